Context: an optimization exercise on an open-source flow, tuned for small area, a short achievable clock period and few clock cycles. The choices shown serve that exercise and are no tape-out recipe. Where RTL was checked, it was by simulation tests only, not by an equivalence proof against the original. Order is by start time. A run may have started before the one above it ended, and the first run may already hold edits. Not every run is shown, and edits may drop behaviour that the tests do not exercise. Only the layout flow was run in runs 3, 4, 7 to 11, 13, 14 and 17 to 22; the RTL was not checked for function there. Power figures rest on the tool's default switching activity, not on a simulated workload.

[flow/design.v]
module cmd_rx_check (
    input  wire         clk,
    input  wire         rst,           
    input  wire         in_valid,
    output wire         in_ready,
    input  wire [63:0]  in_data,
    input  wire         in_last,
    input  wire [3:0]   in_nbytes,     
    output reg          out_valid,
    output reg  [2:0]   out_kind,
    output reg  [7:0]   out_status,
    output reg  [127:0] out_hdr
);
    localparam [2:0] K_ACCEPT     = 3'd0;
    localparam [2:0] K_RETRANSMIT = 3'd1;
    localparam [2:0] K_REPLY      = 3'd2;
    localparam [2:0] K_EVENT      = 3'd3;
    localparam [2:0] K_DISCARD    = 3'd4;
    localparam [2:0] K_DROP       = 3'd5;
    localparam [7:0] ST_OK       = 8'h00;
    localparam [7:0] ST_BAD_CRC  = 8'h02;
    localparam [7:0] ST_UNKNOWN  = 8'h03;
    localparam [7:0] ST_SEQUENCE = 8'h08;
    localparam [31:0] CRC_RESIDUE = 32'hB798B438;
    localparam integer HIST = 32;
    assign in_ready = 1'b1;
    wire beat = in_valid && in_ready;
    function [31:0] crc_byte(input [31:0] c, input [7:0] d);
        integer i;
        reg [31:0] x;
        begin
            x = c ^ {24'd0, d};
            for (i = 0; i < 8; i = i + 1)
                x = x[0] ? ((x >> 1) ^ 32'h82F63B78) : (x >> 1);
            crc_byte = x;
        end
    endfunction
    reg [31:0]  crc;           
    reg [12:0]  nbytes;        
    reg [1:0]   beat_idx;      
    reg [127:0] hdr;           
    reg [31:0] crc_k [0:8];
    integer k;
    always @(*) begin
        crc_k[0] = crc;
        for (k = 0; k < 8; k = k + 1)
            crc_k[k + 1] = crc_byte(crc_k[k], in_data[8*k +: 8]);
    end
    wire [3:0]  beat_bytes = in_last ? in_nbytes : 4'd8;
    wire [31:0] crc_next   = crc_k[beat_bytes];
    reg [63:0] beat_mask;
    always @(*) begin
        for (k = 0; k < 8; k = k + 1)
            beat_mask[8*k +: 8] = (k < beat_bytes) ? 8'hFF : 8'h00;
    end
    wire [63:0] beat_data = in_data & beat_mask;
    reg [127:0] hdr_next;
    always @(*) begin
        hdr_next = hdr;
        if (beat_idx == 2'd0)
            hdr_next = {64'd0, beat_data};
        else if (beat_idx == 2'd1)
            hdr_next[127:64] = beat_data;
    end
    wire [13:0] nbytes_sum  = {1'b0, nbytes} + {10'd0, beat_bytes};
    wire [12:0] nbytes_next = nbytes_sum[13] ? 13'h1FFF : nbytes_sum[12:0];
    always @(posedge clk) begin
        if (rst) begin
            crc      <= 32'hFFFFFFFF;
            nbytes   <= 13'd0;
            beat_idx <= 2'd0;
        end else if (beat) begin
            if (in_last) begin
                crc      <= 32'hFFFFFFFF;
                nbytes   <= 13'd0;
                beat_idx <= 2'd0;
            end else begin
                crc      <= crc_next;
                nbytes   <= nbytes_next;
                beat_idx <= (beat_idx == 2'd2) ? 2'd2 : beat_idx + 2'd1;
            end
        end
    end
    always @(posedge clk) begin
        if (beat)
            hdr <= hdr_next;
    end
    reg         s1_valid;
    reg [31:0]  s1_crc;
    reg [12:0]  s1_nbytes;
    reg [127:0] s1_hdr;
    always @(posedge clk) begin
        if (rst)
            s1_valid <= 1'b0;
        else
            s1_valid <= beat && in_last;
    end
    always @(posedge clk) begin
        if (beat && in_last) begin
            s1_crc    <= crc_next;
            s1_nbytes <= nbytes_next;
            s1_hdr    <= hdr_next;
        end
    end
    wire [7:0]  h_version = s1_hdr[7:0];
    wire [7:0]  h_opcode  = s1_hdr[15:8];
    wire [15:0] h_seq     = s1_hdr[31:16];
    wire [15:0] h_length  = s1_hdr[47:32];
    wire [7:0]  h_flags   = s1_hdr[55:48];
    wire [31:0] h_address = s1_hdr[95:64];
    wire [31:0] h_param   = s1_hdr[127:96];
    wire        h_posted  = h_flags[1];
    wire crc_ok    = (s1_crc == CRC_RESIDUE);
    wire length_ok = (h_length <= 16'd4080) &&
                     ({3'd0, s1_nbytes} == h_length + 16'd20);
    wire packet_ok = crc_ok && length_ok;
    wire frame_ok  = (s1_nbytes >= 13'd20) && (s1_nbytes <= 13'd4100);
    wire version_ok = (h_version == 8'h02);
    reg         have_expected;
    reg [15:0]  expected;
    reg [15:0]  hist_seq   [0:HIST-1];
    reg [HIST-1:0] hist_valid;
    reg [HIST-1:0] hist_posted;
    reg in_history;
    reg hist_was_posted;
    always @(*) begin
        in_history      = 1'b0;
        hist_was_posted = 1'b0;
        for (k = 0; k < HIST; k = k + 1)
            if (hist_valid[k] && hist_seq[k] == h_seq) begin
                in_history      = 1'b1;
                hist_was_posted = hist_posted[k];
            end
    end
    wire seq_expected = !have_expected || (h_seq == expected);
    reg [2:0] kind;
    reg [7:0] status;
    reg       accept;
    always @(*) begin
        accept = 1'b0;
        if (!frame_ok) begin
            kind   = K_DROP;
            status = ST_OK;
        end else if (!packet_ok) begin
            kind   = K_REPLY;
            status = ST_BAD_CRC;
        end else if (!version_ok) begin
            kind   = K_REPLY;
            status = ST_UNKNOWN;
        end else if (seq_expected) begin
            kind   = K_ACCEPT;
            status = ST_OK;
            accept = 1'b1;
        end else if (in_history) begin
            kind   = hist_was_posted ? K_DISCARD : K_RETRANSMIT;
            status = ST_OK;
        end else begin
            kind   = h_posted ? K_EVENT : K_REPLY;
            status = ST_SEQUENCE;
        end
    end
    wire [7:0]  reply_flags = (h_flags & 8'b0000_1101) | 8'b0100_0000;
    wire [31:0] reply_param = (status == ST_SEQUENCE) ?
                              {16'd0, expected} : h_param;
    wire [127:0] reply_hdr = {reply_param, h_address, status, reply_flags,
                              16'd0, h_seq, h_opcode, 8'h02};
    integer j;
    always @(posedge clk) begin
        if (rst) begin
            have_expected <= 1'b0;
            expected      <= 16'd0;
            hist_valid    <= {HIST{1'b0}};
        end else if (s1_valid && accept) begin
            have_expected <= 1'b1;
            expected      <= h_seq + 16'd1;
            hist_valid    <= {hist_valid[HIST-2:0], 1'b1};
        end
    end
    always @(posedge clk) begin
        if (s1_valid && accept) begin
            hist_seq[0]    <= h_seq;
            hist_posted[0] <= h_posted;
            for (j = 1; j < HIST; j = j + 1) begin
                hist_seq[j]    <= hist_seq[j - 1];
                hist_posted[j] <= hist_posted[j - 1];
            end
        end
    end
    always @(posedge clk) begin
        if (rst)
            out_valid <= 1'b0;
        else
            out_valid <= s1_valid;
    end
    always @(posedge clk) begin
        if (s1_valid) begin
            out_kind   <= kind;
            out_status <= status;
            out_hdr    <= (kind == K_REPLY || kind == K_EVENT) ? reply_hdr : s1_hdr;
        end
    end
endmodule
[flow/run.sh]
#!/bin/bash
# synth_recipe.tcl (not shown) runs the flow's synth.tcl, then flattens the netlist and writes it again
# the make line also repeats each setting of config.mk as NAME=value (left out here)
make -C /OpenROAD-flow-scripts/flow DESIGN_CONFIG=/design/flow/config.mk WORK_HOME=/design/flow/orfs CLKGATE_MAP_FILE= SYNTH_SCRIPT=/design/flow/synth_recipe.tcl finish
[flow/config.mk]
export PLATFORM = sky130hd
export DESIGN_NAME = cmd_rx_check
export DESIGN_NICKNAME = cmd_rx_check
export VERILOG_FILES = /design/flow/design.v
export SDC_FILE = /design/flow/constraint.sdc
export NUM_CORES = 4
export LEC_CHECK = 0
export CAP_MARGIN = 20
export CORE_MARGIN = 2
export CORE_UTILIZATION = 40
export PLACE_DENSITY = 0.6
export SLEW_MARGIN = 20
[flow/constraint.sdc]
create_clock -name core_clock -period 11.0 [get_ports {clk}]
set_input_delay 2.2000 -clock core_clock [delete_from_list [all_inputs] [get_ports {clk}]]
set_output_delay 2.2000 -clock core_clock [all_outputs]
set_load 0.01 [all_outputs]
==> impl_results.md, run 1 <==
- Worst path most repeated cell: buf_4
- Hold crit path type: reg -> reg
- Worst Path Max Fanout: 6
- RSZ-0062 raised after global routing: false
- Crit end category: flop
- Final ANT Viol Nets: 0
- Nets: ~4700
- Dpl hpwl: approximately 120000 um
- Hold Buf Count CTS: 0
- Number of distinct library cells after synthesis: between 70 and 80
- Vias post-DR: 34500
- Via-per-instance ratio: between 5 and 6
- Final clock period utilization by the worst path: 0.962
- Post-CTS resize count: 0
- Die width: between 300 and 400 um
- CTS clk-pin slew, worst paths: about 0.060 ns
- Clk Latency, worst-skew pair: a little under 0.8 ns
- Delay-heaviest family, CP: XOR/XNOR gates
- Minimum clock period: around 11 ns
- Hold Vio Cnt, Final: 0
- Yosys warns: 3
- Outcome: timing/DRC/antenna clean
- Diode count: 0
- Detailed-route DRC error count: 0
- MaxCap Viol Count: 0
- Row cnt: around 140
- Most common flop cell mapped by yosys: edfxtp_1
- Critical path's slowest cell: xnor2_1
- TritonRoute pass-1 iters: 5
- CP peak stage delay: between 0.5 and 0.6 ns
- Buf+Inv Stages, Crit Path: 10
- Mapped Cells: 4035
- CTS sink cnt: between 1000 and 1500
- Die Ht: 375 um
- Number of synthesized flops with an enable pin: between 900 and 1000
- FFs w/ async S/R, synth: 0
- Max H-tree Level: 3
- Clock Tree Root: clkbuf_16
- Max Slew Vio Count: 0
- Crit path kind: in -> reg
- Initial DRC Count: ~3500
- Die area: approximately 140000 um^2
- Initial cell density of the core: 0.402
- P&R area growth vs syn: 20.5%
- Largest net degree at the start of global routing: between 200 and 250
- Total Routing Usage GR: 0.239
- Max Root-Sink Buffers: 3
- Startpoint types: input pin
- Avg Cell Area, Syn: between 10 and 15 um^2
- Finish-stage setup viols: 0
- Total congestion overflow: 0
- Core Area: 137000 um^2
- Share of layout cells above drive strength 1: 0.167
- CTS tree: built
- Slew margin rel.: 0.224
- Post-CTS Setup Bufs: 0
- Max Clock Skew: 0.119 ns
- WHS: around 0.41 ns
- I/O pin total: between 200 and 250
- Routed wire length: around 170000 um
- Vias in the first global route: about 34000
- Synthesized area: 55100 um^2
- Max Clk Rate: around 95 MHz
- Avg WL per Cell: approximately 26 um
- Sequential element share of the synthesized area: 0.569
- TritonCTS buffer count: ~120
- Arr. time, crit path: about 11 ns
- Seq cells post-synth: 1076
- Placer Congestion: slightly below 1
- First-pass GRT wire length: approximately 240000 um
- CP required: about 12 ns
- PortBufs: 206
- Initial antenna violation count: 6
- Worst Max-Slew Pin Slew: 1.16 ns
kinds of logic (layout without fill, tap and decap cells):
| group | count (synthesis) | count (layout) | share of synthesized area |
|---|---|---|---|
| fa+ha+maj | 10 | 10 | 0.00241 |
| mux | 55 | 55 | 0.0104 |
| compound gates | 418 | 418 | 0.0479 |
| other cells | 2 | 6 | 0.000136 |
| xor+xnor | 1352 | 1352 | 0.271 |
| simple gates | 849 | 849 | 0.0799 |
| flops | 1076 | 1076 | 0.569 |
| buf+inv | 273 | 999 | 0.0197 |
area by class of cell:
class	instances	area [um^2]
clock inverters	68	697
repair buffers	691	5860
fillers	12100	70600
well taps	1794	2240
inverters	87	327
flip-flops and latches	1076	31300
clock buffers	153	3150
multi-input cells	2690	22700
cells in the mapped netlist, drive strengths merged, types with 6 or more instances:
cell    instances  area (um^2)
clkbuf        129          484
nor2b          43          269
o221ai         40          350
xnor2         755         7100
mux2           16          180
or4            21          158
nor2          164          616
nand4          44          275
o21a           14          105
a211oi         18          135
a221oi         31          272
nor3           10         50.1
o211ai          6         45.0
o22a           13          114
a21oi         143          716
edfxtp        979        29400
and2           38          238
nand3         183          916
inv            87          327
xnor3         139         3160
nand2         126          473
nand2b         70          438
nor4          121          757
dfxtp          97         1940
mux2i          39          390
ha              9          113
buf            57          273
xor2          428         3910
xor3           30          724
o21ai         112          561
and3           14         87.6
a31oi          11         68.8
sequential cells by signal, summed over array words and instances (netlist names), 2 cells and up:
| name | cells |
|---|---|
| hist_posted | 32 |
| out_hdr | 128 |
| out_kind | 3 |
| hist_seq | 512 |
| hist_valid | 32 |
| s1_crc | 32 |
| expected | 16 |
| nbytes | 13 |
| out_status | 3 |
| s1_hdr | 128 |
| s1_nbytes | 13 |
| crc | 32 |
| beat_idx | 2 |
| hdr | 128 |
layout by cell type (no fill, tap or decap), types with 16 or more instances in the layout:
cell	n
edfxtp_1	979
xnor2_1	708
buf_4	473
xor2_1	412
clkdlybuf4s50_1	204
nand3_1	183
nor2_1	162
a21oi_1	143
nand2_1	126
nor4_1	120
clkbuf_16	117
xnor3_1	116
o21ai_0	111
dfxtp_1	96
inv_1	87
nand2b_1	70
nand4_1	44
nor2b_1	41
o221ai_1	40
mux2i_1	39
and2_1	35
xnor2_2	33
a221oi_1	31
clkbuf_1	27
clkinv_2	24
or4_1	21
xnor3_2	21
xor3_1	21
a211oi_1	18
clkinv_1	17
mux2_2	16
per-layer routing:
layer	part of all wire	vias to the layer above	wire, um	global-route usage
li1	-	15800	-	-
met1	0.44	17300	74100	0.331
met2	0.46	1205	78200	0.377
met3	0.073	253	12400	0.0520
met4	0.031	6	5350	0.0738
met5	0.00024	-	41	0
path summary, 6_finish.rpt:
check	from	to	slack, ns	depth (start not counted)
worst max-delay path	in_data[4]	s1_crc[2]$_DFFE_PP_	0.42	30
worst min register to register	s1_hdr[81]$_DFFE_PP_	out_hdr[81]$_DFFE_PP_	0.41	0
worst min-delay path	s1_hdr[81]$_DFFE_PP_	out_hdr[81]$_DFFE_PP_	0.41	0
worst max register to register	crc[3]$_SDFFE_PP1P_	crc[31]$_SDFFE_PP1P_	1.96	26
stage by stage:
| stage | setup TNS, ns | cell area [um^2] | setup WS, ns | utilization | instances |
|---|---|---|---|---|---|
| after CTS | 0 | 66300 | 0.480 | 0.484 | 6558 |
| after floorplan | 0 | 55100 | 0.0226 | - | 4039 |
| final | 0 | 66400 | 0.421 | 0.484 | 6559 |
| after global routing | 0 | 66400 | 0.0790 | 0.484 | 6559 |
| after detailed placement | -3.16 | 62500 | -0.242 | 0.456 | 6337 |
| after global placement | -2.31 | 62500 | -0.233 | 0.456 | 6337 |
Testbench counts, summed over its fixed seeds: cycles 87,206.
Power of run 1 is left out: the tool's default activity adds up to more than one toggle a clock period on the data nets, which glitch-free logic cannot reach.
==> run 2: changes to the inputs <==
==> flow/design.v (replaced) <==
module cmd_rx_check (
    input  wire         clk,
    input  wire         rst,           
    input  wire         in_valid,
    output wire         in_ready,
    input  wire [63:0]  in_data,
    input  wire         in_last,
    input  wire [3:0]   in_nbytes,     
    output reg          out_valid,
    output wire [2:0]   out_kind,
    output wire [7:0]   out_status,
    output wire [127:0] out_hdr
);
    localparam [2:0] K_ACCEPT     = 3'd0;
    localparam [2:0] K_RETRANSMIT = 3'd1;
    localparam [2:0] K_REPLY      = 3'd2;
    localparam [2:0] K_EVENT      = 3'd3;
    localparam [2:0] K_DISCARD    = 3'd4;
    localparam [2:0] K_DROP       = 3'd5;
    assign in_ready = 1'b1;
    function [31:0] residue(input [3:0] n);
        case (n)
            4'd1:    residue = 32'h552E4907;
            4'd2:    residue = 32'h1C220F94;
            4'd3:    residue = 32'h441A975C;
            4'd4:    residue = 32'h73D74D75;
            4'd5:    residue = 32'h44C19592;
            4'd6:    residue = 32'hA8D58375;
            4'd7:    residue = 32'hBA8D89CA;
            default: residue = 32'hB798B438;
        endcase
    endfunction
    reg         r_v;
    reg         r_last;
    reg [3:0]   r_n;
    reg [63:0]  r_d;
    integer k;
    reg [63:0] in_mask;
    always @(*) begin
        for (k = 0; k < 8; k = k + 1)
            in_mask[8*k +: 8] = (!in_last || k < in_nbytes) ? 8'hFF : 8'h00;
    end
    always @(posedge clk) begin
        if (rst)
            r_v <= 1'b0;
        else
            r_v <= in_valid;
    end
    always @(posedge clk) begin
        r_last <= in_last;
        r_n    <= in_nbytes;
        r_d    <= in_data & in_mask;
    end
    reg [31:0]  crc;           
    reg [9:0]   bidx;          
    reg [127:0] hdr;           
    wire [31:0] crc_next;
    crc32c_x64 u_crc (.u(r_d ^ {32'd0, crc}), .c(crc_next));
    wire b0 = (bidx == 10'd0);
    wire b1 = (bidx == 10'd1);
    always @(posedge clk) begin
        if (rst) begin
            crc  <= 32'hFFFFFFFF;
            bidx <= 10'd0;
        end else if (r_v) begin
            if (r_last) begin
                crc  <= 32'hFFFFFFFF;
                bidx <= 10'd0;
            end else begin
                crc  <= crc_next;
                if (!(bidx[9] && bidx[1]))
                    bidx <= bidx + 10'd1;
            end
        end
    end
    always @(posedge clk) begin
        if (r_v && b0)
            hdr[63:0] <= r_d;
        if (r_v && (b0 || b1))
            hdr[127:64] <= b1 ? r_d : 64'd0;
    end
    wire [7:0]  h_version = hdr[7:0];
    wire [15:0] h_seq     = hdr[31:16];
    wire [15:0] h_length  = hdr[47:32];
    wire [7:0]  h_flags   = hdr[55:48];
    wire        h_posted  = h_flags[1];
    wire        crc_ok  = (crc_next == residue(r_n));
    wire [15:0] len19   = h_length + 16'd19;       
    wire [2:0]  nm1     = r_n[2:0] - 3'd1;
    wire        len_ok  = (h_length <= 16'd4080) &&
                          ({6'd0, bidx} == {3'd0, len19[15:3]}) &&
                          (nm1 == len19[2:0]);
    wire        short   = (bidx < 10'd2) || (bidx == 10'd2 && r_n < 4'd4);
    wire        long    = bidx[9] && (bidx[1] || bidx[0] || r_n > 4'd4);
    wire        drop    = short || long;
    wire        bad     = !(crc_ok && len_ok);
    wire        badver  = (h_version != 8'h02);
    reg         have_expected;
    reg [15:0]  expected;
    reg [5:0]   count;         
    reg [31:0]  posted_tab;    
    wire [15:0] back       = expected - h_seq;
    wire        seq_exp    = !have_expected || (back == 16'd0);
    wire        in_history = (back[15:6] == 10'd0) && (back[5:0] <= count);
    wire        hist_post  = posted_tab[h_seq[4:0]];
    reg [2:0] v_kind;
    reg       v_st1, v_st0, v_st3;    
    reg       v_reply;                
    reg [2:0] kind;
    reg       st1, st0, st3, reply;
    always @(*) begin
        st1 = 1'b0; st0 = 1'b0; st3 = 1'b0; reply = 1'b0;
        if (drop) begin
            kind = K_DROP;
        end else if (bad) begin
            kind = K_REPLY; st1 = 1'b1; reply = 1'b1;
        end else if (badver) begin
            kind = K_REPLY; st1 = 1'b1; st0 = 1'b1; reply = 1'b1;
        end else if (seq_exp) begin
            kind = K_ACCEPT;
        end else if (in_history) begin
            kind = hist_post ? K_DISCARD : K_RETRANSMIT;
        end else begin
            kind = h_posted ? K_EVENT : K_REPLY; st3 = 1'b1; reply = 1'b1;
        end
    end
    always @(posedge clk) begin
        if (rst)
            out_valid <= 1'b0;
        else
            out_valid <= r_v && r_last;
    end
    always @(posedge clk) begin
        v_kind  <= kind;
        v_st1   <= st1;
        v_st0   <= st0;
        v_st3   <= st3;
        v_reply <= reply;
    end
    wire accept = out_valid && (v_kind == K_ACCEPT);
    always @(posedge clk) begin
        if (rst) begin
            have_expected <= 1'b0;
            expected      <= 16'd0;
            count         <= 6'd0;
        end else if (accept) begin
            have_expected <= 1'b1;
            expected      <= h_seq + 16'd1;
            if (!count[5])
                count <= count + 6'd1;
        end
    end
    always @(posedge clk) begin
        if (accept)
            posted_tab[h_seq[4:0]] <= h_posted;
    end
    wire [7:0] status = {4'd0, v_st3, 1'b0, v_st1, v_st0};
    assign out_kind   = v_kind;
    assign out_status = status;
    wire [7:0] flags_out = v_reply ? ((h_flags & 8'b0000_1101) | 8'b0100_0000)
                                   : h_flags;
    assign out_hdr[7:0]    = v_reply ? 8'h02 : h_version;
    assign out_hdr[31:8]   = hdr[31:8];
    assign out_hdr[47:32]  = v_reply ? 16'd0 : h_length;
    assign out_hdr[55:48]  = flags_out;
    assign out_hdr[63:56]  = v_reply ? status : hdr[63:56];
    assign out_hdr[95:64]  = hdr[95:64];
    assign out_hdr[127:96] = v_st3 ? {16'd0, expected} : hdr[127:96];
endmodule
module crc32c_x64 (
    input  wire [63:0] u,
    output wire [31:0] c
);
    wire t64 = u[32] ^ u[55];
    wire t65 = u[18] ^ u[38];
    wire t66 = u[12] ^ u[13];
    wire t67 = u[11] ^ u[47];
    wire t68 = u[33] ^ u[52];
    wire t69 = u[34] ^ u[57];
    wire t70 = u[23] ^ u[29];
    wire t71 = u[53] ^ u[54];
    wire t72 = u[14] ^ u[63];
    wire t73 = u[15] ^ u[27];
    wire t74 = u[31] ^ u[50];
    wire t75 = u[30] ^ u[49];
    wire t76 = u[1] ^ u[59];
    wire t77 = u[36] ^ u[45];
    wire t78 = u[42] ^ u[58];
    wire t79 = u[37] ^ u[46];
    wire t80 = u[24] ^ u[43];
    wire t81 = u[16] ^ u[28];
    wire t82 = u[39] ^ u[48];
    wire t83 = u[25] ^ u[44];
    wire t84 = u[0] ^ u[62];
    wire t85 = u[26] ^ t64;
    wire t86 = u[3] ^ u[61];
    wire t87 = u[2] ^ u[60];
    wire t88 = u[22] ^ u[35];
    wire t89 = u[21] ^ u[41];
    wire t90 = u[7] ^ u[40];
    wire t91 = u[4] ^ t73;
    wire t92 = t65 ^ t67;
    wire t93 = u[17] ^ u[56];
    wire t94 = u[6] ^ u[51];
    wire t95 = u[5] ^ u[10];
    wire t96 = t68 ^ t75;
    wire t97 = u[19] ^ u[20];
    wire t98 = u[8] ^ t80;
    wire t99 = u[9] ^ t83;
    wire t100 = t72 ^ t74;
    wire t101 = t66 ^ t71;
    wire t102 = u[35] ^ t77;
    wire t103 = t79 ^ t89;
    wire t104 = t78 ^ t86;
    wire t105 = t81 ^ t95;
    wire t106 = u[58] ^ t84;
    wire t107 = t70 ^ t76;
    wire t108 = t70 ^ t94;
    wire t109 = u[55] ^ t69;
    wire t110 = t82 ^ t93;
    wire t111 = t87 ^ t90;
    wire t112 = t88 ^ t92;
    wire t113 = t85 ^ t91;
    wire t114 = u[12] ^ u[63];
    wire t115 = u[61] ^ t65;
    wire t116 = u[60] ^ t99;
    wire t117 = u[14] ^ t98;
    wire t118 = u[13] ^ t105;
    wire t119 = u[51] ^ t103;
    wire t120 = u[0] ^ u[42];
    wire t121 = u[25] ^ u[46];
    wire t122 = u[38] ^ u[41];
    wire t123 = u[22] ^ u[36];
    wire t124 = u[17] ^ u[59];
    wire t125 = u[10] ^ u[31];
    wire t126 = u[24] ^ u[39];
    wire t127 = u[44] ^ u[53];
    wire t128 = u[30] ^ u[45];
    wire t129 = u[33] ^ u[47];
    wire t130 = u[18] ^ u[62];
    wire t131 = u[21] ^ u[51];
    wire t132 = u[54] ^ u[57];
    wire t133 = t77 ^ t97;
    wire t134 = u[4] ^ t66;
    wire t135 = u[34] ^ t68;
    wire t136 = t82 ^ t84;
    wire t137 = u[40] ^ t69;
    wire t138 = u[16] ^ t76;
    wire t139 = u[41] ^ t79;
    wire t140 = u[23] ^ t88;
    wire t141 = t75 ^ t97;
    wire t142 = u[15] ^ t111;
    wire t143 = t101 ^ t108;
    wire t144 = t87 ^ t104;
    wire t145 = t71 ^ t96;
    wire t146 = u[43] ^ t109;
    wire t147 = t78 ^ t100;
    wire t148 = u[56] ^ t101;
    wire t149 = u[1] ^ t85;
    wire t150 = u[9] ^ t113;
    wire t151 = u[18] ^ u[30];
    wire t152 = u[29] ^ u[55];
    wire t153 = u[7] ^ u[15];
    wire t154 = u[14] ^ u[37];
    wire t155 = u[20] ^ u[50];
    wire t156 = u[31] ^ u[37];
    wire t157 = u[28] ^ u[48];
    wire t158 = u[26] ^ u[54];
    wire t159 = u[3] ^ u[8];
    wire t160 = u[11] ^ u[61];
    wire t161 = u[27] ^ u[59];
    wire t162 = u[0] ^ u[12];
    wire t163 = u[10] ^ u[40];
    wire t164 = u[17] ^ u[49];
    wire t165 = t71 ^ t74;
    wire t166 = t72 ^ t94;
    wire t167 = t80 ^ t89;
    wire t168 = t68 ^ t87;
    wire t169 = t81 ^ t114;
    wire t170 = t64 ^ t123;
    wire t171 = u[5] ^ t67;
    wire t172 = t80 ^ t151;
    wire t173 = u[22] ^ t114;
    wire t174 = t79 ^ t131;
    wire t175 = u[11] ^ t93;
    wire t176 = u[2] ^ t90;
    wire t177 = u[57] ^ t67;
    wire t178 = t76 ^ t163;
    wire t179 = u[16] ^ t73;
    wire t180 = t69 ^ t86;
    wire t181 = u[56] ^ t125;
    wire t182 = u[20] ^ t65;
    wire t183 = u[13] ^ t83;
    wire t184 = u[32] ^ t91;
    wire t185 = t99 ^ t106;
    wire t186 = t85 ^ t139;
    wire t187 = t102 ^ t178;
    wire t188 = u[60] ^ t104;
    wire t189 = t120 ^ t171;
    wire t190 = t100 ^ t108;
    wire t191 = t96 ^ t140;
    wire t192 = t132 ^ t134;
    wire t193 = t92 ^ t156;
    wire t194 = u[36] ^ t136;
    wire t195 = t110 ^ t154;
    wire t196 = t69 ^ t102;
    wire t197 = t92 ^ t103;
    wire t198 = t77 ^ t106;
    wire t199 = u[8] ^ t100;
    wire t200 = t102 ^ t115;
    wire t201 = u[19] ^ t109;
    wire t202 = u[38] ^ t98;
    wire t203 = t107 ^ t141;
    wire t204 = t96 ^ t130;
    wire t205 = t147 ^ t152;
    wire t206 = u[29] ^ t118;
    wire t207 = t116 ^ t122;
    wire t208 = t129 ^ t148;
    wire t209 = u[6] ^ t112;
    wire t210 = t107 ^ t146;
    wire t211 = t138 ^ t144;
    wire t212 = t117 ^ t176;
    wire t213 = t119 ^ t184;
    wire t214 = t118 ^ t190;
    wire t215 = t111 ^ t149;
    wire t216 = t116 ^ t135;
    wire t217 = t112 ^ t164;
    wire t218 = t150 ^ t174;
    wire o0_0 = u[0] ^ u[19];
    wire o0_1 = u[58] ^ o0_0;
    wire o0_2 = t123 ^ t161;
    wire o0_3 = o0_1 ^ o0_2;
    wire o0_4 = t110 ^ t168;
    wire o0_5 = o0_3 ^ o0_4;
    wire o0_6 = t146 ^ t197;
    wire o0_7 = o0_5 ^ o0_6;
    wire o0_8 = t206 ^ o0_7;
    assign c[0] = o0_8;
    wire o1_0 = u[28] ^ t127;
    wire o1_1 = t162 ^ o1_0;
    wire o1_2 = t137 ^ o1_1;
    wire o1_3 = t188 ^ t195;
    wire o1_4 = t203 ^ o1_2;
    wire o1_5 = o1_3 ^ t209;
    wire o1_6 = o1_4 ^ o1_5;
    assign c[1] = o1_6;
    wire o2_0 = t74 ^ t82;
    wire o2_1 = o2_0 ^ t106;
    wire o2_2 = t167 ^ o2_1;
    wire o2_3 = t142 ^ t192;
    wire o2_4 = t200 ^ t203;
    wire o2_5 = o2_2 ^ o2_3;
    wire o2_6 = o2_4 ^ o2_5;
    assign c[2] = o2_6;
    wire o3_0 = u[40] ^ u[5];
    wire o3_1 = u[62] ^ o3_0;
    wire o3_2 = t126 ^ o3_1;
    wire o3_3 = t141 ^ t170;
    wire o3_4 = t183 ^ o3_2;
    wire o3_5 = o3_3 ^ t119;
    wire o3_6 = t199 ^ o3_4;
    wire o3_7 = o3_5 ^ t211;
    wire o3_8 = o3_6 ^ o3_7;
    assign c[3] = o3_8;
    wire o4_0 = u[11] ^ t121;
    wire o4_1 = t130 ^ t82;
    wire o4_2 = o4_0 ^ o4_1;
    wire o4_3 = t104 ^ t133;
    wire o4_4 = t137 ^ o4_2;
    wire o4_5 = o4_3 ^ o4_4;
    wire o4_6 = t150 ^ t214;
    wire o4_7 = o4_5 ^ o4_6;
    assign c[4] = o4_7;
    wire o5_0 = u[24] ^ t69;
    wire o5_1 = t75 ^ t88;
    wire o5_2 = o5_0 ^ o5_1;
    wire o5_3 = t134 ^ t166;
    wire o5_4 = t182 ^ t85;
    wire o5_5 = o5_2 ^ o5_3;
    wire o5_6 = o5_4 ^ t142;
    wire o5_7 = t194 ^ o5_5;
    wire o5_8 = o5_6 ^ o5_7;
    assign c[5] = o5_8;
    wire o6_0 = u[10] ^ t121;
    wire o6_1 = t157 ^ t86;
    wire o6_2 = o6_0 ^ o6_1;
    wire o6_3 = o6_2 ^ t142;
    wire o6_4 = t199 ^ o6_3;
    wire o6_5 = t210 ^ t217;
    wire o6_6 = o6_4 ^ o6_5;
    assign c[6] = o6_6;
    wire o7_0 = u[28] ^ u[44];
    wire o7_1 = u[50] ^ u[62];
    wire o7_2 = o7_0 ^ o7_1;
    wire o7_3 = t124 ^ t66;
    wire o7_4 = t95 ^ o7_2;
    wire o7_5 = o7_3 ^ t180;
    wire o7_6 = o7_4 ^ o7_5;
    wire o7_7 = t191 ^ t202;
    wire o7_8 = o7_6 ^ o7_7;
    wire o7_9 = o7_8 ^ t218;
    assign c[7] = o7_9;
    wire o8_0 = u[27] ^ u[4];
    wire o8_1 = u[53] ^ u[56];
    wire o8_2 = o8_0 ^ o8_1;
    wire o8_3 = t126 ^ o8_2;
    wire o8_4 = o8_3 ^ t112;
    wire o8_5 = t198 ^ o8_4;
    wire o8_6 = t214 ^ t216;
    wire o8_7 = o8_5 ^ o8_6;
    assign c[8] = o8_7;
    wire o9_0 = u[25] ^ u[58];
    wire o9_1 = o9_0 ^ t128;
    wire o9_2 = o9_1 ^ t115;
    wire o9_3 = t140 ^ t166;
    wire o9_4 = t167 ^ t179;
    wire o9_5 = o9_2 ^ o9_3;
    wire o9_6 = o9_4 ^ o9_5;
    wire o9_7 = t208 ^ t215;
    wire o9_8 = o9_6 ^ o9_7;
    assign c[9] = o9_8;
    wire o10_0 = u[21] ^ t153;
    wire o10_1 = t158 ^ t70;
    wire o10_2 = t83 ^ t84;
    wire o10_3 = t95 ^ o10_0;
    wire o10_4 = o10_1 ^ o10_2;
    wire o10_5 = o10_3 ^ o10_4;
    wire o10_6 = t117 ^ t188;
    wire o10_7 = t193 ^ o10_5;
    wire o10_8 = o10_6 ^ o10_7;
    assign c[10] = o10_8;
    wire o11_0 = u[19] ^ u[6];
    wire o11_1 = o11_0 ^ t128;
    wire o11_2 = t160 ^ o11_1;
    wire o11_3 = t136 ^ t138;
    wire o11_4 = t173 ^ t99;
    wire o11_5 = o11_2 ^ o11_3;
    wire o11_6 = o11_4 ^ t113;
    wire o11_7 = t202 ^ o11_5;
    wire o11_8 = o11_6 ^ o11_7;
    assign c[11] = o11_8;
    wire o12_0 = u[26] ^ u[48];
    wire o12_1 = u[49] ^ u[52];
    wire o12_2 = o12_0 ^ o12_1;
    wire o12_3 = t89 ^ t90;
    wire o12_4 = o12_2 ^ o12_3;
    wire o12_5 = t133 ^ t173;
    wire o12_6 = o12_4 ^ o12_5;
    wire o12_7 = t185 ^ t193;
    wire o12_8 = o12_6 ^ o12_7;
    wire o12_9 = t210 ^ o12_8;
    assign c[12] = o12_9;
    wire o13_0 = u[17] ^ u[18];
    wire o13_1 = o13_0 ^ t127;
    wire o13_2 = t155 ^ t70;
    wire o13_3 = o13_1 ^ o13_2;
    wire o13_4 = t169 ^ t96;
    wire o13_5 = t98 ^ o13_3;
    wire o13_6 = o13_4 ^ t149;
    wire o13_7 = t189 ^ t196;
    wire o13_8 = o13_5 ^ o13_6;
    wire o13_9 = o13_7 ^ o13_8;
    assign c[13] = o13_9;
    wire o14_0 = u[52] ^ u[55];
    wire o14_1 = o14_0 ^ t126;
    wire o14_2 = t128 ^ t162;
    wire o14_3 = t76 ^ t88;
    wire o14_4 = t94 ^ o14_1;
    wire o14_5 = o14_2 ^ o14_3;
    wire o14_6 = t105 ^ t165;
    wire o14_7 = t177 ^ o14_4;
    wire o14_8 = o14_5 ^ o14_6;
    wire o14_9 = o14_7 ^ o14_8;
    wire o14_10 = t207 ^ o14_9;
    assign c[14] = o14_10;
    wire o15_0 = u[52] ^ t121;
    wire o15_1 = t125 ^ t160;
    wire o15_2 = t77 ^ t78;
    wire o15_3 = o15_0 ^ o15_1;
    wire o15_4 = o15_2 ^ t110;
    wire o15_5 = o15_3 ^ o15_4;
    wire o15_6 = t143 ^ o15_5;
    wire o15_7 = t215 ^ o15_6;
    assign c[15] = o15_7;
    wire o16_0 = t161 ^ t86;
    wire o16_1 = o16_0 ^ t177;
    wire o16_2 = o16_1 ^ t148;
    wire o16_3 = t186 ^ t204;
    wire o16_4 = o16_2 ^ o16_3;
    wire o16_5 = t212 ^ o16_4;
    assign c[16] = o16_5;
    wire o17_0 = u[62] ^ t157;
    wire o17_1 = t159 ^ o17_0;
    wire o17_2 = t91 ^ o17_1;
    wire o17_3 = t147 ^ t201;
    wire o17_4 = o17_2 ^ o17_3;
    wire o17_5 = t207 ^ t208;
    wire o17_6 = o17_4 ^ o17_5;
    assign c[17] = o17_6;
    wire o18_0 = u[61] ^ u[9];
    wire o18_1 = o18_0 ^ t120;
    wire o18_2 = t158 ^ t72;
    wire o18_3 = o18_1 ^ o18_2;
    wire o18_4 = t133 ^ t168;
    wire o18_5 = o18_3 ^ o18_4;
    wire o18_6 = o18_5 ^ t213;
    wire o18_7 = t217 ^ o18_6;
    assign c[18] = o18_7;
    wire o19_0 = u[15] ^ u[41];
    wire o19_1 = u[53] ^ u[57];
    wire o19_2 = o19_0 ^ o19_1;
    wire o19_3 = t155 ^ t66;
    wire o19_4 = t84 ^ o19_2;
    wire o19_5 = o19_3 ^ t107;
    wire o19_6 = t175 ^ o19_4;
    wire o19_7 = o19_5 ^ t144;
    wire o19_8 = o19_6 ^ o19_7;
    assign c[19] = o19_8;
    wire o20_0 = t131 ^ t72;
    wire o20_1 = t84 ^ o20_0;
    wire o20_2 = t172 ^ o20_1;
    wire o20_3 = t192 ^ o20_2;
    wire o20_4 = t211 ^ o20_3;
    assign c[20] = o20_4;
    wire o21_0 = u[1] ^ u[29];
    wire o21_1 = u[33] ^ o21_0;
    wire o21_2 = t72 ^ t81;
    wire o21_3 = t83 ^ o21_1;
    wire o21_4 = o21_2 ^ t180;
    wire o21_5 = t181 ^ t91;
    wire o21_6 = o21_3 ^ o21_4;
    wire o21_7 = o21_5 ^ t194;
    wire o21_8 = t197 ^ o21_6;
    wire o21_9 = o21_7 ^ o21_8;
    assign c[21] = o21_9;
    wire o22_0 = u[42] ^ u[43];
    wire o22_1 = u[46] ^ u[56];
    wire o22_2 = u[60] ^ u[63];
    wire o22_3 = o22_0 ^ o22_1;
    wire o22_4 = o22_2 ^ t66;
    wire o22_5 = t89 ^ o22_3;
    wire o22_6 = o22_4 ^ o22_5;
    wire o22_7 = t113 ^ t187;
    wire o22_8 = t204 ^ o22_6;
    wire o22_9 = o22_7 ^ o22_8;
    assign c[22] = o22_9;
    wire o23_0 = u[10] ^ u[21];
    wire o23_1 = u[52] ^ o23_0;
    wire o23_2 = t124 ^ t127;
    wire o23_3 = t82 ^ o23_1;
    wire o23_4 = o23_2 ^ t115;
    wire o23_5 = o23_3 ^ o23_4;
    wire o23_6 = o23_5 ^ t205;
    assign c[23] = o23_6;
    wire o24_0 = u[17] ^ u[2];
    wire o24_1 = u[38] ^ u[47];
    wire o24_2 = u[48] ^ o24_0;
    wire o24_3 = o24_1 ^ t64;
    wire o24_4 = t73 ^ o24_2;
    wire o24_5 = o24_3 ^ t137;
    wire o24_6 = o24_4 ^ o24_5;
    wire o24_7 = t119 ^ t145;
    wire o24_8 = t198 ^ o24_6;
    wire o24_9 = o24_7 ^ t206;
    wire o24_10 = o24_8 ^ o24_9;
    assign c[24] = o24_10;
    wire o25_0 = u[34] ^ u[3];
    wire o25_1 = o25_0 ^ t76;
    wire o25_2 = t81 ^ o25_1;
    wire o25_3 = t110 ^ t139;
    wire o25_4 = o25_2 ^ o25_3;
    wire o25_5 = t145 ^ o25_4;
    wire o25_6 = t205 ^ t209;
    wire o25_7 = o25_5 ^ o25_6;
    assign c[25] = o25_7;
    wire o26_0 = u[11] ^ t74;
    wire o26_1 = t78 ^ t90;
    wire o26_2 = o26_0 ^ o26_1;
    wire o26_3 = t101 ^ t105;
    wire o26_4 = o26_2 ^ o26_3;
    wire o26_5 = t191 ^ o26_4;
    wire o26_6 = t213 ^ o26_5;
    assign c[26] = o26_6;
    wire o27_0 = t122 ^ t124;
    wire o27_1 = t74 ^ t81;
    wire o27_2 = o27_0 ^ o27_1;
    wire o27_3 = t135 ^ t170;
    wire o27_4 = o27_2 ^ o27_3;
    wire o27_5 = t117 ^ t143;
    wire o27_6 = t189 ^ o27_4;
    wire o27_7 = o27_5 ^ o27_6;
    assign c[27] = o27_7;
    wire o28_0 = u[1] ^ u[35];
    wire o28_1 = u[42] ^ o28_0;
    wire o28_2 = t153 ^ t64;
    wire o28_3 = o28_1 ^ o28_2;
    wire o28_4 = t172 ^ o28_3;
    wire o28_5 = t143 ^ t195;
    wire o28_6 = o28_4 ^ o28_5;
    wire o28_7 = t216 ^ o28_6;
    assign c[28] = o28_7;
    wire o29_0 = u[15] ^ u[16];
    wire o29_1 = u[26] ^ o29_0;
    wire o29_2 = o29_1 ^ t181;
    wire o29_3 = t183 ^ o29_2;
    wire o29_4 = t145 ^ t200;
    wire o29_5 = t201 ^ o29_3;
    wire o29_6 = o29_4 ^ t212;
    wire o29_7 = o29_5 ^ o29_6;
    assign c[29] = o29_7;
    wire o30_0 = u[14] ^ u[39];
    wire o30_1 = o30_0 ^ t159;
    wire o30_2 = t97 ^ o30_1;
    wire o30_3 = t165 ^ t175;
    wire o30_4 = t179 ^ o30_2;
    wire o30_5 = o30_3 ^ t185;
    wire o30_6 = t186 ^ t196;
    wire o30_7 = o30_4 ^ o30_5;
    wire o30_8 = o30_6 ^ o30_7;
    assign c[30] = o30_8;
    wire o31_0 = t129 ^ t132;
    wire o31_1 = t78 ^ t93;
    wire o31_2 = o31_0 ^ o31_1;
    wire o31_3 = t169 ^ t182;
    wire o31_4 = o31_2 ^ o31_3;
    wire o31_5 = t187 ^ o31_4;
    wire o31_6 = o31_5 ^ t218;
    assign c[31] = o31_6;
endmodule
==> run 2 against run 1 <==
Effect of this change: still clean on timing, DRC and antenna; final cell count down 60%; design area down 65%; wire length down 60%; utilization down 0.97 points; worst hold slack better by 0.074 ns; critical path depth down 20; critical endpoint is now v_kind[0]$_SDFF_PP1_.
==> impl_results.md, run 2 <==
- Outcome: timing/DRC/antenna clean
- Top cells by area in the synthesized netlist: edfxtp_1 24%, dfxtp_1 14%, xnor2_1 12%, xnor3_1 9.8%, xor2_1 3.7%
- Total Routing Usage GR: 0.264 (+0.0247)
- Sequential element share of the synthesized area: 0.387 (-0.182)
- Hold crit path type: reg -> reg
- Clk Latency, worst-skew pair: 0.56 ns (-0.22 ns)
- Initial DRC Count: 1250 (-64%)
- Vias in the first global route: 13500 (-61%)
- Most common flop cell mapped by yosys: edfxtp_1
- RSZ-0062 raised after global routing: false
- PortBufs: 206 (unchanged)
- TritonCTS buffer count: 35 (-70%)
- Worst Max-Slew Pin Slew: 1.08 ns (-0.0801 ns)
- Hold Crit Start: r_d[20]$_DFF_P_
- Crit end category: flop
- Max Clk Rate: 206 MHz (+120%)
- CTS sink cnt: 302 (-72%)
- Via-per-instance ratio: 5.36 (+1.7%)
- Max H-tree Level: 2 (-1)
- Post-CTS Setup Bufs: 0 (unchanged)
- CP peak stage delay: 0.76 ns (+0.18 ns)
- CTS clk-pin slew, worst paths: 0.06 ns (about the same)
- WHS: 0.489 ns (+0.0739 ns)
- Critical path launch point: r_d[57]$_DFF_P_
- Vias post-DR: 13900 (-60%)
- Seq cells post-synth: 302 (-72%)
- Largest net degree at the start of global routing: 69 (-68%)
- Largest register FFs: 128 (-75%)
- Crit-path cells: xnor3_2 > xnor2_1 > xnor3_1 > xnor3_1 > xnor2_1 > or3b_1 > a21o_1 > a2111oi_4 > nand4_2 > o41ai_1
- First-pass GRT wire length: 95800 um (-61%)
- TNS Setup: 0 ns (unchanged)
- Worst r2r src: r_d[57]$_DFF_P_
- Avg Cell Area, Syn: 11.1 um^2 (-19%)
- Leading cell type by number of instances after synthesis: xnor2_1
- Avg WL per Cell: 26.2 um (+0.95%)
- Top Registers: hdr x128, r_d x64
- Die area: 51200 um^2 (-64%)
- Minimum clock period: 4.86 ns (-5.72 ns)
- Initial cell density of the core: 0.405 (+0.00284)
- Number of synthesized flops with an enable pin: 160 (-84%)
- Synth area leader: edfxtp_1
- CP required: 11.43 ns (-0.17 ns)
- Finished Cell Area: 23200 um^2 (-65%)
- Nets: 2008 (-58%)
- Die Ht: 226 um (-40%)
- Final clock period utilization by the worst path: 0.442 (-0.520)
- FFs w/ async S/R, synth: 0 (unchanged)
- Dpl hpwl: 52300 um (-58%)
- Initial antenna violation count: 3 (-3)
- Max Slew Vio Count: 0 (unchanged)
- Final Util: 0.475 (-0.00968)
- Critical path's slowest cell: dfxtp_1
- Placer Congestion: 1.00 (+1.6%)
- TritonRoute pass-1 iters: 5 (unchanged)
- Hold Buf Count CTS: 0 (unchanged)
- Final ANT Viol Nets: 0 (unchanged)
- Most frequent cells after synthesis: 262 x xnor2_1, 160 x edfxtp_1, 142 x dfxtp_1
- Delay-heaviest family, CP: XOR/XNOR gates
- Max Clock Skew: 0.0218 ns (-0.0971 ns)
- Die width: 226 um (-40%)
- Mapped Cells: 1785 (-56%)
- Core Area: 48800 um^2 (-64%)
- Detailed-route DRC error count: 0 (unchanged)
- Share of the synthesized area in the top cell type: 0.243 (-0.291)
- Clock Tree Root: clkbuf_16
- Hold Vio Cnt, Final: 0 (unchanged)
- Max Root-Sink Buffers: 3 (unchanged)
- Synthesized area: 19800 um^2 (-64%)
- Commonest non-fill, non-tap cell in the layout: xnor2_1
- Leading cell types in the layout, fill and taps excluded: 262 x xnor2_1, 206 x clkdlybuf4s50_1, 160 x edfxtp_1
- Number of distinct library cells after synthesis: 78 (+8.3%)
- MaxCap Viol Count: 0 (unchanged)
- Finish-stage setup viols: 0 (unchanged)
- I/O pin total: 213 (unchanged)
- P&R area growth vs syn: 17.3%
- Routed wire length: 67900 um (-60%)
- Share of layout cells above drive strength 1: 0.0820 (-0.0848)
- CTS tree: built
- Buf+Inv Stages, Crit Path: 0 (-10)
- Row cnt: 81 (-40%)
- Arr. time, crit path: 5.29 ns (-5.89 ns)
- Startpoint types: flop
- Top reg by flops: hdr
- Yosys warns: 1 (-2)
- Crit path kind: reg -> reg
- Slew margin rel.: 0.275 (+0.0518)
- Cell Area, Placed: 22100 um^2 (-65%)
- Total congestion overflow: 0 (unchanged)
- Post-CTS resize count: 0 (unchanged)
- Worst Path Max Fanout: 10 (+4)
[run 2: changes by cell type after synthesis, sizes merged, moves of 54 or more]
cell,previous run,this run
edfxtp,979,160
xnor2,755,268
xor2,428,92
nand3,183,13
a21oi,143,29
nor4,121,14
nand2b,70,9
nor2,164,105
and3,14,72
clkbuf,129,75
[run 2: kinds of logic (layout without fill, tap and decap cells)]
logic type | count (synthesis) | count (layout) | share of synthesized area
AO/OA/AOI/OAI | 192 | 192 | 0.0657
flip-flops | 302 | 302 | 0.387
other | 2 | 7 | 0.000380
adder cells (fa/ha/maj) | 37 | 37 | 0.0238
AND/OR/NAND/NOR | 534 | 534 | 0.142
buffers and inverters | 194 | 331 | 0.0501
XOR/XNOR | 475 | 475 | 0.298
multiplexers | 49 | 49 | 0.0329
[run 2: path summary, 6_finish.rpt]
path,to,slack [ns],depth (start not counted)
setup / recovery,v_kind[0]$_SDFF_PP1_,6.14,10
hold / removal,hdr[20]$_DFFE_PP_,0.49,0
setup reg to reg,v_kind[0]$_SDFF_PP1_,6.14,10
hold reg to reg,hdr[20]$_DFFE_PP_,0.49,0
[run 2: metrics by stage]
step                std cells  setup WS [ns]
finish                   2591           6.14
global route             2590           6.07
CTS                      2590           6.28
detailed placement       2526           6.30
global placement         2526           6.36
floorplan                1789           3.22
[run 2: cell type report]
cell class | count | area, um^2
fill | 4511 | 25700
multi-input combinational | 1293 | 11200
sequential | 302 | 7650
timing repair buffer | 227 | 2220
clock buffer | 49 | 958
tap | 664 | 831
clock inverter | 15 | 168
inverter | 40 | 150
antenna | 1 | 2.50
[run 2: routing by layer]
layer  track usage  vias to the layer above  routed length [um]
met5             0                        -                   0
met4        0.0985                        0                2600
met3        0.0438                      102                4580
met2         0.421                      556               31300
met1         0.361                     6885               29400
li1              -                     6337                   -
Testbench counts for the RTL of run 2, summed over its fixed seeds: cycles 87,206.
Power of run 2 is not shown: the default activity estimate is doubtful for this run.
==> run 3: changes to the inputs <==
==> flow/design.v (replaced) <==
module cmd_rx_check (
    input  wire         clk,
    input  wire         rst,           
    input  wire         in_valid,
    output wire         in_ready,
    input  wire [63:0]  in_data,
    input  wire         in_last,
    input  wire [3:0]   in_nbytes,     
    output reg          out_valid,
    output wire [2:0]   out_kind,
    output wire [7:0]   out_status,
    output wire [127:0] out_hdr
);
    localparam [2:0] K_ACCEPT     = 3'd0;
    localparam [2:0] K_RETRANSMIT = 3'd1;
    localparam [2:0] K_REPLY      = 3'd2;
    localparam [2:0] K_EVENT      = 3'd3;
    localparam [2:0] K_DISCARD    = 3'd4;
    localparam [2:0] K_DROP       = 3'd5;
    assign in_ready = 1'b1;
    function [31:0] crc_byte(input [31:0] c, input [7:0] d);
        integer i;
        reg [31:0] x;
        begin
            x = c ^ {24'd0, d};
            for (i = 0; i < 8; i = i + 1)
                x = x[0] ? ((x >> 1) ^ 32'h82F63B78) : (x >> 1);
            crc_byte = x;
        end
    endfunction
    function [31:0] residue(input [3:0] n);
        case (n)
            4'd1:    residue = 32'h552E4907;
            4'd2:    residue = 32'h1C220F94;
            4'd3:    residue = 32'h441A975C;
            4'd4:    residue = 32'h73D74D75;
            4'd5:    residue = 32'h44C19592;
            4'd6:    residue = 32'hA8D58375;
            4'd7:    residue = 32'hBA8D89CA;
            default: residue = 32'hB798B438;
        endcase
    endfunction
    reg         r_v;
    reg         r_last;
    reg [3:0]   r_n;
    reg [63:0]  r_d;
    always @(posedge clk) begin
        if (rst)
            r_v <= 1'b0;
        else
            r_v <= in_valid;
    end
    always @(posedge clk) begin
        r_last <= in_last;
        r_n    <= in_nbytes;
        r_d    <= in_data;
    end
    reg [31:0]  crc;           
    reg [9:0]   bidx;          
    reg [127:0] hdr;           
    integer k;
    reg [63:0] mask;
    always @(*) begin
        for (k = 0; k < 8; k = k + 1)
            mask[8*k +: 8] = (!r_last || k < r_n) ? 8'hFF : 8'h00;
    end
    wire [63:0] md = r_d & mask;
    reg [31:0] crc_next;
    always @(*) begin
        crc_next = crc;
        for (k = 0; k < 8; k = k + 1)
            crc_next = crc_byte(crc_next, md[8*k +: 8]);
    end
    wire b0 = (bidx == 10'd0);
    wire b1 = (bidx == 10'd1);
    always @(posedge clk) begin
        if (rst) begin
            crc  <= 32'hFFFFFFFF;
            bidx <= 10'd0;
        end else if (r_v) begin
            if (r_last) begin
                crc  <= 32'hFFFFFFFF;
                bidx <= 10'd0;
            end else begin
                crc  <= crc_next;
                if (!(bidx[9] && bidx[1]))
                    bidx <= bidx + 10'd1;
            end
        end
    end
    always @(posedge clk) begin
        if (r_v && b0)
            hdr[63:0] <= md;
        if (r_v && (b0 || b1))
            hdr[127:64] <= b1 ? md : 64'd0;
    end
    wire [7:0]  h_version = hdr[7:0];
    wire [15:0] h_seq     = hdr[31:16];
    wire [15:0] h_length  = hdr[47:32];
    wire [7:0]  h_flags   = hdr[55:48];
    wire        h_posted  = h_flags[1];
    wire        crc_ok  = (crc_next == residue(r_n));
    wire [15:0] len19   = h_length + 16'd19;       
    wire [2:0]  nm1     = r_n[2:0] - 3'd1;
    wire        len_ok  = (h_length <= 16'd4080) &&
                          ({6'd0, bidx} == {3'd0, len19[15:3]}) &&
                          (nm1 == len19[2:0]);
    wire        short   = (bidx < 10'd2) || (bidx == 10'd2 && r_n < 4'd4);
    wire        long    = bidx[9] && (bidx[1] || bidx[0] || r_n > 4'd4);
    wire        drop    = short || long;
    wire        bad     = !(crc_ok && len_ok);
    wire        badver  = (h_version != 8'h02);
    reg         have_expected;
    reg [15:0]  expected;
    reg [5:0]   count;         
    reg [31:0]  posted_tab;    
    wire [15:0] back       = expected - h_seq;
    wire        seq_exp    = !have_expected || (back == 16'd0);
    wire        in_history = (back[15:6] == 10'd0) && (back[5:0] <= count);
    wire        hist_post  = posted_tab[h_seq[4:0]];
    reg [2:0] v_kind;
    reg       v_st1, v_st0, v_st3;    
    reg       v_reply;                
    reg       v_pexp;                 
    reg [2:0] kind;
    reg       st1, st0, st3, reply;
    always @(*) begin
        st1 = 1'b0; st0 = 1'b0; st3 = 1'b0; reply = 1'b0;
        if (drop) begin
            kind = K_DROP;
        end else if (bad) begin
            kind = K_REPLY; st1 = 1'b1; reply = 1'b1;
        end else if (badver) begin
            kind = K_REPLY; st1 = 1'b1; st0 = 1'b1; reply = 1'b1;
        end else if (seq_exp) begin
            kind = K_ACCEPT;
        end else if (in_history) begin
            kind = hist_post ? K_DISCARD : K_RETRANSMIT;
        end else begin
            kind = h_posted ? K_EVENT : K_REPLY; st3 = 1'b1; reply = 1'b1;
        end
    end
    always @(posedge clk) begin
        if (rst)
            out_valid <= 1'b0;
        else
            out_valid <= r_v && r_last;
    end
    always @(posedge clk) begin
        v_kind  <= kind;
        v_st1   <= st1;
        v_st0   <= st0;
        v_st3   <= st3;
        v_reply <= reply;
        v_pexp  <= st3;
    end
    wire accept = out_valid && (v_kind == K_ACCEPT);
    always @(posedge clk) begin
        if (rst) begin
            have_expected <= 1'b0;
            expected      <= 16'd0;
            count         <= 6'd0;
        end else if (accept) begin
            have_expected <= 1'b1;
            expected      <= h_seq + 16'd1;
            if (!count[5])
                count <= count + 6'd1;
        end
    end
    always @(posedge clk) begin
        if (accept)
            posted_tab[h_seq[4:0]] <= h_posted;
    end
    wire [7:0] status = {4'd0, v_st3, 1'b0, v_st1, v_st0};
    assign out_kind   = v_kind;
    assign out_status = status;
    wire [7:0] flags_out = v_reply ? ((h_flags & 8'b0000_1101) | 8'b0100_0000)
                                   : h_flags;
    assign out_hdr[7:0]    = v_reply ? 8'h02 : h_version;
    assign out_hdr[31:8]   = hdr[31:8];
    assign out_hdr[47:32]  = v_reply ? 16'd0 : h_length;
    assign out_hdr[55:48]  = flags_out;
    assign out_hdr[63:56]  = v_reply ? status : hdr[63:56];
    assign out_hdr[95:64]  = hdr[95:64];
    assign out_hdr[127:96] = v_pexp ? {16'd0, expected} : hdr[127:96];
endmodule
==> run 3 against run 2 <==
Effect of this change: worst hold slack improved by 0.0090 ns; register-to-register slack got worse by 5.7 ns; clock skew rose by 0.011 ns; sequential share of layout area fell by 7.6 points; critical path depth rose by 22; synthesized cell count rose by 22%; non-clock buffer count rose by 131; area after synthesis rose by 27%; design area rose by 30%; global-route usage fell by 3.3 points; first-iteration DRC count rose by 9.0%; die area rose by 26%; critical path type unchanged.
==> impl_results.md, run 3 <==
- Top cells by area in the synthesized netlist: edfxtp_1 19%, xnor3_1 18%, xnor2_1 15%, dfxtp_1 11%, xor2_1 4.6%
- Final ANT Viol Nets: 0 (unchanged)
- Critical path's slowest cell: or4_4
- Top Registers: hdr x128, r_d x64
- Minimum clock period: 10.57 ns (+5.71 ns)
- Vias post-DR: 16700 (+20%)
- Worst path most repeated cell: xnor3_1
- TritonCTS buffer count: 34 (-2.9%)
- MaxCap Viol Count: 0 (unchanged)
- Synthesized area: 25100 um^2 (+27%)
- Max Clock Skew: 0.0323 ns (+0.0105 ns)
- Most frequent cells after synthesis: 421 x xnor2_1, 199 x xnor3_1, 169 x nand2_1
- CP peak stage delay: 0.62 ns (-0.14 ns)
- CTS clk-pin slew, worst paths: 0.06 ns (about the same)
- Largest net degree at the start of global routing: 68 (-1.4%)
- Total congestion overflow: 0 (unchanged)
- Final clock period utilization by the worst path: 0.961 (+0.519)
- Avg Cell Area, Syn: 11.5 um^2 (+3.9%)
- Non-Filler Instances: 3305 (+28%)
- Final Util: 0.488 (+0.0136)
- Dpl hpwl: 60400 um (+15%)
- Worst Path Max Fanout: 13 (+3)
- Finish-stage setup viols: 0 (unchanged)
- CP required: 11.45 ns (+0.02 ns)
- Die width: 254 um (+12%)
- TritonRoute pass-1 iters: 7 (+2)
- Most common flop cell mapped by yosys: edfxtp_1
- Seq cells post-synth: 302 (unchanged)
- Via-per-instance ratio: 5.05 (-5.8%)
- Hold Vio Cnt, Final: 0 (unchanged)
- Initial DRC Count: 1363 (+9.0%)
- Max H-tree Level: 2 (unchanged)
- Initial antenna violation count: 2 (-1)
- Mapped Cells: 2178 (+22%)
- Number of distinct library cells after synthesis: 76 (-2.6%)
- P&R area growth vs syn: 20.5%
- Number of synthesized flops with an enable pin: 160 (unchanged)
- Outcome: timing/DRC/antenna clean
- Avg WL per Cell: 22.7 um (-13%)
- Placer Congestion: 0.944 (-5.7%)
- First-pass GRT wire length: 110000 um (+15%)
- Die area: 64700 um^2 (+26%)
- Max Root-Sink Buffers: 3 (unchanged)
- Share of layout cells above drive strength 1: 0.167 (+0.0854)
- PortBufs: 206 (unchanged)
- Commonest non-fill, non-tap cell in the layout: xnor2_1
- Top reg by flops: hdr
- Share of the synthesized area in the top cell type: 0.192 (-0.0512)
- Leading cell type by number of instances after synthesis: xnor2_1
- Arr. time, crit path: 11.02 ns (+5.73 ns)
- FFs w/ async S/R, synth: 0 (unchanged)
- Max Clk Rate: 94.6 MHz (-54%)
- Synth area leader: edfxtp_1
- Hold crit path type: reg -> reg
- Crit path kind: reg -> reg
- Hold Buf Count CTS: 0 (unchanged)
- Placed Instances: 3221 (+28%)
- CTS sink cnt: 302 (unchanged)
- Leading cell types in the layout, fill and taps excluded: 401 x xnor2_1, 206 x clkdlybuf4s50_1, 174 x xnor3_1
- Slew margin rel.: 0.334 (+0.0589)
- Clk Latency, worst-skew pair: 0.56 ns (about the same)
- Total Routing Usage GR: 0.231 (-0.0334)
- Largest register FFs: 128 (unchanged)
- Detailed-route DRC error count: 0 (unchanged)
- Row cnt: 91 (+12%)
- Max Slew Vio Count: 0 (unchanged)
- Initial cell density of the core: 0.405 (+0.000493)
- Sequential element share of the synthesized area: 0.305 (-0.0815)
- Vias in the first global route: 17000 (+26%)
- Nets: 2551 (+27%)
- Crit end category: flop
- Core Area: 61800 um^2 (+27%)
- TNS Setup: 0 ns (unchanged)
- Die Ht: 254 um (+12%)
- CTS tree: built
- Startpoint types: flop
- Routed wire length: 75100 um (+11%)
- Yosys warns: 1 (unchanged)
- Worst Max-Slew Pin Slew: 0.994 ns (-0.0906 ns)
- Clock Tree Root: clkbuf_16
- I/O pin total: 213 (unchanged)
[run 3: cell count changes after synthesis, moves of 30 or more]
cell	delta
xnor2_1	+159
xnor3_1	+113
inv_1	+57
nand2_1	+51
xor2_1	+48
and3_1	-47
nor2_1	+35
nor2b_1	-32
clkbuf_1	-30
[run 3: critical path, delay by kind of cell, from the launching register on]
family	cells	cell delay (ns)
XOR/XNOR	19	6.70
buffers and inverters	6	1.19
AND/OR/NAND/NOR	3	1.05
AO/OA/AOI/OAI	3	0.94
flip-flops	1	0.34
adder cells (fa/ha/maj)	1	0.24
[run 3: cell families after synthesis]
group,after synthesis,share of synthesized area
AO/OA/AOI/OAI,197,0.0478
XOR/XNOR,852,0.457
adder cells (fa/ha/maj),37,0.0188
buffers and inverters,232,0.0472
flip-flops,302,0.305
multiplexers,55,0.0288
other,2,0.000300
AND/OR/NAND/NOR,501,0.0947
[run 3: path summary, 6_finish.rpt]
| path | startpoint | endpoint | slack (ns) | depth (start not counted) |
|---|---|---|---|---|
| setup reg to reg | r_n[1]$_DFF_P_ | v_kind[2]$_SDFF_PP1_ | 0.43 | 32 |
| hold / removal | count[3]$_SDFFE_PP0P_ | count[5]$_SDFFE_PP0P_ | 0.50 | 2 |
| hold reg to reg | count[3]$_SDFFE_PP0P_ | count[5]$_SDFFE_PP0P_ | 0.50 | 2 |
| setup / recovery | r_n[1]$_DFF_P_ | v_kind[2]$_SDFF_PP1_ | 0.43 | 32 |
[run 3: per-stage QoR]
step	area [um^2]	setup WS [ns]	hold slack, ns
floorplan	25100	0.451	0.462
global placement	28400	-0.0709	0.478
detailed placement	28400	-0.135	0.487
CTS	29600	0.0187	0.501
global route	30200	-0.0612	0.512
finish	30200	0.427	0.497
[run 3: timing repair]
action,in CTS,in global routing
gates resized for setup,8,78
setup endpoints to repair,2,6
pin swaps,0,20
setup buffers,0,21
[run 3: final cells by class]
cell class / instances / area, um^2
sequential: 302 / 7650
fill: 5535 / 31600
multi-input combinational: 1648 / 16700
clock buffer: 44 / 940
tap: 837 / 1050
clock inverter: 17 / 208
antenna: 1 / 2.50
inverter: 98 / 368
timing repair buffer: 358 / 3250
[run 3: routing by layer]
layer	wire, um	part of all wire	vias up	track usage
li1	-	-	7834	-
met2	36400	0.49	511	0.391
met1	32400	0.43	8227	0.306
met3	4150	0.055	104	0.0332
met5	13	0.00017	-	0
met4	2120	0.028	2	0.0687
Power of run 3 is left out: the tool's default activity adds up to more than one toggle a clock period on the data nets, which glitch-free logic cannot reach.
==> run 4: changes to the inputs <==
--- a/flow/design.v
+++ b/flow/design.v
@@ -18,16 +18,6 @@
     localparam [2:0] K_DISCARD    = 3'd4;
     localparam [2:0] K_DROP       = 3'd5;
     assign in_ready = 1'b1;
-    function [31:0] crc_byte(input [31:0] c, input [7:0] d);
-        integer i;
-        reg [31:0] x;
-        begin
-            x = c ^ {24'd0, d};
-            for (i = 0; i < 8; i = i + 1)
-                x = x[0] ? ((x >> 1) ^ 32'h82F63B78) : (x >> 1);
-            crc_byte = x;
-        end
-    endfunction
     function [31:0] residue(input [3:0] n);
         case (n)
             4'd1:    residue = 32'h552E4907;
@@ -44,6 +34,12 @@
     reg         r_last;
     reg [3:0]   r_n;
     reg [63:0]  r_d;
+    integer k;
+    reg [63:0] in_mask;
+    always @(*) begin
+        for (k = 0; k < 8; k = k + 1)
+            in_mask[8*k +: 8] = (!in_last || k < in_nbytes) ? 8'hFF : 8'h00;
+    end
     always @(posedge clk) begin
         if (rst)
             r_v <= 1'b0;
@@ -53,24 +49,13 @@
     always @(posedge clk) begin
         r_last <= in_last;
         r_n    <= in_nbytes;
-        r_d    <= in_data;
+        r_d    <= in_data & in_mask;
     end
     reg [31:0]  crc;           
     reg [9:0]   bidx;          
     reg [127:0] hdr;           
-    integer k;
-    reg [63:0] mask;
-    always @(*) begin
-        for (k = 0; k < 8; k = k + 1)
-            mask[8*k +: 8] = (!r_last || k < r_n) ? 8'hFF : 8'h00;
-    end
-    wire [63:0] md = r_d & mask;
-    reg [31:0] crc_next;
-    always @(*) begin
-        crc_next = crc;
-        for (k = 0; k < 8; k = k + 1)
-            crc_next = crc_byte(crc_next, md[8*k +: 8]);
-    end
+    wire [31:0] crc_next;
+    crc32c_x64 u_crc (.u(r_d ^ {32'd0, crc}), .c(crc_next));
     wire b0 = (bidx == 10'd0);
     wire b1 = (bidx == 10'd1);
     always @(posedge clk) begin
@@ -90,9 +75,9 @@
     end
     always @(posedge clk) begin
         if (r_v && b0)
-            hdr[63:0] <= md;
+            hdr[63:0] <= r_d;
         if (r_v && (b0 || b1))
-            hdr[127:64] <= b1 ? md : 64'd0;
+            hdr[127:64] <= b1 ? r_d : 64'd0;
     end
     wire [7:0]  h_version = hdr[7:0];
     wire [15:0] h_seq     = hdr[31:16];
@@ -121,7 +106,6 @@
     reg [2:0] v_kind;
     reg       v_st1, v_st0, v_st3;    
     reg       v_reply;                
-    reg       v_pexp;                 
     reg [2:0] kind;
     reg       st1, st0, st3, reply;
     always @(*) begin
@@ -152,7 +136,6 @@
         v_st0   <= st0;
         v_st3   <= st3;
         v_reply <= reply;
-        v_pexp  <= st3;
     end
     wire accept = out_valid && (v_kind == K_ACCEPT);
     always @(posedge clk) begin
@@ -182,5 +165,895 @@
     assign out_hdr[55:48]  = flags_out;
     assign out_hdr[63:56]  = v_reply ? status : hdr[63:56];
     assign out_hdr[95:64]  = hdr[95:64];
-    assign out_hdr[127:96] = v_pexp ? {16'd0, expected} : hdr[127:96];
+    assign out_hdr[127:96] = v_st3 ? {16'd0, expected} : hdr[127:96];
+endmodule
+module crc32c_x64 (
+    input  wire [63:0] u,
+    output wire [31:0] c
+);
+    wire t64;
+    x2 g_t64 (.a(u[32]), .b(u[55]), .y(t64));
+    wire t65;
+    x2 g_t65 (.a(u[18]), .b(u[38]), .y(t65));
+    wire t66;
+    x2 g_t66 (.a(u[12]), .b(u[13]), .y(t66));
+    wire t67;
+    x2 g_t67 (.a(u[11]), .b(u[47]), .y(t67));
+    wire t68;
+    x2 g_t68 (.a(u[33]), .b(u[52]), .y(t68));
+    wire t69;
+    x2 g_t69 (.a(u[34]), .b(u[57]), .y(t69));
+    wire t70;
+    x2 g_t70 (.a(u[23]), .b(u[29]), .y(t70));
+    wire t71;
+    x2 g_t71 (.a(u[53]), .b(u[54]), .y(t71));
+    wire t72;
+    x2 g_t72 (.a(u[14]), .b(u[63]), .y(t72));
+    wire t73;
+    x2 g_t73 (.a(u[15]), .b(u[27]), .y(t73));
+    wire t74;
+    x2 g_t74 (.a(u[31]), .b(u[50]), .y(t74));
+    wire t75;
+    x2 g_t75 (.a(u[30]), .b(u[49]), .y(t75));
+    wire t76;
+    x2 g_t76 (.a(u[1]), .b(u[59]), .y(t76));
+    wire t77;
+    x2 g_t77 (.a(u[36]), .b(u[45]), .y(t77));
+    wire t78;
+    x2 g_t78 (.a(u[42]), .b(u[58]), .y(t78));
+    wire t79;
+    x2 g_t79 (.a(u[37]), .b(u[46]), .y(t79));
+    wire t80;
+    x2 g_t80 (.a(u[24]), .b(u[43]), .y(t80));
+    wire t81;
+    x2 g_t81 (.a(u[16]), .b(u[28]), .y(t81));
+    wire t82;
+    x2 g_t82 (.a(u[39]), .b(u[48]), .y(t82));
+    wire t83;
+    x2 g_t83 (.a(u[25]), .b(u[44]), .y(t83));
+    wire t84;
+    x2 g_t84 (.a(u[0]), .b(u[62]), .y(t84));
+    wire t85;
+    x2 g_t85 (.a(u[26]), .b(t64), .y(t85));
+    wire t86;
+    x2 g_t86 (.a(u[3]), .b(u[61]), .y(t86));
+    wire t87;
+    x2 g_t87 (.a(u[2]), .b(u[60]), .y(t87));
+    wire t88;
+    x2 g_t88 (.a(u[22]), .b(u[35]), .y(t88));
+    wire t89;
+    x2 g_t89 (.a(u[21]), .b(u[41]), .y(t89));
+    wire t90;
+    x2 g_t90 (.a(u[7]), .b(u[40]), .y(t90));
+    wire t91;
+    x2 g_t91 (.a(u[4]), .b(t73), .y(t91));
+    wire t92;
+    x2 g_t92 (.a(t65), .b(t67), .y(t92));
+    wire t93;
+    x2 g_t93 (.a(u[17]), .b(u[56]), .y(t93));
+    wire t94;
+    x2 g_t94 (.a(u[6]), .b(u[51]), .y(t94));
+    wire t95;
+    x2 g_t95 (.a(u[5]), .b(u[10]), .y(t95));
+    wire t96;
+    x2 g_t96 (.a(t68), .b(t75), .y(t96));
+    wire t97;
+    x2 g_t97 (.a(u[19]), .b(u[20]), .y(t97));
+    wire t98;
+    x2 g_t98 (.a(u[8]), .b(t80), .y(t98));
+    wire t99;
+    x2 g_t99 (.a(u[9]), .b(t83), .y(t99));
+    wire t100;
+    x2 g_t100 (.a(t72), .b(t74), .y(t100));
+    wire t101;
+    x2 g_t101 (.a(t66), .b(t71), .y(t101));
+    wire t102;
+    x2 g_t102 (.a(u[35]), .b(t77), .y(t102));
+    wire t103;
+    x2 g_t103 (.a(t79), .b(t89), .y(t103));
+    wire t104;
+    x2 g_t104 (.a(t78), .b(t86), .y(t104));
+    wire t105;
+    x2 g_t105 (.a(t81), .b(t95), .y(t105));
+    wire t106;
+    x2 g_t106 (.a(u[58]), .b(t84), .y(t106));
+    wire t107;
+    x2 g_t107 (.a(t70), .b(t76), .y(t107));
+    wire t108;
+    x2 g_t108 (.a(t70), .b(t94), .y(t108));
+    wire t109;
+    x2 g_t109 (.a(u[55]), .b(t69), .y(t109));
+    wire t110;
+    x2 g_t110 (.a(t82), .b(t93), .y(t110));
+    wire t111;
+    x2 g_t111 (.a(t87), .b(t90), .y(t111));
+    wire t112;
+    x2 g_t112 (.a(t88), .b(t92), .y(t112));
+    wire t113;
+    x2 g_t113 (.a(t85), .b(t91), .y(t113));
+    wire t114;
+    x2 g_t114 (.a(u[12]), .b(u[63]), .y(t114));
+    wire t115;
+    x2 g_t115 (.a(u[61]), .b(t65), .y(t115));
+    wire t116;
+    x2 g_t116 (.a(u[60]), .b(t99), .y(t116));
+    wire t117;
+    x2 g_t117 (.a(u[14]), .b(t98), .y(t117));
+    wire t118;
+    x2 g_t118 (.a(u[13]), .b(t105), .y(t118));
+    wire t119;
+    x2 g_t119 (.a(u[51]), .b(t103), .y(t119));
+    wire t120;
+    x2 g_t120 (.a(u[0]), .b(u[42]), .y(t120));
+    wire t121;
+    x2 g_t121 (.a(u[25]), .b(u[46]), .y(t121));
+    wire t122;
+    x2 g_t122 (.a(u[38]), .b(u[41]), .y(t122));
+    wire t123;
+    x2 g_t123 (.a(u[22]), .b(u[36]), .y(t123));
+    wire t124;
+    x2 g_t124 (.a(u[17]), .b(u[59]), .y(t124));
+    wire t125;
+    x2 g_t125 (.a(u[10]), .b(u[31]), .y(t125));
+    wire t126;
+    x2 g_t126 (.a(u[24]), .b(u[39]), .y(t126));
+    wire t127;
+    x2 g_t127 (.a(u[44]), .b(u[53]), .y(t127));
+    wire t128;
+    x2 g_t128 (.a(u[30]), .b(u[45]), .y(t128));
+    wire t129;
+    x2 g_t129 (.a(u[33]), .b(u[47]), .y(t129));
+    wire t130;
+    x2 g_t130 (.a(u[18]), .b(u[62]), .y(t130));
+    wire t131;
+    x2 g_t131 (.a(u[21]), .b(u[51]), .y(t131));
+    wire t132;
+    x2 g_t132 (.a(u[54]), .b(u[57]), .y(t132));
+    wire t133;
+    x2 g_t133 (.a(t77), .b(t97), .y(t133));
+    wire t134;
+    x2 g_t134 (.a(u[4]), .b(t66), .y(t134));
+    wire t135;
+    x2 g_t135 (.a(u[34]), .b(t68), .y(t135));
+    wire t136;
+    x2 g_t136 (.a(t82), .b(t84), .y(t136));
+    wire t137;
+    x2 g_t137 (.a(u[40]), .b(t69), .y(t137));
+    wire t138;
+    x2 g_t138 (.a(u[16]), .b(t76), .y(t138));
+    wire t139;
+    x2 g_t139 (.a(u[41]), .b(t79), .y(t139));
+    wire t140;
+    x2 g_t140 (.a(u[23]), .b(t88), .y(t140));
+    wire t141;
+    x2 g_t141 (.a(t75), .b(t97), .y(t141));
+    wire t142;
+    x2 g_t142 (.a(u[15]), .b(t111), .y(t142));
+    wire t143;
+    x2 g_t143 (.a(t101), .b(t108), .y(t143));
+    wire t144;
+    x2 g_t144 (.a(t87), .b(t104), .y(t144));
+    wire t145;
+    x2 g_t145 (.a(t71), .b(t96), .y(t145));
+    wire t146;
+    x2 g_t146 (.a(u[43]), .b(t109), .y(t146));
+    wire t147;
+    x2 g_t147 (.a(t78), .b(t100), .y(t147));
+    wire t148;
+    x2 g_t148 (.a(u[56]), .b(t101), .y(t148));
+    wire t149;
+    x2 g_t149 (.a(u[1]), .b(t85), .y(t149));
+    wire t150;
+    x2 g_t150 (.a(u[9]), .b(t113), .y(t150));
+    wire t151;
+    x2 g_t151 (.a(u[18]), .b(u[30]), .y(t151));
+    wire t152;
+    x2 g_t152 (.a(u[29]), .b(u[55]), .y(t152));
+    wire t153;
+    x2 g_t153 (.a(u[7]), .b(u[15]), .y(t153));
+    wire t154;
+    x2 g_t154 (.a(u[14]), .b(u[37]), .y(t154));
+    wire t155;
+    x2 g_t155 (.a(u[20]), .b(u[50]), .y(t155));
+    wire t156;
+    x2 g_t156 (.a(u[31]), .b(u[37]), .y(t156));
+    wire t157;
+    x2 g_t157 (.a(u[28]), .b(u[48]), .y(t157));
+    wire t158;
+    x2 g_t158 (.a(u[26]), .b(u[54]), .y(t158));
+    wire t159;
+    x2 g_t159 (.a(u[3]), .b(u[8]), .y(t159));
+    wire t160;
+    x2 g_t160 (.a(u[11]), .b(u[61]), .y(t160));
+    wire t161;
+    x2 g_t161 (.a(u[27]), .b(u[59]), .y(t161));
+    wire t162;
+    x2 g_t162 (.a(u[0]), .b(u[12]), .y(t162));
+    wire t163;
+    x2 g_t163 (.a(u[10]), .b(u[40]), .y(t163));
+    wire t164;
+    x2 g_t164 (.a(u[17]), .b(u[49]), .y(t164));
+    wire t165;
+    x2 g_t165 (.a(t71), .b(t74), .y(t165));
+    wire t166;
+    x2 g_t166 (.a(t72), .b(t94), .y(t166));
+    wire t167;
+    x2 g_t167 (.a(t80), .b(t89), .y(t167));
+    wire t168;
+    x2 g_t168 (.a(t68), .b(t87), .y(t168));
+    wire t169;
+    x2 g_t169 (.a(t81), .b(t114), .y(t169));
+    wire t170;
+    x2 g_t170 (.a(t64), .b(t123), .y(t170));
+    wire t171;
+    x2 g_t171 (.a(u[5]), .b(t67), .y(t171));
+    wire t172;
+    x2 g_t172 (.a(t80), .b(t151), .y(t172));
+    wire t173;
+    x2 g_t173 (.a(u[22]), .b(t114), .y(t173));
+    wire t174;
+    x2 g_t174 (.a(t79), .b(t131), .y(t174));
+    wire t175;
+    x2 g_t175 (.a(u[11]), .b(t93), .y(t175));
+    wire t176;
+    x2 g_t176 (.a(u[2]), .b(t90), .y(t176));
+    wire t177;
+    x2 g_t177 (.a(u[57]), .b(t67), .y(t177));
+    wire t178;
+    x2 g_t178 (.a(t76), .b(t163), .y(t178));
+    wire t179;
+    x2 g_t179 (.a(u[16]), .b(t73), .y(t179));
+    wire t180;
+    x2 g_t180 (.a(t69), .b(t86), .y(t180));
+    wire t181;
+    x2 g_t181 (.a(u[56]), .b(t125), .y(t181));
+    wire t182;
+    x2 g_t182 (.a(u[20]), .b(t65), .y(t182));
+    wire t183;
+    x2 g_t183 (.a(u[13]), .b(t83), .y(t183));
+    wire t184;
+    x2 g_t184 (.a(u[32]), .b(t91), .y(t184));
+    wire t185;
+    x2 g_t185 (.a(t99), .b(t106), .y(t185));
+    wire t186;
+    x2 g_t186 (.a(t85), .b(t139), .y(t186));
+    wire t187;
+    x2 g_t187 (.a(t102), .b(t178), .y(t187));
+    wire t188;
+    x2 g_t188 (.a(u[60]), .b(t104), .y(t188));
+    wire t189;
+    x2 g_t189 (.a(t120), .b(t171), .y(t189));
+    wire t190;
+    x2 g_t190 (.a(t100), .b(t108), .y(t190));
+    wire t191;
+    x2 g_t191 (.a(t96), .b(t140), .y(t191));
+    wire t192;
+    x2 g_t192 (.a(t132), .b(t134), .y(t192));
+    wire t193;
+    x2 g_t193 (.a(t92), .b(t156), .y(t193));
+    wire t194;
+    x2 g_t194 (.a(u[36]), .b(t136), .y(t194));
+    wire t195;
+    x2 g_t195 (.a(t110), .b(t154), .y(t195));
+    wire t196;
+    x2 g_t196 (.a(t69), .b(t102), .y(t196));
+    wire t197;
+    x2 g_t197 (.a(t92), .b(t103), .y(t197));
+    wire t198;
+    x2 g_t198 (.a(t77), .b(t106), .y(t198));
+    wire t199;
+    x2 g_t199 (.a(u[8]), .b(t100), .y(t199));
+    wire t200;
+    x2 g_t200 (.a(t102), .b(t115), .y(t200));
+    wire t201;
+    x2 g_t201 (.a(u[19]), .b(t109), .y(t201));
+    wire t202;
+    x2 g_t202 (.a(u[38]), .b(t98), .y(t202));
+    wire t203;
+    x2 g_t203 (.a(t107), .b(t141), .y(t203));
+    wire t204;
+    x2 g_t204 (.a(t96), .b(t130), .y(t204));
+    wire t205;
+    x2 g_t205 (.a(t147), .b(t152), .y(t205));
+    wire t206;
+    x2 g_t206 (.a(u[29]), .b(t118), .y(t206));
+    wire t207;
+    x2 g_t207 (.a(t116), .b(t122), .y(t207));
+    wire t208;
+    x2 g_t208 (.a(t129), .b(t148), .y(t208));
+    wire t209;
+    x2 g_t209 (.a(u[6]), .b(t112), .y(t209));
+    wire t210;
+    x2 g_t210 (.a(t107), .b(t146), .y(t210));
+    wire t211;
+    x2 g_t211 (.a(t138), .b(t144), .y(t211));
+    wire t212;
+    x2 g_t212 (.a(t117), .b(t176), .y(t212));
+    wire t213;
+    x2 g_t213 (.a(t119), .b(t184), .y(t213));
+    wire t214;
+    x2 g_t214 (.a(t118), .b(t190), .y(t214));
+    wire t215;
+    x2 g_t215 (.a(t111), .b(t149), .y(t215));
+    wire t216;
+    x2 g_t216 (.a(t116), .b(t135), .y(t216));
+    wire t217;
+    x2 g_t217 (.a(t112), .b(t164), .y(t217));
+    wire t218;
+    x2 g_t218 (.a(t150), .b(t174), .y(t218));
+    wire o0_0;
+    x2 g_o0_0 (.a(u[0]), .b(u[19]), .y(o0_0));
+    wire o0_1;
+    x2 g_o0_1 (.a(u[58]), .b(o0_0), .y(o0_1));
+    wire o0_2;
+    x2 g_o0_2 (.a(t123), .b(t161), .y(o0_2));
+    wire o0_3;
+    x2 g_o0_3 (.a(o0_1), .b(o0_2), .y(o0_3));
+    wire o0_4;
+    x2 g_o0_4 (.a(t110), .b(t168), .y(o0_4));
+    wire o0_5;
+    x2 g_o0_5 (.a(o0_3), .b(o0_4), .y(o0_5));
+    wire o0_6;
+    x2 g_o0_6 (.a(t146), .b(t197), .y(o0_6));
+    wire o0_7;
+    x2 g_o0_7 (.a(o0_5), .b(o0_6), .y(o0_7));
+    wire o0_8;
+    x2 g_o0_8 (.a(t206), .b(o0_7), .y(o0_8));
+    assign c[0] = o0_8;
+    wire o1_0;
+    x2 g_o1_0 (.a(u[28]), .b(t127), .y(o1_0));
+    wire o1_1;
+    x2 g_o1_1 (.a(t162), .b(o1_0), .y(o1_1));
+    wire o1_2;
+    x2 g_o1_2 (.a(t137), .b(o1_1), .y(o1_2));
+    wire o1_3;
+    x2 g_o1_3 (.a(t188), .b(t195), .y(o1_3));
+    wire o1_4;
+    x2 g_o1_4 (.a(t203), .b(o1_2), .y(o1_4));
+    wire o1_5;
+    x2 g_o1_5 (.a(o1_3), .b(t209), .y(o1_5));
+    wire o1_6;
+    x2 g_o1_6 (.a(o1_4), .b(o1_5), .y(o1_6));
+    assign c[1] = o1_6;
+    wire o2_0;
+    x2 g_o2_0 (.a(t74), .b(t82), .y(o2_0));
+    wire o2_1;
+    x2 g_o2_1 (.a(o2_0), .b(t106), .y(o2_1));
+    wire o2_2;
+    x2 g_o2_2 (.a(t167), .b(o2_1), .y(o2_2));
+    wire o2_3;
+    x2 g_o2_3 (.a(t142), .b(t192), .y(o2_3));
+    wire o2_4;
+    x2 g_o2_4 (.a(t200), .b(t203), .y(o2_4));
+    wire o2_5;
+    x2 g_o2_5 (.a(o2_2), .b(o2_3), .y(o2_5));
+    wire o2_6;
+    x2 g_o2_6 (.a(o2_4), .b(o2_5), .y(o2_6));
+    assign c[2] = o2_6;
+    wire o3_0;
+    x2 g_o3_0 (.a(u[40]), .b(u[5]), .y(o3_0));
+    wire o3_1;
+    x2 g_o3_1 (.a(u[62]), .b(o3_0), .y(o3_1));
+    wire o3_2;
+    x2 g_o3_2 (.a(t126), .b(o3_1), .y(o3_2));
+    wire o3_3;
+    x2 g_o3_3 (.a(t141), .b(t170), .y(o3_3));
+    wire o3_4;
+    x2 g_o3_4 (.a(t183), .b(o3_2), .y(o3_4));
+    wire o3_5;
+    x2 g_o3_5 (.a(o3_3), .b(t119), .y(o3_5));
+    wire o3_6;
+    x2 g_o3_6 (.a(t199), .b(o3_4), .y(o3_6));
+    wire o3_7;
+    x2 g_o3_7 (.a(o3_5), .b(t211), .y(o3_7));
+    wire o3_8;
+    x2 g_o3_8 (.a(o3_6), .b(o3_7), .y(o3_8));
+    assign c[3] = o3_8;
+    wire o4_0;
+    x2 g_o4_0 (.a(u[11]), .b(t121), .y(o4_0));
+    wire o4_1;
+    x2 g_o4_1 (.a(t130), .b(t82), .y(o4_1));
+    wire o4_2;
+    x2 g_o4_2 (.a(o4_0), .b(o4_1), .y(o4_2));
+    wire o4_3;
+    x2 g_o4_3 (.a(t104), .b(t133), .y(o4_3));
+    wire o4_4;
+    x2 g_o4_4 (.a(t137), .b(o4_2), .y(o4_4));
+    wire o4_5;
+    x2 g_o4_5 (.a(o4_3), .b(o4_4), .y(o4_5));
+    wire o4_6;
+    x2 g_o4_6 (.a(t150), .b(t214), .y(o4_6));
+    wire o4_7;
+    x2 g_o4_7 (.a(o4_5), .b(o4_6), .y(o4_7));
+    assign c[4] = o4_7;
+    wire o5_0;
+    x2 g_o5_0 (.a(u[24]), .b(t69), .y(o5_0));
+    wire o5_1;
+    x2 g_o5_1 (.a(t75), .b(t88), .y(o5_1));
+    wire o5_2;
+    x2 g_o5_2 (.a(o5_0), .b(o5_1), .y(o5_2));
+    wire o5_3;
+    x2 g_o5_3 (.a(t134), .b(t166), .y(o5_3));
+    wire o5_4;
+    x2 g_o5_4 (.a(t182), .b(t85), .y(o5_4));
+    wire o5_5;
+    x2 g_o5_5 (.a(o5_2), .b(o5_3), .y(o5_5));
+    wire o5_6;
+    x2 g_o5_6 (.a(o5_4), .b(t142), .y(o5_6));
+    wire o5_7;
+    x2 g_o5_7 (.a(t194), .b(o5_5), .y(o5_7));
+    wire o5_8;
+    x2 g_o5_8 (.a(o5_6), .b(o5_7), .y(o5_8));
+    assign c[5] = o5_8;
+    wire o6_0;
+    x2 g_o6_0 (.a(u[10]), .b(t121), .y(o6_0));
+    wire o6_1;
+    x2 g_o6_1 (.a(t157), .b(t86), .y(o6_1));
+    wire o6_2;
+    x2 g_o6_2 (.a(o6_0), .b(o6_1), .y(o6_2));
+    wire o6_3;
+    x2 g_o6_3 (.a(o6_2), .b(t142), .y(o6_3));
+    wire o6_4;
+    x2 g_o6_4 (.a(t199), .b(o6_3), .y(o6_4));
+    wire o6_5;
+    x2 g_o6_5 (.a(t210), .b(t217), .y(o6_5));
+    wire o6_6;
+    x2 g_o6_6 (.a(o6_4), .b(o6_5), .y(o6_6));
+    assign c[6] = o6_6;
+    wire o7_0;
+    x2 g_o7_0 (.a(u[28]), .b(u[44]), .y(o7_0));
+    wire o7_1;
+    x2 g_o7_1 (.a(u[50]), .b(u[62]), .y(o7_1));
+    wire o7_2;
+    x2 g_o7_2 (.a(o7_0), .b(o7_1), .y(o7_2));
+    wire o7_3;
+    x2 g_o7_3 (.a(t124), .b(t66), .y(o7_3));
+    wire o7_4;
+    x2 g_o7_4 (.a(t95), .b(o7_2), .y(o7_4));
+    wire o7_5;
+    x2 g_o7_5 (.a(o7_3), .b(t180), .y(o7_5));
+    wire o7_6;
+    x2 g_o7_6 (.a(o7_4), .b(o7_5), .y(o7_6));
+    wire o7_7;
+    x2 g_o7_7 (.a(t191), .b(t202), .y(o7_7));
+    wire o7_8;
+    x2 g_o7_8 (.a(o7_6), .b(o7_7), .y(o7_8));
+    wire o7_9;
+    x2 g_o7_9 (.a(o7_8), .b(t218), .y(o7_9));
+    assign c[7] = o7_9;
+    wire o8_0;
+    x2 g_o8_0 (.a(u[27]), .b(u[4]), .y(o8_0));
+    wire o8_1;
+    x2 g_o8_1 (.a(u[53]), .b(u[56]), .y(o8_1));
+    wire o8_2;
+    x2 g_o8_2 (.a(o8_0), .b(o8_1), .y(o8_2));
+    wire o8_3;
+    x2 g_o8_3 (.a(t126), .b(o8_2), .y(o8_3));
+    wire o8_4;
+    x2 g_o8_4 (.a(o8_3), .b(t112), .y(o8_4));
+    wire o8_5;
+    x2 g_o8_5 (.a(t198), .b(o8_4), .y(o8_5));
+    wire o8_6;
+    x2 g_o8_6 (.a(t214), .b(t216), .y(o8_6));
+    wire o8_7;
+    x2 g_o8_7 (.a(o8_5), .b(o8_6), .y(o8_7));
+    assign c[8] = o8_7;
+    wire o9_0;
+    x2 g_o9_0 (.a(u[25]), .b(u[58]), .y(o9_0));
+    wire o9_1;
+    x2 g_o9_1 (.a(o9_0), .b(t128), .y(o9_1));
+    wire o9_2;
+    x2 g_o9_2 (.a(o9_1), .b(t115), .y(o9_2));
+    wire o9_3;
+    x2 g_o9_3 (.a(t140), .b(t166), .y(o9_3));
+    wire o9_4;
+    x2 g_o9_4 (.a(t167), .b(t179), .y(o9_4));
+    wire o9_5;
+    x2 g_o9_5 (.a(o9_2), .b(o9_3), .y(o9_5));
+    wire o9_6;
+    x2 g_o9_6 (.a(o9_4), .b(o9_5), .y(o9_6));
+    wire o9_7;
+    x2 g_o9_7 (.a(t208), .b(t215), .y(o9_7));
+    wire o9_8;
+    x2 g_o9_8 (.a(o9_6), .b(o9_7), .y(o9_8));
+    assign c[9] = o9_8;
+    wire o10_0;
+    x2 g_o10_0 (.a(u[21]), .b(t153), .y(o10_0));
+    wire o10_1;
+    x2 g_o10_1 (.a(t158), .b(t70), .y(o10_1));
+    wire o10_2;
+    x2 g_o10_2 (.a(t83), .b(t84), .y(o10_2));
+    wire o10_3;
+    x2 g_o10_3 (.a(t95), .b(o10_0), .y(o10_3));
+    wire o10_4;
+    x2 g_o10_4 (.a(o10_1), .b(o10_2), .y(o10_4));
+    wire o10_5;
+    x2 g_o10_5 (.a(o10_3), .b(o10_4), .y(o10_5));
+    wire o10_6;
+    x2 g_o10_6 (.a(t117), .b(t188), .y(o10_6));
+    wire o10_7;
+    x2 g_o10_7 (.a(t193), .b(o10_5), .y(o10_7));
+    wire o10_8;
+    x2 g_o10_8 (.a(o10_6), .b(o10_7), .y(o10_8));
+    assign c[10] = o10_8;
+    wire o11_0;
+    x2 g_o11_0 (.a(u[19]), .b(u[6]), .y(o11_0));
+    wire o11_1;
+    x2 g_o11_1 (.a(o11_0), .b(t128), .y(o11_1));
+    wire o11_2;
+    x2 g_o11_2 (.a(t160), .b(o11_1), .y(o11_2));
+    wire o11_3;
+    x2 g_o11_3 (.a(t136), .b(t138), .y(o11_3));
+    wire o11_4;
+    x2 g_o11_4 (.a(t173), .b(t99), .y(o11_4));
+    wire o11_5;
+    x2 g_o11_5 (.a(o11_2), .b(o11_3), .y(o11_5));
+    wire o11_6;
+    x2 g_o11_6 (.a(o11_4), .b(t113), .y(o11_6));
+    wire o11_7;
+    x2 g_o11_7 (.a(t202), .b(o11_5), .y(o11_7));
+    wire o11_8;
+    x2 g_o11_8 (.a(o11_6), .b(o11_7), .y(o11_8));
+    assign c[11] = o11_8;
+    wire o12_0;
+    x2 g_o12_0 (.a(u[26]), .b(u[48]), .y(o12_0));
+    wire o12_1;
+    x2 g_o12_1 (.a(u[49]), .b(u[52]), .y(o12_1));
+    wire o12_2;
+    x2 g_o12_2 (.a(o12_0), .b(o12_1), .y(o12_2));
+    wire o12_3;
+    x2 g_o12_3 (.a(t89), .b(t90), .y(o12_3));
+    wire o12_4;
+    x2 g_o12_4 (.a(o12_2), .b(o12_3), .y(o12_4));
+    wire o12_5;
+    x2 g_o12_5 (.a(t133), .b(t173), .y(o12_5));
+    wire o12_6;
+    x2 g_o12_6 (.a(o12_4), .b(o12_5), .y(o12_6));
+    wire o12_7;
+    x2 g_o12_7 (.a(t185), .b(t193), .y(o12_7));
+    wire o12_8;
+    x2 g_o12_8 (.a(o12_6), .b(o12_7), .y(o12_8));
+    wire o12_9;
+    x2 g_o12_9 (.a(t210), .b(o12_8), .y(o12_9));
+    assign c[12] = o12_9;
+    wire o13_0;
+    x2 g_o13_0 (.a(u[17]), .b(u[18]), .y(o13_0));
+    wire o13_1;
+    x2 g_o13_1 (.a(o13_0), .b(t127), .y(o13_1));
+    wire o13_2;
+    x2 g_o13_2 (.a(t155), .b(t70), .y(o13_2));
+    wire o13_3;
+    x2 g_o13_3 (.a(o13_1), .b(o13_2), .y(o13_3));
+    wire o13_4;
+    x2 g_o13_4 (.a(t169), .b(t96), .y(o13_4));
+    wire o13_5;
+    x2 g_o13_5 (.a(t98), .b(o13_3), .y(o13_5));
+    wire o13_6;
+    x2 g_o13_6 (.a(o13_4), .b(t149), .y(o13_6));
+    wire o13_7;
+    x2 g_o13_7 (.a(t189), .b(t196), .y(o13_7));
+    wire o13_8;
+    x2 g_o13_8 (.a(o13_5), .b(o13_6), .y(o13_8));
+    wire o13_9;
+    x2 g_o13_9 (.a(o13_7), .b(o13_8), .y(o13_9));
+    assign c[13] = o13_9;
+    wire o14_0;
+    x2 g_o14_0 (.a(u[52]), .b(u[55]), .y(o14_0));
+    wire o14_1;
+    x2 g_o14_1 (.a(o14_0), .b(t126), .y(o14_1));
+    wire o14_2;
+    x2 g_o14_2 (.a(t128), .b(t162), .y(o14_2));
+    wire o14_3;
+    x2 g_o14_3 (.a(t76), .b(t88), .y(o14_3));
+    wire o14_4;
+    x2 g_o14_4 (.a(t94), .b(o14_1), .y(o14_4));
+    wire o14_5;
+    x2 g_o14_5 (.a(o14_2), .b(o14_3), .y(o14_5));
+    wire o14_6;
+    x2 g_o14_6 (.a(t105), .b(t165), .y(o14_6));
+    wire o14_7;
+    x2 g_o14_7 (.a(t177), .b(o14_4), .y(o14_7));
+    wire o14_8;
+    x2 g_o14_8 (.a(o14_5), .b(o14_6), .y(o14_8));
+    wire o14_9;
+    x2 g_o14_9 (.a(o14_7), .b(o14_8), .y(o14_9));
+    wire o14_10;
+    x2 g_o14_10 (.a(t207), .b(o14_9), .y(o14_10));
+    assign c[14] = o14_10;
+    wire o15_0;
+    x2 g_o15_0 (.a(u[52]), .b(t121), .y(o15_0));
+    wire o15_1;
+    x2 g_o15_1 (.a(t125), .b(t160), .y(o15_1));
+    wire o15_2;
+    x2 g_o15_2 (.a(t77), .b(t78), .y(o15_2));
+    wire o15_3;
+    x2 g_o15_3 (.a(o15_0), .b(o15_1), .y(o15_3));
+    wire o15_4;
+    x2 g_o15_4 (.a(o15_2), .b(t110), .y(o15_4));
+    wire o15_5;
+    x2 g_o15_5 (.a(o15_3), .b(o15_4), .y(o15_5));
+    wire o15_6;
+    x2 g_o15_6 (.a(t143), .b(o15_5), .y(o15_6));
+    wire o15_7;
+    x2 g_o15_7 (.a(t215), .b(o15_6), .y(o15_7));
+    assign c[15] = o15_7;
+    wire o16_0;
+    x2 g_o16_0 (.a(t161), .b(t86), .y(o16_0));
+    wire o16_1;
+    x2 g_o16_1 (.a(o16_0), .b(t177), .y(o16_1));
+    wire o16_2;
+    x2 g_o16_2 (.a(o16_1), .b(t148), .y(o16_2));
+    wire o16_3;
+    x2 g_o16_3 (.a(t186), .b(t204), .y(o16_3));
+    wire o16_4;
+    x2 g_o16_4 (.a(o16_2), .b(o16_3), .y(o16_4));
+    wire o16_5;
+    x2 g_o16_5 (.a(t212), .b(o16_4), .y(o16_5));
+    assign c[16] = o16_5;
+    wire o17_0;
+    x2 g_o17_0 (.a(u[62]), .b(t157), .y(o17_0));
+    wire o17_1;
+    x2 g_o17_1 (.a(t159), .b(o17_0), .y(o17_1));
+    wire o17_2;
+    x2 g_o17_2 (.a(t91), .b(o17_1), .y(o17_2));
+    wire o17_3;
+    x2 g_o17_3 (.a(t147), .b(t201), .y(o17_3));
+    wire o17_4;
+    x2 g_o17_4 (.a(o17_2), .b(o17_3), .y(o17_4));
+    wire o17_5;
+    x2 g_o17_5 (.a(t207), .b(t208), .y(o17_5));
+    wire o17_6;
+    x2 g_o17_6 (.a(o17_4), .b(o17_5), .y(o17_6));
+    assign c[17] = o17_6;
+    wire o18_0;
+    x2 g_o18_0 (.a(u[61]), .b(u[9]), .y(o18_0));
+    wire o18_1;
+    x2 g_o18_1 (.a(o18_0), .b(t120), .y(o18_1));
+    wire o18_2;
+    x2 g_o18_2 (.a(t158), .b(t72), .y(o18_2));
+    wire o18_3;
+    x2 g_o18_3 (.a(o18_1), .b(o18_2), .y(o18_3));
+    wire o18_4;
+    x2 g_o18_4 (.a(t133), .b(t168), .y(o18_4));
+    wire o18_5;
+    x2 g_o18_5 (.a(o18_3), .b(o18_4), .y(o18_5));
+    wire o18_6;
+    x2 g_o18_6 (.a(o18_5), .b(t213), .y(o18_6));
+    wire o18_7;
+    x2 g_o18_7 (.a(t217), .b(o18_6), .y(o18_7));
+    assign c[18] = o18_7;
+    wire o19_0;
+    x2 g_o19_0 (.a(u[15]), .b(u[41]), .y(o19_0));
+    wire o19_1;
+    x2 g_o19_1 (.a(u[53]), .b(u[57]), .y(o19_1));
+    wire o19_2;
+    x2 g_o19_2 (.a(o19_0), .b(o19_1), .y(o19_2));
+    wire o19_3;
+    x2 g_o19_3 (.a(t155), .b(t66), .y(o19_3));
+    wire o19_4;
+    x2 g_o19_4 (.a(t84), .b(o19_2), .y(o19_4));
+    wire o19_5;
+    x2 g_o19_5 (.a(o19_3), .b(t107), .y(o19_5));
+    wire o19_6;
+    x2 g_o19_6 (.a(t175), .b(o19_4), .y(o19_6));
+    wire o19_7;
+    x2 g_o19_7 (.a(o19_5), .b(t144), .y(o19_7));
+    wire o19_8;
+    x2 g_o19_8 (.a(o19_6), .b(o19_7), .y(o19_8));
+    assign c[19] = o19_8;
+    wire o20_0;
+    x2 g_o20_0 (.a(t131), .b(t72), .y(o20_0));
+    wire o20_1;
+    x2 g_o20_1 (.a(t84), .b(o20_0), .y(o20_1));
+    wire o20_2;
+    x2 g_o20_2 (.a(t172), .b(o20_1), .y(o20_2));
+    wire o20_3;
+    x2 g_o20_3 (.a(t192), .b(o20_2), .y(o20_3));
+    wire o20_4;
+    x2 g_o20_4 (.a(t211), .b(o20_3), .y(o20_4));
+    assign c[20] = o20_4;
+    wire o21_0;
+    x2 g_o21_0 (.a(u[1]), .b(u[29]), .y(o21_0));
+    wire o21_1;
+    x2 g_o21_1 (.a(u[33]), .b(o21_0), .y(o21_1));
+    wire o21_2;
+    x2 g_o21_2 (.a(t72), .b(t81), .y(o21_2));
+    wire o21_3;
+    x2 g_o21_3 (.a(t83), .b(o21_1), .y(o21_3));
+    wire o21_4;
+    x2 g_o21_4 (.a(o21_2), .b(t180), .y(o21_4));
+    wire o21_5;
+    x2 g_o21_5 (.a(t181), .b(t91), .y(o21_5));
+    wire o21_6;
+    x2 g_o21_6 (.a(o21_3), .b(o21_4), .y(o21_6));
+    wire o21_7;
+    x2 g_o21_7 (.a(o21_5), .b(t194), .y(o21_7));
+    wire o21_8;
+    x2 g_o21_8 (.a(t197), .b(o21_6), .y(o21_8));
+    wire o21_9;
+    x2 g_o21_9 (.a(o21_7), .b(o21_8), .y(o21_9));
+    assign c[21] = o21_9;
+    wire o22_0;
+    x2 g_o22_0 (.a(u[42]), .b(u[43]), .y(o22_0));
+    wire o22_1;
+    x2 g_o22_1 (.a(u[46]), .b(u[56]), .y(o22_1));
+    wire o22_2;
+    x2 g_o22_2 (.a(u[60]), .b(u[63]), .y(o22_2));
+    wire o22_3;
+    x2 g_o22_3 (.a(o22_0), .b(o22_1), .y(o22_3));
+    wire o22_4;
+    x2 g_o22_4 (.a(o22_2), .b(t66), .y(o22_4));
+    wire o22_5;
+    x2 g_o22_5 (.a(t89), .b(o22_3), .y(o22_5));
+    wire o22_6;
+    x2 g_o22_6 (.a(o22_4), .b(o22_5), .y(o22_6));
+    wire o22_7;
+    x2 g_o22_7 (.a(t113), .b(t187), .y(o22_7));
+    wire o22_8;
+    x2 g_o22_8 (.a(t204), .b(o22_6), .y(o22_8));
+    wire o22_9;
+    x2 g_o22_9 (.a(o22_7), .b(o22_8), .y(o22_9));
+    assign c[22] = o22_9;
+    wire o23_0;
+    x2 g_o23_0 (.a(u[10]), .b(u[21]), .y(o23_0));
+    wire o23_1;
+    x2 g_o23_1 (.a(u[52]), .b(o23_0), .y(o23_1));
+    wire o23_2;
+    x2 g_o23_2 (.a(t124), .b(t127), .y(o23_2));
+    wire o23_3;
+    x2 g_o23_3 (.a(t82), .b(o23_1), .y(o23_3));
+    wire o23_4;
+    x2 g_o23_4 (.a(o23_2), .b(t115), .y(o23_4));
+    wire o23_5;
+    x2 g_o23_5 (.a(o23_3), .b(o23_4), .y(o23_5));
+    wire o23_6;
+    x2 g_o23_6 (.a(o23_5), .b(t205), .y(o23_6));
+    assign c[23] = o23_6;
+    wire o24_0;
+    x2 g_o24_0 (.a(u[17]), .b(u[2]), .y(o24_0));
+    wire o24_1;
+    x2 g_o24_1 (.a(u[38]), .b(u[47]), .y(o24_1));
+    wire o24_2;
+    x2 g_o24_2 (.a(u[48]), .b(o24_0), .y(o24_2));
+    wire o24_3;
+    x2 g_o24_3 (.a(o24_1), .b(t64), .y(o24_3));
+    wire o24_4;
+    x2 g_o24_4 (.a(t73), .b(o24_2), .y(o24_4));
+    wire o24_5;
+    x2 g_o24_5 (.a(o24_3), .b(t137), .y(o24_5));
+    wire o24_6;
+    x2 g_o24_6 (.a(o24_4), .b(o24_5), .y(o24_6));
+    wire o24_7;
+    x2 g_o24_7 (.a(t119), .b(t145), .y(o24_7));
+    wire o24_8;
+    x2 g_o24_8 (.a(t198), .b(o24_6), .y(o24_8));
+    wire o24_9;
+    x2 g_o24_9 (.a(o24_7), .b(t206), .y(o24_9));
+    wire o24_10;
+    x2 g_o24_10 (.a(o24_8), .b(o24_9), .y(o24_10));
+    assign c[24] = o24_10;
+    wire o25_0;
+    x2 g_o25_0 (.a(u[34]), .b(u[3]), .y(o25_0));
+    wire o25_1;
+    x2 g_o25_1 (.a(o25_0), .b(t76), .y(o25_1));
+    wire o25_2;
+    x2 g_o25_2 (.a(t81), .b(o25_1), .y(o25_2));
+    wire o25_3;
+    x2 g_o25_3 (.a(t110), .b(t139), .y(o25_3));
+    wire o25_4;
+    x2 g_o25_4 (.a(o25_2), .b(o25_3), .y(o25_4));
+    wire o25_5;
+    x2 g_o25_5 (.a(t145), .b(o25_4), .y(o25_5));
+    wire o25_6;
+    x2 g_o25_6 (.a(t205), .b(t209), .y(o25_6));
+    wire o25_7;
+    x2 g_o25_7 (.a(o25_5), .b(o25_6), .y(o25_7));
+    assign c[25] = o25_7;
+    wire o26_0;
+    x2 g_o26_0 (.a(u[11]), .b(t74), .y(o26_0));
+    wire o26_1;
+    x2 g_o26_1 (.a(t78), .b(t90), .y(o26_1));
+    wire o26_2;
+    x2 g_o26_2 (.a(o26_0), .b(o26_1), .y(o26_2));
+    wire o26_3;
+    x2 g_o26_3 (.a(t101), .b(t105), .y(o26_3));
+    wire o26_4;
+    x2 g_o26_4 (.a(o26_2), .b(o26_3), .y(o26_4));
+    wire o26_5;
+    x2 g_o26_5 (.a(t191), .b(o26_4), .y(o26_5));
+    wire o26_6;
+    x2 g_o26_6 (.a(t213), .b(o26_5), .y(o26_6));
+    assign c[26] = o26_6;
+    wire o27_0;
+    x2 g_o27_0 (.a(t122), .b(t124), .y(o27_0));
+    wire o27_1;
+    x2 g_o27_1 (.a(t74), .b(t81), .y(o27_1));
+    wire o27_2;
+    x2 g_o27_2 (.a(o27_0), .b(o27_1), .y(o27_2));
+    wire o27_3;
+    x2 g_o27_3 (.a(t135), .b(t170), .y(o27_3));
+    wire o27_4;
+    x2 g_o27_4 (.a(o27_2), .b(o27_3), .y(o27_4));
+    wire o27_5;
+    x2 g_o27_5 (.a(t117), .b(t143), .y(o27_5));
+    wire o27_6;
+    x2 g_o27_6 (.a(t189), .b(o27_4), .y(o27_6));
+    wire o27_7;
+    x2 g_o27_7 (.a(o27_5), .b(o27_6), .y(o27_7));
+    assign c[27] = o27_7;
+    wire o28_0;
+    x2 g_o28_0 (.a(u[1]), .b(u[35]), .y(o28_0));
+    wire o28_1;
+    x2 g_o28_1 (.a(u[42]), .b(o28_0), .y(o28_1));
+    wire o28_2;
+    x2 g_o28_2 (.a(t153), .b(t64), .y(o28_2));
+    wire o28_3;
+    x2 g_o28_3 (.a(o28_1), .b(o28_2), .y(o28_3));
+    wire o28_4;
+    x2 g_o28_4 (.a(t172), .b(o28_3), .y(o28_4));
+    wire o28_5;
+    x2 g_o28_5 (.a(t143), .b(t195), .y(o28_5));
+    wire o28_6;
+    x2 g_o28_6 (.a(o28_4), .b(o28_5), .y(o28_6));
+    wire o28_7;
+    x2 g_o28_7 (.a(t216), .b(o28_6), .y(o28_7));
+    assign c[28] = o28_7;
+    wire o29_0;
+    x2 g_o29_0 (.a(u[15]), .b(u[16]), .y(o29_0));
+    wire o29_1;
+    x2 g_o29_1 (.a(u[26]), .b(o29_0), .y(o29_1));
+    wire o29_2;
+    x2 g_o29_2 (.a(o29_1), .b(t181), .y(o29_2));
+    wire o29_3;
+    x2 g_o29_3 (.a(t183), .b(o29_2), .y(o29_3));
+    wire o29_4;
+    x2 g_o29_4 (.a(t145), .b(t200), .y(o29_4));
+    wire o29_5;
+    x2 g_o29_5 (.a(t201), .b(o29_3), .y(o29_5));
+    wire o29_6;
+    x2 g_o29_6 (.a(o29_4), .b(t212), .y(o29_6));
+    wire o29_7;
+    x2 g_o29_7 (.a(o29_5), .b(o29_6), .y(o29_7));
+    assign c[29] = o29_7;
+    wire o30_0;
+    x2 g_o30_0 (.a(u[14]), .b(u[39]), .y(o30_0));
+    wire o30_1;
+    x2 g_o30_1 (.a(o30_0), .b(t159), .y(o30_1));
+    wire o30_2;
+    x2 g_o30_2 (.a(t97), .b(o30_1), .y(o30_2));
+    wire o30_3;
+    x2 g_o30_3 (.a(t165), .b(t175), .y(o30_3));
+    wire o30_4;
+    x2 g_o30_4 (.a(t179), .b(o30_2), .y(o30_4));
+    wire o30_5;
+    x2 g_o30_5 (.a(o30_3), .b(t185), .y(o30_5));
+    wire o30_6;
+    x2 g_o30_6 (.a(t186), .b(t196), .y(o30_6));
+    wire o30_7;
+    x2 g_o30_7 (.a(o30_4), .b(o30_5), .y(o30_7));
+    wire o30_8;
+    x2 g_o30_8 (.a(o30_6), .b(o30_7), .y(o30_8));
+    assign c[30] = o30_8;
+    wire o31_0;
+    x2 g_o31_0 (.a(t129), .b(t132), .y(o31_0));
+    wire o31_1;
+    x2 g_o31_1 (.a(t78), .b(t93), .y(o31_1));
+    wire o31_2;
+    x2 g_o31_2 (.a(o31_0), .b(o31_1), .y(o31_2));
+    wire o31_3;
+    x2 g_o31_3 (.a(t169), .b(t182), .y(o31_3));
+    wire o31_4;
+    x2 g_o31_4 (.a(o31_2), .b(o31_3), .y(o31_4));
+    wire o31_5;
+    x2 g_o31_5 (.a(t187), .b(o31_4), .y(o31_5));
+    wire o31_6;
+    x2 g_o31_6 (.a(o31_5), .b(t218), .y(o31_6));
+    assign c[31] = o31_6;
+endmodule
+module x2 (
+    input  wire a,
+    input  wire b,
+    output wire y
+);
+    assign y = a ^ b;
 endmodule
--- a/flow/config.mk
+++ b/flow/config.mk
@@ -10,3 +10,5 @@
 export CORE_UTILIZATION = 40
 export PLACE_DENSITY = 0.6
 export SLEW_MARGIN = 20
+export SYNTH_HIERARCHICAL = 1
+export SYNTH_MINIMUM_KEEP_SIZE = 0
==> run 4 against run 3 <==
Effect of this change: worst hold slack got worse by 0.017 ns; die area fell by 23%; largest cell class unchanged; synthesized cell count is 13% lower; fmax increased by 92%; register-to-register slack better by 5.1 ns; sequential share of layout area increased by 8.8 points; via count fell by 15%; global-route usage rose by 4.0 points; count of clock-buffer cells in the layout increased by 2; critical endpoint is now v_st3$_SDFF_PP0_; flip-flop and latch count unchanged.
==> impl_results.md, run 4 <==
- Detailed-route DRC error count: 0 (unchanged)
- Total Routing Usage GR: 0.271 (+0.0401)
- First-pass GRT wire length: 97200 um (-12%)
- Top Registers: hdr x128, r_d x64
- Max Slew Vio Count: 0 (unchanged)
- Critical path launch point: r_d[25]$_DFF_P_
- Avg WL per Cell: 25.8 um (+14%)
- Initial cell density of the core: 0.403 (-0.00217)
- Minimum clock period: 5.50 ns (-5.07 ns)
- Crit path kind: reg -> reg
- Share of layout cells above drive strength 1: 0.0692 (-0.0982)
- CTS clk-pin slew, worst paths: 0.06 ns (about the same)
- CP peak stage delay: 0.77 ns (+0.15 ns)
- Number of synthesized flops with an enable pin: 160 (unchanged)
- Yosys warns: 7 (+6)
- Leading cell type by number of instances after synthesis: xor2_1
- TNS Setup: 0 ns (unchanged)
- Startpoint types: flop
- Seq. cell area: 7650 um^2 (about the same)
- Vias post-DR: 14100 (-15%)
- Non-Filler Instances: 2625 (-21%)
- Seq cells post-synth: 302 (unchanged)
- Core Area: 47400 um^2 (-23%)
- CTS sink cnt: 302 (unchanged)
- Hold Crit Start: r_d[21]$_DFF_P_
- Max H-tree Level: 2 (unchanged)
- P&R area growth vs syn: 17.0%
- Slew margin rel.: 0.302 (-0.0322)
- Final ANT Viol Nets: 0 (unchanged)
- Post-CTS resize count: 0 (-8)
- Met3 WL post-DR: 2980 um (-28%)
- Outcome: timing/DRC/antenna clean
- Sequential element share of the synthesized area: 0.400 (+0.0946)
- TritonRoute pass-1 iters: 5 (-2)
- FFs w/ async S/R, synth: 0 (unchanged)
- Nets: 2090 (-18%)
- MaxCap Viol Count: 0 (unchanged)
- Die width: 223 um (-12%)
- Crit-path cells: xor2_1 > xor2_1 > xor2_1 > xor2_1 > xor2_1 > xor2_1 > xor2_1 > inv_1 > nor4_1 > o21ai_1 > nand2_1 > nand4_1 > nor4b_1 > and3_1 > and4b_1
- Largest net degree at the start of global routing: 67 (-1.5%)
- Max Root-Sink Buffers: 3 (unchanged)
- Max Clock Skew: 0.0236 ns (-0.00873 ns)
- Largest register FFs: 128 (unchanged)
- Number of distinct library cells after synthesis: 78 (+2.6%)
- Avg Cell Area, Syn: 10.1 um^2 (-12%)
- TritonCTS buffer count: 36 (+5.9%)
- WL met1: 29200 um (-9.8%)
- Max Clk Rate: 182 MHz (+92%)
- Critical path's slowest cell: xor2_1
- CTS tree: built
- Most frequent cells after synthesis: 482 x xor2_1, 160 x edfxtp_1, 142 x dfxtp_1
- Top reg by flops: hdr
- Initial antenna violation count: 0 (-2)
- Most common flop cell mapped by yosys: edfxtp_1
- Clk Latency, worst-skew pair: 0.56 ns (about the same)
- I/O pin total: 213 (unchanged)
- PortBufs: 206 (unchanged)
- Worst path most repeated cell: xor2_1
- Synthesized area: 19100 um^2 (-24%)
- Placer Congestion: 1.03 (+8.6%)
- Total congestion overflow: 0 (unchanged)
- Vias in the first global route: 14000 (-18%)
- Clock Tree Root: clkbuf_16
- Placed Instances: 2559 (-21%)
- Hold Vio Cnt, Final: 0 (unchanged)
- Hold Buf Count CTS: 0 (unchanged)
- Hold crit path type: reg -> reg
- Row cnt: 80 (-12%)
- Die area: 49600 um^2 (-23%)
- Area of the multi-input gates: 10400 um^2 (-38%)
- WL met2: 32700 um (-10%)
- CP required: 11.50 ns (+0.05 ns)
- Fillers: 4541 (-18%)
- Final clock period utilization by the worst path: 0.500 (-0.461)
- Share of the synthesized area in the top cell type: 0.251 (+0.0595)
- Crit end category: flop
- RSZ-0062 raised after global routing: false
- Post-CTS Setup Bufs: 0 (unchanged)
- Leading cell types in the layout, fill and taps excluded: 482 x xor2_1, 206 x clkdlybuf4s50_1, 160 x edfxtp_1
- Top cells by area in the synthesized netlist: edfxtp_1 25%, xor2_1 22%, dfxtp_1 15%, buf_4 4.0%, nor2b_1 2.7%
- Dpl hpwl: 52800 um (-12%)
- Mapped Cells: 1887 (-13%)
- DR top layer: met4
- Initial DRC Count: 1155 (-15%)
- Synth area leader: edfxtp_1
- Worst Path Max Fanout: 4 (-9)
- Routed wire length: 67800 um (-9.6%)
- Finish-stage setup viols: 0 (unchanged)
- Via-per-instance ratio: 5.37 (+6.4%)
- Worst Max-Slew Pin Slew: 1.02 ns (+0.0238 ns)
- Arr. time, crit path: 6.00 ns (-5.02 ns)
- Die Ht: 223 um (-12%)
- Worst r2r src: r_d[25]$_DFF_P_
- Commonest non-fill, non-tap cell in the layout: xor2_1
==> run 4: changes by cell type after synthesis, moves of 58 or more <==
cell,previous run,this run
xnor2_1,421,38
xor2_1,132,482
xnor3_1,199,0
nand2_1,169,84
inv_1,96,37
nor2_1,140,82
==> run 4: metal layers <==
| metal | vias to the layer above | global-route usage |
|---|---|---|
| met5 | - | 0 |
| met2 | 472 | 0.460 |
| met3 | 119 | 0.0349 |
| met4 | 0 | 0.111 |
| li1 | 6627 | - |
| met1 | 6881 | 0.348 |
==> run 4: kinds of logic after synthesis <==
kind of cell    after synthesis  share of synthesized area
fa+ha+maj                    36                     0.0239
simple gates                523                      0.150
buf+inv                     211                     0.0615
xor+xnor                    520                      0.238
other cells                   2                   0.000393
compound gates              210                     0.0744
flops                       302                      0.400
mux                          83                     0.0523
==> run 4: stage by stage <==
stage / instance area [um^2] / hold slack, ns / utilization / worst slack, ns
floorplan: 19100 / 0.442 / - / 3.21
global placement: 21100 / 0.453 / 0.445 / 5.42
detailed placement: 21200 / 0.469 / 0.446 / 5.62
CTS: 22400 / 0.483 / 0.472 / 5.57
global route: 22400 / 0.487 / 0.472 / 5.18
finish: 22400 / 0.481 / 0.472 / 5.50
==> run 4: final timing paths <==
path	end	slack (ns)	depth (start not counted)
worst max-delay path	v_st3$_SDFF_PP0_	5.50	15
worst min-delay path	hdr[21]$_DFFE_PP_	0.48	0
worst max register to register	v_st3$_SDFF_PP0_	5.50	15
worst min register to register	hdr[21]$_DFFE_PP_	0.48	0
==> run 4: layout make-up <==
| class | instances | area share |
|---|---|---|
| Antenna cell | 1 | 0.000112 |
| Clock buffer | 46 | 0.0442 |
| Clock inverter | 19 | 0.0108 |
| Inverter | 39 | 0.00654 |
| Multi-Input combinational cell | 1378 | 0.463 |
| Sequential cell | 302 | 0.342 |
| Tap cell | 615 | 0.0344 |
| Timing Repair Buffer | 225 | 0.0994 |
==> run 4: critical path: cells and delay by family, from the launching register on <==
family,cells,cell delay (ns)
AO/OA/AOI/OAI,1,0.15
AND/OR/NAND/NOR,6,1.52
XOR/XNOR,7,3.27
buffers and inverters,1,0.12
flip-flops,1,0.37
==> run 4: Yosys stat by module, one instance, submodules excluded <==
module	area, um^2	copies in the design
crc32c_x64	240	1
cmd_rx_check	15200	1
x2	8.76	423
Power of run 4 is not shown: the default activity estimate is doubtful for this run.
==> run 5: changes to the inputs <==
==> flow/design.v: back to that of run 2 <==
--- a/flow/config.mk
+++ b/flow/config.mk
@@ -5,10 +5,9 @@
 export SDC_FILE = /design/flow/constraint.sdc
 export NUM_CORES = 4
 export LEC_CHECK = 0
+export ABC_CLOCK_PERIOD_IN_PS = 3000
 export CAP_MARGIN = 20
 export CORE_MARGIN = 2
 export CORE_UTILIZATION = 40
 export PLACE_DENSITY = 0.6
 export SLEW_MARGIN = 20
-export SYNTH_HIERARCHICAL = 1
-export SYNTH_MINIMUM_KEEP_SIZE = 0
==> run 5 against run 4 <==
Effect of this change: flip-flop and latch count stayed put; sequential share of layout area shrank 1.2 points; area after synthesis grew 3.4%; via count shrank 1.6%; final cell count shrank 1.3%; count of clock-buffer cells in the layout rose by 3; highest routed layer unchanged.
==> impl_results.md, run 5 <==
- Outcome: timing/DRC/antenna clean
- FFs w/ async S/R, synth: 0 (unchanged)
- Crit end category: flop
- Post-CTS resize count: 0 (unchanged)
- Number of distinct library cells after synthesis: 78 (unchanged)
- Max Slew Vio Count: 0 (unchanged)
- Max Clk Rate: 206 MHz (+13%)
- P&R area growth vs syn: 17.3%
- CP peak stage delay: 0.76 ns (about the same)
- TritonCTS buffer count: 35 (-2.8%)
- Sequential element share of the synthesized area: 0.387 (-0.0131)
- Max H-tree Level: 2 (unchanged)
- Nets: 2008 (-3.9%)
- Placer Congestion: 1.00 (-2.4%)
- Detailed-route DRC error count: 0 (unchanged)
- I/O pin total: 213 (unchanged)
- Worst Path Max Fanout: 10 (+6)
- Final clock period utilization by the worst path: 0.442 (-0.0582)
- Top Registers: hdr x128, r_d x64
- Die Ht: 226 um (+1.7%)
- Share of the synthesized area in the top cell type: 0.243 (-0.00823)
- Vias in the first global route: 13500 (-3.6%)
- TNS Setup: 0 ns (unchanged)
- Clk Latency, worst-skew pair: 0.56 ns (about the same)
- Hold Crit Start: r_d[20]$_DFF_P_
- Critical path's slowest cell: dfxtp_1
- Slew margin rel.: 0.275 (-0.0267)
- Commonest non-fill, non-tap cell in the layout: xnor2_1
- Minimum clock period: 4.86 ns (-0.640 ns)
- First-pass GRT wire length: 95800 um (-1.4%)
- Critical path launch point: r_d[57]$_DFF_P_
- Hold Buf Count CTS: 0 (unchanged)
- Core Area: 48800 um^2 (+3.0%)
- Dpl hpwl: 52300 um (-0.93%)
- Avg Cell Area, Syn: 11.1 um^2 (+9.3%)
- Mapped Cells: 1785 (-5.4%)
- Row cnt: 81 (+1.3%)
- Seq cells post-synth: 302 (unchanged)
- Number of synthesized flops with an enable pin: 160 (unchanged)
- Largest net degree at the start of global routing: 69 (+3.0%)
- Crit-path cells: xnor3_2 > xnor2_1 > xnor3_1 > xnor3_1 > xnor2_1 > or3b_1 > a21o_1 > a2111oi_4 > nand4_2 > o41ai_1
- Most frequent cells after synthesis: 262 x xnor2_1, 160 x edfxtp_1, 142 x dfxtp_1
- Final ANT Viol Nets: 0 (unchanged)
- Buf+Inv Stages, Crit Path: 0 (-1)
- Finish-stage setup viols: 0 (unchanged)
- Delay-heaviest family, CP: XOR/XNOR gates
- Synthesized area: 19800 um^2 (+3.4%)
- Avg WL per Cell: 26.2 um (+1.3%)
- Total Routing Usage GR: 0.264 (-0.00675)
- Die area: 51200 um^2 (+3.3%)
- Share of layout cells above drive strength 1: 0.0820 (+0.0128)
- Crit path kind: reg -> reg
- Die width: 226 um (+1.7%)
- Synth area leader: edfxtp_1
- Most common flop cell mapped by yosys: edfxtp_1
- Total congestion overflow: 0 (unchanged)
- Worst Max-Slew Pin Slew: 1.08 ns (+0.0668 ns)
- Hold crit path type: reg -> reg
- Leading cell type by number of instances after synthesis: xnor2_1
- Initial antenna violation count: 3 (+3)
- Max Clock Skew: 0.0218 ns (-0.00179 ns)
- Routed wire length: 67900 um (about the same)
- CTS tree: built
- Initial cell density of the core: 0.405 (+0.00168)
- CTS clk-pin slew, worst paths: 0.06 ns (about the same)
- PortBufs: 206 (unchanged)
- Hold Vio Cnt, Final: 0 (unchanged)
- Largest register FFs: 128 (unchanged)
- MaxCap Viol Count: 0 (unchanged)
- CTS sink cnt: 302 (unchanged)
- RSZ-0062 raised after global routing: false
- Leading cell types in the layout, fill and taps excluded: 262 x xnor2_1, 206 x clkdlybuf4s50_1, 160 x edfxtp_1
- Max Root-Sink Buffers: 3 (unchanged)
- CP required: 11.43 ns (-0.07 ns)
- Via-per-instance ratio: 5.36 (-0.26%)
- Initial DRC Count: 1250 (+8.2%)
- Post-CTS Setup Bufs: 0 (unchanged)
- Top cells by area in the synthesized netlist: edfxtp_1 24%, dfxtp_1 14%, xnor2_1 12%, xnor3_1 9.8%, xor2_1 3.7%
- Clock Tree Root: clkbuf_16
- Arr. time, crit path: 5.29 ns (-0.71 ns)
- Vias post-DR: 13900 (-1.6%)
- Startpoint types: flop
- TritonRoute pass-1 iters: 5 (unchanged)
- Worst r2r src: r_d[57]$_DFF_P_
- Top reg by flops: hdr
- Yosys warns: 1 (-6)
run 5: cell families (layout without fill, tap and decap cells):
group	after synthesis	in the layout	synth area share
AND/OR/NAND/NOR	534	534	0.142
XOR/XNOR	475	475	0.298
flip-flops	302	302	0.387
buffers and inverters	194	331	0.0501
AO/OA/AOI/OAI	192	192	0.0657
multiplexers	49	49	0.0329
adder cells (fa/ha/maj)	37	37	0.0238
other	2	7	0.000380
run 5: worst paths after layout:
path	end	slack, ns	depth (start not counted)
setup / recovery	v_kind[0]$_SDFF_PP1_	6.14	10
hold reg to reg	hdr[20]$_DFFE_PP_	0.49	0
hold / removal	hdr[20]$_DFFE_PP_	0.49	0
setup reg to reg	v_kind[0]$_SDFF_PP1_	6.14	10
run 5: worst register-to-register path, stage by stage (launching register included):
cell	delay, ns
dfxtp_1	0.76
xnor3_2	0.51
xnor2_1	0.40
xnor3_1	0.58
xnor3_1	0.41
xnor2_1	0.36
or3b_1	0.39
a21o_1	0.21
a2111oi_4	0.54
nand4_2	0.23
o41ai_1	0.36
run 5: cell type report:
class	count	area (um^2)
inverters	40	150
well taps	664	831
diodes	1	2.50
flip-flops and latches	302	7650
clock inverters	15	168
multi-input cells	1293	11200
repair buffers	227	2220
fillers	4511	25700
clock buffers	49	958
run 5: metrics by stage:
step           instance area (um^2)  std cells   util  setup WS [ns]  hold WS, ns
2_1_floorplan                 19800       1789      -           3.22        0.403
3_3_place_gp                  22000       2526  0.451           6.36        0.461
3_5_place_dp                  22100       2526  0.452           6.30        0.472
4_1_cts                       23200       2590  0.475           6.28        0.485
5_1_grt                       23200       2590  0.475           6.07        0.498
6_report                      23200       2591  0.475           6.14        0.489
run 5: metal layers:
layer	vias up	share of wire	GRT usage	wire length, um
li1	6337	-	-	-
met1	6885	0.43	0.361	29400
met2	556	0.46	0.421	31300
met3	102	0.067	0.0438	4580
met4	0	0.038	0.0985	2600
met5	-	0	0	0
Testbench counts for the RTL of run 5, summed over its fixed seeds: cycles 87,206.
Power of run 5 is not shown: the default activity estimate is doubtful for this run.
==> run 6: changes to the inputs <==
==> flow/flow/run.sh (new file) <==
#!/bin/bash
# Standard synthesis and layout; the only change is that repair_timing aims
# for SETUP_SLACK_MARGIN ns of setup slack at the design's own clock period
# (the SDC is unchanged), so that the achieved period is pushed lower.
set -euo pipefail
MARGIN=$(cat flow/margin.txt)
bash standard.sh synth > synth.log 2>&1
bash standard.sh SETUP_SLACK_MARGIN=$MARGIN finish > layout.log 2>&1
==> flow/flow/margin.txt (new file) <==
7
==> flow/standard.sh (new file) <==
#!/bin/bash
# synth_recipe.tcl (not shown) runs the flow's synth.tcl, then flattens the netlist and writes it again
# the make line also repeats each setting of config.mk as NAME=value (left out here)
make -C /OpenROAD-flow-scripts/flow DESIGN_CONFIG=/design/flow/config.mk WORK_HOME=/design/flow/orfs CLKGATE_MAP_FILE= SYNTH_SCRIPT=/design/flow/synth_recipe.tcl "${@:-finish}"
--- a/flow/config.mk
+++ b/flow/config.mk
@@ -5,7 +5,6 @@
 export SDC_FILE = /design/flow/constraint.sdc
 export NUM_CORES = 4
 export LEC_CHECK = 0
-export ABC_CLOCK_PERIOD_IN_PS = 3000
 export CAP_MARGIN = 20
 export CORE_MARGIN = 2
 export CORE_UTILIZATION = 40
removed: flow/run.sh
==> run 6 against run 5 <==
Effect of this change: wire length rose by 3.5%; first-iteration DRC count increased by 24%; count of clock-buffer cells in the layout is 6 lower; still clean; synthesized cell count unchanged; final cell count is 2.3% higher; critical path depth down 6; non-clock buffer count grew 58; register-to-register slack better by 0.91 ns; global-route usage grew 0.85 points; critical endpoint is now out_hdr[114].
==> impl_results.md, run 6 <==
- Synth area leader: edfxtp_1
- WL met2: 32000 um (+2.1%)
- Most frequent cells after synthesis: 262 x xnor2_1, 160 x edfxtp_1, 142 x dfxtp_1
- MaxCap Viol Count: 0 (unchanged)
- Max Clk Rate: 247 MHz (+20%)
- Dpl hpwl: 52500 um (+0.33%)
- Max H-tree Level: 2 (unchanged)
- CP peak stage delay: 0.56 ns (-0.20 ns)
- Number of distinct library cells after synthesis: 78 (unchanged)
- CTS tree: built
- Nets: 2067 (+2.9%)
- Die width: 226 um (unchanged)
- Max Root-Sink Buffers: 3 (unchanged)
- Dpl ws: 6.13 ns (-0.175 ns)
- Placed Instances: 2525 (-0.040%)
- Vias post-DR: 14300 (+2.7%)
- Minimum clock period: 4.05 ns (-0.808 ns)
- Delay-heaviest family, CP: buffers and inverters
- TNS Setup: 0 ns (unchanged)
- Initial cell density of the core: 0.405 (unchanged)
- Synthesized area: 19800 um^2 (unchanged)
- Final ANT Viol Nets: 0 (unchanged)
- Arr. time, crit path: 1.85 ns (-3.44 ns)
- Worst Max-Slew Pin Slew: 0.972 ns (-0.112 ns)
- Worst Path Max Fanout: 14 (+4)
- WHS: 0.506 ns (+0.0176 ns)
- Placer Congestion: 1.08 (+8.0%)
- Share of the synthesized area in the top cell type: 0.243 (unchanged)
- CTS sink cnt: 302 (unchanged)
- Buf+Inv Stages, Crit Path: 3 (+3)
- Crit end category: output pin
- Share of layout cells above drive strength 1: 0.173 (+0.0907)
- I/O pin total: 213 (unchanged)
- Hold Vio Cnt, Final: 0 (unchanged)
- Clk Latency, worst-skew pair: 0.55 ns (about the same)
- Critical path's slowest cell: clkdlybuf4s50_1
- Via-per-instance ratio: 5.38 (+0.35%)
- Finish-stage setup viols: 0 (unchanged)
- Die area: 51200 um^2 (unchanged)
- Initial DRC Count: 1551 (+24%)
- Commonest non-fill, non-tap cell in the layout: xnor2_1
- Mapped Cells: 1785 (unchanged)
- Most common flop cell mapped by yosys: edfxtp_1
- Met3 WL post-DR: 5270 um (+15%)
- Largest net degree at the start of global routing: 69 (unchanged)
- Top cells by area in the synthesized netlist: edfxtp_1 24%, dfxtp_1 14%, xnor2_1 12%, xnor3_1 9.8%, xor2_1 3.7%
- Hold Crit Start: r_d[10]$_DFF_P_
- Final clock period utilization by the worst path: 0.368 (-0.0735)
- Fillers: 4425 (-1.9%)
- Initial antenna violation count: 4 (+1)
- CTS clk-pin slew, worst paths: 0.06 ns (about the same)
- Final WS setup: 6.95 ns (+0.808 ns)
- CP required: 8.80 ns (-2.63 ns)
- Non-Filler Instances: 2651 (+2.3%)
- Avg WL per Cell: 26.5 um (+1.2%)
- FFs w/ async S/R, synth: 0 (unchanged)
- Startpoint types: flop
- Max Slew Vio Count: 0 (unchanged)
- Detailed-route DRC error count: 0 (unchanged)
- Vias in the first global route: 13900 (+2.9%)
- Worst r2r src: crc[16]$_SDFFE_PP1P_
- Flop-to-flop setup slack: 7.05 ns (+0.91 ns)
- Reg2reg path depth: 12 (+2)
- PortBufs: 206 (unchanged)
- Hold Path Sink: hdr[10]$_DFFE_PP_
- Number of synthesized flops with an enable pin: 160 (unchanged)
- Total Routing Usage GR: 0.273 (+0.00853)
- Top reg by flops: hdr
- Row cnt: 81 (unchanged)
- Routed wire length: 70200 um (+3.5%)
- Leading cell types in the layout, fill and taps excluded: 221 x xnor2_1, 160 x edfxtp_1, 145 x clkdlybuf4s50_1
- Reg2reg end: v_kind[2]$_SDFF_PP1_
- Outcome: timing/DRC/antenna clean
- RSZ-0062 raised after global routing: true
- Crit-path cells: buf_12 > buf_16 > nor2b_1 > clkdlybuf4s50_1
- Largest register FFs: 128 (unchanged)
- TritonRoute pass-1 iters: 7 (+2)
- Yosys warns: 1 (unchanged)
- Clock Tree Root: clkbuf_16
- Die Ht: 226 um (unchanged)
- Core Area: 48800 um^2 (unchanged)
- Hold crit path type: reg -> reg
- Crit path kind: reg -> out
- Top Registers: hdr x128, r_d x64
- WL met1: 29600 um (+0.74%)
- P&R area growth vs syn: 23.7%
- TritonCTS buffer count: 36 (+2.9%)
- Total congestion overflow: 0 (unchanged)
- Sequential element share of the synthesized area: 0.387 (unchanged)
- DR top layer: met5
- Leading cell type by number of instances after synthesis: xnor2_1
- Hold path depth: 0 (unchanged)
- First-pass GRT wire length: 98400 um (+2.7%)
- Seq cells post-synth: 302 (unchanged)
- Slew margin rel.: 0.352 (+0.0764)
- Avg Cell Area, Syn: 11.1 um^2 (unchanged)
- Max Clock Skew: 0.0139 ns (-0.00786 ns)
## run 6: cells by family (layout without fill, tap and decap cells)
logic type,Yosys count,count (layout),synth area share
xor+xnor,475,475,0.298
flops,302,302,0.387
mux,49,49,0.0329
compound gates,192,192,0.0657
other cells,2,7,0.000380
fa+ha+maj,37,37,0.0238
simple gates,534,534,0.142
buf+inv,194,391,0.0501
## run 6: through the flow
step / utilization / cell area [um^2]
4_1_cts: 0.489 / 23900
2_1_floorplan: - / 19800
5_1_grt: 0.501 / 24500
3_5_place_dp: 0.452 / 22100
6_report: 0.501 / 24500
3_3_place_gp: 0.451 / 22000
## run 6: how the worst max path moves through the flow
stage	depth (start not counted)	to	slack, ns	from
finish	4	out_hdr[114]	6.95	v_st3$_SDFF_PP0_
global route	4	out_hdr[114]	6.88	v_st3$_SDFF_PP0_
CTS	3	out_hdr[61]	6.85	v_reply$_SDFF_PP0_
detailed placement	10	v_kind[0]$_SDFF_PP1_	6.13	r_d[57]$_DFF_P_
global placement	10	v_kind[2]$_SDFF_PP1_	6.22	r_d[57]$_DFF_P_
floorplan	6	hdr[0]$_DFFE_PP_	7.26	bidx[2]$_SDFFE_PP0P_
## run 6: final cells by class
type	count	area [um^2]	share of cell area
repair buffers	285	2700	0.110
clock buffers	43	958	0.0392
diodes	1	2.50	0.000102
inverters	40	150	0.00614
multi-input cells	1293	11800	0.483
clock inverters	23	269	0.0110
well taps	664	831	0.0340
flip-flops and latches	302	7720	0.316
## run 6: per-layer routing
metal,track usage,vias up
li1,-,6458
met1,0.365,7074
met2,0.423,589
met3,0.0555,128
met4,0.130,2
met5,0,-
## run 6: timing repair
action,4_1_cts,5_1_grt
endpoints found under the setup margin,77,26
hold buffers,0,0
pin swaps,11,22
resized for setup,139,86
setup buffers,28,29
cloned,1,0
Power of run 6 is not shown: the default activity estimate is doubtful for this run.
==> run 7: changes to the inputs <==
--- a/flow/design.v
+++ b/flow/design.v
@@ -93,7 +93,6 @@
     wire        short   = (bidx < 10'd2) || (bidx == 10'd2 && r_n < 4'd4);
     wire        long    = bidx[9] && (bidx[1] || bidx[0] || r_n > 4'd4);
     wire        drop    = short || long;
-    wire        bad     = !(crc_ok && len_ok);
     wire        badver  = (h_version != 8'h02);
     reg         have_expected;
     reg [15:0]  expected;
@@ -106,24 +105,27 @@
     reg [2:0] v_kind;
     reg       v_st1, v_st0, v_st3;    
     reg       v_reply;                
-    reg [2:0] kind;
-    reg       st1, st0, st3, reply;
+    reg [2:0] kind_g;                 
+    reg       st1_g, st0_g, st3_g, reply_g;
     always @(*) begin
-        st1 = 1'b0; st0 = 1'b0; st3 = 1'b0; reply = 1'b0;
+        st1_g = 1'b0; st0_g = 1'b0; st3_g = 1'b0; reply_g = 1'b0;
         if (drop) begin
-            kind = K_DROP;
-        end else if (bad) begin
-            kind = K_REPLY; st1 = 1'b1; reply = 1'b1;
+            kind_g = K_DROP;
+        end else if (!len_ok) begin
+            kind_g = K_REPLY; st1_g = 1'b1; reply_g = 1'b1;
         end else if (badver) begin
-            kind = K_REPLY; st1 = 1'b1; st0 = 1'b1; reply = 1'b1;
+            kind_g = K_REPLY; st1_g = 1'b1; st0_g = 1'b1; reply_g = 1'b1;
         end else if (seq_exp) begin
-            kind = K_ACCEPT;
+            kind_g = K_ACCEPT;
         end else if (in_history) begin
-            kind = hist_post ? K_DISCARD : K_RETRANSMIT;
+            kind_g = hist_post ? K_DISCARD : K_RETRANSMIT;
         end else begin
-            kind = h_posted ? K_EVENT : K_REPLY; st3 = 1'b1; reply = 1'b1;
+            kind_g = h_posted ? K_EVENT : K_REPLY; st3_g = 1'b1; reply_g = 1'b1;
         end
     end
+    wire [2:0] kind_b  = drop ? K_DROP : K_REPLY;
+    wire       st1_b   = !drop;
+    wire       reply_b = !drop;
     always @(posedge clk) begin
         if (rst)
             out_valid <= 1'b0;
@@ -131,11 +133,11 @@
             out_valid <= r_v && r_last;
     end
     always @(posedge clk) begin
-        v_kind  <= kind;
-        v_st1   <= st1;
-        v_st0   <= st0;
-        v_st3   <= st3;
-        v_reply <= reply;
+        v_kind  <= crc_ok ? kind_g  : kind_b;
+        v_st1   <= crc_ok ? st1_g   : st1_b;
+        v_st0   <= crc_ok && st0_g;
+        v_st3   <= crc_ok && st3_g;
+        v_reply <= crc_ok ? reply_g : reply_b;
     end
     wire accept = out_valid && (v_kind == K_ACCEPT);
     always @(posedge clk) begin
==> flow/run.sh (new file) <==
#!/bin/bash
# synth_recipe.tcl (not shown) runs the flow's synth.tcl, then flattens the netlist and writes it again
# the make line also repeats each setting of config.mk as NAME=value (left out here)
make -C /OpenROAD-flow-scripts/flow DESIGN_CONFIG=/design/flow/config.mk WORK_HOME=/design/flow/orfs CLKGATE_MAP_FILE= SYNTH_SCRIPT=/design/flow/synth_recipe.tcl finish
removed: flow/flow/run.sh
removed: flow/flow/margin.txt
removed: flow/standard.sh
==> run 7 against run 6 <==
Effect of this change: wire length decreased by 5.6%; global-route usage is 1.3 points lower; register-to-register slack got worse by 0.94 ns; non-clock buffer count is 58 lower; design area down 5.4%; worst setup slack got worse by 0.84 ns; worst hold slack worse by 0.029 ns; sequential share of layout area grew 1.6 points; area after synthesis is 0.53% lower; synthesized cell count down 3.0%.
==> impl_results.md, run 7 <==
- Outcome: timing/DRC/antenna clean
- TritonRoute pass-1 iters: 5 (-2)
- Startpoint types: flop
- CTS tree: built
- Max Slew Vio Count: 0 (unchanged)
- Max Clk Rate: 205 MHz (-17%)
- Clock Tree Root: clkbuf_16
- Via-per-instance ratio: 5.29 (-1.6%)
- Minimum clock period: 4.89 ns (+0.837 ns)
- Seq. cell area: 7670 um^2 (-0.71%)
- Final clock period utilization by the worst path: 0.444 (+0.0761)
- CTS clk-pin slew, worst paths: 0.06 ns (about the same)
- Critical path endpoint: v_kind[2]$_DFF_P_
- Post-CTS resize count: 0 (-100%)
- CP required: 11.48 ns (+2.68 ns)
- Area share of fa/ha/maj cells after synthesis: 0.0239 (+0.000127)
- Largest family of logic cells by synthesized area: XOR/XNOR gates
- Max Clock Skew: 0.0285 ns (+0.0146 ns)
- Final ANT Viol Nets: 0 (unchanged)
- Hold crit path type: reg -> reg
- Die Ht: 226 um (-0.26%)
- Leading cell types in the layout, fill and taps excluded: 234 x xnor2_1, 206 x clkdlybuf4s50_1, 160 x edfxtp_1
- FFs w/ async S/R, synth: 0 (unchanged)
- Vias in the first global route: 13100 (-5.5%)
- Worst Max-Slew Pin Slew: 1.14 ns (+0.172 ns)
- Yosys warns: 1 (unchanged)
- TritonCTS buffer count: 36 (unchanged)
- Die area: 51000 um^2 (-0.53%)
- Hold Vio Cnt, Final: 0 (unchanged)
- Top cells by area in the synthesized netlist: edfxtp_1 24%, dfxtp_1 15%, xnor3_1 11%, xnor2_1 10%, xor2_1 3.7%
- Top Registers: hdr x128, r_d x64
- Die width: 226 um (-0.26%)
- Seq cells post-synth: 303 (+0.33%)
- DR top layer: met5
- MaxCap Viol Count: 0 (unchanged)
- Total Routing Usage GR: 0.260 (-0.0126)
- Arr. time, crit path: 5.36 ns (+3.51 ns)
- Critical path launch point: r_d[60]$_DFF_P_
- Most frequent cells after synthesis: 234 x xnor2_1, 160 x edfxtp_1, 143 x dfxtp_1
- Leading cell type by number of instances after synthesis: xnor2_1
- Worst r2r src: r_d[60]$_DFF_P_
- PortBufs: 206 (unchanged)
- Reg2reg end: v_kind[2]$_DFF_P_
- Avg WL per Cell: 26.0 um (-1.8%)
- Post-CTS Setup Bufs: 0 (-100%)
- Xor and xnor area share after synthesis: 0.307 (+0.00878)
- Sequential element share of the synthesized area: 0.390 (+0.00308)
- Most common flop cell mapped by yosys: edfxtp_1
- Largest register FFs: 128 (unchanged)
- CTS sink cnt: 303 (+0.33%)
- Max Root-Sink Buffers: 3 (unchanged)
- I/O pin total: 213 (unchanged)
- Clk Latency, worst-skew pair: 0.55 ns (about the same)
- Nets: 1966 (-4.9%)
- Vias post-DR: 13500 (-5.4%)
- Initial antenna violation count: 3 (-1)
- Slew margin rel.: 0.232 (-0.120)
- RSZ-0062 raised after global routing: false
- Core Area: 48700 um^2 (-0.21%)
- Number of synthesized flops with an enable pin: 160 (unchanged)
- Dpl hpwl: 51100 um (-2.8%)
- Mapped Cells: 1731 (-3.0%)
- Worst Path Max Fanout: 7 (-7)
- Placer Congestion: 1.01 (-6.2%)
- Total congestion overflow: 0 (unchanged)
- Crit end category: flop
- Max H-tree Level: 2 (unchanged)
- Simple-gate share of the synthesized area: 0.134 (-0.00853)
- WL met2: 30500 um (-4.5%)
- Largest net degree at the start of global routing: 67 (-2.9%)
- Commonest non-fill, non-tap cell in the layout: xnor2_1
- Number of distinct library cells after synthesis: 73 (-6.4%)
- Fillers: 4494 (+1.6%)
- WL met1: 28100 um (-5.0%)
- Avg Cell Area, Syn: 11.4 um^2 (+2.6%)
- Crit path kind: reg -> reg
- Hold Buf Count CTS: 0 (unchanged)
- Initial DRC Count: 1171 (-25%)
- Top reg by flops: hdr
- Mux share of post-synthesis cell area: 0.0347 (+0.00183)
- First-pass GRT wire length: 93500 um (-4.9%)
- Finish-stage setup viols: 0 (unchanged)
- Routed wire length: 66300 um (-5.6%)
- Share of the synthesized area in the top cell type: 0.244 (+0.00130)
- Share of layout cells above drive strength 1: 0.0844 (-0.0883)
- Initial cell density of the core: 0.404 (-0.00131)
- Detailed-route DRC error count: 0 (unchanged)
- Reg2reg path depth: 12 (unchanged)
- Flop-to-flop setup slack: 6.11 ns (-0.94 ns)
- Area of the multi-input gates: 11100 um^2 (-5.9%)
- Met3 WL post-DR: 4570 um (-13%)
- Synth area leader: edfxtp_1
- TNS Setup: 0 ns (unchanged)
- Synthesized area: 19700 um^2 (-0.53%)
- P&R area growth vs syn: 17.6%
- Complex-gate fraction of the synthesized area: 0.0625 (-0.00321)
- Row cnt: 81 (unchanged)
-- run 7: cell count changes after synthesis, moves of 5 or more --
cell	before	now
a21o_1	13	7
a21oi_1	29	38
a22o_1	25	20
clkbuf_1	75	61
nand2_1	118	103
nand3_1	13	22
nand4_1	16	8
o21a_1	5	11
xnor2_1	262	234
xnor2_2	5	12
xnor3_1	86	97
xor2_2	8	3
-- run 7: how the worst min path moves through the flow --
stage	from	endpoint	slack, ns	depth (start not counted)
global placement	r_d[10]$_DFF_P_	hdr[10]$_DFFE_PP_	0.47	0
global route	r_d[10]$_DFF_P_	hdr[10]$_DFFE_PP_	0.51	0
CTS	r_d[10]$_DFF_P_	hdr[10]$_DFFE_PP_	0.48	0
finish	r_d[10]$_DFF_P_	hdr[10]$_DFFE_PP_	0.48	0
floorplan	r_d[35]$_DFF_P_	hdr[35]$_DFFE_PP_	0.40	0
detailed placement	r_d[10]$_DFF_P_	hdr[10]$_DFFE_PP_	0.47	0
-- run 7: final cells by class --
type,instances,area share
Antenna cell,2,0.000216
Clock buffer,49,0.0428
Clock inverter,15,0.00665
Inverter,38,0.00617
Multi-Input combinational cell,1251,0.481
Sequential cell,303,0.332
Tap cell,664,0.0359
Timing Repair Buffer,227,0.0959
-- run 7: stage by stage --
step | worst slack, ns | hold slack, ns | instance area (um^2) | util | std cells
3_3_place_gp | 6.25 | 0.469 | 22000 | 0.451 | 2483
3_5_place_dp | 6.32 | 0.469 | 22000 | 0.451 | 2483
2_1_floorplan | 6.47 | 0.403 | 19700 | - | 1735
6_report | 6.11 | 0.477 | 23100 | 0.475 | 2549
4_1_cts | 6.15 | 0.477 | 23100 | 0.474 | 2547
5_1_grt | 6.06 | 0.508 | 23100 | 0.474 | 2547
-- run 7: logic make-up (layout without fill, tap and decap cells) --
family                     count (synthesis)  count (layout)
and+or+nand+nor                          503             503
adders and majority gates                 37              37
buffers and inverters                    181             329
DFF                                      303             303
AOI/OAI and AO/OA                        190             190
other                                      2               8
xor gates and xnor gates                 463             463
muxes                                     52              52
-- run 7: critical path, stage by stage (launching register included) --
cell and delay (ns):
dfxtp_1 0.77, xor3_2 0.49, xor2_2 0.37, xnor3_1 0.48
xnor2_1 0.41, xnor3_1 0.47, nor2_1 0.13, nand4_1 0.12
or4_4 0.54, a2111oi_4 0.39, and2b_1 0.31, and4b_1 0.21
nand2b_1 0.10
-- run 7: layer usage --
layer	global-route usage	vias up
met5	0	-
met4	0.116	2
met3	0.0501	113
met2	0.410	507
met1	0.347	6669
li1	-	6197
Power of run 7 is not shown: the default activity estimate is doubtful for this run.
==> run 8: changes to the inputs <==
==> flow/design.v (replaced) <==
module cmd_rx_check (
    input  wire         clk,
    input  wire         rst,           
    input  wire         in_valid,
    output wire         in_ready,
    input  wire [63:0]  in_data,
    input  wire         in_last,
    input  wire [3:0]   in_nbytes,     
    output reg          out_valid,
    output wire [2:0]   out_kind,
    output wire [7:0]   out_status,
    output wire [127:0] out_hdr
);
    localparam [2:0] K_ACCEPT     = 3'd0;
    localparam [2:0] K_RETRANSMIT = 3'd1;
    localparam [2:0] K_REPLY      = 3'd2;
    localparam [2:0] K_EVENT      = 3'd3;
    localparam [2:0] K_DISCARD    = 3'd4;
    localparam [2:0] K_DROP       = 3'd5;
    assign in_ready = 1'b1;
    function [31:0] residue(input [3:0] n);
        case (n)
            4'd1:    residue = 32'h552E4907;
            4'd2:    residue = 32'h1C220F94;
            4'd3:    residue = 32'h441A975C;
            4'd4:    residue = 32'h73D74D75;
            4'd5:    residue = 32'h44C19592;
            4'd6:    residue = 32'hA8D58375;
            4'd7:    residue = 32'hBA8D89CA;
            default: residue = 32'hB798B438;
        endcase
    endfunction
    reg         r_v;
    reg         r_last;
    reg [3:0]   r_n;
    reg [63:0]  r_d;
    integer k;
    reg [63:0] in_mask;
    always @(*) begin
        for (k = 0; k < 8; k = k + 1)
            in_mask[8*k +: 8] = (!in_last || k < in_nbytes) ? 8'hFF : 8'h00;
    end
    always @(posedge clk) begin
        if (rst)
            r_v <= 1'b0;
        else
            r_v <= in_valid;
    end
    always @(posedge clk) begin
        r_last <= in_last;
        r_n    <= in_nbytes;
        r_d    <= in_data & in_mask;
    end
    reg [31:0]  crc;           
    reg [9:0]   bidx;          
    reg [127:0] hdr;           
    wire [31:0] crc_e;
    crc32c_step u_crc (.d(r_d), .s(crc), .k(r_last ? residue(r_n) : 32'd0),
                       .e(crc_e));
    wire crc_ok = (crc_e == 32'd0);
    wire b0   = (bidx == 10'd0);
    wire b1   = (bidx == 10'd1);
    wire last = r_v && r_last;
    always @(posedge clk) begin
        if (rst) begin
            crc  <= 32'hFFFFFFFF;
            bidx <= 10'd0;
        end else if (r_v) begin
            if (r_last) begin
                crc  <= 32'hFFFFFFFF;
                bidx <= 10'd0;
            end else begin
                crc  <= crc_e;
                if (!(bidx[9] && bidx[1]))
                    bidx <= bidx + 10'd1;
            end
        end
    end
    wire [7:0]  h_version = hdr[7:0];
    wire [15:0] h_seq     = hdr[31:16];
    wire [15:0] h_length  = hdr[47:32];
    wire [7:0]  h_flags   = hdr[55:48];
    wire        h_posted  = h_flags[1];
    wire [15:0] len19   = h_length + 16'd19;       
    wire [2:0]  nm1     = r_n[2:0] - 3'd1;
    wire        len_ok  = (h_length <= 16'd4080) &&
                          ({6'd0, bidx} == {3'd0, len19[15:3]}) &&
                          (nm1 == len19[2:0]);
    wire        short   = (bidx < 10'd2) || (bidx == 10'd2 && r_n < 4'd4);
    wire        long    = bidx[9] && (bidx[1] || bidx[0] || r_n > 4'd4);
    wire        drop    = short || long;
    wire        badver  = (h_version != 8'h02);
    reg         have_expected;
    reg [15:0]  expected;
    reg [5:0]   count;         
    reg [31:0]  posted_tab;    
    wire [15:0] back       = expected - h_seq;
    wire        seq_exp    = !have_expected || (back == 16'd0);
    wire        in_history = (back[15:6] == 10'd0) && (back[5:0] <= count);
    wire        hist_post  = posted_tab[h_seq[4:0]];
    reg [2:0] kind_g;                 
    reg       st1_g, st0_g, st3_g, reply_g;
    always @(*) begin
        st1_g = 1'b0; st0_g = 1'b0; st3_g = 1'b0; reply_g = 1'b0;
        if (drop) begin
            kind_g = K_DROP;
        end else if (!len_ok) begin
            kind_g = K_REPLY; st1_g = 1'b1; reply_g = 1'b1;
        end else if (badver) begin
            kind_g = K_REPLY; st1_g = 1'b1; st0_g = 1'b1; reply_g = 1'b1;
        end else if (seq_exp) begin
            kind_g = K_ACCEPT;
        end else if (in_history) begin
            kind_g = hist_post ? K_DISCARD : K_RETRANSMIT;
        end else begin
            kind_g = h_posted ? K_EVENT : K_REPLY; st3_g = 1'b1; reply_g = 1'b1;
        end
    end
    wire [2:0] kind = crc_ok ? kind_g : (drop ? K_DROP : K_REPLY);
    wire       st1  = crc_ok ? st1_g : !drop;
    wire       st0  = crc_ok && st0_g;
    wire       st3  = crc_ok && st3_g;
    wire       reply_now = last && (crc_ok ? reply_g : !drop);
    wire       pexp_now  = last && st3;    
    reg [2:0] v_kind;
    reg       v_st1, v_st0, v_st3;    
    always @(posedge clk) begin
        if (rst)
            out_valid <= 1'b0;
        else
            out_valid <= last;
    end
    always @(posedge clk) begin
        v_kind <= kind;
        v_st1  <= st1;
        v_st0  <= st0;
        v_st3  <= st3;
    end
    wire cap_lo = r_v && b0;
    wire cap_hi = r_v && (b0 || b1);
    wire [63:0] beat_hi = b1 ? r_d : 64'd0;
    always @(posedge clk) begin
        if (reply_now) begin
            hdr[7:0]   <= 8'h02;
            hdr[47:32] <= 16'd0;
            hdr[49]    <= 1'b0;
            hdr[55:52] <= 4'b0100;
            hdr[63:56] <= {4'd0, st3, 1'b0, st1, st0};
        end else if (cap_lo) begin
            hdr[7:0]   <= r_d[7:0];
            hdr[47:32] <= r_d[47:32];
            hdr[49]    <= r_d[49];
            hdr[55:52] <= r_d[55:52];
            hdr[63:56] <= r_d[63:56];
        end
        if (cap_lo) begin
            hdr[31:8]  <= r_d[31:8];
            hdr[48]    <= r_d[48];
            hdr[51:50] <= r_d[51:50];
        end
        if (cap_hi)
            hdr[95:64] <= beat_hi[31:0];
        if (pexp_now)
            hdr[127:96] <= {16'd0, expected};
        else if (cap_hi)
            hdr[127:96] <= beat_hi[63:32];
    end
    wire accept = out_valid && (v_kind == K_ACCEPT);
    always @(posedge clk) begin
        if (rst) begin
            have_expected <= 1'b0;
            expected      <= 16'd0;
            count         <= 6'd0;
        end else if (accept) begin
            have_expected <= 1'b1;
            expected      <= h_seq + 16'd1;
            if (!count[5])
                count <= count + 6'd1;
        end
    end
    always @(posedge clk) begin
        if (accept)
            posted_tab[h_seq[4:0]] <= h_posted;
    end
    assign out_kind   = v_kind;
    assign out_status = {4'd0, v_st3, 1'b0, v_st1, v_st0};
    assign out_hdr    = hdr;
endmodule
module crc32c_step (
    input  wire [63:0] d,
    input  wire [31:0] s,
    input  wire [31:0] k,
    output wire [31:0] e
);
    wire t128 = d[18] ^ s[18];
    wire t129 = d[12] ^ s[12];
    wire t130 = d[15] ^ s[15];
    wire t131 = d[11] ^ s[11];
    wire t132 = d[13] ^ s[13];
    wire t133 = d[14] ^ s[14];
    wire t134 = d[0] ^ s[0];
    wire t135 = d[29] ^ s[29];
    wire t136 = d[1] ^ s[1];
    wire t137 = d[31] ^ s[31];
    wire t138 = d[16] ^ s[16];
    wire t139 = d[30] ^ s[30];
    wire t140 = d[25] ^ s[25];
    wire t141 = d[10] ^ s[10];
    wire t142 = d[23] ^ s[23];
    wire t143 = d[24] ^ s[24];
    wire t144 = d[32] ^ d[55];
    wire t145 = d[27] ^ s[27];
    wire t146 = d[28] ^ s[28];
    wire t147 = d[26] ^ s[26];
    wire t148 = d[21] ^ s[21];
    wire t149 = d[22] ^ s[22];
    wire t150 = d[17] ^ s[17];
    wire t151 = d[38] ^ d[47];
    wire t152 = t128 ^ t133;
    wire t153 = d[2] ^ s[2];
    wire t154 = d[3] ^ s[3];
    wire t155 = d[4] ^ s[4];
    wire t156 = d[34] ^ d[57];
    wire t157 = d[33] ^ d[52];
    wire t158 = t129 ^ t139;
    wire t159 = t131 ^ t134;
    wire t160 = d[53] ^ d[54];
    wire t161 = d[36] ^ d[45];
    wire t162 = d[42] ^ d[58];
    wire t163 = d[60] ^ t132;
    wire t164 = t137 ^ t140;
    wire t165 = d[62] ^ t130;
    wire t166 = t135 ^ t142;
    wire t167 = d[59] ^ t136;
    wire t168 = d[9] ^ s[9];
    wire t169 = d[5] ^ s[5];
    wire t170 = d[35] ^ d[49];
    wire t171 = d[37] ^ d[46];
    wire t172 = d[8] ^ s[8];
    wire t173 = d[19] ^ s[19];
    wire t174 = d[7] ^ s[7];
    wire t175 = d[20] ^ s[20];
    wire t176 = d[39] ^ d[48];
    wire t177 = d[6] ^ s[6];
    wire t178 = t138 ^ t146;
    wire t179 = d[43] ^ t143;
    wire t180 = t144 ^ t147;
    wire t181 = t145 ^ t155;
    wire t182 = d[41] ^ t151;
    wire t183 = d[61] ^ t153;
    wire t184 = d[63] ^ t149;
    wire t185 = d[40] ^ t174;
    wire t186 = t141 ^ t148;
    wire t187 = d[44] ^ d[50];
    wire t188 = t154 ^ t162;
    wire t189 = t150 ^ t157;
    wire t190 = t158 ^ t179;
    wire t191 = t173 ^ t175;
    wire t192 = t176 ^ t177;
    wire t193 = t159 ^ t166;
    wire t194 = t161 ^ t168;
    wire t195 = t156 ^ t170;
    wire t196 = d[51] ^ t171;
    wire t197 = t152 ^ t183;
    wire t198 = t164 ^ t172;
    wire t199 = t165 ^ t180;
    wire t200 = t178 ^ t182;
    wire t201 = d[35] ^ d[56];
    wire t202 = t132 ^ t160;
    wire t203 = t169 ^ t187;
    wire t204 = t167 ^ t184;
    wire t205 = t181 ^ t186;
    wire t206 = d[56] ^ t163;
    wire t207 = t152 ^ t192;
    wire t208 = d[44] ^ d[61];
    wire t209 = d[58] ^ t156;
    wire t210 = d[50] ^ t137;
    wire t211 = t131 ^ t185;
    wire t212 = d[42] ^ t189;
    wire t213 = t191 ^ t194;
    wire t214 = t135 ^ t200;
    wire t215 = d[43] ^ d[55];
    wire t216 = d[40] ^ d[63];
    wire t217 = d[49] ^ d[62];
    wire t218 = d[54] ^ d[57];
    wire t219 = d[34] ^ d[51];
    wire t220 = t160 ^ t201;
    wire t221 = d[41] ^ t170;
    wire t222 = d[55] ^ t160;
    wire t223 = t134 ^ t155;
    wire t224 = t149 ^ t169;
    wire t225 = d[60] ^ t151;
    wire t226 = t145 ^ t171;
    wire t227 = t128 ^ t161;
    wire t228 = d[39] ^ t143;
    wire t229 = d[59] ^ t172;
    wire t230 = d[53] ^ t150;
    wire t231 = t138 ^ t148;
    wire t232 = t163 ^ t184;
    wire t233 = t203 ^ t228;
    wire t234 = t167 ^ t188;
    wire t235 = t130 ^ t196;
    wire t236 = t157 ^ t202;
    wire t237 = d[52] ^ t164;
    wire t238 = t190 ^ t197;
    wire t239 = d[33] ^ d[63];
    wire t240 = d[37] ^ d[44];
    wire t241 = d[45] ^ d[51];
    wire t242 = d[41] ^ d[57];
    wire t243 = d[38] ^ d[55];
    wire t244 = d[46] ^ d[50];
    wire t245 = t141 ^ t161;
    wire t246 = d[36] ^ t133;
    wire t247 = t136 ^ t140;
    wire t248 = d[48] ^ t146;
    wire t249 = d[37] ^ t208;
    wire t250 = t139 ^ t144;
    wire t251 = t129 ^ t175;
    wire t252 = t150 ^ t154;
    wire t253 = t156 ^ t239;
    wire t254 = d[56] ^ t171;
    wire t255 = t168 ^ t173;
    wire t256 = t141 ^ t244;
    wire t257 = t147 ^ t148;
    wire t258 = t150 ^ t162;
    wire t259 = t149 ^ t168;
    wire t260 = t177 ^ t241;
    wire t261 = t128 ^ t215;
    wire t262 = t177 ^ t219;
    wire t263 = t151 ^ t201;
    wire t264 = t133 ^ t187;
    wire t265 = t147 ^ t179;
    wire t266 = t138 ^ t159;
    wire t267 = t152 ^ t186;
    wire t268 = t178 ^ t194;
    wire t269 = t158 ^ t195;
    wire t270 = t196 ^ t250;
    wire t271 = d[51] ^ t223;
    wire t272 = t154 ^ t229;
    wire t273 = t220 ^ t247;
    wire t274 = t186 ^ t189;
    wire t275 = t188 ^ t222;
    wire t276 = t163 ^ t231;
    wire t277 = t209 ^ t261;
    wire t278 = d[60] ^ t159;
    wire t279 = t163 ^ t166;
    wire t280 = t180 ^ t258;
    wire t281 = t210 ^ t221;
    wire t282 = t166 ^ t256;
    wire t283 = t182 ^ t257;
    wire t284 = t152 ^ t164;
    wire t285 = d[47] ^ t180;
    wire t286 = t165 ^ t183;
    wire t287 = t167 ^ t227;
    wire t288 = t195 ^ t203;
    wire t289 = t165 ^ t169;
    wire t290 = t181 ^ t255;
    wire t291 = t165 ^ t253;
    wire t292 = t225 ^ t249;
    wire t293 = t199 ^ t205;
    wire t294 = t207 ^ t269;
    wire t295 = t230 ^ t234;
    wire t296 = t213 ^ t283;
    wire t297 = t211 ^ t236;
    wire t298 = t198 ^ t265;
    wire t299 = t205 ^ t235;
    wire t300 = t198 ^ t204;
    wire t301 = t193 ^ t212;
    wire t302 = t190 ^ t288;
    wire t303 = t198 ^ t264;
    wire t304 = t193 ^ t292;
    wire t305 = t199 ^ t266;
    wire t306 = t190 ^ t279;
    wire o0_0 = d[36] ^ d[59];
    wire o0_1 = o0_0 ^ t153;
    wire o0_2 = t173 ^ t176;
    wire o0_3 = k[0] ^ o0_1;
    wire o0_4 = o0_2 ^ t159;
    wire o0_5 = t224 ^ t226;
    wire o0_6 = o0_3 ^ o0_4;
    wire o0_7 = o0_5 ^ t206;
    wire o0_8 = t274 ^ t277;
    wire o0_9 = o0_6 ^ o0_7;
    wire o0_10 = o0_8 ^ t214;
    wire o0_11 = o0_10 ^ o0_9;
    assign e[0] = o0_11;
    wire o1_0 = d[40] ^ d[56];
    wire o1_1 = o1_0 ^ t146;
    wire o1_2 = t149 ^ k[1];
    wire o1_3 = o1_1 ^ t191;
    wire o1_4 = o1_2 ^ o1_3;
    wire o1_5 = o1_4 ^ t294;
    wire o1_6 = t295 ^ t304;
    wire o1_7 = o1_5 ^ o1_6;
    assign e[1] = o1_7;
    wire o2_0 = d[38] ^ d[58];
    wire o2_1 = o2_0 ^ t148;
    wire o2_2 = t176 ^ t218;
    wire o2_3 = k[2] ^ o2_1;
    wire o2_4 = o2_2 ^ t185;
    wire o2_5 = t191 ^ t223;
    wire o2_6 = o2_3 ^ o2_4;
    wire o2_7 = o2_5 ^ t281;
    wire o2_8 = t286 ^ t287;
    wire o2_9 = o2_6 ^ o2_7;
    wire o2_10 = o2_8 ^ t306;
    wire o2_11 = o2_10 ^ o2_9;
    assign e[2] = o2_11;
    wire o3_0 = d[40] ^ d[41];
    wire o3_1 = o3_0 ^ t217;
    wire o3_2 = k[3] ^ o3_1;
    wire o3_3 = t183 ^ t188;
    wire o3_4 = t191 ^ t246;
    wire o3_5 = o3_2 ^ o3_3;
    wire o3_6 = o3_4 ^ t233;
    wire o3_7 = t270 ^ t276;
    wire o3_8 = o3_5 ^ o3_6;
    wire o3_9 = o3_7 ^ t300;
    wire o3_10 = o3_8 ^ o3_9;
    assign e[3] = o3_10;
    wire o4_0 = d[51] ^ d[61];
    wire o4_1 = o4_0 ^ t131;
    wire o4_2 = t132 ^ t156;
    wire o4_3 = t169 ^ t216;
    wire o4_4 = k[4] ^ o4_1;
    wire o4_5 = o4_2 ^ o4_3;
    wire o4_6 = t164 ^ t178;
    wire o4_7 = t181 ^ t188;
    wire o4_8 = o4_4 ^ o4_5;
    wire o4_9 = o4_6 ^ o4_7;
    wire o4_10 = t199 ^ t207;
    wire o4_11 = t213 ^ t282;
    wire o4_12 = o4_10 ^ o4_11;
    wire o4_13 = o4_8 ^ o4_9;
    wire o4_14 = o4_12 ^ o4_13;
    assign e[4] = o4_14;
    wire o5_0 = d[36] ^ d[38];
    wire o5_1 = o5_0 ^ t143;
    wire o5_2 = t153 ^ t175;
    wire o5_3 = k[5] ^ o5_1;
    wire o5_4 = o5_2 ^ t185;
    wire o5_5 = o5_3 ^ o5_4;
    wire o5_6 = t199 ^ t232;
    wire o5_7 = t271 ^ o5_5;
    wire o5_8 = o5_6 ^ t294;
    wire o5_9 = o5_7 ^ o5_8;
    assign e[5] = o5_9;
    wire o6_0 = t130 ^ t215;
    wire o6_1 = k[6] ^ o6_0;
    wire o6_2 = t195 ^ t225;
    wire o6_3 = t248 ^ t252;
    wire o6_4 = o6_1 ^ o6_2;
    wire o6_5 = o6_3 ^ t197;
    wire o6_6 = t211 ^ t282;
    wire o6_7 = o6_4 ^ o6_5;
    wire o6_8 = o6_6 ^ t300;
    wire o6_9 = o6_7 ^ o6_8;
    assign e[6] = o6_9;
    wire o7_0 = d[38] ^ d[61];
    wire o7_1 = o7_0 ^ t132;
    wire o7_2 = t142 ^ t146;
    wire o7_3 = k[7] ^ o7_1;
    wire o7_4 = o7_2 ^ t189;
    wire o7_5 = t196 ^ t259;
    wire o7_6 = o7_3 ^ o7_4;
    wire o7_7 = o7_5 ^ t272;
    wire o7_8 = o7_6 ^ o7_7;
    wire o7_9 = t293 ^ t302;
    wire o7_10 = o7_8 ^ o7_9;
    assign e[7] = o7_10;
    wire o8_0 = d[53] ^ d[58];
    wire o8_1 = d[62] ^ o8_0;
    wire o8_2 = t141 ^ t157;
    wire o8_3 = k[8] ^ o8_1;
    wire o8_4 = o8_2 ^ t181;
    wire o8_5 = t262 ^ t263;
    wire o8_6 = o8_3 ^ o8_4;
    wire o8_7 = o8_5 ^ t193;
    wire o8_8 = t232 ^ t233;
    wire o8_9 = t268 ^ t284;
    wire o8_10 = o8_6 ^ o8_7;
    wire o8_11 = o8_8 ^ o8_9;
    wire o8_12 = o8_10 ^ o8_11;
    assign e[8] = o8_12;
    wire o9_0 = d[33] ^ d[58];
    wire o9_1 = o9_0 ^ t130;
    wire o9_2 = t142 ^ t145;
    wire o9_3 = k[9] ^ o9_1;
    wire o9_4 = o9_2 ^ t180;
    wire o9_5 = t182 ^ t185;
    wire o9_6 = t231 ^ t260;
    wire o9_7 = o9_3 ^ o9_4;
    wire o9_8 = o9_5 ^ o9_6;
    wire o9_9 = t232 ^ t273;
    wire o9_10 = o9_7 ^ o9_8;
    wire o9_11 = o9_9 ^ t238;
    wire o9_12 = o9_10 ^ o9_11;
    assign e[9] = o9_12;
    wire o10_0 = d[54] ^ t174;
    wire o10_1 = k[10] ^ o10_0;
    wire o10_2 = t188 ^ o10_1;
    wire o10_3 = t267 ^ t289;
    wire o10_4 = o10_2 ^ o10_3;
    wire o10_5 = t298 ^ t304;
    wire o10_6 = o10_4 ^ o10_5;
    assign e[10] = o10_6;
    wire o11_0 = d[38] ^ d[45];
    wire o11_1 = o11_0 ^ t140;
    wire o11_2 = t172 ^ t208;
    wire o11_3 = k[11] ^ o11_1;
    wire o11_4 = o11_2 ^ t192;
    wire o11_5 = o11_3 ^ o11_4;
    wire o11_6 = t190 ^ t204;
    wire o11_7 = t290 ^ o11_5;
    wire o11_8 = o11_6 ^ t305;
    wire o11_9 = o11_7 ^ o11_8;
    assign e[11] = o11_9;
    wire o12_0 = d[48] ^ t129;
    wire o12_1 = t217 ^ t240;
    wire o12_2 = k[12] ^ o12_0;
    wire o12_3 = o12_1 ^ t185;
    wire o12_4 = o12_2 ^ o12_3;
    wire o12_5 = t193 ^ t204;
    wire o12_6 = t237 ^ t277;
    wire o12_7 = o12_4 ^ o12_5;
    wire o12_8 = o12_6 ^ t296;
    wire o12_9 = o12_7 ^ o12_8;
    assign e[12] = o12_9;
    wire o13_0 = d[53] ^ d[63];
    wire o13_1 = o13_0 ^ t136;
    wire o13_2 = t172 ^ t175;
    wire o13_3 = k[13] ^ o13_1;
    wire o13_4 = o13_2 ^ t178;
    wire o13_5 = t227 ^ o13_3;
    wire o13_6 = o13_4 ^ t285;
    wire o13_7 = o13_5 ^ o13_6;
    wire o13_8 = t301 ^ t302;
    wire o13_9 = o13_7 ^ o13_8;
    assign e[13] = o13_9;
    wire o14_0 = d[35] ^ d[57];
    wire o14_1 = o14_0 ^ t141;
    wire o14_2 = k[14] ^ o14_1;
    wire o14_3 = t158 ^ t167;
    wire o14_4 = t222 ^ t259;
    wire o14_5 = t260 ^ o14_2;
    wire o14_6 = o14_3 ^ o14_4;
    wire o14_7 = t200 ^ t233;
    wire o14_8 = t237 ^ t278;
    wire o14_9 = o14_5 ^ o14_6;
    wire o14_10 = o14_7 ^ o14_8;
    wire o14_11 = o14_10 ^ o14_9;
    assign e[14] = o14_11;
    wire o15_0 = d[46] ^ d[51];
    wire o15_1 = o15_0 ^ t129;
    wire o15_2 = t136 ^ t160;
    wire o15_3 = k[15] ^ o15_1;
    wire o15_4 = o15_2 ^ t166;
    wire o15_5 = t183 ^ t192;
    wire o15_6 = t245 ^ o15_3;
    wire o15_7 = o15_4 ^ o15_5;
    wire o15_8 = t206 ^ t211;
    wire o15_9 = t237 ^ t280;
    wire o15_10 = o15_6 ^ o15_7;
    wire o15_11 = o15_8 ^ o15_9;
    wire o15_12 = o15_10 ^ o15_11;
    assign e[15] = o15_12;
    wire o16_0 = d[56] ^ t217;
    wire o16_1 = t242 ^ k[16];
    wire o16_2 = o16_0 ^ t226;
    wire o16_3 = o16_1 ^ o16_2;
    wire o16_4 = t272 ^ t285;
    wire o16_5 = o16_3 ^ o16_4;
    wire o16_6 = t238 ^ t297;
    wire o16_7 = o16_5 ^ o16_6;
    assign e[16] = o16_7;
    wire o17_0 = t129 ^ k[17];
    wire o17_1 = t182 ^ t248;
    wire o17_2 = o17_0 ^ o17_1;
    wire o17_3 = t206 ^ t275;
    wire o17_4 = t290 ^ t291;
    wire o17_5 = o17_2 ^ o17_3;
    wire o17_6 = o17_4 ^ t303;
    wire o17_7 = o17_5 ^ o17_6;
    assign e[17] = o17_7;
    wire o18_0 = d[32] ^ d[54];
    wire o18_1 = o18_0 ^ t170;
    wire o18_2 = k[18] ^ o18_1;
    wire o18_3 = t181 ^ t184;
    wire o18_4 = o18_2 ^ o18_3;
    wire o18_5 = t197 ^ t212;
    wire o18_6 = t235 ^ t278;
    wire o18_7 = o18_4 ^ o18_5;
    wire o18_8 = o18_6 ^ t296;
    wire o18_9 = o18_7 ^ o18_8;
    assign e[18] = o18_9;
    wire o19_0 = d[50] ^ t242;
    wire o19_1 = k[19] ^ o19_0;
    wire o19_2 = t251 ^ o19_1;
    wire o19_3 = t193 ^ t206;
    wire o19_4 = t286 ^ o19_2;
    wire o19_5 = o19_3 ^ t295;
    wire o19_6 = o19_4 ^ o19_5;
    assign e[19] = o19_6;
    wire o20_0 = d[62] ^ d[63];
    wire o20_1 = o20_0 ^ t218;
    wire o20_2 = k[20] ^ o20_1;
    wire o20_3 = o20_2 ^ t234;
    wire o20_4 = t271 ^ t276;
    wire o20_5 = o20_3 ^ o20_4;
    wire o20_6 = t238 ^ o20_5;
    assign e[20] = o20_6;
    wire o21_0 = d[36] ^ t136;
    wire o21_1 = t154 ^ t176;
    wire o21_2 = t208 ^ k[21];
    wire o21_3 = o21_0 ^ o21_1;
    wire o21_4 = t159 ^ t254;
    wire o21_5 = o21_2 ^ o21_3;
    wire o21_6 = o21_4 ^ t205;
    wire o21_7 = t284 ^ t291;
    wire o21_8 = o21_5 ^ o21_6;
    wire o21_9 = o21_7 ^ t214;
    wire o21_10 = o21_8 ^ o21_9;
    assign e[21] = o21_10;
    wire o22_0 = d[42] ^ d[43];
    wire o22_1 = d[46] ^ o22_0;
    wire o22_2 = t157 ^ t216;
    wire o22_3 = k[22] ^ o22_1;
    wire o22_4 = o22_2 ^ t158;
    wire o22_5 = t221 ^ o22_3;
    wire o22_6 = o22_4 ^ t206;
    wire o22_7 = t287 ^ o22_5;
    wire o22_8 = o22_6 ^ t293;
    wire o22_9 = o22_7 ^ o22_8;
    assign e[22] = o22_9;
    wire o23_0 = d[52] ^ d[59];
    wire o23_1 = d[61] ^ d[63];
    wire o23_2 = o23_0 ^ o23_1;
    wire o23_3 = t135 ^ t137;
    wire o23_4 = t162 ^ t176;
    wire o23_5 = t187 ^ t243;
    wire o23_6 = k[23] ^ o23_2;
    wire o23_7 = o23_3 ^ o23_4;
    wire o23_8 = o23_5 ^ t230;
    wire o23_9 = o23_6 ^ o23_7;
    wire o23_10 = o23_8 ^ t267;
    wire o23_11 = o23_10 ^ o23_9;
    assign e[23] = o23_11;
    wire o24_0 = d[40] ^ d[48];
    wire o24_1 = d[49] ^ o24_0;
    wire o24_2 = t134 ^ t145;
    wire o24_3 = t153 ^ t161;
    wire o24_4 = k[24] ^ o24_1;
    wire o24_5 = o24_2 ^ o24_3;
    wire o24_6 = t202 ^ t209;
    wire o24_7 = o24_4 ^ o24_5;
    wire o24_8 = o24_6 ^ t270;
    wire o24_9 = t274 ^ t289;
    wire o24_10 = o24_7 ^ o24_8;
    wire o24_11 = o24_9 ^ t214;
    wire o24_12 = o24_10 ^ o24_11;
    assign e[24] = o24_12;
    wire o25_0 = d[34] ^ t131;
    wire o25_1 = t139 ^ t170;
    wire o25_2 = k[25] ^ o25_0;
    wire o25_3 = o25_1 ^ t189;
    wire o25_4 = t210 ^ t254;
    wire o25_5 = o25_2 ^ o25_3;
    wire o25_6 = o25_4 ^ t204;
    wire o25_7 = t207 ^ t275;
    wire o25_8 = o25_5 ^ o25_6;
    wire o25_9 = o25_7 ^ t214;
    wire o25_10 = o25_8 ^ o25_9;
    assign e[25] = o25_10;
    wire o26_0 = d[32] ^ t142;
    wire o26_1 = t162 ^ k[26];
    wire o26_2 = o26_0 ^ t158;
    wire o26_3 = t178 ^ t224;
    wire o26_4 = o26_1 ^ o26_2;
    wire o26_5 = o26_3 ^ t281;
    wire o26_6 = o26_4 ^ o26_5;
    wire o26_7 = t297 ^ t299;
    wire o26_8 = o26_6 ^ o26_7;
    assign e[26] = o26_8;
    wire o27_0 = t129 ^ t144;
    wire o27_1 = k[27] ^ o27_0;
    wire o27_2 = t179 ^ t202;
    wire o27_3 = t210 ^ t224;
    wire o27_4 = t229 ^ t246;
    wire o27_5 = t262 ^ o27_1;
    wire o27_6 = o27_2 ^ o27_3;
    wire o27_7 = o27_4 ^ t200;
    wire o27_8 = o27_5 ^ o27_6;
    wire o27_9 = o27_7 ^ t301;
    wire o27_10 = o27_8 ^ o27_9;
    assign e[27] = o27_10;
    wire o28_0 = t130 ^ t144;
    wire o28_1 = t168 ^ t174;
    wire o28_2 = t219 ^ t240;
    wire o28_3 = k[28] ^ o28_0;
    wire o28_4 = o28_1 ^ o28_2;
    wire o28_5 = o28_3 ^ o28_4;
    wire o28_6 = t207 ^ t212;
    wire o28_7 = t273 ^ o28_5;
    wire o28_8 = o28_6 ^ t306;
    wire o28_9 = o28_7 ^ o28_8;
    assign e[28] = o28_9;
    wire o29_0 = d[44] ^ d[56];
    wire o29_1 = o29_0 ^ t130;
    wire o29_2 = t138 ^ t139;
    wire o29_3 = t173 ^ t243;
    wire o29_4 = k[29] ^ o29_1;
    wire o29_5 = o29_2 ^ o29_3;
    wire o29_6 = t185 ^ t195;
    wire o29_7 = t245 ^ o29_4;
    wire o29_8 = o29_5 ^ o29_6;
    wire o29_9 = t197 ^ t236;
    wire o29_10 = o29_7 ^ o29_8;
    wire o29_11 = o29_9 ^ t298;
    wire o29_12 = o29_10 ^ o29_11;
    assign e[29] = o29_12;
    wire o30_0 = d[39] ^ d[41];
    wire o30_1 = o30_0 ^ k[30];
    wire o30_2 = t209 ^ t220;
    wire o30_3 = t226 ^ t252;
    wire o30_4 = o30_1 ^ o30_2;
    wire o30_5 = o30_3 ^ t213;
    wire o30_6 = o30_4 ^ o30_5;
    wire o30_7 = t303 ^ t305;
    wire o30_8 = o30_6 ^ o30_7;
    assign e[30] = o30_8;
    wire o31_0 = d[33] ^ t128;
    wire o31_1 = t216 ^ t218;
    wire o31_2 = k[31] ^ o31_0;
    wire o31_3 = o31_1 ^ t167;
    wire o31_4 = t251 ^ t263;
    wire o31_5 = o31_2 ^ o31_3;
    wire o31_6 = o31_4 ^ t268;
    wire o31_7 = t280 ^ o31_5;
    wire o31_8 = o31_6 ^ t299;
    wire o31_9 = o31_7 ^ o31_8;
    assign e[31] = o31_9;
endmodule
==> run 8 against run 7 <==
Effect of this change: still clean; non-clock buffer count rose by 9; count of clock-buffer cells in the layout stayed put; area after synthesis down 3.5%; sequential share of layout area shrank 1.8 points; critical path type unchanged; largest cell class unchanged.
==> impl_results.md, run 8 <==
- PortBufs: 206 (unchanged)
- TritonCTS buffer count: 37 (+2.8%)
- Via-per-instance ratio: 5.52 (+4.3%)
- Largest net degree at the start of global routing: 71 (+6.0%)
- Worst Max-Slew Pin Slew: 1.11 ns (-0.0297 ns)
- Total power: 0.00715 W
- PwrDens: roughly 310 nW/um^2
- Fillers: 4290 (-4.5%)
- Worst Path Max Fanout: 17 (+10)
- Final ANT Viol Nets: 0 (unchanged)
- Area share of fa/ha/maj cells after synthesis: 0.0254 (+0.00152)
- TritonRoute pass-1 iters: 5 (unchanged)
- Diode count: 0 (-2)
- Top Registers: hdr x128, r_d x64
- RSZ-0062 raised after global routing: false
- Initial cell density of the core: 0.406 (+0.00266)
- Max Slew Vio Count: 0 (unchanged)
- Top cells by area in the synthesized netlist: dfxtp_1 20%, edfxtp_1 17%, xnor2_1 12%, xnor3_1 11%, nand2_1 4.5%
- Hold crit path type: reg -> reg
- Nets: 2092 (+6.4%)
- Leading cell types in the layout, fill and taps excluded: 251 x xnor2_1, 228 x nand2_1, 206 x clkdlybuf4s50_1
- Simple-gate share of the synthesized area: 0.140 (+0.00617)
- Minimum clock period: 6.45 ns (+1.56 ns)
- First-pass GRT wire length: 101000 um (+8.3%)
- Total congestion overflow: 0 (unchanged)
- Max H-tree Level: 2 (unchanged)
- Die area: 49200 um^2 (-3.4%)
- Synth area leader: dfxtp_1
- VDD IR-drop max: about 0.00026 V
- Most common flop cell mapped by yosys: dfxtp_1
- Max Clk Rate: 155 MHz (-24%)
- Sequential element share of the synthesized area: 0.376 (-0.0134)
- Clock Tree Root: clkbuf_16
- Initial antenna violation count: 2 (-1)
- Finished Cell Area: 22800 um^2 (-1.3%)
- Outcome: timing/DRC/antenna clean
- Routed wire length: 70300 um (+6.1%)
- MaxCap Viol Count: 0 (unchanged)
- Post-CTS resize count: 0 (unchanged)
- TNS Setup: 0 ns (unchanged)
- Final clock period utilization by the worst path: 0.586 (+0.142)
- Number of distinct library cells after synthesis: 81 (+11%)
- Mux share of post-synthesis cell area: 0.0283 (-0.00646)
- Crit path kind: reg -> reg
- Crit end category: flop
- Core Area: 46800 um^2 (-4.1%)
- Synthesized area: 19000 um^2 (-3.5%)
- Final Util: 0.488 (+0.0136)
- Most frequent cells after synthesis: 253 x xnor2_1, 228 x nand2_1, 192 x dfxtp_1
- Vias in the first global route: 14200 (+8.1%)
- Vias post-DR: 14400 (+7.1%)
- FFs w/ async S/R, synth: 0 (unchanged)
- Placer Congestion: 1.03 (+1.9%)
- CTS sink cnt: 302 (-0.33%)
- Share of the synthesized area in the top cell type: 0.202 (-0.0418)
- Largest register FFs: 128 (unchanged)
- Startpoint types: flop
- Row cnt: 79 (-2.5%)
- CTS tree: built
- Slew margin rel.: 0.252 (+0.0199)
- Share of layout cells above drive strength 1: 0.0825 (-0.00189)
- Complex-gate fraction of the synthesized area: 0.0875 (+0.0250)
- Hold Buf Count CTS: 0 (unchanged)
- Finish-stage setup viols: 0 (unchanged)
- Die width: 222 um (-1.7%)
- Avg Cell Area, Syn: 10.4 um^2 (-8.1%)
- Mapped Cells: 1819 (+5.1%)
- Arr. time, crit path: 6.63 ns (+1.27 ns)
- I/O pin total: 213 (unchanged)
- P_leak: 9.17 nW
- CTS clk-pin slew, worst paths: 0.06 ns (about the same)
- Largest family of logic cells by synthesized area: XOR/XNOR gates
- Clk Latency, worst-skew pair: 0.56 ns (about the same)
- Total Routing Usage GR: 0.283 (+0.0233)
- Top reg by flops: hdr
- Xor and xnor area share after synthesis: 0.305 (-0.00204)
- Number of synthesized flops with an enable pin: 110 (-31%)
- Avg WL per Cell: 26.9 um (+3.3%)
- Dpl hpwl: 53900 um (+5.6%)
- Hold Vio Cnt, Final: 0 (unchanged)
- Post-CTS Setup Bufs: 0 (unchanged)
- Seq cells post-synth: 302 (-0.33%)
- Commonest non-fill, non-tap cell in the layout: xnor2_1
- Cell Area, Placed: 21600 um^2 (-1.8%)
- Leading cell type by number of instances after synthesis: xnor2_1
- Max Root-Sink Buffers: 3 (unchanged)
- WHS: 0.457 ns (-0.0204 ns)
- P&R area growth vs syn: 20.2%
- Die Ht: 222 um (-1.7%)
- Max Clock Skew: 0.0241 ns (-0.00435 ns)
- CP required: 11.18 ns (-0.30 ns)
- Yosys warns: 1 (unchanged)
- Detailed-route DRC error count: 0 (unchanged)
- Initial DRC Count: 1520 (+30%)
[run 8: logic make-up (layout without fill, tap and decap cells)]
| kind of cell | after synthesis | count (layout) |
|---|---|---|
| AOI/OAI and AO/OA | 262 | 262 |
| xor gates and xnor gates | 466 | 466 |
| adders and majority gates | 38 | 38 |
| buffers and inverters | 166 | 354 |
| DFF | 302 | 302 |
| muxes | 40 | 40 |
| other | 2 | 6 |
| and+or+nand+nor | 543 | 543 |
[run 8: per-layer routing]
metal  GRT usage  vias to the layer above  wire length [um]  share of wire
met4       0.107                        0              2830          0.040
met1       0.391                     7153             31100           0.44
li1            -                     6565                 -              -
met3      0.0474                      122              4760          0.068
met2       0.446                      608             31600           0.45
met5           0                        -                 0              0
[run 8: power by group]
| group | switching [W] | total [W] | internal, W | leakage, nW |
|---|---|---|---|---|
| Clock | 0.000506 | 0.00123 | 0.000726 | 0.610 |
| Combinational | 0.00234 | 0.00456 | 0.00222 | 5.93 |
| Sequential | 0.000114 | 0.00136 | 0.00125 | 2.63 |
[run 8: metrics by stage]
stage | setup slack (ns) | cells
floorplan | 6.40 | 1823
global placement | 4.75 | 2549
detailed placement | 4.67 | 2549
CTS | 4.63 | 2617
global route | 4.42 | 2618
finish | 4.55 | 2618
[run 8: critical path: stages (launching register included)]
cell,delay [ns]
dfxtp_1,0.73
xor3_2,0.57
xnor3_2,0.35
xnor2_4,0.36
xnor3_1,0.45
xnor3_1,0.59
o2111ai_1,0.42
nor4b_2,0.50
nand4_2,0.34
or4_1,1.04
nand2_1,0.70
[run 8: cell type report]
class,instances,area [um^2],area share
Multi-Input combinational cell,1355,11200,0.491
Sequential cell,302,7150,0.313
Timing Repair Buffer,236,2310,0.101
Clock buffer,49,1050,0.0462
Tap cell,607,759,0.0333
Inverter,50,188,0.00822
Clock inverter,19,163,0.00713
[run 8: worst paths after layout]
check / from / to / slack (ns) / depth (start not counted)
worst max-delay path: r_d[43]$_DFF_P_ / hdr[106]$_DFFE_PP_ / 4.55 / 10
worst min-delay path: hdr[116]$_SDFFE_PP0P_ / hdr[116]$_SDFFE_PP0P_ / 0.46 / 2
worst max register to register: r_d[43]$_DFF_P_ / hdr[106]$_DFFE_PP_ / 4.55 / 10
worst min register to register: hdr[116]$_SDFFE_PP0P_ / hdr[116]$_SDFFE_PP0P_ / 0.46 / 2
==> run 9: changes to the inputs <==
==> flow/flow/run.sh (new file) <==
#!/bin/bash
set -euo pipefail
MARGIN=$(cat flow/margin.txt)
bash standard.sh synth > synth.log 2>&1
bash standard.sh SETUP_SLACK_MARGIN=$MARGIN \
    "BUFFER_PORTS_ARGS=-buffer_cell sky130_fd_sc_hd__buf_2" finish > layout.log 2>&1
==> flow/flow/margin.txt (new file) <==
7
==> flow/standard.sh (new file) <==
#!/bin/bash
# synth_recipe.tcl (not shown) runs the flow's synth.tcl, then flattens the netlist and writes it again
# the make line also repeats each setting of config.mk as NAME=value (left out here)
make -C /OpenROAD-flow-scripts/flow DESIGN_CONFIG=/design/flow/config.mk WORK_HOME=/design/flow/orfs CLKGATE_MAP_FILE= SYNTH_SCRIPT=/design/flow/synth_recipe.tcl "${@:-finish}"
removed: flow/run.sh
==> run 9 against run 8 <==
Effect of this change: sequential power is essentially flat; flip-flop and latch count is the same; sequential share of layout area shrank 1.4 points; clock power is essentially flat; highest routed layer unchanged; worst setup slack gained 2.3 ns; count of clock-buffer cells in the layout grew 1; clock skew grew 0.012 ns.
==> impl_results.md, run 9 <==
- Outcome: timing/DRC/antenna clean
- Die width: 222 um (unchanged)
- Placed Instances: 2541 (-0.31%)
- CP peak stage delay: 0.60 ns (-0.44 ns)
- Row cnt: 79 (unchanged)
- Finished Cell Area: 24300 um^2 (+6.4%)
- Worst path most repeated cell: xnor3_1
- Detailed-route DRC error count: 0 (unchanged)
- Max Clk Rate: 242 MHz (+56%)
- Nets: 2192 (+4.8%)
- Die area: 49200 um^2 (unchanged)
- Crit end category: flop
- Avg WL per Cell: 26.0 um (-3.0%)
- Number of distinct library cells after synthesis: 81 (unchanged)
- Top reg by flops: hdr
- Worst Path Max Fanout: 8 (-9)
- Hold Crit Start: hdr[121]$_SDFFE_PP0P_
- Seq. cell area: 7270 um^2 (+1.7%)
- P&R area growth vs syn: 27.9%
- Top Registers: hdr x128, r_d x64
- Most common flop cell mapped by yosys: dfxtp_1
- WHS: 0.453 ns (-0.00373 ns)
- Via-per-instance ratio: 5.55 (+0.63%)
- Synth area leader: dfxtp_1
- Share of layout cells above drive strength 1: 0.310 (+0.227)
- Share of the synthesized area in the top cell type: 0.202 (unchanged)
- Final ANT Viol Nets: 0 (unchanged)
- Max Clock Skew: 0.0362 ns (+0.0120 ns)
- VDD IR-drop max: 0.000246 V (-6.0%)
- Yosys warns: 1 (unchanged)
- Cell Area, Placed: 20500 um^2 (-4.8%)
- Leading cell type by number of instances after synthesis: xnor2_1
- Crit-path cells: xnor2_4 > xor3_2 > xnor3_2 > xnor3_1 > xnor3_1 > nand3_1 > nor4_4 > nand4_4 > or4_4 > buf_12 > nand2_8
- CTS sink cnt: 302 (unchanged)
- CP required: 11.28 ns (+0.10 ns)
- Number of synthesized flops with an enable pin: 110 (unchanged)
- Most frequent cells after synthesis: 253 x xnor2_1, 228 x nand2_1, 192 x dfxtp_1
- P_leak: 10.3 nW (+13%)
- Die Ht: 222 um (unchanged)
- Non-Filler Instances: 2718 (+3.8%)
- Final clock period utilization by the worst path: 0.375 (-0.211)
- WL met1: 29500 um (-5.4%)
- Placer Congestion: 1.06 (+2.7%)
- Worst Max-Slew Pin Slew: 1.06 ns (-0.0563 ns)
- Seq cells post-synth: 302 (unchanged)
- Top cells by area in the synthesized netlist: dfxtp_1 20%, edfxtp_1 17%, xnor2_1 12%, xnor3_1 11%, nand2_1 4.5%
- Total congestion overflow: 0 (unchanged)
- Slew margin rel.: 0.295 (+0.0429)
- PortBufs: 206 (unchanged)
- Fillers: 4185 (-2.4%)
- TritonCTS buffer count: 36 (-2.7%)
- Critical path's slowest cell: or4_4
- MaxCap Viol Count: 0 (unchanged)
- Hold crit path type: reg -> reg
- Sequential element share of the synthesized area: 0.376 (unchanged)
- Commonest non-fill, non-tap cell in the layout: nand2_1
- FFs w/ async S/R, synth: 0 (unchanged)
- Worst r2r src: crc[25]$_SDFFE_PP1P_
- Total Routing Usage GR: 0.284 (+0.000462)
- Met3 WL post-DR: 5650 um (+19%)
- Minimum clock period: 4.12 ns (-2.32 ns)
- Initial DRC Count: 1417 (-6.8%)
- Initial antenna violation count: 0 (-2)
- Avg Cell Area, Syn: 10.4 um^2 (unchanged)
- Largest net degree at the start of global routing: 71 (unchanged)
- Clk Latency, worst-skew pair: 0.57 ns (about the same)
- Leading cell types in the layout, fill and taps excluded: 225 x nand2_1, 206 x buf_2, 191 x xnor2_1
- DR top layer: met4
- Critical path launch point: crc[25]$_SDFFE_PP1P_
- CTS tree: built
- Max Slew Vio Count: 0 (unchanged)
- WL met2: 32200 um (+1.7%)
- Dpl hpwl: 52700 um (-2.2%)
- Area of the multi-input gates: 12700 um^2 (+13%)
- Clock Tree Root: clkbuf_16
- Crit path kind: reg -> reg
- I/O pin total: 213 (unchanged)
- Initial cell density of the core: 0.406 (unchanged)
- Max H-tree Level: 2 (unchanged)
- Vias post-DR: 15100 (+4.5%)
- Finish-stage setup viols: 0 (unchanged)
- Largest register FFs: 128 (unchanged)
- TNS Setup: 0 ns (unchanged)
- First-pass GRT wire length: 102000 um (+0.52%)
- Hold Vio Cnt, Final: 0 (unchanged)
- TritonRoute pass-1 iters: 5 (unchanged)
- Max Root-Sink Buffers: 3 (unchanged)
- RSZ-0062 raised after global routing: true
- CTS clk-pin slew, worst paths: 0.06 ns (about the same)
- PwrDens: 325 nW/um^2 (+3.7%)
- Startpoint types: flop
- Core Area: 46800 um^2 (unchanged)
- Mapped Cells: 1819 (unchanged)
- Routed wire length: 70800 um (+0.68%)
- Vias in the first global route: 14700 (+3.2%)
- Arr. time, crit path: 4.40 ns (-2.23 ns)
- Synthesized area: 19000 um^2 (unchanged)
==> run 9: cell counts after synthesis <==
Identical to the previous run, type by type.
==> run 9: final cells by class <==
type	count	area share
Multi-Input combinational cell	1356	0.521
Clock buffer	50	0.0422
Sequential cell	302	0.299
Antenna cell	1	0.000103
Inverter	50	0.00793
Clock inverter	16	0.00633
Tap cell	607	0.0313
Timing Repair Buffer	336	0.0920
==> run 9: final timing paths <==
| kind | slack (ns) | cells after the start | end |
|---|---|---|---|
| worst max-delay path | 6.88 | 11 | hdr[111]$_DFFE_PP_ |
| worst min register to register | 0.45 | 2 | hdr[121]$_SDFFE_PP0P_ |
| worst min-delay path | 0.45 | 2 | hdr[121]$_SDFFE_PP0P_ |
| worst max register to register | 6.88 | 11 | hdr[111]$_DFFE_PP_ |
==> run 9: logic make-up (layout without fill, tap and decap cells) <==
logic type,count (synthesis),in the layout,synth area share
other cells,2,7,0.000395
compound gates,262,262,0.0875
simple gates,543,544,0.140
mux,40,40,0.0283
fa+ha+maj,38,38,0.0254
xor+xnor,466,466,0.305
buf+inv,166,452,0.0373
flops,302,302,0.376
==> run 9: metal layers <==
layer,GRT usage,vias to the layer above
met5,0,-
met4,0.126,0
met3,0.0455,152
met2,0.446,680
met1,0.387,7469
li1,-,6794
==> run 9: repair_timing <==
item,in CTS,in global routing
hold buffers,0,0
setup buffers,80,27
gates cloned,2,1
gates resized for setup,238,53
pin swaps,55,23
endpoints found under the setup margin,94,61
==> run 9: metrics by stage <==
stage	total power (W)	utilization	setup slack, ns
2_1_floorplan	0.00451	-	7.01
3_3_place_gp	0.00576	0.439	5.34
3_5_place_dp	0.00570	0.439	5.57
4_1_cts	0.00763	0.509	6.96
5_1_grt	0.00814	0.520	6.83
6_report	0.00790	0.520	6.88
==> run 9: power breakdown <==
| group | internal [W] | switching, W | leakage [nW] |
|---|---|---|---|
| sequential | 0.00125 | 0.000143 | 2.65 |
| clock | 0.000704 | 0.000497 | 0.563 |
| combinational | 0.00277 | 0.00254 | 7.13 |
| total | 0.00472 | 0.00318 | 10.3 |
==> run 9: worst max-delay path, delay by kind of cell (launching register included) <==
kind          cells  cell delay (ns)
xor+xnor          5             1.87
simple gates      5             1.41
flops             1             0.36
buf+inv           1             0.18
==> run 10: too many edits to list; what changed since run 9 <==
flow/design.v: 742 -> 1264 lines; modules unchanged: 1
  crc32c_step: edited, 554 -> 1069 lines, shown in part
  x2: new, 7 lines
==> module crc32c_step as of run 10, first 59 of 1069 lines <==
module crc32c_step (
    input  wire [63:0] d,
    input  wire [31:0] s,
    input  wire [31:0] k,
    output wire [31:0] e
);
    wire t128;
    x2 g_t128 (.a(d[18]), .b(s[18]), .y(t128));
    wire t129;
    x2 g_t129 (.a(d[12]), .b(s[12]), .y(t129));
    wire t130;
    x2 g_t130 (.a(d[15]), .b(s[15]), .y(t130));
    wire t131;
    x2 g_t131 (.a(d[11]), .b(s[11]), .y(t131));
    wire t132;
    x2 g_t132 (.a(d[13]), .b(s[13]), .y(t132));
    wire t133;
    x2 g_t133 (.a(d[14]), .b(s[14]), .y(t133));
    wire t134;
    x2 g_t134 (.a(d[0]), .b(s[0]), .y(t134));
    wire t135;
    x2 g_t135 (.a(d[29]), .b(s[29]), .y(t135));
    wire t136;
    x2 g_t136 (.a(d[1]), .b(s[1]), .y(t136));
    wire t137;
    x2 g_t137 (.a(d[31]), .b(s[31]), .y(t137));
    wire t138;
    x2 g_t138 (.a(d[16]), .b(s[16]), .y(t138));
    wire t139;
    x2 g_t139 (.a(d[30]), .b(s[30]), .y(t139));
    wire t140;
    x2 g_t140 (.a(d[25]), .b(s[25]), .y(t140));
    wire t141;
    x2 g_t141 (.a(d[10]), .b(s[10]), .y(t141));
    wire t142;
    x2 g_t142 (.a(d[23]), .b(s[23]), .y(t142));
    wire t143;
    x2 g_t143 (.a(d[24]), .b(s[24]), .y(t143));
    wire t144;
    x2 g_t144 (.a(d[32]), .b(d[55]), .y(t144));
    wire t145;
    x2 g_t145 (.a(d[27]), .b(s[27]), .y(t145));
    wire t146;
    x2 g_t146 (.a(d[28]), .b(s[28]), .y(t146));
    wire t147;
    x2 g_t147 (.a(d[26]), .b(s[26]), .y(t147));
    wire t148;
    x2 g_t148 (.a(d[21]), .b(s[21]), .y(t148));
    wire t149;
    x2 g_t149 (.a(d[22]), .b(s[22]), .y(t149));
    wire t150;
    x2 g_t150 (.a(d[17]), .b(s[17]), .y(t150));
    wire t151;
    x2 g_t151 (.a(d[38]), .b(d[47]), .y(t151));
    wire t152;
    x2 g_t152 (.a(t128), .b(t133), .y(t152));
    wire t153;
    x2 g_t153 (.a(d[2]), .b(s[2]), .y(t153));
    wire t154;
==> module x2 as of run 10 <==
module x2 (
    input  wire a,
    input  wire b,
    output wire y
);
    assign y = a ^ b;
endmodule
--- a/flow/config.mk
+++ b/flow/config.mk
@@ -10,3 +10,5 @@
 export CORE_UTILIZATION = 40
 export PLACE_DENSITY = 0.6
 export SLEW_MARGIN = 20
+export SYNTH_HIERARCHICAL = 1
+export SYNTH_MINIMUM_KEEP_SIZE = 0
==> run 10 against run 9 <==
Effect of this change: die area down 3.2%; global-route usage down 1.1 points; clock power about the same; worst hold slack better by 0.039 ns; total power down 14%; utilization up 1.8 points; wire length down 7.4%; area after synthesis down 3.2%; sequential power about the same; critical path type unchanged; highest routed layer unchanged.
==> impl_results.md, run 10 <==
- Outcome: timing/DRC/antenna clean
- Reg2reg path depth: 19 (+8)
- Initial DRC Count: 1130 (-20%)
- Crit path kind: reg -> reg
- Vias post-DR: 14500 (-4.0%)
- CTS sink cnt: 302 (unchanged)
- Core Area: 45400 um^2 (-2.9%)
- Number of distinct library cells after synthesis: 85 (+4.9%)
- Worst r2r src: r_n[1]$_DFF_P_
- Total Routing Usage GR: 0.273 (-0.0112)
- Die Ht: 218 um (-1.6%)
- Slew margin rel.: 0.316 (+0.0213)
- Commonest non-fill, non-tap cell in the layout: xor2_1
- TritonCTS buffer count: 35 (-2.8%)
- Leading cell types in the layout, fill and taps excluded: 386 x xor2_1, 206 x buf_2, 145 x dfxtp_1
- Hold crit path type: reg -> reg
- Top reg by flops: hdr
- FFs w/ async S/R, synth: 0 (unchanged)
- Max Slew Vio Count: 0 (unchanged)
- Finish-stage setup viols: 0 (unchanged)
- Yosys warns: 7 (+6)
- Avg WL per Cell: 23.9 um (-8.1%)
- Finished Cell Area: 24400 um^2 (+0.43%)
- Flop-to-flop setup slack: 6.33 ns (-0.55 ns)
- MaxCap Viol Count: 0 (unchanged)
- PortBufs: 206 (unchanged)
- Met3 WL post-DR: 4090 um (-28%)
- WL met1: 27600 um (-6.4%)
- DR top layer: met4
- Max Clock Skew: 0.0247 ns (-0.0115 ns)
- Die area: 47700 um^2 (-3.2%)
- Avg Cell Area, Syn: 9.94 um^2 (-4.8%)
- RSZ-0062 raised after global routing: true
- Worst Max-Slew Pin Slew: 1.02 ns (-0.0376 ns)
- Final ANT Viol Nets: 0 (unchanged)
- Largest register FFs: 128 (unchanged)
- Hold Crit Start: r_d[9]$_DFF_P_
- Clock Tree Root: clkbuf_16
- Hold Vio Cnt, Final: 0 (unchanged)
- Via-per-instance ratio: 5.29 (-4.8%)
- First-pass GRT wire length: 94900 um (-6.8%)
- Initial antenna violation count: 1 (+1)
- Synthesized area: 18400 um^2 (-3.2%)
- Startpoint types: flop
- Minimum clock period: 4.67 ns (+0.548 ns)
- P&R area growth vs syn: 32.8%
- Total power: 0.00682 W (-14%)
- Placer Congestion: 1.03 (-2.8%)
- I/O pin total: 213 (unchanged)
- CTS tree: built
- Dpl hpwl: 49400 um (-6.2%)
- Max Root-Sink Buffers: 3 (unchanged)
- Seq cells post-synth: 302 (unchanged)
- Detailed-route DRC error count: 0 (unchanged)
- Mapped Cells: 1850 (+1.7%)
- Diode count: 0 (-1)
- VDD IR-drop max: 0.000221 V (-10%)
- Arr. time, crit path: 5.07 ns (+0.67 ns)
- Sequential element share of the synthesized area: 0.389 (+0.0125)
- Die width: 218 um (-1.6%)
- Top Registers: hdr x128, r_d x64
- Max Clk Rate: 214 MHz (-12%)
- TNS Setup: 0 ns (unchanged)
- Number of synthesized flops with an enable pin: 110 (unchanged)
- Routed wire length: 65600 um (-7.4%)
- Row cnt: 78 (-1.3%)
- TritonRoute pass-1 iters: 5 (unchanged)
- Largest net degree at the start of global routing: 68 (-4.2%)
- Leading cell type by number of instances after synthesis: xor2_1
- Vias in the first global route: 14400 (-1.9%)
- Hold Path Sink: hdr[9]$_DFFE_PP_
- Reg2reg end: hdr[99]$_DFFE_PP_
- Worst Path Max Fanout: 8 (unchanged)
- Final clock period utilization by the worst path: 0.425 (+0.0498)
- Hold path depth: 0 (-2)
- Share of layout cells above drive strength 1: 0.313 (+0.00313)
- Synth area leader: xor2_1
- Most common flop cell mapped by yosys: dfxtp_1
- Hold Buf Count CTS: 0 (unchanged)
- CP required: 11.40 ns (+0.12 ns)
- WL met2: 30700 um (-4.5%)
- Top cells by area in the synthesized netlist: xor2_1 25%, dfxtp_1 21%, edfxtp_1 18%, mux2i_1 4.5%, ha_1 2.5%
- Max H-tree Level: 2 (unchanged)
- Nets: 2224 (+1.5%)
- Crit end category: flop
- Share of the synthesized area in the top cell type: 0.252 (+0.0492)
- Total congestion overflow: 0 (unchanged)
- P_leak: 9.84 nW (-4.8%)
- Initial cell density of the core: 0.405 (-0.00117)
- Cell Area, Placed: 20200 um^2 (-1.5%)
- CTS clk-pin slew, worst paths: 0.06 ns (about the same)
- PwrDens: 279 nW/um^2 (-14%)
- Most frequent cells after synthesis: 528 x xor2_1, 192 x dfxtp_1, 121 x nor2_1
- Clk Latency, worst-skew pair: 0.56 ns (about the same)
-- run 10: changes by cell type after synthesis, moves of 38 or more --
cell | before | now
nand2_1 | 228 | 113
xnor2_1 | 253 | 35
nor2_1 | 76 | 121
clkbuf_1 | 77 | 39
a21oi_1 | 84 | 36
mux2i_1 | 21 | 83
xor2_1 | 79 | 528
xnor3_1 | 96 | 0
-- run 10: cell type report --
cell class	instances	area (um^2)
inverters	66	256
multi-input cells	1384	12700
fillers	4001	21000
flip-flops and latches	302	7230
repair buffers	325	2240
well taps	600	751
clock buffers	45	955
clock inverters	18	239
-- run 10: power by group --
group          total [W]  switching [W]  internal [W]
registers        0.00141       0.000152       0.00125
logic            0.00421        0.00253       0.00168
clock network    0.00121       0.000490      0.000717
total            0.00682        0.00317       0.00365
-- run 10: per-module statistics from Yosys (local to each module, per instance) --
| module | cells | copies in the design | flops+latches |
|---|---|---|---|
| x2 | 1 | 515 | 0 |
| crc32c_step | 32 | 1 | 0 |
| cmd_rx_check | 1303 | 1 | 302 |
-- run 10: critical path, stage by stage (launching register included) --
cell	delay [ns]
dfxtp_4	0.39
inv_4	0.05
ha_4	0.20
nor3_4	0.21
o31a_1	0.22
xor2_1	0.37
xor2_1	0.32
xor2_1	0.34
xor2_1	0.20
nor4_2	0.28
nand4_1	0.19
nor3_4	0.27
nand4_1	0.13
nor4_2	0.31
and3_4	0.26
nand2_4	0.06
nor3_4	0.19
buf_12	0.16
buf_12	0.13
mux2i_2	0.21
-- run 10: worst max-delay path by stage --
stage	startpoint	endpoint	depth (start not counted)
2_1_floorplan	r_n[0]$_DFF_P_	hdr[100]$_DFFE_PP_	22
3_3_place_gp	r_d[31]$_DFF_P_	hdr[107]$_DFFE_PP_	16
3_5_place_dp	r_d[31]$_DFF_P_	hdr[106]$_DFFE_PP_	16
4_1_cts	r_n[1]$_DFF_P_	hdr[110]$_DFFE_PP_	21
5_1_grt	r_n[0]$_DFF_P_	hdr[99]$_DFFE_PP_	23
6_report	r_n[1]$_DFF_P_	hdr[99]$_DFFE_PP_	19
-- run 10: cells by family after synthesis --
group,count (synthesis),share of synthesized area
buf+inv,169,0.0456
xor+xnor,563,0.268
other cells,2,0.000409
fa+ha+maj,38,0.0263
simple gates,468,0.129
mux,101,0.0624
flops,302,0.389
compound gates,207,0.0792
-- run 10: per-layer routing --
metal	up-vias	track usage
met2	612	0.441
met3	154	0.0337
met1	7073	0.364
li1	6646	-
met4	0	0.124
met5	-	0
-- run 10: through the flow --
stage	instances	hold slack (ns)	setup WS, ns	util
CTS	2718	0.498	6.49	0.523
detailed placement	2575	0.471	4.29	0.446
finish	2740	0.493	6.33	0.538
global route	2740	0.513	6.23	0.538
global placement	2574	0.454	4.21	0.446
floorplan	1854	0.442	6.87	-
-- run 10: what timing repair did --
action	CTS	global route
cloned	2	0
setup endpoints to repair	94	94
gates resized for setup	230	73
pin swaps	68	43
setup buffers	78	22
--- run 11: outline of the changes from run 10 ---
flow/design.v: 1264 -> 1351 lines; modules unchanged: 1
  cmd_rx_check: edited, 188 -> 214 lines, not shown
  crc32c_step: edited, 1069 -> 1089 lines, shown in part
  nor2_g: new, 7 lines
  nand3_g: new, 8 lines
  nand4_g: new, 9 lines
  a21o_g: new, 8 lines
  a31o_g: new, 9 lines
==> module crc32c_step, changes in run 11, first 48 of 1634 lines <==
@@ -7,1063 +7,1083 @@
     wire t128;
     x2 g_t128 (.a(d[18]), .b(s[18]), .y(t128));
     wire t129;
-    x2 g_t129 (.a(d[12]), .b(s[12]), .y(t129));
+    x2 g_t129 (.a(d[14]), .b(s[14]), .y(t129));
     wire t130;
-    x2 g_t130 (.a(d[15]), .b(s[15]), .y(t130));
+    x2 g_t130 (.a(d[11]), .b(s[11]), .y(t130));
     wire t131;
-    x2 g_t131 (.a(d[11]), .b(s[11]), .y(t131));
+    x2 g_t131 (.a(d[12]), .b(s[12]), .y(t131));
     wire t132;
-    x2 g_t132 (.a(d[13]), .b(s[13]), .y(t132));
+    x2 g_t132 (.a(d[15]), .b(s[15]), .y(t132));
     wire t133;
-    x2 g_t133 (.a(d[14]), .b(s[14]), .y(t133));
+    x2 g_t133 (.a(d[13]), .b(s[13]), .y(t133));
     wire t134;
-    x2 g_t134 (.a(d[0]), .b(s[0]), .y(t134));
+    x2 g_t134 (.a(d[29]), .b(s[29]), .y(t134));
     wire t135;
-    x2 g_t135 (.a(d[29]), .b(s[29]), .y(t135));
+    x2 g_t135 (.a(d[30]), .b(s[30]), .y(t135));
     wire t136;
     x2 g_t136 (.a(d[1]), .b(s[1]), .y(t136));
     wire t137;
     x2 g_t137 (.a(d[31]), .b(s[31]), .y(t137));
     wire t138;
-    x2 g_t138 (.a(d[16]), .b(s[16]), .y(t138));
+    x2 g_t138 (.a(d[0]), .b(s[0]), .y(t138));
     wire t139;
-    x2 g_t139 (.a(d[30]), .b(s[30]), .y(t139));
+    x2 g_t139 (.a(d[16]), .b(s[16]), .y(t139));
     wire t140;
-    x2 g_t140 (.a(d[25]), .b(s[25]), .y(t140));
+    x2 g_t140 (.a(d[27]), .b(s[27]), .y(t140));
     wire t141;
-    x2 g_t141 (.a(d[10]), .b(s[10]), .y(t141));
+    x2 g_t141 (.a(d[21]), .b(s[21]), .y(t141));
     wire t142;
-    x2 g_t142 (.a(d[23]), .b(s[23]), .y(t142));
+    x2 g_t142 (.a(d[17]), .b(s[17]), .y(t142));
     wire t143;
-    x2 g_t143 (.a(d[24]), .b(s[24]), .y(t143));
+    x2 g_t143 (.a(d[26]), .b(s[26]), .y(t143));
     wire t144;
-    x2 g_t144 (.a(d[32]), .b(d[55]), .y(t144));
==> module nor2_g as of run 11 <==
module nor2_g (
    input  wire a,
    input  wire b,
    output wire y
);
    assign y = !(a || b);
endmodule
==> module nand3_g as of run 11 <==
module nand3_g (
    input  wire a,
    input  wire b,
    input  wire c,
    output wire y
);
    assign y = !(a && b && c);
endmodule
==> module nand4_g as of run 11 <==
module nand4_g (
    input  wire a,
    input  wire b,
    input  wire c,
    input  wire d,
    output wire y
);
    assign y = !(a && b && c && d);
endmodule
==> module a21o_g as of run 11 <==
module a21o_g (
    input  wire a1,
    input  wire a2,
    input  wire b1,
    output wire x
);
    assign x = (a1 && a2) || b1;
endmodule
==> module a31o_g as of run 11 <==
module a31o_g (
    input  wire a1,
    input  wire a2,
    input  wire a3,
    input  wire b1,
    output wire x
);
    assign x = (a1 && a2 && a3) || b1;
endmodule
==> flow/flow/margin.txt (replaced) <==
7.6
==> run 11 against run 10 <==
Effect of this change: still clean; utilization up 3.2 points; die area up 1.1%; design area up 6.3%; worst hold slack worse by 0.040 ns.
==> impl_results.md, run 11 <==
- Outcome: timing/DRC/antenna clean
- Vias post-DR: 14800 (+2.2%)
- TNS Setup: 0 ns (unchanged)
- Commonest non-fill, non-tap cell in the layout: xor2_1
- PortBufs: 206 (unchanged)
- Row cnt: 78 (unchanged)
- Most common flop cell mapped by yosys: edfxtp_1
- Largest register FFs: 128 (unchanged)
- Placer Congestion: 1.01 (-1.6%)
- Avg Cell Area, Syn: 10.2 um^2 (+2.9%)
- Max Root-Sink Buffers: 3 (unchanged)
- MaxCap Viol Count: 0 (unchanged)
- Worst Path Max Fanout: 9 (+1)
- Seq cells post-synth: 310 (+2.6%)
- Detailed-route DRC error count: 0 (unchanged)
- Sequential element share of the synthesized area: 0.420 (+0.0312)
- Leading cell type by number of instances after synthesis: xor2_1
- Worst Max-Slew Pin Slew: 1.03 ns (+0.0143 ns)
- Crit end category: flop
- I/O pin total: 213 (unchanged)
- CP peak stage delay: 0.37 ns (-0.02 ns)
- Vias in the first global route: 14500 (+0.97%)
- Finish-stage setup viols: 0 (unchanged)
- Number of synthesized flops with an enable pin: 160 (+45%)
- Crit-path cells: xor2_4 > buf_12 > xor2_4 > xor2_1 > xor2_1 > xor2_2 > xor2_2 > nor2_1 > nand4_1 > nor2_4 > buf_4 > buf_6 > nand3_4 > a21o_4 > buf_12
- CTS sink cnt: 310 (+2.6%)
- Share of layout cells above drive strength 1: 0.365 (+0.0523)
- Top reg by flops: hdr
- Die width: 220 um (+0.55%)
- FFs w/ async S/R, synth: 0 (unchanged)
- Max Clk Rate: 255 MHz (+19%)
- Buf+Inv Stages, Crit Path: 4 (+1)
- Synth area leader: edfxtp_1
- Top cells by area in the synthesized netlist: edfxtp_1 26%, xor2_1 26%, dfxtp_1 16%, and2_1 2.8%, ha_1 2.4%
- Die area: 48200 um^2 (+1.1%)
- Number of distinct library cells after synthesis: 72 (-15%)
- CTS tree: built
- Yosys warns: 7 (unchanged)
- Routed wire length: 67000 um (+2.2%)
- Max Slew Vio Count: 0 (unchanged)
- First-pass GRT wire length: 92100 um (-2.9%)
- Diode count: 0 (unchanged)
- Most frequent cells after synthesis: 545 x xor2_1, 160 x edfxtp_1, 150 x dfxtp_1
- Synthesized area: 18600 um^2 (+1.1%)
- P&R area growth vs syn: 39.6%
- RSZ-0062 raised after global routing: true
- Hold path depth: 1 (+1)
- Slew margin rel.: 0.310 (-0.00584)
- Die Ht: 220 um (+0.55%)
- Total Routing Usage GR: 0.263 (-0.00943)
- TritonCTS buffer count: 36 (+2.9%)
- Fillers: 3730 (-6.8%)
- Initial antenna violation count: 2 (+1)
- Top Registers: hdr x128, r_d x64
- Max H-tree Level: 2 (unchanged)
- Clock Tree Root: clkbuf_16
- TritonRoute pass-1 iters: 5 (unchanged)
- Initial cell density of the core: 0.408 (+0.00282)
- Largest net degree at the start of global routing: 68 (unchanged)
- CTS clk-pin slew, worst paths: 0.06 ns (about the same)
- Hold crit path type: reg -> reg
- Nets: 2266 (+1.9%)
- Mapped Cells: 1818 (-1.7%)
- Leading cell types in the layout, fill and taps excluded: 355 x xor2_1, 204 x buf_2, 160 x edfxtp_1
- Final clock period utilization by the worst path: 0.356 (-0.0689)
- Hold Buf Count CTS: 0 (unchanged)
- Reg2reg path depth: 15 (-4)
- Total congestion overflow: 0 (unchanged)
- Avg WL per Cell: 24.1 um (+0.57%)
- Share of the synthesized area in the top cell type: 0.258 (+0.00688)
- Core Area: 45600 um^2 (+0.43%)
- Final ANT Viol Nets: 0 (unchanged)
- Minimum clock period: 3.92 ns (-0.757 ns)
- Hold Vio Cnt, Final: 0 (unchanged)
- Flop-to-flop setup slack: 7.08 ns (+0.76 ns)
- Crit path kind: reg -> reg
- CP required: 11.31 ns (-0.09 ns)
- Max Clock Skew: 0.0347 ns (+0.00995 ns)
- Clk Latency, worst-skew pair: 0.56 ns (about the same)
- Dpl hpwl: 46700 um (-5.5%)
- Crit path depth: 15 (-4)
- Initial DRC Count: 1298 (+15%)
- Startpoint types: flop
- Delay-heaviest family, CP: XOR/XNOR gates
- Critical path's slowest cell: dfxtp_4
- Via-per-instance ratio: 5.32 (+0.61%)
- Arr. time, crit path: 4.22 ns (-0.85 ns)
## run 11: worst register-to-register path: stages (launching register included)
cell and delay [ns]:
dfxtp_4 0.37, xor2_4 0.31, buf_12 0.19, xor2_4 0.26, xor2_1 0.26, xor2_1 0.30, xor2_2 0.35, xor2_2 0.15
nor2_1 0.16, nand4_1 0.22, nor2_4 0.24, buf_4 0.14, buf_6 0.13, nand3_4 0.15, a21o_4 0.28, buf_12 0.15
## run 11: kinds of logic after synthesis
family,Yosys count,synth area share
adder cells (fa/ha/maj),38,0.0264
AO/OA/AOI/OAI,203,0.0691
flip-flops,310,0.420
multiplexers,34,0.0263
other,2,0.000404
AND/OR/NAND/NOR,503,0.144
buffers and inverters,147,0.0396
XOR/XNOR,581,0.274
## run 11: per-module statistics from Yosys (local to each module, per instance)
module	copies in the design	flops+latches	cells inside	area, um^2
a21o_g	1	0	1	7.51
a31o_g	1	0	1	8.76
cmd_rx_check	1	310	1236	13600
crc32c_step	1	0	32	240
nand3_g	1	0	1	5.00
nand4_g	4	0	1	6.26
nor2_g	18	0	1	3.75
x2	525	0	1	8.76
## run 11: stage by stage
step	setup slack, ns	cells	util	hold slack (ns)	area, um^2
finish	7.08	2784	0.569	0.452	25900
global route	7.09	2784	0.569	0.475	25900
CTS	7.40	2730	0.546	0.453	24900
detailed placement	6.59	2536	0.448	0.427	20400
global placement	6.45	2534	0.448	0.423	20400
floorplan	7.61	1822	-	0.364	19100
## run 11: layout make-up
class | instances | area [um^2] | area share
flip-flops and latches | 310 | 8000 | 0.309
clock inverters | 17 | 108 | 0.00415
repair inverters | 1 | 7.51 | 0.000289
inverters | 44 | 170 | 0.00656
repair buffers | 392 | 3080 | 0.119
multi-input cells | 1371 | 12800 | 0.493
well taps | 600 | 751 | 0.0289
clock buffers | 49 | 1030 | 0.0398
## run 11: worst paths after layout
| path | to | startpoint |
|---|---|---|
| setup reg to reg | hdr[34]$_SDFFCE_PN0P_ | r_d[10]$_DFF_P_ |
| hold reg to reg | q_seqexp$_DFF_P_ | have_expected$_SDFFE_PP0P_ |
| setup / recovery | hdr[34]$_SDFFCE_PN0P_ | r_d[10]$_DFF_P_ |
| hold / removal | q_seqexp$_DFF_P_ | have_expected$_SDFFE_PP0P_ |
## run 11: metal layers
metal | GRT usage | vias to the layer above | share of wire
met2 | 0.434 | 656 | 0.48
met4 | 0.134 | 4 | 0.059
met5 | 0 | - | 0.00040
li1 | - | 6641 | -
met3 | 0.0462 | 198 | 0.068
met1 | 0.331 | 7309 | 0.39
## run 11: timing repair
action                                  in CTS  in global routing
gates resized for setup                    291                 93
setup buffers                              125                 49
pin swaps                                   84                 54
gates cloned                                 3                  5
endpoints found under the setup margin      97                 97
Power of run 11 is not shown: the default activity estimate is doubtful for this run.
==> run 12: changes to the inputs <==
--- a/flow/design.v
+++ b/flow/design.v
@@ -77,56 +77,42 @@
     wire b0   = (bidx == 10'd0);
     wire b1   = (bidx == 10'd1);
     wire last = r_v && r_last;
-    wire [9:0] bidx_d = !r_v ? bidx :
-                        r_last ? 10'd0 :
-                        (bidx[9] && bidx[1]) ? bidx : bidx + 10'd1;
     always @(posedge clk) begin
         if (rst) begin
             crc  <= 32'hFFFFFFFF;
+            bidx <= 10'd0;
         end else if (r_v) begin
-            if (r_last)
+            if (r_last) begin
                 crc  <= 32'hFFFFFFFF;
-            else
+                bidx <= 10'd0;
+            end else begin
                 crc  <= crc_e;
+                if (!(bidx[9] && bidx[1]))
+                    bidx <= bidx + 10'd1;
+            end
         end
     end
-    always @(posedge clk) begin
-        if (rst)
-            bidx <= 10'd0;
-        else
-            bidx <= bidx_d;
-    end
     wire [7:0]  h_version = hdr[7:0];
     wire [15:0] h_seq     = hdr[31:16];
     wire [15:0] h_length  = hdr[47:32];
     wire [7:0]  h_flags   = hdr[55:48];
     wire        h_posted  = h_flags[1];
+    wire [15:0] len19   = h_length + 16'd19;       
+    wire        len_ok  = (h_length <= 16'd4080) &&
+                          ({6'd0, bidx} == {3'd0, len19[15:3]}) &&
+                          (r_nm1 == len19[2:0]);
     wire        short   = (bidx < 10'd2) || (bidx == 10'd2 && r_nm1 < 3'd3);
     wire        long    = bidx[9] && (bidx[1] || bidx[0] || r_nm1[2]);
     wire        drop    = short || long;
+    wire        badver  = (h_version != 8'h02);
     reg         have_expected;
     reg [15:0]  expected;
     reg [5:0]   count;         
     reg [31:0]  posted_tab;    
     wire [15:0] back       = expected - h_seq;
-    wire [15:0] len19    = h_length + 16'd19;      
-    reg         q_lenle;       
-    reg         q_lenbeat;     
-    reg [2:0]   q_lenlo;       
-    reg         q_badver;      
-    reg         q_seqexp;      
-    reg         q_inhist;      
-    reg         q_hpost;       
-    always @(posedge clk) begin
-        q_lenle   <= (h_length <= 16'd4080);
-        q_lenbeat <= ({6'd0, bidx_d} == {3'd0, len19[15:3]});
-        q_lenlo   <= len19[2:0];
-        q_badver  <= (h_version != 8'h02);
-        q_seqexp  <= !have_expected || (back == 16'd0);
-        q_inhist  <= (back[15:6] == 10'd0) && (back[5:0] <= count);
-        q_hpost   <= posted_tab[h_seq[4:0]];
-    end
-    wire len_ok = q_lenle && q_lenbeat && (r_nm1 == q_lenlo);
+    wire        seq_exp    = !have_expected || (back == 16'd0);
+    wire        in_history = (back[15:6] == 10'd0) && (back[5:0] <= count);
+    wire        hist_post  = posted_tab[h_seq[4:0]];
     reg [2:0] kind_g;                 
     reg       st1_g, st0_g, st3_g, reply_g;
     always @(*) begin
@@ -135,12 +121,12 @@
             kind_g = K_DROP;
         end else if (!len_ok) begin
             kind_g = K_REPLY; st1_g = 1'b1; reply_g = 1'b1;
-        end else if (q_badver) begin
+        end else if (badver) begin
             kind_g = K_REPLY; st1_g = 1'b1; st0_g = 1'b1; reply_g = 1'b1;
-        end else if (q_seqexp) begin
+        end else if (seq_exp) begin
             kind_g = K_ACCEPT;
-        end else if (q_inhist) begin
-            kind_g = q_hpost ? K_DISCARD : K_RETRANSMIT;
+        end else if (in_history) begin
+            kind_g = hist_post ? K_DISCARD : K_RETRANSMIT;
         end else begin
             kind_g = h_posted ? K_EVENT : K_REPLY; st3_g = 1'b1; reply_g = 1'b1;
         end
==> flow/flow/margin.txt (replaced) <==
7
==> run 12 against run 11 <==
Effect of this change: flip-flop and latch count down 9; highest routed layer is now met4; area after synthesis down 1.0%; design area down 14%; final cell count down 5.3%; critical path type unchanged; synthesized cell count down 0.33%; largest cell class unchanged.
==> impl_results.md, run 12 <==
- Crit path kind: reg -> reg
- CP required: 11.28 ns (-0.03 ns)
- First-pass GRT wire length: 91800 um (-0.31%)
- Arr. time, crit path: 4.27 ns (+0.05 ns)
- Synth area leader: edfxtp_1
- Core Area: 45400 um^2 (-0.43%)
- Hold Vio Cnt, Final: 0 (unchanged)
- Total congestion overflow: 0 (unchanged)
- Synthesized area: 18400 um^2 (-1.0%)
- Initial antenna violation count: 1 (-1)
- Final Util: 0.492 (-0.0776)
- RSZ-0062 raised after global routing: true
- Max Slew Vio Count: 0 (unchanged)
- Row cnt: 78 (unchanged)
- Clock Tree Root: clkbuf_16
- Minimum clock period: 3.99 ns (+0.0739 ns)
- Initial DRC Count: 1255 (-3.3%)
- Number of synthesized flops with an enable pin: 160 (unchanged)
- Detailed-route DRC error count: 0 (unchanged)
- Die width: 218 um (-0.51%)
- Area of the multi-input gates: 11100 um^2 (-13%)
- Max Clk Rate: 251 MHz (-1.9%)
- Die area: 47700 um^2 (-1.0%)
- Fillers: 4199 (+13%)
- Mapped Cells: 1812 (-0.33%)
- Vias in the first global route: 13800 (-4.9%)
- Final clock period utilization by the worst path: 0.363 (+0.00672)
- Final ANT Viol Nets: 0 (unchanged)
- Top cells by area in the synthesized netlist: edfxtp_1 26%, xor2_1 26%, dfxtp_1 15%, and2_1 2.9%, nand2_1 2.3%
- P_leak: between 9 and 10 nW
- Placer Congestion: 1.01 (-0.59%)
- Outcome: timing/DRC/antenna clean
- Hold Buf Count CTS: 0 (unchanged)
- Largest register FFs: 128 (unchanged)
- Worst Max-Slew Pin Slew: 1.07 ns (+0.0374 ns)
- Leading cell types in the layout, fill and taps excluded: 470 x xor2_1, 206 x buf_2, 160 x edfxtp_1
- Most common flop cell mapped by yosys: edfxtp_1
- TNS Setup: 0 ns (unchanged)
- Commonest non-fill, non-tap cell in the layout: xor2_1
- Clk Latency, worst-skew pair: 0.54 ns (-0.02 ns)
- PortBufs: 206 (unchanged)
- Crit end category: flop
- Critical path launch point: hdr[16]$_DFFE_PP_
- MaxCap Viol Count: 0 (unchanged)
- Leading cell type by number of instances after synthesis: xor2_1
- Initial cell density of the core: 0.405 (-0.00246)
- Seq cells post-synth: 301 (-2.9%)
- Flop-to-flop setup slack: 7.01 ns (-0.07 ns)
- TritonRoute pass-1 iters: 6 (+1)
- Sequential element share of the synthesized area: 0.415 (-0.00542)
- Seq. cell area: 7640 um^2 (-4.5%)
- Worst Path Max Fanout: 7 (-2)
- Worst r2r src: hdr[16]$_DFFE_PP_
- Max H-tree Level: 2 (unchanged)
- Share of the synthesized area in the top cell type: 0.261 (+0.00269)
- CTS tree: built
- VDD IR-drop max: ~0.00018 V
- Nets: 2118 (-6.5%)
- Startpoint types: flop
- Via-per-instance ratio: 5.26 (-1.1%)
- Finished Cell Area: 22300 um^2 (-14%)
- Largest net degree at the start of global routing: 76 (+12%)
- Top reg by flops: hdr
- Cell Area, Placed: 19900 um^2 (-2.8%)
- Yosys warns: 7 (unchanged)
- Max Root-Sink Buffers: 3 (unchanged)
- Die Ht: 218 um (-0.51%)
- Hold Crit Start: r_d[22]$_DFF_P_
- Routed wire length: 63700 um (-4.9%)
- P&R area growth vs syn: 21.3%
- CTS clk-pin slew, worst paths: 0.06 ns (about the same)
- CTS sink cnt: 301 (-2.9%)
- TritonCTS buffer count: 34 (-5.6%)
- Dpl hpwl: 47400 um (+1.6%)
- Total power: ~0.0060 W
- Finish-stage setup viols: 0 (unchanged)
- Top Registers: hdr x128, r_d x64
- Total Routing Usage GR: 0.264 (+0.000468)
- Slew margin rel.: 0.276 (-0.0343)
- Most frequent cells after synthesis: 543 x xor2_1, 160 x edfxtp_1, 141 x dfxtp_1
- Avg Cell Area, Syn: 10.2 um^2 (-0.70%)
- I/O pin total: 213 (unchanged)
- Share of layout cells above drive strength 1: 0.229 (-0.136)
- FFs w/ async S/R, synth: 0 (unchanged)
- PwrDens: around 270 nW/um^2
- Number of distinct library cells after synthesis: 74 (+2.8%)
- Avg WL per Cell: 24.2 um (+0.42%)
- Max Clock Skew: 0.0199 ns (-0.0148 ns)
- Vias post-DR: 13900 (-6.3%)
- Hold crit path type: reg -> reg
[run 12: cell types whose count changed in the layout (fill, tap and decap cells not counted), sizes merged, moves of 9 or more]
| cell | change |
|---|---|
| nand2b | -20 |
| a21oi | +11 |
| buf | -140 |
| nor3 | -13 |
| nand2 | +36 |
| o22ai | -31 |
| mux2i | +33 |
| dfxtp | -9 |
[run 12: path summary, 6_finish.rpt]
check,endpoint,cells after the start
max,hdr[3]$_SDFFCE_PN0P_,14
min,hdr[22]$_DFFE_PP_,0
max reg2reg,hdr[3]$_SDFFCE_PN0P_,14
min reg2reg,hdr[22]$_DFFE_PP_,0
[run 12: layer usage]
layer  vias up  global-route usage  wire length (um)
li1       6409                   -                 -
met1      6869               0.348             27200
met2       466               0.430             30300
met3       125              0.0386              3430
met4         0               0.113              2780
met5         -                   0                 0
[run 12: worst max-delay path, cell delays in order (launching register included)]
cell and delay [ns]:
edfxtp_1 0.40, ha_2 0.19, inv_2 0.04, fa_2 0.41
a211oi_4 0.26, o21ai_4 0.10, o41ai_2 0.25, o211ai_1 0.14
or4_1 0.49, or4_4 0.52, o21a_1 0.22, o21ai_2 0.13
nand3_2 0.11, buf_12 0.18, a21o_4 0.27
[run 12: kinds of logic (layout without fill, tap and decap cells)]
| family | after synthesis | in the layout | share of synthesized area |
|---|---|---|---|
| buffers and inverters | 144 | 356 | 0.0381 |
| and+or+nand+nor | 498 | 498 | 0.139 |
| AOI/OAI and AO/OA | 191 | 199 | 0.0656 |
| other | 2 | 7 | 0.000408 |
| xor gates and xnor gates | 575 | 575 | 0.274 |
| muxes | 65 | 65 | 0.0427 |
| DFF | 301 | 301 | 0.415 |
| adders and majority gates | 36 | 36 | 0.0253 |
[run 12: final cells by class]
type	count	share of cell area
Clock inverter	16	0.00628
Tap cell	600	0.0336
Antenna cell	1	0.000112
Inverter	42	0.00740
Sequential cell	301	0.342
Clock buffer	46	0.0463
Timing Repair Buffer	251	0.0649
Multi-Input combinational cell	1379	0.499
Timing Repair inverter	1	0.000224
[run 12: repair_timing]
item,in CTS,in global routing
gates cloned,8,1
gates resized for setup,91,53
pin swaps,11,7
endpoints found under the setup margin,78,76
setup buffers,15,7
[run 12: where the power goes]
group,total [W],switching (W),internal [W]
registers,0.00135,0.0000937,0.00126
logic,0.00342,0.00222,0.00120
clock network,0.00119,0.000475,0.000710
total,0.00596,0.00279,0.00317
[run 12: Yosys stat by module, one instance, submodules excluded, a selection]
module        flops+latches  cells  area (um^2)  times used
nor2_g                    0      1         3.75          18
a21o_g                    0      1         7.51           1
x2                        0      1         8.76         525
cmd_rx_check            301   1230        13400           1
nand3_g                   0      1         5.00           1
crc32c_step               0     32          240           1
nand4_g                   0      1         6.26           4
[run 12: through the flow]
| stage | hold WS [ns] | cells | worst slack, ns |
|---|---|---|---|
| after floorplan | 0.442 | 1816 | 7.00 |
| after global placement | 0.460 | 2542 | 5.44 |
| after detailed placement | 0.471 | 2543 | 5.94 |
| after CTS | 0.490 | 2628 | 6.88 |
| after global routing | 0.503 | 2637 | 6.92 |
| final | 0.485 | 2637 | 7.01 |
Testbench counts for the RTL of run 12, summed over its fixed seeds: cycles 87,206.
==> run 13: changes to the inputs <==
==> flow/design.v: back to that of run 11 <==
==> flow/flow/margin.txt (replaced) <==
7.0
==> run 13 against run 12 <==
Effect of this change: wire length is 0.77% higher; clock skew is 0.0080 ns lower; synthesized cell count is 0.33% higher; critical path depth is 1 lower; critical endpoint is now hdr[57]$_DFFE_PP_; largest cell class unchanged; highest routed layer unchanged.
==> impl_results.md, run 13 <==
- RSZ-0062 raised after global routing: true
- CP required: 11.29 ns (about the same)
- Fillers: 4100 (-2.4%)
- Hold Vio Cnt, Final: 0 (unchanged)
- Diode count: 0 (-1)
- Max Clk Rate: 251 MHz (about the same)
- Top reg by flops: hdr
- Final WS setup: 7.01 ns (-0.000570 ns)
- I/O pin total: 213 (unchanged)
- TritonRoute pass-1 iters: 7 (+1)
- Total Routing Usage GR: 0.264 (+0.000288)
- CTS sink cnt: 310 (+3.0%)
- Outcome: timing/DRC/antenna clean
- TritonCTS buffer count: 36 (+5.9%)
- Nets: 2154 (+1.7%)
- Commonest non-fill, non-tap cell in the layout: xor2_1
- Yosys warns: 7 (unchanged)
- Sequential element share of the synthesized area: 0.420 (+0.00542)
- FFs w/ async S/R, synth: 0 (unchanged)
- Leading cell types in the layout, fill and taps excluded: 430 x xor2_1, 206 x buf_2, 160 x edfxtp_1
- Crit end category: flop
- Largest net degree at the start of global routing: 68 (-11%)
- Leading cell type by number of instances after synthesis: xor2_1
- Worst Max-Slew Pin Slew: 1.01 ns (-0.0642 ns)
- Slew margin rel.: 0.325 (+0.0491)
- Final clock period utilization by the worst path: 0.363 (about the same)
- Max H-tree Level: 2 (unchanged)
- CTS clk-pin slew, worst paths: 0.06 ns (about the same)
- Most common flop cell mapped by yosys: edfxtp_1
- Crit path kind: reg -> reg
- Avg Cell Area, Syn: 10.2 um^2 (+0.71%)
- PortBufs: 206 (unchanged)
- Initial cell density of the core: 0.408 (+0.00246)
- Top Registers: hdr x128, r_d x64
- Via-per-instance ratio: 5.25 (-0.15%)
- Dpl hpwl: 48700 um (+2.8%)
- Largest register FFs: 128 (unchanged)
- Share of the synthesized area in the top cell type: 0.258 (-0.00269)
- Max Clock Skew: 0.0119 ns (-0.00795 ns)
- Dpl ws: 5.60 ns (-0.346 ns)
- Die area: 48200 um^2 (+1.0%)
- Hold crit path type: reg -> reg
- Top cells by area in the synthesized netlist: edfxtp_1 26%, xor2_1 26%, dfxtp_1 16%, and2_1 2.8%, ha_1 2.4%
- Worst Path Max Fanout: 6 (-1)
- Number of synthesized flops with an enable pin: 160 (unchanged)
- Arr. time, crit path: 4.28 ns (about the same)
- Row cnt: 78 (unchanged)
- Core Area: 45600 um^2 (+0.43%)
- Mapped Cells: 1818 (+0.33%)
- CTS tree: built
- Startpoint types: flop
- Initial antenna violation count: 0 (-1)
- Synth area leader: edfxtp_1
- Vias post-DR: 14000 (+1.2%)
- Final Util: 0.517 (+0.0251)
- Seq cells post-synth: 310 (+3.0%)
- Share of layout cells above drive strength 1: 0.265 (+0.0361)
- Die Ht: 220 um (+0.51%)
- Final ANT Viol Nets: 0 (unchanged)
- Max Slew Vio Count: 0 (unchanged)
- Finish-stage setup viols: 0 (unchanged)
- TNS Setup: 0 ns (unchanged)
- Initial DRC Count: 1078 (-14%)
- Clock Tree Root: clkbuf_16
- Number of distinct library cells after synthesis: 72 (-2.7%)
- Hold Buf Count CTS: 0 (unchanged)
- MaxCap Viol Count: 0 (unchanged)
- Total congestion overflow: 0 (unchanged)
- Minimum clock period: 3.99 ns (+0.000570 ns)
- Detailed-route DRC error count: 0 (unchanged)
- Most frequent cells after synthesis: 545 x xor2_1, 160 x edfxtp_1, 150 x dfxtp_1
- Die width: 220 um (+0.51%)
- Routed wire length: 64200 um (+0.77%)
- Synthesized area: 18600 um^2 (+1.0%)
- Avg WL per Cell: 24.0 um (-0.55%)
- P&R area growth vs syn: 26.7%
- Max Root-Sink Buffers: 3 (unchanged)
- Vias in the first global route: 13700 (-0.46%)
- First-pass GRT wire length: 92200 um (+0.48%)
- Placer Congestion: 1.02 (+0.95%)
- Clk Latency, worst-skew pair: 0.55 ns (about the same)
## run 13: final cells by class
cell class	count	area (um^2)	share of cell area
well taps	600	751	0.0319
repair buffers	286	1910	0.0810
repair inverters	1	7.51	0.000319
inverters	44	169	0.00717
flip-flops and latches	310	7860	0.334
clock inverters	17	128	0.00542
multi-input cells	1365	11700	0.497
clock buffers	49	1010	0.0429
## run 13: cell families (layout without fill, tap and decap cells)
group,count (synthesis),in the layout,share of synthesized area
flops,310,310,0.420
other cells,2,6,0.000404
fa+ha+maj,38,38,0.0264
xor+xnor,581,581,0.274
simple gates,503,503,0.144
mux,34,34,0.0263
compound gates,203,203,0.0691
buf+inv,147,397,0.0396
## run 13: metrics by stage
step | instances | hold WS, ns | cell area (um^2)
2_1_floorplan | 1822 | 0.364 | 18600
3_3_place_gp | 2549 | 0.419 | 20000
3_5_place_dp | 2549 | 0.420 | 20000
4_1_cts | 2634 | 0.448 | 22600
5_1_grt | 2672 | 0.455 | 23600
6_report | 2672 | 0.449 | 23600
## run 13: worst paths after layout
| kind | start | to | cells past startpoint | slack [ns] |
|---|---|---|---|---|
| setup / recovery | r_d[36]$_DFF_P_ | hdr[57]$_DFFE_PP_ | 13 | 7.01 |
| hold / removal | have_expected$_SDFFE_PP0P_ | q_seqexp$_DFF_P_ | 1 | 0.45 |
| setup reg to reg | r_d[36]$_DFF_P_ | hdr[57]$_DFFE_PP_ | 13 | 7.01 |
| hold reg to reg | have_expected$_SDFFE_PP0P_ | q_seqexp$_DFF_P_ | 1 | 0.45 |
## run 13: modules after synthesis (local to each module, per instance)
module        cells  cell area (um^2)
a21o_g            1              7.51
a31o_g            1              8.76
cmd_rx_check   1236             13600
crc32c_step      32               240
nand3_g           1              5.00
nand4_g           1              6.26
nor2_g            1              3.75
x2                1              8.76
## run 13: worst max-delay path, cell delays in order (launching register included)
cell and delay (ns):
dfxtp_2 0.52, xor2_4 0.28, xor2_1 0.30, xor2_1 0.41, xor2_1 0.28, xor2_2 0.31
xor2_1 0.15, nor2_1 0.12, nand4_1 0.17, nor2_4 0.25, nand2_1 0.11, or3_1 0.37
nor2b_1 0.17, mux2_2 0.28
## run 13: metal layers
metal  global-route usage  up-vias  wire length, um
met5                    0        -                0
met4               0.0993        0             2520
met3               0.0359      108             3370
met2                0.438      487            30900
met1                0.351     6972            27400
li1                     -     6465                -
## run 13: timing repair
item,CTS,global route
pin swaps,8,26
setup buffers,18,38
endpoints found under the setup margin,81,34
cloned,1,0
resized for setup,167,63
endpoints found under the hold margin,0,0
Power of run 13 is not shown: the default activity estimate is doubtful for this run.
==> run 14: changes to the inputs <==
==> flow/flow/margin.txt (replaced) <==
6.5
==> run 14 against run 13 <==
Effect of this change: still clean; count of clock-buffer cells in the layout is the same; fmax shrank 9.7%; utilization shrank 3.6 points; critical path type unchanged; critical endpoint unchanged; largest cell class unchanged.
==> impl_results.md, run 14 <==
- Hold Vio Cnt, Final: 0 (unchanged)
- Avg WL per Cell: 24.2 um (+0.66%)
- CTS tree: built
- Largest family of logic cells by synthesized area: XOR/XNOR gates
- WL met2: 30100 um (-2.5%)
- Sequential element share of the synthesized area: 0.420 (unchanged)
- Placer Congestion: 1.02 (unchanged)
- Detailed-route DRC error count: 0 (unchanged)
- Worst Path Max Fanout: 5 (-1)
- Share of the synthesized area in the top cell type: 0.258 (unchanged)
- Clk Latency, worst-skew pair: 0.55 ns (about the same)
- Vias post-DR: 13700 (-2.2%)
- Synthesized area: 18600 um^2 (unchanged)
- Minimum clock period: 4.42 ns (+0.430 ns)
- Fillers: 4275 (+4.3%)
- Die Ht: 220 um (unchanged)
- MaxCap Viol Count: 0 (unchanged)
- Max H-tree Level: 2 (unchanged)
- CTS clk-pin slew, worst paths: 0.06 ns (about the same)
- Number of distinct library cells after synthesis: 72 (unchanged)
- Largest register FFs: 128 (unchanged)
- Row cnt: 78 (unchanged)
- Complex-gate fraction of the synthesized area: 0.0691 (unchanged)
- TritonRoute pass-1 iters: 5 (-2)
- Top Registers: hdr x128, r_d x64
- Final WS setup: 6.58 ns (-0.430 ns)
- Share of layout cells above drive strength 1: 0.205 (-0.0601)
- Seq cells post-synth: 310 (unchanged)
- Crit path kind: reg -> reg
- Mapped Cells: 1818 (unchanged)
- Yosys warns: 7 (unchanged)
- Arr. time, crit path: 4.71 ns (+0.43 ns)
- Initial antenna violation count: 0 (unchanged)
- Xor and xnor area share after synthesis: 0.274 (unchanged)
- TritonCTS buffer count: 36 (unchanged)
- Total congestion overflow: 0 (unchanged)
- Non-Filler Instances: 2616 (-2.1%)
- I/O pin total: 213 (unchanged)
- TNS Setup: 0 ns (unchanged)
- Area share of fa/ha/maj cells after synthesis: 0.0264 (unchanged)
- RSZ-0062 raised after global routing: false
- Final ANT Viol Nets: 0 (unchanged)
- Mux share of post-synthesis cell area: 0.0263 (unchanged)
- Dpl hpwl: 48700 um (unchanged)
- Slew margin rel.: 0.336 (+0.0106)
- WL met1: 27500 um (+0.32%)
- DR top layer: met4
- Number of synthesized flops with an enable pin: 160 (unchanged)
- Max Clock Skew: 0.0147 ns (+0.00276 ns)
- Most common flop cell mapped by yosys: edfxtp_1
- Largest net degree at the start of global routing: 68 (unchanged)
- Avg Cell Area, Syn: 10.2 um^2 (unchanged)
- Die width: 220 um (unchanged)
- Vias in the first global route: 13500 (-1.5%)
- Most frequent cells after synthesis: 545 x xor2_1, 160 x edfxtp_1, 150 x dfxtp_1
- PortBufs: 206 (unchanged)
- Outcome: timing/DRC/antenna clean
- CP required: 11.29 ns (about the same)
- Crit end category: flop
- Hold Buf Count CTS: 0 (unchanged)
- WHS: 0.436 ns (-0.0130 ns)
- Leading cell types in the layout, fill and taps excluded: 481 x xor2_1, 206 x buf_2, 160 x edfxtp_1
- Max Root-Sink Buffers: 3 (unchanged)
- Initial DRC Count: 1018 (-5.6%)
- FFs w/ async S/R, synth: 0 (unchanged)
- Clock Tree Root: clkbuf_16
- Dpl ws: 5.60 ns (unchanged)
- P&R area growth vs syn: 17.8%
- Leading cell type by number of instances after synthesis: xor2_1
- Commonest non-fill, non-tap cell in the layout: xor2_1
- Met3 WL post-DR: 3290 um (-2.1%)
- Core Area: 45600 um^2 (unchanged)
- Top cells by area in the synthesized netlist: edfxtp_1 26%, xor2_1 26%, dfxtp_1 16%, and2_1 2.8%, ha_1 2.4%
- Nets: 2098 (-2.6%)
- Worst Max-Slew Pin Slew: 0.992 ns (-0.0159 ns)
- Max Clk Rate: 226 MHz (-9.7%)
- Die area: 48200 um^2 (unchanged)
- Placed Instances: 2549 (unchanged)
- First-pass GRT wire length: 90900 um (-1.4%)
- Routed wire length: 63300 um (-1.4%)
- Startpoint types: flop
- Final clock period utilization by the worst path: 0.402 (+0.0391)
- Synth area leader: edfxtp_1
- Diode count: 0 (unchanged)
- Simple-gate share of the synthesized area: 0.144 (unchanged)
- Finish-stage setup viols: 0 (unchanged)
- Max Slew Vio Count: 0 (unchanged)
- Via-per-instance ratio: 5.24 (-0.14%)
- Total Routing Usage GR: 0.260 (-0.00400)
- Top reg by flops: hdr
- Initial cell density of the core: 0.408 (unchanged)
- CTS sink cnt: 310 (unchanged)
- Hold crit path type: reg -> reg
-- run 14: cell counts after synthesis --
Identical to the previous run, type by type.
-- run 14: metal layers --
| layer | global-route usage | up-vias |
|---|---|---|
| met5 | 0 | - |
| met4 | 0.0933 | 0 |
| met3 | 0.0335 | 104 |
| met2 | 0.429 | 449 |
| met1 | 0.350 | 6794 |
| li1 | - | 6371 |
-- run 14: cell families after synthesis --
kind of cell             count (synthesis)
XOR/XNOR                               581
AND/OR/NAND/NOR                        503
flip-flops                             310
AO/OA/AOI/OAI                          203
buffers and inverters                  147
adder cells (fa/ha/maj)                 38
multiplexers                            34
other                                    2
-- run 14: final timing paths --
| kind | start | end | slack, ns | depth (start not counted) |
|---|---|---|---|---|
| worst max-delay path | r_d[17]$_DFF_P_ | hdr[57]$_DFFE_PP_ | 6.58 | 14 |
| worst min-delay path | have_expected$_SDFFE_PP0P_ | q_seqexp$_DFF_P_ | 0.44 | 1 |
| worst max register to register | r_d[17]$_DFF_P_ | hdr[57]$_DFFE_PP_ | 6.58 | 14 |
| worst min register to register | have_expected$_SDFFE_PP0P_ | q_seqexp$_DFF_P_ | 0.44 | 1 |
-- run 14: critical path: stages, from the launching register on --
cell and delay [ns]:
dfxtp_1 0.42, xor2_1 0.18, buf_4 0.24, xor2_1 0.42, xor2_1 0.58, xor2_1 0.22, xor2_1 0.36, xor2_1 0.21
nor2_1 0.13, nand4_1 0.11, nor2_1 0.32, nand2_1 0.13, or3_1 0.39, nor2b_1 0.16, mux2_2 0.28
-- run 14: final cells by class --
cell class,instances,area [um^2],share of cell area
multi-input cells,1365,10800,0.493
flip-flops and latches,310,7820,0.357
repair buffers,230,1210,0.0553
clock buffers,49,1010,0.0462
well taps,600,751,0.0343
inverters,44,169,0.00772
clock inverters,17,128,0.00583
repair inverters,1,7.51,0.000343
-- run 14: timing repair --
action | CTS | global route
cloned | 0 | 1
pin swaps | 1 | 2
endpoints found under the setup margin | 78 | 73
gates resized for setup | 50 | 47
setup buffers | 0 | 0
-- run 14: modules after synthesis (local to each module, per instance), a selection --
module	flip-flops and latches	copies in the design	cells inside	cell area (um^2)
cmd_rx_check	310	1	1236	13600
crc32c_step	0	1	32	240
a31o_g	0	1	1	8.76
a21o_g	0	1	1	7.51
nand4_g	0	4	1	6.26
nand3_g	0	1	1	5.00
nor2_g	0	18	1	3.75
-- run 14: metrics by stage --
stage	util	cell area [um^2]
after floorplan	-	18600
after global placement	0.439	20000
after detailed placement	0.439	20000
after CTS	0.472	21500
after global routing	0.480	21900
final	0.480	21900
Power of run 14 is not shown: the default activity estimate is doubtful for this run.
==> run 15: changes to the inputs <==
--- a/flow/design.v
+++ b/flow/design.v
@@ -73,7 +73,8 @@
             nor2_g u (.a(z2[2*gi]), .b(z2[2*gi+1]), .y(z3[gi]));
         end
     endgenerate
-    wire crc_ok = z3[0] && z3[1];
+    wire crc_ok;
+    and2_g u_ok (.a(z3[0]), .b(z3[1]), .y(crc_ok));
     wire b0   = (bidx == 10'd0);
     wire b1   = (bidx == 10'd1);
     wire last = r_v && r_last;
@@ -107,26 +108,40 @@
     reg         have_expected;
     reg [15:0]  expected;
     reg [5:0]   count;         
-    reg [31:0]  posted_tab;    
-    wire [15:0] back       = expected - h_seq;
-    wire [15:0] len19    = h_length + 16'd19;      
+    reg [31:0]  ptab;
+    wire [9:0]  hh     = h_seq[15:6];
+    wire [9:0]  eh     = expected[15:6];
+    wire        borrow = (expected[5:0] < h_seq[5:0]);
+    reg  [9:0]  hh_c;          
+    integer j;
+    always @(*) begin
+        hh_c[0] = 1'b1;
+        for (j = 1; j < 10; j = j + 1)
+            hh_c[j] = hh_c[j - 1] && hh[j - 1];
+    end
+    wire        hi_eq  = (eh == hh);
+    wire        hi_eq1 = ((eh ^ hh) == hh_c);      
+    wire [15:0] len19  = h_length + 16'd19;      
     reg         q_lenle;       
     reg         q_lenbeat;     
     reg [2:0]   q_lenlo;       
     reg         q_badver;      
-    reg         q_seqexp;      
-    reg         q_inhist;      
-    reg         q_hpost;       
+    reg         q_seqeq;       
+    reg         q_bhz;         
+    reg [5:0]   q_back;        
     always @(posedge clk) begin
         q_lenle   <= (h_length <= 16'd4080);
         q_lenbeat <= ({6'd0, bidx_d} == {3'd0, len19[15:3]});
         q_lenlo   <= len19[2:0];
         q_badver  <= (h_version != 8'h02);
-        q_seqexp  <= !have_expected || (back == 16'd0);
-        q_inhist  <= (back[15:6] == 10'd0) && (back[5:0] <= count);
-        q_hpost   <= posted_tab[h_seq[4:0]];
+        q_seqeq   <= (h_seq == expected);
+        q_bhz     <= borrow ? hi_eq1 : hi_eq;
+        q_back    <= expected[5:0] - h_seq[5:0];
     end
-    wire len_ok = q_lenle && q_lenbeat && (r_nm1 == q_lenlo);
+    wire len_ok     = q_lenle && q_lenbeat && (r_nm1 == q_lenlo);
+    wire seq_exp    = !have_expected || q_seqeq;
+    wire in_history = q_bhz && (q_back <= count);
+    wire hist_post  = ptab[q_back[4:0]];
     reg [2:0] kind_g;                 
     reg       st1_g, st0_g, st3_g, reply_g;
     always @(*) begin
@@ -137,18 +152,25 @@
             kind_g = K_REPLY; st1_g = 1'b1; reply_g = 1'b1;
         end else if (q_badver) begin
             kind_g = K_REPLY; st1_g = 1'b1; st0_g = 1'b1; reply_g = 1'b1;
-        end else if (q_seqexp) begin
+        end else if (seq_exp) begin
             kind_g = K_ACCEPT;
-        end else if (q_inhist) begin
-            kind_g = q_hpost ? K_DISCARD : K_RETRANSMIT;
+        end else if (in_history) begin
+            kind_g = hist_post ? K_DISCARD : K_RETRANSMIT;
         end else begin
             kind_g = h_posted ? K_EVENT : K_REPLY; st3_g = 1'b1; reply_g = 1'b1;
         end
     end
-    wire [2:0] kind = crc_ok ? kind_g : (drop ? K_DROP : K_REPLY);
-    wire       st1  = crc_ok ? st1_g : !drop;
-    wire       st0  = crc_ok && st0_g;
-    wire       st3  = crc_ok && st3_g;
+    wire [2:0] kind_b = drop ? K_DROP : K_REPLY;
+    wire [2:0] kind;
+    wire       st1, st0, st3;
+    mux2_g u_k0 (.a(kind_b[0]), .b(kind_g[0]), .s(crc_ok), .y(kind[0]));
+    mux2_g u_k1 (.a(kind_b[1]), .b(kind_g[1]), .s(crc_ok), .y(kind[1]));
+    mux2_g u_k2 (.a(kind_b[2]), .b(kind_g[2]), .s(crc_ok), .y(kind[2]));
+    mux2_g u_s1 (.a(!drop),     .b(st1_g),     .s(crc_ok), .y(st1));
+    and3_g u_s0 (.a(z3[0]), .b(z3[1]), .c(st0_g), .y(st0));
+    and3_g u_s3 (.a(z3[0]), .b(z3[1]), .c(st3_g), .y(st3));
+    wire st1_r;
+    nand3_g u_s1r (.a(z3[0]), .b(z3[1]), .c(!st1_g), .y(st1_r));
     wire rq = last && !drop;
     wire rp = last && reply_g;
     wire ps = last && st3_g;
@@ -179,7 +201,7 @@
             hdr[47:32] <= cap_lo ? r_d[47:32] : 16'd0;
             hdr[49]    <= cap_lo && r_d[49];
             hdr[55:52] <= cap_lo ? r_d[55:52] : 4'b0100;
-            hdr[63:56] <= cap_lo ? r_d[63:56] : {4'd0, st3, 1'b0, st1, st0};
+            hdr[63:56] <= cap_lo ? r_d[63:56] : {4'd0, st3, 1'b0, st1_r, st0};
         end
         if (cap_lo) begin
             hdr[31:8]  <= r_d[31:8];
@@ -192,6 +214,12 @@
             hdr[127:96] <= cap_hi ? beat_hi[63:32] : {16'd0, expected};
     end
     wire accept = out_valid && (v_kind == K_ACCEPT);
+    reg [15:0] seq_c;              
+    always @(*) begin
+        seq_c[0] = 1'b1;
+        for (j = 1; j < 16; j = j + 1)
+            seq_c[j] = seq_c[j - 1] && h_seq[j - 1];
+    end
     always @(posedge clk) begin
         if (rst) begin
             have_expected <= 1'b0;
@@ -199,14 +227,14 @@
             count         <= 6'd0;
         end else if (accept) begin
             have_expected <= 1'b1;
-            expected      <= h_seq + 16'd1;
+            expected      <= h_seq ^ seq_c;
             if (!count[5])
                 count <= count + 6'd1;
         end
     end
     always @(posedge clk) begin
         if (accept)
-            posted_tab[h_seq[4:0]] <= h_posted;
+            ptab <= {ptab[30:1], h_posted, ptab[31]};
     end
     assign out_kind   = v_kind;
     assign out_status = {4'd0, v_st3, 1'b0, v_st1, v_st0};
@@ -1301,51 +1329,30 @@
     x2 g_o31_11 (.a(o31_10), .b(o31_9), .y(o31_11));
     assign e[31] = o31_11;
 endmodule
-module x2 (
-    input  wire a,
-    input  wire b,
-    output wire y
-);
+module x2 (input wire a, input wire b, output wire y);
     assign y = a ^ b;
 endmodule
-module nor2_g (
-    input  wire a,
-    input  wire b,
-    output wire y
-);
+module nor2_g (input wire a, input wire b, output wire y);
     assign y = !(a || b);
 endmodule
-module nand3_g (
-    input  wire a,
-    input  wire b,
-    input  wire c,
-    output wire y
-);
+module and2_g (input wire a, input wire b, output wire y);
+    assign y = a && b;
+endmodule
+module and3_g (input wire a, input wire b, input wire c, output wire y);
+    assign y = a && b && c;
+endmodule
+module nand3_g (input wire a, input wire b, input wire c, output wire y);
     assign y = !(a && b && c);
 endmodule
-module nand4_g (
-    input  wire a,
-    input  wire b,
-    input  wire c,
-    input  wire d,
-    output wire y
-);
+module nand4_g (input wire a, input wire b, input wire c, input wire d, output wire y);
     assign y = !(a && b && c && d);
 endmodule
-module a21o_g (
-    input  wire a1,
-    input  wire a2,
-    input  wire b1,
-    output wire x
-);
+module mux2_g (input wire a, input wire b, input wire s, output wire y);
+    assign y = s ? b : a;
+endmodule
+module a21o_g (input wire a1, input wire a2, input wire b1, output wire x);
     assign x = (a1 && a2) || b1;
 endmodule
-module a31o_g (
-    input  wire a1,
-    input  wire a2,
-    input  wire a3,
-    input  wire b1,
-    output wire x
-);
+module a31o_g (input wire a1, input wire a2, input wire a3, input wire b1, output wire x);
     assign x = (a1 && a2 && a3) || b1;
 endmodule
==> flow/flow/margin.txt (replaced) <==
7.0
==> run 15 against run 14 <==
Effect of this change: critical path depth down 2; first-iteration DRC count down 0.39%; via count down 7.7%; largest cell class unchanged; synthesized cell count down 8.4%; flip-flop and latch count up 5; count of clock-buffer cells in the layout down 1.
==> impl_results.md, run 15 <==
- Seq cells post-synth: 315 (+1.6%)
- Vias post-DR: 12700 (-7.7%)
- Startpoint types: flop
- Routed wire length: 58400 um (-7.7%)
- Clock Tree Root: clkbuf_16
- Final WS setup: 7.08 ns (+0.500 ns)
- Most common flop cell mapped by yosys: edfxtp_1
- Top cells by area in the synthesized netlist: edfxtp_1 27%, xor2_1 27%, dfxtp_1 17%, and2_1 2.9%, ha_1 2.4%
- Dpl ws: 6.05 ns (+0.453 ns)
- Die area: 46100 um^2 (-4.4%)
- Total congestion overflow: 0 (unchanged)
- Critical path launch point: r_d[31]$_DFF_P_
- Seq. cell area: 7930 um^2 (+1.4%)
- Number of distinct library cells after synthesis: 73 (+1.4%)
- Initial cell density of the core: 0.403 (-0.00439)
- CTS sink cnt: 315 (+1.6%)
- Worst Max-Slew Pin Slew: 0.824 ns (-0.168 ns)
- Slew margin rel.: 0.450 (+0.114)
- Via-per-instance ratio: 5.13 (-2.1%)
- Vias in the first global route: 12800 (-5.7%)
- Row cnt: 77 (-1.3%)
- Synth area leader: edfxtp_1
- I/O pin total: 213 (unchanged)
- Fillers: 4048 (-5.3%)
- Worst r2r src: r_d[31]$_DFF_P_
- TNS Setup: 0 ns (unchanged)
- Largest register FFs: 128 (unchanged)
- Area of the multi-input gates: 10100 um^2 (-6.5%)
- PortBufs: 206 (unchanged)
- Finish-stage setup viols: 0 (unchanged)
- TritonCTS buffer count: 37 (+2.8%)
- Initial DRC Count: 1014 (-0.39%)
- Hold Vio Cnt, Final: 0 (unchanged)
- Yosys warns: 7 (unchanged)
- Nets: 1954 (-6.9%)
- Crit end category: flop
- Initial antenna violation count: 0 (unchanged)
- Total Routing Usage GR: 0.246 (-0.0142)
- Crit path kind: reg -> reg
- Max Clock Skew: 0.0203 ns (+0.00567 ns)
- CTS clk-pin slew, worst paths: 0.06 ns (about the same)
- Hold Crit Start: ptab[31]$_DFFE_PP_
- Diode count: 0 (unchanged)
- Final ANT Viol Nets: 0 (unchanged)
- Placer Congestion: 1.03 (+1.0%)
- Mapped Cells: 1666 (-8.4%)
- CTS tree: built
- Die width: 215 um (-2.2%)
- Commonest non-fill, non-tap cell in the layout: xor2_1
- Minimum clock period: 3.92 ns (-0.500 ns)
- Arr. time, crit path: 4.14 ns (-0.57 ns)
- Largest net degree at the start of global routing: 68 (unchanged)
- Max Root-Sink Buffers: 3 (unchanged)
- Share of layout cells above drive strength 1: 0.225 (+0.0192)
- Detailed-route DRC error count: 0 (unchanged)
- CP required: 11.22 ns (-0.07 ns)
- Dpl hpwl: 44500 um (-8.7%)
- Leading cell types in the layout, fill and taps excluded: 470 x xor2_1, 206 x buf_2, 160 x edfxtp_1
- Avg WL per Cell: 23.7 um (-2.1%)
- Avg Cell Area, Syn: 10.7 um^2 (+4.3%)
- Number of synthesized flops with an enable pin: 160 (unchanged)
- Final clock period utilization by the worst path: 0.356 (-0.0455)
- Clk Latency, worst-skew pair: 0.56 ns (about the same)
- Hold Buf Count CTS: 0 (unchanged)
- P&R area growth vs syn: 19.8%
- Share of the synthesized area in the top cell type: 0.270 (+0.0120)
- Worst Path Max Fanout: 32 (+27)
- Hold crit path type: reg -> reg
- MaxCap Viol Count: 0 (unchanged)
- Most frequent cells after synthesis: 541 x xor2_1, 160 x edfxtp_1, 155 x dfxtp_1
- Outcome: timing/DRC/antenna clean
- Leading cell type by number of instances after synthesis: xor2_1
- Synthesized area: 17800 um^2 (-4.4%)
- First-pass GRT wire length: 83700 um (-7.9%)
- TritonRoute pass-1 iters: 5 (unchanged)
- Max Slew Vio Count: 0 (unchanged)
- Final Util: 0.483 (+0.00293)
- Top Registers: hdr x128, r_d x64
- Die Ht: 215 um (-2.2%)
- Top reg by flops: hdr
- Sequential element share of the synthesized area: 0.445 (+0.0251)
- FFs w/ async S/R, synth: 0 (unchanged)
- Max Clk Rate: 255 MHz (+13%)
- RSZ-0062 raised after global routing: false
- Max H-tree Level: 2 (unchanged)
- Core Area: 44000 um^2 (-3.4%)
run 15: changes by cell type after synthesis, moves of 12 or more:
cell / delta
o21ai_0: -52
clkbuf_1: -19
nand2_1: +23
nor2_1: -39
mux2_2: -18
a21oi_1: +12
run 15: cell families (layout without fill, tap and decap cells):
| family | count (synthesis) | after routing | synth area share |
|---|---|---|---|
| simple gates | 447 | 448 | 0.135 |
| compound gates | 142 | 143 | 0.0521 |
| other cells | 2 | 6 | 0.000423 |
| buf+inv | 130 | 333 | 0.0390 |
| fa+ha+maj | 36 | 36 | 0.0262 |
| flops | 315 | 315 | 0.445 |
| mux | 22 | 22 | 0.0199 |
| xor+xnor | 572 | 572 | 0.282 |
run 15: per-module statistics from Yosys, one instance, submodules excluded, a selection:
module / area, um^2 / flops+latches / cells inside
x2: 8.76 / 0 / 1
nor2_g: 3.75 / 0 / 1
a21o_g: 7.51 / 0 / 1
nand3_g: 5.00 / 0 / 1
crc32c_step: 240 / 0 / 32
a31o_g: 8.76 / 0 / 1
and3_g: 6.26 / 0 / 1
cmd_rx_check: 12700 / 315 / 1076
run 15: layout make-up:
cell class              count  area share
multi-input cells        1227       0.474
flip-flops and latches    315       0.372
repair buffers            224      0.0550
clock buffers              48      0.0479
well taps                 592      0.0348
clock inverters            20     0.00823
inverters                  40     0.00723
repair inverters            1    0.000235
run 15: path summary, 6_finish.rpt:
check	to	slack, ns	depth (start not counted)
setup / recovery	hdr[127]$_SDFFCE_PN0P_	7.08	12
hold / removal	ptab[0]$_DFFE_PP_	0.45	0
setup reg to reg	hdr[127]$_SDFFCE_PN0P_	7.08	12
hold reg to reg	ptab[0]$_DFFE_PP_	0.45	0
run 15: worst max-delay path, cell delays in order, from the launching register on:
cell	delay [ns]
dfxtp_1	0.48
xor2_2	0.41
xor2_1	0.18
buf_4	0.21
xor2_2	0.34
xor2_1	0.43
xor2_1	0.26
xor2_1	0.12
nor2_1	0.12
nand4_1	0.21
nor2_4	0.26
a31o_1	0.20
buf_6	0.31
run 15: per-stage QoR:
| step | instance area (um^2) | cells | hold slack, ns |
|---|---|---|---|
| finish | 21300 | 2467 | 0.447 |
| global route | 21300 | 2467 | 0.455 |
| CTS | 20900 | 2463 | 0.448 |
| detailed placement | 19200 | 2395 | 0.433 |
| global placement | 19100 | 2395 | 0.424 |
| floorplan | 17800 | 1670 | 0.421 |
run 15: layer usage:
layer  GRT usage  up-vias  part of all wire
li1            -     5836                 -
met1       0.314     6256              0.42
met2       0.418      445              0.49
met3      0.0362      122             0.057
met4      0.0991        0             0.042
met5           0        -                 0
run 15: timing repair:
action	4_1_cts	5_1_grt
endpoints found under the setup margin	78	73
setup buffers	0	1
endpoints found under the hold margin	0	0
resized for setup	86	38
gates cloned	0	3
pin swaps	0	2
Testbench counts for the RTL of run 15, summed over its fixed seeds: cycles 87,206.
Power of run 15 is not shown: the default activity estimate is doubtful for this run.
==> run 16: changes to the inputs <==
--- a/flow/config.mk
+++ b/flow/config.mk
@@ -7,8 +7,8 @@
 export LEC_CHECK = 0
 export CAP_MARGIN = 20
 export CORE_MARGIN = 2
-export CORE_UTILIZATION = 40
-export PLACE_DENSITY = 0.6
+export CORE_UTILIZATION = 55
+export PLACE_DENSITY = 0.75
 export SLEW_MARGIN = 20
 export SYNTH_HIERARCHICAL = 1
 export SYNTH_MINIMUM_KEEP_SIZE = 0
==> run 16 against run 15 <==
Effect of this change: still clean on timing, DRC and antenna; worst setup slack got worse by 0.023 ns; worst hold slack lost 0.0034 ns; register-to-register slack worse by 0.02 ns; sequential share of layout area grew 0.11 points; global-route usage is 8.8 points higher; flip-flop and latch count unchanged; design area is 0.18% lower; largest cell class unchanged.
==> impl_results.md, run 16 <==
- Outcome: timing/DRC/antenna clean
- Detailed-route DRC error count: 0 (unchanged)
- Slew margin rel.: 0.416 (-0.0342)
- Diode count: 0 (unchanged)
- Hold Vio Cnt, Final: 0 (unchanged)
- WL met2: 27000 um (-4.9%)
- Vias in the first global route: 12800 (+0.54%)
- Max H-tree Level: 2 (unchanged)
- Initial antenna violation count: 1 (+1)
- Final clock period utilization by the worst path: 0.358 (+0.00211)
- Vias post-DR: 13000 (+2.3%)
- Finish-stage setup viols: 0 (unchanged)
- Seq cells post-synth: 315 (unchanged)
- CP required: 11.24 ns (+0.02 ns)
- Largest register FFs: 128 (unchanged)
- I/O pin total: 213 (unchanged)
- Initial DRC Count: 1315 (+30%)
- Routed wire length: 56800 um (-2.7%)
- Fillers: 2397 (-41%)
- Initial cell density of the core: 0.560 (+0.157)
- Startpoint types: flop
- Worst path most repeated cell: xor2_1
- Largest net degree at the start of global routing: 69 (+1.5%)
- Placer Congestion: 1.07 (+4.5%)
- CP peak stage delay: 0.51 ns (+0.03 ns)
- Row cnt: 65 (-16%)
- Hold crit path type: reg -> reg
- Clock Tree Root: clkbuf_16
- Avg WL per Cell: 25.0 um (+5.5%)
- Most frequent cells after synthesis: 541 x xor2_1, 160 x edfxtp_1, 155 x dfxtp_1
- Critical path's slowest cell: xor2_1
- Die width: 184 um (-14%)
- Top cells by area in the synthesized netlist: edfxtp_1 27%, xor2_1 27%, dfxtp_1 17%, and2_1 2.9%, ha_1 2.4%
- Total Routing Usage GR: 0.333 (+0.0876)
- MaxCap Viol Count: 0 (unchanged)
- CTS clk-pin slew, worst paths: 0.06 ns (about the same)
- Yosys warns: 7 (unchanged)
- Avg Cell Area, Syn: 10.7 um^2 (unchanged)
- Minimum clock period: 3.94 ns (+0.0232 ns)
- Core Area: 31700 um^2 (-28%)
- Leading cell types in the layout, fill and taps excluded: 465 x xor2_1, 206 x buf_2, 160 x edfxtp_1
- Max Root-Sink Buffers: 3 (unchanged)
- Most common flop cell mapped by yosys: edfxtp_1
- WHS: 0.443 ns (-0.00344 ns)
- Non-Filler Instances: 2274 (-7.8%)
- Finished Cell Area: 21200 um^2 (-0.18%)
- Die Ht: 184 um (-14%)
- Mapped Cells: 1666 (unchanged)
- Synthesized area: 17800 um^2 (unchanged)
- Top Registers: hdr x128, r_d x64
- RSZ-0062 raised after global routing: false
- Share of layout cells above drive strength 1: 0.229 (+0.00463)
- Via-per-instance ratio: 5.70 (+11%)
- Sequential element share of the synthesized area: 0.445 (unchanged)
- Crit path kind: reg -> reg
- DR top layer: met5
- Met3 WL post-DR: 4700 um (+42%)
- Synth area leader: edfxtp_1
- TritonCTS buffer count: 35 (-5.4%)
- Commonest non-fill, non-tap cell in the layout: xor2_1
- Nets: 1954 (unchanged)
- FFs w/ async S/R, synth: 0 (unchanged)
- Cell Area, Placed: 18900 um^2 (-1.3%)
- TNS Setup: 0 ns (unchanged)
- Number of distinct library cells after synthesis: 73 (unchanged)
- CTS sink cnt: 315 (unchanged)
- Crit end category: flop
- Clk Latency, worst-skew pair: 0.53 ns (-0.03 ns)
- Leading cell type by number of instances after synthesis: xor2_1
- PortBufs: 206 (unchanged)
- Worst Path Max Fanout: 29 (-9.4%)
- Total congestion overflow: 0 (unchanged)
- Number of synthesized flops with an enable pin: 160 (unchanged)
- Dpl hpwl: 42900 um (-3.6%)
- Hold Buf Count CTS: 0 (unchanged)
- Crit-path cells: xor2_2 > xor2_1 > xor2_1 > xor2_1 > xor2_1 > xor2_1 > nor2_1 > nand4_1 > nor2_4 > nand3_1 > a21o_2 > buf_6
- Final ANT Viol Nets: 0 (unchanged)
- Arr. time, crit path: 4.18 ns (+0.04 ns)
- Die area: 33800 um^2 (-27%)
- CTS tree: built
- Worst Max-Slew Pin Slew: 0.871 ns (+0.0474 ns)
- First-pass GRT wire length: 81800 um (-2.3%)
- Share of the synthesized area in the top cell type: 0.270 (unchanged)
- Max Clock Skew: 0.0200 ns (-0.000298 ns)
- P&R area growth vs syn: 19.6%
- Top reg by flops: hdr
- WL met1: 22400 um (-7.6%)
- Placed Instances: 2204 (-8.0%)
- Max Clk Rate: 254 MHz (-0.59%)
- Max Slew Vio Count: 0 (unchanged)
- TritonRoute pass-1 iters: 7 (+2)
[run 16: cell counts after synthesis]
Identical to the previous run, type by type.
[run 16: cell families after synthesis]
family,share of synthesized area
compound gates,0.0521
xor+xnor,0.282
fa+ha+maj,0.0262
buf+inv,0.0390
flops,0.445
mux,0.0199
other cells,0.000423
simple gates,0.135
[run 16: critical path, delay by kind of cell, from the launching register on]
family          cells  cell delay [ns]
buf+inv             1             0.24
simple gates        4             0.72
xor+xnor            6             1.96
compound gates      1             0.31
flops               1             0.39
[run 16: metrics by stage]
step	util	worst slack, ns
floorplan	-	7.04
global placement	0.596	5.74
detailed placement	0.596	5.83
CTS	0.658	7.02
global route	0.670	7.01
finish	0.670	7.06
[run 16: modules after synthesis, one instance, submodules excluded]
module | cells | cell area [um^2] | flip-flops and latches
cmd_rx_check | 1076 | 12700 | 315
a21o_g | 1 | 7.51 | 0
nand3_g | 1 | 5.00 | 0
nor2_g | 1 | 3.75 | 0
nand4_g | 1 | 6.26 | 0
a31o_g | 1 | 8.76 | 0
x2 | 1 | 8.76 | 0
and2_g | 1 | 6.26 | 0
mux2_g | 1 | 15.0 | 0
and3_g | 1 | 6.26 | 0
crc32c_step | 32 | 240 | 0
[run 16: layout make-up]
cell class | instances | area [um^2] | area share
multi-input combinational | 1226 | 10200 | 0.482
clock buffer | 49 | 1000 | 0.0471
timing repair inverter | 1 | 5.00 | 0.000236
tap | 402 | 503 | 0.0237
clock inverter | 14 | 196 | 0.00925
timing repair buffer | 227 | 1210 | 0.0571
sequential | 315 | 7940 | 0.374
inverter | 40 | 154 | 0.00725
[run 16: what timing repair did]
action / 4_1_cts / 5_1_grt
endpoints found under the setup margin: 82 / 65
pin swaps: 2 / 3
setup buffers: 1 / 4
resized for setup: 100 / 49
gates cloned: 1 / 1
[run 16: path summary, 6_finish.rpt]
| path | from | end | slack, ns | depth (start not counted) |
|---|---|---|---|---|
| setup / recovery | r_d[24]$_DFF_P_ | hdr[43]$_SDFFCE_PN0P_ | 7.06 | 12 |
| hold / removal | ptab[10]$_DFFE_PP_ | ptab[11]$_DFFE_PP_ | 0.44 | 0 |
| setup reg to reg | r_d[24]$_DFF_P_ | hdr[43]$_SDFFCE_PN0P_ | 7.06 | 12 |
| hold reg to reg | ptab[10]$_DFFE_PP_ | ptab[11]$_DFFE_PP_ | 0.44 | 0 |
[run 16: per-layer routing]
layer / vias to the layer above / track usage
li1: 5830 / -
met1: 6371 / 0.426
met2: 602 / 0.548
met3: 146 / 0.0687
met4: 4 / 0.145
met5: - / 0.0133
Power of run 16 is not shown: the default activity estimate is doubtful for this run.
==> run 17: changes to the inputs <==
--- a/flow/design.v
+++ b/flow/design.v
@@ -53,13 +53,11 @@
     end
     reg [31:0]  crc;           
     reg [9:0]   bidx;          
-    reg [127:0] hdr;           
     wire [31:0] crc_e;
     crc32c_step u_crc (.d(r_d), .s(crc), .k(r_last ? residue(r_nm1) : 32'd0),
                        .e(crc_e));
     wire [15:0] z1;
     wire [3:0]  z2;
-    wire [1:0]  z3;
     genvar gi;
     generate
         for (gi = 0; gi < 16; gi = gi + 1) begin : g_z1
@@ -69,12 +67,7 @@
             nand4_g u (.a(z1[4*gi]), .b(z1[4*gi+1]), .c(z1[4*gi+2]), .d(z1[4*gi+3]),
                        .y(z2[gi]));
         end
-        for (gi = 0; gi < 2; gi = gi + 1) begin : g_z3
-            nor2_g u (.a(z2[2*gi]), .b(z2[2*gi+1]), .y(z3[gi]));
-        end
     endgenerate
-    wire crc_ok;
-    and2_g u_ok (.a(z3[0]), .b(z3[1]), .y(crc_ok));
     wire b0   = (bidx == 10'd0);
     wire b1   = (bidx == 10'd1);
     wire last = r_v && r_last;
@@ -97,96 +90,113 @@
         else
             bidx <= bidx_d;
     end
+    wire short = (bidx < 10'd2) || (bidx == 10'd2 && r_nm1 < 3'd3);
+    wire long  = bidx[9] && (bidx[1] || bidx[0] || r_nm1[2]);
+    reg [63:0]  r2_d;
+    reg         r2_lo;         
+    reg         r2_hi;         
+    reg         r2_b1;         
+    reg [127:0] hdr;           
+    always @(posedge clk) begin
+        r2_d <= r_d;
+        if (rst) begin
+            r2_lo <= 1'b0;
+            r2_hi <= 1'b0;
+        end else begin
+            r2_lo <= r_v && b0;
+            r2_hi <= r_v && (b0 || b1);
+        end
+        r2_b1 <= b1;
+    end
     wire [7:0]  h_version = hdr[7:0];
     wire [15:0] h_seq     = hdr[31:16];
     wire [15:0] h_length  = hdr[47:32];
     wire [7:0]  h_flags   = hdr[55:48];
     wire        h_posted  = h_flags[1];
-    wire        short   = (bidx < 10'd2) || (bidx == 10'd2 && r_nm1 < 3'd3);
-    wire        long    = bidx[9] && (bidx[1] || bidx[0] || r_nm1[2]);
-    wire        drop    = short || long;
     reg         have_expected;
     reg [15:0]  expected;
     reg [5:0]   count;         
     reg [31:0]  ptab;
+    wire [9:0]  lh     = h_length[12:3];
+    wire [2:0]  ll     = h_length[2:0];
+    wire        lc     = (ll >= 3'd5);
+    wire [9:0]  tgt;
+    wire [9:0]  tgt_c;
+    assign tgt_c[0] = 1'b0;
+    assign tgt_c[1] = lh[0] && lc;
+    assign tgt_c[2] = lh[1] || tgt_c[1];
+    generate
+        for (gi = 3; gi < 10; gi = gi + 1) begin : g_tgt
+            assign tgt_c[gi] = tgt_c[2] && (&lh[gi - 1:2]);
+        end
+    endgenerate
+    assign tgt = lh ^ tgt_c ^ {8'd0, 1'b1, lc};
+    wire len_ok = (h_length <= 16'd4080) && (bidx == tgt) &&
+                  (r_nm1 == ll + 3'd3);
     wire [9:0]  hh     = h_seq[15:6];
     wire [9:0]  eh     = expected[15:6];
     wire        borrow = (expected[5:0] < h_seq[5:0]);
-    reg  [9:0]  hh_c;          
-    integer j;
-    always @(*) begin
-        hh_c[0] = 1'b1;
-        for (j = 1; j < 10; j = j + 1)
-            hh_c[j] = hh_c[j - 1] && hh[j - 1];
-    end
+    wire [9:0]  hh_c;          
+    assign hh_c[0] = 1'b1;
+    generate
+        for (gi = 1; gi < 10; gi = gi + 1) begin : g_hhc
+            assign hh_c[gi] = &hh[gi - 1:0];
+        end
+    endgenerate
     wire        hi_eq  = (eh == hh);
     wire        hi_eq1 = ((eh ^ hh) == hh_c);      
-    wire [15:0] len19  = h_length + 16'd19;      
-    reg         q_lenle;       
-    reg         q_lenbeat;     
-    reg [2:0]   q_lenlo;       
+    reg         v_last;        
+    reg         v_drop;        
+    reg         v_lenok;       
+    reg [3:0]   v_z2;          
     reg         q_badver;      
     reg         q_seqeq;       
     reg         q_bhz;         
     reg [5:0]   q_back;        
     always @(posedge clk) begin
-        q_lenle   <= (h_length <= 16'd4080);
-        q_lenbeat <= ({6'd0, bidx_d} == {3'd0, len19[15:3]});
-        q_lenlo   <= len19[2:0];
-        q_badver  <= (h_version != 8'h02);
-        q_seqeq   <= (h_seq == expected);
-        q_bhz     <= borrow ? hi_eq1 : hi_eq;
-        q_back    <= expected[5:0] - h_seq[5:0];
+        if (rst)
+            v_last <= 1'b0;
+        else
+            v_last <= last;
+        v_drop   <= short || long;
+        v_lenok  <= len_ok;
+        v_z2     <= z2;
+        q_badver <= (h_version != 8'h02);
+        q_seqeq  <= (h_seq == expected);
+        q_bhz    <= borrow ? hi_eq1 : hi_eq;
+        q_back   <= expected[5:0] - h_seq[5:0];
     end
-    wire len_ok     = q_lenle && q_lenbeat && (r_nm1 == q_lenlo);
+    wire crc_ok     = (v_z2 == 4'd0);
     wire seq_exp    = !have_expected || q_seqeq;
     wire in_history = q_bhz && (q_back <= count);
     wire hist_post  = ptab[q_back[4:0]];
-    reg [2:0] kind_g;                 
-    reg       st1_g, st0_g, st3_g, reply_g;
+    reg [2:0] kind;
+    reg       st1, st0, st3, reply;
     always @(*) begin
-        st1_g = 1'b0; st0_g = 1'b0; st3_g = 1'b0; reply_g = 1'b0;
-        if (drop) begin
-            kind_g = K_DROP;
-        end else if (!len_ok) begin
-            kind_g = K_REPLY; st1_g = 1'b1; reply_g = 1'b1;
+        st1 = 1'b0; st0 = 1'b0; st3 = 1'b0; reply = 1'b0;
+        if (v_drop) begin
+            kind = K_DROP;
+        end else if (!(crc_ok && v_lenok)) begin
+            kind = K_REPLY; st1 = 1'b1; reply = 1'b1;
         end else if (q_badver) begin
-            kind_g = K_REPLY; st1_g = 1'b1; st0_g = 1'b1; reply_g = 1'b1;
+            kind = K_REPLY; st1 = 1'b1; st0 = 1'b1; reply = 1'b1;
         end else if (seq_exp) begin
-            kind_g = K_ACCEPT;
+            kind = K_ACCEPT;
         end else if (in_history) begin
-            kind_g = hist_post ? K_DISCARD : K_RETRANSMIT;
+            kind = hist_post ? K_DISCARD : K_RETRANSMIT;
         end else begin
-            kind_g = h_posted ? K_EVENT : K_REPLY; st3_g = 1'b1; reply_g = 1'b1;
+            kind = h_posted ? K_EVENT : K_REPLY; st3 = 1'b1; reply = 1'b1;
         end
     end
-    wire [2:0] kind_b = drop ? K_DROP : K_REPLY;
-    wire [2:0] kind;
-    wire       st1, st0, st3;
-    mux2_g u_k0 (.a(kind_b[0]), .b(kind_g[0]), .s(crc_ok), .y(kind[0]));
-    mux2_g u_k1 (.a(kind_b[1]), .b(kind_g[1]), .s(crc_ok), .y(kind[1]));
-    mux2_g u_k2 (.a(kind_b[2]), .b(kind_g[2]), .s(crc_ok), .y(kind[2]));
-    mux2_g u_s1 (.a(!drop),     .b(st1_g),     .s(crc_ok), .y(st1));
-    and3_g u_s0 (.a(z3[0]), .b(z3[1]), .c(st0_g), .y(st0));
-    and3_g u_s3 (.a(z3[0]), .b(z3[1]), .c(st3_g), .y(st3));
-    wire st1_r;
-    nand3_g u_s1r (.a(z3[0]), .b(z3[1]), .c(!st1_g), .y(st1_r));
-    wire rq = last && !drop;
-    wire rp = last && reply_g;
-    wire ps = last && st3_g;
-    wire cap_lo = r_v && b0;
-    wire cap_hi = r_v && (b0 || b1);
-    wire en_lo, en_par, nok_np;
-    nand3_g u_nok (.a(z3[0]), .b(z3[1]), .c(!rp), .y(nok_np));
-    a21o_g  u_enlo (.a1(rq), .a2(nok_np), .b1(cap_lo), .x(en_lo));
-    a31o_g  u_enpar (.a1(z3[0]), .a2(z3[1]), .a3(ps), .b1(cap_hi), .x(en_par));
+    wire reply_now = v_last && reply;
+    wire pexp_now  = v_last && st3;    
     reg [2:0] v_kind;
     reg       v_st1, v_st0, v_st3;    
     always @(posedge clk) begin
         if (rst)
             out_valid <= 1'b0;
         else
-            out_valid <= last;
+            out_valid <= v_last;
     end
     always @(posedge clk) begin
         v_kind <= kind;
@@ -194,32 +204,33 @@
         v_st0  <= st0;
         v_st3  <= st3;
     end
-    wire [63:0] beat_hi = b1 ? r_d : 64'd0;
+    wire [63:0] beat_hi = r2_b1 ? r2_d : 64'd0;
     always @(posedge clk) begin
-        if (en_lo) begin
-            hdr[7:0]   <= cap_lo ? r_d[7:0] : 8'h02;
-            hdr[47:32] <= cap_lo ? r_d[47:32] : 16'd0;
-            hdr[49]    <= cap_lo && r_d[49];
-            hdr[55:52] <= cap_lo ? r_d[55:52] : 4'b0100;
-            hdr[63:56] <= cap_lo ? r_d[63:56] : {4'd0, st3, 1'b0, st1_r, st0};
+        if (r2_lo || reply_now) begin
+            hdr[7:0]   <= r2_lo ? r2_d[7:0] : 8'h02;
+            hdr[47:32] <= r2_lo ? r2_d[47:32] : 16'd0;
+            hdr[49]    <= r2_lo && r2_d[49];
+            hdr[55:52] <= r2_lo ? r2_d[55:52] : 4'b0100;
+            hdr[63:56] <= r2_lo ? r2_d[63:56] : {4'd0, st3, 1'b0, st1, st0};
         end
-        if (cap_lo) begin
-            hdr[31:8]  <= r_d[31:8];
-            hdr[48]    <= r_d[48];
-            hdr[51:50] <= r_d[51:50];
+        if (r2_lo) begin
+            hdr[31:8]  <= r2_d[31:8];
+            hdr[48]    <= r2_d[48];
+            hdr[51:50] <= r2_d[51:50];
         end
-        if (cap_hi)
+        if (r2_hi)
             hdr[95:64] <= beat_hi[31:0];
-        if (en_par)
-            hdr[127:96] <= cap_hi ? beat_hi[63:32] : {16'd0, expected};
+        if (r2_hi || pexp_now)
+            hdr[127:96] <= r2_hi ? beat_hi[63:32] : {16'd0, expected};
     end
     wire accept = out_valid && (v_kind == K_ACCEPT);
-    reg [15:0] seq_c;              
-    always @(*) begin
-        seq_c[0] = 1'b1;
-        for (j = 1; j < 16; j = j + 1)
-            seq_c[j] = seq_c[j - 1] && h_seq[j - 1];
-    end
+    wire [15:0] seq_c;             
+    assign seq_c[0] = 1'b1;
+    generate
+        for (gi = 1; gi < 16; gi = gi + 1) begin : g_seqc
+            assign seq_c[gi] = &h_seq[gi - 1:0];
+        end
+    endgenerate
     always @(posedge clk) begin
         if (rst) begin
             have_expected <= 1'b0;
@@ -1335,24 +1346,6 @@
 module nor2_g (input wire a, input wire b, output wire y);
     assign y = !(a || b);
 endmodule
-module and2_g (input wire a, input wire b, output wire y);
-    assign y = a && b;
-endmodule
-module and3_g (input wire a, input wire b, input wire c, output wire y);
-    assign y = a && b && c;
-endmodule
-module nand3_g (input wire a, input wire b, input wire c, output wire y);
-    assign y = !(a && b && c);
-endmodule
 module nand4_g (input wire a, input wire b, input wire c, input wire d, output wire y);
     assign y = !(a && b && c && d);
 endmodule
-module mux2_g (input wire a, input wire b, input wire s, output wire y);
-    assign y = s ? b : a;
-endmodule
-module a21o_g (input wire a1, input wire a2, input wire b1, output wire x);
-    assign x = (a1 && a2) || b1;
-endmodule
-module a31o_g (input wire a1, input wire a2, input wire a3, input wire b1, output wire x);
-    assign x = (a1 && a2 && a3) || b1;
-endmodule
==> flow/flow/margin.txt (replaced) <==
7.2
--- a/flow/config.mk
+++ b/flow/config.mk
@@ -7,8 +7,8 @@
 export LEC_CHECK = 0
 export CAP_MARGIN = 20
 export CORE_MARGIN = 2
-export CORE_UTILIZATION = 55
-export PLACE_DENSITY = 0.75
+export CORE_UTILIZATION = 40
+export PLACE_DENSITY = 0.6
 export SLEW_MARGIN = 20
 export SYNTH_HIERARCHICAL = 1
 export SYNTH_MINIMUM_KEEP_SIZE = 0
==> run 17 against run 16 <==
Effect of this change: count of clock-buffer cells in the layout is 8 higher; clock skew is 0.0011 ns higher; sequential share of layout area is 5.6 points higher; wire length is 0.42% lower; via count is 3.5% lower; global-route usage is 11 points lower; first-iteration DRC count is 34% lower; final cell count is 11% higher.
==> impl_results.md, run 17 <==
- Outcome: timing/DRC/antenna clean
- Non-Filler Instances: 2526 (+11%)
- Synthesized area: 18900 um^2 (+6.3%)
- Avg Cell Area, Syn: 11.1 um^2 (+4.1%)
- TNS Setup: 0 ns (unchanged)
- First-pass GRT wire length: 82800 um (+1.3%)
- Synth area leader: xor2_1
- Sequential element share of the synthesized area: 0.492 (+0.0469)
- Clk Latency, worst-skew pair: 0.56 ns (+0.03 ns)
- CTS clk-pin slew, worst paths: 0.06 ns (about the same)
- Die Ht: 221 um (+20%)
- Total congestion overflow: 0 (unchanged)
- Share of the synthesized area in the top cell type: 0.255 (-0.0157)
- Most common flop cell mapped by yosys: dfxtp_1
- Routed wire length: 56600 um (-0.42%)
- Die area: 48900 um^2 (+45%)
- Minimum clock period: 3.71 ns (-0.228 ns)
- Top reg by flops: hdr
- VDD IR-drop max: between 0.0001 and 0.00015 V
- Largest net degree at the start of global routing: 70 (+1.4%)
- Slew margin rel.: 0.226 (-0.190)
- WHS: 0.366 ns (-0.0775 ns)
- Top Registers: hdr x128, r2_d x64, r_d x64
- P_leak: 9.09 nW
- Hold crit path type: reg -> reg
- Top cells by area in the synthesized netlist: xor2_1 25%, edfxtp_1 25%, dfxtp_1 24%, and2_1 3.4%, ha_1 1.9%
- Hold Vio Cnt, Final: 0 (unchanged)
- Max Clock Skew: 0.0212 ns (+0.00114 ns)
- Vias in the first global route: 12700 (-1.3%)
- P&R area growth vs syn: 14.7%
- Reg2reg path depth: 8 (-4)
- Share of layout cells above drive strength 1: 0.163 (-0.0665)
- Initial cell density of the core: 0.405 (-0.155)
- Largest family of logic cells by synthesized area: XOR/XNOR gates
- PortBufs: 206 (unchanged)
- Placed Instances: 2446 (+11%)
- Die width: 221 um (+20%)
- Total Routing Usage GR: 0.227 (-0.106)
- Max Clk Rate: 269 MHz (+6.1%)
- CTS sink cnt: 384 (+22%)
- FFs w/ async S/R, synth: 0 (unchanged)
- Dpl hpwl: 43800 um (+2.1%)
- Clock Tree Root: clkbuf_16
- Arr. time, crit path: 4.03 ns (-0.15 ns)
- TritonRoute pass-1 iters: 4 (-3)
- Via-per-instance ratio: 4.95 (-13%)
- Hold path depth: 0 (unchanged)
- Finish-stage setup viols: 0 (unchanged)
- Yosys warns: 7 (unchanged)
- Hold Buf Count CTS: 0 (unchanged)
- Worst path most repeated cell: xor2_1
- Critical path's slowest cell: xor2_1
- Max H-tree Level: 2 (unchanged)
- Initial antenna violation count: 0 (-1)
- CP peak stage delay: 0.75 ns (+0.24 ns)
- Worst Path Max Fanout: 5 (-83%)
- Complex-gate fraction of the synthesized area: 0.0327 (-0.0194)
- Final clock period utilization by the worst path: 0.338 (-0.0207)
- Post-CTS resize count: 0 (-100%)
- Leading cell types in the layout, fill and taps excluded: 549 x xor2_1, 221 x dfxtp_1, 206 x buf_2
- Crit path depth: 8 (-4)
- MaxCap Viol Count: 0 (unchanged)
- Number of distinct library cells after synthesis: 53 (-27%)
- Delay-heaviest family, CP: XOR/XNOR gates
- Core Area: 46600 um^2 (+47%)
- I/O pin total: 213 (unchanged)
- Buf+Inv Stages, Crit Path: 0 (-1)
- TritonCTS buffer count: 42 (+20%)
- Max Slew Vio Count: 0 (unchanged)
- Startpoint types: flop
- Most frequent cells after synthesis: 549 x xor2_1, 224 x dfxtp_1, 160 x edfxtp_1
- Initial DRC Count: 869 (-34%)
- Seq cells post-synth: 384 (+22%)
- Placer Congestion: 0.982 (-8.6%)
- Avg WL per Cell: 22.4 um (-10%)
- PwrDens: 280 nW/um^2
- Xor and xnor area share after synthesis: 0.271 (-0.0110)
- Leading cell type by number of instances after synthesis: xor2_1
- Detailed-route DRC error count: 0 (unchanged)
- Crit path kind: reg -> reg
- Fillers: 4321 (+80%)
- Mux share of post-synthesis cell area: 0.0319 (+0.0120)
- Area share of fa/ha/maj cells after synthesis: 0.0207 (-0.00552)
- Worst Max-Slew Pin Slew: 1.16 ns (+0.285 ns)
- Nets: 1987 (+1.7%)
- CTS tree: built
- Crit-path cells: xor2_1 > xor2_1 > xor2_1 > xor2_1 > xor2_1 > xor2_1 > nor2_1 > nand4_1
- CP required: 11.32 ns (+0.08 ns)
- Mapped Cells: 1700 (+2.0%)
- Number of synthesized flops with an enable pin: 160 (unchanged)
- Final ANT Viol Nets: 0 (unchanged)
- Row cnt: 79 (+22%)
- Crit end category: flop
- Post-CTS Setup Bufs: 0 (-1)
- Max Root-Sink Buffers: 3 (unchanged)
- RSZ-0062 raised after global routing: false
- Commonest non-fill, non-tap cell in the layout: xor2_1
- Largest register FFs: 128 (unchanged)
- Final Util: 0.465 (-0.205)
- Simple-gate share of the synthesized area: 0.115 (-0.0199)
- Vias post-DR: 12500 (-3.5%)
==> run 17: cell count changes after synthesis, moves of 15 or more <==
cell and delta:
o22ai_1 -34, nand2b_1 -32, mux2i_1 +24, nor2_1 +17, nand2_1 -23, and3_1 -15
and2_1 +21, dfxtp_1 +69
==> run 17: report_power, final <==
part | leakage, nW | internal (W) | switching [W]
Combinational | 5.04 | 0.00108 | 0.00204
Clock | 0.634 | 0.000746 | 0.000560
Sequential | 3.41 | 0.00156 | 0.0000809
==> run 17: area by class of cell <==
class,count,area [um^2],area share
Clock buffer,57,1170,0.0539
Antenna cell,1,2.50,0.000116
Sequential cell,384,9290,0.429
Clock inverter,20,116,0.00537
Multi-Input combinational cell,1183,8940,0.413
Inverter,46,173,0.00797
Tap cell,607,759,0.0351
Timing Repair Buffer,228,1210,0.0557
==> run 17: routing by layer <==
layer / GRT usage / share of wire / up-vias
li1: - / - / 5924
met1: 0.304 / 0.45 / 6135
met2: 0.376 / 0.48 / 361
met3: 0.0376 / 0.052 / 79
met4: 0.0680 / 0.026 / 0
met5: 0 / 0 / -
==> run 17: through the flow <==
step                      worst slack [ns]  power, W  instance area (um^2)
after floorplan                       7.80   0.00463                 18900
after global placement                7.24   0.00473                 20300
after detailed placement              7.11   0.00473                 20300
after CTS                             7.35   0.00606                 21600
after global routing                  7.26   0.00640                 21700
final                                 7.29   0.00607                 21700
==> run 17: worst paths after layout <==
check	from	end	slack, ns
setup / recovery	r_d[46]$_DFF_P_	v_z2[0]$_DFF_P_	7.29
hold / removal	r_d[2]$_DFF_P_	r2_d[2]$_DFF_P_	0.37
setup reg to reg	r_d[46]$_DFF_P_	v_z2[0]$_DFF_P_	7.29
hold reg to reg	r_d[2]$_DFF_P_	r2_d[2]$_DFF_P_	0.37
==> run 17: cells by family after synthesis <==
group                      count (synthesis)
buffers and inverters                    137
AOI/OAI and AO/OA                        100
muxes                                     47
xor gates and xnor gates                 585
and+or+nand+nor                          415
other                                      2
DFF                                      384
adders and majority gates                 30
==> run 17: Yosys stat by module (local to each module, per instance) <==
module / cell area, um^2 / cells
cmd_rx_check: 14000 / 1123
crc32c_step: 240 / 32
x2: 8.76 / 1
nand4_g: 6.26 / 1
nor2_g: 3.75 / 1
==> run 18: changes to the inputs <==
==> flow/flow/margin.txt (replaced) <==
7.5
==> run 18 against run 17 <==
Effect of this change: still clean; sequential power hardly changed; sequential share of layout area is 0.40 points lower; count of clock-buffer cells in the layout stayed put; worst setup slack better by 0.24 ns; largest power group unchanged; critical endpoint is now out_hdr[49]; flip-flop and latch count stayed put.
==> impl_results.md, run 18 <==
- Leading cell type by number of instances after synthesis: xor2_1
- Synthesized area: 18900 um^2 (unchanged)
- Top reg by flops: hdr
- Seq. cell area: 9290 um^2 (unchanged)
- Hold crit path type: reg -> reg
- Crit end category: output pin
- Most frequent cells after synthesis: 549 x xor2_1, 224 x dfxtp_1, 160 x edfxtp_1
- Switching Share: 0.442 (+0.000466)
- Non-Filler Instances: 2541 (+0.59%)
- VDD IR-drop max: 0.000149 V (+1.1%)
- Area of the multi-input gates: 9030 um^2 (+1.0%)
- Hold Path Sink: r2_d[2]$_DFF_P_
- Max H-tree Level: 2 (unchanged)
- Hold Vio Cnt, Final: 0 (unchanged)
- Initial DRC Count: 919 (+5.8%)
- Fillers: 4300 (-0.49%)
- Busiest grt layer: met2
- Clk Latency, worst-skew pair: 0.57 ns (about the same)
- Startpoint types: flop
- Leading cell types in the layout, fill and taps excluded: 537 x xor2_1, 221 x dfxtp_1, 206 x buf_2
- Part of the power in combinational logic: 0.515 (about the same)
- Outcome: timing/DRC/antenna clean
- Met2 Usage GRT: 0.375 (-0.000806)
- Met1 Usage GRT: 0.303 (-0.000977)
- Worst r2r src: r_d[58]$_DFF_P_
- Share of layout cells above drive strength 1: 0.175 (+0.0127)
- Hold Crit Start: r_d[2]$_DFF_P_
- Dpl hpwl: 43800 um (unchanged)
- Cell-internal power: 0.00339 W (+0.15%)
- MaxCap Viol Count: 0 (unchanged)
- Sequential Power Share: 0.271 (about the same)
- Delay-heaviest family, CP: flip-flops
- Synth area leader: xor2_1
- Reg2reg path depth: 8 (unchanged)
- Flop-to-flop setup slack: 7.52 ns (+0.24 ns)
- Max Clk Rate: 288 MHz (+6.9%)
- Hold Buf Count CTS: 0 (unchanged)
- Sequential element share of the synthesized area: 0.492 (unchanged)
- Clock Tree Root: clkbuf_16
- Initial antenna violation count: 0 (unchanged)
- Placer Congestion: 0.982 (unchanged)
- Reg2reg end: v_z2[0]$_DFF_P_
- Initial cell density of the core: 0.405 (unchanged)
- Final ANT Viol Nets: 0 (unchanged)
- Top cells by area in the synthesized netlist: xor2_1 25%, edfxtp_1 25%, dfxtp_1 24%, and2_1 3.4%, ha_1 1.9%
- Top Registers: hdr x128, r2_d x64, r_d x64
- Avg WL per Cell: 22.4 um (-0.14%)
- Number of distinct library cells after synthesis: 53 (unchanged)
- PortBufs: 206 (unchanged)
- Number of synthesized flops with an enable pin: 160 (unchanged)
- Hold path depth: 0 (unchanged)
- Nets: 2002 (+0.75%)
- First-pass GRT wire length: 83000 um (+0.23%)
- Most common flop cell mapped by yosys: dfxtp_1
- P_leak: 9.18 nW (+1.0%)
- Minimum clock period: 3.48 ns (-0.238 ns)
- Core Area: 46600 um^2 (unchanged)
- RSZ-0062 raised after global routing: true
- Critical path's slowest cell: edfxtp_1
- TritonRoute pass-1 iters: 5 (+1)
- Arr. time, crit path: 1.28 ns (-2.75 ns)
- Detailed-route DRC error count: 0 (unchanged)
- CTS clk-pin slew, worst paths: 0.06 ns (about the same)
- Die width: 221 um (unchanged)
- Crit-path cells: buf_2
- FFs w/ async S/R, synth: 0 (unchanged)
- Worst Max-Slew Pin Slew: 0.998 ns (-0.159 ns)
- Share of the synthesized area in the top cell type: 0.255 (unchanged)
- Largest register FFs: 128 (unchanged)
- Yosys warns: 7 (unchanged)
- CP peak stage delay: 0.52 ns (-0.23 ns)
- WHS: 0.367 ns (+0.00104 ns)
- Crit path depth: 1 (-7)
- PwrDens: 278 nW/um^2 (-0.70%)
- Die Ht: 221 um (unchanged)
- Crit path kind: reg -> out
- Placed Instances: 2446 (unchanged)
- Vias post-DR: 12600 (+0.69%)
- Max Slew Vio Count: 0 (unchanged)
- CP required: 8.80 ns (-2.52 ns)
- Max Root-Sink Buffers: 3 (unchanged)
- Seq cells post-synth: 384 (unchanged)
- Buf+Inv Stages, Crit Path: 1 (+1)
- Final clock period utilization by the worst path: 0.316 (-0.0217)
- TritonCTS buffer count: 42 (unchanged)
- Routed wire length: 56800 um (+0.45%)
- Slew margin rel.: 0.333 (+0.106)
- Die area: 48900 um^2 (unchanged)
- Mapped Cells: 1700 (unchanged)
- CTS sink cnt: 384 (unchanged)
- Row cnt: 79 (unchanged)
- Clock power share: 0.215 (about the same)
- I/O pin total: 213 (unchanged)
- Via-per-instance ratio: 4.95 (about the same)
- Largest net degree at the start of global routing: 70 (unchanged)
- CTS tree: built
- TNS Setup: 0 ns (unchanged)
- Met3 Resource Use GR: 0.0392 (+0.00159)
- Vias in the first global route: 12700 (+0.51%)
- Worst Path Max Fanout: 2 (-3)
- Final Util: 0.470 (+0.00435)
- Commonest non-fill, non-tap cell in the layout: xor2_1
- Max Clock Skew: 0.0223 ns (+0.00111 ns)
- P&R area growth vs syn: 15.8%
- NetSw: 0.00269 W (+0.34%)
- Total congestion overflow: 0 (unchanged)
- Finish-stage setup viols: 0 (unchanged)
- Avg Cell Area, Syn: 11.1 um^2 (unchanged)
- Total Routing Usage GR: 0.227 (+0.000434)
[run 18: cell count changes in the layout (fill, tap and decap cells not counted), sizes merged]
| cell | previous run | this run |
|---|---|---|
| buf | 227 | 242 |
[run 18: what timing repair did]
item / CTS / global route
setup endpoints to repair: 10 / 9
setup buffers: 8 / 7
resized for setup: 4 / 8
[run 18: worst max-delay path by stage]
stage	start	end	slack, ns
after floorplan	in_nbytes[0]	r_d[0]$_DFF_P_	7.80
after global routing	r_d[32]$_DFF_P_	v_z2[0]$_DFF_P_	7.42
after CTS	hdr[49]$_DFFE_PP_	out_hdr[49]	7.48
after detailed placement	in_nbytes[3]	r_d[4]$_DFF_P_	7.11
after global placement	in_nbytes[3]	r_d[29]$_DFF_P_	7.24
final	hdr[49]$_DFFE_PP_	out_hdr[49]	7.52
[run 18: metrics by stage]
stage	instance area, um^2	setup WS (ns)	power (W)
5_1_grt	21900	7.42	0.00641
2_1_floorplan	18900	7.80	0.00463
4_1_cts	21700	7.48	0.00607
3_5_place_dp	20300	7.11	0.00473
3_3_place_gp	20300	7.24	0.00473
6_report	21900	7.52	0.00608
[run 18: layout make-up]
cell class,instances,share of cell area
diodes,1,0.000114
flip-flops and latches,384,0.425
clock buffers,57,0.0534
inverters,46,0.00790
repair buffers,243,0.0603
multi-input cells,1183,0.413
clock inverters,20,0.00532
well taps,607,0.0347
[run 18: per-layer routing]
metal	vias to the layer above	share of wire
met2	387	0.47
met3	84	0.054
met5	-	0
met4	0	0.029
li1	5946	-
met1	6168	0.44
[run 18: per-module statistics from Yosys, one instance, submodules excluded]
module	flip-flops and latches	cell area, um^2	times used	cells
cmd_rx_check	384	14000	1	1123
crc32c_step	0	240	1	32
nand4_g	0	6.26	4	1
nor2_g	0	3.75	16	1
x2	0	8.76	525	1
[run 18: cells by family (layout without fill, tap and decap cells)]
logic type | Yosys count | after routing | share of synthesized area
XOR/XNOR | 585 | 585 | 0.271
AND/OR/NAND/NOR | 415 | 415 | 0.115
flip-flops | 384 | 384 | 0.492
buffers and inverters | 137 | 366 | 0.0360
AO/OA/AOI/OAI | 100 | 100 | 0.0327
multiplexers | 47 | 47 | 0.0319
adder cells (fa/ha/maj) | 30 | 30 | 0.0207
other | 2 | 7 | 0.000398
[run 18: power groups by stage]
| stage | registers [W] | logic, W | clock network, W |
|---|---|---|---|
| floorplan | 0.00164 | 0.00299 | 0 |
| global placement | 0.00167 | 0.00306 | 0 |
| finish | 0.00165 | 0.00313 | 0.00131 |
| global route | 0.00165 | 0.00336 | 0.00140 |
| CTS | 0.00164 | 0.00308 | 0.00134 |
| detailed placement | 0.00168 | 0.00305 | 0 |
==> run 19: too many edits to list; what changed since run 18 <==
flow/design.v: 1351 -> 1265 lines; modules unchanged: 4
  crc32c_step: edited, 1089 -> 1003 lines, shown in part
==> module crc32c_step, changes in run 19, first 48 of 1605 lines <==
@@ -7,1083 +7,997 @@
     wire t128;
     x2 g_t128 (.a(d[18]), .b(s[18]), .y(t128));
     wire t129;
-    x2 g_t129 (.a(d[14]), .b(s[14]), .y(t129));
+    x2 g_t129 (.a(d[11]), .b(s[11]), .y(t129));
     wire t130;
-    x2 g_t130 (.a(d[11]), .b(s[11]), .y(t130));
+    x2 g_t130 (.a(d[13]), .b(s[13]), .y(t130));
     wire t131;
-    x2 g_t131 (.a(d[12]), .b(s[12]), .y(t131));
+    x2 g_t131 (.a(d[14]), .b(s[14]), .y(t131));
     wire t132;
-    x2 g_t132 (.a(d[15]), .b(s[15]), .y(t132));
+    x2 g_t132 (.a(d[12]), .b(s[12]), .y(t132));
     wire t133;
-    x2 g_t133 (.a(d[13]), .b(s[13]), .y(t133));
+    x2 g_t133 (.a(d[15]), .b(s[15]), .y(t133));
     wire t134;
     x2 g_t134 (.a(d[29]), .b(s[29]), .y(t134));
     wire t135;
-    x2 g_t135 (.a(d[30]), .b(s[30]), .y(t135));
+    x2 g_t135 (.a(d[31]), .b(s[31]), .y(t135));
     wire t136;
-    x2 g_t136 (.a(d[1]), .b(s[1]), .y(t136));
+    x2 g_t136 (.a(d[16]), .b(s[16]), .y(t136));
     wire t137;
-    x2 g_t137 (.a(d[31]), .b(s[31]), .y(t137));
+    x2 g_t137 (.a(d[30]), .b(s[30]), .y(t137));
     wire t138;
     x2 g_t138 (.a(d[0]), .b(s[0]), .y(t138));
     wire t139;
-    x2 g_t139 (.a(d[16]), .b(s[16]), .y(t139));
+    x2 g_t139 (.a(d[1]), .b(s[1]), .y(t139));
     wire t140;
-    x2 g_t140 (.a(d[27]), .b(s[27]), .y(t140));
+    x2 g_t140 (.a(d[38]), .b(d[47]), .y(t140));
     wire t141;
-    x2 g_t141 (.a(d[21]), .b(s[21]), .y(t141));
+    x2 g_t141 (.a(d[26]), .b(s[26]), .y(t141));
     wire t142;
-    x2 g_t142 (.a(d[17]), .b(s[17]), .y(t142));
+    x2 g_t142 (.a(d[23]), .b(s[23]), .y(t142));
     wire t143;
-    x2 g_t143 (.a(d[26]), .b(s[26]), .y(t143));
+    x2 g_t143 (.a(d[32]), .b(d[55]), .y(t143));
     wire t144;
-    x2 g_t144 (.a(d[38]), .b(d[55]), .y(t144));
==> run 19 against run 18 <==
Effect of this change: sequential share of layout area up 0.44 points; critical path depth unchanged; largest power group unchanged; worst setup slack better by 0.0099 ns; global-route usage up 0.43 points; utilization up 0.63 points; highest routed layer unchanged; wire length down 1.1%; area after synthesis down 2.0%; largest cell class unchanged; register-to-register slack better by 0.03 ns.
==> impl_results.md, run 19 <==
- Share of the synthesized area in the top cell type: 0.260 (+0.00498)
- Max H-tree Level: 2 (unchanged)
- Row cnt: 78 (-1.3%)
- Most common flop cell mapped by yosys: dfxtp_1
- Final clock period utilization by the worst path: 0.315 (-0.000902)
- RSZ-0062 raised after global routing: true
- Cell Area, Placed: 19900 um^2 (-2.2%)
- Final ANT Viol Nets: 0 (unchanged)
- CTS clk-pin slew, worst paths: 0.06 ns (about the same)
- Clk Latency, worst-skew pair: 0.56 ns (about the same)
- MaxCap Viol Count: 0 (unchanged)
- Number of synthesized flops with an enable pin: 160 (unchanged)
- Minimum clock period: 3.47 ns (-0.00992 ns)
- PortBufs: 206 (unchanged)
- Share of layout cells above drive strength 1: 0.184 (+0.00853)
- Top Registers: hdr x128, r2_d x64, r_d x64
- FFs w/ async S/R, synth: 0 (unchanged)
- Crit path kind: reg -> out
- Crit-path cells: buf_2
- Die Ht: 219 um (-0.99%)
- Buf+Inv Stages, Crit Path: 1 (unchanged)
- Max Root-Sink Buffers: 3 (unchanged)
- Mapped Cells: 1657 (-2.5%)
- Startpoint types: flop
- Nets: 1945 (-2.8%)
- CP peak stage delay: 0.51 ns (about the same)
- Worst Path Max Fanout: 2 (unchanged)
- TNS Setup: 0 ns (unchanged)
- Placer Congestion: 1.01 (+2.6%)
- Initial cell density of the core: 0.407 (+0.00132)
- Max Clk Rate: 289 MHz (+0.29%)
- Diode count: 0 (-1)
- PwrDens: 291 nW/um^2 (+4.4%)
- Clock Tree Root: clkbuf_16
- VDD IR-drop max: 0.000173 V (+17%)
- Total Routing Usage GR: 0.231 (+0.00431)
- Top cells by area in the synthesized netlist: edfxtp_1 26%, dfxtp_1 24%, xor2_1 24%, and2_1 3.5%, ha_1 1.9%
- Total congestion overflow: 0 (unchanged)
- Number of distinct library cells after synthesis: 53 (unchanged)
- Crit end category: output pin
- Die area: 48000 um^2 (-2.0%)
- Core Area: 45500 um^2 (-2.3%)
- Delay-heaviest family, CP: flip-flops
- Synthesized area: 18500 um^2 (-2.0%)
- TritonCTS buffer count: 41 (-2.4%)
- Leading cell types in the layout, fill and taps excluded: 493 x xor2_1, 220 x dfxtp_1, 206 x buf_2
- Avg Cell Area, Syn: 11.2 um^2 (+0.55%)
- Flop-to-flop setup slack: 7.55 ns (+0.03 ns)
- CP required: 8.80 ns (about the same)
- CTS tree: built
- Outcome: timing/DRC/antenna clean
- Routed wire length: 56200 um (-1.1%)
- TritonRoute pass-1 iters: 5 (unchanged)
- I/O pin total: 213 (unchanged)
- Arr. time, crit path: 1.27 ns (about the same)
- Detailed-route DRC error count: 0 (unchanged)
- P&R area growth vs syn: 17.0%
- CTS sink cnt: 384 (unchanged)
- Vias post-DR: 12300 (-2.3%)
- Worst Max-Slew Pin Slew: 1.08 ns (+0.0837 ns)
- Placed Instances: 2387 (-2.4%)
- Synth area leader: edfxtp_1
- Commonest non-fill, non-tap cell in the layout: xor2_1
- Initial DRC Count: 820 (-11%)
- Dpl hpwl: 43900 um (+0.31%)
- Finish-stage setup viols: 0 (unchanged)
- Avg WL per Cell: 22.7 um (+1.5%)
- Slew margin rel.: 0.277 (-0.0560)
- Seq cells post-synth: 384 (unchanged)
- P_leak: 9.04 nW (-1.5%)
- Total power: 0.00629 W (+3.4%)
- Die width: 219 um (-0.99%)
- Hold crit path type: reg -> reg
- Max Slew Vio Count: 0 (unchanged)
- Leading cell type by number of instances after synthesis: xor2_1
- Most frequent cells after synthesis: 506 x xor2_1, 224 x dfxtp_1, 160 x edfxtp_1
- Max Clock Skew: 0.0155 ns (-0.00682 ns)
- Vias in the first global route: 12100 (-5.2%)
- WHS: 0.364 ns (-0.00312 ns)
- Initial antenna violation count: 0 (unchanged)
- Critical path's slowest cell: edfxtp_1
- Finished Cell Area: 21600 um^2 (-1.0%)
- Top reg by flops: hdr
- Hold Vio Cnt, Final: 0 (unchanged)
- Non-Filler Instances: 2476 (-2.6%)
- Sequential element share of the synthesized area: 0.502 (+0.0100)
- Largest register FFs: 128 (unchanged)
- Via-per-instance ratio: 4.96 (+0.24%)
- Yosys warns: 7 (unchanged)
- First-pass GRT wire length: 80100 um (-3.6%)
- Largest net degree at the start of global routing: 70 (unchanged)
## run 19: cell types whose count changed after synthesis
| cell | before | now |
|---|---|---|
| xor2_1 | 549 | 506 |
## run 19: per-layer routing
metal	GRT usage	wire length, um
met1	0.309	24800
met2	0.376	26100
met3	0.0444	3590
met4	0.0788	1770
met5	0	0
## run 19: kinds of logic (layout without fill, tap and decap cells)
group,Yosys count,after routing,share of synthesized area
xor gates and xnor gates,542,542,0.257
and+or+nand+nor,415,415,0.117
DFF,384,384,0.502
buffers and inverters,137,352,0.0367
AOI/OAI and AO/OA,100,100,0.0333
muxes,47,47,0.0325
adders and majority gates,30,30,0.0211
other,2,6,0.000406
## run 19: worst paths after layout
check	cells past startpoint	startpoint	endpoint
min	0	r_d[3]$_DFF_P_	r2_d[3]$_DFF_P_
min reg2reg	0	r_d[3]$_DFF_P_	r2_d[3]$_DFF_P_
max	1	hdr[49]$_DFFE_PP_	out_hdr[49]
max reg2reg	9	r_d[40]$_DFF_P_	crc[26]$_SDFFE_PP1P_
## run 19: Yosys stat by module, one instance, submodules excluded
module	area, um^2	flip-flops and latches	times used	cells
x2	8.76	0	482	1
cmd_rx_check	14000	384	1	1123
crc32c_step	240	0	1	32
nor2_g	3.75	0	16	1
nand4_g	6.26	0	4	1
## run 19: final cells by class
type / instances / area [um^2]
Fill cell: 4294 / 23800
Sequential cell: 384 / 9290
Multi-Input combinational cell: 1140 / 8680
Timing Repair Buffer: 230 / 1210
Clock buffer: 49 / 1140
Tap cell: 600 / 751
Clock inverter: 27 / 393
Inverter: 46 / 173
## run 19: power breakdown
part,switching (W),total [W],internal (W)
clock network,0.000594,0.00153,0.000939
logic,0.00206,0.00311,0.00105
registers,0.0000830,0.00165,0.00156
## run 19: metrics by stage
| stage | util | setup slack, ns |
|---|---|---|
| CTS | 0.473 | 7.49 |
| detailed placement | 0.437 | 7.07 |
| global placement | 0.437 | 7.19 |
| finish | 0.476 | 7.53 |
| floorplan | - | 7.80 |
| global route | 0.476 | 7.44 |
## run 19: what timing repair did
item | 4_1_cts | 5_1_grt
gates resized for setup | 3 | 11
setup buffers | 9 | 4
hold endpoints to repair | 0 | 0
endpoints found under the setup margin | 20 | 23
hold buffers | 0 | 0
==> run 20: changes to the inputs <==
==> flow/design.v: back to that of run 17 <==
==> flow/flow/margin.txt (replaced) <==
7.8
==> run 20 against run 19 <==
Effect of this change: still clean; synthesized cell count increased by 2.6%; worst setup slack got worse by 0.017 ns; design area increased by 4.4%; die area up 2.0%; fmax fell by 0.50%; sequential share of layout area fell by 1.7 points; critical path depth unchanged; final cell count increased by 3.8%; clock power down 14%; utilization is 0.95 points higher; wire length up 2.6%; critical endpoint unchanged; highest routed layer unchanged.
==> impl_results.md, run 20 <==
- Initial DRC Count: 897 (+9.4%)
- Row cnt: 79 (+1.3%)
- Slew margin rel.: 0.335 (+0.0585)
- Worst Max-Slew Pin Slew: 0.994 ns (-0.0875 ns)
- PwrDens: 272 nW/um^2 (-6.4%)
- Vias in the first global route: 12900 (+6.5%)
- Detailed-route DRC error count: 0 (unchanged)
- Max Clk Rate: 287 MHz (-0.50%)
- Avg Cell Area, Syn: 11.1 um^2 (-0.55%)
- Top reg by flops: hdr
- CTS tree: built
- Crit-path cells: buf_2
- Area share of fa/ha/maj cells after synthesis: 0.0207 (-0.000421)
- Largest register FFs: 128 (unchanged)
- CTS clk-pin slew, worst paths: 0.06 ns (about the same)
- Max Slew Vio Count: 0 (unchanged)
- FFs w/ async S/R, synth: 0 (unchanged)
- Minimum clock period: 3.48 ns (+0.0175 ns)
- Placer Congestion: 0.982 (-2.5%)
- Avg WL per Cell: 22.4 um (-1.2%)
- Yosys warns: 7 (unchanged)
- Largest net degree at the start of global routing: 70 (unchanged)
- Most frequent cells after synthesis: 549 x xor2_1, 224 x dfxtp_1, 160 x edfxtp_1
- Hold Crit Start: r_d[2]$_DFF_P_
- Total power: 0.00615 W (-2.2%)
- I/O pin total: 213 (unchanged)
- Arr. time, crit path: 1.28 ns (about the same)
- Crit path kind: reg -> out
- Seq cells post-synth: 384 (unchanged)
- First-pass GRT wire length: 83600 um (+4.5%)
- Total congestion overflow: 0 (unchanged)
- Seq. cell area: 9320 um^2 (+0.23%)
- TNS Setup: 0 ns (unchanged)
- Non-Filler Instances: 2571 (+3.8%)
- Via-per-instance ratio: 4.95 (-0.24%)
- Final clock period utilization by the worst path: 0.317 (+0.00159)
- MaxCap Viol Count: 0 (unchanged)
- Initial antenna violation count: 0 (unchanged)
- Mapped Cells: 1700 (+2.6%)
- P_leak: 9.42 nW (+4.1%)
- TritonRoute pass-1 iters: 5 (unchanged)
- Sequential element share of the synthesized area: 0.492 (-0.0100)
- Total Routing Usage GR: 0.229 (-0.00220)
- Largest family of logic cells by synthesized area: XOR/XNOR gates
- TritonCTS buffer count: 42 (+2.4%)
- Buf+Inv Stages, Crit Path: 1 (unchanged)
- PortBufs: 206 (unchanged)
- Finish-stage setup viols: 0 (unchanged)
- Area of the multi-input gates: 9490 um^2 (+9.3%)
- CTS sink cnt: 384 (unchanged)
- Max H-tree Level: 2 (unchanged)
- Number of distinct library cells after synthesis: 53 (unchanged)
- RSZ-0062 raised after global routing: true
- Core Area: 46600 um^2 (+2.4%)
- Max Root-Sink Buffers: 3 (unchanged)
- Number of synthesized flops with an enable pin: 160 (unchanged)
- Startpoint types: flop
- Crit end category: output pin
- Commonest non-fill, non-tap cell in the layout: xor2_1
- Dpl hpwl: 43800 um (-0.31%)
- Die width: 221 um (+1.0%)
- Fillers: 4245 (-1.1%)
- Complex-gate fraction of the synthesized area: 0.0327 (-0.000665)
- Hold crit path type: reg -> reg
- Synthesized area: 18900 um^2 (+2.0%)
- Share of the synthesized area in the top cell type: 0.255 (-0.00498)
- Leading cell type by number of instances after synthesis: xor2_1
- Placed Instances: 2446 (+2.5%)
- Initial cell density of the core: 0.405 (-0.00132)
- CP required: 8.80 ns (about the same)
- Top cells by area in the synthesized netlist: xor2_1 25%, edfxtp_1 25%, dfxtp_1 24%, and2_1 3.4%, ha_1 1.9%
- Outcome: timing/DRC/antenna clean
- Most common flop cell mapped by yosys: dfxtp_1
- Die Ht: 221 um (+1.0%)
- Mux share of post-synthesis cell area: 0.0319 (-0.000649)
- Simple-gate share of the synthesized area: 0.115 (-0.00234)
- Routed wire length: 57700 um (+2.6%)
- Share of layout cells above drive strength 1: 0.219 (+0.0352)
- Final ANT Viol Nets: 0 (unchanged)
- Worst Path Max Fanout: 2 (unchanged)
- Leading cell types in the layout, fill and taps excluded: 494 x xor2_1, 205 x dfxtp_1, 198 x buf_2
- Vias post-DR: 12700 (+3.6%)
- Hold Vio Cnt, Final: 0 (unchanged)
- Clock Tree Root: clkbuf_16
- Max Clock Skew: 0.0213 ns (+0.00589 ns)
- Synth area leader: xor2_1
- CP peak stage delay: 0.52 ns (about the same)
- Top Registers: hdr x128, r2_d x64, r_d x64
- Clk Latency, worst-skew pair: 0.57 ns (about the same)
- Nets: 2032 (+4.5%)
- Xor and xnor area share after synthesis: 0.271 (+0.0148)
- Worst r2r src: r_d[20]$_DFF_P_
- Critical path launch point: hdr[49]$_DFFE_PP_
- Die area: 48900 um^2 (+2.0%)
- Delay-heaviest family, CP: flip-flops
- P&R area growth vs syn: 19.7%
- VDD IR-drop max: 0.000152 V (-13%)
- Critical path's slowest cell: edfxtp_1
## run 20: changes by cell type after synthesis
cell    previous run  this run
xor2_1           506       549
## run 20: report_power, final
| group | total [W] | internal, W | switching (W) | leakage [nW] |
|---|---|---|---|---|
| Combinational | 0.00319 | 0.00111 | 0.00208 | 5.37 |
| Clock | 0.00131 | 0.000746 | 0.000560 | 0.634 |
| Sequential | 0.00165 | 0.00157 | 0.0000892 | 3.41 |
## run 20: what timing repair did
action,in CTS,in global routing
cloned,0,1
setup buffers,30,16
gates resized for setup,54,39
pin swaps,0,0
setup endpoints to repair,203,195
hold buffers,0,0
## run 20: metal layers
metal  up-vias  track usage  wire (um)
met3        95       0.0402       3050
met2       393        0.380      27400
met4         0       0.0719       1700
li1       5967            -          -
met5         -            0          0
met1      6279        0.306      25500
## run 20: cell type report
type                       count  area share
inverter                      46     0.00764
clock buffer                  57      0.0517
timing repair buffer         272      0.0698
tap                          607      0.0336
clock inverter                20     0.00515
antenna                        1    0.000111
multi-input combinational   1184       0.420
sequential                   384       0.412
## run 20: worst paths after layout
path                           to  slack [ns]  cells after the start
max                   out_hdr[49]        7.52                      1
min               r2_d[2]$_DFF_P_        0.37                      0
max reg2reg  crc[18]$_SDFFE_PP1P_        7.80                      8
min reg2reg       r2_d[2]$_DFF_P_        0.37                      0
## run 20: metrics by stage
step	cell area, um^2	hold slack, ns	utilization	setup slack, ns
final	22600	0.367	0.485	7.52
after global routing	22600	0.382	0.485	7.49
after CTS	22200	0.370	0.477	7.48
after detailed placement	20300	0.362	0.437	7.11
after global placement	20300	0.355	0.437	7.24
after floorplan	18900	0.349	-	7.80
## run 20: logic make-up (layout without fill, tap and decap cells)
family / after synthesis / count (layout)
AO/OA/AOI/OAI: 100 / 101
buffers and inverters: 137 / 395
flip-flops: 384 / 384
AND/OR/NAND/NOR: 415 / 415
multiplexers: 47 / 47
adder cells (fa/ha/maj): 30 / 30
other: 2 / 7
XOR/XNOR: 585 / 585
## run 20: modules after synthesis (local to each module, per instance)
module        flops+latches  cells inside  copies in the design  cell area [um^2]
cmd_rx_check            384          1123                     1             14000
crc32c_step               0            32                     1               240
nand4_g                   0             1                     4              6.26
nor2_g                    0             1                    16              3.75
x2                        0             1                   525              8.76
==> run 21: changes to the inputs <==
--- a/flow/design.v
+++ b/flow/design.v
@@ -205,24 +205,40 @@
         v_st3  <= st3;
     end
     wire [63:0] beat_hi = r2_b1 ? r2_d : 64'd0;
-    always @(posedge clk) begin
-        if (r2_lo || reply_now) begin
-            hdr[7:0]   <= r2_lo ? r2_d[7:0] : 8'h02;
-            hdr[47:32] <= r2_lo ? r2_d[47:32] : 16'd0;
-            hdr[49]    <= r2_lo && r2_d[49];
-            hdr[55:52] <= r2_lo ? r2_d[55:52] : 4'b0100;
-            hdr[63:56] <= r2_lo ? r2_d[63:56] : {4'd0, st3, 1'b0, st1, st0};
-        end
-        if (r2_lo) begin
-            hdr[31:8]  <= r2_d[31:8];
-            hdr[48]    <= r2_d[48];
-            hdr[51:50] <= r2_d[51:50];
-        end
-        if (r2_hi)
-            hdr[95:64] <= beat_hi[31:0];
-        if (r2_hi || pexp_now)
-            hdr[127:96] <= r2_hi ? beat_hi[63:32] : {16'd0, expected};
+    reg [127:0] hdr_n;
+    reg [127:0] hdr_en;
+    always @(*) begin
+        hdr_n[7:0]     = r2_lo ? r2_d[7:0] : 8'h02;
+        hdr_n[47:32]   = r2_lo ? r2_d[47:32] : 16'd0;
+        hdr_n[49]      = r2_lo && r2_d[49];
+        hdr_n[55:52]   = r2_lo ? r2_d[55:52] : 4'b0100;
+        hdr_n[63:56]   = r2_lo ? r2_d[63:56] : {4'd0, st3, 1'b0, st1, st0};
+        hdr_en[7:0]    = {8{r2_lo || reply_now}};
+        hdr_en[47:32]  = {16{r2_lo || reply_now}};
+        hdr_en[49]     = r2_lo || reply_now;
+        hdr_en[55:52]  = {4{r2_lo || reply_now}};
+        hdr_en[63:56]  = {8{r2_lo || reply_now}};
+        hdr_n[31:8]    = r2_d[31:8];
+        hdr_n[48]      = r2_d[48];
+        hdr_n[51:50]   = r2_d[51:50];
+        hdr_en[31:8]   = {24{r2_lo}};
+        hdr_en[48]     = r2_lo;
+        hdr_en[51:50]  = {2{r2_lo}};
+        hdr_n[95:64]   = beat_hi[31:0];
+        hdr_en[95:64]  = {32{r2_hi}};
+        hdr_n[127:96]  = r2_hi ? beat_hi[63:32] : {16'd0, expected};
+        hdr_en[127:96] = {32{r2_hi || pexp_now}};
     end
+    wire [127:0] hdr_d;
+    wire [127:0] hdr_hold = ~hdr_en;
+    generate
+        for (gi = 0; gi < 128; gi = gi + 1) begin : g_hdr
+            a22o_g u (.a1(hdr_en[gi]), .a2(hdr_n[gi]), .b1(hdr_hold[gi]), .b2(hdr[gi]),
+                      .x(hdr_d[gi]));
+        end
+    endgenerate
+    always @(posedge clk)
+        hdr <= hdr_d;
     wire accept = out_valid && (v_kind == K_ACCEPT);
     wire [15:0] seq_c;             
     assign seq_c[0] = 1'b1;
@@ -1349,3 +1365,6 @@
 module nand4_g (input wire a, input wire b, input wire c, input wire d, output wire y);
     assign y = !(a && b && c && d);
 endmodule
+module a22o_g (input wire a1, input wire a2, input wire b1, input wire b2, output wire x);
+    assign x = (a1 && a2) || (b1 && b2);
+endmodule
==> flow/flow/margin.txt (replaced) <==
7.5
==> run 21 against run 20 <==
Effect of this change: sequential share of layout area shrank 4.3 points; area after synthesis down 0.32%; utilization is 1.7 points lower; synthesized cell count rose by 8.2%; worst setup slack improved by 0.027 ns; die area shrank 0.31%; sequential power is essentially flat; wire length rose by 5.4%; combinational power up 2%.
==> impl_results.md, run 21 <==
- WHS: 0.364 ns (-0.00326 ns)
- Share of layout cells above drive strength 1: 0.167 (-0.0525)
- Hold Crit Start: r_d[0]$_DFF_P_
- P_leak: 9.60 nW (+2.0%)
- Non-Filler Instances: 2661 (+3.5%)
- Top Registers: hdr x128, r2_d x64, r_d x64
- Hold crit path type: reg -> reg
- Critical path's slowest cell: dfxtp_2
- Avg WL per Cell: 22.9 um (+1.9%)
- Initial antenna violation count: 2 (+2)
- Buf+Inv Stages, Crit Path: 1 (unchanged)
- Startpoint types: flop
- Max Root-Sink Buffers: 3 (unchanged)
- Top reg by flops: hdr
- Met3 Resource Use GR: 0.0365 (-0.00372)
- Share of the synthesized area in the top cell type: 0.375 (+0.120)
- Worst r2r src: r_d[58]$_DFF_P_
- Post-CTS Setup Bufs: 0 (-100%)
- Max H-tree Level: 2 (unchanged)
- Top cells by area in the synthesized netlist: dfxtp_1 37%, xor2_1 26%, a22o_1 6.3%, edfxtp_1 5.1%, and2_1 3.4%
- Vias in the first global route: 13800 (+7.4%)
- Most frequent cells after synthesis: 551 x xor2_1, 352 x dfxtp_1, 135 x a22o_1
- Max Clk Rate: 289 MHz (+0.79%)
- P&R area growth vs syn: 15.6%
- Core Area: 46500 um^2 (-0.21%)
- Seq. cell area: 8030 um^2 (-14%)
- RSZ-0062 raised after global routing: false
- Crit-path cells: buf_2
- FFs w/ async S/R, synth: 0 (unchanged)
- Finish-stage setup viols: 0 (unchanged)
- Mapped Cells: 1839 (+8.2%)
- Max Slew Vio Count: 0 (unchanged)
- Clk Latency, worst-skew pair: 0.58 ns (about the same)
- PwrDens: 290 nW/um^2 (+6.7%)
- Worst Path Max Fanout: 10 (+8)
- Arr. time, crit path: 1.26 ns (-0.02 ns)
- Final ANT Viol Nets: 0 (unchanged)
- TNS Setup: 0 ns (unchanged)
- Met2 Usage GRT: 0.407 (+0.0273)
- Critical path launch point: hdr[28]$_DFF_P_
- I/O pin total: 213 (unchanged)
- Sequential element share of the synthesized area: 0.426 (-0.0665)
- Die width: 221 um (-0.16%)
- Via-per-instance ratio: 5.15 (+4.0%)
- Seq cells post-synth: 384 (unchanged)
- Crit end category: output pin
- CTS sink cnt: 384 (unchanged)
- Final clock period utilization by the worst path: 0.314 (-0.00250)
- Initial DRC Count: 1169 (+30%)
- Avg Cell Area, Syn: 10.2 um^2 (-7.9%)
- Number of distinct library cells after synthesis: 63 (+19%)
- Finished Cell Area: 21700 um^2 (-3.8%)
- Outcome: timing/DRC/antenna clean
- Total power: 0.00631 W (+2.7%)
- Met1 Usage GRT: 0.311 (+0.00552)
- Leading cell type by number of instances after synthesis: xor2_1
- Largest net degree at the start of global routing: 62 (-11%)
- Delay-heaviest family, CP: flip-flops
- Die Ht: 221 um (-0.16%)
- Synth area leader: dfxtp_1
- Yosys warns: 7 (unchanged)
- Most common flop cell mapped by yosys: dfxtp_1
- Busiest grt layer: met2
- Largest register FFs: 128 (unchanged)
- Slew margin rel.: 0.320 (-0.0149)
- CTS clk-pin slew, worst paths: 0.06 ns (about the same)
- Minimum clock period: 3.46 ns (-0.0274 ns)
- TritonCTS buffer count: 42 (unchanged)
- PortBufs: 206 (unchanged)
- Clock Tree Root: clkbuf_16
- Total Routing Usage GR: 0.242 (+0.0127)
- CP peak stage delay: 0.49 ns (-0.03 ns)
- Crit path kind: reg -> out
- Die area: 48800 um^2 (-0.31%)
- Routed wire length: 60800 um (+5.4%)
- Cell Area, Placed: 20300 um^2 (-0.30%)
- Area of the multi-input gates: 10200 um^2 (+7.9%)
- First-pass GRT wire length: 88500 um (+5.8%)
- Hold Vio Cnt, Final: 0 (unchanged)
- CTS tree: built
- Worst Max-Slew Pin Slew: 1.02 ns (+0.0223 ns)
- Detailed-route DRC error count: 0 (unchanged)
- Number of synthesized flops with an enable pin: 32 (-80%)
- VDD IR-drop max: 0.000165 V (+8.7%)
- Vias post-DR: 13700 (+7.6%)
- Dpl hpwl: 46000 um (+5.1%)
- Leading cell types in the layout, fill and taps excluded: 542 x xor2_1, 335 x dfxtp_1, 206 x buf_2
- Nets: 2127 (+4.7%)
- Initial cell density of the core: 0.405 (-0.000430)
- Placed Instances: 2587 (+5.8%)
- TritonRoute pass-1 iters: 5 (unchanged)
- Max Clock Skew: 0.0274 ns (+0.00607 ns)
- Row cnt: 79 (unchanged)
- Commonest non-fill, non-tap cell in the layout: xor2_1
- CP required: 8.80 ns (about the same)
- Fillers: 4454 (+4.9%)
- Placer Congestion: 1.04 (+6.0%)
- MaxCap Viol Count: 0 (unchanged)
- Total congestion overflow: 0 (unchanged)
- Synthesized area: 18800 um^2 (-0.32%)
run 21: cell types whose count changed after synthesis, sizes merged, moves of 8 or more:
cell and delta:
a22o +135, buf +8, clkbuf -8, dfxtp +128, edfxtp -128, mux2i +9
mux4 -8, o21ai -9
run 21: worst paths after layout:
path | to | depth (start not counted) | slack [ns]
worst max-delay path | out_hdr[28] | 1 | 7.54
worst min-delay path | r2_d[0]$_DFF_P_ | 0 | 0.36
worst max register to register | v_z2[0]$_DFF_P_ | 8 | 7.55
worst min register to register | r2_d[0]$_DFF_P_ | 0 | 0.36
run 21: repair_timing:
item                                    in CTS  in global routing
endpoints found under the setup margin      32                 23
gates resized for setup                     15                 10
hold buffers                                 0                  0
gates cloned                                 0                  0
endpoints found under the hold margin        0                  0
run 21: area by class of cell:
class                      count  area share
antenna                        1    0.000115
clock buffer                  61      0.0572
clock inverter                12     0.00547
inverter                      43     0.00742
multi-input combinational   1325       0.471
sequential                   384       0.369
tap                          607      0.0349
timing repair buffer         228      0.0550
run 21: layer usage:
layer,vias up,share of wire
li1,6490,-
met1,6719,0.43
met2,380,0.48
met3,115,0.046
met4,2,0.036
met5,-,0.00015
run 21: Yosys stat by module, one instance, submodules excluded:
| module | times used | cells inside | flip-flops and latches |
|---|---|---|---|
| a22o_g | 128 | 1 | 0 |
| nor2_g | 16 | 1 | 0 |
| nand4_g | 4 | 1 | 0 |
| cmd_rx_check | 1 | 1134 | 384 |
| crc32c_step | 1 | 32 | 0 |
| x2 | 525 | 1 | 0 |
run 21: metrics by stage:
stage / utilization / setup slack [ns]
final: 0.468 / 7.54
after global routing: 0.468 / 7.51
after CTS: 0.466 / 7.50
after detailed placement: 0.437 / 7.08
after global placement: 0.437 / 7.17
after floorplan: - / 7.79
run 21: power by group:
group          switching [W]  internal, W
Combinational        0.00209      0.00116
Sequential          0.000145      0.00153
Clock               0.000577     0.000809
Total                0.00282      0.00350
run 21: kinds of logic (layout without fill, tap and decap cells):
kind of cell	Yosys count	in the layout	synth area share
simple gates	420	420	0.119
flops	384	384	0.426
buf+inv	134	344	0.0365
compound gates	236	236	0.0986
fa+ha+maj	31	31	0.0214
mux	48	48	0.0272
other cells	2	7	0.000399
xor+xnor	584	584	0.272
--- run 22: outline of the changes from run 21 ---
flow/design.v: 1370 -> 1284 lines; modules unchanged: 5
  crc32c_step: edited, 1089 -> 1003 lines, shown in part
==> module crc32c_step, changes in run 22, first 48 of 1605 lines <==
@@ -7,1083 +7,997 @@
     wire t128;
     x2 g_t128 (.a(d[18]), .b(s[18]), .y(t128));
     wire t129;
-    x2 g_t129 (.a(d[14]), .b(s[14]), .y(t129));
+    x2 g_t129 (.a(d[11]), .b(s[11]), .y(t129));
     wire t130;
-    x2 g_t130 (.a(d[11]), .b(s[11]), .y(t130));
+    x2 g_t130 (.a(d[13]), .b(s[13]), .y(t130));
     wire t131;
-    x2 g_t131 (.a(d[12]), .b(s[12]), .y(t131));
+    x2 g_t131 (.a(d[14]), .b(s[14]), .y(t131));
     wire t132;
-    x2 g_t132 (.a(d[15]), .b(s[15]), .y(t132));
+    x2 g_t132 (.a(d[12]), .b(s[12]), .y(t132));
     wire t133;
-    x2 g_t133 (.a(d[13]), .b(s[13]), .y(t133));
+    x2 g_t133 (.a(d[15]), .b(s[15]), .y(t133));
     wire t134;
     x2 g_t134 (.a(d[29]), .b(s[29]), .y(t134));
     wire t135;
-    x2 g_t135 (.a(d[30]), .b(s[30]), .y(t135));
+    x2 g_t135 (.a(d[31]), .b(s[31]), .y(t135));
     wire t136;
-    x2 g_t136 (.a(d[1]), .b(s[1]), .y(t136));
+    x2 g_t136 (.a(d[16]), .b(s[16]), .y(t136));
     wire t137;
-    x2 g_t137 (.a(d[31]), .b(s[31]), .y(t137));
+    x2 g_t137 (.a(d[30]), .b(s[30]), .y(t137));
     wire t138;
     x2 g_t138 (.a(d[0]), .b(s[0]), .y(t138));
     wire t139;
-    x2 g_t139 (.a(d[16]), .b(s[16]), .y(t139));
+    x2 g_t139 (.a(d[1]), .b(s[1]), .y(t139));
     wire t140;
-    x2 g_t140 (.a(d[27]), .b(s[27]), .y(t140));
+    x2 g_t140 (.a(d[38]), .b(d[47]), .y(t140));
     wire t141;
-    x2 g_t141 (.a(d[21]), .b(s[21]), .y(t141));
+    x2 g_t141 (.a(d[26]), .b(s[26]), .y(t141));
     wire t142;
-    x2 g_t142 (.a(d[17]), .b(s[17]), .y(t142));
+    x2 g_t142 (.a(d[23]), .b(s[23]), .y(t142));
     wire t143;
-    x2 g_t143 (.a(d[26]), .b(s[26]), .y(t143));
+    x2 g_t143 (.a(d[32]), .b(d[55]), .y(t143));
     wire t144;
-    x2 g_t144 (.a(d[38]), .b(d[55]), .y(t144));
==> run 22 against run 21 <==
Effect of this change: combinational power up 3%; synthesized cell count down 2.3%; area after synthesis down 2.0%; worst setup slack got worse by 0.034 ns; total power grew 2.5%; global-route usage increased by 1.0 points; still clean.
==> impl_results.md, run 22 <==
- Initial DRC Count: 1064 (-9.0%)
- Vias post-DR: 13400 (-2.2%)
- Simple-gate share of the synthesized area: 0.121 (+0.00242)
- Max Clk Rate: 286 MHz (-0.98%)
- Sequential element share of the synthesized area: 0.434 (+0.00869)
- Top cells by area in the synthesized netlist: dfxtp_1 38%, xor2_1 24%, a22o_1 6.4%, edfxtp_1 5.2%, and2_1 3.4%
- Clk Latency, worst-skew pair: 0.57 ns (about the same)
- Cell-internal power: 0.00354 W (+1.4%)
- Routed wire length: 61500 um (+1.1%)
- Number of distinct library cells after synthesis: 63 (unchanged)
- Reg2reg end: crc[3]$_SDFFE_PP1P_
- Buf+Inv Stages, Crit Path: 0 (-1)
- CP peak stage delay: 0.67 ns (+0.18 ns)
- Outcome: timing/DRC/antenna clean
- Hold Buf Count CTS: 0 (unchanged)
- WHS: 0.366 ns (+0.00251 ns)
- Final WS setup: 7.51 ns (-0.0343 ns)
- TritonCTS buffer count: 43 (+2.4%)
- Initial antenna violation count: 1 (-1)
- Placer Congestion: 1.02 (-1.9%)
- TritonRoute pass-1 iters: 7 (+2)
- CTS sink cnt: 384 (unchanged)
- Delay-heaviest family, CP: XOR/XNOR gates
- CP required: 11.50 ns (+2.70 ns)
- Via-per-instance ratio: 5.13 (-0.50%)
- Avg WL per Cell: 23.5 um (+2.9%)
- Largest net degree at the start of global routing: 62 (unchanged)
- Mapped Cells: 1796 (-2.3%)
- Row cnt: 78 (-1.3%)
- Slew margin rel.: 0.341 (+0.0210)
- Hold crit path type: reg -> reg
- Most common flop cell mapped by yosys: dfxtp_1
- CTS clk-pin slew, worst paths: 0.06 ns (about the same)
- Yosys warns: 7 (unchanged)
- Leading cell type by number of instances after synthesis: xor2_1
- Final ANT Viol Nets: 0 (unchanged)
- Largest family of logic cells by synthesized area: XOR/XNOR gates
- Share of the synthesized area in the top cell type: 0.382 (+0.00765)
- Cell Area, Placed: 19900 um^2 (-1.9%)
- Top Registers: hdr x128, r2_d x64, r_d x64
- Initial cell density of the core: 0.405 (+0.000432)
- First-pass GRT wire length: 87400 um (-1.3%)
- Clock power share: 0.224 (+0.004)
- VDD IR-drop max: 0.000151 V (-8.2%)
- Max Clock Skew: 0.0244 ns (-0.00305 ns)
- Diode count: 0 (-1)
- CTS tree: built
- P&R area growth vs syn: 16.7%
- Worst Max-Slew Pin Slew: 0.985 ns (-0.0314 ns)
- TNS Setup: 0 ns (unchanged)
- Critical path endpoint: crc[3]$_SDFFE_PP1P_
- Max Root-Sink Buffers: 3 (unchanged)
- Minimum clock period: 3.49 ns (+0.0343 ns)
- Complex-gate fraction of the synthesized area: 0.101 (+0.00201)
- Reg2reg path depth: 9 (+1)
- Top reg by flops: hdr
- Finished Cell Area: 21500 um^2 (-1.0%)
- Seq cells post-synth: 384 (unchanged)
- Number of synthesized flops with an enable pin: 32 (unchanged)
- Max H-tree Level: 2 (unchanged)
- Die width: 219 um (-0.99%)
- Max Slew Vio Count: 0 (unchanged)
- Crit end category: flop
- Leading cell types in the layout, fill and taps excluded: 491 x xor2_1, 331 x dfxtp_1, 206 x buf_2
- Hold Vio Cnt, Final: 0 (unchanged)
- Nets: 2085 (-2.0%)
- Final clock period utilization by the worst path: 0.317 (+0.00311)
- Avg Cell Area, Syn: 10.3 um^2 (+0.34%)
- NetSw: 0.00293 W (+4.0%)
- Worst Path Max Fanout: 4 (-6)
- Sequential Power Share: 0.260 (-0.005)
- RSZ-0062 raised after global routing: false
- MaxCap Viol Count: 0 (unchanged)
- Largest register FFs: 128 (unchanged)
- PwrDens: 301 nW/um^2 (+3.6%)
- Die area: 47800 um^2 (-2.0%)
- Worst r2r src: crc[1]$_SDFFE_PP1P_
- Dpl ws: 7.13 ns (+0.0554 ns)
- Share of layout cells above drive strength 1: 0.177 (+0.0106)
- Hold path depth: 0 (unchanged)
- Clock Tree Root: clkbuf_16
- Worst path most repeated cell: xor2_1
- Crit path depth: 9 (+8)
- Xor and xnor area share after synthesis: 0.257 (-0.0149)
- Crit-path cells: xor2_2 > xor2_1 > xor2_1 > xor2_1 > xor2_1 > xor2_1 > xor2_1 > mux2i_1 > nand2_1
- Commonest non-fill, non-tap cell in the layout: xor2_1
- Startpoint types: flop
- Area share of fa/ha/maj cells after synthesis: 0.0218 (+0.000437)
- Total congestion overflow: 0 (unchanged)
- Die Ht: 219 um (-0.99%)
- Critical path's slowest cell: xor2_1
- Flop-to-flop setup slack: 7.51 ns (-0.04 ns)
- Arr. time, crit path: 3.99 ns (+2.73 ns)
- Switching Share: 0.452 (+0.00622)
- Mux share of post-synthesis cell area: 0.0278 (+0.000556)
- Part of the power in combinational logic: 0.516 (about the same)
- Finish-stage setup viols: 0 (unchanged)
- Dpl hpwl: 47900 um (+4.0%)
- Synth area leader: dfxtp_1
- Hold Crit Start: r_d[4]$_DFF_P_
- PortBufs: 206 (unchanged)
- Most frequent cells after synthesis: 508 x xor2_1, 352 x dfxtp_1, 135 x a22o_1
- Crit path kind: reg -> reg
- I/O pin total: 213 (unchanged)
- FFs w/ async S/R, synth: 0 (unchanged)
- Total Routing Usage GR: 0.252 (+0.0100)
- Vias in the first global route: 13000 (-5.7%)
- Synthesized area: 18400 um^2 (-2.0%)
- P_leak: 9.48 nW (-1.2%)
- Detailed-route DRC error count: 0 (unchanged)
- Core Area: 45500 um^2 (-2.1%)
- Critical path launch point: crc[1]$_SDFFE_PP1P_
==> run 22: cell count changes in the layout (fill, tap and decap cells not counted), moves of 2 or more <==
cell	delta
xor2_2	+8
clkinv_1	+2
dfxtp_2	+4
clkinvlp_4	-3
dfxtp_1	-4
clkinv_2	+2
inv_6	+2
bufinv_16	+2
xor2_1	-51
==> run 22: cells by family after synthesis <==
group	Yosys count
flops	384
mux	48
fa+ha+maj	31
compound gates	236
buf+inv	134
xor+xnor	541
simple gates	420
other cells	2
==> run 22: what timing repair did <==
action / in CTS / in global routing
pin swaps: 0 / 1
endpoints found under the setup margin: 92 / 43
setup buffers: 0 / 0
gates resized for setup: 22 / 17
==> run 22: stage by stage <==
step                cells  power (W)   util
floorplan            1800    0.00469      -
global route         2615    0.00679  0.473
global placement     2536    0.00498  0.438
detailed placement   2536    0.00495  0.438
CTS                  2614    0.00644  0.470
finish               2615    0.00647  0.473
==> run 22: routing by layer <==
layer,wire length [um],part of all wire,up-vias,track usage
met5,0,0,-,0
met4,1500,0.024,0,0.0696
met3,3690,0.060,79,0.0516
met2,27400,0.45,422,0.393
met1,28900,0.47,6535,0.352
li1,-,-,6366,-
==> run 22: how the worst min path moves through the flow <==
stage	endpoint	slack, ns
floorplan	r2_d[0]$_DFF_P_	0.35
global placement	r2_d[18]$_DFF_P_	0.35
detailed placement	r2_d[23]$_DFF_P_	0.36
CTS	r2_d[23]$_DFF_P_	0.37
global route	r2_d[6]$_DFF_P_	0.38
finish	r2_d[4]$_DFF_P_	0.37
==> run 22: Yosys stat by module (local to each module, per instance) <==
module | times used | area (um^2) | cells inside
crc32c_step | 1 | 240 | 32
nor2_g | 16 | 3.75 | 1
nand4_g | 4 | 6.26 | 1
a22o_g | 128 | 8.76 | 1
x2 | 482 | 8.76 | 1
cmd_rx_check | 1 | 12800 | 1134
==> run 22: final cells by class <==
cell class	count	area, um^2
sequential	384	8040
clock inverter	16	180
multi-input combinational	1282	9920
timing repair buffer	228	1220
inverter	43	161
clock buffer	62	1260
tap	600	751
fill	4367	24000
==> run 22: power by group through the flow <==
stage	logic [W]	clock network, W	registers, W
floorplan	0.00305	0	0.00164
global placement	0.00328	0	0.00170
detailed placement	0.00325	0	0.00170
CTS	0.00328	0.00148	0.00168
global route	0.00356	0.00154	0.00169
finish	0.00334	0.00145	0.00168
==> run 23: too many edits to list; what changed since run 22 <==
flow/design.v: 1284 -> 1378 lines; modules unchanged: 4
  cmd_rx_check: edited, 269 -> 273 lines
  crc32c_step: edited, 1003 -> 1089 lines, shown in part
  a221o_g: new, 4 lines
==> module cmd_rx_check, changes in run 23 <==
@@ -204,37 +204,41 @@
         v_st0  <= st0;
         v_st3  <= st3;
     end
-    wire [63:0] beat_hi = r2_b1 ? r2_d : 64'd0;
-    reg [127:0] hdr_n;
-    reg [127:0] hdr_en;
+    wire cap_lo   = r2_lo;
+    wire cap_hi   = r2_hi && r2_b1;
+    wire hold_cap = !r2_lo;                  
+    wire hold_lo  = !(r2_lo || reply_now);   
+    wire hold_adr = !r2_hi;                  
+    wire hold_par = !(r2_hi || pexp_now);    
+    reg [127:0] h_cap, h_hold, h_rep;
     always @(*) begin
-        hdr_n[7:0]     = r2_lo ? r2_d[7:0] : 8'h02;
-        hdr_n[47:32]   = r2_lo ? r2_d[47:32] : 16'd0;
-        hdr_n[49]      = r2_lo && r2_d[49];
-        hdr_n[55:52]   = r2_lo ? r2_d[55:52] : 4'b0100;
-        hdr_n[63:56]   = r2_lo ? r2_d[63:56] : {4'd0, st3, 1'b0, st1, st0};
-        hdr_en[7:0]    = {8{r2_lo || reply_now}};
-        hdr_en[47:32]  = {16{r2_lo || reply_now}};
-        hdr_en[49]     = r2_lo || reply_now;
-        hdr_en[55:52]  = {4{r2_lo || reply_now}};
-        hdr_en[63:56]  = {8{r2_lo || reply_now}};
-        hdr_n[31:8]    = r2_d[31:8];
-        hdr_n[48]      = r2_d[48];
-        hdr_n[51:50]   = r2_d[51:50];
-        hdr_en[31:8]   = {24{r2_lo}};
-        hdr_en[48]     = r2_lo;
-        hdr_en[51:50]  = {2{r2_lo}};
-        hdr_n[95:64]   = beat_hi[31:0];
-        hdr_en[95:64]  = {32{r2_hi}};
-        hdr_n[127:96]  = r2_hi ? beat_hi[63:32] : {16'd0, expected};
-        hdr_en[127:96] = {32{r2_hi || pexp_now}};
+        h_cap[63:0]    = {64{cap_lo}};
+        h_cap[127:64]  = {64{cap_hi}};
+        h_hold         = {128{hold_lo}};
+        h_hold[31:8]   = {24{hold_cap}};
+        h_hold[48]     = hold_cap;
+        h_hold[51:50]  = {2{hold_cap}};
+        h_hold[95:64]  = {32{hold_adr}};
+        h_hold[127:96] = {32{hold_par}};
+        h_rep          = 128'd0;
+        h_rep[1]       = reply_now;                
+        h_rep[54]      = reply_now;                
+        h_rep[56]      = reply_now && st0;         
+        h_rep[57]      = reply_now && st1;
+        h_rep[59]      = reply_now && st3;
+        h_rep[111:96]  = {16{pexp_now}} & expected;
     end
     wire [127:0] hdr_d;
-    wire [127:0] hdr_hold = ~hdr_en;
     generate
         for (gi = 0; gi < 128; gi = gi + 1) begin : g_hdr
-            a22o_g u (.a1(hdr_en[gi]), .a2(hdr_n[gi]), .b1(hdr_hold[gi]), .b2(hdr[gi]),
-                      .x(hdr_d[gi]));
+            if (gi == 1 || gi == 54 || gi == 56 || gi == 57 || gi == 59 ||
+                (gi >= 96 && gi < 112)) begin : g_rep
+                a221o_g u (.a1(h_cap[gi]), .a2(r2_d[gi % 64]), .b1(h_hold[gi]),
+                           .b2(hdr[gi]), .c1(h_rep[gi]), .x(hdr_d[gi]));
+            end else begin : g_norep
+                a22o_g u (.a1(h_cap[gi]), .a2(r2_d[gi % 64]), .b1(h_hold[gi]),
+                          .b2(hdr[gi]), .x(hdr_d[gi]));
+            end
         end
     endgenerate
     always @(posedge clk)
==> module crc32c_step, changes in run 23, first 48 of 1605 lines <==
@@ -7,997 +7,1083 @@
     wire t128;
     x2 g_t128 (.a(d[18]), .b(s[18]), .y(t128));
     wire t129;
-    x2 g_t129 (.a(d[11]), .b(s[11]), .y(t129));
+    x2 g_t129 (.a(d[14]), .b(s[14]), .y(t129));
     wire t130;
-    x2 g_t130 (.a(d[13]), .b(s[13]), .y(t130));
+    x2 g_t130 (.a(d[11]), .b(s[11]), .y(t130));
     wire t131;
-    x2 g_t131 (.a(d[14]), .b(s[14]), .y(t131));
+    x2 g_t131 (.a(d[12]), .b(s[12]), .y(t131));
     wire t132;
-    x2 g_t132 (.a(d[12]), .b(s[12]), .y(t132));
+    x2 g_t132 (.a(d[15]), .b(s[15]), .y(t132));
     wire t133;
-    x2 g_t133 (.a(d[15]), .b(s[15]), .y(t133));
+    x2 g_t133 (.a(d[13]), .b(s[13]), .y(t133));
     wire t134;
     x2 g_t134 (.a(d[29]), .b(s[29]), .y(t134));
     wire t135;
-    x2 g_t135 (.a(d[31]), .b(s[31]), .y(t135));
+    x2 g_t135 (.a(d[30]), .b(s[30]), .y(t135));
     wire t136;
-    x2 g_t136 (.a(d[16]), .b(s[16]), .y(t136));
+    x2 g_t136 (.a(d[1]), .b(s[1]), .y(t136));
     wire t137;
-    x2 g_t137 (.a(d[30]), .b(s[30]), .y(t137));
+    x2 g_t137 (.a(d[31]), .b(s[31]), .y(t137));
     wire t138;
     x2 g_t138 (.a(d[0]), .b(s[0]), .y(t138));
     wire t139;
-    x2 g_t139 (.a(d[1]), .b(s[1]), .y(t139));
+    x2 g_t139 (.a(d[16]), .b(s[16]), .y(t139));
     wire t140;
-    x2 g_t140 (.a(d[38]), .b(d[47]), .y(t140));
+    x2 g_t140 (.a(d[27]), .b(s[27]), .y(t140));
     wire t141;
-    x2 g_t141 (.a(d[26]), .b(s[26]), .y(t141));
+    x2 g_t141 (.a(d[21]), .b(s[21]), .y(t141));
     wire t142;
-    x2 g_t142 (.a(d[23]), .b(s[23]), .y(t142));
+    x2 g_t142 (.a(d[17]), .b(s[17]), .y(t142));
     wire t143;
-    x2 g_t143 (.a(d[32]), .b(d[55]), .y(t143));
+    x2 g_t143 (.a(d[26]), .b(s[26]), .y(t143));
     wire t144;
-    x2 g_t144 (.a(d[28]), .b(s[28]), .y(t144));
==> module a221o_g as of run 23 <==
module a221o_g (input wire a1, input wire a2, input wire b1, input wire b2, input wire c1,
                output wire x);
    assign x = (a1 && a2) || (b1 && b2) || c1;
endmodule
==> run 23 against run 22 <==
Effect of this change: combinational power barely moved; area after synthesis fell by 0.89%; non-clock buffer count rose by 5; worst setup slack improved by 0.027 ns; utilization fell by 0.37 points; via count fell by 1.3%; design area fell by 1.2%; final cell count fell by 1.6%; critical path depth fell by 8; largest cell class unchanged.
==> impl_results.md, run 23 <==
- Outcome: timing/DRC/antenna clean
- I/O pin total: 213 (unchanged)
- Core Area: 45300 um^2 (-0.43%)
- Top Registers: hdr x128, r2_d x64, r_d x64
- Sequential element share of the synthesized area: 0.438 (+0.00390)
- Hold crit path type: reg -> reg
- Avg Cell Area, Syn: 10.5 um^2 (+2.2%)
- Placer Congestion: 1.00 (-2.0%)
- Crit-path cells: buf_2
- Critical path's slowest cell: dfxtp_1
- P&R area growth vs syn: 16.3%
- Avg WL per Cell: 23.1 um (-1.7%)
- Non-Filler Instances: 2573 (-1.6%)
- MaxCap Viol Count: 0 (unchanged)
- Mapped Cells: 1741 (-3.1%)
- Total congestion overflow: 0 (unchanged)
- Delay-heaviest family, CP: flip-flops
- Clock power share: 0.221 (-0.003)
- CP required: 8.80 ns (-2.70 ns)
- Number of distinct library cells after synthesis: 67 (+6.3%)
- Detailed-route DRC error count: 0 (unchanged)
- Buf+Inv Stages, Crit Path: 1 (+1)
- Initial cell density of the core: 0.404 (-0.00187)
- Share of the synthesized area in the top cell type: 0.386 (+0.00343)
- Hold Crit Start: r_d[4]$_DFF_P_
- Max Clock Skew: 0.0222 ns (-0.00216 ns)
- Vias post-DR: 13200 (-1.3%)
- Most common flop cell mapped by yosys: dfxtp_1
- Worst r2r src: r_d[31]$_DFF_P_
- Cell Area, Placed: 19800 um^2 (-0.58%)
- Clock Tree Root: clkbuf_16
- Clk Latency, worst-skew pair: 0.58 ns (about the same)
- Seq cells post-synth: 384 (unchanged)
- P_leak: 9.30 nW (-1.9%)
- NetSw: 0.00290 W (-1.0%)
- Leading cell type by number of instances after synthesis: xor2_1
- Yosys warns: 7 (unchanged)
- Startpoint types: flop
- Commonest non-fill, non-tap cell in the layout: xor2_1
- Row cnt: 78 (unchanged)
- Total Routing Usage GR: 0.247 (-0.00512)
- PwrDens: 306 nW/um^2 (+1.7%)
- Sequential Power Share: 0.264 (+0.004)
- Die width: 218 um (-0.44%)
- Reg2reg path depth: 9 (unchanged)
- Dpl hpwl: 45900 um (-4.1%)
- Crit path kind: reg -> out
- Synthesized area: 18300 um^2 (-0.89%)
- Hold Path Sink: r2_d[4]$_DFF_P_
- Number of synthesized flops with an enable pin: 32 (unchanged)
- Hold Vio Cnt, Final: 0 (unchanged)
- WHS: 0.362 ns (-0.00393 ns)
- CTS clk-pin slew, worst paths: 0.06 ns (about the same)
- Worst Path Max Fanout: 5 (+1)
- Final ANT Viol Nets: 0 (unchanged)
- Hold Buf Count CTS: 0 (unchanged)
- Flop-to-flop setup slack: 7.63 ns (+0.12 ns)
- CTS tree: built
- Leading cell types in the layout, fill and taps excluded: 548 x xor2_1, 335 x dfxtp_1, 206 x buf_2
- Initial antenna violation count: 1 (unchanged)
- Reg2reg end: v_z2[1]$_DFF_P_
- Max Root-Sink Buffers: 3 (unchanged)
- Cell-internal power: 0.00360 W (+1.7%)
- Arr. time, crit path: 1.26 ns (-2.73 ns)
- Initial DRC Count: 962 (-9.6%)
- Routed wire length: 59500 um (-3.3%)
- Largest net degree at the start of global routing: 65 (+4.8%)
- Max Slew Vio Count: 0 (unchanged)
- Max H-tree Level: 2 (unchanged)
- Via-per-instance ratio: 5.14 (+0.30%)
- Share of layout cells above drive strength 1: 0.173 (-0.00425)
- Nets: 2041 (-2.1%)
- Worst Max-Slew Pin Slew: 0.976 ns (-0.00871 ns)
- TNS Setup: 0 ns (unchanged)
- Slew margin rel.: 0.347 (+0.00583)
- Top cells by area in the synthesized netlist: dfxtp_1 39%, xor2_1 26%, edfxtp_1 5.3%, a22o_1 5.1%, mux2i_1 2.4%
- FFs w/ async S/R, synth: 0 (unchanged)
- Switching Share: 0.446 (-0.00664)
- Finished Cell Area: 21300 um^2 (-1.2%)
- First-pass GRT wire length: 86400 um (-1.1%)
- Minimum clock period: 3.46 ns (-0.0272 ns)
- Largest register FFs: 128 (unchanged)
- PortBufs: 206 (unchanged)
- Max Clk Rate: 289 MHz (+0.79%)
- Final clock period utilization by the worst path: 0.315 (-0.00248)
- TritonCTS buffer count: 42 (-2.3%)
- Hold path depth: 0 (unchanged)
- Vias in the first global route: 13200 (+1.3%)
- Most frequent cells after synthesis: 550 x xor2_1, 352 x dfxtp_1, 107 x a22o_1
- CTS sink cnt: 384 (unchanged)
- Placed Instances: 2494 (-1.7%)
- Finish-stage setup viols: 0 (unchanged)
- Top reg by flops: hdr
- Final Util: 0.470 (-0.00373)
- Die Ht: 218 um (-0.44%)
- Synth area leader: dfxtp_1
- Part of the power in combinational logic: 0.515 (about the same)
- Die area: 47400 um^2 (-0.87%)
- RSZ-0062 raised after global routing: false
- CP peak stage delay: 0.48 ns (-0.19 ns)
- TritonRoute pass-1 iters: 5 (-2)
- VDD IR-drop max: 0.000150 V (-0.65%)
- Crit end category: output pin
==> run 23: power groups by stage <==
stage	clock network, W	logic (W)	registers (W)
finish	0.00144	0.00335	0.00171
global route	0.00152	0.00359	0.00173
CTS	0.00147	0.00331	0.00171
detailed placement	0	0.00329	0.00174
global placement	0	0.00330	0.00174
floorplan	0	0.00315	0.00169
==> run 23: final cells by class <==
type | instances | area, um^2
Multi-Input combinational cell | 1242 | 9680
Fill cell | 4284 | 24000
Sequential cell | 384 | 8030
Clock inverter | 19 | 181
Inverter | 36 | 135
Tap cell | 600 | 751
Antenna cell | 1 | 2.50
Clock buffer | 58 | 1240
Timing Repair Buffer | 233 | 1230
==> run 23: kinds of logic after synthesis <==
kind of cell,synth area share
AOI/OAI and AO/OA,0.0967
xor gates and xnor gates,0.278
adders and majority gates,0.0214
buffers and inverters,0.0349
DFF,0.438
muxes,0.0272
other,0.000411
and+or+nand+nor,0.103
==> run 23: routing by layer <==
layer | part of all wire | track usage
met5 | 0 | 0
met1 | 0.43 | 0.318
met4 | 0.037 | 0.0989
met2 | 0.48 | 0.417
met3 | 0.051 | 0.0332
==> run 23: worst register-to-register path: stages (launching register included) <==
cell	delay (ns)
dfxtp_1	0.34
xor2_1	0.68
xor2_1	0.24
buf_4	0.22
xor2_1	0.51
xor2_1	0.48
xor2_1	0.26
xor2_1	0.15
nor2_1	0.13
nand4_1	0.19
==> run 23: what timing repair did <==
item / CTS / global route
endpoints found under the setup margin: 12 / 21
pin swaps: 0 / 1
setup buffers: 0 / 1
resized for setup: 13 / 6
==> run 23: how the worst max path moves through the flow <==
stage,start,to,cells after the start
2_1_floorplan,in_nbytes[0],r_d[0]$_DFF_P_,5
3_3_place_gp,in_nbytes[3],r_d[17]$_DFF_P_,4
3_5_place_dp,in_nbytes[3],r_d[17]$_DFF_P_,4
4_1_cts,hdr[28]$_DFF_P_,out_hdr[28],1
5_1_grt,hdr[19]$_DFF_P_,out_hdr[19],1
6_report,hdr[19]$_DFF_P_,out_hdr[19],1
==> run 23: per-module statistics from Yosys (local to each module, per instance) <==
module	copies in the design	cell area, um^2	cells inside
crc32c_step	1	240	32
a221o_g	21	10.0	1
nor2_g	16	3.75	1
a22o_g	107	8.76	1
x2	525	8.76	1
nand4_g	4	6.26	1
cmd_rx_check	1	12200	1036
==> run 23: metrics by stage <==
stage	total power (W)	setup WS, ns
floorplan	0.00484	7.80
global placement	0.00504	7.30
detailed placement	0.00503	7.25
CTS	0.00649	7.46
global route	0.00684	7.50
finish	0.00650	7.54
Testbench counts for the RTL of run 23, summed over its fixed seeds: cycles 87,214.
==> run 24: too many edits to list; what changed since run 23 <==
flow/design.v: 1378 -> 1292 lines; modules unchanged: 6
  crc32c_step: edited, 1089 -> 1003 lines, shown in part
==> module crc32c_step, changes in run 24, first 48 of 1605 lines <==
@@ -7,1083 +7,997 @@
     wire t128;
     x2 g_t128 (.a(d[18]), .b(s[18]), .y(t128));
     wire t129;
-    x2 g_t129 (.a(d[14]), .b(s[14]), .y(t129));
+    x2 g_t129 (.a(d[11]), .b(s[11]), .y(t129));
     wire t130;
-    x2 g_t130 (.a(d[11]), .b(s[11]), .y(t130));
+    x2 g_t130 (.a(d[13]), .b(s[13]), .y(t130));
     wire t131;
-    x2 g_t131 (.a(d[12]), .b(s[12]), .y(t131));
+    x2 g_t131 (.a(d[14]), .b(s[14]), .y(t131));
     wire t132;
-    x2 g_t132 (.a(d[15]), .b(s[15]), .y(t132));
+    x2 g_t132 (.a(d[12]), .b(s[12]), .y(t132));
     wire t133;
-    x2 g_t133 (.a(d[13]), .b(s[13]), .y(t133));
+    x2 g_t133 (.a(d[15]), .b(s[15]), .y(t133));
     wire t134;
     x2 g_t134 (.a(d[29]), .b(s[29]), .y(t134));
     wire t135;
-    x2 g_t135 (.a(d[30]), .b(s[30]), .y(t135));
+    x2 g_t135 (.a(d[31]), .b(s[31]), .y(t135));
     wire t136;
-    x2 g_t136 (.a(d[1]), .b(s[1]), .y(t136));
+    x2 g_t136 (.a(d[16]), .b(s[16]), .y(t136));
     wire t137;
-    x2 g_t137 (.a(d[31]), .b(s[31]), .y(t137));
+    x2 g_t137 (.a(d[30]), .b(s[30]), .y(t137));
     wire t138;
     x2 g_t138 (.a(d[0]), .b(s[0]), .y(t138));
     wire t139;
-    x2 g_t139 (.a(d[16]), .b(s[16]), .y(t139));
+    x2 g_t139 (.a(d[1]), .b(s[1]), .y(t139));
     wire t140;
-    x2 g_t140 (.a(d[27]), .b(s[27]), .y(t140));
+    x2 g_t140 (.a(d[38]), .b(d[47]), .y(t140));
     wire t141;
-    x2 g_t141 (.a(d[21]), .b(s[21]), .y(t141));
+    x2 g_t141 (.a(d[26]), .b(s[26]), .y(t141));
     wire t142;
-    x2 g_t142 (.a(d[17]), .b(s[17]), .y(t142));
+    x2 g_t142 (.a(d[23]), .b(s[23]), .y(t142));
     wire t143;
-    x2 g_t143 (.a(d[26]), .b(s[26]), .y(t143));
+    x2 g_t143 (.a(d[32]), .b(d[55]), .y(t143));
     wire t144;
-    x2 g_t144 (.a(d[38]), .b(d[55]), .y(t144));
==> run 24 against run 23 <==
Effect of this change: worst hold slack worse by 0.011 ns; count of clock-buffer cells in the layout is 3 higher; sequential power barely moved; clock skew is 0.0057 ns higher; combinational power hardly changed; area after synthesis is 2.1% lower; utilization up 0.60 points; critical path type unchanged; largest cell class unchanged; largest power group unchanged; highest routed layer unchanged.
==> impl_results.md, run 24 <==
- Outcome: timing/DRC/antenna clean
- TritonCTS buffer count: 42 (unchanged)
- Row cnt: 77 (-1.3%)
- WHS: 0.351 ns (-0.0109 ns)
- Placer Congestion: 1.03 (+2.6%)
- PwrDens: 311 nW/um^2 (+1.8%)
- CP required: 8.80 ns (about the same)
- Leading cell type by number of instances after synthesis: xor2_1
- Startpoint types: flop
- TritonRoute pass-1 iters: 5 (unchanged)
- MaxCap Viol Count: 0 (unchanged)
- Final ANT Viol Nets: 0 (unchanged)
- PortBufs: 206 (unchanged)
- Number of synthesized flops with an enable pin: 32 (unchanged)
- Buf+Inv Stages, Crit Path: 1 (unchanged)
- CP peak stage delay: 0.49 ns (about the same)
- Share of the synthesized area in the top cell type: 0.394 (+0.00811)
- Switching Share: 0.442 (-0.00374)
- Die width: 216 um (-1.0%)
- Crit path kind: reg -> out
- Vias in the first global route: 12900 (-2.4%)
- Max Root-Sink Buffers: 3 (unchanged)
- Initial DRC Count: 1089 (+13%)
- Sequential element share of the synthesized area: 0.447 (+0.00922)
- Top Registers: hdr x128, r2_d x64, r_d x64
- I/O pin total: 213 (unchanged)
- RSZ-0062 raised after global routing: true
- Number of distinct library cells after synthesis: 67 (unchanged)
- Leading cell types in the layout, fill and taps excluded: 492 x xor2_1, 334 x dfxtp_1, 206 x buf_2
- Total Routing Usage GR: 0.252 (+0.00542)
- Hold Buf Count CTS: 0 (unchanged)
- Top cells by area in the synthesized netlist: dfxtp_1 39%, xor2_1 25%, edfxtp_1 5.4%, a22o_1 5.2%, mux2i_1 2.4%
- Nets: 1992 (-2.4%)
- VDD IR-drop max: 0.000163 V (+8.5%)
- Cell-internal power: 0.00365 W (+1.4%)
- Routed wire length: 59900 um (+0.74%)
- Max Clock Skew: 0.0279 ns (+0.00568 ns)
- NetSw: 0.00289 W (-0.16%)
- Largest net degree at the start of global routing: 65 (unchanged)
- Arr. time, crit path: 1.26 ns (about the same)
- Avg Cell Area, Syn: 10.5 um^2 (+0.42%)
- Hold Path Sink: r2_d[16]$_DFF_P_
- Max H-tree Level: 2 (unchanged)
- Die Ht: 216 um (-1.0%)
- Crit end category: output pin
- P&R area growth vs syn: 17.5%
- Core Area: 44200 um^2 (-2.3%)
- Worst r2r src: r_d[1]$_DFF_P_
- CTS sink cnt: 384 (unchanged)
- Minimum clock period: 3.46 ns (-0.00742 ns)
- Hold Vio Cnt, Final: 0 (unchanged)
- Most frequent cells after synthesis: 507 x xor2_1, 352 x dfxtp_1, 107 x a22o_1
- FFs w/ async S/R, synth: 0 (unchanged)
- TNS Setup: 0 ns (unchanged)
- Flop-to-flop setup slack: 7.60 ns (-0.03 ns)
- Via-per-instance ratio: 5.16 (+0.46%)
- Yosys warns: 7 (unchanged)
- Worst Max-Slew Pin Slew: 1.05 ns (+0.0747 ns)
- CTS tree: built
- CTS clk-pin slew, worst paths: 0.07 ns (about the same)
- Clock Tree Root: clkbuf_16
- Slew margin rel.: 0.300 (-0.0476)
- Most common flop cell mapped by yosys: dfxtp_1
- Part of the power in combinational logic: 0.507 (-0.008)
- P_leak: 9.14 nW (-1.8%)
- Hold crit path type: reg -> reg
- Max Slew Vio Count: 0 (unchanged)
- Dpl hpwl: 45600 um (-0.78%)
- Clk Latency, worst-skew pair: 0.58 ns (about the same)
- Max Clk Rate: 289 MHz (+0.21%)
- Hold path depth: 0 (unchanged)
- First-pass GRT wire length: 85900 um (-0.63%)
- Mapped Cells: 1698 (-2.5%)
- Crit-path cells: buf_2
- Reg2reg end: crc[1]$_SDFFE_PP1P_
- Top reg by flops: hdr
- Total congestion overflow: 0 (unchanged)
- Synth area leader: dfxtp_1
- Synthesized area: 17900 um^2 (-2.1%)
- Hold Crit Start: r_d[16]$_DFF_P_
- Largest register FFs: 128 (unchanged)
- Vias post-DR: 13000 (-1.8%)
- Share of layout cells above drive strength 1: 0.180 (+0.00710)
- Finish-stage setup viols: 0 (unchanged)
- Detailed-route DRC error count: 0 (unchanged)
- Delay-heaviest family, CP: flip-flops
- Clock power share: 0.230 (+0.009)
- Die area: 46500 um^2 (-2.0%)
- Critical path's slowest cell: dfxtp_1
- Final clock period utilization by the worst path: 0.314 (-0.000675)
- Sequential Power Share: 0.263 (about the same)
- Seq cells post-synth: 384 (unchanged)
- Initial antenna violation count: 1 (unchanged)
- Reg2reg path depth: 8 (-1)
- Avg WL per Cell: 23.8 um (+3.1%)
- Fillers: 4156 (-3.0%)
- Initial cell density of the core: 0.405 (+0.00118)
- Commonest non-fill, non-tap cell in the layout: xor2_1
- Worst Path Max Fanout: 6 (+1)
==> run 24: how the worst max path moves through the flow <==
stage	start	end	depth (start not counted)
finish	hdr[37]$_DFF_P_	out_hdr[37]	1
global route	r_d[32]$_DFF_P_	crc[16]$_SDFFE_PP1P_	9
CTS	q_back[2]$_DFF_P_	hdr[105]$_DFF_P_	7
detailed placement	in_nbytes[3]	r_d[11]$_DFF_P_	4
global placement	r_d[13]$_DFF_P_	v_z2[3]$_DFF_P_	9
floorplan	in_nbytes[0]	r_d[0]$_DFF_P_	5
==> run 24: kinds of logic after synthesis <==
kind of cell,Yosys count,synth area share
adders and majority gates,30,0.0218
AOI/OAI and AO/OA,221,0.0987
DFF,384,0.447
other,2,0.000420
buffers and inverters,119,0.0357
and+or+nand+nor,357,0.105
xor gates and xnor gates,538,0.263
muxes,47,0.0278
==> run 24: per-stage QoR <==
stage               total power [W]  area [um^2]  std cells   util  setup slack [ns]
floorplan                   0.00477        17900       1702      -              7.80
global placement            0.00503        19300       2435  0.438              7.09
detailed placement          0.00499        19300       2435  0.438              7.12
CTS                         0.00652        20900       2511  0.472              7.48
global route                0.00687        21000       2514  0.476              7.47
finish                      0.00655        21000       2515  0.476              7.54
==> run 24: layer usage <==
layer	vias to the layer above	track usage	routed length, um
met5	-	0	0
met4	0	0.0844	2030
met3	98	0.0499	3590
met2	468	0.397	27000
met1	6319	0.347	27300
li1	6102	-	-
==> run 24: per-module statistics from Yosys (local to each module, per instance) <==
module | cells | flops+latches
nand4_g | 1 | 0
a22o_g | 1 | 0
nor2_g | 1 | 0
a221o_g | 1 | 0
x2 | 1 | 0
crc32c_step | 32 | 0
cmd_rx_check | 1036 | 384
==> run 24: repair_timing <==
item / CTS / global route
gates cloned: 0 / 1
resized for setup: 16 / 19
pin swaps: 0 / 2
endpoints found under the setup margin: 33 / 81
setup buffers: 0 / 2
==> run 24: final cells by class <==
cell class,count,area [um^2],share of cell area
diodes,1,2.50,0.000119
multi-input cells,1200,9430,0.449
flip-flops and latches,384,8040,0.382
inverters,36,135,0.00643
clock buffers,61,1260,0.0601
well taps,592,741,0.0352
clock inverters,15,226,0.0108
repair buffers,226,1190,0.0568
==> run 24: power by group through the flow <==
| stage | clock network (W) | registers (W) | logic (W) |
|---|---|---|---|
| finish | 0.00151 | 0.00172 | 0.00332 |
| global route | 0.00160 | 0.00174 | 0.00354 |
| CTS | 0.00153 | 0.00172 | 0.00327 |
| detailed placement | 0 | 0.00174 | 0.00325 |
| global placement | 0 | 0.00174 | 0.00329 |
| floorplan | 0 | 0.00168 | 0.00308 |
Testbench counts for the RTL of run 24, summed over its fixed seeds: cycles 87,214.
==> run 25: changes to the inputs <==
--- a/flow/config.mk
+++ b/flow/config.mk
@@ -8,6 +8,8 @@
 export CAP_MARGIN = 20
 export CORE_MARGIN = 2
 export CORE_UTILIZATION = 40
+export CTS_CLUSTER_DIAMETER = 150
+export CTS_CLUSTER_SIZE = 30
 export PLACE_DENSITY = 0.6
 export SLEW_MARGIN = 20
 export SYNTH_HIERARCHICAL = 1
==> run 25 against run 24 <==
Effect of this change: still clean on timing, DRC and antenna; count of clock-buffer cells in the layout fell by 41; clock power fell by 52%; wire length fell by 1.3%; die area did not move; via count fell by 1.5%; clock skew fell by 0.0021 ns; critical endpoint is now out_hdr[32]; largest cell class unchanged.
==> impl_results.md, run 25 <==
- Outcome: timing/DRC/antenna clean
- VDD IR-drop max: 0.000159 V (-2.7%)
- P&R area growth vs syn: 11.7%
- Hold path depth: 0 (unchanged)
- Reg2reg path depth: 9 (+1)
- Part of the power in combinational logic: 0.576 (+0.069)
- P_leak: 8.63 nW (-5.6%)
- Placed Instances: 2435 (unchanged)
- Die area: 46500 um^2 (unchanged)
- Minimum clock period: 3.44 ns (-0.0175 ns)
- RSZ-0062 raised after global routing: true
- Crit path kind: reg -> out
- Largest register FFs: 128 (unchanged)
- PwrDens: 288 nW/um^2 (-7.4%)
- Mux share of post-synthesis cell area: 0.0278 (unchanged)
- Largest family of logic cells by synthesized area: XOR/XNOR gates
- Final clock period utilization by the worst path: 0.313 (-0.00159)
- TritonCTS buffer count: 16 (-62%)
- Avg WL per Cell: 24.0 um (+0.90%)
- Placer Congestion: 1.03 (unchanged)
- Die Ht: 216 um (unchanged)
- Clock Tree Root: clkbuf_16
- Yosys warns: 7 (unchanged)
- Arr. time, crit path: 1.24 ns (-0.02 ns)
- Hold Vio Cnt, Final: 0 (unchanged)
- Leading cell type by number of instances after synthesis: xor2_1
- TNS Setup: 0 ns (unchanged)
- Crit-path cells: buf_2
- CP peak stage delay: 0.51 ns (+0.02 ns)
- I/O pin total: 213 (unchanged)
- Flop-to-flop setup slack: 7.59 ns (about the same)
- Fillers: 4246 (+2.2%)
- Clock power share: 0.126 (-0.104)
- Max Root-Sink Buffers: 3 (unchanged)
- Die width: 216 um (unchanged)
- Share of the synthesized area in the top cell type: 0.394 (unchanged)
- Vias post-DR: 12800 (-1.5%)
- Vias in the first global route: 12600 (-2.2%)
- Max Slew Vio Count: 0 (unchanged)
- Commonest non-fill, non-tap cell in the layout: xor2_1
- Complex-gate fraction of the synthesized area: 0.0987 (unchanged)
- TritonRoute pass-1 iters: 5 (unchanged)
- Diode count: 0 (-1)
- Sequential element share of the synthesized area: 0.447 (unchanged)
- First-pass GRT wire length: 84900 um (-1.1%)
- Hold Buf Count CTS: 0 (unchanged)
- Routed wire length: 59100 um (-1.3%)
- Simple-gate share of the synthesized area: 0.105 (unchanged)
- Delay-heaviest family, CP: flip-flops
- Clk Latency, worst-skew pair: 0.55 ns (-0.03 ns)
- Crit path depth: 1 (unchanged)
- Top cells by area in the synthesized netlist: dfxtp_1 39%, xor2_1 25%, edfxtp_1 5.4%, a22o_1 5.2%, mux2i_1 2.4%
- CTS clk-pin slew, worst paths: 0.11 ns (+0.04 ns)
- Total congestion overflow: 0 (unchanged)
- Number of distinct library cells after synthesis: 67 (unchanged)
- Initial antenna violation count: 2 (+1)
- Synthesized area: 17900 um^2 (unchanged)
- Total Routing Usage GR: 0.248 (-0.00386)
- Buf+Inv Stages, Crit Path: 1 (unchanged)
- Final ANT Viol Nets: 0 (unchanged)
- Dpl hpwl: 45600 um (unchanged)
- CTS sink cnt: 384 (unchanged)
- Core Area: 44200 um^2 (unchanged)
- Seq. cell area: 8030 um^2 (about the same)
- CTS tree: built
- Critical path's slowest cell: dfxtp_1
- Startpoint types: flop
- Most frequent cells after synthesis: 507 x xor2_1, 352 x dfxtp_1, 107 x a22o_1
- Initial cell density of the core: 0.405 (unchanged)
- Slew margin rel.: 0.285 (-0.0147)
- Top Registers: hdr x128, r2_d x64, r_d x64
- Finish-stage setup viols: 0 (unchanged)
- Xor and xnor area share after synthesis: 0.263 (unchanged)
- Leading cell types in the layout, fill and taps excluded: 491 x xor2_1, 335 x dfxtp_1, 206 x buf_2
- Hold crit path type: reg -> reg
- Hold Crit Start: r_d[5]$_DFF_P_
- Number of synthesized flops with an enable pin: 32 (unchanged)
- Worst Path Max Fanout: 6 (unchanged)
- Avg Cell Area, Syn: 10.5 um^2 (unchanged)
- Row cnt: 77 (unchanged)
- Max Clock Skew: 0.0258 ns (-0.00207 ns)
- Sequential Power Share: 0.298 (+0.035)
- Max H-tree Level: 1 (-1)
- Largest net degree at the start of global routing: 65 (unchanged)
- Non-Filler Instances: 2459 (-2.2%)
- Detailed-route DRC error count: 0 (unchanged)
- Hold Path Sink: r2_d[5]$_DFF_P_
- Switching Share: 0.476 (+0.0341)
- Worst r2r src: crc[23]$_SDFFE_PP1P_
- Most common flop cell mapped by yosys: dfxtp_1
- Max Clk Rate: 291 MHz (+0.51%)
- Reg2reg end: crc[15]$_SDFFE_PP1P_
- Initial DRC Count: 1088 (-0.092%)
- Crit end category: output pin
- CP required: 8.80 ns (about the same)
- Cell-internal power: 0.00302 W (-17%)
- Area of the multi-input gates: 9440 um^2 (about the same)
- Via-per-instance ratio: 5.20 (+0.69%)
- PortBufs: 206 (unchanged)
- Nets: 1966 (-1.3%)
- NetSw: 0.00274 W (-5.2%)
- Total power: 0.00576 W (-12%)
- Mapped Cells: 1698 (unchanged)
- Synth area leader: dfxtp_1
- Top reg by flops: hdr
- MaxCap Viol Count: 0 (unchanged)
- FFs w/ async S/R, synth: 0 (unchanged)
- Seq cells post-synth: 384 (unchanged)
- Share of layout cells above drive strength 1: 0.158 (-0.0220)
- Area share of fa/ha/maj cells after synthesis: 0.0218 (unchanged)
- Worst Max-Slew Pin Slew: 1.07 ns (+0.0221 ns)
==> run 25: final cells by class <==
class	instances	area share
clock buffers	20	0.0218
well taps	592	0.0371
clock inverters	1	0.000438
multi-input cells	1200	0.472
flip-flops and latches	384	0.402
inverters	36	0.00676
repair buffers	226	0.0597
==> run 25: worst max path at each step <==
stage	startpoint	to	slack, ns
after floorplan	in_nbytes[0]	r_d[0]$_DFF_P_	7.80
after global placement	r_d[13]$_DFF_P_	v_z2[3]$_DFF_P_	7.09
after CTS	hdr[23]$_DFF_P_	out_hdr[23]	7.52
after global routing	r_d[32]$_DFF_P_	crc[16]$_SDFFE_PP1P_	7.45
after detailed placement	in_nbytes[3]	r_d[11]$_DFF_P_	7.12
final	hdr[32]$_DFF_P_	out_hdr[32]	7.56
==> run 25: cell families (layout without fill, tap and decap cells) <==
family | Yosys count | count (layout)
XOR/XNOR | 538 | 538
buffers and inverters | 119 | 283
AO/OA/AOI/OAI | 221 | 221
multiplexers | 47 | 47
AND/OR/NAND/NOR | 357 | 358
adder cells (fa/ha/maj) | 30 | 30
flip-flops | 384 | 384
other | 2 | 6
==> run 25: what timing repair did <==
action                     in CTS  in global routing
setup buffers                   0                  2
setup endpoints to repair      47                 73
resized for setup              18                 16
cloned                          1                  0
pin swaps                       0                  1
==> run 25: metal layers <==
layer	vias to the layer above	part of all wire	GRT usage	wire length (um)
met3	68	0.062	0.0406	3680
met2	443	0.46	0.398	27000
met1	6271	0.45	0.346	26700
met4	0	0.030	0.0680	1760
met5	-	0	0	0
li1	6004	-	-	-
==> run 25: modules after synthesis (local to each module, per instance) <==
module | cells | copies in the design | flops+latches | area, um^2
crc32c_step | 32 | 1 | 0 | 240
nand4_g | 1 | 4 | 0 | 6.26
cmd_rx_check | 1036 | 1 | 384 | 12200
a221o_g | 1 | 21 | 0 | 10.0
nor2_g | 1 | 16 | 0 | 3.75
x2 | 1 | 482 | 0 | 8.76
a22o_g | 1 | 107 | 0 | 8.76
==> run 25: power groups by stage <==
| stage | registers [W] | clock network [W] | logic, W |
|---|---|---|---|
| after floorplan | 0.00168 | 0 | 0.00308 |
| after global placement | 0.00174 | 0 | 0.00329 |
| after detailed placement | 0.00174 | 0 | 0.00325 |
| after CTS | 0.00171 | 0.000745 | 0.00327 |
| after global routing | 0.00174 | 0.000794 | 0.00354 |
| final | 0.00172 | 0.000728 | 0.00332 |
==> run 25: stage by stage <==
stage	setup WS (ns)	hold WS, ns	utilization	instance area [um^2]
2_1_floorplan	7.80	0.349	-	17900
3_3_place_gp	7.09	0.356	0.438	19300
3_5_place_dp	7.12	0.357	0.438	19300
4_1_cts	7.52	0.373	0.449	19900
5_1_grt	7.45	0.377	0.452	20000
6_report	7.56	0.373	0.452	20000
==> run 26: changes to the inputs <==
--- a/flow/config.mk
+++ b/flow/config.mk
@@ -8,8 +8,8 @@
 export CAP_MARGIN = 20
 export CORE_MARGIN = 2
 export CORE_UTILIZATION = 40
-export CTS_CLUSTER_DIAMETER = 150
-export CTS_CLUSTER_SIZE = 30
+export CTS_CLUSTER_DIAMETER = 120
+export CTS_CLUSTER_SIZE = 25
 export PLACE_DENSITY = 0.6
 export SLEW_MARGIN = 20
 export SYNTH_HIERARCHICAL = 1
==> run 26 against run 25 <==
Effect of this change: worst setup slack worse by 0.062 ns; wire length shrank 0.43%; clock power rose by 7.3%; still clean on timing, DRC and antenna; fmax decreased by 1.8%; sequential power barely moved; highest routed layer unchanged; count of clock-buffer cells in the layout grew 2; total power increased by 0.85%.
==> impl_results.md, run 26 <==
- Crit-path cells: xor2_1 > xor2_1 > xor2_1 > xor2_1 > xor2_1 > xor2_1 > xor2_1 > mux2i_1 > nand2_1
- Clk Latency, worst-skew pair: 0.56 ns (about the same)
- TritonRoute pass-1 iters: 6 (+1)
- Avg Cell Area, Syn: 10.5 um^2 (unchanged)
- Finish-stage setup viols: 0 (unchanged)
- Worst path most repeated cell: xor2_1
- Via-per-instance ratio: 5.19 (-0.27%)
- Reg2reg path depth: 9 (unchanged)
- P&R area growth vs syn: 11.9%
- Dpl hpwl: 45600 um (unchanged)
- Seq cells post-synth: 384 (unchanged)
- Crit path kind: reg -> reg
- Largest net degree at the start of global routing: 65 (unchanged)
- Commonest non-fill, non-tap cell in the layout: xor2_1
- Critical path launch point: r_d[23]$_DFF_P_
- Nets: 1967 (+0.051%)
- Core Area: 44200 um^2 (unchanged)
- Max Clock Skew: 0.0222 ns (-0.00363 ns)
- Max Root-Sink Buffers: 3 (unchanged)
- Met2 Usage GRT: 0.393 (-0.00527)
- Initial DRC Count: 1017 (-6.5%)
- Leading cell types in the layout, fill and taps excluded: 491 x xor2_1, 335 x dfxtp_1, 206 x buf_2
- Hold crit path type: reg -> reg
- Largest register FFs: 128 (unchanged)
- P_leak: 8.65 nW (+0.29%)
- Non-Filler Instances: 2460 (+0.041%)
- Top cells by area in the synthesized netlist: dfxtp_1 39%, xor2_1 25%, edfxtp_1 5.4%, a22o_1 5.2%, mux2i_1 2.4%
- Clock Tree Root: clkbuf_16
- TritonCTS buffer count: 19 (+3)
- Avg WL per Cell: 23.9 um (-0.47%)
- Placer Congestion: 1.03 (unchanged)
- CP peak stage delay: 0.62 ns (+0.11 ns)
- Startpoint types: flop
- Critical path's slowest cell: xor2_1
- Number of distinct library cells after synthesis: 67 (unchanged)
- Final clock period utilization by the worst path: 0.318 (+0.00562)
- Reg2reg end: crc[15]$_SDFFE_PP1P_
- Slew margin rel.: 0.301 (+0.0164)
- Worst Path Max Fanout: 5 (-1)
- Post-CTS Setup Bufs: 0 (unchanged)
- Worst r2r src: r_d[23]$_DFF_P_
- RSZ-0062 raised after global routing: true
- Yosys warns: 7 (unchanged)
- CTS sink cnt: 384 (unchanged)
- Initial cell density of the core: 0.405 (unchanged)
- Die area: 46500 um^2 (unchanged)
- Hold Buf Count CTS: 0 (unchanged)
- Vias post-DR: 12800 (-0.23%)
- MaxCap Viol Count: 0 (unchanged)
- FFs w/ async S/R, synth: 0 (unchanged)
- Flop-to-flop setup slack: 7.50 ns (-0.09 ns)
- VDD IR-drop max: 0.000162 V (+1.8%)
- Worst Max-Slew Pin Slew: 1.05 ns (-0.0246 ns)
- Share of the synthesized area in the top cell type: 0.394 (unchanged)
- Routed wire length: 58900 um (-0.43%)
- Diode count: 0 (unchanged)
- Final ANT Viol Nets: 0 (unchanged)
- Top reg by flops: hdr
- CTS tree: built
- Synth area leader: dfxtp_1
- TNS Setup: 0 ns (unchanged)
- CP required: 11.48 ns (+2.68 ns)
- Die width: 216 um (unchanged)
- Placed Instances: 2435 (unchanged)
- I/O pin total: 213 (unchanged)
- Critical path endpoint: crc[15]$_SDFFE_PP1P_
- First-pass GRT wire length: 84500 um (-0.55%)
- PortBufs: 206 (unchanged)
- Crit end category: flop
- Met1 Usage GRT: 0.341 (-0.00491)
- Outcome: timing/DRC/antenna clean
- Max Clk Rate: 286 MHz (-1.8%)
- Hold Crit Start: r_d[16]$_DFF_P_
- Fillers: 4245 (-0.024%)
- WHS: 0.371 ns (-0.00203 ns)
- PwrDens: 290 nW/um^2 (+0.64%)
- Busiest grt layer: met2
- Die Ht: 216 um (unchanged)
- Sequential element share of the synthesized area: 0.447 (unchanged)
- Row cnt: 77 (unchanged)
- Share of layout cells above drive strength 1: 0.158 (+0.000451)
- Mapped Cells: 1698 (unchanged)
- Most frequent cells after synthesis: 507 x xor2_1, 352 x dfxtp_1, 107 x a22o_1
- Max Slew Vio Count: 0 (unchanged)
- Number of synthesized flops with an enable pin: 32 (unchanged)
- Top Registers: hdr x128, r2_d x64, r_d x64
- Total Routing Usage GR: 0.247 (-0.00152)
- Met3 Resource Use GR: 0.0417 (+0.00113)
- Minimum clock period: 3.50 ns (+0.0618 ns)
- Arr. time, crit path: 3.98 ns (+2.74 ns)
- Hold Vio Cnt, Final: 0 (unchanged)
- Initial antenna violation count: 1 (-1)
- Vias in the first global route: 12600 (-0.056%)
- Detailed-route DRC error count: 0 (unchanged)
- Total congestion overflow: 0 (unchanged)
- Max H-tree Level: 1 (unchanged)
- Synthesized area: 17900 um^2 (unchanged)
- Most common flop cell mapped by yosys: dfxtp_1
- CTS clk-pin slew, worst paths: 0.10 ns (about the same)
- Leading cell type by number of instances after synthesis: xor2_1
[run 26: layout make-up]
type | instances | area (um^2) | area share
well taps | 592 | 741 | 0.0370
multi-input cells | 1199 | 9430 | 0.471
clock buffers | 22 | 487 | 0.0243
flip-flops and latches | 384 | 8030 | 0.401
repair buffers | 225 | 1190 | 0.0592
inverters | 36 | 135 | 0.00675
clock inverters | 2 | 20.0 | 0.00100
[run 26: cell families after synthesis]
family / after synthesis / share of synthesized area
xor gates and xnor gates: 538 / 0.263
DFF: 384 / 0.447
and+or+nand+nor: 357 / 0.105
AOI/OAI and AO/OA: 221 / 0.0987
buffers and inverters: 119 / 0.0357
muxes: 47 / 0.0278
adders and majority gates: 30 / 0.0218
other: 2 / 0.000420
[run 26: power breakdown]
part	switching (W)	leakage, nW	internal [W]
clock	0.000461	0.248	0.000320
sequential	0.000173	3.21	0.00154
combinational	0.00212	5.20	0.00119
[run 26: how the worst min path moves through the flow]
stage	endpoint	slack [ns]	depth (start not counted)
after global placement	r2_d[31]$_DFF_P_	0.36	0
after CTS	r2_d[16]$_DFF_P_	0.37	0
after global routing	r2_d[16]$_DFF_P_	0.38	0
final	r2_d[16]$_DFF_P_	0.37	0
after detailed placement	r2_d[31]$_DFF_P_	0.36	0
after floorplan	r2_d[0]$_DFF_P_	0.35	0
[run 26: timing repair]
action                     4_1_cts  5_1_grt
setup endpoints to repair       30       59
pin swaps                        0        1
resized for setup               17       16
[run 26: metal layers]
layer / vias to the layer above / wire length [um]
met3: 86 / 3470
met4: 0 / 2110
met2: 457 / 26500
li1: 6002 / -
met1: 6212 / 26800
met5: - / 0
[run 26: critical path: cells and delay by family, from the launching register on]
kind	cells	cell delay (ns)
XOR/XNOR	7	2.84
flip-flops	1	0.37
AND/OR/NAND/NOR	1	0.09
multiplexers	1	0.13
[run 26: per-module statistics from Yosys, one instance, submodules excluded]
module | cell area, um^2 | times used | flip-flops and latches | cells inside
a221o_g | 10.0 | 21 | 0 | 1
a22o_g | 8.76 | 107 | 0 | 1
cmd_rx_check | 12200 | 1 | 384 | 1036
crc32c_step | 240 | 1 | 0 | 32
nand4_g | 6.26 | 4 | 0 | 1
nor2_g | 3.75 | 16 | 0 | 1
x2 | 8.76 | 482 | 0 | 1
[run 26: stage by stage]
stage               setup slack [ns]   util  area (um^2)  total power [W]
finish                          7.50  0.453        20000          0.00581
global route                    7.47  0.453        20000          0.00612
CTS                             7.49  0.450        19900          0.00578
detailed placement              7.12  0.438        19300          0.00499
global placement                7.09  0.438        19300          0.00503
floorplan                       7.80      -        17900          0.00477
==> run 27: changes to the inputs <==
--- a/flow/config.mk
+++ b/flow/config.mk
@@ -8,8 +8,8 @@
 export CAP_MARGIN = 20
 export CORE_MARGIN = 2
 export CORE_UTILIZATION = 40
-export CTS_CLUSTER_DIAMETER = 120
-export CTS_CLUSTER_SIZE = 25
+export CTS_CLUSTER_DIAMETER = 100
+export CTS_CLUSTER_SIZE = 20
 export PLACE_DENSITY = 0.6
 export SLEW_MARGIN = 20
 export SYNTH_HIERARCHICAL = 1
==> run 27 against run 26 <==
Effect of this change: worst hold slack lost 0.0059 ns; critical path type is now reg -> out; total power grew 1.2%; final cell count up 0.20%; clock skew increased by 0.0055 ns; count of clock-buffer cells in the layout increased by 4; critical endpoint is now out_hdr[40]; still clean; first-iteration DRC count rose by 7.9%; synthesized cell count unchanged; via count is 0.31% higher.
==> impl_results.md, run 27 <==
- Clock power share: 0.144 (+0.010)
- Dpl ws: 7.12 ns (unchanged)
- Non-Filler Instances: 2465 (+0.20%)
- Max Clk Rate: 292 MHz (+2.0%)
- Sequential Power Share: 0.292 (-0.004)
- Nets: 1971 (+0.20%)
- P_leak: 8.70 nW (+0.56%)
- Crit path kind: reg -> out
- Worst Max-Slew Pin Slew: 1.06 ns (+0.0134 ns)
- PortBufs: 206 (unchanged)
- Total Routing Usage GR: 0.247 (+0.000250)
- P&R area growth vs syn: 12.4%
- Number of synthesized flops with an enable pin: 32 (unchanged)
- Die area: 46500 um^2 (unchanged)
- CP required: 8.80 ns (-2.68 ns)
- Most common flop cell mapped by yosys: dfxtp_1
- Clock Tree Root: clkbuf_16
- Synthesized area: 17900 um^2 (unchanged)
- Routed wire length: 58700 um (-0.25%)
- Vias post-DR: 12800 (+0.31%)
- Most frequent cells after synthesis: 507 x xor2_1, 352 x dfxtp_1, 107 x a22o_1
- Outcome: timing/DRC/antenna clean
- Seq cells post-synth: 384 (unchanged)
- Hold Vio Cnt, Final: 0 (unchanged)
- Total congestion overflow: 0 (unchanged)
- Detailed-route DRC error count: 0 (unchanged)
- Placed Instances: 2435 (unchanged)
- Top reg by flops: hdr
- Leading cell types in the layout, fill and taps excluded: 493 x xor2_1, 335 x dfxtp_1, 206 x buf_2
- Cell Area, Placed: 19300 um^2 (unchanged)
- Mapped Cells: 1698 (unchanged)
- Critical path's slowest cell: dfxtp_1
- Largest register FFs: 128 (unchanged)
- Startpoint types: flop
- Delay-heaviest family, CP: flip-flops
- Top cells by area in the synthesized netlist: dfxtp_1 39%, xor2_1 25%, edfxtp_1 5.4%, a22o_1 5.2%, mux2i_1 2.4%
- Finished Cell Area: 20100 um^2 (+0.44%)
- Synth area leader: dfxtp_1
- Avg Cell Area, Syn: 10.5 um^2 (unchanged)
- MaxCap Viol Count: 0 (unchanged)
- Met1 Usage GRT: 0.342 (+0.000829)
- Crit end category: output pin
- Initial DRC Count: 1097 (+7.9%)
- TritonCTS buffer count: 23 (+4)
- Met3 Resource Use GR: 0.0440 (+0.00226)
- Finish-stage setup viols: 0 (unchanged)
- Final WS setup: 7.57 ns (+0.0698 ns)
- FFs w/ async S/R, synth: 0 (unchanged)
- Placer Congestion: 1.03 (unchanged)
- Initial cell density of the core: 0.405 (unchanged)
- Clk Latency, worst-skew pair: 0.56 ns (about the same)
- CTS tree: built
- Busiest grt layer: met2
- Via-per-instance ratio: 5.19 (+0.10%)
- CTS clk-pin slew, worst paths: 0.09 ns (about the same)
- Commonest non-fill, non-tap cell in the layout: xor2_1
- Slew margin rel.: 0.292 (-0.00895)
- NetSw: 0.00277 W (+0.32%)
- Vias in the first global route: 12600 (+0.45%)
- RSZ-0062 raised after global routing: true
- Hold crit path type: reg -> reg
- Avg WL per Cell: 23.8 um (-0.45%)
- Diode count: 0 (unchanged)
- Share of the synthesized area in the top cell type: 0.394 (unchanged)
- TritonRoute pass-1 iters: 5 (-1)
- Yosys warns: 7 (unchanged)
- Final ANT Viol Nets: 0 (unchanged)
- Total power: 0.00588 W (+1.2%)
- Share of layout cells above drive strength 1: 0.160 (+0.00118)
- Switching Share: 0.471 (-0.00409)
- Max Root-Sink Buffers: 3 (unchanged)
- Dpl hpwl: 45600 um (unchanged)
- Die width: 216 um (unchanged)
- Die Ht: 216 um (unchanged)
- PwrDens: 292 nW/um^2 (+0.75%)
- Top Registers: hdr x128, r2_d x64, r_d x64
- TNS Setup: 0 ns (unchanged)
- Row cnt: 77 (unchanged)
- Leading cell type by number of instances after synthesis: xor2_1
- Arr. time, crit path: 1.23 ns (-2.75 ns)
- VDD IR-drop max: 0.000157 V (-2.5%)
- Max H-tree Level: 1 (unchanged)
- Initial antenna violation count: 1 (unchanged)
- Sequential element share of the synthesized area: 0.447 (unchanged)
- Crit-path cells: buf_2
- Part of the power in combinational logic: 0.564 (-0.006)
- I/O pin total: 213 (unchanged)
- Max Slew Vio Count: 0 (unchanged)
- Max Clock Skew: 0.0277 ns (+0.00549 ns)
- Final clock period utilization by the worst path: 0.312 (-0.00634)
- First-pass GRT wire length: 84700 um (+0.22%)
- CTS sink cnt: 384 (unchanged)
- Cell-internal power: 0.00311 W (+2.0%)
- Buf+Inv Stages, Crit Path: 1 (+1)
- Minimum clock period: 3.43 ns (-0.0698 ns)
- CP peak stage delay: 0.49 ns (-0.13 ns)
- Core Area: 44200 um^2 (unchanged)
- Number of distinct library cells after synthesis: 67 (unchanged)
- Worst Path Max Fanout: 7 (+2)
- Largest net degree at the start of global routing: 65 (unchanged)
- Met2 Usage GRT: 0.393 (about the same)
- Hold Buf Count CTS: 0 (unchanged)
## run 27: worst paths after layout
| path | startpoint | to | slack, ns | cells past startpoint |
|---|---|---|---|---|
| max | hdr[40]$_DFF_P_ | out_hdr[40] | 7.57 | 1 |
| min | r_d[16]$_DFF_P_ | r2_d[16]$_DFF_P_ | 0.36 | 0 |
| max reg2reg | r_d[23]$_DFF_P_ | crc[15]$_SDFFE_PP1P_ | 7.57 | 9 |
| min reg2reg | r_d[16]$_DFF_P_ | r2_d[16]$_DFF_P_ | 0.36 | 0 |
## run 27: power by group through the flow
stage	clock, W	combinational (W)	sequential (W)
final	0.000846	0.00332	0.00171
after global routing	0.000923	0.00354	0.00173
after CTS	0.000871	0.00327	0.00171
after detailed placement	0	0.00325	0.00174
after global placement	0	0.00329	0.00174
after floorplan	0	0.00308	0.00168
## run 27: per-stage QoR
stage / hold slack (ns) / util
floorplan: 0.349 / -
finish: 0.365 / 0.455
global route: 0.365 / 0.455
detailed placement: 0.357 / 0.438
CTS: 0.367 / 0.452
global placement: 0.356 / 0.438
## run 27: logic make-up after synthesis
kind of cell | share of synthesized area
other | 0.000420
muxes | 0.0278
buffers and inverters | 0.0357
xor gates and xnor gates | 0.263
and+or+nand+nor | 0.105
DFF | 0.447
adders and majority gates | 0.0218
AOI/OAI and AO/OA | 0.0987
## run 27: layout make-up
type / count / area, um^2
clock buffers: 26 / 587
fillers: 4235 / 24100
clock inverters: 3 / 22.5
repair buffers: 225 / 1190
multi-input cells: 1199 / 9410
inverters: 36 / 135
flip-flops and latches: 384 / 8030
well taps: 592 / 741
## run 27: per-module statistics from Yosys (local to each module, per instance)
module        flip-flops and latches  area, um^2
x2                                 0        8.76
nand4_g                            0        6.26
a22o_g                             0        8.76
cmd_rx_check                     384       12200
nor2_g                             0        3.75
a221o_g                            0        10.0
crc32c_step                        0         240
## run 27: repair_timing
item | in CTS | in global routing
resized for setup | 14 | 17
endpoints found under the setup margin | 30 | 57
pin swaps | 0 | 1
setup buffers | 0 | 0
## run 27: routing by layer
layer	vias to the layer above	wire [um]
met5	-	0
met4	0	2000
met3	80	3560
met2	446	26500
met1	6239	26700
li1	6031	-
==> run 28: changes to the inputs <==
==> flow/flow/margin.txt (replaced) <==
7.6
--- a/flow/config.mk
+++ b/flow/config.mk
@@ -8,8 +8,8 @@
 export CAP_MARGIN = 20
 export CORE_MARGIN = 2
 export CORE_UTILIZATION = 40
-export CTS_CLUSTER_DIAMETER = 100
-export CTS_CLUSTER_SIZE = 20
+export CTS_CLUSTER_DIAMETER = 140
+export CTS_CLUSTER_SIZE = 28
 export PLACE_DENSITY = 0.6
 export SLEW_MARGIN = 20
 export SYNTH_HIERARCHICAL = 1
==> run 28 against run 27 <==
Effect of this change: critical path depth unchanged; count of clock-buffer cells in the layout is 7 lower; combinational power is essentially flat; global-route usage up 0.16 points; still clean; utilization about the same; sequential power is essentially flat; largest power group unchanged.
==> impl_results.md, run 28 <==
- CP required: 8.80 ns (about the same)
- Worst Path Max Fanout: 4 (-3)
- Hold crit path type: reg -> reg
- Area share of fa/ha/maj cells after synthesis: 0.0218 (unchanged)
- Max H-tree Level: 1 (unchanged)
- Sequential element share of the synthesized area: 0.447 (unchanged)
- Max Clock Skew: 0.0337 ns (+0.00601 ns)
- Critical path's slowest cell: dfxtp_1
- Leading cell type by number of instances after synthesis: xor2_1
- Xor and xnor area share after synthesis: 0.263 (unchanged)
- Dpl hpwl: 45600 um (unchanged)
- Mux share of post-synthesis cell area: 0.0278 (unchanged)
- Slew margin rel.: 0.297 (+0.00503)
- Complex-gate fraction of the synthesized area: 0.0987 (unchanged)
- CP peak stage delay: 0.46 ns (-0.03 ns)
- Leading cell types in the layout, fill and taps excluded: 484 x xor2_1, 322 x dfxtp_1, 206 x buf_2
- FFs w/ async S/R, synth: 0 (unchanged)
- Largest family of logic cells by synthesized area: XOR/XNOR gates
- P_leak: 8.66 nW (-0.44%)
- Vias post-DR: 12900 (+0.47%)
- RSZ-0062 raised after global routing: true
- Crit-path cells: buf_2
- Yosys warns: 7 (unchanged)
- Detailed-route DRC error count: 0 (unchanged)
- First-pass GRT wire length: 85000 um (+0.37%)
- Row cnt: 77 (unchanged)
- Seq cells post-synth: 384 (unchanged)
- Commonest non-fill, non-tap cell in the layout: xor2_1
- CTS clk-pin slew, worst paths: 0.12 ns (+0.03 ns)
- Crit path kind: reg -> out
- Initial cell density of the core: 0.405 (unchanged)
- CTS tree: built
- Via-per-instance ratio: 5.22 (+0.63%)
- Clk Latency, worst-skew pair: 0.56 ns (about the same)
- VDD IR-drop max: 0.000157 V (-0.29%)
- I/O pin total: 213 (unchanged)
- Hold Vio Cnt, Final: 0 (unchanged)
- Max Root-Sink Buffers: 3 (unchanged)
- Top reg by flops: hdr
- Placer Congestion: 1.03 (unchanged)
- Buf+Inv Stages, Crit Path: 1 (unchanged)
- Arr. time, crit path: 1.18 ns (-0.05 ns)
- WHS: 0.363 ns (-0.00177 ns)
- Final clock period utilization by the worst path: 0.307 (-0.00453)
- Max Slew Vio Count: 0 (unchanged)
- Most common flop cell mapped by yosys: dfxtp_1
- Largest register FFs: 128 (unchanged)
- MaxCap Viol Count: 0 (unchanged)
- Simple-gate share of the synthesized area: 0.105 (unchanged)
- Diode count: 0 (unchanged)
- Largest net degree at the start of global routing: 65 (unchanged)
- Synth area leader: dfxtp_1
- PwrDens: 288 nW/um^2 (-1.6%)
- Final ANT Viol Nets: 0 (unchanged)
- Vias in the first global route: 12600 (-0.17%)
- Die width: 216 um (unchanged)
- Mapped Cells: 1698 (unchanged)
- TNS Setup: 0 ns (unchanged)
- Core Area: 44200 um^2 (unchanged)
- Worst Max-Slew Pin Slew: 1.05 ns (-0.00755 ns)
- TritonCTS buffer count: 17 (-26%)
- PortBufs: 206 (unchanged)
- P&R area growth vs syn: 12.3% (about the same)
- Share of layout cells above drive strength 1: 0.171 (+0.0110)
- Crit end category: output pin
- Most frequent cells after synthesis: 507 x xor2_1, 352 x dfxtp_1, 107 x a22o_1
- Top cells by area in the synthesized netlist: dfxtp_1 39%, xor2_1 25%, edfxtp_1 5.4%, a22o_1 5.2%, mux2i_1 2.4%
- Fillers: 4231 (-0.094%)
- Outcome: timing/DRC/antenna clean
- Avg Cell Area, Syn: 10.5 um^2 (unchanged)
- Top Registers: hdr x128, r2_d x64, r_d x64
- Hold Buf Count CTS: 0 (unchanged)
- Clock Tree Root: clkbuf_16
- Number of synthesized flops with an enable pin: 32 (unchanged)
- Number of distinct library cells after synthesis: 67 (unchanged)
- Finish-stage setup viols: 0 (unchanged)
- Startpoint types: flop
- Avg WL per Cell: 24.1 um (+1.0%)
- Die area: 46500 um^2 (unchanged)
- Routed wire length: 59200 um (+0.85%)
- Nets: 1969 (-0.10%)
- Share of the synthesized area in the top cell type: 0.394 (unchanged)
- Max Clk Rate: 296 MHz (+1.5%)
- Die Ht: 216 um (unchanged)
- Total congestion overflow: 0 (unchanged)
- Initial DRC Count: 1011 (-7.8%)
- Finished Cell Area: 20100 um^2 (about the same)
- Total Routing Usage GR: 0.249 (+0.00161)
- Synthesized area: 17900 um^2 (unchanged)
- TritonRoute pass-1 iters: 5 (unchanged)
- Minimum clock period: 3.38 ns (-0.0499 ns)
- Delay-heaviest family, CP: flip-flops
- CTS sink cnt: 384 (unchanged)
- Initial antenna violation count: 1 (unchanged)
- Total power: 0.00578 W (-1.7%)
- Cell Area, Placed: 19300 um^2 (unchanged)
-- run 28: cell counts after synthesis --
Identical to the previous run, type by type.
-- run 28: kinds of logic (layout without fill, tap and decap cells) --
logic type / Yosys count / after routing
other cells: 2 / 6
xor+xnor: 538 / 538
simple gates: 357 / 358
flops: 384 / 384
buf+inv: 119 / 285
mux: 47 / 47
fa+ha+maj: 30 / 30
compound gates: 221 / 221
-- run 28: where the power goes --
group	total, W	switching, W	internal [W]
clock	0.000734	0.000446	0.000287
combinational	0.00333	0.00214	0.00119
sequential	0.00172	0.000169	0.00155
total	0.00578	0.00275	0.00303
-- run 28: layout make-up --
type / count / area (um^2) / share of cell area
Timing Repair Buffer: 228 / 1210 / 0.0601
Inverter: 36 / 135 / 0.00672
Multi-Input combinational cell: 1200 / 9500 / 0.472
Clock inverter: 2 / 17.5 / 0.000871
Sequential cell: 384 / 8070 / 0.401
Tap cell: 592 / 741 / 0.0368
Clock buffer: 19 / 433 / 0.0215
-- run 28: stage by stage --
step,setup WS [ns],std cells,utilization
5_1_grt,7.57,2461,0.455
2_1_floorplan,7.80,1702,-
4_1_cts,7.57,2460,0.451
3_5_place_dp,7.12,2435,0.438
3_3_place_gp,7.09,2435,0.438
6_report,7.62,2461,0.455
-- run 28: timing repair --
item	4_1_cts	5_1_grt
gates resized for setup	34	30
setup buffers	3	1
gates cloned	1	0
pin swaps	2	0
endpoints found under the setup margin	65	77
-- run 28: final timing paths --
check | slack [ns] | startpoint | end | depth (start not counted)
max | 7.62 | hdr[35]$_DFF_P_ | out_hdr[35] | 1
max reg2reg | 7.63 | r_d[4]$_DFF_P_ | crc[4]$_SDFFE_PP1P_ | 9
min | 0.36 | r_d[16]$_DFF_P_ | r2_d[16]$_DFF_P_ | 0
min reg2reg | 0.36 | r_d[16]$_DFF_P_ | r2_d[16]$_DFF_P_ | 0
-- run 28: modules after synthesis (local to each module, per instance) --
module | cell area [um^2] | cells inside | times used
nand4_g | 6.26 | 1 | 4
crc32c_step | 240 | 32 | 1
a22o_g | 8.76 | 1 | 107
a221o_g | 10.0 | 1 | 21
cmd_rx_check | 12200 | 1036 | 1
nor2_g | 3.75 | 1 | 16
x2 | 8.76 | 1 | 482
-- run 28: per-layer routing --
layer | up-vias | routed length (um) | GRT usage | part of all wire
met5 | - | 0 | 0 | 0
met4 | 0 | 1910 | 0.0745 | 0.032
met3 | 75 | 3330 | 0.0409 | 0.056
met2 | 423 | 26900 | 0.396 | 0.45
met1 | 6354 | 27100 | 0.346 | 0.46
li1 | 6004 | - | - | -
==> run 29: changes to the inputs <==
--- a/flow/config.mk
+++ b/flow/config.mk
@@ -8,8 +8,8 @@
 export CAP_MARGIN = 20
 export CORE_MARGIN = 2
 export CORE_UTILIZATION = 40
-export CTS_CLUSTER_DIAMETER = 140
-export CTS_CLUSTER_SIZE = 28
+export CTS_CLUSTER_DIAMETER = 120
+export CTS_CLUSTER_SIZE = 25
 export PLACE_DENSITY = 0.6
 export SLEW_MARGIN = 20
 export SYNTH_HIERARCHICAL = 1
==> run 29 against run 28 <==
Effect of this change: first-iteration DRC count up 10%; via count is 0.46% lower; wire length about the same; fmax down 0.48%; clock skew down 0.011 ns; utilization rose by 0.11 points; area after synthesis is the same; total power rose by 0.81%; largest cell class unchanged; worst setup slack lost 0.016 ns; count of clock-buffer cells in the layout is 3 higher; critical path depth up 9.
==> impl_results.md, run 29 <==
- Outcome: timing/DRC/antenna clean
- Avg Cell Area, Syn: 10.5 um^2 (unchanged)
- Yosys warns: 7 (unchanged)
- Leading cell type by number of instances after synthesis: xor2_1
- CP required: 11.43 ns (+2.63 ns)
- Nets: 1970 (+0.051%)
- Crit end category: flop
- TNS Setup: 0 ns (unchanged)
- Part of the power in combinational logic: 0.572 (-0.004)
- Minimum clock period: 3.40 ns (+0.0164 ns)
- Routed wire length: 59200 um (about the same)
- Simple-gate share of the synthesized area: 0.105 (unchanged)
- WHS: 0.371 ns (+0.00764 ns)
- Number of distinct library cells after synthesis: 67 (unchanged)
- MaxCap Viol Count: 0 (unchanged)
- Cell-internal power: 0.00306 W (+1.1%)
- Dpl ws: 7.12 ns (unchanged)
- Complex-gate fraction of the synthesized area: 0.0987 (unchanged)
- Clk Latency, worst-skew pair: 0.55 ns (about the same)
- Finish-stage setup viols: 0 (unchanged)
- Leading cell types in the layout, fill and taps excluded: 482 x xor2_1, 322 x dfxtp_1, 206 x buf_2
- Arr. time, crit path: 3.82 ns (+2.64 ns)
- Startpoint types: flop
- P&R area growth vs syn: 12.6%
- Final Util: 0.456 (+0.00110)
- DR top layer: met4
- Dpl hpwl: 45600 um (unchanged)
- Largest net degree at the start of global routing: 65 (unchanged)
- Initial antenna violation count: 2 (+1)
- I/O pin total: 213 (unchanged)
- Worst r2r src: r_d[15]$_DFF_P_
- Synthesized area: 17900 um^2 (unchanged)
- Hold Buf Count CTS: 0 (unchanged)
- Worst Max-Slew Pin Slew: 1.07 ns (+0.0174 ns)
- Via-per-instance ratio: 5.20 (-0.54%)
- TritonCTS buffer count: 19 (+2)
- Slew margin rel.: 0.286 (-0.0116)
- Vias in the first global route: 12600 (+0.032%)
- WL met2: 26600 um (-1.1%)
- Crit path kind: reg -> reg
- Clock Tree Root: clkbuf_16
- Max Clk Rate: 294 MHz (-0.48%)
- Commonest non-fill, non-tap cell in the layout: xor2_1
- Switching Share: 0.475 (-0.00147)
- Initial DRC Count: 1113 (+10%)
- Worst Path Max Fanout: 5 (+1)
- WL met1: 26900 um (-0.71%)
- Top cells by area in the synthesized netlist: dfxtp_1 39%, xor2_1 25%, edfxtp_1 5.4%, a22o_1 5.2%, mux2i_1 2.4%
- Die area: 46500 um^2 (unchanged)
- Top Registers: hdr x128, r2_d x64, r_d x64
- Area share of fa/ha/maj cells after synthesis: 0.0218 (unchanged)
- Hold crit path type: reg -> reg
- Top reg by flops: hdr
- Total Routing Usage GR: 0.249 (about the same)
- Sequential element share of the synthesized area: 0.447 (unchanged)
- Max Clock Skew: 0.0228 ns (-0.0109 ns)
- Largest family of logic cells by synthesized area: XOR/XNOR gates
- Most common flop cell mapped by yosys: dfxtp_1
- Avg WL per Cell: 24.0 um (-0.18%)
- Mux share of post-synthesis cell area: 0.0278 (unchanged)
- Max Slew Vio Count: 0 (unchanged)
- RSZ-0062 raised after global routing: true
- FFs w/ async S/R, synth: 0 (unchanged)
- Placer Congestion: 1.03 (unchanged)
- Row cnt: 77 (unchanged)
- Share of layout cells above drive strength 1: 0.172 (+0.000886)
- CTS sink cnt: 384 (unchanged)
- Die width: 216 um (unchanged)
- Max Root-Sink Buffers: 3 (unchanged)
- Critical path launch point: r_d[15]$_DFF_P_
- Share of the synthesized area in the top cell type: 0.394 (unchanged)
- Met3 WL post-DR: 3500 um (+5.3%)
- Hold Crit Start: r_d[16]$_DFF_P_
- Most frequent cells after synthesis: 507 x xor2_1, 352 x dfxtp_1, 107 x a22o_1
- Fillers: 4224 (-0.17%)
- VDD IR-drop max: 0.000162 V (+2.9%)
- Hold Vio Cnt, Final: 0 (unchanged)
- Largest register FFs: 128 (unchanged)
- Finished Cell Area: 20200 um^2 (+0.24%)
- CTS clk-pin slew, worst paths: 0.10 ns (-0.02 ns)
- Synth area leader: dfxtp_1
- Initial cell density of the core: 0.405 (unchanged)
- Mapped Cells: 1698 (unchanged)
- First-pass GRT wire length: 85100 um (+0.19%)
- Cell Area, Placed: 19300 um^2 (unchanged)
- PwrDens: 289 nW/um^2 (+0.56%)
- Xor and xnor area share after synthesis: 0.263 (unchanged)
- P_leak: 8.68 nW (+0.25%)
- Seq cells post-synth: 384 (unchanged)
- CTS tree: built
- Final WS setup: 7.60 ns (-0.0164 ns)
- Die Ht: 216 um (unchanged)
- Final ANT Viol Nets: 0 (unchanged)
- PortBufs: 206 (unchanged)
- Core Area: 44200 um^2 (unchanged)
- Total congestion overflow: 0 (unchanged)
- Diode count: 0 (unchanged)
- Max H-tree Level: 1 (unchanged)
- Final clock period utilization by the worst path: 0.309 (+0.00149)
- TritonRoute pass-1 iters: 5 (unchanged)
- NetSw: 0.00277 W (+0.49%)
- Sequential Power Share: 0.295 (-0.002)
- Vias post-DR: 12800 (-0.46%)
- Clock power share: 0.133 (+0.006)
- Detailed-route DRC error count: 0 (unchanged)
- Number of synthesized flops with an enable pin: 32 (unchanged)
==> run 29: stage by stage <==
step	total power, W	std cells
global route	0.00614	2463
finish	0.00583	2463
global placement	0.00503	2435
CTS	0.00579	2463
detailed placement	0.00499	2435
floorplan	0.00477	1702
==> run 29: layout make-up <==
type	count	area (um^2)	share of cell area
tap	592	741	0.0368
multi-input combinational	1200	9510	0.472
clock buffer	22	487	0.0242
inverter	36	135	0.00671
timing repair buffer	227	1200	0.0596
sequential	384	8060	0.400
clock inverter	2	20.0	0.000993
==> run 29: kinds of logic (layout without fill, tap and decap cells) <==
family	count (synthesis)	count (layout)
xor gates and xnor gates	538	538
DFF	384	384
and+or+nand+nor	357	358
AOI/OAI and AO/OA	221	221
buffers and inverters	119	287
muxes	47	47
adders and majority gates	30	30
other	2	6
==> run 29: power groups by stage <==
| stage | logic [W] | clock network, W | registers [W] |
|---|---|---|---|
| final | 0.00333 | 0.000778 | 0.00172 |
| after global routing | 0.00356 | 0.000844 | 0.00174 |
| after CTS | 0.00328 | 0.000796 | 0.00171 |
| after detailed placement | 0.00325 | 0 | 0.00174 |
| after global placement | 0.00329 | 0 | 0.00174 |
| after floorplan | 0.00308 | 0 | 0.00168 |
==> run 29: path summary, 6_finish.rpt <==
path	to	slack, ns	depth (start not counted)
worst max-delay path	v_z2[0]$_DFF_P_	7.60	10
worst min-delay path	r2_d[16]$_DFF_P_	0.37	0
worst max register to register	v_z2[0]$_DFF_P_	7.60	10
worst min register to register	r2_d[16]$_DFF_P_	0.37	0
==> run 29: metal layers <==
layer / vias to the layer above / GRT usage
met5: - / 0
met3: 88 / 0.0397
met1: 6278 / 0.345
li1: 6005 / -
met4: 0 / 0.0830
met2: 426 / 0.395
==> run 29: worst max-delay path: stages (launching register included) <==
cell and delay (ns):
dfxtp_1 0.40, xor2_1 0.16, buf_4 0.23, xor2_1 0.51
xor2_1 0.30, xor2_1 0.43, xor2_1 0.55, xor2_1 0.16
xor2_1 0.20, nor2_1 0.19, nand4_1 0.13
==> run 29: Yosys stat by module, one instance, submodules excluded <==
module,flip-flops and latches,area (um^2),cells inside,copies in the design
a221o_g,0,10.0,1,21
a22o_g,0,8.76,1,107
cmd_rx_check,384,12200,1036,1
crc32c_step,0,240,32,1
nand4_g,0,6.26,1,4
nor2_g,0,3.75,1,16
x2,0,8.76,1,482
==> run 29: timing repair <==
| action | 4_1_cts | 5_1_grt |
|---|---|---|
| gates resized for setup | 37 | 24 |
| setup buffers | 3 | 0 |
| setup endpoints to repair | 67 | 60 |
| cloned | 1 | 0 |
| pin swaps | 1 | 0 |
| hold endpoints to repair | 0 | 0 |
==> run 30: changes to the inputs <==
==> flow/design.v: back to that of run 23 <==
--- a/flow/config.mk
+++ b/flow/config.mk
@@ -8,8 +8,8 @@
 export CAP_MARGIN = 20
 export CORE_MARGIN = 2
 export CORE_UTILIZATION = 40
-export CTS_CLUSTER_DIAMETER = 120
-export CTS_CLUSTER_SIZE = 25
+export CTS_CLUSTER_DIAMETER = 110
+export CTS_CLUSTER_SIZE = 22
 export PLACE_DENSITY = 0.6
 export SLEW_MARGIN = 20
 export SYNTH_HIERARCHICAL = 1
==> run 30 against run 29 <==
Effect of this change: via count rose by 2.1%; largest power group unchanged; clock power grew 3.5%; sequential share of layout area fell by 0.70 points.
==> impl_results.md, run 30 <==
- MaxCap Viol Count: 0 (unchanged)
- TritonCTS buffer count: 21 (+2)
- Max Clock Skew: 0.0249 ns (+0.00207 ns)
- PortBufs: 206 (unchanged)
- Sequential element share of the synthesized area: 0.438 (-0.00922)
- Synthesized area: 18300 um^2 (+2.1%)
- Nets: 2023 (+2.7%)
- Routed wire length: 58800 um (-0.65%)
- Clock Tree Root: clkbuf_16
- Worst r2r src: crc[29]$_SDFFE_PP1P_
- Detailed-route DRC error count: 0 (unchanged)
- Seq cells post-synth: 384 (unchanged)
- Startpoint types: flop
- CTS tree: built
- Finish-stage setup viols: 0 (unchanged)
- Vias in the first global route: 12900 (+2.3%)
- Core Area: 45300 um^2 (+2.4%)
- Fillers: 4346 (+2.9%)
- Worst Path Max Fanout: 4 (-1)
- VDD IR-drop max: 0.000153 V (-5.4%)
- Arr. time, crit path: 3.74 ns (-0.08 ns)
- TritonRoute pass-1 iters: 5 (unchanged)
- Die area: 47400 um^2 (+2.1%)
- FFs w/ async S/R, synth: 0 (unchanged)
- Commonest non-fill, non-tap cell in the layout: xor2_1
- Yosys warns: 7 (unchanged)
- First-pass GRT wire length: 85500 um (+0.45%)
- CP required: 11.34 ns (-0.09 ns)
- Final WS setup: 7.60 ns (+0.000840 ns)
- Leading cell type by number of instances after synthesis: xor2_1
- Clk Latency, worst-skew pair: 0.55 ns (about the same)
- P&R area growth vs syn: 12.3%
- Critical path endpoint: v_z2[1]$_DFF_P_
- Vias post-DR: 13100 (+2.1%)
- Minimum clock period: 3.40 ns (-0.000840 ns)
- Mapped Cells: 1741 (+2.5%)
- Number of synthesized flops with an enable pin: 32 (unchanged)
- Largest net degree at the start of global routing: 65 (unchanged)
- Top cells by area in the synthesized netlist: dfxtp_1 39%, xor2_1 26%, edfxtp_1 5.3%, a22o_1 5.1%, mux2i_1 2.4%
- Critical path launch point: crc[29]$_SDFFE_PP1P_
- Reg2reg path depth: 8 (-2)
- Reg2reg end: v_z2[1]$_DFF_P_
- Number of distinct library cells after synthesis: 67 (unchanged)
- Max Root-Sink Buffers: 3 (unchanged)
- Cell Area, Placed: 19800 um^2 (+2.3%)
- Hold crit path type: reg -> reg
- Non-Filler Instances: 2529 (+2.7%)
- Synth area leader: dfxtp_1
- Row cnt: 78 (+1.3%)
- Total congestion overflow: 0 (unchanged)
- Final ANT Viol Nets: 0 (unchanged)
- RSZ-0062 raised after global routing: false
- Final clock period utilization by the worst path: 0.309 (about the same)
- Final Util: 0.453 (-0.00265)
- Most frequent cells after synthesis: 550 x xor2_1, 352 x dfxtp_1, 107 x a22o_1
- PwrDens: 286 nW/um^2 (-1.1%)
- Placed Instances: 2494 (+2.4%)
- Finished Cell Area: 20500 um^2 (+1.8%)
- Worst Max-Slew Pin Slew: 1.01 ns (-0.0641 ns)
- Largest register FFs: 128 (unchanged)
- Outcome: timing/DRC/antenna clean
- Initial cell density of the core: 0.404 (-0.00118)
- P_leak: 8.91 nW (+2.6%)
- Flop-to-flop setup slack: 7.60 ns (about the same)
- Share of layout cells above drive strength 1: 0.163 (-0.00862)
- TNS Setup: 0 ns (unchanged)
- Crit path kind: reg -> reg
- I/O pin total: 213 (unchanged)
- CTS clk-pin slew, worst paths: 0.09 ns (about the same)
- Die width: 218 um (+1.0%)
- Initial DRC Count: 1012 (-9.1%)
- Max H-tree Level: 1 (unchanged)
- Avg Cell Area, Syn: 10.5 um^2 (-0.42%)
- Top Registers: hdr x128, r2_d x64, r_d x64
- Via-per-instance ratio: 5.16 (-0.61%)
- Die Ht: 218 um (+1.0%)
- Dpl ws: 7.25 ns (+0.133 ns)
- Share of the synthesized area in the top cell type: 0.386 (-0.00811)
- Avg WL per Cell: 23.2 um (-3.2%)
- Hold Vio Cnt, Final: 0 (unchanged)
- Initial antenna violation count: 2 (unchanged)
- CTS sink cnt: 384 (unchanged)
- Dpl hpwl: 45900 um (+0.79%)
- Placer Congestion: 1.00 (-2.5%)
- Top reg by flops: hdr
- Leading cell types in the layout, fill and taps excluded: 541 x xor2_1, 325 x dfxtp_1, 206 x buf_2
- Most common flop cell mapped by yosys: dfxtp_1
- Total Routing Usage GR: 0.243 (-0.00627)
- Max Slew Vio Count: 0 (unchanged)
- Slew margin rel.: 0.326 (+0.0404)
- Max Clk Rate: 294 MHz (about the same)
- Crit end category: flop
-- run 30: cell types whose count changed in the layout (fill, tap and decap cells not counted), moves of 2 or more --
cell,before,now
xor2_1,482,541
xor2_2,24,9
buf_4,20,30
dfxtp_2,24,19
dfxtp_1,322,325
clkbuf_1,3,5
clkbuf_16,19,21
dfxtp_4,6,8
diode_2,0,2
-- run 30: repair_timing --
item                                   in CTS  in global routing
setup buffers                               0                  4
setup endpoints to repair                  34                 30
pin swaps                                   0                  1
endpoints found under the hold margin       0                  0
gates resized for setup                    25                 18
hold buffers                                0                  0
-- run 30: how the worst min path moves through the flow --
stage,start,end,slack (ns),cells past startpoint
5_1_grt,r_d[21]$_DFF_P_,r2_d[21]$_DFF_P_,0.38,0
3_3_place_gp,r_d[10]$_DFF_P_,r2_d[10]$_DFF_P_,0.36,0
4_1_cts,r_d[10]$_DFF_P_,r2_d[10]$_DFF_P_,0.37,0
6_report,r_d[4]$_DFF_P_,r2_d[4]$_DFF_P_,0.37,0
2_1_floorplan,r_d[0]$_DFF_P_,r2_d[0]$_DFF_P_,0.35,0
3_5_place_dp,r_d[10]$_DFF_P_,r2_d[10]$_DFF_P_,0.36,0
-- run 30: power by group --
| group | total, W | switching, W | internal [W] |
|---|---|---|---|
| Sequential | 0.00171 | 0.000164 | 0.00155 |
| Clock | 0.000805 | 0.000451 | 0.000353 |
| Combinational | 0.00335 | 0.00213 | 0.00121 |
-- run 30: logic make-up (layout without fill, tap and decap cells) --
group / Yosys count / after routing / synth area share
xor+xnor: 581 / 581 / 0.278
flops: 384 / 384 / 0.438
simple gates: 357 / 357 / 0.103
compound gates: 221 / 221 / 0.0967
buf+inv: 119 / 301 / 0.0349
mux: 47 / 47 / 0.0272
fa+ha+maj: 30 / 30 / 0.0214
other cells: 2 / 8 / 0.000411
-- run 30: through the flow --
step	hold WS (ns)	power [W]
final	0.367	0.00586
after global routing	0.375	0.00622
after CTS	0.367	0.00585
after detailed placement	0.356	0.00503
after global placement	0.356	0.00504
after floorplan	0.349	0.00484
-- run 30: area by class of cell --
cell class / instances / area (um^2) / share of cell area
multi-input cells: 1242 / 9740 / 0.475
repair buffers: 236 / 1260 / 0.0612
clock inverters: 3 / 25.0 / 0.00122
diodes: 2 / 5.00 / 0.000244
inverters: 36 / 135 / 0.00659
clock buffers: 26 / 544 / 0.0265
well taps: 600 / 751 / 0.0366
flip-flops and latches: 384 / 8060 / 0.393
-- run 30: critical path, cell delays in order, from the launching register on --
cell,delay [ns]
dfxtp_1,0.36
xor2_1,0.69
xor2_1,0.37
xor2_1,0.50
xor2_1,0.49
xor2_1,0.28
xor2_1,0.15
nor2_1,0.13
nand4_1,0.22
-- run 30: per-module statistics from Yosys (local to each module, per instance) --
module / times used / flops+latches
a221o_g: 21 / 0
cmd_rx_check: 1 / 384
a22o_g: 107 / 0
nor2_g: 16 / 0
nand4_g: 4 / 0
x2: 525 / 0
crc32c_step: 1 / 0
-- run 30: routing by layer --
metal  vias up  GRT usage  wire (um)
li1       6190          -          -
met1      6345      0.320      25700
met2       413      0.408      27800
met3       112     0.0251       2860
met4         0     0.0941       2410
met5         -          0          0
Testbench counts for the RTL of run 30, summed over its fixed seeds: cycles 87,214.
==> run 31: changes to the inputs <==
==> flow/flow/margin.txt (replaced) <==
7.5
--- a/flow/config.mk
+++ b/flow/config.mk
@@ -8,8 +8,8 @@
 export CAP_MARGIN = 20
 export CORE_MARGIN = 2
 export CORE_UTILIZATION = 40
-export CTS_CLUSTER_DIAMETER = 110
-export CTS_CLUSTER_SIZE = 22
+export CTS_CLUSTER_DIAMETER = 120
+export CTS_CLUSTER_SIZE = 25
 export PLACE_DENSITY = 0.6
 export SLEW_MARGIN = 20
 export SYNTH_HIERARCHICAL = 1
==> run 31 against run 30 <==
Effect of this change: still clean on timing, DRC and antenna; total power fell by 0.98%; worst hold slack improved by 0.0012 ns; flip-flop and latch count did not move.
==> impl_results.md, run 31 <==
- Outcome: timing/DRC/antenna clean
- Leading cell type by number of instances after synthesis: xor2_1
- Hold Buf Count CTS: 0 (unchanged)
- Max H-tree Level: 1 (unchanged)
- Core Area: 45300 um^2 (unchanged)
- Top cells by area in the synthesized netlist: dfxtp_1 39%, xor2_1 26%, edfxtp_1 5.3%, a22o_1 5.1%, mux2i_1 2.4%
- Fillers: 4363 (+0.39%)
- Yosys warns: 7 (unchanged)
- Clock power share: 0.132 (-0.005)
- Finish-stage setup viols: 0 (unchanged)
- Cell-internal power: 0.00308 W (-1.3%)
- MaxCap Viol Count: 0 (unchanged)
- Max Root-Sink Buffers: 3 (unchanged)
- Max Clock Skew: 0.0197 ns (-0.00513 ns)
- Placed Instances: 2494 (unchanged)
- Hold crit path type: reg -> reg
- Crit end category: output pin
- Vias in the first global route: 12900 (-0.29%)
- Synth area leader: dfxtp_1
- Seq cells post-synth: 384 (unchanged)
- Avg WL per Cell: 23.2 um (about the same)
- Total power: 0.00581 W (-0.98%)
- Clock Tree Root: clkbuf_16
- TritonCTS buffer count: 19 (-9.5%)
- Synthesized area: 18300 um^2 (unchanged)
- Arr. time, crit path: 1.27 ns (-2.47 ns)
- RSZ-0062 raised after global routing: false
- Placer Congestion: 1.00 (unchanged)
- TNS Setup: 0 ns (unchanged)
- PortBufs: 206 (unchanged)
- TritonRoute pass-1 iters: 7 (+2)
- Sequential element share of the synthesized area: 0.438 (unchanged)
- Top Registers: hdr x128, r2_d x64, r_d x64
- Total congestion overflow: 0 (unchanged)
- Largest net degree at the start of global routing: 65 (unchanged)
- Final ANT Viol Nets: 0 (unchanged)
- PwrDens: 285 nW/um^2 (-0.23%)
- Die width: 218 um (unchanged)
- Minimum clock period: 3.47 ns (+0.0689 ns)
- Buf+Inv Stages, Crit Path: 1 (+1)
- Most frequent cells after synthesis: 550 x xor2_1, 352 x dfxtp_1, 107 x a22o_1
- Hold Vio Cnt, Final: 0 (unchanged)
- Row cnt: 78 (unchanged)
- Crit-path cells: buf_2
- First-pass GRT wire length: 85300 um (-0.21%)
- CTS clk-pin slew, worst paths: 0.09 ns (about the same)
- Most common flop cell mapped by yosys: dfxtp_1
- Number of distinct library cells after synthesis: 67 (unchanged)
- Non-Filler Instances: 2520 (-0.36%)
- Share of layout cells above drive strength 1: 0.153 (-0.0103)
- Delay-heaviest family, CP: flip-flops
- Mapped Cells: 1741 (unchanged)
- Die area: 47400 um^2 (unchanged)
- CTS tree: built
- Part of the power in combinational logic: 0.573 (+0.002)
- Worst Path Max Fanout: 5 (+1)
- Die Ht: 218 um (unchanged)
- Number of synthesized flops with an enable pin: 32 (unchanged)
- Initial cell density of the core: 0.404 (unchanged)
- Top reg by flops: hdr
- VDD IR-drop max: 0.000153 V (about the same)
- Share of the synthesized area in the top cell type: 0.386 (unchanged)
- Diode count: 0 (-2)
- Initial DRC Count: 1100 (+8.7%)
- I/O pin total: 213 (unchanged)
- Leading cell types in the layout, fill and taps excluded: 547 x xor2_1, 335 x dfxtp_1, 206 x buf_2
- Commonest non-fill, non-tap cell in the layout: xor2_1
- Final clock period utilization by the worst path: 0.315 (+0.00626)
- Critical path's slowest cell: dfxtp_1
- Avg Cell Area, Syn: 10.5 um^2 (unchanged)
- Via-per-instance ratio: 5.13 (-0.70%)
- Largest register FFs: 128 (unchanged)
- Switching Share: 0.470 (+0.00155)
- P&R area growth vs syn: 11.4%
- WHS: 0.368 ns (+0.00118 ns)
- Max Slew Vio Count: 0 (unchanged)
- Vias post-DR: 12900 (-1.1%)
- CP required: 8.80 ns (-2.54 ns)
- Initial antenna violation count: 0 (-2)
- Slew margin rel.: 0.308 (-0.0183)
- Detailed-route DRC error count: 0 (unchanged)
- Startpoint types: flop
- CP peak stage delay: 0.50 ns (-0.19 ns)
- Dpl hpwl: 45900 um (unchanged)
- NetSw: 0.00273 W (-0.65%)
- Sequential Power Share: 0.295 (+0.003)
- CTS sink cnt: 384 (unchanged)
- FFs w/ async S/R, synth: 0 (unchanged)
- Max Clk Rate: 289 MHz (-2.0%)
- Nets: 2018 (-0.25%)
- Routed wire length: 58500 um (-0.39%)
- Crit path kind: reg -> out
- Total Routing Usage GR: 0.243 (about the same)
- P_leak: 8.85 nW (-0.62%)
- Worst Max-Slew Pin Slew: 1.03 ns (+0.0273 ns)
- Clk Latency, worst-skew pair: 0.56 ns (about the same)
## run 31: cell types whose count changed in the layout (fill, tap and decap cells not counted), moves of 2 or more
cell / change
clkbuf_1: -2
xor2_1: +6
buf_4: -3
diode_2: -2
clkbuf_16: -2
dfxtp_2: -4
dfxtp_1: +10
xor2_2: -6
dfxtp_4: -6
## run 31: what timing repair did
action	CTS	global route
endpoints found under the setup margin	10	24
gates resized for setup	11	9
pin swaps	0	1
setup buffers	0	1
## run 31: through the flow
step,cell area [um^2],utilization,worst slack [ns]
after floorplan,18300,-,7.80
after global placement,19800,0.437,7.30
after detailed placement,19800,0.437,7.25
after CTS,20300,0.449,7.46
after global routing,20400,0.450,7.50
final,20400,0.450,7.53
## run 31: per-layer routing
metal  part of all wire  vias up  track usage  routed length, um
met4              0.039        0       0.0871               2300
li1                   -     6179            -                  -
met2               0.48      375        0.412              27900
met5                  0        -            0                  0
met3              0.049       95       0.0272               2860
met1               0.44     6273        0.318              25500
## run 31: layout make-up
class | count | area [um^2] | share of cell area
multi-input combinational | 1242 | 9690 | 0.476
sequential | 384 | 8030 | 0.395
timing repair buffer | 233 | 1230 | 0.0606
tap | 600 | 751 | 0.0369
clock buffer | 22 | 487 | 0.0239
inverter | 36 | 135 | 0.00664
clock inverter | 3 | 32.5 | 0.00160
## run 31: worst paths after layout
kind,startpoint,end,slack (ns),cells after the start
max,hdr[19]$_DFF_P_,out_hdr[19],7.53,1
min,r_d[4]$_DFF_P_,r2_d[4]$_DFF_P_,0.37,0
max reg2reg,crc[31]$_SDFFE_PP1P_,v_z2[1]$_DFF_P_,7.64,9
min reg2reg,r_d[4]$_DFF_P_,r2_d[4]$_DFF_P_,0.37,0
## run 31: modules after synthesis (local to each module, per instance)
module        cells inside  cell area (um^2)
a221o_g                  1              10.0
crc32c_step             32               240
nand4_g                  1              6.26
x2                       1              8.76
a22o_g                   1              8.76
cmd_rx_check          1036             12200
nor2_g                   1              3.75
## run 31: power groups by stage
stage	registers (W)	logic [W]	clock network [W]
2_1_floorplan	0.00169	0.00315	0
3_3_place_gp	0.00174	0.00330	0
3_5_place_dp	0.00174	0.00329	0
4_1_cts	0.00171	0.00330	0.000796
5_1_grt	0.00173	0.00358	0.000846
6_report	0.00171	0.00333	0.000766
## run 31: kinds of logic (layout without fill, tap and decap cells)
group / count (synthesis) / count (layout) / share of synthesized area
other: 2 / 6 / 0.000411
DFF: 384 / 384 / 0.438
AOI/OAI and AO/OA: 221 / 221 / 0.0967
xor gates and xnor gates: 581 / 581 / 0.278
buffers and inverters: 119 / 294 / 0.0349
and+or+nand+nor: 357 / 357 / 0.103
muxes: 47 / 47 / 0.0272
adders and majority gates: 30 / 30 / 0.0214
==> run 32: changes to the inputs <==
--- a/flow/config.mk
+++ b/flow/config.mk
@@ -5,6 +5,7 @@
 export SDC_FILE = /design/flow/constraint.sdc
 export NUM_CORES = 4
 export LEC_CHECK = 0
+export ABC_AREA = 1
 export CAP_MARGIN = 20
 export CORE_MARGIN = 2
 export CORE_UTILIZATION = 40
==> run 32 against run 31 <==
Effect of this change: flip-flop and latch count is the same; first-iteration DRC count is 53% higher; non-clock buffer count decreased by 18; critical endpoint is now out_hdr[28]; clock skew rose by 0.015 ns; design area rose by 30%; sequential power hardly changed; fmax up 0.37%; clock power rose by 5.9%; critical path type unchanged; highest routed layer unchanged; total power decreased by 26%; area after synthesis is 32% higher.
==> impl_results.md, run 32 <==
- First-pass GRT wire length: 114000 um (+34%)
- Top reg by flops: hdr
- Synthesized area: 24200 um^2 (+32%)
- TritonRoute pass-1 iters: 5 (-2)
- Total Routing Usage GR: 0.237 (-0.00553)
- Diode count: 0 (unchanged)
- RSZ-0062 raised after global routing: true
- Max Slew Vio Count: 0 (unchanged)
- Most frequent cells after synthesis: 2173 x nand2_1, 1260 x inv_1, 352 x dfxtp_1
- Vias in the first global route: 20000 (+56%)
- Seq. cell area: 8020 um^2 (-0.23%)
- Post-CTS resize count: 4 (-7)
- Post-CTS Setup Bufs: 0 (unchanged)
- Minimum clock period: 3.45 ns (-0.0127 ns)
- Total congestion overflow: 0 (unchanged)
- Max Root-Sink Buffers: 3 (unchanged)
- Leading cell types in the layout, fill and taps excluded: 2173 x nand2_1, 1257 x inv_1, 346 x dfxtp_1
- Nets: 4629 (+130%)
- Initial cell density of the core: 0.402 (-0.00122)
- WHS: 0.375 ns (+0.00771 ns)
- Die area: 62500 um^2 (+32%)
- FFs w/ async S/R, synth: 0 (unchanged)
- Critical path's slowest cell: dfxtp_1
- Number of distinct library cells after synthesis: 50 (-25%)
- VDD IR-drop max: 0.0000972 V (-36%)
- Share of layout cells above drive strength 1: 0.0680 (-0.0846)
- I/O pin total: 213 (unchanged)
- Core Area: 60100 um^2 (+33%)
- PwrDens: 163 nW/um^2 (-43%)
- Largest net degree at the start of global routing: 38 (-42%)
- PortBufs: 206 (unchanged)
- Yosys warns: 7 (unchanged)
- CP required: 8.80 ns (about the same)
- Most common flop cell mapped by yosys: dfxtp_1
- Mapped Cells: 4353 (+150%)
- Slew margin rel.: 0.280 (-0.0283)
- Crit end category: output pin
- Non-Filler Instances: 5314 (+110%)
- Area of the multi-input gates: 11000 um^2 (+14%)
- TritonCTS buffer count: 20 (+1)
- Sequential element share of the synthesized area: 0.331 (-0.107)
- Final clock period utilization by the worst path: 0.314 (-0.00116)
- TNS Setup: 0 ns (unchanged)
- Avg Cell Area, Syn: 5.56 um^2 (-47%)
- Share of the synthesized area in the top cell type: 0.337 (-0.0485)
- Number of synthesized flops with an enable pin: 32 (unchanged)
- Clk Latency, worst-skew pair: 0.56 ns (about the same)
- Top cells by area in the synthesized netlist: nand2_1 34%, dfxtp_1 29%, inv_1 20%, edfxtp_1 4.0%, nor2_1 2.2%
- Hold Crit Start: r_d[8]$_DFF_P_
- Detailed-route DRC error count: 0 (unchanged)
- Max Clk Rate: 290 MHz (+0.37%)
- Commonest non-fill, non-tap cell in the layout: nand2_1
- Vias post-DR: 22900 (+77%)
- Hold crit path type: reg -> reg
- Crit-path cells: buf_2
- Synth area leader: nand2_1
- Largest register FFs: 128 (unchanged)
- Startpoint types: flop
- Dpl hpwl: 60600 um (+32%)
- Outcome: timing/DRC/antenna clean
- Total power: 0.00432 W (-26%)
- Die width: 250 um (+15%)
- Seq cells post-synth: 384 (unchanged)
- CP peak stage delay: 0.52 ns (+0.02 ns)
- Avg WL per Cell: 14.1 um (-39%)
- Reg2reg end: hdr[109]$_DFF_P_
- Initial DRC Count: 1683 (+53%)
- Hold Vio Cnt, Final: 0 (unchanged)
- Delay-heaviest family, CP: flip-flops
- Flop-to-flop setup slack: 7.77 ns (+0.13 ns)
- Worst Max-Slew Pin Slew: 1.08 ns (+0.0434 ns)
- Initial antenna violation count: 0 (unchanged)
- Reg2reg path depth: 14 (+5)
- MaxCap Viol Count: 0 (unchanged)
- Finish-stage setup viols: 0 (unchanged)
- Clock Tree Root: clkbuf_16
- P&R area growth vs syn: 9.37%
- Fillers: 6526 (+50%)
- Row cnt: 90 (+15%)
- Hold Buf Count CTS: 0 (unchanged)
- Final ANT Viol Nets: 0 (unchanged)
- Arr. time, crit path: 1.25 ns (-0.02 ns)
- Leading cell type by number of instances after synthesis: nand2_1
- Hold Path Sink: r2_d[8]$_DFF_P_
- Via-per-instance ratio: 4.31 (-16%)
- Buf+Inv Stages, Crit Path: 1 (unchanged)
- CTS tree: built
- Hold path depth: 0 (unchanged)
- Placed Instances: 5287 (+110%)
- CTS clk-pin slew, worst paths: 0.10 ns (about the same)
- Routed wire length: 74900 um (+28%)
- CTS sink cnt: 384 (unchanged)
- Worst r2r src: q_back[0]$_DFF_P_
- Final Util: 0.440 (-0.00958)
- Max Clock Skew: 0.0343 ns (+0.0145 ns)
- Worst Path Max Fanout: 7 (+2)
- Die Ht: 250 um (+15%)
- Max H-tree Level: 1 (unchanged)
- P_leak: 17.8 nW (+100%)
- Top Registers: hdr x128, r2_d x64, r_d x64
- Crit path kind: reg -> out
- Placer Congestion: 0.950 (-5.0%)
-- run 32: layout make-up --
cell class,instances,share of cell area
tap,782,0.0370
clock inverter,3,0.00251
inverter,1268,0.180
clock buffer,24,0.0195
sequential,384,0.303
timing repair buffer,215,0.0415
multi-input combinational,2638,0.416
-- run 32: report_power, final --
part	internal [W]	leakage [nW]	switching (W)
combinational	0.000559	14.3	0.00125
sequential	0.00154	3.21	0.000162
clock	0.000346	0.279	0.000464
-- run 32: worst max-delay path by stage --
stage                                 start  cells past startpoint                   end
after floorplan                     in_last                      8       r_d[10]$_DFF_P_
final                       hdr[28]$_DFF_P_                      1           out_hdr[28]
after global placement                  rst                      6  bidx[3]$_SDFFE_PP0P_
after detailed placement                rst                      6  bidx[3]$_SDFFE_PP0P_
after global routing      q_back[0]$_DFF_P_                     14      hdr[108]$_DFF_P_
after CTS                   hdr[40]$_DFF_P_                      1           out_hdr[40]
-- run 32: Yosys stat by module, one instance, submodules excluded --
module | flops+latches | cells
x2 | 0 | 5
crc32c_step | 0 | 32
nor2_g | 0 | 1
cmd_rx_check | 384 | 1255
a22o_g | 0 | 3
a221o_g | 0 | 4
nand4_g | 0 | 5
-- run 32: metal layers --
layer	vias up	GRT usage	wire length [um]
li1	12400	-	-
met1	9919	0.310	34300
met2	444	0.415	34800
met3	92	0.0184	3450
met4	0	0.0719	2360
met5	-	0	0
-- run 32: kinds of logic after synthesis --
group,synth area share
AOI/OAI and AO/OA,0.0230
DFF,0.331
xor gates and xnor gates,0.0127
buffers and inverters,0.215
adders and majority gates,0.0161
and+or+nand+nor,0.402
other,0.000310
-- run 32: stage by stage --
stage / setup slack, ns / cell area (um^2)
2_1_floorplan: 7.80 / 24200
3_3_place_gp: 6.60 / 25900
3_5_place_dp: 6.49 / 25900
4_1_cts: 7.50 / 26400
5_1_grt: 7.45 / 26500
6_report: 7.55 / 26500
==> run 33: changes to the inputs <==
==> flow/flow/run.sh (replaced) <==
#!/bin/bash
set -euo pipefail
MARGIN=$(cat flow/margin.txt)
bash standard.sh synth > synth.log 2>&1
bash standard.sh SETUP_SLACK_MARGIN=$MARGIN \
    "PRE_GLOBAL_PLACE_TCL=$PWD/flow/ports_out.tcl" \
    "BUFFER_PORTS_ARGS=-inputs -buffer_cell sky130_fd_sc_hd__buf_1" finish > layout.log 2>&1
==> flow/flow/ports_out.tcl (new file) <==
buffer_ports -outputs -buffer_cell sky130_fd_sc_hd__buf_2
--- a/flow/config.mk
+++ b/flow/config.mk
@@ -5,7 +5,6 @@
 export SDC_FILE = /design/flow/constraint.sdc
 export NUM_CORES = 4
 export LEC_CHECK = 0
-export ABC_AREA = 1
 export CAP_MARGIN = 20
 export CORE_MARGIN = 2
 export CORE_UTILIZATION = 40
==> run 33 against run 32 <==
Effect of this change: sequential power grew 3%; non-clock buffer count shrank 119; critical path type unchanged; register-to-register slack lost 0.18 ns; largest power group unchanged.
==> impl_results.md, run 33 <==
- Outcome: timing/DRC/antenna clean
- Share of layout cells above drive strength 1: 0.0409 (-0.0270)
- Crit path depth: 0 (-1)
- TNS Setup: 0 ns (unchanged)
- Vias in the first global route: 12200 (-39%)
- Finish-stage setup viols: 0 (unchanged)
- Clock Tree Root: clkbuf_16
- Critical path endpoint: out_hdr[23]
- Total congestion overflow: 0 (unchanged)
- Largest family of logic cells by synthesized area: XOR/XNOR gates
- Hold crit path type: reg -> reg
- CTS tree: built
- Top reg by flops: hdr
- Crit end category: output pin
- P_leak: 7.97 nW (-55%)
- Max Clock Skew: 0.0480 ns (+0.0138 ns)
- Reg2reg path depth: 8 (-6)
- MaxCap Viol Count: 0 (unchanged)
- Routed wire length: 57400 um (-23%)
- Post-CTS Setup Bufs: 0 (unchanged)
- Largest register FFs: 128 (unchanged)
- Mux share of post-synthesis cell area: 0.0272 (+0.0272)
- VDD IR-drop max: 0.000167 V (+72%)
- Leading cell type by number of instances after synthesis: xor2_1
- Number of distinct library cells after synthesis: 67 (+34%)
- Complex-gate fraction of the synthesized area: 0.0967 (+0.0737)
- Initial antenna violation count: 4 (+4)
- PortBufs: 206 (unchanged)
- Seq. cell area: 8010 um^2 (about the same)
- Area share of fa/ha/maj cells after synthesis: 0.0214 (+0.00523)
- Non-Filler Instances: 2386 (-55%)
- Minimum clock period: 3.42 ns (-0.0286 ns)
- Avg Cell Area, Syn: 10.5 um^2 (+89%)
- Via-per-instance ratio: 5.18 (+20%)
- Arr. time, crit path: 1.22 ns (-0.03 ns)
- Max Clk Rate: 292 MHz (+0.84%)
- Startpoint types: flop
- I/O pin total: 213 (unchanged)
- Largest net degree at the start of global routing: 65 (+71%)
- Vias post-DR: 12400 (-46%)
- Initial cell density of the core: 0.404 (+0.00122)
- First-pass GRT wire length: 82500 um (-28%)
- Max H-tree Level: 1 (unchanged)
- P&R area growth vs syn: 7.05%
- Final clock period utilization by the worst path: 0.311 (-0.00260)
- Nets: 1881 (-59%)
- Xor and xnor area share after synthesis: 0.278 (+0.266)
- Top Registers: hdr x128, r2_d x64, r_d x64
- CTS clk-pin slew, worst paths: 0.10 ns (about the same)
- Final ANT Viol Nets: 0 (unchanged)
- Die width: 218 um (-13%)
- Yosys warns: 7 (unchanged)
- Synth area leader: dfxtp_1
- Detailed-route DRC error count: 0 (unchanged)
- TritonRoute pass-1 iters: 6 (+1)
- Worst Path Max Fanout: 9 (+2)
- Area of the multi-input gates: 9680 um^2 (-12%)
- Share of the synthesized area in the top cell type: 0.386 (+0.0485)
- Commonest non-fill, non-tap cell in the layout: xor2_1
- Most common flop cell mapped by yosys: dfxtp_1
- Most frequent cells after synthesis: 550 x xor2_1, 352 x dfxtp_1, 107 x a22o_1
- Number of synthesized flops with an enable pin: 32 (unchanged)
- Total Routing Usage GR: 0.237 (+0.000329)
- Post-CTS resize count: 1 (-3)
- Hold Vio Cnt, Final: 0 (unchanged)
- Max Slew Vio Count: 0 (unchanged)
- Worst Max-Slew Pin Slew: 1.08 ns (-0.00277 ns)
- PwrDens: 292 nW/um^2 (+79%)
- Flop-to-flop setup slack: 7.59 ns (-0.18 ns)
- Reg2reg end: crc[27]$_SDFFE_PP1P_
- RSZ-0062 raised after global routing: false
- Sequential element share of the synthesized area: 0.438 (+0.107)
- Avg WL per Cell: 24.0 um (+71%)
- Slew margin rel.: 0.283 (+0.00355)
- Die Ht: 218 um (-13%)
- Die area: 47400 um^2 (-24%)
- Leading cell types in the layout, fill and taps excluded: 548 x xor2_1, 347 x dfxtp_1, 107 x a22o_1
- Worst r2r src: r_d[38]$_DFF_P_
- Max Root-Sink Buffers: 3 (unchanged)
- TritonCTS buffer count: 19 (-5.0%)
- Mapped Cells: 1741 (-60%)
- Dpl hpwl: 44300 um (-27%)
- Clk Latency, worst-skew pair: 0.56 ns (about the same)
- CP required: 8.80 ns (about the same)
- Simple-gate share of the synthesized area: 0.103 (-0.299)
- Hold Buf Count CTS: 0 (unchanged)
- Crit path kind: reg -> out
- Fillers: 4448 (-32%)
- Placed Instances: 2358 (-55%)
- Placer Congestion: 0.998 (+5.0%)
- FFs w/ async S/R, synth: 0 (unchanged)
- Synthesized area: 18300 um^2 (-24%)
- CTS sink cnt: 384 (unchanged)
- Core Area: 45300 um^2 (-25%)
- Top cells by area in the synthesized netlist: dfxtp_1 39%, xor2_1 26%, edfxtp_1 5.3%, a22o_1 5.1%, mux2i_1 2.4%
- Row cnt: 78 (-13%)
- Seq cells post-synth: 384 (unchanged)
- Initial DRC Count: 968 (-42%)
- Critical path launch point: hdr[23]$_DFF_P_
## run 33: changes by cell type after synthesis, sizes merged, moves of 19 or more
| cell | delta |
|---|---|
| xor2 | +527 |
| inv | -1231 |
| mux2i | +43 |
| o21ai | -21 |
| nand2 | -2112 |
| and2 | +52 |
| a22o | +107 |
| xnor2 | +19 |
| a221o | +21 |
| nand3 | -76 |
| nor2b | +49 |
| nor2 | -73 |
## run 33: report_power, final
group | leakage (nW) | switching, W | total [W] | internal, W
clock network | 0.250 | 0.000448 | 0.000771 | 0.000323
registers | 3.20 | 0.000210 | 0.00175 | 0.00154
logic | 4.51 | 0.00202 | 0.00319 | 0.00117
total | 7.97 | 0.00268 | 0.00571 | 0.00303
## run 33: cells by family (layout without fill, tap and decap cells)
group,count (synthesis),in the layout
XOR/XNOR,581,581
flip-flops,384,384
AND/OR/NAND/NOR,357,357
other,2,8
buffers and inverters,119,158
adder cells (fa/ha/maj),30,30
AO/OA/AOI/OAI,221,221
multiplexers,47,47
## run 33: worst min-delay path by stage
stage                               start          endpoint  slack [ns]  depth (start not counted)
final                     r_d[26]$_DFF_P_  r2_d[26]$_DFF_P_        0.34                          0
after global routing      r_d[26]$_DFF_P_  r2_d[26]$_DFF_P_        0.37                          0
after CTS                 r_d[24]$_DFF_P_  r2_d[24]$_DFF_P_        0.34                          0
after detailed placement  r_d[17]$_DFF_P_  r2_d[17]$_DFF_P_        0.36                          0
after global placement    r_d[13]$_DFF_P_  r2_d[13]$_DFF_P_        0.35                          0
after floorplan            r_d[0]$_DFF_P_   r2_d[0]$_DFF_P_        0.35                          0
## run 33: modules after synthesis (local to each module, per instance)
module	flip-flops and latches	cell area [um^2]	copies in the design
nor2_g	0	3.75	16
cmd_rx_check	384	12200	1
a22o_g	0	8.76	107
nand4_g	0	6.26	4
crc32c_step	0	240	1
a221o_g	0	10.0	21
x2	0	8.76	525
## run 33: per-layer routing
metal	up-vias	wire, um	track usage
li1	5898	-	-
met1	6018	24700	0.306
met2	362	26800	0.391
met3	93	3540	0.0457
met4	0	2380	0.0968
met5	-	0	0
## run 33: stage by stage
step	hold WS (ns)	total power, W	area [um^2]	setup slack (ns)	util
2_1_floorplan	0.349	0.00484	18300	7.80	-
3_3_place_gp	0.354	0.00494	19000	7.29	0.420
3_5_place_dp	0.357	0.00494	19000	7.24	0.420
4_1_cts	0.338	0.00573	19500	7.51	0.432
5_1_grt	0.366	0.00609	19600	7.50	0.432
6_report	0.343	0.00571	19600	7.58	0.432
## run 33: area by class of cell
cell class | count | share of cell area
inverters | 36 | 0.00691
clock buffers | 23 | 0.0251
clock inverters | 3 | 0.00166
well taps | 600 | 0.0384
flip-flops and latches | 384 | 0.410
repair buffers | 96 | 0.0232
diodes | 2 | 0.000256
multi-input cells | 1242 | 0.495
==> run 34: changes to the inputs <==
==> flow/flow/run.sh (replaced) <==
#!/bin/bash
set -euo pipefail
MARGIN=$(cat flow/margin.txt)
bash standard.sh synth > synth.log 2>&1
bash standard.sh SETUP_SLACK_MARGIN=$MARGIN \
    "BUFFER_PORTS_ARGS=-buffer_cell sky130_fd_sc_hd__buf_1" finish > layout.log 2>&1
removed: flow/flow/ports_out.tcl
==> run 34 against run 33 <==
Effect of this change: combinational power up 3%; area after synthesis unchanged; clock skew down 0.014 ns; global-route usage up 0.075 points; die area unchanged; total power up 0.54%; design area up 2.6%; clock power down 1%; wire length up 0.16%; worst setup slack worse by 0.0078 ns; critical path depth up 1; non-clock buffer count up 134.
==> impl_results.md, run 34 <==
- Post-CTS Setup Bufs: 0 (unchanged)
- Leading cell type by number of instances after synthesis: xor2_1
- Max Slew Vio Count: 0 (unchanged)
- CP peak stage delay: ~0.5 ns
- Max Root-Sink Buffers: 3 (unchanged)
- Total congestion overflow: 0 (unchanged)
- Part of the power in combinational logic: 0.568 (+0.010)
- Cell Area, Placed: 19500 um^2 (+2.6%)
- Hold crit path type: reg -> reg
- NetSw: 0.00269 W (+0.36%)
- Minimum clock period: 3.43 ns (+0.00777 ns)
- Routed wire length: 57400 um (+0.16%)
- Avg Cell Area, Syn: 10.5 um^2 (unchanged)
- Die Ht: 218 um (unchanged)
- Slew margin rel.: 0.255 (-0.0277)
- Sequential element share of the synthesized area: 0.438 (unchanged)
- Final clock period utilization by the worst path: 0.312 (+0.000706)
- RSZ-0062 raised after global routing: true
- WHS: 0.366 ns (+0.0230 ns)
- Die width: 218 um (unchanged)
- TritonRoute pass-1 iters: 5 (-1)
- Worst Max-Slew Pin Slew: 1.11 ns (+0.0378 ns)
- Max Clk Rate: 291 MHz (-0.23%)
- Nets: 2015 (+7.1%)
- Vias post-DR: 13000 (+4.8%)
- Top reg by flops: hdr
- Leading cell types in the layout, fill and taps excluded: 548 x xor2_1, 332 x dfxtp_1, 206 x buf_1
- Core Area: 45300 um^2 (unchanged)
- CTS sink cnt: 384 (unchanged)
- Seq cells post-synth: 384 (unchanged)
- Critical path's slowest cell: dfxtp_2
- Yosys warns: 7 (unchanged)
- P&R area growth vs syn: 9.82%
- Synth area leader: dfxtp_1
- TritonCTS buffer count: 19 (unchanged)
- Total Routing Usage GR: 0.238 (+0.000755)
- I/O pin total: 213 (unchanged)
- Vias in the first global route: 12800 (+5.1%)
- P_leak: 8.12 nW (+2.0%)
- Worst r2r src: r_d[46]$_DFF_P_
- Share of the synthesized area in the top cell type: 0.386 (unchanged)
- VDD IR-drop max: 0.000204 V (+22%)
- CP required: 8.80 ns (about the same)
- Cell-internal power: 0.00305 W (+0.70%)
- MaxCap Viol Count: 0 (unchanged)
- Synthesized area: 18300 um^2 (unchanged)
- Clk Latency, worst-skew pair: 0.55 ns (about the same)
- Max H-tree Level: 1 (unchanged)
- Top Registers: hdr x128, r2_d x64, r_d x64
- Sequential Power Share: 0.299 (-0.008)
- Finished Cell Area: 20100 um^2 (+2.6%)
- Clock power share: 0.133 (-0.002)
- Commonest non-fill, non-tap cell in the layout: xor2_1
- Outcome: timing/DRC/antenna clean
- Crit end category: output pin
- PwrDens: 286 nW/um^2 (-2.0%)
- Crit path depth: 1 (+1)
- Crit path kind: reg -> out
- Non-Filler Instances: 2517 (+5.5%)
- Detailed-route DRC error count: 0 (unchanged)
- Arr. time, crit path: 1.23 ns (about the same)
- TNS Setup: 0 ns (unchanged)
- Dpl hpwl: 44700 um (+0.90%)
- Via-per-instance ratio: 5.15 (-0.65%)
- Crit-path cells: buf_1
- Placer Congestion: 1.00 (+0.73%)
- Row cnt: 78 (unchanged)
- FFs w/ async S/R, synth: 0 (unchanged)
- Number of synthesized flops with an enable pin: 32 (unchanged)
- Top cells by area in the synthesized netlist: dfxtp_1 39%, xor2_1 26%, edfxtp_1 5.3%, a22o_1 5.1%, mux2i_1 2.4%
- Buf+Inv Stages, Crit Path: 1
- CTS clk-pin slew, worst paths: 0.10 ns (about the same)
- Max Clock Skew: 0.0345 ns (-0.0135 ns)
- Initial cell density of the core: 0.404 (unchanged)
- Most common flop cell mapped by yosys: dfxtp_1
- Reg2reg path depth: 8 (unchanged)
- Reg2reg end: crc[24]$_SDFFE_PP1P_
- Initial DRC Count: 920 (-5.0%)
- Delay-heaviest family, CP: flip-flops
- Largest register FFs: 128 (unchanged)
- CTS tree: built
- Flop-to-flop setup slack: 7.61 ns (+0.02 ns)
- First-pass GRT wire length: 83700 um (+1.5%)
- Initial antenna violation count: 0 (-4)
- Share of layout cells above drive strength 1: 0.0449 (+0.00394)
- Diode count: 0 (-2)
- Most frequent cells after synthesis: 550 x xor2_1, 352 x dfxtp_1, 107 x a22o_1
- Worst Path Max Fanout: 9 (unchanged)
- Switching Share: 0.469 (-0.000843)
- Hold Vio Cnt, Final: 0 (unchanged)
- Clock Tree Root: clkbuf_16
- Mapped Cells: 1741 (unchanged)
- PortBufs: 206 (unchanged)
- Critical path launch point: hdr[26]$_DFF_P_
- Critical path endpoint: out_hdr[26]
- Finish-stage setup viols: 0 (unchanged)
- Placed Instances: 2492 (+5.7%)
- Largest net degree at the start of global routing: 65 (unchanged)
- Startpoint types: flop
- Die area: 47400 um^2 (unchanged)
- Final ANT Viol Nets: 0 (unchanged)
- Number of distinct library cells after synthesis: 67 (unchanged)
- Avg WL per Cell: 22.8 um (-5.1%)
-- run 34: what timing repair did --
| item | 4_1_cts | 5_1_grt |
|---|---|---|
| hold buffers | 0 | 0 |
| resized for setup | 11 | 10 |
| setup endpoints to repair | 11 | 35 |
-- run 34: per-module statistics from Yosys, one instance, submodules excluded --
module	area (um^2)	copies in the design	cells inside	flip-flops and latches
cmd_rx_check	12200	1	1036	384
crc32c_step	240	1	32	0
a221o_g	10.0	21	1	0
a22o_g	8.76	107	1	0
x2	8.76	525	1	0
nand4_g	6.26	4	1	0
nor2_g	3.75	16	1	0
-- run 34: cell type report --
| type | instances | area, um^2 |
|---|---|---|
| well taps | 600 | 751 |
| multi-input cells | 1242 | 9680 |
| clock inverters | 3 | 28.8 |
| flip-flops and latches | 384 | 8040 |
| inverters | 36 | 135 |
| fillers | 4449 | 25200 |
| clock buffers | 22 | 487 |
| repair buffers | 230 | 953 |
-- run 34: worst min path at each step --
stage | startpoint | endpoint | slack [ns] | cells past startpoint
4_1_cts | r_d[20]$_DFF_P_ | r2_d[20]$_DFF_P_ | 0.37 | 0
3_5_place_dp | r_d[0]$_DFF_P_ | r2_d[0]$_DFF_P_ | 0.36 | 0
2_1_floorplan | r_d[0]$_DFF_P_ | r2_d[0]$_DFF_P_ | 0.35 | 0
6_report | r_d[20]$_DFF_P_ | r2_d[20]$_DFF_P_ | 0.37 | 0
5_1_grt | r_d[7]$_DFF_P_ | r2_d[7]$_DFF_P_ | 0.38 | 0
3_3_place_gp | r_d[7]$_DFF_P_ | r2_d[7]$_DFF_P_ | 0.36 | 0
-- run 34: cells by family after synthesis --
kind of cell | share of synthesized area
adder cells (fa/ha/maj) | 0.0214
buffers and inverters | 0.0349
XOR/XNOR | 0.278
other | 0.000411
multiplexers | 0.0272
AND/OR/NAND/NOR | 0.103
flip-flops | 0.438
AO/OA/AOI/OAI | 0.0967
-- run 34: power groups by stage --
stage / Clock [W] / Sequential (W) / Combinational, W
2_1_floorplan: 0 / 0.00169 / 0.00315
3_3_place_gp: 0 / 0.00174 / 0.00322
3_5_place_dp: 0 / 0.00174 / 0.00322
4_1_cts: 0.000793 / 0.00171 / 0.00324
5_1_grt: 0.000840 / 0.00173 / 0.00354
6_report: 0.000763 / 0.00172 / 0.00327
-- run 34: metrics by stage --
| stage | power (W) | utilization | worst slack (ns) |
|---|---|---|---|
| after global placement | 0.00496 | 0.431 | 7.30 |
| after detailed placement | 0.00497 | 0.431 | 7.28 |
| after global routing | 0.00611 | 0.443 | 7.49 |
| after CTS | 0.00575 | 0.443 | 7.47 |
| after floorplan | 0.00484 | - | 7.80 |
| final | 0.00575 | 0.443 | 7.57 |
-- run 34: per-layer routing --
metal,up-vias,share of wire,wire length [um],GRT usage
met3,87,0.046,2630,0.0257
met4,0,0.038,2190,0.0857
met5,-,0,0,0
met1,6350,0.43,24900,0.311
li1,6157,-,-,-
met2,371,0.48,27700,0.407
==> run 35: changes to the inputs <==
==> flow/design.v: back to that of run 24 <==
==> flow/flow/margin.txt (replaced) <==
7.6
==> run 35 against run 34 <==
Effect of this change: still clean; wire length increased by 1.0%; first-iteration DRC count decreased by 2.3%; flip-flop and latch count unchanged.
==> impl_results.md, run 35 <==
- Worst Max-Slew Pin Slew: 1.08 ns (-0.0349 ns)
- Hold Crit Start: r_d[5]$_DFF_P_
- Outcome: timing/DRC/antenna clean
- Max Clock Skew: 0.0191 ns (-0.0154 ns)
- Hold path depth: 0 (unchanged)
- Slew margin rel.: 0.280 (+0.0242)
- Mapped Cells: 1698 (-2.5%)
- Worst Path Max Fanout: 4 (-5)
- Detailed-route DRC error count: 0 (unchanged)
- Leading cell type by number of instances after synthesis: xor2_1
- Vias post-DR: 12700 (-2.4%)
- Die area: 46500 um^2 (-2.0%)
- Synth area leader: dfxtp_1
- Leading cell types in the layout, fill and taps excluded: 482 x xor2_1, 321 x dfxtp_1, 204 x buf_1
- CTS clk-pin slew, worst paths: 0.10 ns (about the same)
- Seq cells post-synth: 384 (unchanged)
- Most frequent cells after synthesis: 507 x xor2_1, 352 x dfxtp_1, 107 x a22o_1
- Critical path's slowest cell: dfxtp_1
- Reg2reg end: v_z2[2]$_DFF_P_
- Crit-path cells: xor2_1 > xor2_1 > xor2_1 > xor2_1 > xor2_1 > xor2_1 > nor2_1 > nand4_1
- Arr. time, crit path: 3.90 ns (+2.67 ns)
- VDD IR-drop max: 0.000154 V (-25%)
- Clock Tree Root: clkbuf_16
- Commonest non-fill, non-tap cell in the layout: xor2_1
- Initial DRC Count: 899 (-2.3%)
- WL met2: 26000 um (-6.2%)
- Finish-stage setup viols: 0 (unchanged)
- Synthesized area: 17900 um^2 (-2.1%)
- Max Clk Rate: 292 MHz (+0.24%)
- Worst r2r src: r_d[39]$_DFF_P_
- Core Area: 44200 um^2 (-2.3%)
- Final ANT Viol Nets: 0 (unchanged)
- Diode count: 0 (unchanged)
- TritonCTS buffer count: 19 (unchanged)
- MaxCap Viol Count: 0 (unchanged)
- Vias in the first global route: 12400 (-3.0%)
- Top cells by area in the synthesized netlist: dfxtp_1 39%, xor2_1 25%, edfxtp_1 5.4%, a22o_1 5.2%, mux2i_1 2.4%
- Max Root-Sink Buffers: 3 (unchanged)
- I/O pin total: 213 (unchanged)
- Routed wire length: 58000 um (+1.0%)
- Fillers: 4236 (-4.8%)
- Largest register FFs: 128 (unchanged)
- Largest net degree at the start of global routing: 65 (unchanged)
- Met3 WL post-DR: 3060 um (+16%)
- Avg Cell Area, Syn: 10.5 um^2 (+0.42%)
- Flop-to-flop setup slack: 7.58 ns (-0.03 ns)
- Crit path kind: reg -> reg
- PortBufs: 206 (unchanged)
- PwrDens: 291 nW/um^2 (+1.6%)
- Top Registers: hdr x128, r2_d x64, r_d x64
- CTS tree: built
- Max Slew Vio Count: 0 (unchanged)
- Die width: 216 um (-1.0%)
- Via-per-instance ratio: 5.14 (-0.19%)
- P_leak: 7.97 nW (-1.9%)
- Crit end category: flop
- DR top layer: met5
- Minimum clock period: 3.42 ns (-0.00805 ns)
- Yosys warns: 7 (unchanged)
- Sequential element share of the synthesized area: 0.447 (+0.00922)
- Total Routing Usage GR: 0.243 (+0.00485)
- Share of layout cells above drive strength 1: 0.0615 (+0.0166)
- Number of synthesized flops with an enable pin: 32 (unchanged)
- Most common flop cell mapped by yosys: dfxtp_1
- Placer Congestion: 1.02 (+1.5%)
- Max H-tree Level: 1 (unchanged)
- Avg WL per Cell: 23.6 um (+3.3%)
- Number of distinct library cells after synthesis: 67 (unchanged)
- Startpoint types: flop
- CP required: 11.48 ns (+2.68 ns)
- WHS: 0.361 ns (-0.00468 ns)
- Critical path launch point: r_d[39]$_DFF_P_
- Final clock period utilization by the worst path: 0.311 (-0.000732)
- FFs w/ async S/R, synth: 0 (unchanged)
- Clk Latency, worst-skew pair: 0.54 ns (about the same)
- Worst path most repeated cell: xor2_1
- Initial antenna violation count: 2 (+2)
- Total congestion overflow: 0 (unchanged)
- Seq. cell area: 8070 um^2 (+0.42%)
- Share of the synthesized area in the top cell type: 0.394 (+0.00811)
- RSZ-0062 raised after global routing: true
- TritonRoute pass-1 iters: 5 (unchanged)
- CTS sink cnt: 384 (unchanged)
- TNS Setup: 0 ns (unchanged)
- Initial cell density of the core: 0.405 (+0.00118)
- Nets: 1967 (-2.4%)
- Hold Path Sink: r2_d[5]$_DFF_P_
- Die Ht: 216 um (-1.0%)
- Area of the multi-input gates: 9480 um^2 (-2.0%)
- First-pass GRT wire length: 83000 um (-0.88%)
- Hold Vio Cnt, Final: 0 (unchanged)
- Row cnt: 77 (-1.3%)
- Top reg by flops: hdr
- CP peak stage delay: 0.58 ns (+0.09 ns)
- WL met1: 26500 um (+6.5%)
- Hold crit path type: reg -> reg
- Reg2reg path depth: 8 (unchanged)
- Dpl hpwl: 45100 um (+0.89%)
- P&R area growth vs syn: 11.1%
[run 35: changes by cell type after synthesis, sizes merged]
| cell | change |
|---|---|
| xor2 | -43 |
[run 35: per-stage QoR]
step	total power (W)	util	worst slack, ns	std cells	area (um^2)
floorplan	0.00477	-	7.80	1702	17900
global placement	0.00497	0.431	7.24	2432	19100
detailed placement	0.00494	0.432	7.18	2433	19100
CTS	0.00574	0.446	7.49	2459	19700
global route	0.00609	0.450	7.59	2462	19900
finish	0.00579	0.450	7.58	2462	19900
[run 35: report_power, final]
part | switching, W | internal [W]
combinational | 0.00212 | 0.00117
sequential | 0.000173 | 0.00155
clock | 0.000449 | 0.000322
[run 35: cell type report]
type                    count  area share
inverters                  36     0.00679
flip-flops and latches    384       0.406
well taps                 592      0.0372
repair buffers            225      0.0478
multi-input cells        1199       0.477
clock inverters             2    0.000881
clock buffers              24      0.0248
[run 35: per-layer routing]
metal	vias to the layer above	GRT usage
met5	-	0
met4	4	0.0906
met3	104	0.0379
met2	401	0.384
met1	6149	0.335
li1	5999	-
[run 35: cell families (layout without fill, tap and decap cells)]
| logic type | after synthesis | after routing | share of synthesized area |
|---|---|---|---|
| other | 2 | 6 | 0.000420 |
| xor gates and xnor gates | 538 | 538 | 0.263 |
| AOI/OAI and AO/OA | 221 | 221 | 0.0987 |
| and+or+nand+nor | 357 | 357 | 0.105 |
| buffers and inverters | 119 | 287 | 0.0357 |
| adders and majority gates | 30 | 30 | 0.0218 |
| muxes | 47 | 47 | 0.0278 |
| DFF | 384 | 384 | 0.447 |
[run 35: worst max path at each step]
stage                                end  cells after the start  slack (ns)
floorplan                 r_d[0]$_DFF_P_                      5        7.80
global placement         r_d[12]$_DFF_P_                      4        7.24
detailed placement       r_d[12]$_DFF_P_                      4        7.18
CTS                          out_hdr[28]                      1        7.49
global route        crc[14]$_SDFFE_PP1P_                      9        7.59
finish                   v_z2[2]$_DFF_P_                      8        7.58
[run 35: Yosys stat by module, one instance, submodules excluded, excerpt]
module	times used	cells inside	area [um^2]	flip-flops and latches
nand4_g	4	1	6.26	0
a221o_g	21	1	10.0	0
crc32c_step	1	32	240	0
cmd_rx_check	1	1036	12200	384
nor2_g	16	1	3.75	0
x2	482	1	8.76	0
[run 35: critical path: cells and delay by family, from the launching register on]
kind / cells / cell delay, ns
DFF: 1 / 0.58
and+or+nand+nor: 2 / 0.26
xor gates and xnor gates: 6 / 2.51
[run 35: timing repair]
item	CTS	global route
setup buffers	0	3
pin swaps	0	2
hold buffers	0	0
resized for setup	36	29
setup endpoints to repair	36	75
Testbench counts for the RTL of run 35, summed over its fixed seeds: cycles 87,214.

-- re-timing with driven ports --
The flow's constraints put no driver on any port. The routed layouts listed below were extracted and timed again, unchanged, in two steps. Step 1 sets driving cells, clkbuf_16 on the clock port and buf_2 on the other inputs (assumed; they add their load-dependent delay and slew). Step 2 moves the port delays by t, midway between the first and last clock arrival at a register: inputs arrive t later, outputs are due t later. That takes back most of the time a late clock gives input paths. Slacks: no drivers / after step 1 / after step 2; pairs: no drivers / after step 1.
| run | t (ns) | setup slack, ns | latest minus earliest clock arrival (ns) | worst slew at a driven data input, ns | cell pins on the clock port's net |
|---|---|---|---|---|---|
| run 1 | 0.800 | 0.421 / 0.476 / -0.324 | 0.119 / 0.119 | 0.17 | 1 |
| run 2 | 0.606 | 6.140 / 6.140 / 6.140 | 0.022 / 0.022 | 0.05 | 1 |
| run 3 | 0.605 | 0.427 / 0.427 / 0.427 | 0.034 / 0.033 | 0.08 | 1 |
| run 4 | 0.605 | 5.500 / 5.500 / 5.500 | 0.029 / 0.028 | 0.10 | 1 |
| run 5 | 0.606 | 6.140 / 6.140 / 6.140 | 0.022 / 0.022 | 0.05 | 1 |
| run 6 | 0.593 | 6.949 / 6.895 / 6.726 | 0.018 / 0.017 | 0.05 | 1 |
| run 7 | 0.597 | 6.111 / 6.110 / 6.111 | 0.029 / 0.029 | 0.08 | 1 |
| run 8 | 0.604 | 4.551 / 4.551 / 4.551 | 0.024 / 0.024 | 0.06 | 1 |
| run 9 | 0.615 | 6.875 / 6.875 / 6.549 | 0.037 / 0.036 | 0.06 | 1 |
| run 10 | 0.610 | 6.327 / 6.327 / 6.327 | 0.025 / 0.024 | 0.05 | 1 |
| run 11 | 0.597 | 7.085 / 7.085 / 7.085 | 0.036 / 0.036 | 0.05 | 1 |
| run 12 | 0.588 | 7.011 / 7.011 / 7.011 | 0.022 / 0.022 | 0.07 | 1 |
| run 13 | 0.605 | 7.010 / 7.010 / 7.010 | 0.014 / 0.014 | 0.05 | 1 |
| run 14 | 0.593 | 6.580 / 6.580 / 6.580 | 0.016 / 0.016 | 0.05 | 1 |
| run 15 | 0.609 | 7.080 / 7.080 / 7.080 | 0.023 / 0.023 | 0.05 | 1 |
| run 16 | 0.570 | 7.057 / 7.057 / 7.057 | 0.020 / 0.020 | 0.05 | 1 |
| run 17 | 0.615 | 7.285 / 7.285 / 7.205 | 0.021 / 0.021 | 0.05 | 1 |
| run 18 | 0.612 | 7.524 / 7.467 / 7.201 | 0.025 / 0.024 | 0.05 | 1 |
| run 19 | 0.615 | 7.534 / 7.474 / 7.176 | 0.015 / 0.016 | 0.06 | 1 |
| run 20 | 0.613 | 7.516 / 7.460 / 7.447 | 0.023 / 0.022 | 0.05 | 1 |
| run 21 | 0.628 | 7.544 / 7.486 / 7.258 | 0.028 / 0.028 | 0.07 | 1 |
| run 22 | 0.615 | 7.510 / 7.483 / 7.119 | 0.025 / 0.025 | 0.05 | 1 |
| run 23 | 0.621 | 7.537 / 7.480 / 7.293 | 0.023 / 0.023 | 0.08 | 1 |
| run 24 | 0.623 | 7.544 / 7.489 / 7.212 | 0.029 / 0.029 | 0.05 | 1 |
| run 25 | 0.595 | 7.562 / 7.506 / 7.244 | 0.028 / 0.028 | 0.06 | 1 |
| run 26 | 0.601 | 7.500 / 7.496 / 7.242 | 0.024 / 0.024 | 0.05 | 1 |
| run 27 | 0.603 | 7.570 / 7.515 / 7.223 | 0.028 / 0.028 | 0.06 | 1 |
| run 28 | 0.597 | 7.619 / 7.564 / 7.239 | 0.034 / 0.033 | 0.05 | 1 |
| run 29 | 0.597 | 7.603 / 7.573 / 7.244 | 0.023 / 0.023 | 0.05 | 1 |
| run 30 | 0.588 | 7.604 / 7.589 / 7.339 | 0.026 / 0.026 | 0.08 | 1 |
| run 31 | 0.597 | 7.535 / 7.480 / 7.316 | 0.027 / 0.027 | 0.07 | 1 |
| run 32 | 0.597 | 7.548 / 7.491 / 7.212 | 0.034 / 0.034 | 0.11 | 1 |
| run 33 | 0.591 | 7.576 / 7.523 / 7.309 | 0.049 / 0.049 | 0.08 | 1 |
| run 34 | 0.590 | 7.569 / 7.512 / 7.232 | 0.037 / 0.036 | 0.08 | 1 |
| run 35 | 0.591 | 7.577 / 7.577 / 7.246 | 0.021 / 0.020 | 0.06 | 1 |
With both steps, setup timing fails in run 1, where it was met with ideal ports. The setup slack of run 1, which loses most, moves by +0.055 ns with the drivers and by -0.745 ns with both steps.
